Context: an optimization exercise on an open-source flow, tuned for small area, a short achievable clock period and few clock cycles per item. The choices shown serve that exercise and are no tape-out recipe.
At most, simulation tests tie the RTL to the original design; equivalence was not proved.
Runs are listed by start time; runs that overlapped did not see each other's results, and the first one shown may already differ from the original design.
Not every run is shown, and edits may drop behaviour that the tests do not exercise.
For runs 3, 4, 7 to 10, 13, 15, 17, 19, 21 to 23, 25 to 27, 29 to 32, 34, 37 and 39 to 41, only the layout was checked, not whether the RTL still works.
Power is estimated from default activity; no workload was simulated.

==> flow/design.v <==
module kg9_bcd_addsub (
    input  wire [127:0] x,
    input  wire [127:0] y,
    input  wire         sub,
    output wire [127:0] s,
    output wire         cout
);
    wire [32:0] c;
    assign c[0] = sub;
    genvar i;
    generate
        for (i = 0; i < 32; i = i + 1) begin : g_digit
            wire [3:0] xd = x[4*i +: 4];
            wire [3:0] yd = sub ? (4'd9 - y[4*i +: 4]) : y[4*i +: 4];
            wire [4:0] t  = {1'b0, xd} + {1'b0, yd} + {4'b0, c[i]};
            wire       gt = (t > 5'd9);
            wire [3:0] u  = gt ? (t[3:0] + 4'd6) : t[3:0];
            assign s[4*i +: 4] = u;
            assign c[i+1]      = gt;
        end
    endgenerate
    assign cout = c[32];
endmodule
module kg9_decunit (
    input  wire         clk,
    input  wire         rst,
    input  wire         start,
    input  wire [2:0]   op,
    input  wire [127:0] a,
    input  wire [127:0] b,
    input  wire [13:0]  imm,
    output wire         ready,
    output reg          done,
    output reg  [127:0] res,
    output reg  [127:0] rem,
    output reg          z,
    output reg          n,
    output reg          dv,
    output reg          exc_data,
    output reg          exc_div
);
    localparam OP_ADDP = 3'd0, OP_SUBP = 3'd1, OP_MULP = 3'd2,
               OP_DIVP = 3'd3, OP_CMPP = 3'd4, OP_SHRP = 3'd5;
    localparam S_IDLE = 4'd0,  S_CHECK = 4'd1, S_ADD1 = 4'd2, S_ADD2 = 4'd3,
               S_MUL  = 4'd4,  S_MULF  = 4'd5, S_DIVS = 4'd6, S_DIVT = 4'd7,
               S_DIVF = 4'd8,  S_CMP   = 4'd9, S_SHL  = 4'd10, S_SHR = 4'd11,
               S_SHF  = 4'd12;
    reg [3:0]   state;
    reg [2:0]   op_r;
    reg [127:0] a_r, b_r;
    reg [4:0]   scale;
    reg [5:0]   sh;         
    reg [3:0]   rnd;        
    reg [127:0] acc;        
    reg [123:0] lo;         
    reg [123:0] q;          
    reg [3:0]   cnt;        
    reg [5:0]   idx;        
    reg         ovf;        
    reg [3:0]   drop;       
    wire [123:0] am = a_r[127:4];
    wire [123:0] bm = b_r[127:4];
    reg          sa, sb;    
    function automatic valid_pd(input [127:0] v);
        integer k;
        begin
            valid_pd = (v[3:0] == 4'hC) || (v[3:0] == 4'hD) || (v[3:0] == 4'hF);
            for (k = 1; k < 32; k = k + 1)
                if (v[4*k +: 4] > 4'd9) valid_pd = 1'b0;
        end
    endfunction
    wire a_ok = valid_pd(a_r);
    wire b_ok = valid_pd(b_r);
    wire eff_sub = sa ^ sb ^ (op_r == OP_SUBP);
    reg  [127:0] ax, ay;
    reg          asub;
    wire [127:0] asum;
    wire         acout;
    always @(*) begin
        ax   = {4'd0, am};
        ay   = {4'd0, bm};
        asub = 1'b0;
        case (state)
            S_ADD1: asub = eff_sub;
            S_ADD2: begin ax = {4'd0, bm}; ay = {4'd0, am}; asub = 1'b1; end
            S_MUL:  begin ax = acc; ay = {4'd0, am}; end
            S_DIVT: begin ax = acc; asub = 1'b1; end
            S_CMP:  asub = 1'b1;
            S_SHF:  begin ax = acc; ay = 128'd1; end
            default: ;
        endcase
    end
    kg9_bcd_addsub u_add (.x(ax), .y(ay), .sub(asub), .s(asum), .cout(acout));
    task automatic put_res(input [123:0] mag, input neg);
        begin
            res <= {mag, neg ? 4'hD : 4'hC};
            z   <= (mag == 124'd0);
            n   <= neg && (mag != 124'd0);
        end
    endtask
    wire [5:0]  sh_mag   = sh[5] ? (~sh + 6'd1) : sh;
    wire        rnd_up   = ({1'b0, drop} + {1'b0, rnd}) >= 5'd10;
    assign ready = (state == S_IDLE);
    always @(posedge clk) begin
        if (rst) begin
            state    <= S_IDLE;
            done     <= 1'b0;
        end else begin
            done <= 1'b0;
            case (state)
                S_IDLE: begin
                    if (start) begin
                        op_r  <= op;
                        a_r   <= a;
                        b_r   <= b;
                        sa    <= (a[3:0] == 4'hD);
                        sb    <= (b[3:0] == 4'hD);
                        scale <= imm[4:0];
                        sh    <= imm[13:8];
                        rnd   <= imm[3:0];
                        state <= S_CHECK;
                    end
                end
                S_CHECK: begin
                    exc_data <= 1'b0;
                    exc_div  <= 1'b0;
                    dv       <= 1'b0;
                    if (!b_ok || (op_r != OP_SHRP && !a_ok)) begin
                        exc_data <= 1'b1;
                        done     <= 1'b1;
                        state    <= S_IDLE;
                    end else begin
                        case (op_r)
                            OP_ADDP, OP_SUBP: state <= S_ADD1;
                            OP_MULP: begin
                                acc   <= 128'd0;
                                lo    <= 124'd0;
                                idx   <= 6'd0;
                                cnt   <= b_r[7:4];
                                state <= S_MUL;
                            end
                            OP_DIVP: begin
                                if (bm == 124'd0) begin
                                    exc_div <= 1'b1;
                                    done    <= 1'b1;
                                    state   <= S_IDLE;
                                end else begin
                                    acc   <= 128'd0;
                                    lo    <= am;
                                    q     <= 124'd0;
                                    idx   <= 6'd0;
                                    ovf   <= 1'b0;
                                    state <= S_DIVS;
                                end
                            end
                            OP_CMPP: state <= S_CMP;
                            default: begin  
                                acc   <= {4'd0, bm};
                                idx   <= 6'd0;
                                ovf   <= 1'b0;
                                drop  <= 4'd0;
                                if (sh == 6'd0)
                                    state <= S_SHF;
                                else if (sh[5])
                                    state <= S_SHR;
                                else
                                    state <= S_SHL;
                            end
                        endcase
                    end
                end
                S_ADD1: begin
                    if (!eff_sub) begin
                        put_res(asum[123:0], sa && (asum != 128'd0));
                        dv    <= (asum[127:124] != 4'd0);
                        done  <= 1'b1;
                        state <= S_IDLE;
                    end else if (acout) begin
                        put_res(asum[123:0], sa && (asum != 128'd0));
                        done  <= 1'b1;
                        state <= S_IDLE;
                    end else begin
                        state <= S_ADD2;    
                    end
                end
                S_ADD2: begin
                    put_res(asum[123:0], !sa);
                    done  <= 1'b1;
                    state <= S_IDLE;
                end
                S_MUL: begin
                    if (cnt != 4'd0) begin
                        acc <= asum;
                        cnt <= cnt - 4'd1;
                    end else begin
                        lo  <= {acc[3:0], lo[123:4]};
                        acc <= {4'd0, acc[127:4]};
                        b_r <= {4'd0, b_r[127:4]};
                        cnt <= b_r[11:8];
                        idx <= idx + 6'd1;
                        if (idx == 6'd30)
                            state <= S_MULF;
                    end
                end
                S_MULF: begin
                    put_res(lo, (sa ^ sb) && (lo != 124'd0 || acc != 128'd0));
                    dv    <= (acc != 128'd0);
                    done  <= 1'b1;
                    state <= S_IDLE;
                end
                S_DIVS: begin
                    acc   <= {acc[123:0], lo[123:120]};
                    lo    <= {lo[119:0], 4'd0};
                    cnt   <= 4'd0;
                    state <= S_DIVT;
                end
                S_DIVT: begin
                    if (acout) begin
                        acc <= asum;
                        cnt <= cnt + 4'd1;
                    end else begin
                        q <= {q[119:0], cnt};
                        if (idx < {1'b0, scale} && cnt != 4'd0)
                            ovf <= 1'b1;
                        if (idx == {1'b0, scale} + 6'd30) begin
                            state <= S_DIVF;
                        end else begin
                            idx   <= idx + 6'd1;
                            state <= S_DIVS;
                        end
                    end
                end
                S_DIVF: begin
                    if (ovf) begin
                        exc_div <= 1'b1;
                    end else begin
                        put_res(q, (sa ^ sb) && (q != 124'd0));
                        rem <= {acc[123:0], (sa && acc != 128'd0) ? 4'hD : 4'hC};
                    end
                    done  <= 1'b1;
                    state <= S_IDLE;
                end
                S_CMP: begin : cmp_blk
                    reg an, bn;
                    an = sa && (am != 124'd0);
                    bn = sb && (bm != 124'd0);
                    z  <= (an == bn) && (asum == 128'd0);
                    if (an != bn)
                        n <= an;
                    else if (an)
                        n <= acout && (asum != 128'd0);   
                    else
                        n <= !acout;                       
                    done  <= 1'b1;
                    state <= S_IDLE;
                end
                S_SHL: begin
                    if (acc[123:120] != 4'd0)
                        ovf <= 1'b1;
                    acc <= {4'd0, acc[119:0], 4'd0};
                    idx <= idx + 6'd1;
                    if (idx + 6'd1 == sh_mag)
                        state <= S_SHF;
                end
                S_SHR: begin
                    drop <= acc[3:0];
                    acc  <= {4'd0, acc[127:4]};
                    idx  <= idx + 6'd1;
                    if (idx + 6'd1 == sh_mag)
                        state <= S_SHF;
                end
                S_SHF: begin : shf_blk
                    reg [123:0] m;
                    m = (sh[5] && rnd_up) ? asum[123:0] : acc[123:0];
                    put_res(m, sb && (m != 124'd0 || ovf));
                    dv    <= ovf;
                    done  <= 1'b1;
                    state <= S_IDLE;
                end
                default: state <= S_IDLE;
            endcase
        end
    end
endmodule
==> flow/run.sh <==
#!/bin/bash
# synth_recipe.tcl (not shown) runs the flow's synth.tcl, then flattens the netlist and writes it again
# the make line also repeats each setting of config.mk as NAME=value (left out here)
make -C /OpenROAD-flow-scripts/flow DESIGN_CONFIG=/design/flow/config.mk WORK_HOME=/design/flow/orfs CLKGATE_MAP_FILE= SYNTH_SCRIPT=/design/flow/synth_recipe.tcl finish
==> flow/config.mk <==
export PLATFORM = sky130hd
export DESIGN_NAME = kg9_decunit
export DESIGN_NICKNAME = kg9_decunit
export VERILOG_FILES = /design/flow/design.v
export SDC_FILE = /design/flow/constraint.sdc
export NUM_CORES = 8
export LEC_CHECK = 0
export CAP_MARGIN = 40
export CORE_MARGIN = 2
export CORE_UTILIZATION = 30
export SLEW_MARGIN = 40
==> flow/constraint.sdc <==
create_clock -name core_clock -period 50.0 [get_ports {clk}]
set_input_delay 10.0000 -clock core_clock [delete_from_list [all_inputs] [get_ports {clk}]]
set_output_delay 10.0000 -clock core_clock [all_outputs]
set_load 0.01 [all_outputs]
==> summary.txt, run 1 <==
CP Class: reg2reg
global route overflow: 0
GRT met1 Usage: 38.7%
Reg-to-Reg Start: state[3]$_SDFFE_PP0P_
reg-to-reg slack, setup: 2.26 ns
count of flip-flops with a built-in enable after synthesis: 918
startpoint types: flip-flop
Cell Pwr Density: 32.0 nW/µm²
Worst slew margin: 25.8%
CP Capture Type: flip-flop
Ports: 539
static leakage: 0.0261 µW
Max Clock Freq: 0.0209 GHz
area grow syn2layout: 27.0%
first-pass GRT wire length: 438000 µm
Via-to-Cell Ratio: 6.35
simple-gate share of the synthesized area: 17.3%
arrival time at the worst endpoint: 48.28 ns
Cells after Synth: 5457
synthesized cell area: 56000 µm²
hold_sp: q[16]$_SDFFCE_PN0P_
XOR/XNOR Fraction of Synth Area: 2.25%
initial antenna violation count: 55
Port Buffers: 529
area fraction in compound gates after synthesis: 19.1%
status: no timing/DRC/antenna violations
Max Slew Vio Count: 0
VDD IR max: 0.0000315 V
vias in the first global route: 51.3k
mux cell area share after synthesis: 1.66%
ys flop type: edfxtp_1
CTS buffer count: 107
routing usage on met2: 47.6%
post-synthesis adder-cell area fraction: 6.10%
final WL: 329000 µm
CTS tree: done
Sum Neg Setup Slack: 0 ns
Layout Nets: 6719
RePlAce Congestion: 1.07
CTS Sinks: 923
crit share post-route: 95.5%
Final Hold Vio Count: 0
crit-path max FO: 12
Hold Path Depth: 1
unique cell type count in the Yosys netlist: 93
Skew-Pair Late Insertion Delay: 0.81 ns
starting density of the core: 30.2%
reg2reg end: n$_DFFE_PP_
Most Used Layer, Global Route: met2
gr usage total: 33.1%
ANT nets after route: 0
min cycle time layout: 47.74 ns
WP data required: 50.54 ns
total power: 2280 µW
Worst Skew: 0.0570 ns
H-tree Lvls: 3
Die Footprint: 190000 µm²
root buffer selected by CTS: clkbuf_16
clock slew at reported path FFs: 0.06 ns
Seq cells post-synth: 923
hold worst-path end: q[20]$_SDFFCE_PN0P_
setup violators final: 0
via count: 55.9k
Die H: 436 µm
fraction of layout cells with a size suffix above 1: 12.4%
wire length per cell: 37.4 µm
pin count of the biggest net entering global routing: 93
Layout Utilization: 38.4%
Worst-Margin Slew: 1.10 ns
reg2reg path depth: 190
Crit path top cell by count: fa_1
initial DRC count: 11.6k
Largest stage delay, worst path: 0.63 ns
part of the Yosys area used for sequential elements: 49.4%
Avg Synthesized Cell Area: 10.3 µm²
DP Wirelength: 248000 µm
drt pass-1 iters: 14
YS warnings: 1
Max clock buf depth: 3
# rows: 158
largest family of logic cells by synthesized area: compound AO/OA/AOI/OAI gates
slowest library cell on the worst path: nor2_1
chip width: 436 µm
CORE AREA: 185000 µm²
GR Layer Usage met3: 11.8%
# fillers: 18.4k
HP Class: reg2reg
Max-Cap Viols: 0
ys async rst share: 0%
Remaining DRCs: 0
[where the power goes]
| group | switching [µW] | internal (µW) |
|---|---|---|
| clock network | 358 | 448 |
| logic | 351 | 192 |
| registers | 49.8 | 878 |
| total | 758 | 1520 |
[how the worst max path moves through the flow]
| stage | start | slack, ns | to | cells past startpoint |
|---|---|---|---|---|
| after floorplan | state[0]$_SDFFE_PP0P_ | 0.03 | acc[0]$_DFFE_PP_ | 196 |
| after global placement | state[0]$_SDFFE_PP0P_ | 0.42 | n$_DFFE_PP_ | 195 |
| after detailed placement | state[0]$_SDFFE_PP0P_ | -0.07 | n$_DFFE_PP_ | 194 |
| after CTS | state[2]$_SDFFE_PP0P_ | 0.04 | n$_DFFE_PP_ | 190 |
| after global routing | state[3]$_SDFFE_PP0P_ | -0.07 | res[36]$_DFFE_PP_ | 206 |
| final | state[3]$_SDFFE_PP0P_ | 2.26 | n$_DFFE_PP_ | 190 |
[synth_stat cells (11+ instances only)]
cell type  number  area share [%]
edfxtp_1      918              49
a21boi_0       12            0.16
buf_1          50            0.34
a21o_1         22            0.29
nor4_1        175             2.0
a222oi_1      277             4.9
a31o_2         11            0.17
fa_1           62             2.2
o2111ai_1      13            0.20
nand3b_1       25            0.34
nand3_1        73            0.65
a22o_1         45            0.70
inv_1         271             1.8
nand2b_1       34            0.38
xor2_1         67             1.0
nand2_1       827             5.5
and3_1        107             1.2
nor3_1         56            0.50
a221o_1        63             1.1
nor2_1        208             1.4
or4_1          11            0.15
ha_1          174             3.9
mux2i_1        70             1.3
o211ai_1       19            0.25
and3b_1        16            0.25
or3_1          23            0.26
o21ai_0       352             3.1
o2bb2ai_1      11            0.17
a21oi_1       313             2.8
nor2b_1        70            0.78
o221ai_1       63            0.98
and2_1        215             2.4
a22oi_1       140             1.9
nor3b_1        12            0.16
clkbuf_1      287             1.9
nand4_1        68            0.76
xnor2_1        70             1.1
o21a_1         16            0.21
mux2_2         19            0.38
[what timing repair did]
action                     CTS  global route
setup buffers                3             9
cloned                       0             2
hold endpoints to repair     0             0
setup endpoints to repair  121           409
resized for setup            5            52
hold buffers                 0             0
pin swaps                    0             4
[routing by layer]
| layer | share of wire, % | vias to the layer above |
|---|---|---|
| met5 | 0.13 | - |
| li1 | - | 22600 |
| met1 | 34 | 27300 |
| met3 | 13 | 1263 |
| met2 | 42 | 4770 |
| met4 | 11 | 42 |
[per-stage QoR]
stage | instance area, µm² | setup slack [ns] | hold slack, ns | std cells
after global placement | 66900 | 0.423 | 0.563 | 8555
after floorplan | 56100 | 0.0276 | 0.503 | 5461
after detailed placement | 67100 | -0.0660 | 0.572 | 8558
after global routing | 71100 | -0.0718 | 0.610 | 8780
final | 71200 | 2.26 | 0.587 | 8801
after CTS | 70600 | 0.0381 | 0.583 | 8760
[final cells by class]
| type | count | area (µm²) | share of cell area (%) |
|---|---|---|---|
| inverters | 272 | 1020 | 1.43 |
| clock inverters | 72 | 644 | 0.906 |
| well taps | 2480 | 3100 | 4.36 |
| flip-flops and latches | 923 | 27700 | 38.9 |
| clock buffers | 127 | 2820 | 3.96 |
| repair buffers | 984 | 9160 | 12.9 |
| diodes | 24 | 60.1 | 0.0844 |
| multi-input cells | 3919 | 26700 | 37.5 |
[cell families (layout without fill, tap and decap cells)]
logic type	after synthesis	count (layout)
other	2	30
buffers and inverters	619	1455
xor gates and xnor gates	140	140
muxes	90	90
AOI/OAI and AO/OA	1486	1486
and+or+nand+nor	1961	1961
DFF	923	923
adders and majority gates	236	236
[cell usage in the layout, fill, tap and decap left out, types with 34 or more instances in the layout]
cell type / instances
edfxtp_1: 918
nand2_1: 823
clkdlybuf4s50_1: 529
buf_4: 409
o21ai_0: 328
a21oi_1: 305
a222oi_1: 277
inv_1: 270
and2_1: 212
nor2_1: 197
ha_1: 174
nor4_1: 165
a22oi_1: 140
clkbuf_16: 112
and3_1: 107
nand3_1: 73
nor2b_1: 69
nand4_1: 68
xor2_1: 67
mux2i_1: 67
xnor2_1: 63
a221o_1: 63
o221ai_1: 54
nor3_1: 51
a22o_1: 45
fa_1: 40
nand2b_1: 34
[registers in the layout (all words and copies together) (netlist names), 5 cells and up]
name and count:
a_r 128, scale 5, q 124, acc 128, rem 125, idx 6
sh 6, b_r 128, lo 124, res 125
[critical path, delay by kind of cell (launching register included)]
family,cells,cell delay [ns]
simple gates,51,8.44
compound gates,46,7.18
buf+inv,6,0.60
flops,1,0.42
fa+ha+maj,65,26.35
xor+xnor,22,4.42
Testbench counts, summed over its fixed seeds: cycles 59,500, ops 2,400.
==> run 2: changes to the inputs <==
==> flow/design.v (replaced) <==
module kg9_bcd_addsub (
    input  wire [127:0] x,
    input  wire [127:0] y,
    input  wire         sub,
    input  wire         cin,
    output wire [127:0] s,
    output wire         gt
);
    localparam N = 32;
    wire [N-1:0] g, p;
    wire [4*N-1:0] s0, s1;
    genvar i;
    generate
        for (i = 0; i < N; i = i + 1) begin : g_dig
            wire [3:0] xd = x[4*i +: 4];
            wire [3:0] yd = sub ? (4'd9 - y[4*i +: 4]) : y[4*i +: 4];
            wire [4:0] t  = xd + yd;
            assign g[i] = (t > 5'd9);
            assign p[i] = (t == 5'd9);
            wire [4:0] t1 = t + 5'd1;
            assign s0[4*i +: 4] = (t  > 5'd9) ? (t[3:0]  + 4'd6) : t[3:0];
            assign s1[4*i +: 4] = (t1 > 5'd9) ? (t1[3:0] + 4'd6) : t1[3:0];
        end
    endgenerate
    wire [N-1:0] gg, pp;
    kg9_prefix #(.N(N)) u_pre (.g(g), .p(p), .go(gg), .po(pp));
    wire cout0 = gg[N-1];
    wire ci    = sub ? cout0 : cin;
    wire neg   = sub & ~cout0;
    assign gt  = cout0;
    generate
        for (i = 0; i < N; i = i + 1) begin : g_out
            wire c = (i == 0) ? ci : (gg[i-1] | (pp[i-1] & ci));
            wire [3:0] d = c ? s1[4*i +: 4] : s0[4*i +: 4];
            assign s[4*i +: 4] = neg ? (4'd9 - d) : d;
        end
    endgenerate
endmodule
module kg9_prefix #(parameter N = 32) (
    input  wire [N-1:0] g,
    input  wire [N-1:0] p,
    output wire [N-1:0] go,
    output wire [N-1:0] po
);
    localparam L = (N <= 2) ? 1 : (N <= 4) ? 2 : (N <= 8) ? 3 : (N <= 16) ? 4 : (N <= 32) ? 5 : 6;
    wire [N-1:0] gl [0:L];
    wire [N-1:0] pl [0:L];
    assign gl[0] = g;
    assign pl[0] = p;
    genvar k, i;
    generate
        for (k = 0; k < L; k = k + 1) begin : g_lvl
            for (i = 0; i < N; i = i + 1) begin : g_b
                if ((i >> k) & 1) begin : g_c
                    localparam integer J = ((i >> k) << k) - 1;
                    assign gl[k+1][i] = gl[k][i] | (pl[k][i] & gl[k][J]);
                    assign pl[k+1][i] = pl[k][i] & pl[k][J];
                end else begin : g_p
                    assign gl[k+1][i] = gl[k][i];
                    assign pl[k+1][i] = pl[k][i];
                end
            end
        end
    endgenerate
    assign go = gl[L];
    assign po = pl[L];
endmodule
module kg9_bcd_cmp #(parameter N = 32) (
    input  wire [4*N-1:0] x,
    input  wire [4*N-1:0] y,
    output wire           ge,
    output wire           eq
);
    wire [N-1:0] gt, e;
    genvar i;
    generate
        for (i = 0; i < N; i = i + 1) begin : g_dig
            wire [3:0] a = x[4*i +: 4];
            wire [3:0] b = y[4*i +: 4];
            wire [3:0] q = a ~^ b;
            assign e[i]  = &q;
            assign gt[i] = (a[3] & ~b[3]) |
                           (q[3] & ((a[2] & ~b[2]) |
                           (q[2] & ((a[1] & ~b[1]) |
                           (q[1] & a[0] & ~b[0])))));
        end
    endgenerate
    wire ge_gt;
    kg9_cmp_tree #(.N(N)) u_t (.g(gt), .e(e), .go(ge_gt), .eo(eq));
    assign ge = ge_gt | eq;
endmodule
module kg9_cmp_tree #(parameter N = 32) (
    input  wire [N-1:0] g,
    input  wire [N-1:0] e,
    output wire         go,
    output wire         eo
);
    generate
        if (N == 1) begin : g_leaf
            assign go = g[0];
            assign eo = e[0];
        end else begin : g_node
            localparam L = N / 2;
            wire gl, el, gh, eh;
            kg9_cmp_tree #(.N(L))     u_lo (.g(g[L-1:0]), .e(e[L-1:0]), .go(gl), .eo(el));
            kg9_cmp_tree #(.N(N - L)) u_hi (.g(g[N-1:L]), .e(e[N-1:L]), .go(gh), .eo(eh));
            assign go = gh | (eh & gl);
            assign eo = eh & el;
        end
    endgenerate
endmodule
module kg9_bcd_x2 #(parameter N = 32) (
    input  wire [4*N-1:0] x,
    output wire [4*N-1:0] y
);
    genvar i;
    generate
        for (i = 0; i < N; i = i + 1) begin : g_dig
            wire [3:0] d  = x[4*i +: 4];
            wire       ci;
            if (i == 0) begin : g_c0
                assign ci = 1'b0;
            end else begin : g_c
                wire [3:0] dl = x[4*i-4 +: 4];
                assign ci = dl[3] | (dl[2] & (dl[1] | dl[0]));    
            end
            wire [2:0] h;
            assign h[2] = (d[2] & ~d[1] & ~d[0]) | (d[3] & d[0]);
            assign h[1] = (~d[3] & ~d[2] & d[1]) | (d[2] & d[1] & d[0]) | (d[3] & ~d[0]);
            assign h[0] = (~d[3] & ~d[2] & d[0]) | (d[2] & d[1] & ~d[0]) | (d[3] & ~d[0]);
            assign y[4*i +: 4] = {h, ci};
        end
    endgenerate
endmodule
module kg9_bcd_x5 #(parameter N = 32) (
    input  wire [4*N-1:0] x,
    output wire [4*N-1:0] y
);
    genvar i;
    generate
        for (i = 0; i < N; i = i + 1) begin : g_dig
            wire       od = x[4*i];
            wire [2:0] h;
            if (i == 0) begin : g_h0
                assign h = 3'd0;
            end else begin : g_h
                assign h = x[4*i-1 -: 3];     
            end
            assign y[4*i +: 4] = od ? {1'b0, h} + 4'd5 : {1'b0, h};
        end
    endgenerate
endmodule
module kg9_decunit (
    input  wire         clk,
    input  wire         rst,
    input  wire         start,
    input  wire [2:0]   op,
    input  wire [127:0] a,
    input  wire [127:0] b,
    input  wire [13:0]  imm,
    output wire         ready,
    output reg          done,
    output wire [127:0] res,
    output wire [127:0] rem,
    output reg          z,
    output reg          n,
    output reg          dv,
    output reg          exc_data,
    output reg          exc_div
);
    localparam OP_ADDP = 3'd0, OP_SUBP = 3'd1, OP_MULP = 3'd2,
               OP_DIVP = 3'd3, OP_CMPP = 3'd4, OP_SHRP = 3'd5;
    localparam S_IDLE = 3'd0, S_EXEC = 3'd1, S_MUL = 3'd2, S_DIV = 3'd3,
               S_SHL  = 3'd4, S_SHR  = 3'd5, S_SHF = 3'd6;
    reg [2:0]   state;
    reg [2:0]   op_r;
    reg [123:0] x1;
    reg [127:0] x2;
    reg [123:0] x3;
    reg [3:0]   asn, bsn;    
    reg [4:0]   scale;
    reg [5:0]   sh;
    reg [3:0]   rnd;
    reg [4:0]   cnt;         
    reg [3:0]   drop;        
    reg [3:0]   md;          
    reg [3:0]   qacc;        
    reg [4:0]   la;          
    reg [5:0]   nstep;       
    reg [4:0]   nreal;       
    reg         cur_real;    
    reg         lost;        
    reg         ovf;         
    reg         sgn;         
    reg         remsgn;      
    reg         resq;        
    wire sa = (asn == 4'hD);
    wire sb = (bsn == 4'hD);
    assign ready = (state == S_IDLE);
    assign res   = {resq ? x1 : x2[123:0], sgn ? 4'hD : 4'hC};
    assign rem   = {x2[123:0], remsgn ? 4'hD : 4'hC};
    function automatic digits_ok(input [123:0] v);
        integer k;
        begin
            digits_ok = 1'b1;
            for (k = 0; k < 31; k = k + 1)
                if (v[4*k+3] & (v[4*k+2] | v[4*k+1])) digits_ok = 1'b0;
        end
    endfunction
    wire a_ok = digits_ok(x1) && (asn == 4'hC || asn == 4'hD || asn == 4'hF);
    wire b_ok = digits_ok(x3) && (bsn == 4'hC || bsn == 4'hD || bsn == 4'hF);
    wire bad  = !b_ok || (op_r != OP_SHRP && !a_ok);
    wire x1_nz = |x1;
    wire x2_nz = |x2;
    wire x3_nz = |x3;
    wire [127:0] m1 = {4'd0, x3};
    wire [127:0] m2, m4, m5, m8;
    kg9_bcd_x2 #(.N(32)) u_m2 (.x(m1), .y(m2));
    kg9_bcd_x2 #(.N(32)) u_m4 (.x(m2), .y(m4));
    kg9_bcd_x2 #(.N(32)) u_m8 (.x(m4), .y(m8));
    kg9_bcd_x5 #(.N(32)) u_m5 (.x(m1), .y(m5));
    wire ge1, ge2, ge4, ge5, ge8, eq1, eq2, eq4, eq5, eq8;
    kg9_bcd_cmp #(.N(32)) u_c1 (.x(x2), .y(m1), .ge(ge1), .eq(eq1));
    kg9_bcd_cmp #(.N(32)) u_c2 (.x(x2), .y(m2), .ge(ge2), .eq(eq2));
    kg9_bcd_cmp #(.N(32)) u_c4 (.x(x2), .y(m4), .ge(ge4), .eq(eq4));
    kg9_bcd_cmp #(.N(32)) u_c5 (.x(x2), .y(m5), .ge(ge5), .eq(eq5));
    kg9_bcd_cmp #(.N(32)) u_c8 (.x(x2), .y(m8), .ge(ge8), .eq(eq8));
    wire [4:0] mul_sel = {md == 4'd8 || md == 4'd9,
                          md == 4'd5 || md == 4'd6 || md == 4'd7,
                          md == 4'd4,
                          md == 4'd2 || md == 4'd3,
                          md == 4'd1};    
    wire [3:0] md_next = (md == 4'd7) ? 4'd2 :
                         (md == 4'd3 || md == 4'd6 || md == 4'd9) ? 4'd1 : 4'd0;
    wire [4:0] div_sel = ge8 ? 5'b10000 :
                         ge5 ? 5'b01000 :
                         ge4 ? 5'b00100 :
                         ge2 ? 5'b00010 :
                         ge1 ? 5'b00001 : 5'b00000;
    wire [3:0] div_m   = ge8 ? 4'd8 : ge5 ? 4'd5 : ge4 ? 4'd4 : ge2 ? 4'd2 : ge1 ? 4'd1 : 4'd0;
    wire       div_fin = !ge1 || (ge1 && !ge2) || (ge4 && !ge5);
    wire       div_rz  = ge8 ? eq8 : ge5 ? eq5 : ge4 ? eq4 : ge2 ? eq2 : ge1 ? eq1 : !x2_nz;
    wire [3:0] div_q   = qacc + div_m;
    wire is_mul = (op_r == OP_MULP);
    wire is_div = (op_r == OP_DIVP);
    wire eff_sub = sa ^ sb ^ (op_r == OP_SUBP);
    wire [4:0] sel = is_mul ? mul_sel : (is_div ? div_sel : 5'b00001);
    wire [127:0] opy = ({128{sel[0]}} & m1) | ({128{sel[1]}} & m2) |
                       ({128{sel[2]}} & m4) | ({128{sel[3]}} & m5) |
                       ({128{sel[4]}} & m8);
    wire asub = is_div | ((op_r == OP_ADDP || op_r == OP_SUBP) & eff_sub);
    wire rnd_up = (op_r == OP_SHRP) && sh[5] && (({1'b0, drop} + {1'b0, rnd}) >= 5'd10);
    wire [127:0] sum;
    wire         sgt;
    kg9_bcd_addsub u_add (.x(x2), .y(opy), .sub(asub), .cin(rnd_up), .s(sum), .gt(sgt));
    wire sum_lo_z = (sum[123:0] == 124'd0);
    wire sum_nz   = |sum;
    reg [4:0] lead_n;     
    reg [3:0] lead_d;     
    integer k;
    always @(*) begin
        lead_n = 5'd0;
        lead_d = 4'd0;
        for (k = 0; k < 31; k = k + 1)
            if (x1[4*k +: 4] != 4'd0) begin
                lead_n = k + 1;
                lead_d = x1[4*k +: 4];
            end
    end
    wire [30:0] pos = 31'd1 << (la - 5'd1);
    reg  [3:0]  d_next;
    reg  [123:0] clr;
    integer j;
    always @(*) begin
        d_next = 4'd0;
        for (j = 0; j < 30; j = j + 1)
            if (pos[j+1]) d_next = x1[4*j +: 4];
        for (j = 0; j < 31; j = j + 1)
            clr[4*j +: 4] = {4{pos[j] & cur_real}};
    end
    wire [123:0] x1c     = x1 & ~clr;
    wire [123:0] x1_qn   = {x1c[119:0], div_q};
    wire [3:0]   d_in    = (nreal != 5'd0) ? d_next : 4'd0;
    wire         div_ov  = ovf | (x1c[123:120] != 4'd0);
    wire         q_zero  = (x1c[119:0] == 120'd0) && (div_q == 4'd0);
    wire is_shrp = (op_r == OP_SHRP);
    wire exec_ok = (state == S_EXEC) && !bad;
    wire mul_go  = (state == S_MUL) || (exec_ok && is_mul);
    wire shl_go  = (state == S_SHL) || (exec_ok && is_shrp && sh != 6'd0 && !sh[5]);
    wire shr_go  = (state == S_SHR) || (exec_ok && is_shrp && sh[5]);
    wire shf_go  = (state == S_SHF) || (exec_ok && is_shrp && sh == 6'd0);
    wire mul_neg = (state == S_EXEC) ? ((sa ^ sb) & x1_nz & x3_nz) : sgn;
    wire mul_ov  = ovf | (sum[127:124] != 4'd0) | (lost & (md != 4'd0));
    always @(posedge clk) begin
        if (rst) begin
            state <= S_IDLE;
            done  <= 1'b0;
        end else begin
            done <= 1'b0;
            if (state == S_IDLE && start) begin
                op_r  <= op;
                x1    <= a[127:4];
                x3    <= b[127:4];
                x2    <= (op == OP_ADDP || op == OP_SUBP || op == OP_CMPP) ?
                         {4'd0, a[127:4]} : 128'd0;
                asn   <= a[3:0];
                bsn   <= b[3:0];
                scale <= imm[4:0];
                sh    <= imm[13:8];
                rnd   <= imm[3:0];
                cnt   <= imm[13] ? (~imm[12:8] + 5'd1) : imm[12:8];
                md    <= a[7:4];
                qacc  <= 4'd0;
                lost  <= 1'b0;
                ovf   <= 1'b0;
                drop  <= 4'd0;
                resq  <= (op == OP_DIVP);
                state <= S_EXEC;
            end
            if (state == S_EXEC) begin
                exc_data <= 1'b0;
                exc_div  <= 1'b0;
                dv       <= 1'b0;
                remsgn   <= 1'b0;
                if (bad) begin
                    exc_data <= 1'b1;
                    done     <= 1'b1;
                    state    <= S_IDLE;
                end else begin
                    case (op_r)
                        OP_ADDP, OP_SUBP: begin
                            x2 <= sum;
                            z  <= sum_lo_z;
                            if (eff_sub) begin
                                sgn <= sgt ? sa : (!sa & sum_nz);
                                n   <= (sgt ? sa : !sa) & !sum_lo_z;
                            end else begin
                                sgn <= sa & sum_nz;
                                n   <= sa & !sum_lo_z;
                                dv  <= (sum[127:124] != 4'd0);
                            end
                            done  <= 1'b1;
                            state <= S_IDLE;
                        end
                        OP_CMPP: begin : cmp_blk
                            reg an, bn;
                            an = sa & x2_nz;
                            bn = sb & x3_nz;
                            z  <= (an == bn) & eq1;
                            if (an != bn)
                                n <= an;
                            else if (an)
                                n <= ge1 & !eq1;
                            else
                                n <= !ge1;
                            done  <= 1'b1;
                            state <= S_IDLE;
                        end
                        OP_MULP: begin
                            sgn   <= mul_neg;
                            state <= S_MUL;
                        end
                        OP_DIVP: begin
                            sgn <= 1'b0;
                            if (!x3_nz) begin
                                exc_div <= 1'b1;
                                done    <= 1'b1;
                                state   <= S_IDLE;
                            end else if (lead_n == 5'd0) begin
                                x2    <= 128'd0;
                                z     <= 1'b1;
                                n     <= 1'b0;
                                done  <= 1'b1;
                                state <= S_IDLE;
                            end else begin
                                x2       <= {124'd0, lead_d};
                                la       <= lead_n;
                                nreal    <= lead_n - 5'd1;
                                cur_real <= 1'b1;
                                nstep    <= {1'b0, lead_n} + {1'b0, scale} - 6'd1;
                                state    <= S_DIV;
                            end
                        end
                        default: ;
                    endcase
                end
            end
            if (mul_go) begin
                x2  <= {4'd0, sum[123:0]};
                ovf <= mul_ov;
                if (md_next == 4'd0) begin
                    x1   <= {4'd0, x1[123:4]};
                    x3   <= {x3[119:0], 4'd0};
                    lost <= lost | (x3[123:120] != 4'd0);
                    md   <= x1[7:4];
                    if (x1[123:4] == 120'd0) begin
                        z     <= sum_lo_z;
                        n     <= mul_neg & !sum_lo_z;
                        dv    <= mul_ov;
                        done  <= 1'b1;
                        state <= S_IDLE;
                    end
                end else begin
                    md <= md_next;
                end
            end
            if (state == S_DIV) begin
                if (div_fin) begin
                    x1    <= x1_qn;
                    ovf   <= div_ov;
                    qacc  <= 4'd0;
                    nstep <= nstep - 6'd1;
                    nreal <= (nreal != 5'd0) ? nreal - 5'd1 : 5'd0;
                    cur_real <= (nreal != 5'd0);
                    if (div_ov) begin
                        exc_div <= 1'b1;
                        done    <= 1'b1;
                        state   <= S_IDLE;
                    end else if (nstep == 6'd0) begin
                        x2     <= sum;
                        z      <= q_zero;
                        n      <= (sa ^ sb) & !q_zero;
                        sgn    <= (sa ^ sb) & !q_zero;
                        remsgn <= sa & !div_rz;
                        done   <= 1'b1;
                        state  <= S_IDLE;
                    end else begin
                        x2 <= {sum[123:0], d_in};
                    end
                end else begin
                    x2   <= sum;
                    qacc <= div_q;
                end
            end
            if (shl_go) begin
                x3    <= {x3[119:0], 4'd0};
                lost  <= lost | (x3[123:120] != 4'd0);
                cnt   <= cnt - 5'd1;
                state <= (cnt == 5'd1) ? S_SHF : S_SHL;
            end
            if (shr_go) begin
                x3    <= {4'd0, x3[123:4]};
                drop  <= x3[3:0];
                cnt   <= cnt - 5'd1;
                state <= (cnt == 5'd1) ? S_SHF : S_SHR;
            end
            if (shf_go) begin
                x2    <= sum;
                z     <= sum_lo_z;
                n     <= sb & !sum_lo_z;
                sgn   <= sb & (!sum_lo_z | lost);
                dv    <= lost;
                done  <= 1'b1;
                state <= S_IDLE;
            end
        end
    end
endmodule
==> summary.txt, run 2 <==
Layout Nets: 12.3k
drt pass-1 iters: 9
H-tree Lvls: 3
most frequent cells in the layout: nand2_1, o21ai_0, ha_1
initial DRC count: 13.3k
Final Hold Vio Count: 0
Avg Synthesized Cell Area: 7.50 µm²
# fillers: 29.0k
Max-Cap Viols: 0
Via-to-Cell Ratio: 6.18
Synth area leader: edfxtp_1
WP data required: 50.48 ns
most common cell in the netlist: nand2_1
via count: 90.0k
unique cell type count in the Yosys netlist: 135
post-CTS setup buffer count: 0
Synth area leaders: edfxtp_1, ha_1, o21ai_0
Worst Skew: 0.0436 ns
Crit path top cell by count: ha_1
arrival time at the worst endpoint: 18.43 ns
hold_buf cts: 0
root buffer selected by CTS: clkbuf_16
ys async rst share: 0%
DP Wirelength: 353000 µm
startpoint types: flip-flop
Port Buffers: 529
Seq cells post-synth: 446
first-pass GRT wire length: 617000 µm
starting density of the core: 30.1%
part of the Yosys area used for sequential elements: 16.4%
chip width: 525 µm
synthesized cell area: 81400 µm²
Ports: 539
Max Slew Vio Count: 0
gr usage total: 30.6%
status: no timing/DRC/antenna violations
clock slew at reported path FFs: 0.06 ns
Worst-Margin Slew: 0.974 ns
Cells after Synth: 10.8k
Layout Utilization: 34.3%
HP Class: reg2reg
# rows: 191
CTS tree: done
Largest stage delay, worst path: 0.80 ns
ANT nets after route: 0
ys flop type: edfxtp_1
Sum Neg Setup Slack: 0 ns
pin count of the biggest net entering global routing: 168
CORE AREA: 270000 µm²
final WL: 445000 µm
Max Clock Freq: 0.0557 GHz
wire length per cell: 30.6 µm
# resized after CTS: 0
Skew-Pair Late Insertion Delay: 0.74 ns
Max clock buf depth: 3
Die H: 525 µm
YS warnings: 2
CP Class: reg2reg
Biggest register: x2
RSZ-0062 raised after global routing: false
most common cell after layout, fill and taps aside: nand2_1
crit share post-route: 35.9%
Die Footprint: 275000 µm²
crit-path max FO: 57
count of flip-flops with a built-in enable after synthesis: 442
share of the synthesized area in the top cell type: 16.3%
initial antenna violation count: 43
area grow syn2layout: 14.0%
vias in the first global route: 81.5k
CTS Sinks: 446
fraction of layout cells with a size suffix above 1: 7.28%
min cycle time layout: 17.96 ns
Synth top cells by count: nand2_1, o21ai_0, ha_1, a21oi_1, inv_1
Worst slew margin: 34.6%
CP Capture Type: flip-flop
Remaining DRCs: 0
max reg flops: 128
global route overflow: 0
biggest regs: x2 x128, x1 x124, x3 x124
slowest library cell on the worst path: a2111oi_2
CTS buffer count: 67
setup violators final: 0
RePlAce Congestion: 1.02
-- run 2: cell types whose count changed after synthesis, moves of 366 or more --
cell / delta
a21oi_1: +377
edfxtp_1: -476
ha_1: +854
nand2_1: +435
nand3_1: +419
nor2_1: +366
o21ai_0: +728
xnor2_1: +390
-- run 2: per-stage QoR --
stage               hold slack, ns  worst slack (ns)  cells  instance area, µm²
CTS                          0.589             32.61  14500               92500
global placement             0.571             32.55  14400               89700
detailed placement           0.575             32.72  14400               90200
global route                 0.641             31.79  14500               92700
floorplan                    0.543             31.41  10900               81400
finish                       0.607             32.04  14600               92700
-- run 2: path summary, 6_finish.rpt --
kind,to,slack (ns),cells after the start,startpoint
setup / recovery,sgn$_DFFE_PN_,32.04,51,x3[29]$_DFFE_PN_
hold / removal,remsgn$_DFFE_PN_,0.61,2,remsgn$_DFFE_PN_
hold reg to reg,remsgn$_DFFE_PN_,0.61,2,remsgn$_DFFE_PN_
setup reg to reg,sgn$_DFFE_PN_,32.04,51,x3[29]$_DFFE_PN_
-- run 2: critical path, delay by kind of cell, from the launching register on --
| family | cells | cell delay [ns] |
|---|---|---|
| AO/OA/AOI/OAI | 17 | 6.51 |
| AND/OR/NAND/NOR | 18 | 4.66 |
| adder cells (fa/ha/maj) | 6 | 1.98 |
| buffers and inverters | 7 | 1.95 |
| multiplexers | 2 | 1.19 |
| flip-flops | 1 | 0.79 |
| XOR/XNOR | 1 | 0.50 |
-- run 2: per-layer routing --
layer,GRT usage (%),up-vias,wire length (µm)
met2,42.1,5776,172000
met5,0,-,183
met1,43.0,43100,189000
met3,7.72,913,54500
met4,16.8,30,28900
li1,-,40200,-
-- run 2: area by class of cell --
cell class	instances	area (µm²)	area share (%)
well taps	3570	4470	4.82
inverters	596	2250	2.43
diodes	15	37.5	0.0405
flip-flops and latches	446	13400	14.4
multi-input cells	8997	62600	67.5
clock buffers	74	1750	1.88
repair buffers	811	7750	8.36
clock inverters	42	533	0.575
-- run 2: kinds of logic (layout without fill, tap and decap cells) --
| logic type | count (synthesis) | count (layout) | share of synthesized area [%] |
|---|---|---|---|
| xor gates and xnor gates | 590 | 590 | 6.45 |
| adders and majority gates | 1099 | 1099 | 17.1 |
| buffers and inverters | 1410 | 1523 | 7.32 |
| AOI/OAI and AO/OA | 3405 | 3405 | 27.1 |
| other | 2 | 21 | 0.00923 |
| muxes | 333 | 333 | 4.40 |
| and+or+nand+nor | 3564 | 3564 | 21.2 |
| DFF | 446 | 446 | 16.4 |
Testbench counts for the RTL of run 2, summed over its fixed seeds: cycles 14,445, ops 2,400.
Power of run 2 is not shown: default switching activity piles up to over one toggle a cycle in this logic, so the estimate is an artifact.
==> run 3: changes to the inputs <==
--- a/flow/design.v
+++ b/flow/design.v
@@ -4,9 +4,10 @@
     input  wire         sub,
+    input  wire         ea,
     input  wire         cin,
     output wire [127:0] s,
-    output wire         gt
+    output wire         co
 );
     localparam N = 32;
-    wire [N-1:0] g, p;
-    wire [4*N-1:0] s0, s1;
+    wire [N-1:0]   g, p;
+    wire [4*N-1:0] v;
     genvar i;
@@ -15,9 +16,12 @@
             wire [3:0] xd = x[4*i +: 4];
-            wire [3:0] yd = sub ? (4'd9 - y[4*i +: 4]) : y[4*i +: 4];
-            wire [4:0] t  = xd + yd;
-            assign g[i] = (t > 5'd9);
-            assign p[i] = (t == 5'd9);
-            wire [4:0] t1 = t + 5'd1;
-            assign s0[4*i +: 4] = (t  > 5'd9) ? (t[3:0]  + 4'd6) : t[3:0];
-            assign s1[4*i +: 4] = (t1 > 5'd9) ? (t1[3:0] + 4'd6) : t1[3:0];
+            wire [3:0] yd = y[4*i +: 4];
+            wire [3:0] yb;
+            assign yb[0] = yd[0] ^ sub;
+            assign yb[1] = ~yd[1];
+            assign yb[2] = ~(yd[2] ^ (yd[1] & ~sub));
+            assign yb[3] = sub ? ~yd[3] : (yd[3] | yd[2] | yd[1]);
+            wire [4:0] t = xd + yb;
+            assign g[i] = t[4];
+            assign p[i] = &t[3:0];
+            assign v[4*i +: 4] = t[3:0];
         end
@@ -27,10 +31,17 @@
     wire cout0 = gg[N-1];
-    wire ci    = sub ? cout0 : cin;
-    wire neg   = sub & ~cout0;
-    assign gt  = cout0;
+    wire ci    = ea ? cout0 : cin;
+    wire neg   = ea & ~cout0;
+    assign co  = ea ? cout0 : (cout0 | (pp[N-1] & cin));
     generate
         for (i = 0; i < N; i = i + 1) begin : g_out
-            wire c = (i == 0) ? ci : (gg[i-1] | (pp[i-1] & ci));
-            wire [3:0] d = c ? s1[4*i +: 4] : s0[4*i +: 4];
-            assign s[4*i +: 4] = neg ? (4'd9 - d) : d;
+            wire c  = (i == 0) ? ci : (gg[i-1] | (pp[i-1] & ci));
+            wire cd = g[i] | (p[i] & c);
+            wire [3:0] w = v[4*i +: 4] + c;
+            wire [3:0] d = cd ? w : (w + 4'd10);
+            wire [3:0] dn;    
+            assign dn[0] = ~d[0];
+            assign dn[1] = d[1];
+            assign dn[2] = d[1] ^ d[2];
+            assign dn[3] = ~(d[3] | d[2] | d[1]);
+            assign s[4*i +: 4] = neg ? dn : d;
         end
@@ -67,46 +78,2 @@
 endmodule
-module kg9_bcd_cmp #(parameter N = 32) (
-    input  wire [4*N-1:0] x,
-    input  wire [4*N-1:0] y,
-    output wire           ge,
-    output wire           eq
-);
-    wire [N-1:0] gt, e;
-    genvar i;
-    generate
-        for (i = 0; i < N; i = i + 1) begin : g_dig
-            wire [3:0] a = x[4*i +: 4];
-            wire [3:0] b = y[4*i +: 4];
-            wire [3:0] q = a ~^ b;
-            assign e[i]  = &q;
-            assign gt[i] = (a[3] & ~b[3]) |
-                           (q[3] & ((a[2] & ~b[2]) |
-                           (q[2] & ((a[1] & ~b[1]) |
-                           (q[1] & a[0] & ~b[0])))));
-        end
-    endgenerate
-    wire ge_gt;
-    kg9_cmp_tree #(.N(N)) u_t (.g(gt), .e(e), .go(ge_gt), .eo(eq));
-    assign ge = ge_gt | eq;
-endmodule
-module kg9_cmp_tree #(parameter N = 32) (
-    input  wire [N-1:0] g,
-    input  wire [N-1:0] e,
-    output wire         go,
-    output wire         eo
-);
-    generate
-        if (N == 1) begin : g_leaf
-            assign go = g[0];
-            assign eo = e[0];
-        end else begin : g_node
-            localparam L = N / 2;
-            wire gl, el, gh, eh;
-            kg9_cmp_tree #(.N(L))     u_lo (.g(g[L-1:0]), .e(e[L-1:0]), .go(gl), .eo(el));
-            kg9_cmp_tree #(.N(N - L)) u_hi (.g(g[N-1:L]), .e(e[N-1:L]), .go(gh), .eo(eh));
-            assign go = gh | (eh & gl);
-            assign eo = eh & el;
-        end
-    endgenerate
-endmodule
 module kg9_bcd_x2 #(parameter N = 32) (
@@ -118,3 +85,3 @@
         for (i = 0; i < N; i = i + 1) begin : g_dig
-            wire [3:0] d  = x[4*i +: 4];
+            wire [3:0] d = x[4*i +: 4];
             wire       ci;
@@ -148,3 +115,6 @@
             end
-            assign y[4*i +: 4] = od ? {1'b0, h} + 4'd5 : {1'b0, h};
+            assign y[4*i]     = od ^ h[0];
+            assign y[4*i + 1] = od ? (~h[2] & (h[1] ^ h[0])) : h[1];
+            assign y[4*i + 2] = od ? (~h[2] & ~(h[1] & h[0])) : h[2];
+            assign y[4*i + 3] = od & (h[2] | (h[1] & h[0]));
         end
@@ -194,3 +164,3 @@
     reg         sgn;         
-    reg         remsgn;      
+    reg         remneg;      
     reg         resq;        
@@ -200,3 +170,3 @@
     assign res   = {resq ? x1 : x2[123:0], sgn ? 4'hD : 4'hC};
-    assign rem   = {x2[123:0], remsgn ? 4'hD : 4'hC};
+    assign rem   = {x2[123:0], (remneg && x2[123:0] != 124'd0) ? 4'hD : 4'hC};
     function automatic digits_ok(input [123:0] v);
@@ -221,8 +191,6 @@
     kg9_bcd_x5 #(.N(32)) u_m5 (.x(m1), .y(m5));
-    wire ge1, ge2, ge4, ge5, ge8, eq1, eq2, eq4, eq5, eq8;
-    kg9_bcd_cmp #(.N(32)) u_c1 (.x(x2), .y(m1), .ge(ge1), .eq(eq1));
-    kg9_bcd_cmp #(.N(32)) u_c2 (.x(x2), .y(m2), .ge(ge2), .eq(eq2));
-    kg9_bcd_cmp #(.N(32)) u_c4 (.x(x2), .y(m4), .ge(ge4), .eq(eq4));
-    kg9_bcd_cmp #(.N(32)) u_c5 (.x(x2), .y(m5), .ge(ge5), .eq(eq5));
-    kg9_bcd_cmp #(.N(32)) u_c8 (.x(x2), .y(m8), .ge(ge8), .eq(eq8));
+    wire ge2 = (x2 >= m2);
+    wire ge4 = (x2 >= m4);
+    wire ge5 = (x2 >= m5);
+    wire ge8 = (x2 >= m8);
     wire [4:0] mul_sel = {md == 4'd8 || md == 4'd9,
@@ -237,10 +205,10 @@
                          ge4 ? 5'b00100 :
-                         ge2 ? 5'b00010 :
-                         ge1 ? 5'b00001 : 5'b00000;
-    wire [3:0] div_m   = ge8 ? 4'd8 : ge5 ? 4'd5 : ge4 ? 4'd4 : ge2 ? 4'd2 : ge1 ? 4'd1 : 4'd0;
-    wire       div_fin = !ge1 || (ge1 && !ge2) || (ge4 && !ge5);
-    wire       div_rz  = ge8 ? eq8 : ge5 ? eq5 : ge4 ? eq4 : ge2 ? eq2 : ge1 ? eq1 : !x2_nz;
-    wire [3:0] div_q   = qacc + div_m;
+                         ge2 ? 5'b00010 : 5'b00001;
+    wire [3:0] div_m   = ge8 ? 4'd8 : ge5 ? 4'd5 : ge4 ? 4'd4 : ge2 ? 4'd2 : 4'd0;
+    wire       div_try = !ge2;                  
+    wire       div_fin = div_try || (ge4 && !ge5);
     wire is_mul = (op_r == OP_MULP);
     wire is_div = (op_r == OP_DIVP);
+    wire is_as  = (op_r == OP_ADDP || op_r == OP_SUBP);
+    wire is_cmp = (op_r == OP_CMPP);
     wire eff_sub = sa ^ sb ^ (op_r == OP_SUBP);
@@ -250,9 +218,14 @@
                        ({128{sel[4]}} & m8);
-    wire asub = is_div | ((op_r == OP_ADDP || op_r == OP_SUBP) & eff_sub);
+    wire a_ea  = is_cmp | (is_as & eff_sub);
+    wire asub  = is_div | a_ea;
     wire rnd_up = (op_r == OP_SHRP) && sh[5] && (({1'b0, drop} + {1'b0, rnd}) >= 5'd10);
     wire [127:0] sum;
-    wire         sgt;
-    kg9_bcd_addsub u_add (.x(x2), .y(opy), .sub(asub), .cin(rnd_up), .s(sum), .gt(sgt));
+    wire         aco;
+    kg9_bcd_addsub u_add (.x(x2), .y(opy), .sub(asub), .ea(a_ea), .cin(is_div | rnd_up),
+                          .s(sum), .co(aco));
     wire sum_lo_z = (sum[123:0] == 124'd0);
     wire sum_nz   = |sum;
+    wire         div_pos = !div_try || aco;
+    wire [127:0] div_r   = div_pos ? sum : x2;
+    wire [3:0]   div_q   = qacc + (div_try ? {3'd0, aco} : div_m);
     reg [4:0] lead_n;     
@@ -323,3 +296,3 @@
                 dv       <= 1'b0;
-                remsgn   <= 1'b0;
+                remneg   <= sa;
                 if (bad) begin
@@ -334,4 +307,4 @@
                             if (eff_sub) begin
-                                sgn <= sgt ? sa : (!sa & sum_nz);
-                                n   <= (sgt ? sa : !sa) & !sum_lo_z;
+                                sgn <= aco ? sa : (!sa & sum_nz);
+                                n   <= (aco ? sa : !sa) & !sum_lo_z;
                             end else begin
@@ -348,3 +321,3 @@
                             bn = sb & x3_nz;
-                            z  <= (an == bn) & eq1;
+                            z  <= (an == bn) & !sum_nz;
                             if (an != bn)
@@ -352,5 +325,5 @@
                             else if (an)
-                                n <= ge1 & !eq1;
+                                n <= aco;
                             else
-                                n <= !ge1;
+                                n <= !aco & sum_nz;
                             done  <= 1'b1;
@@ -419,3 +392,3 @@
                     end else if (nstep == 6'd0) begin
-                        x2     <= sum;
+                        x2     <= div_r;
                         z      <= q_zero;
@@ -423,3 +396,2 @@
                         sgn    <= (sa ^ sb) & !q_zero;
-                        remsgn <= sa & !div_rz;
                         done   <= 1'b1;
@@ -427,3 +399,3 @@
                     end else begin
-                        x2 <= {sum[123:0], d_in};
+                        x2 <= {div_r[123:0], d_in};
                     end
--- a/flow/config.mk
+++ b/flow/config.mk
@@ -7,2 +7,3 @@
 export LEC_CHECK = 0
+export ABC_AREA = 1
 export CAP_MARGIN = 40
==> summary.txt, run 3 <==
Crit path top cell by count: nand2_1
area grow syn2layout: 14.5%
Seq cells post-synth: 446
# fillers: 26.8k
placed insts: 14.8k
Biggest register: x2
reg2reg path depth: 80
wire length per cell: 26.3 µm
unique cell type count in the Yosys netlist: 82
crit share post-route: 34.8%
multi-input combinational cell area: 51400 µm²
max reg flops: 128
Max clock buf depth: 3
Cells after Synth: 11.5k
crit-path max FO: 50
Seq pwr share: 17.7%
CORE AREA: 243000 µm²
slowest library cell on the worst path: buf_4
Die Footprint: 247000 µm²
Max Slew Vio Count: 0
initial antenna violation count: 37
count of flip-flops with a built-in enable after synthesis: 442
clock share of power: 18.1%
reg-to-reg slack, setup: 32.61 ns
Skew-Pair Late Insertion Delay: 0.75 ns
static leakage: 0.0373 µW
Largest stage delay, worst path: 0.71 ns
global route overflow: 0
Via-to-Cell Ratio: 5.81
Die H: 497 µm
RePlAce Congestion: 1.03
CTS tree: done
Hold Path Depth: 2
Remaining DRCs: 0
Final Hold Vio Count: 0
Cell Pwr Density: 34.7 nW/µm²
Int Pwr: 1340 µW
DP Wirelength: 312000 µm
ys flop type: edfxtp_1
clock slew at reported path FFs: 0.06 ns
startpoint types: flip-flop
most frequent cells in the layout: nand2_1, inv_1, nor2_1
starting density of the core: 30.1%
worst hold margin: 0.610 ns
RSZ-0062 raised after global routing: false
post-CTS setup buffer count: 0
Max-Cap Viols: 0
H-tree Lvls: 3
CTS Sinks: 446
synthesized cell area: 73000 µm²
Layout Nets: 12.8k
Synth area leader: edfxtp_1
P_sw: 1560 µW
Worst-Margin Slew: 1.01 ns
biggest regs: x2 x128, x1 x124, x3 x124
# rows: 181
Worst slew margin: 32.6%
CTS buffer count: 68
Synth top cells by count: nand2_1, inv_1, nor2_1, o21ai_0, a21oi_1
drt pass-1 iters: 7
Port Buffers: 529
CP Capture Type: flip-flop
Sum Neg Setup Slack: 0 ns
root buffer selected by CTS: clkbuf_16
Synth area leaders: edfxtp_1, ha_1, nand2_1
VDD IR max: 0.0000343 V
register area: 13400 µm²
vias in the first global route: 77.3k
share of the synthesized area in the top cell type: 18.2%
# resized after CTS: 0
most common cell in the netlist: nand2_1
hold_buf cts: 0
arrival time at the worst endpoint: 17.90 ns
ys async rst share: 0%
ANT nets after route: 0
via count: 86.7k
chip width: 497 µm
Layout Cells excl Fill: 14.9k
setup violators final: 0
initial DRC count: 11.7k
Worst Skew: 0.0530 ns
Ports: 539
YS warnings: 2
pin count of the biggest net entering global routing: 178
Sw Ratio: 53.7%
gr usage total: 30.1%
final WL: 393000 µm
min cycle time layout: 17.39 ns
HP Class: reg2reg
fraction of layout cells with a size suffix above 1: 3.90%
CP Class: reg2reg
combinational share of power: 64.2%
most common cell after layout, fill and taps aside: nand2_1
status: no timing/DRC/antenna violations
first-pass GRT wire length: 552000 µm
part of the Yosys area used for sequential elements: 18.3%
Avg Synthesized Cell Area: 6.36 µm²
WP data required: 50.51 ns
Max Clock Freq: 0.0575 GHz
[run 3: area by class of cell]
cell class | count | share of cell area [%]
Multi-Input combinational cell | 8959 | 61.6
Sequential cell | 446 | 16.0
Timing Repair Buffer | 727 | 8.30
Inverter | 1463 | 6.62
Tap cell | 3202 | 4.80
Clock buffer | 82 | 2.13
Clock inverter | 40 | 0.539
Antenna cell | 11 | 0.0330
[run 3: worst paths after layout]
check                                           end                start
worst max-delay path                    z$_DFFE_PN_     x3[34]$_DFFE_PN_
worst min register to register  state[2]$_SDFF_PP0_  state[2]$_SDFF_PP0_
worst min-delay path            state[2]$_SDFF_PP0_  state[2]$_SDFF_PP0_
worst max register to register          z$_DFFE_PN_     x3[34]$_DFFE_PN_
[run 3: logic make-up (layout without fill, tap and decap cells)]
group / after synthesis / after routing / share of synthesized area (%)
compound gates: 3125 / 3125 / 24.4
mux: 1 / 1 / 0.0137
flops: 446 / 446 / 18.3
other cells: 2 / 17 / 0.0103
simple gates: 4660 / 4660 / 26.6
fa+ha+maj: 870 / 870 / 15.3
xor+xnor: 297 / 297 / 3.78
buf+inv: 2077 / 2312 / 11.6
[run 3: routing by layer]
| metal | track usage (%) | share of wire, % | wire (µm) |
|---|---|---|---|
| met1 | 38.2 | 39 | 153000 |
| met2 | 44.9 | 42 | 164000 |
| met3 | 7.47 | 11 | 44600 |
| met4 | 19.8 | 7.9 | 31100 |
| met5 | 0 | 0.035 | 136 |
[run 3: power by group through the flow]
stage / Sequential [µW] / Combinational [µW] / Clock [µW]
after global placement: 518 / 1780 / 0
after detailed placement: 518 / 1800 / 0
after global routing: 515 / 2050 / 535
after floorplan: 499 / 1250 / 0
final: 513 / 1860 / 524
after CTS: 511 / 1810 / 524
[run 3: critical path, delay by kind of cell (launching register included)]
| family | cells | cell delay [ns] |
|---|---|---|
| adders and majority gates | 6 | 1.67 |
| and+or+nand+nor | 48 | 7.58 |
| DFF | 1 | 0.50 |
| AOI/OAI and AO/OA | 11 | 2.83 |
| xor gates and xnor gates | 2 | 0.41 |
| buffers and inverters | 13 | 3.85 |
[run 3: through the flow]
step	worst slack [ns]	instance area [µm²]	util, %	total power [µW]
after global routing	31.96	83500	34.4	3100
after detailed placement	33.56	81100	33.4	2320
after CTS	33.49	83300	34.4	2850
after global placement	33.24	81000	33.4	2300
after floorplan	30.86	73000	-	1750
final	32.61	83500	34.4	2900
==> run 4: changes to the inputs <==
--- a/flow/config.mk
+++ b/flow/config.mk
@@ -7,3 +7,2 @@
 export LEC_CHECK = 0
-export ABC_AREA = 1
 export CAP_MARGIN = 40
==> summary.txt, run 4 <==
status: no timing/DRC/antenna violations
chip width: 506 µm
Layout Nets: 11.8k
gr usage total: 30.3%
most common cell in the netlist: nand2_1
Biggest register: x2
unique cell type count in the Yosys netlist: 108
Max Clock Freq: 0.0540 GHz
area grow syn2layout: 14.3%
worst hold margin: 0.617 ns
Cell Pwr Density: 58.2 nW/µm²
via count: 86.5k
pin count of the biggest net entering global routing: 188
startpoint types: flip-flop
most common cell after layout, fill and taps aside: nand2_1
ys flop type: edfxtp_1
initial DRC count: 12.8k
Max-Cap Viols: 0
Crit path top cell by count: ha_1
hold_sp: nreal[2]$_DFFE_PN_
root buffer selected by CTS: clkbuf_16
wire length per cell: 29.3 µm
ys async rst share: 0%
ANT nets after route: 0
# resized after CTS: 0
global route overflow: 0
YS warnings: 2
part of the Yosys area used for sequential elements: 17.6%
Worst Skew: 0.0625 ns
VDD IR max: 0.0000522 V
slowest library cell on the worst path: a2111oi_0
biggest regs: x2 x128, x1 x124, x3 x124
Skew-Pair Late Insertion Delay: 0.79 ns
Hold Path Depth: 1
hold_buf cts: 0
Port Buffers: 529
Max clock buf depth: 3
count of flip-flops with a built-in enable after synthesis: 442
drt pass-1 iters: 7
CORE AREA: 251000 µm²
CP Class: reg2reg
Via-to-Cell Ratio: 6.16
synthesized cell area: 75700 µm²
Max Slew Vio Count: 0
fraction of layout cells with a size suffix above 1: 7.06%
arrival time at the worst endpoint: 19.07 ns
CTS buffer count: 61
RSZ-0062 raised after global routing: false
Worst-Margin Slew: 1.06 ns
Largest stage delay, worst path: 0.91 ns
Cells after Synth: 10.6k
Reg-to-Reg Start: x3[119]$_DFFE_PN_
most frequent cells in the layout: nand2_1, a21oi_1, o21ai_0
Synth area leader: edfxtp_1
Die H: 506 µm
Remaining DRCs: 0
CTS Sinks: 446
reg-to-reg slack, setup: 31.47 ns
initial antenna violation count: 35
max reg flops: 128
Layout Utilization: 34.4%
CP Capture Type: flip-flop
Synth top cells by count: nand2_1, a21oi_1, o21ai_0, ha_1, nor2_1
Worst slew margin: 29.2%
clock slew at reported path FFs: 0.07 ns
# rows: 184
reg2reg end: sgn$_DFFE_PN_
HP Class: reg2reg
total power: 5030 µW
Seq cells post-synth: 446
WP data required: 50.54 ns
first-pass GRT wire length: 573000 µm
RePlAce Congestion: 1.07
# fillers: 26.9k
hold worst-path end: nreal[2]$_DFFE_PN_
setup violators final: 0
static leakage: 0.0352 µW
crit share post-route: 37.1%
final WL: 411000 µm
starting density of the core: 30.1%
crit-path max FO: 40
H-tree Lvls: 2
reg2reg path depth: 50
Sum Neg Setup Slack: 0 ns
post-CTS setup buffer count: 0
Die Footprint: 256000 µm²
Final Hold Vio Count: 0
Synth area leaders: edfxtp_1, ha_1, nand2_1
share of the synthesized area in the top cell type: 17.5%
min cycle time layout: 18.53 ns
DP Wirelength: 319000 µm
vias in the first global route: 77.5k
Avg Synthesized Cell Area: 7.12 µm²
CTS tree: done
Ports: 539
[run 4: cell types whose count changed after synthesis, sizes merged, moves of 192 or more]
cell / delta
a21o: +357
nor2: -422
nand2: -952
inv: -1017
clkbuf: +276
o22ai: -192
[run 4: routing by layer]
layer / GRT usage (%) / up-vias / share of wire (%) / routed length, µm
met1: 38.4 / 40700 / 38 / 157000
met3: 8.73 / 1207 / 12 / 50800
met5: 0.407 / - / 0.073 / 301
li1: - / 39000 / - / -
met4: 19.8 / 26 / 7.8 / 32200
met2: 44.7 / 5600 / 41 / 170000
[run 4: area by class of cell]
| cell class | instances | area [µm²] | area share [%] |
|---|---|---|---|
| Clock inverter | 36 | 424 | 0.490 |
| Tap cell | 3348 | 4190 | 4.84 |
| Sequential cell | 446 | 13400 | 15.4 |
| Inverter | 436 | 1640 | 1.90 |
| Antenna cell | 24 | 60.1 | 0.0694 |
| Timing Repair Buffer | 833 | 7790 | 9.01 |
| Multi-Input combinational cell | 8838 | 57400 | 66.4 |
| Clock buffer | 77 | 1640 | 1.89 |
[run 4: power by group]
part           total [µW]  internal, µW  switching [µW]
sequential            657           491             166
combinational        3890          1390            2510
clock                 481           267             214
[run 4: worst max-delay path by stage]
stage	from	endpoint	slack (ns)	depth (start not counted)
after floorplan	rst	cur_real$_DFFE_PN_	31.56	2
after global placement	x3[27]$_DFFE_PN_	sgn$_DFFE_PN_	31.65	50
final	x3[119]$_DFFE_PN_	sgn$_DFFE_PN_	31.47	50
after global routing	x3[27]$_DFFE_PN_	sgn$_DFFE_PN_	31.30	53
after CTS	x3[27]$_DFFE_PN_	sgn$_DFFE_PN_	32.50	53
after detailed placement	x3[27]$_DFFE_PN_	sgn$_DFFE_PN_	32.55	53
[run 4: per-stage QoR]
step	setup WS [ns]	std cells	cell area [µm²]
2_1_floorplan	31.56	10600	75700
3_3_place_gp	31.65	13900	83600
3_5_place_dp	32.55	13900	84100
4_1_cts	32.50	14000	86100
5_1_grt	31.30	14000	86400
6_report	31.47	14000	86500
[run 4: cells by family (layout without fill, tap and decap cells)]
| group | after synthesis | count (layout) | synth area share, % |
|---|---|---|---|
| flops | 446 | 446 | 17.6 |
| xor+xnor | 342 | 342 | 3.99 |
| mux | 299 | 299 | 4.27 |
| fa+ha+maj | 870 | 870 | 14.7 |
| simple gates | 3751 | 3751 | 23.0 |
| buf+inv | 1345 | 1382 | 7.46 |
| other cells | 2 | 30 | 0.00993 |
| compound gates | 3570 | 3570 | 28.9 |
[run 4: critical path: cells and delay by family (launching register included)]
kind | cells | cell delay, ns
multiplexers | 1 | 0.24
XOR/XNOR | 1 | 0.21
AND/OR/NAND/NOR | 21 | 7.83
AO/OA/AOI/OAI | 14 | 5.29
adder cells (fa/ha/maj) | 6 | 2.00
buffers and inverters | 7 | 1.77
flip-flops | 1 | 0.77
==> run 5: changes to the inputs <==
--- a/flow/design.v
+++ b/flow/design.v
@@ -4,3 +4,2 @@
     input  wire         sub,
-    input  wire         ea,
     input  wire         cin,
@@ -30,18 +29,9 @@
     kg9_prefix #(.N(N)) u_pre (.g(g), .p(p), .go(gg), .po(pp));
-    wire cout0 = gg[N-1];
-    wire ci    = ea ? cout0 : cin;
-    wire neg   = ea & ~cout0;
-    assign co  = ea ? cout0 : (cout0 | (pp[N-1] & cin));
+    assign co = gg[N-1] | (pp[N-1] & cin);
     generate
         for (i = 0; i < N; i = i + 1) begin : g_out
-            wire c  = (i == 0) ? ci : (gg[i-1] | (pp[i-1] & ci));
+            wire c  = (i == 0) ? cin : (gg[i-1] | (pp[i-1] & cin));
             wire cd = g[i] | (p[i] & c);
             wire [3:0] w = v[4*i +: 4] + c;
-            wire [3:0] d = cd ? w : (w + 4'd10);
-            wire [3:0] dn;    
-            assign dn[0] = ~d[0];
-            assign dn[1] = d[1];
-            assign dn[2] = d[1] ^ d[2];
-            assign dn[3] = ~(d[3] | d[2] | d[1]);
-            assign s[4*i +: 4] = neg ? dn : d;
+            assign s[4*i +: 4] = cd ? w : (w + 4'd10);
         end
@@ -134,4 +124,4 @@
     output wire [127:0] rem,
-    output reg          z,
-    output reg          n,
+    output wire         z,
+    output wire         n,
     output reg          dv,
@@ -143,3 +133,3 @@
     localparam S_IDLE = 3'd0, S_EXEC = 3'd1, S_MUL = 3'd2, S_DIV = 3'd3,
-               S_SHL  = 3'd4, S_SHR  = 3'd5, S_SHF = 3'd6;
+               S_SHL  = 3'd4, S_SHR  = 3'd5, S_SHF = 3'd6, S_NEG = 3'd7;
     reg [2:0]   state;
@@ -163,10 +153,19 @@
     reg         ovf;         
-    reg         sgn;         
+    reg         sflag;       
     reg         remneg;      
     reg         resq;        
+    reg         iscmp;       
     wire sa = (asn == 4'hD);
     wire sb = (bsn == 4'hD);
+    wire nz_x1   = |x1;
+    wire nz_x2lo = |x2[123:0];
+    wire nz_x2hi = |x2[127:124];
+    wire nz_lo   = resq ? nz_x1 : nz_x2lo;                  
+    wire nz_all  = resq ? nz_x1 : (nz_x2lo | nz_x2hi | dv);  
+    wire nz_zn   = iscmp ? nz_all : nz_lo;
     assign ready = (state == S_IDLE);
-    assign res   = {resq ? x1 : x2[123:0], sgn ? 4'hD : 4'hC};
-    assign rem   = {x2[123:0], (remneg && x2[123:0] != 124'd0) ? 4'hD : 4'hC};
+    assign res   = {resq ? x1 : x2[123:0], (sflag & nz_all) ? 4'hD : 4'hC};
+    assign rem   = {x2[123:0], (remneg & nz_x2lo) ? 4'hD : 4'hC};
+    assign z     = !nz_zn;
+    assign n     = sflag & nz_zn;
     function automatic digits_ok(input [123:0] v);
@@ -182,10 +181,7 @@
     wire bad  = !b_ok || (op_r != OP_SHRP && !a_ok);
-    wire x1_nz = |x1;
-    wire x2_nz = |x2;
     wire x3_nz = |x3;
     wire [127:0] m1 = {4'd0, x3};
-    wire [127:0] m2, m4, m5, m8;
+    wire [127:0] m2, m4, m5;
     kg9_bcd_x2 #(.N(32)) u_m2 (.x(m1), .y(m2));
     kg9_bcd_x2 #(.N(32)) u_m4 (.x(m2), .y(m4));
-    kg9_bcd_x2 #(.N(32)) u_m8 (.x(m4), .y(m8));
     kg9_bcd_x5 #(.N(32)) u_m5 (.x(m1), .y(m5));
@@ -194,35 +190,29 @@
     wire ge5 = (x2 >= m5);
-    wire ge8 = (x2 >= m8);
-    wire [4:0] mul_sel = {md == 4'd8 || md == 4'd9,
-                          md == 4'd5 || md == 4'd6 || md == 4'd7,
-                          md == 4'd4,
+    wire [3:0] mul_sel = {md == 4'd5 || md == 4'd6 || md == 4'd7 || md == 4'd9,
+                          md == 4'd4 || md == 4'd8,
                           md == 4'd2 || md == 4'd3,
-                          md == 4'd1};    
-    wire [3:0] md_next = (md == 4'd7) ? 4'd2 :
-                         (md == 4'd3 || md == 4'd6 || md == 4'd9) ? 4'd1 : 4'd0;
-    wire [4:0] div_sel = ge8 ? 5'b10000 :
-                         ge5 ? 5'b01000 :
-                         ge4 ? 5'b00100 :
-                         ge2 ? 5'b00010 : 5'b00001;
-    wire [3:0] div_m   = ge8 ? 4'd8 : ge5 ? 4'd5 : ge4 ? 4'd4 : ge2 ? 4'd2 : 4'd0;
+                          md == 4'd1};
+    wire [3:0] md_next = (md == 4'd8 || md == 4'd9) ? 4'd4 :
+                         (md == 4'd7) ? 4'd2 :
+                         (md == 4'd3 || md == 4'd6) ? 4'd1 : 4'd0;
+    wire [3:0] div_sel = ge5 ? 4'b1000 : ge4 ? 4'b0100 : ge2 ? 4'b0010 : 4'b0001;
+    wire [3:0] div_m   = ge5 ? 4'd5 : ge4 ? 4'd4 : 4'd2;
     wire       div_try = !ge2;                  
     wire       div_fin = div_try || (ge4 && !ge5);
-    wire is_mul = (op_r == OP_MULP);
-    wire is_div = (op_r == OP_DIVP);
-    wire is_as  = (op_r == OP_ADDP || op_r == OP_SUBP);
-    wire is_cmp = (op_r == OP_CMPP);
-    wire eff_sub = sa ^ sb ^ (op_r == OP_SUBP);
-    wire [4:0] sel = is_mul ? mul_sel : (is_div ? div_sel : 5'b00001);
+    wire is_mul  = (op_r == OP_MULP);
+    wire is_div  = (op_r == OP_DIVP);
+    wire is_shrp = (op_r == OP_SHRP);
+    wire is_neg  = (state == S_NEG);
+    wire eff_sub = sa ^ sb ^ (op_r == OP_SUBP || op_r == OP_CMPP);
+    wire [3:0] sel = is_mul ? mul_sel : (is_div ? div_sel : {3'd0, !is_neg});
     wire [127:0] opy = ({128{sel[0]}} & m1) | ({128{sel[1]}} & m2) |
                        ({128{sel[2]}} & m4) | ({128{sel[3]}} & m5) |
-                       ({128{sel[4]}} & m8);
-    wire a_ea  = is_cmp | (is_as & eff_sub);
-    wire asub  = is_div | a_ea;
-    wire rnd_up = (op_r == OP_SHRP) && sh[5] && (({1'b0, drop} + {1'b0, rnd}) >= 5'd10);
+                       ({128{is_neg}} & x2);
+    wire [127:0] opx = is_neg ? 128'd0 : x2;
+    wire asub   = is_div | is_neg | (!is_mul && !is_shrp && eff_sub);
+    wire rnd_up = is_shrp && sh[5] && (({1'b0, drop} + {1'b0, rnd}) >= 5'd10);
     wire [127:0] sum;
     wire         aco;
-    kg9_bcd_addsub u_add (.x(x2), .y(opy), .sub(asub), .ea(a_ea), .cin(is_div | rnd_up),
+    kg9_bcd_addsub u_add (.x(opx), .y(opy), .sub(asub), .cin(asub | rnd_up),
                           .s(sum), .co(aco));
-    wire sum_lo_z = (sum[123:0] == 124'd0);
-    wire sum_nz   = |sum;
     wire         div_pos = !div_try || aco;
@@ -243,3 +233,3 @@
     wire [30:0] pos = 31'd1 << (la - 5'd1);
-    reg  [3:0]  d_next;
+    reg  [3:0]   d_next;
     reg  [123:0] clr;
@@ -253,8 +243,6 @@
     end
-    wire [123:0] x1c     = x1 & ~clr;
-    wire [123:0] x1_qn   = {x1c[119:0], div_q};
-    wire [3:0]   d_in    = (nreal != 5'd0) ? d_next : 4'd0;
-    wire         div_ov  = ovf | (x1c[123:120] != 4'd0);
-    wire         q_zero  = (x1c[119:0] == 120'd0) && (div_q == 4'd0);
-    wire is_shrp = (op_r == OP_SHRP);
+    wire [123:0] x1c    = x1 & ~clr;
+    wire [123:0] x1_qn  = {x1c[119:0], div_q};
+    wire [3:0]   d_in   = (nreal != 5'd0) ? d_next : 4'd0;
+    wire         div_ov = ovf | (x1c[123:120] != 4'd0);
     wire exec_ok = (state == S_EXEC) && !bad;
@@ -264,3 +252,2 @@
     wire shf_go  = (state == S_SHF) || (exec_ok && is_shrp && sh == 6'd0);
-    wire mul_neg = (state == S_EXEC) ? ((sa ^ sb) & x1_nz & x3_nz) : sgn;
     wire mul_ov  = ovf | (sum[127:124] != 4'd0) | (lost & (md != 4'd0));
@@ -289,3 +276,5 @@
                 drop  <= 4'd0;
+                dv    <= 1'b0;
                 resq  <= (op == OP_DIVP);
+                iscmp <= (op == OP_CMPP);
                 state <= S_EXEC;
@@ -295,3 +284,2 @@
                 exc_div  <= 1'b0;
-                dv       <= 1'b0;
                 remneg   <= sa;
@@ -303,32 +291,21 @@
                     case (op_r)
-                        OP_ADDP, OP_SUBP: begin
+                        OP_ADDP, OP_SUBP, OP_CMPP: begin
                             x2 <= sum;
-                            z  <= sum_lo_z;
                             if (eff_sub) begin
-                                sgn <= aco ? sa : (!sa & sum_nz);
-                                n   <= (aco ? sa : !sa) & !sum_lo_z;
+                                sflag <= aco ? sa : !sa;
+                                if (!aco && !iscmp) begin
+                                    state <= S_NEG;    
+                                end else begin
+                                    done  <= 1'b1;
+                                    state <= S_IDLE;
+                                end
                             end else begin
-                                sgn <= sa & sum_nz;
-                                n   <= sa & !sum_lo_z;
-                                dv  <= (sum[127:124] != 4'd0);
+                                sflag <= sa;
+                                if (!iscmp) dv <= (sum[127:124] != 4'd0);
+                                done  <= 1'b1;
+                                state <= S_IDLE;
                             end
-                            done  <= 1'b1;
-                            state <= S_IDLE;
-                        end
-                        OP_CMPP: begin : cmp_blk
-                            reg an, bn;
-                            an = sa & x2_nz;
-                            bn = sb & x3_nz;
-                            z  <= (an == bn) & !sum_nz;
-                            if (an != bn)
-                                n <= an;
-                            else if (an)
-                                n <= aco;
-                            else
-                                n <= !aco & sum_nz;
-                            done  <= 1'b1;
-                            state <= S_IDLE;
                         end
                         OP_MULP: begin
-                            sgn   <= mul_neg;
+                            sflag <= sa ^ sb;
                             state <= S_MUL;
@@ -336,3 +313,3 @@
                         OP_DIVP: begin
-                            sgn <= 1'b0;
+                            sflag <= sa ^ sb;
                             if (!x3_nz) begin
@@ -342,5 +319,2 @@
                             end else if (lead_n == 5'd0) begin
-                                x2    <= 128'd0;
-                                z     <= 1'b1;
-                                n     <= 1'b0;
                                 done  <= 1'b1;
@@ -356,3 +330,3 @@
                         end
-                        default: ;
+                        default: sflag <= sb;    
                     endcase
@@ -360,2 +334,7 @@
             end
+            if (state == S_NEG) begin
+                x2    <= sum;
+                done  <= 1'b1;
+                state <= S_IDLE;
+            end
             if (mul_go) begin
@@ -369,4 +348,2 @@
                     if (x1[123:4] == 120'd0) begin
-                        z     <= sum_lo_z;
-                        n     <= mul_neg & !sum_lo_z;
                         dv    <= mul_ov;
@@ -392,8 +369,5 @@
                     end else if (nstep == 6'd0) begin
-                        x2     <= div_r;
-                        z      <= q_zero;
-                        n      <= (sa ^ sb) & !q_zero;
-                        sgn    <= (sa ^ sb) & !q_zero;
-                        done   <= 1'b1;
-                        state  <= S_IDLE;
+                        x2    <= div_r;
+                        done  <= 1'b1;
+                        state <= S_IDLE;
                     end else begin
@@ -420,5 +394,2 @@
                 x2    <= sum;
-                z     <= sum_lo_z;
-                n     <= sb & !sum_lo_z;
-                sgn   <= sb & (!sum_lo_z | lost);
                 dv    <= lost;
--- a/flow/config.mk
+++ b/flow/config.mk
@@ -7,2 +7,3 @@
 export LEC_CHECK = 0
+export ABC_AREA = 1
 export CAP_MARGIN = 40
==> summary.txt, run 5 <==
count of flip-flops with a built-in enable after synthesis: 441
HP Class: reg2reg
Synth area leaders: edfxtp_1, ha_1, nand2_1
CP startpoint: x2[28]$_DFFE_PN_
worst hold margin: 0.618 ns
Die Footprint: 223000 µm²
Max Clock Freq: 0.0664 GHz
clock slew at reported path FFs: 0.07 ns
# fillers: 24.0k
Final Hold Vio Count: 0
hold_buf cts: 0
via count: 75.5k
final design instance area without fill: 74800 µm²
most frequent cells in the layout: nand2_1, inv_1, nor2_1
Worst Skew: 0.0312 ns
DP Wirelength: 271000 µm
Largest stage delay, worst path: 0.75 ns
gr usage total: 29.3%
hold_sp: x1[88]$_DFFE_PN_
status: no timing/DRC/antenna violations
CTS Sinks: 445
Layout Cells excl Fill: 13.2k
root buffer selected by CTS: clkbuf_16
first-pass GRT wire length: 487000 µm
Synth top cells by count: nand2_1, inv_1, o21ai_0, nor2_1, ha_1
ANT nets after route: 0
Biggest register: x2
Seq cells post-synth: 445
min cycle time layout: 15.05 ns
Skew-Pair Late Insertion Delay: 0.74 ns
most common cell in the netlist: nand2_1
Die H: 472 µm
startpoint types: flip-flop
wire length per cell: 26.0 µm
initial DRC count: 9813
Synth area leader: edfxtp_1
part of the Yosys area used for sequential elements: 20.2%
Port Buffers: 529
CTS buffer count: 58
fraction of layout cells with a size suffix above 1: 3.10%
drt pass-1 iters: 7
Ports: 539
ys async rst share: 0%
Remaining DRCs: 0
synthesized cell area: 65800 µm²
RSZ-0062 raised after global routing: false
CTS tree: done
chip width: 472 µm
Sum Neg Setup Slack: 0 ns
setup violators final: 0
vias in the first global route: 68.2k
pin count of the biggest net entering global routing: 158
biggest regs: x2 x128, x1 x124, x3 x124
# resized after CTS: 0
CORE AREA: 218000 µm²
Max clock buf depth: 3
Max Slew Vio Count: 0
Cells after Synth: 10.2k
global route overflow: 0
# rows: 171
final WL: 343000 µm
CP Class: reg2out
area grow syn2layout: 13.6%
arrival time at the worst endpoint: 5.05 ns
Worst slew margin: 29.7%
ys flop type: edfxtp_1
VDD IR max: 0.0000352 V
total power: 2360 µW
share of the synthesized area in the top cell type: 20.1%
max reg flops: 128
Avg Synthesized Cell Area: 6.46 µm²
YS warnings: 2
Max-Cap Viols: 0
CP Capture Type: output port
Via-to-Cell Ratio: 5.73
WP data required: 40.00 ns
Cell Pwr Density: 31.5 nW/µm²
RePlAce Congestion: 1.04
initial antenna violation count: 31
unique cell type count in the Yosys netlist: 79
H-tree Lvls: 2
placed insts: 13.0k
static leakage: 0.0332 µW
Worst-Margin Slew: 1.04 ns
crit share post-route: 30.1%
post-CTS setup buffer count: 0
crit-path max FO: 7
Reg-to-Reg Start: x3[31]$_DFFE_PN_
starting density of the core: 30.3%
slowest library cell on the worst path: nor4_1
crit path cell chain: inv_1 > nand4_1 > nor4_2 > nand4_1 > nor4_1 > nand2_1 > nand2_1 > o21ai_1 > inv_1 > clkdlybuf4s50_1
Layout Nets: 11.3k
most common cell after layout, fill and taps aside: nand2_1
placed inst area: 72800 µm²
run 5: cell count changes after synthesis, moves of 151 or more:
cell      before   now
a21o_1       359     0
o22ai_1      174   423
nor2_1       740  1179
clkbuf_1     666   396
inv_1        429  1301
a21oi_1     1112   531
o21ai_1       14   203
o21ai_0     1007  1181
mux2_2       152     1
nand2_1     1499  1994
run 5: path summary, 6_finish.rpt:
kind                                    endpoint  slack, ns  depth (start not counted)
worst max register to register  x2[13]$_DFFE_PN_      35.49                         64
worst max-delay path                           z      34.95                         10
worst min-delay path            x1[92]$_DFFE_PN_       0.62                          2
worst min register to register  x1[92]$_DFFE_PN_       0.62                          2
run 5: report_power, final:
part | internal, µW | switching, µW
clock network | 237 | 212
logic | 478 | 899
registers | 454 | 75.6
total | 1170 | 1190
run 5: cell type report:
| cell class | instances | area (µm²) | area share [%] |
|---|---|---|---|
| clock inverters | 41 | 345 | 0.462 |
| well taps | 2854 | 3570 | 4.77 |
| repair buffers | 622 | 6110 | 8.17 |
| flip-flops and latches | 445 | 13300 | 17.8 |
| clock buffers | 67 | 1490 | 1.99 |
| inverters | 1336 | 5070 | 6.78 |
| multi-input cells | 7797 | 44800 | 59.9 |
| diodes | 24 | 60.1 | 0.0803 |
run 5: logic make-up after synthesis:
logic type / synth area share [%]
AND/OR/NAND/NOR: 24.4
AO/OA/AOI/OAI: 24.7
buffers and inverters: 12.0
adder cells (fa/ha/maj): 14.5
flip-flops: 20.2
XOR/XNOR: 3.88
multiplexers: 0.215
other: 0.0114
run 5: layer usage:
metal  vias to the layer above  GRT usage [%]  part of all wire [%]
li1                      34900              -                     -
met5                         -              0                 0.033
met4                        18           21.7                   8.6
met1                     35400           36.7                    38
met2                      4404           44.1                    42
met3                       826           6.50                    11
run 5: critical path: cells and delay by family (launching register included):
family / cells / cell delay (ns)
AOI/OAI and AO/OA: 1 / 0.24
buffers and inverters: 3 / 1.03
DFF: 1 / 0.54
and+or+nand+nor: 6 / 2.48
run 5: metrics by stage:
step / worst slack, ns / util [%]
4_1_cts: 35.24 / 34.3
3_5_place_dp: 35.69 / 33.5
3_3_place_gp: 35.50 / 33.4
6_report: 34.95 / 34.4
2_1_floorplan: 30.89 / -
5_1_grt: 34.88 / 34.4
Testbench counts for the RTL of run 5, summed over its fixed seeds: cycles 15,239, ops 2,400.
==> run 6: changes to the inputs <==
--- a/flow/config.mk
+++ b/flow/config.mk
@@ -8,5 +8,5 @@
 export ABC_AREA = 1
-export CAP_MARGIN = 40
+export CAP_MARGIN = 75
 export CORE_MARGIN = 2
 export CORE_UTILIZATION = 30
-export SLEW_MARGIN = 40
+export SLEW_MARGIN = 75
==> summary.txt, run 6 <==
status: no timing/DRC/antenna violations
DP Wirelength: 281000 µm
vias in the first global route: 70.3k
Via-to-Cell Ratio: 5.73
clock slew at reported path FFs: 0.08 ns
root buffer selected by CTS: clkbuf_16
ys flop type: edfxtp_1
CP Capture Type: output port
Port Buffers: 529
RePlAce Congestion: 1.04
ys async rst share: 0%
unique cell type count in the Yosys netlist: 79
GRT met1 Usage: 37.3%
slowest library cell on the worst path: edfxtp_1
CORE AREA: 218000 µm²
Cell Pwr Density: 30.5 nW/µm²
Synth area leader: edfxtp_1
part of the Yosys area used for sequential elements: 20.2%
Max clock buf depth: 3
initial antenna violation count: 24
setup violators final: 0
most frequent cells in the layout: nand2_1, inv_1, nor2_1
Max-Cap Viols: 0
static leakage: 0.0358 µW
Max Clock Freq: 0.0686 GHz
CP Buf/Inv Count: 5
via count: 77.6k
Crit path top cell by count: nor2_1
Die H: 472 µm
WP data required: 40.00 ns
# resized after CTS: 0
drt pass-1 iters: 8
biggest regs: x2 x128, x1 x124, x3 x124
Largest stage delay, worst path: 0.55 ns
CP Class: reg2out
global route overflow: 0
GR Layer Usage met3: 5.96%
RSZ-0062 raised after global routing: false
routing usage on met2: 44.8%
# rows: 171
Worst Skew: 0.0509 ns
Layout Nets: 11.6k
crit share post-route: 29.1%
count of flip-flops with a built-in enable after synthesis: 441
pin count of the biggest net entering global routing: 77
post-CTS setup buffer count: 0
min cycle time layout: 14.57 ns
Synth area leaders: edfxtp_1, ha_1, nand2_1
crit-path max FO: 6
final design instance area without fill: 80900 µm²
wire length per cell: 25.5 µm
CTS tree: done
Biggest register: x2
arrival time at the worst endpoint: 4.57 ns
Sum Neg Setup Slack: 0 ns
fraction of layout cells with a size suffix above 1: 10.9%
synthesized cell area: 65800 µm²
first-pass GRT wire length: 494000 µm
initial DRC count: 10.5k
most common cell after layout, fill and taps aside: nand2_1
Die Footprint: 223000 µm²
max reg flops: 128
share of the synthesized area in the top cell type: 20.1%
HP Class: reg2reg
startpoint types: flip-flop
gr usage total: 29.6%
Final Hold Vio Count: 0
Most Used Layer, Global Route: met2
YS warnings: 2
Synth top cells by count: nand2_1, inv_1, o21ai_0, nor2_1, ha_1
final WL: 346000 µm
Worst path top cell family by delay: simple AND/OR/NAND/NOR gates
Max Slew Vio Count: 0
CTS buffer count: 59
crit path cell chain: nor4_2 > inv_1 > nor2_1 > nand2_1 > nor2_1 > inv_1 > nor2_1 > nand3_2 > o41ai_2 > buf_1 > clkdlybuf4s50_1 > a21oi_2 > clkdlybuf4s50_1
Skew-Pair Late Insertion Delay: 0.73 ns
Ports: 539
hold_buf cts: 0
placed inst area: 78100 µm²
most common cell in the netlist: nand2_1
VDD IR max: 0.0000341 V
starting density of the core: 30.3%
placed insts: 13.4k
CTS Sinks: 445
Seq cells post-synth: 445
chip width: 472 µm
# fillers: 23.4k
total power: 2470 µW
Cells after Synth: 10.2k
Layout Cells excl Fill: 13.5k
Remaining DRCs: 0
H-tree Lvls: 2
Avg Synthesized Cell Area: 6.46 µm²
ANT nets after route: 0
area grow syn2layout: 22.9%
[run 6: changes by cell type in the layout (fill, tap and decap cells not counted), sizes merged]
cell,previous run,this run
buf,92,441
bufinv,5,7
clkbuf,69,86
clkdlybuf4s15,0,1
clkdlybuf4s18,0,3
clkdlybuf4s25,0,1
clkdlybuf4s50,528,527
clkinv,42,28
clkinvlp,3,5
diode,24,12
dlymetal6s2s,0,1
inv,1327,1329
[run 6: logic make-up (layout without fill, tap and decap cells)]
group                    Yosys count  after routing  share of synthesized area [%]
other                              2             18                         0.0114
buffers and inverters           1951           2429                           12.0
XOR/XNOR                         291            291                           3.88
flip-flops                       445            445                           20.2
AO/OA/AOI/OAI                   2830           2830                           24.7
AND/OR/NAND/NOR                 3913           3913                           24.4
multiplexers                      14             14                          0.215
adder cells (fa/ha/maj)          743            743                           14.5
[run 6: final timing paths]
path,start,to,slack [ns],cells after the start
setup reg to reg,x3[7]$_DFFE_PN_,x2[98]$_DFFE_PN_,36.29,72
hold / removal,x1[56]$_DFFE_PN_,x1[60]$_DFFE_PN_,0.58,2
hold reg to reg,x1[56]$_DFFE_PN_,x1[60]$_DFFE_PN_,0.58,2
setup / recovery,x1[109]$_DFFE_PN_,res[0],35.43,13
[run 6: layer usage]
| metal | share of wire, % | vias up |
|---|---|---|
| li1 | - | 35700 |
| met1 | 38 | 36300 |
| met2 | 42 | 4735 |
| met3 | 11 | 860 |
| met4 | 8.9 | 20 |
| met5 | 0.083 | - |
[run 6: cell type report]
type	instances	area [µm²]	share of cell area, %
antenna	12	30.0	0.0371
clock buffer	74	1560	1.93
clock inverter	33	344	0.425
inverter	1336	5170	6.39
multi-input combinational	7797	47300	58.5
sequential	445	13300	16.5
tap	2854	3570	4.41
timing repair buffer	986	9560	11.8
[run 6: power breakdown]
part | total [µW] | switching, µW | leakage [µW] | internal, µW
combinational | 1500 | 965 | 0.0305 | 534
clock | 463 | 208 | 0.000922 | 255
sequential | 504 | 50.3 | 0.00440 | 454
[run 6: tightest hold or removal path, cell delays in order (launching register included)]
cell      delay, ns
edfxtp_1       0.38
nand3_1        0.09
nand2_1        0.06
[run 6: metrics by stage]
stage               utilization [%]  setup WS, ns  hold slack [ns]
floorplan                         -         30.89            0.563
global placement               33.4         35.50            0.587
detailed placement             35.9         36.36            0.599
CTS                            36.8         35.58            0.588
global route                   37.2         35.39            0.612
finish                         37.2         35.43            0.585
==> run 7: changes to the inputs <==
--- a/flow/design.v
+++ b/flow/design.v
@@ -6,7 +6,9 @@
     output wire [127:0] s,
-    output wire         co
+    output wire         co,
+    output wire         zlo,
+    output wire         zall
 );
     localparam N = 32;
-    wire [N-1:0]   g, p;
-    wire [4*N-1:0] v;
+    wire [N-1:0]   g, p, za, zt;
+    wire [4*N-1:0] d0, d1;
     genvar i;
@@ -22,5 +24,9 @@
             wire [4:0] t = xd + yb;
+            wire [3:0] v = t[3:0];
             assign g[i] = t[4];
-            assign p[i] = &t[3:0];
-            assign v[4*i +: 4] = t[3:0];
+            assign p[i] = &v;
+            assign d0[4*i +: 4] = t[4] ? v : v - 4'd6;
+            assign d1[4*i +: 4] = (t[4] | (&v)) ? v + 4'd1 : v - 4'd5;
+            assign za[i] = ~t[4] & (v == 4'd6);
+            assign zt[i] = t[4] & (v == 4'd0);
         end
@@ -30,10 +36,13 @@
     assign co = gg[N-1] | (pp[N-1] & cin);
+    wire [N-1:0] zc;
     generate
         for (i = 0; i < N; i = i + 1) begin : g_out
-            wire c  = (i == 0) ? cin : (gg[i-1] | (pp[i-1] & cin));
-            wire cd = g[i] | (p[i] & c);
-            wire [3:0] w = v[4*i +: 4] + c;
-            assign s[4*i +: 4] = cd ? w : (w + 4'd10);
+            wire c = (i == 0) ? cin : (gg[i-1] | (pp[i-1] & cin));
+            assign s[4*i +: 4] = c ? d1[4*i +: 4] : d0[4*i +: 4];
+            wire cp = (i == 0) ? cin : ~za[i-1];
+            assign zc[i] = cp ? p[i] : (za[i] | zt[i]);
         end
     endgenerate
+    assign zlo  = &zc[N-2:0];
+    assign zall = &zc;
 endmodule
@@ -157,15 +166,13 @@
     reg         iscmp;       
+    reg         zzn;         
+    reg         zsg;         
+    reg         remz;        
+    reg         qnz;         
     wire sa = (asn == 4'hD);
     wire sb = (bsn == 4'hD);
-    wire nz_x1   = |x1;
-    wire nz_x2lo = |x2[123:0];
-    wire nz_x2hi = |x2[127:124];
-    wire nz_lo   = resq ? nz_x1 : nz_x2lo;                  
-    wire nz_all  = resq ? nz_x1 : (nz_x2lo | nz_x2hi | dv);  
-    wire nz_zn   = iscmp ? nz_all : nz_lo;
     assign ready = (state == S_IDLE);
-    assign res   = {resq ? x1 : x2[123:0], (sflag & nz_all) ? 4'hD : 4'hC};
-    assign rem   = {x2[123:0], (remneg & nz_x2lo) ? 4'hD : 4'hC};
-    assign z     = !nz_zn;
-    assign n     = sflag & nz_zn;
+    assign res   = {resq ? x1 : x2[123:0], (sflag & !zsg) ? 4'hD : 4'hC};
+    assign rem   = {x2[123:0], (remneg & !remz) ? 4'hD : 4'hC};
+    assign z     = zzn;
+    assign n     = sflag & !zzn;
     function automatic digits_ok(input [123:0] v);
@@ -187,2 +194,3 @@
     kg9_bcd_x5 #(.N(32)) u_m5 (.x(m1), .y(m5));
+    wire ge1 = (x2 >= m1);
     wire ge2 = (x2 >= m2);
@@ -197,6 +205,7 @@
                          (md == 4'd3 || md == 4'd6) ? 4'd1 : 4'd0;
-    wire [3:0] div_sel = ge5 ? 4'b1000 : ge4 ? 4'b0100 : ge2 ? 4'b0010 : 4'b0001;
-    wire [3:0] div_m   = ge5 ? 4'd5 : ge4 ? 4'd4 : 4'd2;
-    wire       div_try = !ge2;                  
-    wire       div_fin = div_try || (ge4 && !ge5);
+    wire [3:0] div_sel = ge5 ? 4'b1000 : ge4 ? 4'b0100 : ge2 ? 4'b0010 :
+                         ge1 ? 4'b0001 : 4'b0000;
+    wire [3:0] div_m   = ge5 ? 4'd5 : ge4 ? 4'd4 : ge2 ? 4'd2 : ge1 ? 4'd1 : 4'd0;
+    wire       div_fin = !ge2 || (ge4 && !ge5);
+    wire [3:0] div_q   = qacc + div_m;
     wire is_mul  = (op_r == OP_MULP);
@@ -206,2 +215,4 @@
     wire eff_sub = sa ^ sb ^ (op_r == OP_SUBP || op_r == OP_CMPP);
+    wire zero_x  = is_neg || (state == S_SHF) ||
+                   (state == S_EXEC && (is_mul || is_shrp));
     wire [3:0] sel = is_mul ? mul_sel : (is_div ? div_sel : {3'd0, !is_neg});
@@ -210,3 +221,3 @@
                        ({128{is_neg}} & x2);
-    wire [127:0] opx = is_neg ? 128'd0 : x2;
+    wire [127:0] opx = zero_x ? 128'd0 : x2;
     wire asub   = is_div | is_neg | (!is_mul && !is_shrp && eff_sub);
@@ -214,8 +225,5 @@
     wire [127:0] sum;
-    wire         aco;
+    wire         aco, zlo, zall;
     kg9_bcd_addsub u_add (.x(opx), .y(opy), .sub(asub), .cin(asub | rnd_up),
-                          .s(sum), .co(aco));
-    wire         div_pos = !div_try || aco;
-    wire [127:0] div_r   = div_pos ? sum : x2;
-    wire [3:0]   div_q   = qacc + (div_try ? {3'd0, aco} : div_m);
+                          .s(sum), .co(aco), .zlo(zlo), .zall(zall));
     reg [4:0] lead_n;     
@@ -259,8 +267,7 @@
             done <= 1'b0;
-            if (state == S_IDLE && start) begin
+            if (state == S_IDLE) begin
                 op_r  <= op;
                 x1    <= a[127:4];
+                x2    <= {4'd0, a[127:4]};
                 x3    <= b[127:4];
-                x2    <= (op == OP_ADDP || op == OP_SUBP || op == OP_CMPP) ?
-                         {4'd0, a[127:4]} : 128'd0;
                 asn   <= a[3:0];
@@ -273,2 +280,3 @@
                 qacc  <= 4'd0;
+                qnz   <= 1'b0;
                 lost  <= 1'b0;
@@ -276,6 +284,8 @@
                 drop  <= 4'd0;
-                dv    <= 1'b0;
                 resq  <= (op == OP_DIVP);
                 iscmp <= (op == OP_CMPP);
-                state <= S_EXEC;
+                if (start) begin
+                    dv    <= 1'b0;
+                    state <= S_EXEC;
+                end
             end
@@ -292,3 +302,5 @@
                         OP_ADDP, OP_SUBP, OP_CMPP: begin
-                            x2 <= sum;
+                            x2  <= sum;
+                            zzn <= iscmp ? zall : zlo;
+                            zsg <= zall;
                             if (eff_sub) begin
@@ -319,2 +331,6 @@
                             end else if (lead_n == 5'd0) begin
+                                x2    <= 128'd0;
+                                zzn   <= 1'b1;
+                                zsg   <= 1'b1;
+                                remz  <= 1'b1;
                                 done  <= 1'b1;
@@ -336,2 +352,4 @@
                 x2    <= sum;
+                zzn   <= zlo;
+                zsg   <= zall;
                 done  <= 1'b1;
@@ -349,2 +367,4 @@
                         dv    <= mul_ov;
+                        zzn   <= zlo;
+                        zsg   <= zlo & !mul_ov;
                         done  <= 1'b1;
@@ -361,2 +381,3 @@
                     qacc  <= 4'd0;
+                    qnz   <= qnz | (div_q != 4'd0);
                     nstep <= nstep - 6'd1;
@@ -369,3 +390,6 @@
                     end else if (nstep == 6'd0) begin
-                        x2    <= div_r;
+                        x2    <= sum;
+                        zzn   <= !(qnz | (div_q != 4'd0));
+                        zsg   <= !(qnz | (div_q != 4'd0));
+                        remz  <= zall;
                         done  <= 1'b1;
@@ -373,3 +397,3 @@
                     end else begin
-                        x2 <= {div_r[123:0], d_in};
+                        x2 <= {sum[123:0], d_in};
                     end
@@ -395,2 +419,4 @@
                 dv    <= lost;
+                zzn   <= zlo;
+                zsg   <= zlo & !lost;
                 done  <= 1'b1;
--- a/flow/config.mk
+++ b/flow/config.mk
@@ -8,5 +8,5 @@
 export ABC_AREA = 1
-export CAP_MARGIN = 75
+export CAP_MARGIN = 40
 export CORE_MARGIN = 2
 export CORE_UTILIZATION = 30
-export SLEW_MARGIN = 75
+export SLEW_MARGIN = 40
==> summary.txt, run 7 <==
ANT nets after route: 0
Seq cells post-synth: 449
static leakage: 0.0342 µW
initial DRC count: 10.0k
WP data required: 40.00 ns
Skew-Pair Late Insertion Delay: 0.76 ns
share of the synthesized area in the top cell type: 19.8%
P_sw: 1400 µW
RePlAce Congestion: 1.03
HP Class: reg2reg
Max clock buf depth: 3
clock share of power: 17.8%
gr usage total: 28.7%
synthesized cell area: 67600 µm²
Worst slew margin: 34.0%
drt pass-1 iters: 6
CP Class: reg2out
Max Slew Vio Count: 0
status: no timing/DRC/antenna violations
Synth top cells by count: nand2_1, o21ai_0, inv_1, nor2_1, ha_1
crit share post-route: 26.6%
CTS buffer count: 60
Die H: 479 µm
# rows: 174
vias in the first global route: 68.9k
initial antenna violation count: 16
chip width: 479 µm
startpoint types: flip-flop
biggest regs: x2 x128, x1 x124, x3 x124
via count: 75.3k
post-CTS setup buffer count: 0
fraction of layout cells with a size suffix above 1: 4.06%
Layout Cells excl Fill: 13.2k
CP Capture Type: output port
wire length per cell: 26.0 µm
first-pass GRT wire length: 489000 µm
crit path cell chain: buf_4 > buf_6 > nand2_1 > o21ai_0 > clkdlybuf4s50_1
Max Clock Freq: 0.0751 GHz
slowest library cell on the worst path: clkdlybuf4s50_1
ys flop type: edfxtp_1
CTS Sinks: 449
hold_buf cts: 0
Cells after Synth: 10.0k
DP Wirelength: 280000 µm
CTS tree: done
Final Hold Vio Count: 0
global route overflow: 0
Die Footprint: 229000 µm²
Layout Utilization: 34.3%
min cycle time layout: 13.32 ns
Largest stage delay, worst path: 0.66 ns
Int Pwr: 1280 µW
ys async rst share: 0%
Avg Synthesized Cell Area: 6.73 µm²
Seq pwr share: 19.8%
register area: 13400 µm²
Worst-Margin Slew: 0.983 ns
YS warnings: 2
Synth area leader: edfxtp_1
Worst Skew: 0.0345 ns
most common cell in the netlist: nand2_1
# fillers: 24.7k
placed insts: 13.1k
VDD IR max: 0.0000329 V
pin count of the biggest net entering global routing: 165
Ports: 539
count of flip-flops with a built-in enable after synthesis: 445
setup violators final: 0
Remaining DRCs: 0
most frequent cells in the layout: nand2_1, o21ai_0, inv_1
Port Buffers: 529
CORE AREA: 224000 µm²
Via-to-Cell Ratio: 5.69
RSZ-0062 raised after global routing: false
arrival time at the worst endpoint: 3.32 ns
root buffer selected by CTS: clkbuf_16
area grow syn2layout: 13.9%
final WL: 345000 µm
Synth area leaders: edfxtp_1, ha_1, nand2_1
crit-path max FO: 93
Layout Nets: 11.3k
H-tree Lvls: 2
Max-Cap Viols: 0
Sw Ratio: 52.2%
multi-input combinational cell area: 46700 µm²
starting density of the core: 30.1%
most common cell after layout, fill and taps aside: nand2_1
Cell Pwr Density: 34.7 nW/µm²
Sum Neg Setup Slack: 0 ns
unique cell type count in the Yosys netlist: 90
clock slew at reported path FFs: 0.06 ns
combinational share of power: 62.4%
part of the Yosys area used for sequential elements: 19.9%
Biggest register: x2
max reg flops: 128
# resized after CTS: 0
==> run 7: kinds of logic after synthesis <==
family | share of synthesized area (%)
and+or+nand+nor | 22.6
buffers and inverters | 11.4
AOI/OAI and AO/OA | 25.1
adders and majority gates | 16.8
xor gates and xnor gates | 4.09
muxes | 0.135
other | 0.0111
DFF | 19.9
==> run 7: power by group through the flow <==
stage | registers, µW | clock network, µW | logic [µW]
after floorplan | 503 | 0 | 1130
after global placement | 534 | 0 | 1610
after detailed placement | 534 | 0 | 1610
after CTS | 526 | 478 | 1620
after global routing | 533 | 487 | 1840
final | 530 | 476 | 1670
==> run 7: final cells by class <==
type,instances,area share [%]
Timing Repair Buffer,619,7.85
Clock inverter,31,0.500
Sequential cell,449,17.5
Clock buffer,78,2.06
Inverter,1345,6.60
Antenna cell,5,0.0162
Multi-Input combinational cell,7717,60.7
Tap cell,2992,4.86
==> run 7: routing by layer <==
metal,GRT usage [%],wire length (µm)
met5,0,40
met4,14.7,21100
met3,7.69,40100
met2,40.0,135000
met1,40.2,149000
==> run 7: stage by stage <==
stage	setup WS (ns)	hold slack, ns	area [µm²]	power [µW]
after floorplan	30.88	0.515	67600	1630
after global placement	36.03	0.539	74800	2140
after detailed placement	36.22	0.567	74900	2140
after CTS	36.58	0.585	76900	2630
after global routing	36.36	0.625	77000	2860
final	36.68	0.589	77000	2680
==> run 7: worst max-delay path, delay by kind of cell, from the launching register on <==
kind | cells | cell delay [ns]
compound gates | 1 | 0.28
buf+inv | 3 | 1.66
flops | 1 | 0.33
simple gates | 1 | 0.16
==> run 7: final timing paths <==
| path | start | slack, ns | cells past startpoint | end |
|---|---|---|---|---|
| worst max register to register | x3[1]$_DFFE_PN_ | 36.85 | 58 | done$_SDFF_PP0_ |
| worst max-delay path | resq$_DFFE_PP_ | 36.68 | 5 | res[73] |
| worst min register to register | remz$_DFFE_PN_ | 0.59 | 1 | remz$_DFFE_PN_ |
| worst min-delay path | remz$_DFFE_PN_ | 0.59 | 1 | remz$_DFFE_PN_ |
==> run 8: changes to the inputs <==
--- a/flow/design.v
+++ b/flow/design.v
@@ -165,2 +165,4 @@
     reg         resq;        
+    reg         resq2;       
+    reg         mfirst;      
     reg         iscmp;       
@@ -173,3 +175,4 @@
     assign ready = (state == S_IDLE);
-    assign res   = {resq ? x1 : x2[123:0], (sflag & !zsg) ? 4'hD : 4'hC};
+    assign res   = {resq2 ? x1[123:64] : x2[123:64], resq ? x1[63:0] : x2[63:0],
+                    (sflag & !zsg) ? 4'hD : 4'hC};
     assign rem   = {x2[123:0], (remneg & !remz) ? 4'hD : 4'hC};
@@ -215,3 +218,3 @@
     wire eff_sub = sa ^ sb ^ (op_r == OP_SUBP || op_r == OP_CMPP);
-    wire zero_x  = is_neg || (state == S_SHF) ||
+    wire zero_x  = is_neg || (state == S_SHF) || (state == S_MUL && mfirst) ||
                    (state == S_EXEC && (is_mul || is_shrp));
@@ -225,5 +228,5 @@
     wire [127:0] sum;
-    wire         aco, zlo, zall;
+    wire         zlo, zall;
     kg9_bcd_addsub u_add (.x(opx), .y(opy), .sub(asub), .cin(asub | rnd_up),
-                          .s(sum), .co(aco), .zlo(zlo), .zall(zall));
+                          .s(sum), .co(), .zlo(zlo), .zall(zall));
     reg [4:0] lead_n;     
@@ -256,3 +259,4 @@
     wire exec_ok = (state == S_EXEC) && !bad;
-    wire mul_go  = (state == S_MUL) || (exec_ok && is_mul);
+    wire mul_swap = ge1;                        
+    wire mul_go  = (state == S_MUL) || (exec_ok && is_mul && !mul_swap);
     wire shl_go  = (state == S_SHL) || (exec_ok && is_shrp && sh != 6'd0 && !sh[5]);
@@ -262,6 +266,3 @@
     always @(posedge clk) begin
-        if (rst) begin
-            state <= S_IDLE;
-            done  <= 1'b0;
-        end else begin
+        begin
             done <= 1'b0;
@@ -295,2 +296,3 @@
                 remneg   <= sa;
+                resq2    <= is_div;
                 if (bad) begin
@@ -306,4 +308,4 @@
                             if (eff_sub) begin
-                                sflag <= aco ? sa : !sa;
-                                if (!aco && !iscmp) begin
+                                sflag <= ge1 ? sa : !sa;
+                                if (!ge1 && !iscmp) begin
                                     state <= S_NEG;    
@@ -323,2 +325,8 @@
                             state <= S_MUL;
+                            mfirst <= mul_swap;
+                            if (mul_swap) begin
+                                x1 <= x3;
+                                x3 <= x1;
+                                md <= x3[3:0];
+                            end
                         end
@@ -358,2 +366,3 @@
             if (mul_go) begin
+                mfirst <= 1'b0;
                 x2  <= {4'd0, sum[123:0]};
@@ -425,2 +434,6 @@
         end
+        if (rst) begin
+            state <= S_IDLE;
+            done  <= 1'b0;
+        end
     end
==> summary.txt, run 8 <==
CTS buffer count: 67
final WL: 353000 µm
Die H: 472 µm
Worst slew margin: 29.3%
# rows: 171
Max Slew Vio Count: 0
Ports: 539
first-pass GRT wire length: 502000 µm
multi-input combinational cell area: 48700 µm²
via count: 79.1k
setup violators final: 0
ANT nets after route: 0
root buffer selected by CTS: clkbuf_16
Sum Neg Setup Slack: 0 ns
crit share post-route: 28.6%
CTS tree: done
Synth area leaders: ha_1, dfxtp_1, nand2_1
Biggest register: x2
YS warnings: 2
pin count of the biggest net entering global routing: 187
post-CTS setup buffer count: 0
min cycle time layout: 14.31 ns
most common cell after layout, fill and taps aside: nand2_1
clock slew at reported path FFs: 0.06 ns
Seq cells post-synth: 451
HP Class: reg2reg
Synth area leader: ha_1
# fillers: 24.2k
CP Capture Type: flip-flop
initial DRC count: 11.0k
max reg flops: 128
reg2reg path depth: 61
# resized after CTS: 0
Max clock buf depth: 3
Avg Synthesized Cell Area: 6.31 µm²
WP data required: 50.55 ns
crit path to: x2[94]$_DFF_P_
Worst Skew: 0.0437 ns
Synth top cells by count: nand2_1, o21ai_0, inv_1, nor2_1, ha_1
Crit path top cell by count: nand2_1
status: no timing/DRC/antenna violations
Final Hold Vio Count: 0
Max Clock Freq: 0.0699 GHz
startpoint types: flip-flop
area grow syn2layout: 14.4%
RSZ-0062 raised after global routing: false
CP startpoint: x3[29]$_DFF_P_
Worst-Margin Slew: 1.05 ns
Remaining DRCs: 0
wire length per cell: 26.3 µm
worst hold margin: 0.484 ns
Largest stage delay, worst path: 0.69 ns
CP Class: reg2reg
drt pass-1 iters: 7
Worst path top cell family by delay: simple AND/OR/NAND/NOR gates
gr usage total: 30.1%
Cells after Synth: 10.4k
most frequent cells in the layout: nand2_1, o21ai_0, inv_1
hold_buf cts: 0
vias in the first global route: 71.9k
Layout Nets: 11.7k
Port Buffers: 529
synthesized cell area: 65800 µm²
Via-to-Cell Ratio: 5.88
H-tree Lvls: 3
Reg-to-Reg Start: x3[29]$_DFF_P_
ys flop type: dfxtp_1
CTS Sinks: 451
register area: 9490 µm²
CP Buf/Inv Count: 14
Skew-Pair Late Insertion Delay: 0.73 ns
reg-to-reg slack, setup: 35.69 ns
chip width: 472 µm
reg2reg end: x2[94]$_DFF_P_
Max-Cap Viols: 0
arrival time at the worst endpoint: 14.86 ns
share of the synthesized area in the top cell type: 15.2%
fraction of layout cells with a size suffix above 1: 3.48%
Crit path depth: 61
count of flip-flops with a built-in enable after synthesis: 46
Die Footprint: 223000 µm²
ys async rst share: 0%
part of the Yosys area used for sequential elements: 14.4%
unique cell type count in the Yosys netlist: 79
starting density of the core: 30.2%
most common cell in the netlist: nand2_1
initial antenna violation count: 26
slowest library cell on the worst path: inv_2
global route overflow: 0
RePlAce Congestion: 1.04
DP Wirelength: 278000 µm
crit-path max FO: 25
biggest regs: x2 x128, x1 x124, x3 x124
CORE AREA: 218000 µm²
[run 8: cell families (layout without fill, tap and decap cells)]
| kind of cell | Yosys count | after routing | share of synthesized area [%] |
|---|---|---|---|
| xor gates and xnor gates | 322 | 322 | 4.41 |
| DFF | 451 | 451 | 14.4 |
| adders and majority gates | 867 | 867 | 17.3 |
| other | 2 | 16 | 0.0114 |
| buffers and inverters | 1972 | 2125 | 12.1 |
| muxes | 9 | 9 | 0.139 |
| AOI/OAI and AO/OA | 3125 | 3125 | 28.4 |
| and+or+nand+nor | 3682 | 3682 | 23.4 |
[run 8: worst min-delay path by stage]
stage,start,to,cells after the start
finish,mfirst$_SDFFE_PN0P_,mfirst$_SDFFE_PN0P_,1
global route,mfirst$_SDFFE_PN0P_,mfirst$_SDFFE_PN0P_,1
CTS,mfirst$_SDFFE_PN0P_,mfirst$_SDFFE_PN0P_,1
detailed placement,mfirst$_SDFFE_PN0P_,mfirst$_SDFFE_PN0P_,1
global placement,mfirst$_SDFFE_PN0P_,mfirst$_SDFFE_PN0P_,1
floorplan,remz$_DFF_P_,remz$_DFF_P_,2
[run 8: final cells by class]
type	instances	share of cell area [%]
clock inverters	26	0.366
inverters	1370	6.84
well taps	2854	4.74
multi-input cells	8011	64.7
clock buffers	91	2.56
diodes	10	0.0332
flip-flops and latches	451	12.6
repair buffers	638	8.16
[run 8: per-layer routing]
metal / track usage (%) / vias to the layer above / wire length (µm)
li1: - / 36100 / -
met3: 7.66 / 789 / 43200
met4: 14.1 / 28 / 19200
met1: 40.2 / 37100 / 144000
met5: 0 / - / 195
met2: 45.1 / 4999 / 147000
[run 8: per-stage QoR]
| stage | utilization, % | setup WS, ns | cell area (µm²) | cells |
|---|---|---|---|---|
| 3_3_place_gp | 33.5 | 36.02 | 72900 | 13300 |
| 5_1_grt | 34.6 | 35.34 | 75300 | 13400 |
| 6_report | 34.6 | 35.69 | 75300 | 13500 |
| 4_1_cts | 34.6 | 36.12 | 75200 | 13400 |
| 2_1_floorplan | - | 37.51 | 65800 | 10400 |
| 3_5_place_dp | 33.6 | 36.15 | 73000 | 13300 |
Power of run 8 is left out: the tool's default activity adds up to more than one toggle a clock period on the data nets, which glitch-free logic cannot reach.
==> run 9: changes to the inputs <==
--- a/flow/config.mk
+++ b/flow/config.mk
@@ -10,3 +10,3 @@
 export CORE_MARGIN = 2
-export CORE_UTILIZATION = 30
+export CORE_UTILIZATION = 45
 export SLEW_MARGIN = 40
==> summary.txt, run 9 <==
CP Buf/Inv Count: 13
XOR/XNOR Fraction of Synth Area: 4.41%
min cycle time layout: 15.65 ns
YS warnings: 2
Max Slew Vio Count: 0
drt pass-1 iters: 8
Synth area leaders: ha_1, dfxtp_1, nand2_1
Worst Skew: 0.0496 ns
unique cell type count in the Yosys netlist: 79
max reg flops: 128
Cells after Synth: 10.4k
crit share post-route: 31.3%
synthesized cell area: 65800 µm²
ys async rst share: 0%
HP Class: reg2reg
share of the synthesized area in the top cell type: 15.2%
CTS buffer count: 66
Remaining DRCs: 0
Via-to-Cell Ratio: 6.45
CP Capture Type: flip-flop
Max clock buf depth: 3
Max-Cap Viols: 0
ys flop type: dfxtp_1
biggest regs: x2 x128, x1 x124, x3 x124
Most Used Layer, Global Route: met2
Port Buffers: 529
first-pass GRT wire length: 509000 µm
fraction of layout cells with a size suffix above 1: 3.46%
Avg Synthesized Cell Area: 6.31 µm²
Crit path top cell by count: nand2_1
crit-path max FO: 26
setup violators final: 0
pin count of the biggest net entering global routing: 143
wire length per cell: 28.7 µm
Die Footprint: 149000 µm²
CP Class: reg2reg
post-CTS setup buffer count: 0
Worst-Margin Slew: 1.09 ns
hold_buf cts: 0
Worst path top cell family by delay: simple AND/OR/NAND/NOR gates
CTS Sinks: 451
via count: 80.6k
Largest stage delay, worst path: 0.77 ns
Layout Utilization: 51.0%
area grow syn2layout: 12.7%
DP Wirelength: 275000 µm
mux cell area share after synthesis: 0.139%
Biggest register: x2
final WL: 358000 µm
initial DRC count: 11.8k
Synth area leader: ha_1
Final Hold Vio Count: 0
Seq cells post-synth: 451
RSZ-0062 raised after global routing: false
part of the Yosys area used for sequential elements: 14.4%
status: no timing/DRC/antenna violations
routing usage on met2: 69.2%
Sum Neg Setup Slack: 0 ns
most frequent cells in the layout: nand2_1, o21ai_0, inv_1
root buffer selected by CTS: clkbuf_16
global route overflow: 0
gr usage total: 46.0%
GRT met1 Usage: 56.9%
Worst slew margin: 26.8%
most common cell in the netlist: nand2_1
Synth top cells by count: nand2_1, o21ai_0, inv_1, nor2_1, ha_1
count of flip-flops with a built-in enable after synthesis: 46
Skew-Pair Late Insertion Delay: 0.71 ns
Max Clock Freq: 0.0639 GHz
CTS tree: done
startpoint types: flip-flop
area fraction in compound gates after synthesis: 28.4%
Die H: 386 µm
chip width: 386 µm
starting density of the core: 45.3%
Ports: 539
most common cell after layout, fill and taps aside: nand2_1
post-synthesis adder-cell area fraction: 17.3%
vias in the first global route: 74.7k
H-tree Lvls: 3
clock slew at reported path FFs: 0.07 ns
arrival time at the worst endpoint: 16.18 ns
CORE AREA: 145000 µm²
simple-gate share of the synthesized area: 23.4%
Layout Nets: 11.7k
RePlAce Congestion: 1.05
GR Layer Usage met3: 12.8%
# resized after CTS: 0
initial antenna violation count: 11
largest family of logic cells by synthesized area: compound AO/OA/AOI/OAI gates
ANT nets after route: 0
slowest library cell on the worst path: o21ai_0
WP data required: 50.53 ns
# rows: 140
-- run 9: cell counts after synthesis --
No cell type changed its count.
-- run 9: final cells by class --
cell class,count,area [µm²]
antenna,7,17.5
tap,1917,2400
inverter,1370,5150
fill,15100,71200
sequential,451,9490
clock inverter,32,364
timing repair buffer,630,6140
multi-input combinational,8011,48700
clock buffer,87,1870
-- run 9: path summary, 6_finish.rpt --
check / slack (ns) / start / end / depth (start not counted)
max reg2reg: 34.35 / x3[60]$_DFF_P_ / x2[94]$_DFF_P_ / 56
min: 0.49 / nreal[4]$_DFF_P_ / nreal[4]$_DFF_P_ / 2
max: 34.35 / x3[60]$_DFF_P_ / x2[94]$_DFF_P_ / 56
min reg2reg: 0.49 / nreal[4]$_DFF_P_ / nreal[4]$_DFF_P_ / 2
-- run 9: cells by family (layout without fill, tap and decap cells) --
| logic type | after synthesis | count (layout) |
|---|---|---|
| xor gates and xnor gates | 322 | 322 |
| adders and majority gates | 867 | 867 |
| and+or+nand+nor | 3682 | 3682 |
| AOI/OAI and AO/OA | 3125 | 3125 |
| DFF | 451 | 451 |
| other | 2 | 13 |
| buffers and inverters | 1972 | 2119 |
| muxes | 9 | 9 |
-- run 9: routing by layer --
metal  wire length [µm]  part of all wire, %
met5                183                0.051
met4              28700                  8.0
met3              45100                   13
met2             150000                   42
met1             134000                   38
-- run 9: worst min-delay path: stages, from the launching register on --
cell	delay, ns
dfxtp_1	0.31
nand2_1	0.06
a31oi_1	0.07
-- run 9: through the flow --
stage | setup slack, ns | instances | cell area (µm²) | hold slack, ns
floorplan | 37.51 | 10400 | 65800 | 0.434
global placement | 35.18 | 12400 | 71700 | 0.461
detailed placement | 35.23 | 12400 | 71800 | 0.468
CTS | 35.21 | 12500 | 74100 | 0.482
global route | 34.17 | 12500 | 74100 | 0.506
finish | 34.35 | 12500 | 74200 | 0.487
Power of run 9 is left out for the same reason.
==> run 10: changes to the inputs <==
--- a/flow/design.v
+++ b/flow/design.v
@@ -219,4 +219,5 @@
     wire zero_x  = is_neg || (state == S_SHF) || (state == S_MUL && mfirst) ||
-                   (state == S_EXEC && (is_mul || is_shrp));
-    wire [3:0] sel = is_mul ? mul_sel : (is_div ? div_sel : {3'd0, !is_neg});
+                   (state == S_EXEC && (is_mul || is_div || is_shrp));
+    wire [3:0] sel = is_mul ? mul_sel :
+                     is_div ? (state == S_DIV ? div_sel : 4'b0000) : {3'd0, !is_neg};
     wire [127:0] opy = ({128{sel[0]}} & m1) | ({128{sel[1]}} & m2) |
@@ -256,3 +257,3 @@
     wire [123:0] x1_qn  = {x1c[119:0], div_q};
-    wire [3:0]   d_in   = (nreal != 5'd0) ? d_next : 4'd0;
+    wire [3:0]   d_in   = (state == S_EXEC) ? lead_d : (nreal != 5'd0) ? d_next : 4'd0;
     wire         div_ov = ovf | (x1c[123:120] != 4'd0);
@@ -265,2 +266,7 @@
     wire mul_ov  = ovf | (sum[127:124] != 4'd0) | (lost & (md != 4'd0));
+    wire x2_shift = (state == S_EXEC && is_div) ||
+                    (state == S_DIV && div_fin && nstep != 6'd0);
+    always @(posedge clk)
+        x2 <= (state == S_IDLE) ? {4'd0, a[127:4]} :
+              x2_shift ? {sum[123:0], d_in} : sum;
     always @(posedge clk) begin
@@ -271,3 +277,2 @@
                 x1    <= a[127:4];
-                x2    <= {4'd0, a[127:4]};
                 x3    <= b[127:4];
@@ -304,3 +309,2 @@
                         OP_ADDP, OP_SUBP, OP_CMPP: begin
-                            x2  <= sum;
                             zzn <= iscmp ? zall : zlo;
@@ -339,3 +343,2 @@
                             end else if (lead_n == 5'd0) begin
-                                x2    <= 128'd0;
                                 zzn   <= 1'b1;
@@ -346,3 +349,2 @@
                             end else begin
-                                x2       <= {124'd0, lead_d};
                                 la       <= lead_n;
@@ -359,3 +361,2 @@
             if (state == S_NEG) begin
-                x2    <= sum;
                 zzn   <= zlo;
@@ -367,3 +368,2 @@
                 mfirst <= 1'b0;
-                x2  <= {4'd0, sum[123:0]};
                 ovf <= mul_ov;
@@ -399,3 +399,2 @@
                     end else if (nstep == 6'd0) begin
-                        x2    <= sum;
                         zzn   <= !(qnz | (div_q != 4'd0));
@@ -406,6 +405,4 @@
                     end else begin
-                        x2 <= {sum[123:0], d_in};
                     end
                 end else begin
-                    x2   <= sum;
                     qacc <= div_q;
@@ -426,3 +423,2 @@
             if (shf_go) begin
-                x2    <= sum;
                 dv    <= lost;
--- a/flow/config.mk
+++ b/flow/config.mk
@@ -10,3 +10,3 @@
 export CORE_MARGIN = 2
-export CORE_UTILIZATION = 45
+export CORE_UTILIZATION = 30
 export SLEW_MARGIN = 40
==> summary.txt, run 10 <==
Max clock buf depth: 3
part of the Yosys area used for sequential elements: 14.8%
first-pass GRT wire length: 460000 µm
Layout Utilization: 34.8%
ys async rst share: 0%
crit-path max FO: 28
WL met2: 129000 µm
max reg flops: 128
starting density of the core: 30.2%
CTS buffer count: 67
fraction of layout cells with a size suffix above 1: 4.17%
hold_buf cts: 0
# resized after CTS: 0
count of flip-flops with a built-in enable after synthesis: 46
Sum Neg Setup Slack: 0 ns
Worst-Margin Slew: 0.959 ns
gr usage total: 28.2%
wire length per cell: 24.3 µm
P_sw: 2480 µW
Int Pwr: 1940 µW
min cycle time layout: 14.86 ns
biggest regs: x2 x128, x1 x124, x3 x124
CORE AREA: 213000 µm²
Cell Pwr Density: 59.8 nW/µm²
Die H: 467 µm
Ports: 539
setup violators final: 0
WL met1: 138000 µm
Biggest register: x2
Seq cells post-synth: 451
Seq pwr share: 14.1%
via count: 74.0k
Layout Nets: 11.5k
post-CTS setup buffer count: 0
final WL: 321000 µm
Skew-Pair Late Insertion Delay: 0.71 ns
Sw Ratio: 56.0%
Max-Cap Viols: 0
Port Buffers: 529
most common cell after layout, fill and taps aside: nand2_1
DP Wirelength: 259000 µm
Worst Skew: 0.0394 ns
drt pass-1 iters: 9
VDD IR max: 0.0000302 V
arrival time at the worst endpoint: 15.43 ns
Max Slew Vio Count: 0
pin count of the biggest net entering global routing: 209
RSZ-0062 raised after global routing: false
H-tree Lvls: 3
Via-to-Cell Ratio: 5.60
CTS Sinks: 451
multi-input combinational cell area: 47200 µm²
met3 wire len: 37200 µm
Worst slew margin: 35.9%
Cells after Synth: 10.2k
area grow syn2layout: 15.1%
most common cell in the netlist: nand2_1
Avg Synthesized Cell Area: 6.31 µm²
CP Class: reg2reg
HP Class: reg2reg
static leakage: 0.0335 µW
Max Clock Freq: 0.0673 GHz
Synth top cells by count: nand2_1, o21ai_0, inv_1, nor2_1, ha_1
initial antenna violation count: 17
Reg-to-Reg Start: x3[8]$_DFF_P_
chip width: 467 µm
YS warnings: 2
RePlAce Congestion: 1.01
synthesized cell area: 64200 µm²
ANT nets after route: 0
startpoint types: flip-flop
global route overflow: 0
CTS tree: done
# rows: 169
initial DRC count: 9308
Remaining DRCs: 0
register area: 9490 µm²
CP Capture Type: flip-flop
Die Footprint: 218000 µm²
most frequent cells in the layout: nand2_1, o21ai_0, inv_1
Top Metal Used: met5
worst hold margin: 0.484 ns
WP data required: 50.56 ns
Final Hold Vio Count: 0
slowest library cell on the worst path: clkinv_2
status: no timing/DRC/antenna violations
Crit path top cell by count: nand2_1
vias in the first global route: 67.1k
clock share of power: 11.6%
share of the synthesized area in the top cell type: 15.6%
crit share post-route: 29.7%
hold_sp: nreal[4]$_DFF_P_
combinational share of power: 74.3%
Synth area leaders: ha_1, dfxtp_1, nand2_1
CP startpoint: x3[8]$_DFF_P_
root buffer selected by CTS: clkbuf_16
ys flop type: dfxtp_1
clock slew at reported path FFs: 0.06 ns
Largest stage delay, worst path: 0.81 ns
Synth area leader: ha_1
unique cell type count in the Yosys netlist: 84
# fillers: 23.6k
[run 10: cell types whose count changed after synthesis, moves of 55 or more]
cell,change
nand2_1,+143
nor2_1,-111
a211oi_1,-115
o22ai_1,-147
o21ai_0,+92
clkbuf_1,-55
[run 10: path summary, 6_finish.rpt]
path | cells after the start | to | slack (ns)
max | 59 | x2[121]$_DFF_P_ | 35.14
max reg2reg | 59 | x2[121]$_DFF_P_ | 35.14
min | 2 | nreal[4]$_DFF_P_ | 0.48
min reg2reg | 2 | nreal[4]$_DFF_P_ | 0.48
[run 10: final cells by class]
type / instances / share of cell area (%)
multi-input cells: 7803 / 63.9
flip-flops and latches: 451 / 12.8
repair buffers: 656 / 8.58
inverters: 1353 / 6.91
well taps: 2821 / 4.77
clock buffers: 95 / 2.60
clock inverters: 25 / 0.425
diodes: 4 / 0.0135
[run 10: power groups by stage]
stage / Clock [µW] / Sequential (µW) / Combinational, µW
global route: 530 / 629 / 3670
CTS: 518 / 615 / 3220
floorplan: 0 / 533 / 2300
global placement: 0 / 623 / 3190
finish: 514 / 623 / 3290
detailed placement: 0 / 622 / 3200
[run 10: cells by family (layout without fill, tap and decap cells)]
family	after synthesis	count (layout)	synth area share (%)
xor gates and xnor gates	308	308	4.22
AOI/OAI and AO/OA	2984	2984	27.6
and+or+nand+nor	3629	3629	23.4
DFF	451	451	14.8
adders and majority gates	867	867	17.7
muxes	9	9	0.142
buffers and inverters	1924	2129	12.2
other	2	10	0.0117
[run 10: through the flow]
stage | cells | cell area (µm²) | total power, µW | setup WS [ns]
2_1_floorplan | 10200 | 64300 | 2830 | 37.77
3_3_place_gp | 13100 | 71400 | 3810 | 35.69
3_5_place_dp | 13100 | 71600 | 3820 | 36.22
4_1_cts | 13200 | 73800 | 4360 | 36.19
5_1_grt | 13200 | 74000 | 4830 | 34.61
6_report | 13200 | 74000 | 4420 | 35.14
[run 10: worst max-delay path: cells and delay by family, from the launching register on]
kind                       cells  cell delay [ns]
AOI/OAI and AO/OA             18             3.87
xor gates and xnor gates       2             0.46
adders and majority gates      3             0.92
buffers and inverters         10             2.44
DFF                            1             0.46
and+or+nand+nor               26             6.51
[run 10: routing by layer]
layer / vias to the layer above / global-route usage (%)
met5: - / 0
met4: 20 / 12.8
met3: 593 / 7.35
met2: 3900 / 40.5
met1: 34500 / 39.0
li1: 35000 / -
==> run 11: changes to the inputs <==
--- a/flow/design.v
+++ b/flow/design.v
@@ -164,4 +164,3 @@
     reg         remneg;      
-    reg         resq;        
-    reg         resq2;       
+    reg [3:0]   resq;        
     reg         mfirst;      
@@ -175,3 +174,4 @@
     assign ready = (state == S_IDLE);
-    assign res   = {resq2 ? x1[123:64] : x2[123:64], resq ? x1[63:0] : x2[63:0],
+    assign res   = {resq[3] ? x1[123:93] : x2[123:93], resq[2] ? x1[92:62] : x2[92:62],
+                    resq[1] ? x1[61:31]  : x2[61:31],  resq[0] ? x1[30:0]  : x2[30:0],
                     (sflag & !zsg) ? 4'hD : 4'hC};
@@ -290,3 +290,4 @@
                 drop  <= 4'd0;
-                resq  <= (op == OP_DIVP);
+                resq[0] <= (op == OP_DIVP);
+                resq[1] <= (op[1:0] == 2'b11);
                 iscmp <= (op == OP_CMPP);
@@ -301,3 +302,4 @@
                 remneg   <= sa;
-                resq2    <= is_div;
+                resq[2]  <= is_div;
+                resq[3]  <= (op_r[1:0] == 2'b11);
                 if (bad) begin
--- a/flow/config.mk
+++ b/flow/config.mk
@@ -11,2 +11,3 @@
 export CORE_UTILIZATION = 30
+export PLACE_DENSITY = 0.8
 export SLEW_MARGIN = 40
==> summary.txt, run 11 <==
Via-to-Cell Ratio: 5.69
most common cell after layout, fill and taps aside: nand2_1
clock slew at reported path FFs: 0.06 ns
DP Wirelength: 244000 µm
arrival time at the worst endpoint: 14.61 ns
Worst path top cell family by delay: simple AND/OR/NAND/NOR gates
wire length per cell: 22.9 µm
RePlAce Congestion: 1.04
Max Clock Freq: 0.0716 GHz
chip width: 466 µm
Worst slew margin: 36.6%
min cycle time layout: 13.97 ns
part of the Yosys area used for sequential elements: 14.9%
vias in the first global route: 67.4k
Synth area leader: ha_1
count of flip-flops with a built-in enable after synthesis: 48
final WL: 304000 µm
gr usage total: 26.5%
Sum Neg Setup Slack: 0 ns
CORE AREA: 212000 µm²
Max clock buf depth: 3
Port Buffers: 529
Seq cells post-synth: 453
Die Footprint: 218000 µm²
Biggest register: x2
placed insts: 13.1k
# resized after CTS: 0
reg-to-reg slack, setup: 36.03 ns
initial antenna violation count: 29
pin count of the biggest net entering global routing: 133
slowest library cell on the worst path: buf_4
Max-Cap Viols: 0
CTS buffer count: 58
CP Capture Type: flip-flop
# fillers: 23.1k
reg2reg end: zsg$_DFF_P_
most frequent cells in the layout: nand2_1, o21ai_0, inv_1
Layout Cells excl Fill: 13.2k
VDD IR max: 0.0000349 V
initial DRC count: 10.9k
Layout Utilization: 34.5%
root buffer selected by CTS: clkbuf_16
final setup margin: 36.03 ns
reg2reg path depth: 56
Worst Skew: 0.0423 ns
RSZ-0062 raised after global routing: false
CTS tree: done
CP Class: reg2reg
Crit path top cell by count: nand2_1
area grow syn2layout: 14.2%
share of the synthesized area in the top cell type: 15.6%
crit share post-route: 27.9%
synthesized cell area: 64100 µm²
Remaining DRCs: 0
HP Class: reg2reg
CP Buf/Inv Count: 6
status: no timing/DRC/antenna violations
post-CTS setup buffer count: 0
H-tree Lvls: 2
Reg-to-Reg Start: x3[1]$_DFF_P_
Worst-Margin Slew: 0.942 ns
WP data required: 50.64 ns
unique cell type count in the Yosys netlist: 82
Cell Pwr Density: 59.5 nW/µm²
Max Slew Vio Count: 0
Die H: 466 µm
fraction of layout cells with a size suffix above 1: 2.89%
YS warnings: 2
hold_buf cts: 0
ys flop type: dfxtp_1
CTS Sinks: 453
Synth area leaders: ha_1, dfxtp_1, nand2_1
setup violators final: 0
first-pass GRT wire length: 440000 µm
Hold Path Depth: 1
global route overflow: 0
via count: 75.3k
hold_sp: lost$_DFF_P_
Cells after Synth: 10.2k
Skew-Pair Late Insertion Delay: 0.72 ns
Final Hold Vio Count: 0
pre-CTS setup slack: 36.67 ns
startpoint types: flip-flop
ys async rst share: 0%
Synth top cells by count: nand2_1, o21ai_0, inv_1, nor2_1, ha_1
max reg flops: 128
Layout Nets: 11.5k
ANT nets after route: 0
# rows: 169
Largest stage delay, worst path: 0.68 ns
Avg Synthesized Cell Area: 6.26 µm²
crit-path max FO: 56
static leakage: 0.0333 µW
biggest regs: x2 x128, x1 x124, x3 x124
starting density of the core: 30.2%
drt pass-1 iters: 7
most common cell in the netlist: nand2_1
hold worst-path end: zsg$_DFF_P_
Ports: 539
[run 11: worst reg2reg max path: cells and delay by family, from the launching register on]
kind,cells,cell delay [ns]
AOI/OAI and AO/OA,18,4.69
xor gates and xnor gates,2,0.60
DFF,1,0.63
muxes,1,0.43
and+or+nand+nor,26,5.07
buffers and inverters,6,1.63
adders and majority gates,3,0.87
[run 11: worst max path at each step]
| stage | start | end | slack [ns] | cells after the start |
|---|---|---|---|---|
| floorplan | state[1]$_SDFF_PP0_ | ready | 37.62 | 7 |
| CTS | state[1]$_SDFF_PP0_ | ready | 36.58 | 4 |
| global route | x3[1]$_DFF_P_ | zsg$_DFF_P_ | 35.53 | 56 |
| global placement | x3[1]$_DFF_P_ | zsg$_DFF_P_ | 36.76 | 56 |
| detailed placement | x3[1]$_DFF_P_ | zsg$_DFF_P_ | 36.67 | 56 |
| finish | x3[1]$_DFF_P_ | zsg$_DFF_P_ | 36.03 | 56 |
[run 11: logic make-up after synthesis]
group	count (synthesis)	share of synthesized area, %
other	2	0.0117
AO/OA/AOI/OAI	2872	26.2
XOR/XNOR	312	4.32
buffers and inverters	1912	12.1
multiplexers	5	0.0800
flip-flops	453	14.9
adder cells (fa/ha/maj)	867	17.7
AND/OR/NAND/NOR	3820	24.7
[run 11: layer usage]
metal  part of all wire (%)  up-vias  GRT usage [%]  wire (µm)
met5                  0.077        -              0        233
li1                       -    35000              -          -
met3                     15      726           8.82      46500
met4                    5.2       36           11.5      15800
met2                     39     5144           36.9     118000
met1                     41    34400           36.8     123000
[run 11: metrics by stage]
step | area, µm² | hold slack (ns) | power [µW]
finish | 73300 | 0.462 | 4360
global route | 73300 | 0.485 | 4750
floorplan | 64200 | 0.433 | 2810
global placement | 71000 | 0.448 | 3730
detailed placement | 71100 | 0.452 | 3770
CTS | 73200 | 0.461 | 4260
[run 11: layout make-up]
type | instances | area [µm²] | share of cell area [%]
multi-input combinational | 7882 | 47100 | 64.2
antenna | 3 | 7.51 | 0.0102
clock inverter | 30 | 418 | 0.570
sequential | 453 | 9550 | 13.0
inverter | 1352 | 5100 | 6.95
tap | 2821 | 3530 | 4.82
clock buffer | 77 | 1610 | 2.20
timing repair buffer | 615 | 5980 | 8.17
[run 11: where the power goes]
group          total (µW)  switching, µW  internal (µW)
Clock                 479            206            273
Combinational        3250           2050           1200
Sequential            629            188            441
Total                4360           2450           1910
Testbench counts for the RTL of run 11, summed over its fixed seeds: cycles 13,959, ops 2,400.
==> run 12: changes to the inputs <==
--- a/flow/config.mk
+++ b/flow/config.mk
@@ -11,3 +11,2 @@
 export CORE_UTILIZATION = 30
-export PLACE_DENSITY = 0.8
 export SLEW_MARGIN = 40
==> summary.txt, run 12 <==
status: no timing/DRC/antenna violations
CP Capture Type: flip-flop
RSZ-0062 raised after global routing: false
VDD IR max: 0.0000341 V
max reg flops: 128
Top Metal Used: met5
Synth top cells by count: nand2_1, o21ai_0, inv_1, nor2_1, ha_1
Die Footprint: 218000 µm²
area grow syn2layout: 15.3%
Worst Skew: 0.0422 ns
Via-to-Cell Ratio: 5.58
Worst-Margin Slew: 0.987 ns
Cell Pwr Density: 59.5 nW/µm²
Max-Cap Viols: 0
synthesized cell area: 64100 µm²
Synth area leader: ha_1
Worst slew margin: 33.5%
share of the synthesized area in the top cell type: 15.6%
CP Class: reg2reg
# resized after CTS: 0
CP Buf/Inv Count: 8
unique cell type count in the Yosys netlist: 82
H-tree Lvls: 3
crit share post-route: 27.9%
Synth area leaders: ha_1, dfxtp_1, nand2_1
Max clock buf depth: 3
Die H: 466 µm
initial antenna violation count: 21
starting density of the core: 30.2%
WL met1: 135000 µm
drt pass-1 iters: 7
Seq pwr share: 14.1%
P_sw: 2450 µW
count of flip-flops with a built-in enable after synthesis: 48
pin count of the biggest net entering global routing: 191
Crit path top cell by count: nand2_1
Port Buffers: 529
Final Hold Vio Count: 0
crit-path max FO: 26
Layout Nets: 11.5k
WP data required: 50.56 ns
CORE AREA: 212000 µm²
Sw Ratio: 55.8%
Max Slew Vio Count: 0
clock slew at reported path FFs: 0.06 ns
Avg Synthesized Cell Area: 6.26 µm²
chip width: 466 µm
Layout Cells excl Fill: 13.3k
# rows: 169
Sum Neg Setup Slack: 0 ns
Skew-Pair Late Insertion Delay: 0.72 ns
ys flop type: dfxtp_1
HP Class: reg2reg
biggest regs: x2 x128, x1 x124, x3 x124
met3 wire len: 37600 µm
gr usage total: 27.2%
most frequent cells in the layout: nand2_1, o21ai_0, inv_1
Largest stage delay, worst path: 0.78 ns
Worst path top cell family by delay: simple AND/OR/NAND/NOR gates
Biggest register: x2
initial DRC count: 9245
CTS buffer count: 67
DP Wirelength: 249000 µm
CTS tree: done
part of the Yosys area used for sequential elements: 14.9%
wire length per cell: 23.4 µm
via count: 74.2k
startpoint types: flip-flop
YS warnings: 2
final design instance area without fill: 73900 µm²
CTS Sinks: 453
first-pass GRT wire length: 448000 µm
combinational share of power: 73.9%
Cells after Synth: 10.2k
Remaining DRCs: 0
placed inst area: 71500 µm²
Max Clock Freq: 0.0717 GHz
Ports: 539
vias in the first global route: 66.8k
ys async rst share: 0%
RePlAce Congestion: 0.974
final WL: 310000 µm
clock share of power: 12.0%
min cycle time layout: 13.94 ns
fraction of layout cells with a size suffix above 1: 3.43%
static leakage: 0.0337 µW
root buffer selected by CTS: clkbuf_16
post-CTS setup buffer count: 0
most common cell after layout, fill and taps aside: nand2_1
Int Pwr: 1950 µW
WL met2: 125000 µm
arrival time at the worst endpoint: 14.51 ns
most common cell in the netlist: nand2_1
global route overflow: 0
placed insts: 13.2k
ANT nets after route: 0
Seq cells post-synth: 453
reg-to-reg slack, setup: 36.06 ns
hold_buf cts: 0
setup violators final: 0
slowest library cell on the worst path: inv_1
-- run 12: cell counts after synthesis --
Identical to the previous run, type by type.
-- run 12: path summary, 6_finish.rpt --
path,from,depth (start not counted),to
worst max-delay path,x3[1]$_DFF_P_,53,x2[122]$_DFF_P_
worst min-delay path,lost$_DFF_P_,1,zsg$_DFF_P_
worst max register to register,x3[1]$_DFF_P_,53,x2[122]$_DFF_P_
worst min register to register,lost$_DFF_P_,1,zsg$_DFF_P_
-- run 12: area by class of cell --
type | count | area, µm²
repair buffers | 650 | 6290
fillers | 23700 | 138000
clock buffers | 93 | 1980
diodes | 8 | 20.0
inverters | 1352 | 5100
well taps | 2821 | 3530
clock inverters | 29 | 340
multi-input cells | 7882 | 47100
flip-flops and latches | 453 | 9550
-- run 12: kinds of logic after synthesis --
kind of cell,count (synthesis),share of synthesized area (%)
mux,5,0.0800
simple gates,3820,24.7
buf+inv,1912,12.1
xor+xnor,312,4.32
compound gates,2872,26.2
flops,453,14.9
fa+ha+maj,867,17.7
other cells,2,0.0117
-- run 12: metal layers --
layer  GRT usage, %  up-vias
met3           7.53      527
met4           10.0       20
li1               -    35100
met2           39.2     3963
met1           38.3    34600
met5              0        -
-- run 12: power by group through the flow --
stage	registers, µW	logic, µW	clock network (µW)
3_3_place_gp	623	3160	0
6_report	622	3250	527
5_1_grt	629	3640	541
4_1_cts	615	3200	529
2_1_floorplan	535	2280	0
3_5_place_dp	622	3170	0
-- run 12: per-stage QoR --
step | worst slack, ns | hold WS [ns] | utilization [%] | total power [µW]
5_1_grt | 35.78 | 0.496 | 34.8 | 4810
2_1_floorplan | 37.62 | 0.433 | - | 2810
6_report | 36.06 | 0.441 | 34.8 | 4400
3_5_place_dp | 36.52 | 0.445 | 33.7 | 3800
3_3_place_gp | 36.52 | 0.445 | 33.6 | 3780
4_1_cts | 36.48 | 0.444 | 34.8 | 4340
==> run 13: changes to the inputs <==
--- a/flow/design.v
+++ b/flow/design.v
@@ -171,2 +171,7 @@
     reg         qnz;         
+    reg [4:0]   lb;          
+    reg [6:0]   bw;          
+    reg         bexact;      
+    reg         tryp;        
+    reg         dneg;        
     wire sa = (asn == 4'hD);
@@ -197,6 +202,2 @@
     kg9_bcd_x5 #(.N(32)) u_m5 (.x(m1), .y(m5));
-    wire ge1 = (x2 >= m1);
-    wire ge2 = (x2 >= m2);
-    wire ge4 = (x2 >= m4);
-    wire ge5 = (x2 >= m5);
     wire [3:0] mul_sel = {md == 4'd5 || md == 4'd6 || md == 4'd7 || md == 4'd9,
@@ -208,7 +209,46 @@
                          (md == 4'd3 || md == 4'd6) ? 4'd1 : 4'd0;
-    wire [3:0] div_sel = ge5 ? 4'b1000 : ge4 ? 4'b0100 : ge2 ? 4'b0010 :
-                         ge1 ? 4'b0001 : 4'b0000;
-    wire [3:0] div_m   = ge5 ? 4'd5 : ge4 ? 4'd4 : ge2 ? 4'd2 : ge1 ? 4'd1 : 4'd0;
-    wire       div_fin = !ge2 || (ge4 && !ge5);
-    wire [3:0] div_q   = qacc + div_m;
+    reg [4:0] lb_n;
+    reg [3:0] bd1, bd0;
+    integer kb;
+    always @(*) begin
+        lb_n = 5'd0;
+        for (kb = 0; kb < 31; kb = kb + 1)
+            if (x3[4*kb +: 4] != 4'd0) lb_n = kb + 1;
+        bd1 = 4'd0;
+        bd0 = 4'd0;
+        for (kb = 0; kb < 31; kb = kb + 1) begin
+            if (lb_n == kb + 1) bd1 = x3[4*kb +: 4];
+            if (lb_n == kb + 2) bd0 = x3[4*kb +: 4];
+        end
+    end
+    reg [3:0] rd2, rd1, rd0;
+    always @(*) begin
+        rd2 = 4'd0;
+        rd1 = 4'd0;
+        rd0 = 4'd0;
+        for (kb = 0; kb < 32; kb = kb + 1) begin
+            if (lb == kb)     rd2 = x2[4*kb +: 4];
+            if (lb == kb + 1) rd1 = x2[4*kb +: 4];
+            if (lb == kb + 2) rd0 = x2[4*kb +: 4];
+        end
+    end
+    wire [9:0] rw  = rd2 * 7'd100 + rd1 * 4'd10 + rd0;
+    wire [6:0] bhi = bw + {6'd0, !bexact};
+    wire ge1 = (rw >= {3'd0, bhi});
+    wire ge2 = (rw >= {2'd0, bhi, 1'b0});
+    wire ge4 = (rw >= {1'd0, bhi, 2'b0});
+    wire ge5 = (rw >= {1'd0, bhi, 2'b0} + {3'd0, bhi});
+    wire lt1 = (rw < {3'd0, bw});
+    wire lt2 = (rw < {2'd0, bw, 1'b0});
+    wire lt3 = (rw < {2'd0, bw, 1'b0} + {3'd0, bw});
+    wire lt5 = (rw < {1'd0, bw, 2'b0} + {3'd0, bw});
+    wire lt6 = (rw < {1'd0, bw, 2'b0} + {2'd0, bw, 1'b0});
+    wire [3:0] est_m   = ge5 ? 4'd5 : ge4 ? 4'd4 : ge2 ? 4'd2 : ge1 ? 4'd1 : 4'd0;
+    wire       est_fin = ge5 ? lt6 : ge4 ? lt5 : ge2 ? lt3 : ge1 ? lt2 : lt1;
+    wire       div_try = !tryp && !ge1 && !lt1;       
+    wire [3:0] div_sel = tryp    ? {3'd0, dneg} :
+                         div_try ? 4'b0001 :
+                         {est_m == 4'd5, est_m == 4'd4, est_m == 4'd2, est_m == 4'd1};
+    wire       div_fin = tryp || (!div_try && est_fin);
+    wire [3:0] div_q   = qacc + (tryp ? {3'd0, !dneg} : est_m);
     wire is_mul  = (op_r == OP_MULP);
@@ -219,4 +259,5 @@
     wire zero_x  = is_neg || (state == S_SHF) || (state == S_MUL && mfirst) ||
-                   (state == S_EXEC && (is_mul || is_div || is_shrp));
-    wire [3:0] sel = is_mul ? mul_sel :
+                   (state == S_EXEC && (is_div || is_shrp));
+    wire is_exec = (state == S_EXEC);
+    wire [3:0] sel = is_mul ? (is_exec ? 4'b0001 : mul_sel) :
                      is_div ? (state == S_DIV ? div_sel : 4'b0000) : {3'd0, !is_neg};
@@ -226,8 +267,9 @@
     wire [127:0] opx = zero_x ? 128'd0 : x2;
-    wire asub   = is_div | is_neg | (!is_mul && !is_shrp && eff_sub);
+    wire asub   = is_exec ? (is_mul || (!is_div && !is_shrp && eff_sub)) :
+                  (is_neg || (state == S_DIV && !tryp));
     wire rnd_up = is_shrp && sh[5] && (({1'b0, drop} + {1'b0, rnd}) >= 5'd10);
     wire [127:0] sum;
-    wire         zlo, zall;
+    wire         aco, zlo, zall;
     kg9_bcd_addsub u_add (.x(opx), .y(opy), .sub(asub), .cin(asub | rnd_up),
-                          .s(sum), .co(), .zlo(zlo), .zall(zall));
+                          .s(sum), .co(aco), .zlo(zlo), .zall(zall));
     reg [4:0] lead_n;     
@@ -260,4 +302,4 @@
     wire exec_ok = (state == S_EXEC) && !bad;
-    wire mul_swap = ge1;                        
-    wire mul_go  = (state == S_MUL) || (exec_ok && is_mul && !mul_swap);
+    wire mul_swap = aco;                        
+    wire mul_go  = (state == S_MUL);
     wire shl_go  = (state == S_SHL) || (exec_ok && is_shrp && sh != 6'd0 && !sh[5]);
@@ -314,4 +356,4 @@
                             if (eff_sub) begin
-                                sflag <= ge1 ? sa : !sa;
-                                if (!ge1 && !iscmp) begin
+                                sflag <= aco ? sa : !sa;
+                                if (!aco && !iscmp) begin
                                     state <= S_NEG;    
@@ -331,3 +373,3 @@
                             state <= S_MUL;
-                            mfirst <= mul_swap;
+                            mfirst <= 1'b1;
                             if (mul_swap) begin
@@ -352,2 +394,6 @@
                                 la       <= lead_n;
+                                lb       <= lb_n;
+                                bw       <= bd1 * 4'd10 + bd0;
+                                bexact   <= (lb_n <= 5'd2);
+                                tryp     <= 1'b0;
                                 nreal    <= lead_n - 5'd1;
@@ -388,2 +434,4 @@
             if (state == S_DIV) begin
+                tryp <= div_try;
+                dneg <= !aco;
                 if (div_fin) begin
==> summary.txt, run 13 <==
Layout Nets: 11.1k
share of the synthesized area in the top cell type: 13.7%
CTS buffer count: 68
Die Footprint: 212000 µm²
fraction of layout cells with a size suffix above 1: 3.14%
Final Hold Vio Count: 0
ys flop type: dfxtp_1
WP data required: 50.56 ns
CTS tree: done
Worst-Margin Slew: 0.998 ns
Biggest register: x2
max reg flops: 128
most common cell after layout, fill and taps aside: nand2_1
Synth area leaders: nand2_1, dfxtp_1, ha_1
Reg-to-Reg Start: lb[4]$_DFFE_PP_
YS warnings: 2
largest family of logic cells by synthesized area: simple AND/OR/NAND/NOR gates
wire length per cell: 25.0 µm
Max Slew Vio Count: 0
static leakage: 0.0314 µW
reg2reg path depth: 85
global route overflow: 0
vias in the first global route: 67.1k
crit-path max FO: 106
initial DRC count: 9789
RSZ-0062 raised after global routing: false
WL met1: 138000 µm
post-synthesis adder-cell area fraction: 10.8%
arrival time at the worst endpoint: 21.83 ns
Max clock buf depth: 3
CP Class: reg2reg
final WL: 330000 µm
simple-gate share of the synthesized area: 28.0%
area fraction in compound gates after synthesis: 26.9%
Top Metal Used: met5
CP Buf/Inv Count: 15
met3 wire len: 35200 µm
Max Clock Freq: 0.0470 GHz
Worst path top cell family by delay: compound AO/OA/AOI/OAI gates
post-CTS setup buffer count: 0
initial antenna violation count: 8
count of flip-flops with a built-in enable after synthesis: 63
slowest library cell on the worst path: edfxtp_1
Avg Synthesized Cell Area: 6.05 µm²
CP Capture Type: flip-flop
XOR/XNOR Fraction of Synth Area: 4.85%
Ports: 539
most frequent cells in the layout: nand2_1, inv_1, nor2_1
Synth top cells by count: nand2_1, inv_1, nor2_1, o21ai_0, a21oi_1
most common cell in the netlist: nand2_1
CORE AREA: 207000 µm²
root buffer selected by CTS: clkbuf_16
final setup margin: 28.73 ns
ys async rst share: 0%
Worst slew margin: 33.0%
Synth area leader: nand2_1
Max-Cap Viols: 0
starting density of the core: 30.2%
startpoint types: flip-flop
Largest stage delay, worst path: 0.77 ns
crit share post-route: 42.5%
Skew-Pair Late Insertion Delay: 0.73 ns
part of the Yosys area used for sequential elements: 16.0%
CTS Sinks: 468
worst hold margin: 0.468 ns
pin count of the biggest net entering global routing: 167
mux cell area share after synthesis: 0.0641%
Seq cells post-synth: 468
Port Buffers: 529
Cells after Synth: 10.3k
biggest regs: x2 x128, x1 x124, x3 x124
RePlAce Congestion: 1.03
Via-to-Cell Ratio: 5.67
Sum Neg Setup Slack: 0 ns
HP Class: reg2reg
DP Wirelength: 265000 µm
hold_buf cts: 0
Hold Path Depth: 1
hold_sp: mfirst$_SDFFE_PP0P_
via count: 74.8k
# fillers: 23.3k
# rows: 167
WL met2: 135000 µm
total power: 3710 µW
Crit path top cell by count: a21oi_1
synthesized cell area: 62500 µm²
VDD IR max: 0.0000300 V
chip width: 460 µm
Cell Pwr Density: 52.1 nW/µm²
Worst Skew: 0.0492 ns
drt pass-1 iters: 7
gr usage total: 29.9%
pre-CTS setup slack: 29.68 ns
status: no timing/DRC/antenna violations
# resized after CTS: 0
H-tree Lvls: 3
Die H: 460 µm
unique cell type count in the Yosys netlist: 72
Crit path depth: 85
setup violators final: 0
area grow syn2layout: 14.0%
Remaining DRCs: 0
CP startpoint: lb[4]$_DFFE_PP_
min cycle time layout: 21.27 ns
ANT nets after route: 0
clock slew at reported path FFs: 0.06 ns
first-pass GRT wire length: 472000 µm
run 13: power breakdown:
group	leakage [µW]	switching, µW	internal [µW]	total [µW]
clock	0.00114	227	309	537
combinational	0.0262	1650	928	2570
sequential	0.00405	150	452	602
run 13: worst paths after layout:
path                              end  slack [ns]
hold reg to reg   mfirst$_SDFFE_PP0P_        0.47
setup reg to reg       x3[64]$_DFF_P_       28.73
setup / recovery       x3[64]$_DFF_P_       28.73
hold / removal    mfirst$_SDFFE_PP0P_        0.47
run 13: metal layers:
metal | track usage, % | vias to the layer above
met5 | 0 | -
met4 | 17.1 | 8
met3 | 6.00 | 666
met2 | 43.5 | 4139
met1 | 40.6 | 35100
li1 | - | 34900
run 13: kinds of logic after synthesis:
kind of cell | count (synthesis)
adder cells (fa/ha/maj) | 495
multiplexers | 4
buffers and inverters | 1974
AND/OR/NAND/NOR | 4239
AO/OA/AOI/OAI | 2798
flip-flops | 468
other | 2
XOR/XNOR | 346
run 13: cell type report:
type,instances,area [µm²],share of cell area (%)
Timing Repair Buffer,625,6100,8.57
Antenna cell,3,7.51,0.0105
Multi-Input combinational cell,7888,44400,62.3
Sequential cell,468,10000,14.0
Clock buffer,86,1870,2.63
Clock inverter,33,463,0.650
Tap cell,2788,3490,4.90
Inverter,1297,4910,6.90
run 13: worst reg2reg max path, delay by kind of cell, from the launching register on:
family | cells | cell delay (ns)
and+or+nand+nor | 18 | 3.20
buffers and inverters | 15 | 4.24
DFF | 1 | 0.77
xor gates and xnor gates | 3 | 0.53
adders and majority gates | 7 | 2.25
AOI/OAI and AO/OA | 42 | 10.16
run 13: through the flow:
stage	cells	util (%)	area [µm²]
after floorplan	10300	-	62500
after global placement	13100	33.2	68700
after detailed placement	13100	33.2	68800
after CTS	13200	34.3	71100
after global routing	13200	34.4	71200
final	13200	34.4	71200
==> run 14: changes to the inputs <==
--- a/flow/design.v
+++ b/flow/design.v
@@ -171,5 +171,5 @@
     reg         qnz;         
-    reg [4:0]   lb;          
-    reg [6:0]   bw;          
-    reg         bexact;      
+    reg [31:0]  lbd;         
+    reg [7:0]   bw;          
+    reg [47:0]  bhk;         
     reg         tryp;        
@@ -209,2 +209,15 @@
                          (md == 4'd3 || md == 4'd6) ? 4'd1 : 4'd0;
+    wire [30:0] nz3;      
+    wire [30:0] top3;     
+    genvar gi;
+    generate
+        for (gi = 0; gi < 31; gi = gi + 1) begin : g_nz3
+            assign nz3[gi] = |x3[4*gi +: 4];
+            if (gi == 30) begin : g_t
+                assign top3[gi] = nz3[gi];
+            end else begin : g_o
+                assign top3[gi] = nz3[gi] & ~|nz3[30:gi+1];
+            end
+        end
+    endgenerate
     reg [4:0] lb_n;
@@ -214,9 +227,8 @@
         lb_n = 5'd0;
-        for (kb = 0; kb < 31; kb = kb + 1)
-            if (x3[4*kb +: 4] != 4'd0) lb_n = kb + 1;
-        bd1 = 4'd0;
-        bd0 = 4'd0;
+        bd1  = 4'd0;
+        bd0  = 4'd0;
         for (kb = 0; kb < 31; kb = kb + 1) begin
-            if (lb_n == kb + 1) bd1 = x3[4*kb +: 4];
-            if (lb_n == kb + 2) bd0 = x3[4*kb +: 4];
+            lb_n = lb_n | ({5{top3[kb]}} & (kb + 1));
+            bd1  = bd1  | ({4{top3[kb]}} & x3[4*kb +: 4]);
+            if (kb > 0) bd0 = bd0 | ({4{top3[kb]}} & x3[4*kb-4 +: 4]);
         end
@@ -229,18 +241,39 @@
         for (kb = 0; kb < 32; kb = kb + 1) begin
-            if (lb == kb)     rd2 = x2[4*kb +: 4];
-            if (lb == kb + 1) rd1 = x2[4*kb +: 4];
-            if (lb == kb + 2) rd0 = x2[4*kb +: 4];
+            rd2 = rd2 | ({4{lbd[kb]}} & x2[4*kb +: 4]);
+            if (kb < 31) rd1 = rd1 | ({4{lbd[kb+1]}} & x2[4*kb +: 4]);
+            if (kb < 30) rd0 = rd0 | ({4{lbd[kb+2]}} & x2[4*kb +: 4]);
         end
     end
-    wire [9:0] rw  = rd2 * 7'd100 + rd1 * 4'd10 + rd0;
-    wire [6:0] bhi = bw + {6'd0, !bexact};
-    wire ge1 = (rw >= {3'd0, bhi});
-    wire ge2 = (rw >= {2'd0, bhi, 1'b0});
-    wire ge4 = (rw >= {1'd0, bhi, 2'b0});
-    wire ge5 = (rw >= {1'd0, bhi, 2'b0} + {3'd0, bhi});
-    wire lt1 = (rw < {3'd0, bw});
-    wire lt2 = (rw < {2'd0, bw, 1'b0});
-    wire lt3 = (rw < {2'd0, bw, 1'b0} + {3'd0, bw});
-    wire lt5 = (rw < {1'd0, bw, 2'b0} + {3'd0, bw});
-    wire lt6 = (rw < {1'd0, bw, 2'b0} + {2'd0, bw, 1'b0});
+    wire [11:0] rw = {rd2, rd1, rd0};
+    wire [7:0]  bwn = {bd1, bd0};
+    wire [11:0] bwi;                     
+    assign bwi[3:0]  = (bd0 == 4'd9) ? 4'd0 : bd0 + 4'd1;
+    assign bwi[7:4]  = (bd0 != 4'd9) ? bd1 : (bd1 == 4'd9) ? 4'd0 : bd1 + 4'd1;
+    assign bwi[11:8] = {3'd0, bwn == 8'h99};
+    wire [11:0] bhi = (lb_n <= 5'd2) ? {4'd0, bwn} : bwi;
+    wire [11:0] bhi2, bhi4, bhi5;
+    kg9_bcd_x2 #(.N(3)) u_h2 (.x(bhi),  .y(bhi2));
+    kg9_bcd_x2 #(.N(3)) u_h4 (.x(bhi2), .y(bhi4));
+    kg9_bcd_x5 #(.N(3)) u_h5 (.x(bhi),  .y(bhi5));
+    wire [11:0] bw1 = {4'd0, bw};
+    wire [11:0] bw2, bw3, bw5, bw6;
+    kg9_bcd_x2 #(.N(3)) u_l2 (.x(bw1),  .y(bw2));
+    kg9_bcd_x5 #(.N(3)) u_l5 (.x(bw1),  .y(bw5));
+    kg9_bcd_x2 #(.N(3)) u_l6 (.x(bw3),  .y(bw6));
+    wire [4:0] s30 = bw2[3:0] + bw1[3:0];
+    wire       c30 = (s30 > 5'd9);
+    wire [4:0] s31 = bw2[7:4] + bw1[7:4] + {4'd0, c30};
+    wire       c31 = (s31 > 5'd9);
+    assign bw3[3:0]  = c30 ? s30[3:0] + 4'd6 : s30[3:0];
+    assign bw3[7:4]  = c31 ? s31[3:0] + 4'd6 : s31[3:0];
+    assign bw3[11:8] = bw2[11:8] + {3'd0, c31};
+    wire ge1 = (rw >= bhk[11:0]);
+    wire ge2 = (rw >= bhk[23:12]);
+    wire ge4 = (rw >= bhk[35:24]);
+    wire ge5 = (rw >= bhk[47:36]);
+    wire lt1 = (rw < bw1);
+    wire lt2 = (rw < bw2);
+    wire lt3 = (rw < bw3);
+    wire lt5 = (rw < bw5);
+    wire lt6 = (rw < bw6);
     wire [3:0] est_m   = ge5 ? 4'd5 : ge4 ? 4'd4 : ge2 ? 4'd2 : ge1 ? 4'd1 : 4'd0;
@@ -259,5 +292,5 @@
     wire zero_x  = is_neg || (state == S_SHF) || (state == S_MUL && mfirst) ||
-                   (state == S_EXEC && (is_div || is_shrp));
+                   (state == S_EXEC && (is_mul || is_div || is_shrp));
     wire is_exec = (state == S_EXEC);
-    wire [3:0] sel = is_mul ? (is_exec ? 4'b0001 : mul_sel) :
+    wire [3:0] sel = is_mul ? mul_sel :
                      is_div ? (state == S_DIV ? div_sel : 4'b0000) : {3'd0, !is_neg};
@@ -267,3 +300,3 @@
     wire [127:0] opx = zero_x ? 128'd0 : x2;
-    wire asub   = is_exec ? (is_mul || (!is_div && !is_shrp && eff_sub)) :
+    wire asub   = is_exec ? (!is_mul && !is_div && !is_shrp && eff_sub) :
                   (is_neg || (state == S_DIV && !tryp));
@@ -274,2 +307,13 @@
                           .s(sum), .co(aco), .zlo(zlo), .zall(zall));
+    wire [30:0] nz1, top1;
+    generate
+        for (gi = 0; gi < 31; gi = gi + 1) begin : g_nz1
+            assign nz1[gi] = |x1[4*gi +: 4];
+            if (gi == 30) begin : g_t
+                assign top1[gi] = nz1[gi];
+            end else begin : g_o
+                assign top1[gi] = nz1[gi] & ~|nz1[30:gi+1];
+            end
+        end
+    endgenerate
     reg [4:0] lead_n;     
@@ -280,7 +324,6 @@
         lead_d = 4'd0;
-        for (k = 0; k < 31; k = k + 1)
-            if (x1[4*k +: 4] != 4'd0) begin
-                lead_n = k + 1;
-                lead_d = x1[4*k +: 4];
-            end
+        for (k = 0; k < 31; k = k + 1) begin
+            lead_n = lead_n | ({5{top1[k]}} & (k + 1));
+            lead_d = lead_d | ({4{top1[k]}} & x1[4*k +: 4]);
+        end
     end
@@ -302,4 +345,4 @@
     wire exec_ok = (state == S_EXEC) && !bad;
-    wire mul_swap = aco;                        
-    wire mul_go  = (state == S_MUL);
+    wire mul_swap = (lb_n < lead_n);            
+    wire mul_go  = (state == S_MUL) || (exec_ok && is_mul && !mul_swap);
     wire shl_go  = (state == S_SHL) || (exec_ok && is_shrp && sh != 6'd0 && !sh[5]);
@@ -373,3 +416,3 @@
                             state <= S_MUL;
-                            mfirst <= 1'b1;
+                            mfirst <= mul_swap;
                             if (mul_swap) begin
@@ -394,5 +437,5 @@
                                 la       <= lead_n;
-                                lb       <= lb_n;
-                                bw       <= bd1 * 4'd10 + bd0;
-                                bexact   <= (lb_n <= 5'd2);
+                                lbd      <= 32'd1 << lb_n;
+                                bw       <= {bd1, bd0};
+                                bhk      <= {bhi5, bhi4, bhi2, bhi};
                                 tryp     <= 1'b0;
==> summary.txt, run 14 <==
ANT nets after route: 0
CTS buffer count: 77
max reg flops: 128
Worst-Margin Slew: 1.05 ns
Cells after Synth: 10.6k
most frequent cells in the layout: nand2_1, inv_1, nor2_1
final design instance area without fill: 74000 µm²
DP Wirelength: 355000 µm
part of the Yosys area used for sequential elements: 18.4%
final WL: 432000 µm
placed inst area: 71200 µm²
fraction of layout cells with a size suffix above 1: 4.18%
# rows: 169
Crit path top cell by count: nand2_1
setup violators final: 0
gr usage total: 38.1%
pin count of the biggest net entering global routing: 163
Port Buffers: 529
wire length per cell: 31.6 µm
Synth area leader: nand2_1
root buffer selected by CTS: clkbuf_16
Final Hold Vio Count: 0
chip width: 466 µm
arrival time at the worst endpoint: 15.63 ns
initial antenna violation count: 47
synthesized cell area: 63900 µm²
startpoint types: flip-flop
CTS Sinks: 527
most common cell in the netlist: nand2_1
crit share post-route: 30.0%
HP Class: reg2reg
most common cell after layout, fill and taps aside: nand2_1
ys flop type: dfxtp_1
share of the synthesized area in the top cell type: 16.1%
multi-input combinational cell area: 44600 µm²
Die H: 466 µm
ys async rst share: 0%
reg2reg path depth: 49
starting density of the core: 30.2%
global route overflow: 0
Largest stage delay, worst path: 0.76 ns
CTS tree: done
pre-CTS setup slack: 35.93 ns
H-tree Lvls: 3
RSZ-0062 raised after global routing: false
Via-to-Cell Ratio: 5.83
Synth area leaders: nand2_1, dfxtp_1, o21ai_0
Biggest register: x2
hold_buf cts: 0
YS warnings: 2
worst hold margin: 0.479 ns
status: no timing/DRC/antenna violations
Skew-Pair Late Insertion Delay: 0.79 ns
unique cell type count in the Yosys netlist: 77
crit-path max FO: 26
Max-Cap Viols: 0
CP Capture Type: flip-flop
Layout Nets: 11.5k
CORE AREA: 212000 µm²
initial DRC count: 11.4k
Max Clock Freq: 0.0666 GHz
Synth top cells by count: nand2_1, inv_1, nor2_1, o21ai_0, nand3_1
Remaining DRCs: 0
Avg Synthesized Cell Area: 6.03 µm²
Sum Neg Setup Slack: 0 ns
area grow syn2layout: 15.8%
# fillers: 24.0k
final setup margin: 34.98 ns
Seq cells post-synth: 527
Max clock buf depth: 3
register area: 11800 µm²
Die Footprint: 217000 µm²
post-CTS setup buffer count: 0
# resized after CTS: 0
Hold Path Depth: 1
biggest regs: x2 x128, x1 x124, x3 x124
Ports: 539
CP Class: reg2reg
Worst Skew: 0.0728 ns
WP data required: 50.61 ns
RePlAce Congestion: 1.07
slowest library cell on the worst path: nor2_2
vias in the first global route: 72.2k
Worst slew margin: 29.7%
Max Slew Vio Count: 0
clock slew at reported path FFs: 0.05 ns
count of flip-flops with a built-in enable after synthesis: 122
drt pass-1 iters: 7
first-pass GRT wire length: 584000 µm
via count: 79.7k
min cycle time layout: 15.02 ns
==> run 14: cell types whose count changed after synthesis, sizes merged, moves of 81 or more <==
cell and change:
a21oi -203, a31oi -147, buf -81, nand2 +471, nand3 +101, o211ai -247
o21ai +217, o22ai +132
==> run 14: path summary, 6_finish.rpt <==
check                  startpoint                to  slack, ns
min              nreal[0]$_DFF_P_  nreal[0]$_DFF_P_       0.48
max reg2reg  lbd[2]$_SDFFCE_PN0P_    x2[84]$_DFF_P_      34.98
min reg2reg      nreal[0]$_DFF_P_  nreal[0]$_DFF_P_       0.48
max          lbd[2]$_SDFFCE_PN0P_    x2[84]$_DFF_P_      34.98
==> run 14: critical path, delay by kind of cell (launching register included) <==
family | cells | cell delay [ns]
flops | 1 | 0.51
simple gates | 26 | 6.87
xor+xnor | 3 | 0.84
compound gates | 11 | 3.58
buf+inv | 6 | 1.79
fa+ha+maj | 3 | 1.19
==> run 14: layout make-up <==
class / count / area share (%)
repair buffers: 666 / 8.71
diodes: 26 / 0.0879
clock buffers: 99 / 2.90
inverters: 1308 / 6.66
flip-flops and latches: 527 / 15.9
multi-input cells: 8192 / 60.3
clock inverters: 41 / 0.690
well taps: 2821 / 4.77
==> run 14: kinds of logic (layout without fill, tap and decap cells) <==
kind of cell	Yosys count	in the layout	synth area share (%)
mux	3	3	0.0470
other cells	2	32	0.0117
compound gates	2533	2533	23.4
buf+inv	1890	2114	12.3
xor+xnor	291	291	3.99
fa+ha+maj	472	472	10.1
simple gates	4887	4887	31.8
flops	527	527	18.4
==> run 14: layer usage <==
| metal | part of all wire [%] | global-route usage, % | vias up |
|---|---|---|---|
| met3 | 10 | 8.60 | 1124 |
| met1 | 39 | 47.4 | 37800 |
| li1 | - | - | 35800 |
| met5 | 0.040 | 0 | - |
| met2 | 41 | 56.5 | 4980 |
| met4 | 9.4 | 30.5 | 26 |
==> run 14: stage by stage <==
stage	instances	util, %
3_5_place_dp	13500	33.6
2_1_floorplan	10600	-
5_1_grt	13700	34.9
3_3_place_gp	13500	33.5
6_report	13700	34.9
4_1_cts	13700	34.9
Testbench counts for the RTL of run 14, summed over its fixed seeds: cycles 13,472, ops 2,400.
Power of run 14 is not shown: default switching activity piles up to over one toggle a cycle in this logic, so the estimate is an artifact.
==> run 15: changes to the inputs <==
--- a/flow/design.v
+++ b/flow/design.v
@@ -164,3 +164,2 @@
     reg         remneg;      
-    reg [3:0]   resq;        
     reg         mfirst;      
@@ -171,3 +170,3 @@
     reg         qnz;         
-    reg [31:0]  lbd;         
+    reg [4:0]   lbs;         
     reg [7:0]   bw;          
@@ -179,5 +178,3 @@
     assign ready = (state == S_IDLE);
-    assign res   = {resq[3] ? x1[123:93] : x2[123:93], resq[2] ? x1[92:62] : x2[92:62],
-                    resq[1] ? x1[61:31]  : x2[61:31],  resq[0] ? x1[30:0]  : x2[30:0],
-                    (sflag & !zsg) ? 4'hD : 4'hC};
+    assign res   = {x1, (sflag & !zsg) ? 4'hD : 4'hC};
     assign rem   = {x2[123:0], (remneg & !remz) ? 4'hD : 4'hC};
@@ -235,14 +232,5 @@
     end
-    reg [3:0] rd2, rd1, rd0;
-    always @(*) begin
-        rd2 = 4'd0;
-        rd1 = 4'd0;
-        rd0 = 4'd0;
-        for (kb = 0; kb < 32; kb = kb + 1) begin
-            rd2 = rd2 | ({4{lbd[kb]}} & x2[4*kb +: 4]);
-            if (kb < 31) rd1 = rd1 | ({4{lbd[kb+1]}} & x2[4*kb +: 4]);
-            if (kb < 30) rd0 = rd0 | ({4{lbd[kb+2]}} & x2[4*kb +: 4]);
-        end
-    end
-    wire [11:0] rw = {rd2, rd1, rd0};
+    wire [131:0] x2z = {x2, 4'd0};
+    wire [131:0] x2w = x2z >> {lbs, 2'b00};
+    wire [11:0] rw = x2w[11:0];
     wire [7:0]  bwn = {bd1, bd0};
@@ -375,4 +363,2 @@
                 drop  <= 4'd0;
-                resq[0] <= (op == OP_DIVP);
-                resq[1] <= (op[1:0] == 2'b11);
                 iscmp <= (op == OP_CMPP);
@@ -387,4 +373,2 @@
                 remneg   <= sa;
-                resq[2]  <= is_div;
-                resq[3]  <= (op_r[1:0] == 2'b11);
                 if (bad) begin
@@ -396,2 +380,3 @@
                         OP_ADDP, OP_SUBP, OP_CMPP: begin
+                            x1  <= sum[123:0];
                             zzn <= iscmp ? zall : zlo;
@@ -437,3 +422,3 @@
                                 la       <= lead_n;
-                                lbd      <= 32'd1 << lb_n;
+                                lbs      <= lb_n - 5'd1;
                                 bw       <= {bd1, bd0};
@@ -452,2 +437,3 @@
             if (state == S_NEG) begin
+                x1    <= sum[123:0];
                 zzn   <= zlo;
@@ -466,2 +452,3 @@
                     if (x1[123:4] == 120'd0) begin
+                        x1    <= sum[123:0];
                         dv    <= mul_ov;
@@ -516,2 +503,3 @@
             if (shf_go) begin
+                x1    <= sum[123:0];
                 dv    <= lost;
--- a/flow/config.mk
+++ b/flow/config.mk
@@ -7,3 +7,3 @@
 export LEC_CHECK = 0
-export ABC_AREA = 1
+export ABC_AREA = 0
 export CAP_MARGIN = 40
==> summary.txt, run 15 <==
unique cell type count in the Yosys netlist: 132
Layout Nets: 10.4k
final design instance area without fill: 78900 µm²
Via-to-Cell Ratio: 6.75
reg2reg path depth: 38
Max Clock Freq: 0.0697 GHz
min cycle time layout: 14.34 ns
vias in the first global route: 77.0k
hold_sp: x3[68]$_DFF_P_
Max Slew Vio Count: 0
slowest library cell on the worst path: o22ai_1
placed inst area: 75700 µm²
Synth top cells by count: a21oi_1, nand2_1, nor2_1, o21ai_0, clkbuf_1
initial DRC count: 14.7k
count of flip-flops with a built-in enable after synthesis: 91
reg-to-reg slack, setup: 35.66 ns
global route overflow: 0
area grow syn2layout: 17.8%
Worst Skew: 0.0435 ns
Max clock buf depth: 3
startpoint types: flip-flop
hold_buf cts: 0
CTS tree: done
crit-path max FO: 62
Avg Synthesized Cell Area: 7.07 µm²
Skew-Pair Late Insertion Delay: 0.77 ns
initial antenna violation count: 107
share of the synthesized area in the top cell type: 12.1%
Cells after Synth: 9464
Layout Cells excl Fill: 12.8k
reg2reg end: x1[79]$_DFF_P_
pre-CTS setup slack: 35.98 ns
HP Class: reg2reg
gr usage total: 42.5%
Die H: 476 µm
most frequent cells in the layout: a21oi_1, nand2_1, nor2_1
biggest regs: x2 x128, x1 x124, x3 x124
Worst slew margin: 31.5%
most common cell after layout, fill and taps aside: a21oi_1
Final Hold Vio Count: 0
Sum Neg Setup Slack: 0 ns
via count: 86.1k
# resized after CTS: 0
CP Class: reg2reg
Max-Cap Viols: 0
Worst-Margin Slew: 1.03 ns
crit share post-route: 28.7%
Synth area leader: dfxtp_1
starting density of the core: 30.1%
wire length per cell: 39.8 µm
ys flop type: dfxtp_1
Biggest register: x2
max reg flops: 128
clock slew at reported path FFs: 0.06 ns
final setup margin: 35.66 ns
Die Footprint: 227000 µm²
# rows: 173
DP Wirelength: 393000 µm
Crit path top cell by count: a21oi_1
placed insts: 12.5k
CORE AREA: 222000 µm²
root buffer selected by CTS: clkbuf_16
Hold Path Depth: 2
CTS buffer count: 74
Largest stage delay, worst path: 0.77 ns
RSZ-0062 raised after global routing: false
synthesized cell area: 67000 µm²
most common cell in the netlist: a21oi_1
WP data required: 50.58 ns
CP Capture Type: flip-flop
ANT nets after route: 0
Ports: 539
Port Buffers: 529
arrival time at the worst endpoint: 14.91 ns
ys async rst share: 0%
chip width: 476 µm
Remaining DRCs: 0
drt pass-1 iters: 17
Seq cells post-synth: 496
CTS Sinks: 496
hold worst-path end: x3[64]$_DFF_P_
YS warnings: 2
first-pass GRT wire length: 674000 µm
final WL: 508000 µm
Reg-to-Reg Start: lbs[1]$_DFFE_PP_
status: no timing/DRC/antenna violations
post-CTS setup buffer count: 0
RePlAce Congestion: 1.11
fraction of layout cells with a size suffix above 1: 10.4%
Synth area leaders: dfxtp_1, a21oi_1, ha_1
H-tree Lvls: 3
pin count of the biggest net entering global routing: 210
part of the Yosys area used for sequential elements: 16.2%
setup violators final: 0
==> run 15: cell count changes after synthesis, sizes merged, moves of 197 or more <==
cell | before | now
nand2 | 2763 | 1011
inv | 1252 | 412
a21oi | 429 | 1084
o21ai | 1217 | 850
nand3 | 554 | 251
nor2 | 1145 | 857
clkbuf | 342 | 539
==> run 15: worst max-delay path by stage <==
stage / slack [ns] / to / start
3_3_place_gp: 35.73 / sflag$_DFFE_PP_ / lbs[1]$_DFFE_PP_
5_1_grt: 35.61 / x1[79]$_DFF_P_ / lbs[1]$_DFFE_PP_
3_5_place_dp: 35.98 / x1[79]$_DFF_P_ / lbs[1]$_DFFE_PP_
6_report: 35.66 / x1[79]$_DFF_P_ / lbs[1]$_DFFE_PP_
2_1_floorplan: 36.82 / ready / state[2]$_SDFF_PP0_
4_1_cts: 35.95 / x1[79]$_DFF_P_ / lbs[1]$_DFFE_PP_
==> run 15: layer usage <==
layer	up-vias	track usage, %	part of all wire (%)
li1	35200	-	-
met1	41200	49.0	35
met2	7448	59.0	39
met3	2211	18.3	14
met4	50	38.0	11
met5	-	1.39	0.30
==> run 15: cell type report <==
| cell class | instances | area (µm²) |
|---|---|---|
| multi-input combinational | 7633 | 50900 |
| sequential | 496 | 10900 |
| tap | 2975 | 3720 |
| clock inverter | 31 | 445 |
| clock buffer | 105 | 2180 |
| fill | 23800 | 143000 |
| timing repair buffer | 983 | 8870 |
| inverter | 422 | 1590 |
| antenna | 114 | 285 |
==> run 15: critical path: cells and delay by family (launching register included) <==
family,cells,cell delay [ns]
flops,1,0.32
xor+xnor,2,0.78
buf+inv,5,2.11
compound gates,16,4.55
fa+ha+maj,3,1.01
mux,4,1.95
simple gates,8,3.19
==> run 15: logic make-up (layout without fill, tap and decap cells) <==
logic type	after synthesis	after routing	synth area share, %
xor gates and xnor gates	269	269	3.53
other	2	120	0.0112
buffers and inverters	1339	1541	8.82
adders and majority gates	474	474	9.64
and+or+nand+nor	3192	3192	23.2
muxes	299	299	6.34
AOI/OAI and AO/OA	3393	3393	32.3
DFF	496	496	16.2
==> run 15: through the flow <==
step	utilization, %	hold WS, ns
floorplan	-	0.438
global placement	33.9	0.437
detailed placement	34.1	0.437
CTS	35.3	0.448
global route	35.4	0.465
finish	35.5	0.447
Power of run 15 is left out for the same reason.
==> run 16: changes to the inputs <==
==> flow/design.v: back to that of run 14 <==
==> summary.txt, run 16 <==
status: no timing/DRC/antenna violations
Biggest register: x2
hold_buf cts: 0
CTS tree: done
slowest library cell on the worst path: a311oi_1
Layout Nets: 10.1k
unique cell type count in the Yosys netlist: 116
Top Metal Used: met5
most common cell in the netlist: nand2_1
ANT nets after route: 0
final WL: 459000 µm
ys async rst share: 0%
RSZ-0062 raised after global routing: false
mux cell area share after synthesis: 5.59%
startpoint types: flip-flop
drt pass-1 iters: 13
Die Footprint: 224000 µm²
Seq cells post-synth: 527
H-tree Lvls: 3
Largest stage delay, worst path: 0.76 ns
XOR/XNOR Fraction of Synth Area: 3.07%
synthesized cell area: 66000 µm²
pin count of the biggest net entering global routing: 173
min cycle time layout: 13.51 ns
gr usage total: 38.9%
initial DRC count: 14.8k
Worst-Margin Slew: 1.07 ns
Synth area leaders: dfxtp_1, ha_1, a21oi_1
final design instance area without fill: 77100 µm²
fraction of layout cells with a size suffix above 1: 9.78%
wire length per cell: 37.3 µm
placed insts: 12.1k
crit-path max FO: 31
starting density of the core: 30.1%
first-pass GRT wire length: 616000 µm
count of flip-flops with a built-in enable after synthesis: 122
chip width: 473 µm
Ports: 539
Cells after Synth: 9253
RePlAce Congestion: 1.13
Worst Skew: 0.0361 ns
Via-to-Cell Ratio: 6.76
WL met2: 177000 µm
Max clock buf depth: 3
Skew-Pair Late Insertion Delay: 0.78 ns
DP Wirelength: 352000 µm
WL met1: 165000 µm
area fraction in compound gates after synthesis: 32.0%
largest family of logic cells by synthesized area: compound AO/OA/AOI/OAI gates
max reg flops: 128
# rows: 172
CP Buf/Inv Count: 4
initial antenna violation count: 67
most frequent cells in the layout: nand2_1, a21oi_1, o21ai_0
CP Class: reg2reg
biggest regs: x2 x128, x1 x124, x3 x124
simple-gate share of the synthesized area: 22.7%
met3 wire len: 68100 µm
Remaining DRCs: 0
Synth area leader: dfxtp_1
Sum Neg Setup Slack: 0 ns
most common cell after layout, fill and taps aside: nand2_1
post-synthesis adder-cell area fraction: 9.74%
Max-Cap Viols: 0
Worst slew margin: 27.8%
Port Buffers: 529
via count: 83.2k
CTS buffer count: 74
post-CTS setup buffer count: 0
Layout Cells excl Fill: 12.3k
part of the Yosys area used for sequential elements: 17.8%
placed inst area: 74300 µm²
Worst path top cell family by delay: compound AO/OA/AOI/OAI gates
Crit path top cell by count: o21ai_0
# fillers: 23.0k
setup violators final: 0
Synth top cells by count: nand2_1, a21oi_1, o21ai_0, clkbuf_1, nor2_1
ys flop type: dfxtp_1
Die H: 473 µm
share of the synthesized area in the top cell type: 12.3%
vias in the first global route: 75.4k
Final Hold Vio Count: 0
clock slew at reported path FFs: 0.06 ns
global route overflow: 0
CTS Sinks: 527
CP Capture Type: flip-flop
crit share post-route: 27.0%
root buffer selected by CTS: clkbuf_16
CORE AREA: 219000 µm²
Max Clock Freq: 0.0740 GHz
WP data required: 50.60 ns
arrival time at the worst endpoint: 14.11 ns
HP Class: reg2reg
# resized after CTS: 0
Max Slew Vio Count: 0
YS warnings: 2
area grow syn2layout: 16.7%
Avg Synthesized Cell Area: 7.14 µm²
-- run 16: cell types whose count changed after synthesis, sizes merged, moves of 53 or more --
| cell | previous run | this run |
|---|---|---|
| a221oi | 112 | 45 |
| nand3 | 251 | 369 |
| mux4 | 93 | 2 |
| inv | 412 | 486 |
| clkbuf | 539 | 592 |
| a22oi | 106 | 395 |
| o211ai | 166 | 379 |
| a21oi | 1084 | 806 |
| nor2 | 857 | 571 |
| o21ai | 850 | 634 |
| mux2 | 67 | 190 |
| a211oi | 177 | 105 |
-- run 16: tightest hold or removal path, cell delays in order (launching register included) --
cell and delay [ns]:
dfxtp_1 0.30, inv_1 0.06, a21oi_1 0.06
-- run 16: area by class of cell --
| cell class | instances | area [µm²] | share of cell area [%] |
|---|---|---|---|
| Timing Repair Buffer | 925 | 8410 | 10.9 |
| Sequential cell | 527 | 11800 | 15.3 |
| Clock inverter | 35 | 404 | 0.524 |
| Clock buffer | 100 | 2090 | 2.71 |
| Multi-Input combinational cell | 7321 | 48800 | 63.3 |
| Antenna cell | 46 | 115 | 0.149 |
| Tap cell | 2871 | 3590 | 4.66 |
| Inverter | 490 | 1850 | 2.40 |
-- run 16: routing by layer --
layer	GRT usage, %	up-vias
met5	2.23	-
met4	32.4	42
met3	17.8	1966
met2	53.3	6993
met1	45.5	39800
li1	-	34400
-- run 16: metrics by stage --
stage / utilization (%) / hold WS [ns] / setup slack (ns)
after floorplan: - / 0.427 / 37.17
after global placement: 33.8 / 0.436 / 36.99
after detailed placement: 33.9 / 0.451 / 37.30
after CTS: 35.0 / 0.460 / 37.01
after global routing: 35.1 / 0.492 / 36.68
final: 35.1 / 0.474 / 36.49
-- run 16: final timing paths --
check / from / to / slack, ns / depth (start not counted)
min reg2reg: mfirst$_SDFFE_PN0P_ / mfirst$_SDFFE_PN0P_ / 0.47 / 2
max reg2reg: lbd[13]$_SDFFCE_PN0P_ / done$_SDFF_PP0_ / 36.49 / 33
max: lbd[13]$_SDFFCE_PN0P_ / done$_SDFF_PP0_ / 36.49 / 33
min: mfirst$_SDFFE_PN0P_ / mfirst$_SDFFE_PN0P_ / 0.47 / 2
-- run 16: logic make-up after synthesis --
kind of cell | Yosys count
flip-flops | 527
adder cells (fa/ha/maj) | 472
other | 2
XOR/XNOR | 229
AO/OA/AOI/OAI | 3205
buffers and inverters | 1409
multiplexers | 342
AND/OR/NAND/NOR | 3067
Testbench counts for the RTL of run 16, summed over its fixed seeds: cycles 13,472, ops 2,400.
Power of run 16 is not shown: the default activity estimate is doubtful for this run.
==> run 17: changes to the inputs <==
--- a/flow/design.v
+++ b/flow/design.v
@@ -141,5 +141,5 @@
                OP_DIVP = 3'd3, OP_CMPP = 3'd4, OP_SHRP = 3'd5;
-    localparam S_IDLE = 3'd0, S_EXEC = 3'd1, S_MUL = 3'd2, S_DIV = 3'd3,
-               S_SHL  = 3'd4, S_SHR  = 3'd5, S_SHF = 3'd6, S_NEG = 3'd7;
-    reg [2:0]   state;
+    localparam S_IDLE = 4'd8, S_EXEC = 4'd1, S_MUL = 4'd2, S_DIV = 4'd3,
+               S_SHL  = 4'd4, S_SHR  = 4'd5, S_SHF = 4'd6, S_NEG = 4'd7;
+    reg [3:0]   state;
     reg [2:0]   op_r;
@@ -178,3 +178,3 @@
     wire sb = (bsn == 4'hD);
-    assign ready = (state == S_IDLE);
+    assign ready = state[3];
     assign res   = {resq[3] ? x1[123:93] : x2[123:93], resq[2] ? x1[92:62] : x2[92:62],
@@ -196,3 +196,2 @@
     wire bad  = !b_ok || (op_r != OP_SHRP && !a_ok);
-    wire x3_nz = |x3;
     wire [127:0] m1 = {4'd0, x3};
@@ -354,3 +353,3 @@
     always @(posedge clk)
-        x2 <= (state == S_IDLE) ? {4'd0, a[127:4]} :
+        x2 <= state[3] ? {4'd0, a[127:4]} :
               x2_shift ? {sum[123:0], d_in} : sum;
@@ -359,3 +358,3 @@
             done <= 1'b0;
-            if (state == S_IDLE) begin
+            if (state[3]) begin
                 op_r  <= op;
@@ -425,3 +424,3 @@
                             sflag <= sa ^ sb;
-                            if (!x3_nz) begin
+                            if (lb_n == 5'd0) begin
                                 exc_div <= 1'b1;
==> summary.txt, run 17 <==
initial antenna violation count: 69
Sum Neg Setup Slack: 0 ns
# resized after CTS: 0
post-CTS setup buffer count: 0
status: no timing/DRC/antenna violations
drt pass-1 iters: 11
wire length per cell: 36.0 µm
Seq pwr share: 17.8%
crit share post-route: 28.4%
combinational share of power: 69.1%
VDD IR max: 0.0000273 V
setup violators final: 0
Die Footprint: 223000 µm²
WP data required: 50.56 ns
HP Class: reg2reg
Max Clock Freq: 0.0703 GHz
startpoint types: flip-flop
Die H: 472 µm
share of the synthesized area in the top cell type: 12.4%
ys flop type: dfxtp_1
static leakage: 0.0297 µW
clock slew at reported path FFs: 0.07 ns
H-tree Lvls: 3
max reg flops: 128
CTS tree: done
slowest library cell on the worst path: nor4_1
Sw Ratio: 56.6%
starting density of the core: 30.2%
Max-Cap Viols: 0
Largest stage delay, worst path: 0.83 ns
# rows: 171
Synth area leader: dfxtp_1
met3 wire len: 67000 µm
Crit path top cell by count: buf_4
vias in the first global route: 71.6k
Worst path top cell family by delay: compound AO/OA/AOI/OAI gates
first-pass GRT wire length: 587000 µm
Worst slew margin: 25.3%
Ports: 539
Layout Nets: 9849
clock share of power: 13.1%
most common cell after layout, fill and taps aside: a21oi_1
via count: 79.9k
unique cell type count in the Yosys netlist: 119
RePlAce Congestion: 1.13
fraction of layout cells with a size suffix above 1: 8.78%
initial DRC count: 15.2k
gr usage total: 37.1%
CP Class: reg2reg
ANT nets after route: 0
Cell Pwr Density: 61.3 nW/µm²
biggest regs: x2 x128, x1 x124, x3 x124
reg-to-reg slack, setup: 35.78 ns
hold_buf cts: 0
Synth top cells by count: a21oi_1, nor2_1, nand2_1, o21ai_0, clkbuf_1
CTS Sinks: 528
Synth area leaders: dfxtp_1, ha_1, a21oi_1
Worst-Margin Slew: 1.11 ns
global route overflow: 0
Remaining DRCs: 0
most frequent cells in the layout: a21oi_1, nor2_1, nand2_1
most common cell in the netlist: a21oi_1
Cells after Synth: 9085
CORE AREA: 217000 µm²
min cycle time layout: 14.22 ns
worst hold margin: 0.476 ns
WL met2: 164000 µm
Seq cells post-synth: 528
CP Buf/Inv Count: 9
WL met1: 164000 µm
YS warnings: 2
pin count of the biggest net entering global routing: 209
CP Capture Type: flip-flop
count of flip-flops with a built-in enable after synthesis: 122
RSZ-0062 raised after global routing: false
Via-to-Cell Ratio: 6.62
chip width: 472 µm
ys async rst share: 0%
Biggest register: x2
Port Buffers: 529
CTS buffer count: 75
Skew-Pair Late Insertion Delay: 0.78 ns
P_sw: 2650 µW
part of the Yosys area used for sequential elements: 17.9%
Final Hold Vio Count: 0
Avg Synthesized Cell Area: 7.23 µm²
crit-path max FO: 44
root buffer selected by CTS: clkbuf_16
Top Metal Used: met5
DP Wirelength: 337000 µm
arrival time at the worst endpoint: 14.79 ns
synthesized cell area: 65700 µm²
Max Slew Vio Count: 0
Max clock buf depth: 3
Worst Skew: 0.0730 ns
area grow syn2layout: 16.2%
final WL: 434000 µm
Int Pwr: 2030 µW
run 17: cell types whose count changed in the layout (fill, tap and decap cells not counted), moves of 53 or more:
cell,previous run,this run
nor2_1,561,776
nand3_1,369,259
a22oi_1,392,227
mux2i_1,149,259
o21ai_1,24,86
o221ai_1,29,82
a21boi_0,3,113
o211ai_1,379,50
a211oi_1,98,385
a21oi_1,792,980
buf_4,376,294
nand2_1,1011,621
run 17: area by class of cell:
type                            instances  area, µm²
Sequential cell                       528      11800
Inverter                              480       1810
Timing Repair Buffer                  847       7850
Clock inverter                         44        547
Fill cell                           22900     141000
Tap cell                             2854       3570
Antenna cell                           47        118
Multi-Input combinational cell       7169      48500
Clock buffer                           96       2130
run 17: stage by stage:
stage	instances	utilization (%)	worst slack, ns	instance area (µm²)	power (µW)
2_1_floorplan	9089	-	38.89	65700	2600
3_3_place_gp	11900	33.6	36.22	73100	3790
3_5_place_dp	11900	33.7	36.81	73300	3880
4_1_cts	12000	35.0	36.72	76000	4500
5_1_grt	12000	35.1	35.80	76200	4900
6_report	12100	35.1	35.78	76300	4680
run 17: kinds of logic after synthesis:
| kind of cell | after synthesis | synth area share [%] |
|---|---|---|
| XOR/XNOR | 275 | 3.69 |
| adder cells (fa/ha/maj) | 473 | 9.80 |
| AO/OA/AOI/OAI | 3287 | 32.3 |
| flip-flops | 528 | 17.9 |
| other | 2 | 0.0114 |
| AND/OR/NAND/NOR | 2712 | 20.6 |
| multiplexers | 416 | 6.65 |
| buffers and inverters | 1392 | 9.05 |
run 17: final timing paths:
check                              from         endpoint  cells past startpoint
setup / recovery  lbd[31]$_SDFFCE_PP0P_  done$_SDFF_PP0_                     39
hold / removal              qnz$_DFF_P_      qnz$_DFF_P_                      1
hold reg to reg             qnz$_DFF_P_      qnz$_DFF_P_                      1
setup reg to reg  lbd[31]$_SDFFCE_PP0P_  done$_SDFF_PP0_                     39
run 17: routing by layer:
metal / vias to the layer above / global-route usage (%)
met5: - / 0.389
met4: 50 / 26.7
met3: 1454 / 17.8
met2: 6457 / 49.3
met1: 38400 / 45.9
li1: 33600 / -
run 17: power groups by stage:
stage               Sequential (µW)  Clock, µW  Combinational [µW]
floorplan                       601          0                2000
global placement                806          0                2990
detailed placement              804          0                3070
CTS                             796        610                3090
global route                    812        627                3470
finish                          832        614                3240
==> run 18: changes to the inputs <==
--- a/flow/design.v
+++ b/flow/design.v
@@ -141,5 +141,5 @@
                OP_DIVP = 3'd3, OP_CMPP = 3'd4, OP_SHRP = 3'd5;
-    localparam S_IDLE = 4'd8, S_EXEC = 4'd1, S_MUL = 4'd2, S_DIV = 4'd3,
-               S_SHL  = 4'd4, S_SHR  = 4'd5, S_SHF = 4'd6, S_NEG = 4'd7;
-    reg [3:0]   state;
+    localparam S_IDLE = 3'd0, S_EXEC = 3'd1, S_MUL = 3'd2, S_DIV = 3'd3,
+               S_SHL  = 3'd4, S_SHR  = 3'd5, S_SHF = 3'd6, S_NEG = 3'd7;
+    reg [2:0]   state;
     reg [2:0]   op_r;
@@ -178,3 +178,3 @@
     wire sb = (bsn == 4'hD);
-    assign ready = state[3];
+    assign ready = (state == S_IDLE);
     assign res   = {resq[3] ? x1[123:93] : x2[123:93], resq[2] ? x1[92:62] : x2[92:62],
@@ -196,2 +196,3 @@
     wire bad  = !b_ok || (op_r != OP_SHRP && !a_ok);
+    wire x3_nz = |x3;
     wire [127:0] m1 = {4'd0, x3};
@@ -353,3 +354,3 @@
     always @(posedge clk)
-        x2 <= state[3] ? {4'd0, a[127:4]} :
+        x2 <= (state == S_IDLE) ? {4'd0, a[127:4]} :
               x2_shift ? {sum[123:0], d_in} : sum;
@@ -358,3 +359,3 @@
             done <= 1'b0;
-            if (state[3]) begin
+            if (state == S_IDLE) begin
                 op_r  <= op;
@@ -424,3 +425,3 @@
                             sflag <= sa ^ sb;
-                            if (lb_n == 5'd0) begin
+                            if (!x3_nz) begin
                                 exc_div <= 1'b1;
--- a/flow/config.mk
+++ b/flow/config.mk
@@ -8,5 +8,5 @@
 export ABC_AREA = 0
-export CAP_MARGIN = 40
+export CAP_MARGIN = 20
 export CORE_MARGIN = 2
 export CORE_UTILIZATION = 30
-export SLEW_MARGIN = 40
+export SLEW_MARGIN = 20
==> summary.txt, run 18 <==
WL met2: 178000 µm
Max clock buf depth: 3
HP Class: reg2reg
Largest stage delay, worst path: 0.93 ns
Ports: 539
Die Footprint: 224000 µm²
CTS tree: done
Die H: 473 µm
Worst Skew: 0.0493 ns
Via-to-Cell Ratio: 6.79
crit share post-route: 27.5%
hold_buf cts: 0
count of flip-flops with a built-in enable after synthesis: 122
arrival time at the worst endpoint: 14.34 ns
most common cell after layout, fill and taps aside: nand2_1
starting density of the core: 30.1%
WP data required: 50.61 ns
Biggest register: x2
slowest library cell on the worst path: nor2_1
ANT nets after route: 0
ys flop type: dfxtp_1
ys async rst share: 0%
WL met1: 166000 µm
fraction of layout cells with a size suffix above 1: 9.12%
share of the synthesized area in the top cell type: 12.3%
initial DRC count: 15.2k
RSZ-0062 raised after global routing: false
first-pass GRT wire length: 616000 µm
setup violators final: 0
Synth top cells by count: nand2_1, a21oi_1, o21ai_0, clkbuf_1, nor2_1
reg2reg path depth: 33
Sum Neg Setup Slack: 0 ns
Layout Nets: 10.1k
CTS buffer count: 75
max reg flops: 128
unique cell type count in the Yosys netlist: 116
status: no timing/DRC/antenna violations
Worst slew margin: 9.30%
synthesized cell area: 66000 µm²
Seq cells post-synth: 527
worst hold margin: 0.466 ns
startpoint types: flip-flop
Top Metal Used: met5
vias in the first global route: 75.1k
Port Buffers: 529
chip width: 473 µm
Synth area leaders: dfxtp_1, ha_1, a21oi_1
YS warnings: 2
Avg Synthesized Cell Area: 7.14 µm²
Crit path top cell by count: o21ai_0
most frequent cells in the layout: nand2_1, a21oi_1, o21ai_0
pin count of the biggest net entering global routing: 173
post-CTS setup buffer count: 0
Skew-Pair Late Insertion Delay: 0.77 ns
multi-input combinational cell area: 48500 µm²
part of the Yosys area used for sequential elements: 17.8%
drt pass-1 iters: 12
crit-path max FO: 31
min cycle time layout: 13.73 ns
Hold Path Depth: 2
wire length per cell: 37.2 µm
via count: 83.8k
Cells after Synth: 9253
area grow syn2layout: 16.3%
met3 wire len: 67400 µm
H-tree Lvls: 3
root buffer selected by CTS: clkbuf_16
CORE AREA: 219000 µm²
global route overflow: 0
DP Wirelength: 352000 µm
Worst-Margin Slew: 1.35 ns
# fillers: 23.0k
CP Capture Type: flip-flop
RePlAce Congestion: 1.13
Max-Cap Viols: 0
initial antenna violation count: 68
CP Class: reg2reg
Max Slew Vio Count: 0
register area: 11800 µm²
clock slew at reported path FFs: 0.06 ns
gr usage total: 38.9%
Max Clock Freq: 0.0729 GHz
Final Hold Vio Count: 0
# rows: 172
CTS Sinks: 527
biggest regs: x2 x128, x1 x124, x3 x124
Remaining DRCs: 0
Synth area leader: dfxtp_1
final WL: 459000 µm
most common cell in the netlist: nand2_1
# resized after CTS: 0
[run 18: cell types whose count changed after synthesis, moves of 110 or more]
cell	change
a211oi_1	-282
a21oi_1	-187
a22oi_1	+166
mux2i_1	-110
nand2_1	+390
nand3_1	+110
nor2_1	-212
o211ai_1	+329
[run 18: path summary, 6_finish.rpt]
path	slack (ns)	from	to
setup / recovery	36.27	lbd[13]$_SDFFCE_PN0P_	x2[109]$_DFF_P_
hold / removal	0.47	mfirst$_SDFFE_PN0P_	mfirst$_SDFFE_PN0P_
setup reg to reg	36.27	lbd[13]$_SDFFCE_PN0P_	x2[109]$_DFF_P_
hold reg to reg	0.47	mfirst$_SDFFE_PN0P_	mfirst$_SDFFE_PN0P_
[run 18: final cells by class]
cell class	instances	share of cell area (%)
tap	2871	4.68
clock buffer	100	2.73
antenna	62	0.202
clock inverter	39	0.676
multi-input combinational	7321	63.2
timing repair buffer	918	10.8
inverter	490	2.40
sequential	527	15.3
[run 18: metrics by stage]
stage	setup slack, ns	instance area [µm²]	utilization, %	cells
2_1_floorplan	37.17	66100	-	9257
3_3_place_gp	36.99	74000	33.8	12100
3_5_place_dp	37.11	74000	33.8	12100
4_1_cts	37.05	76700	35.0	12300
5_1_grt	36.44	76700	35.0	12300
6_report	36.27	76800	35.0	12300
[run 18: worst max-delay path, delay by kind of cell (launching register included)]
kind	cells	cell delay (ns)
compound gates	15	5.56
xor+xnor	2	0.83
fa+ha+maj	3	0.99
buf+inv	4	1.33
flops	1	0.74
mux	1	0.40
simple gates	8	3.62
[run 18: cells by family after synthesis]
kind of cell | Yosys count | share of synthesized area [%]
xor+xnor | 229 | 3.07
flops | 527 | 17.8
simple gates | 3067 | 22.7
other cells | 2 | 0.0114
mux | 342 | 5.59
fa+ha+maj | 472 | 9.74
buf+inv | 1409 | 9.04
compound gates | 3205 | 32.0
[run 18: metal layers]
layer,vias to the layer above,global-route usage [%]
met1,39900,46.0
met3,2031,17.2
met5,-,1.73
li1,34500,-
met4,32,31.7
met2,7291,53.5
Testbench counts for the RTL of run 18, summed over its fixed seeds: cycles 13,472, ops 2,400.
Power of run 18 is not shown: the default activity estimate is doubtful for this run.
==> run 19: changes to the inputs <==
--- a/flow/design.v
+++ b/flow/design.v
@@ -141,5 +141,5 @@
                OP_DIVP = 3'd3, OP_CMPP = 3'd4, OP_SHRP = 3'd5;
-    localparam S_IDLE = 3'd0, S_EXEC = 3'd1, S_MUL = 3'd2, S_DIV = 3'd3,
-               S_SHL  = 3'd4, S_SHR  = 3'd5, S_SHF = 3'd6, S_NEG = 3'd7;
-    reg [2:0]   state;
+    localparam S_IDLE = 4'd8, S_EXEC = 4'd1, S_MUL = 4'd2, S_DIV = 4'd3,
+               S_SHL  = 4'd4, S_SHR  = 4'd5, S_SHF = 4'd6, S_NEG = 4'd7;
+    reg [3:0]   state;
     reg [2:0]   op_r;
@@ -147,3 +147,3 @@
     reg [127:0] x2;
-    reg [123:0] x3;
+    reg [127:0] x3;
     reg [3:0]   asn, bsn;    
@@ -154,3 +154,8 @@
     reg [3:0]   drop;        
-    reg [3:0]   md;          
+    reg [2:0]   md;          
+    reg         mneg;        
+    reg         mcy;         
+    reg         mbig;        
+    reg         m32;         
+    reg         mzero;       
     reg [3:0]   qacc;        
@@ -178,3 +183,3 @@
     wire sb = (bsn == 4'hD);
-    assign ready = (state == S_IDLE);
+    assign ready = state[3];
     assign res   = {resq[3] ? x1[123:93] : x2[123:93], resq[2] ? x1[92:62] : x2[92:62],
@@ -194,6 +199,5 @@
     wire a_ok = digits_ok(x1) && (asn == 4'hC || asn == 4'hD || asn == 4'hF);
-    wire b_ok = digits_ok(x3) && (bsn == 4'hC || bsn == 4'hD || bsn == 4'hF);
+    wire b_ok = digits_ok(x3[123:0]) && (bsn == 4'hC || bsn == 4'hD || bsn == 4'hF);
     wire bad  = !b_ok || (op_r != OP_SHRP && !a_ok);
-    wire x3_nz = |x3;
-    wire [127:0] m1 = {4'd0, x3};
+    wire [127:0] m1 = x3;
     wire [127:0] m2, m4, m5;
@@ -202,9 +206,18 @@
     kg9_bcd_x5 #(.N(32)) u_m5 (.x(m1), .y(m5));
-    wire [3:0] mul_sel = {md == 4'd5 || md == 4'd6 || md == 4'd7 || md == 4'd9,
-                          md == 4'd4 || md == 4'd8,
-                          md == 4'd2 || md == 4'd3,
-                          md == 4'd1};
-    wire [3:0] md_next = (md == 4'd8 || md == 4'd9) ? 4'd4 :
-                         (md == 4'd7) ? 4'd2 :
-                         (md == 4'd3 || md == 4'd6) ? 4'd1 : 4'd0;
+    wire [3:0] mul_sel = {md == 3'd5, md == 3'd4, md == 3'd2 || md == 3'd3, md == 3'd1};
+    wire [2:0] md_next = (md == 3'd3) ? 3'd1 : 3'd0;
+    function automatic [4:0] recode(input [3:0] d, input c);
+        reg [3:0] e, t;
+        begin
+            e = d + {3'd0, c};
+            t = 4'd10 - e;
+            if (e >= 4'd6)
+                recode = {2'b11, t[2:0]};
+            else
+                recode = {2'b00, e[2:0]};
+        end
+    endfunction
+    wire [4:0] rc_in  = recode(a[7:4], 1'b0);       
+    wire [4:0] rc_sw  = recode(x3[3:0], 1'b0);      
+    wire [4:0] rc_nx  = recode(x1[7:4], mcy);       
     wire [30:0] nz3;      
@@ -300,4 +313,4 @@
     wire [127:0] opx = zero_x ? 128'd0 : x2;
-    wire asub   = is_exec ? (!is_mul && !is_div && !is_shrp && eff_sub) :
-                  (is_neg || (state == S_DIV && !tryp));
+    wire asub   = is_exec ? (is_mul ? mneg : (!is_div && !is_shrp && eff_sub)) :
+                  (is_neg || (state == S_DIV && !tryp) || (state == S_MUL && mneg));
     wire rnd_up = is_shrp && sh[5] && (({1'b0, drop} + {1'b0, rnd}) >= 5'd10);
@@ -350,3 +363,5 @@
     wire shf_go  = (state == S_SHF) || (exec_ok && is_shrp && sh == 6'd0);
-    wire mul_ov  = ovf | (sum[127:124] != 4'd0) | (lost & (md != 4'd0));
+    wire [5:0] mlen = {1'b0, lead_n} + {1'b0, lb_n};    
+    wire mul_ov  = (is_exec ? (mlen >= 6'd33) : mbig) |
+                   ((is_exec ? (mlen == 6'd32) : m32) & (sum[127:124] != 4'd0));
     wire x2_shift = (state == S_EXEC && is_div) ||
@@ -354,3 +369,3 @@
     always @(posedge clk)
-        x2 <= (state == S_IDLE) ? {4'd0, a[127:4]} :
+        x2 <= state[3] ? {4'd0, a[127:4]} :
               x2_shift ? {sum[123:0], d_in} : sum;
@@ -359,6 +374,6 @@
             done <= 1'b0;
-            if (state == S_IDLE) begin
+            if (state[3]) begin
                 op_r  <= op;
                 x1    <= a[127:4];
-                x3    <= b[127:4];
+                x3    <= {4'd0, b[127:4]};
                 asn   <= a[3:0];
@@ -369,3 +384,3 @@
                 cnt   <= imm[13] ? (~imm[12:8] + 5'd1) : imm[12:8];
-                md    <= a[7:4];
+                {mcy, mneg, md} <= rc_in;
                 qacc  <= 4'd0;
@@ -417,6 +432,9 @@
                             mfirst <= mul_swap;
+                            mbig   <= (mlen >= 6'd33);
+                            m32    <= (mlen == 6'd32);
+                            mzero  <= (lead_n == 5'd0) || (lb_n == 5'd0);
                             if (mul_swap) begin
-                                x1 <= x3;
-                                x3 <= x1;
-                                md <= x3[3:0];
+                                x1 <= x3[123:0];
+                                x3 <= {4'd0, x1};
+                                {mcy, mneg, md} <= rc_sw;
                             end
@@ -425,3 +443,3 @@
                             sflag <= sa ^ sb;
-                            if (!x3_nz) begin
+                            if (lb_n == 5'd0) begin
                                 exc_div <= 1'b1;
@@ -459,12 +477,10 @@
                 mfirst <= 1'b0;
-                ovf <= mul_ov;
-                if (md_next == 4'd0) begin
+                if (md_next == 3'd0) begin
                     x1   <= {4'd0, x1[123:4]};
-                    x3   <= {x3[119:0], 4'd0};
-                    lost <= lost | (x3[123:120] != 4'd0);
-                    md   <= x1[7:4];
-                    if (x1[123:4] == 120'd0) begin
+                    x3   <= {x3[123:0], 4'd0};
+                    {mcy, mneg, md} <= rc_nx;
+                    if (x1[123:4] == 120'd0 && !mcy) begin
                         dv    <= mul_ov;
                         zzn   <= zlo;
-                        zsg   <= zlo & !mul_ov;
+                        zsg   <= is_exec ? ((lead_n == 5'd0) || (lb_n == 5'd0)) : mzero;
                         done  <= 1'b1;
@@ -504,3 +520,3 @@
             if (shl_go) begin
-                x3    <= {x3[119:0], 4'd0};
+                x3    <= {x3[123:0], 4'd0};
                 lost  <= lost | (x3[123:120] != 4'd0);
@@ -510,3 +526,3 @@
             if (shr_go) begin
-                x3    <= {4'd0, x3[123:4]};
+                x3    <= {4'd0, x3[127:4]};
                 drop  <= x3[3:0];
--- a/flow/config.mk
+++ b/flow/config.mk
@@ -8,5 +8,5 @@
 export ABC_AREA = 0
-export CAP_MARGIN = 20
+export CAP_MARGIN = 40
 export CORE_MARGIN = 2
 export CORE_UTILIZATION = 30
-export SLEW_MARGIN = 20
+export SLEW_MARGIN = 40
==> summary.txt, run 19 <==
Largest stage delay, worst path: 0.97 ns
slowest library cell on the worst path: or4_1
post-synthesis adder-cell area fraction: 10.0%
DP Wirelength: 337000 µm
Synth area leader: dfxtp_1
pin count of the biggest net entering global routing: 169
CTS Sinks: 536
final WL: 429000 µm
YS warnings: 2
most common cell after layout, fill and taps aside: nor2_1
starting density of the core: 30.1%
gr usage total: 35.8%
Ports: 539
area grow syn2layout: 16.7%
ANT nets after route: 0
# rows: 173
worst hold margin: 0.466 ns
via count: 80.4k
setup violators final: 0
post-CTS setup buffer count: 0
Port Buffers: 529
Die H: 476 µm
HP Class: reg2reg
simple-gate share of the synthesized area: 22.0%
arrival time at the worst endpoint: 13.90 ns
Max Slew Vio Count: 0
placed inst area: 75100 µm²
first-pass GRT wire length: 587000 µm
Seq cells post-synth: 536
wire length per cell: 34.5 µm
root buffer selected by CTS: clkbuf_16
most frequent cells in the layout: nor2_1, nand2_1, a21oi_1
Synth area leaders: dfxtp_1, ha_1, edfxtp_1
RSZ-0062 raised after global routing: false
static leakage: 0.0302 µW
global route overflow: 0
# fillers: 23.4k
hold_buf cts: 0
multi-input combinational cell area: 49500 µm²
Worst Skew: 0.0515 ns
WP data required: 50.49 ns
mux cell area share after synthesis: 7.11%
largest family of logic cells by synthesized area: compound AO/OA/AOI/OAI gates
RePlAce Congestion: 1.07
CP Capture Type: flip-flop
chip width: 476 µm
VDD IR max: 0.0000403 V
startpoint types: flip-flop
Worst slew margin: 36.1%
area fraction in compound gates after synthesis: 30.7%
CTS tree: done
Max-Cap Viols: 0
drt pass-1 iters: 7
min cycle time layout: 13.40 ns
total power: 4640 µW
share of the synthesized area in the top cell type: 12.3%
Avg Synthesized Cell Area: 7.18 µm²
Cells after Synth: 9313
Final Hold Vio Count: 0
initial antenna violation count: 45
Max clock buf depth: 3
synthesized cell area: 66900 µm²
Max Clock Freq: 0.0746 GHz
Worst-Margin Slew: 0.957 ns
Sum Neg Setup Slack: 0 ns
crit share post-route: 26.8%
fraction of layout cells with a size suffix above 1: 8.81%
CORE AREA: 222000 µm²
part of the Yosys area used for sequential elements: 17.9%
crit-path max FO: 47
ys flop type: dfxtp_1
Cell Pwr Density: 59.4 nW/µm²
CTS buffer count: 77
register area: 12000 µm²
initial DRC count: 12.8k
most common cell in the netlist: nor2_1
Remaining DRCs: 0
Skew-Pair Late Insertion Delay: 0.76 ns
CP Class: reg2reg
Via-to-Cell Ratio: 6.45
biggest regs: x2 x128, x3 x128, x1 x124
Die Footprint: 227000 µm²
Layout Nets: 10.2k
XOR/XNOR Fraction of Synth Area: 3.46%
count of flip-flops with a built-in enable after synthesis: 126
ys async rst share: 0%
status: no timing/DRC/antenna violations
unique cell type count in the Yosys netlist: 114
H-tree Lvls: 3
clock slew at reported path FFs: 0.07 ns
Synth top cells by count: nor2_1, nand2_1, a21oi_1, o21ai_0, clkbuf_1
# resized after CTS: 0
vias in the first global route: 73.1k
final design instance area without fill: 78000 µm²
Crit path top cell by count: buf_4
## run 19: cell count changes after synthesis, sizes merged, moves of 52 or more
cell    before  now
nand2     1012  788
a21oi      806  754
a22oi      395  233
a211oi     105  433
nand3      369  306
o21ai      634  688
a21boi       6  111
clkbuf     592  672
buf        327  238
o211ai     379   60
mux2i      150  284
nor2       571  851
## run 19: worst paths after layout
kind                          from               end  slack (ns)  cells past startpoint
max          lbd[24]$_SDFFCE_PP0P_   sflag$_DFFE_PP_       36.60                     34
min               nstep[5]$_DFF_P_  nstep[5]$_DFF_P_        0.47                      2
max reg2reg  lbd[24]$_SDFFCE_PP0P_   sflag$_DFFE_PP_       36.60                     34
min reg2reg       nstep[5]$_DFF_P_  nstep[5]$_DFF_P_        0.47                      2
## run 19: cell type report
class | count | share of cell area, %
clock buffers | 103 | 2.79
well taps | 2975 | 4.77
flip-flops and latches | 536 | 15.4
multi-input cells | 7380 | 63.4
inverters | 491 | 2.37
repair buffers | 905 | 10.6
clock inverters | 37 | 0.524
diodes | 25 | 0.0802
## run 19: per-stage QoR
| stage | cells | setup WS [ns] | utilization (%) |
|---|---|---|---|
| floorplan | 9317 | 38.86 | - |
| finish | 12500 | 36.60 | 35.2 |
| global route | 12400 | 36.56 | 35.2 |
| detailed placement | 12300 | 37.20 | 33.9 |
| global placement | 12300 | 37.05 | 33.8 |
| CTS | 12400 | 37.13 | 35.0 |
## run 19: logic make-up after synthesis
logic type	Yosys count
simple gates	3026
other cells	2
xor+xnor	264
compound gates	3141
fa+ha+maj	492
buf+inv	1401
flops	536
mux	451
## run 19: report_power, final
part / total, µW / switching (µW) / internal [µW] / leakage (µW)
clock network: 598 / 251 / 347 / 0.00128
registers: 790 / 265 / 526 / 0.00466
logic: 3250 / 2060 / 1190 / 0.0243
total: 4640 / 2580 / 2060 / 0.0302
## run 19: layer usage
metal / wire, µm / vias to the layer above / GRT usage, %
li1: - / 34400 / -
met3: 50000 / 1189 / 10.5
met5: 139 / - / 0
met4: 37200 / 18 / 25.6
met2: 171000 / 5567 / 50.3
met1: 171000 / 39200 / 46.4
## run 19: critical path: cells and delay by family (launching register included)
kind                     cells  cell delay (ns)
XOR/XNOR                     2             0.68
AND/OR/NAND/NOR              9             3.26
adder cells (fa/ha/maj)      3             1.15
flip-flops                   1             0.73
buffers and inverters        6             2.06
AO/OA/AOI/OAI               14             5.12
==> run 20: changes to the inputs <==
--- a/flow/design.v
+++ b/flow/design.v
@@ -160,2 +160,3 @@
     reg         mzero;       
+    reg         negdo;       
     reg [3:0]   qacc;        
@@ -302,3 +303,3 @@
     wire is_shrp = (op_r == OP_SHRP);
-    wire is_neg  = (state == S_NEG);
+    wire is_neg  = (state == S_NEG) && negdo;
     wire eff_sub = sa ^ sb ^ (op_r == OP_SUBP || op_r == OP_CMPP);
@@ -308,3 +309,4 @@
     wire [3:0] sel = is_mul ? mul_sel :
-                     is_div ? (state == S_DIV ? div_sel : 4'b0000) : {3'd0, !is_neg};
+                     is_div ? (state == S_DIV ? div_sel : 4'b0000) :
+                     {3'd0, state != S_NEG};
     wire [127:0] opy = ({128{sel[0]}} & m1) | ({128{sel[1]}} & m2) |
@@ -364,2 +366,4 @@
     wire [5:0] mlen = {1'b0, lead_n} + {1'b0, lb_n};    
+    wire ab_gt = (lead_n > lb_n) || (lead_n == lb_n && lead_d > bd1);
+    wire ab_lt = (lead_n < lb_n) || (lead_n == lb_n && lead_d < bd1);
     wire mul_ov  = (is_exec ? (mlen >= 6'd33) : mbig) |
@@ -415,4 +419,5 @@
                                 sflag <= aco ? sa : !sa;
-                                if (!aco && !iscmp) begin
-                                    state <= S_NEG;    
+                                negdo <= ab_lt | !aco;
+                                if (!ab_gt && !iscmp) begin
+                                    state <= S_NEG;
                                 end else begin
@@ -470,2 +475,3 @@
             if (state == S_NEG) begin
+                sflag <= negdo ? !sa : sa;
                 zzn   <= zlo;
==> summary.txt, run 20 <==
DP Wirelength: 305000 µm
hold_buf cts: 0
RSZ-0062 raised after global routing: false
Die H: 474 µm
most common cell after layout, fill and taps aside: a21oi_1
CORE AREA: 220000 µm²
CTS buffer count: 78
Hold Path Depth: 1
Avg Synthesized Cell Area: 7.25 µm²
# fillers: 23.2k
ys async rst share: 0%
RePlAce Congestion: 1.05
multi-input combinational cell area: 49000 µm²
via count: 78.1k
Synth area leader: dfxtp_1
Layout Utilization: 35.0%
share of the synthesized area in the top cell type: 12.4%
chip width: 474 µm
Cells after Synth: 9148
register area: 12000 µm²
ANT nets after route: 0
global route overflow: 0
HP Class: reg2reg
post-CTS setup buffer count: 0
initial DRC count: 11.3k
VDD IR max: 0.0000323 V
Reg-to-Reg Start: lbd[27]$_SDFFCE_PN0P_
Synth top cells by count: a21oi_1, nor2_1, nand2_1, clkbuf_1, o21ai_0
drt pass-1 iters: 9
area grow syn2layout: 15.9%
biggest regs: x2 x128, x3 x128, x1 x124
Via-to-Cell Ratio: 6.41
Max-Cap Viols: 0
YS warnings: 2
Largest stage delay, worst path: 0.93 ns
Remaining DRCs: 0
count of flip-flops with a built-in enable after synthesis: 127
Sum Neg Setup Slack: 0 ns
clock slew at reported path FFs: 0.06 ns
Seq cells post-synth: 537
Max Clock Freq: 0.0788 GHz
# rows: 172
status: no timing/DRC/antenna violations
Cell Pwr Density: 58.3 nW/µm²
Max clock buf depth: 3
wire length per cell: 31.9 µm
most frequent cells in the layout: a21oi_1, nor2_1, nand2_1
Die Footprint: 225000 µm²
first-pass GRT wire length: 540000 µm
synthesized cell area: 66300 µm²
Layout Nets: 9930
gr usage total: 33.0%
static leakage: 0.0300 µW
ys flop type: dfxtp_1
reg2reg end: x2[66]$_DFF_P_
setup violators final: 0
hold worst-path end: qnz$_DFF_P_
unique cell type count in the Yosys netlist: 119
WP data required: 40.00 ns
fraction of layout cells with a size suffix above 1: 8.72%
initial antenna violation count: 57
arrival time at the worst endpoint: 2.69 ns
reg2reg path depth: 37
H-tree Lvls: 3
starting density of the core: 30.2%
Synth area leaders: dfxtp_1, ha_1, a21oi_1
Final Hold Vio Count: 0
CTS tree: done
crit-path max FO: 7
Max Slew Vio Count: 0
Worst Skew: 0.0630 ns
root buffer selected by CTS: clkbuf_16
Worst-Margin Slew: 0.964 ns
crit share post-route: 25.4%
Ports: 539
Skew-Pair Late Insertion Delay: 0.78 ns
most common cell in the netlist: a21oi_1
crit path cell chain: mux2_2 > clkdlybuf4s50_1
CTS Sinks: 537
CP Capture Type: output port
startpoint types: flip-flop
CP Class: reg2out
pin count of the biggest net entering global routing: 165
final WL: 389000 µm
reg-to-reg slack, setup: 37.49 ns
# resized after CTS: 0
Worst slew margin: 35.7%
part of the Yosys area used for sequential elements: 18.1%
Port Buffers: 529
min cycle time layout: 12.69 ns
vias in the first global route: 71.4k
slowest library cell on the worst path: dfxtp_1
hold_sp: qnz$_DFF_P_
## run 20: changes by cell type after synthesis, sizes merged, moves of 55 or more
cell,delta
a21oi,+290
o21ai,-71
nand2,-97
nor2,-114
a211oi,-55
nand3,-88
## run 20: critical path: cells and delay by family (launching register included)
family / cells / cell delay [ns]
flops: 1 / 0.93
buf+inv: 1 / 0.57
mux: 1 / 0.42
## run 20: area by class of cell
cell class	instances	share of cell area, %
diodes	21	0.0684
repair buffers	835	9.99
inverters	507	2.48
multi-input cells	7200	63.7
well taps	2958	4.81
clock inverters	42	0.563
clock buffers	97	2.74
flip-flops and latches	537	15.7
## run 20: cell families (layout without fill, tap and decap cells)
| logic type | after synthesis | after routing | synth area share (%) |
|---|---|---|---|
| fa+ha+maj | 495 | 495 | 10.1 |
| simple gates | 2650 | 2650 | 19.5 |
| other cells | 2 | 27 | 0.0113 |
| mux | 451 | 451 | 7.19 |
| xor+xnor | 251 | 251 | 3.31 |
| buf+inv | 1415 | 1481 | 8.84 |
| flops | 537 | 537 | 18.1 |
| compound gates | 3347 | 3347 | 32.9 |
## run 20: power by group
part,total [µW],switching [µW],internal (µW)
clock,588,257,331
sequential,884,358,526
combinational,3010,1840,1170
total,4480,2460,2020
## run 20: routing by layer
metal  global-route usage [%]  vias to the layer above  share of wire [%]  wire, µm
met5                        0                        -              0.070       273
met4                     19.1                       42                6.8     26600
met3                     10.5                     1088                 13     49800
met2                     47.6                     5285                 40    157000
met1                     42.8                    37800                 40    155000
li1                         -                    33900                  -         -
## run 20: worst max-delay path by stage
stage	startpoint	to	slack [ns]	cells past startpoint
2_1_floorplan	resq[3]$_DFFE_PP_	res[100]	38.89	2
3_3_place_gp	lbd[27]$_SDFFCE_PN0P_	x2[66]$_DFF_P_	37.64	37
3_5_place_dp	lbd[27]$_SDFFCE_PN0P_	x2[66]$_DFF_P_	37.77	37
4_1_cts	resq[1]$_DFFE_PP_	res[46]	37.32	3
5_1_grt	lbd[27]$_SDFFCE_PN0P_	x2[66]$_DFF_P_	37.11	37
6_report	x2[80]$_DFF_P_	res[84]	37.31	2
## run 20: per-stage QoR
step | setup slack [ns] | cell area, µm² | total power (µW) | hold slack [ns] | instances
3_5_place_dp | 37.77 | 74200 | 3780 | 0.448 | 12000
6_report | 37.31 | 76900 | 4480 | 0.472 | 12200
3_3_place_gp | 37.64 | 73900 | 3700 | 0.452 | 12000
4_1_cts | 37.32 | 76700 | 4380 | 0.467 | 12200
5_1_grt | 37.11 | 76800 | 4740 | 0.495 | 12200
2_1_floorplan | 38.89 | 66300 | 2670 | 0.432 | 9152
Testbench counts for the RTL of run 20, summed over its fixed seeds: cycles 12,996, ops 2,400.
==> run 21: changes to the inputs <==
--- a/flow/design.v
+++ b/flow/design.v
@@ -283,6 +283,23 @@
     assign bw3[11:8] = bw2[11:8] + {3'd0, c31};
-    wire ge1 = (rw >= bhk[11:0]);
-    wire ge2 = (rw >= bhk[23:12]);
-    wire ge4 = (rw >= bhk[35:24]);
-    wire ge5 = (rw >= bhk[47:36]);
+    function automatic dgt(input [3:0] r, input [3:0] t);    
+        reg [3:0] e;
+        begin
+            e = r ~^ t;
+            dgt = (r[3] & ~t[3]) | (e[3] & ((r[2] & ~t[2]) |
+                  (e[2] & ((r[1] & ~t[1]) | (e[1] & r[0] & ~t[0])))));
+        end
+    endfunction
+    function automatic ge3(input [11:0] r, input [11:0] t);
+        reg g2, e2, g1, e1, g0;
+        begin
+            g2 = dgt(r[11:8], t[11:8]);  e2 = (r[11:8] == t[11:8]);
+            g1 = dgt(r[7:4], t[7:4]);    e1 = (r[7:4] == t[7:4]);
+            g0 = dgt(r[3:0], t[3:0]) | (r[3:0] == t[3:0]);
+            ge3 = g2 | (e2 & (g1 | (e1 & g0)));
+        end
+    endfunction
+    wire ge1 = ge3(rw, bhk[11:0]);
+    wire ge2 = ge3(rw, bhk[23:12]);
+    wire ge4 = ge3(rw, bhk[35:24]);
+    wire ge5 = ge3(rw, bhk[47:36]);
     wire lt1 = (rw < bw1);
@@ -295,5 +312,4 @@
     wire       div_try = !tryp && !ge1 && !lt1;       
-    wire [3:0] div_sel = tryp    ? {3'd0, dneg} :
-                         div_try ? 4'b0001 :
-                         {est_m == 4'd5, est_m == 4'd4, est_m == 4'd2, est_m == 4'd1};
+    wire [3:0] div_sel = tryp ? {3'd0, dneg} :
+                         {ge5, ge4 & !ge5, ge2 & !ge4, (ge1 & !ge2) | (!ge1 & !lt1)};
     wire       div_fin = tryp || (!div_try && est_fin);
==> summary.txt, run 21 <==
final WL: 500000 µm
Synth area leader: dfxtp_1
HP Class: reg2reg
DP Wirelength: 386000 µm
Max clock buf depth: 3
worst hold margin: 0.466 ns
H-tree Lvls: 3
setup violators final: 0
mux cell area share after synthesis: 7.91%
# resized after CTS: 0
min cycle time layout: 12.94 ns
pin count of the biggest net entering global routing: 136
Cell Pwr Density: 62.2 nW/µm²
CTS tree: done
P_sw: 2860 µW
Reg-to-Reg Start: lbd[23]$_SDFFCE_PN0P_
biggest regs: x2 x128, x3 x128, x1 x124
reg-to-reg slack, setup: 37.19 ns
ANT nets after route: 0
hold_sp: x3[32]$_DFF_P_
wire length per cell: 39.7 µm
startpoint types: flip-flop
Port Buffers: 529
Int Pwr: 2080 µW
largest family of logic cells by synthesized area: compound AO/OA/AOI/OAI gates
reg2reg end: x2[111]$_DFF_P_
area fraction in compound gates after synthesis: 31.1%
Layout Nets: 10.2k
post-CTS setup buffer count: 0
most common cell after layout, fill and taps aside: o21ai_0
Sw Ratio: 57.9%
Max Clock Freq: 0.0773 GHz
combinational share of power: 71.1%
RSZ-0062 raised after global routing: false
Skew-Pair Late Insertion Delay: 0.79 ns
Die Footprint: 228000 µm²
CTS buffer count: 76
ys async rst share: 0%
XOR/XNOR Fraction of Synth Area: 3.16%
post-synthesis adder-cell area fraction: 9.82%
Worst-Margin Slew: 1.05 ns
static leakage: 0.0310 µW
CTS Sinks: 537
Hold Path Depth: 2
Seq pwr share: 16.4%
Synth area leaders: dfxtp_1, ha_1, o21ai_0
Synth top cells by count: o21ai_0, nand2_1, nor2_1, a21oi_1, clkbuf_1
CORE AREA: 223000 µm²
hold_buf cts: 0
Final Hold Vio Count: 0
via count: 84.2k
Ports: 539
CP Class: reg2out
Layout Utilization: 35.7%
starting density of the core: 30.2%
area grow syn2layout: 18.0%
placed inst area: 76300 µm²
# fillers: 23.5k
gr usage total: 41.9%
Cells after Synth: 9330
YS warnings: 2
vias in the first global route: 77.0k
fraction of layout cells with a size suffix above 1: 10.4%
initial DRC count: 13.7k
clock share of power: 12.4%
count of flip-flops with a built-in enable after synthesis: 127
Seq cells post-synth: 537
WP data required: 40.00 ns
final design instance area without fill: 79400 µm²
first-pass GRT wire length: 667000 µm
CP Capture Type: output port
final setup margin: 37.06 ns
most common cell in the netlist: o21ai_0
Max-Cap Viols: 0
arrival time at the worst endpoint: 2.94 ns
Worst Skew: 0.0398 ns
chip width: 478 µm
drt pass-1 iters: 9
VDD IR max: 0.0000457 V
crit-path max FO: 31
Avg Synthesized Cell Area: 7.22 µm²
clock slew at reported path FFs: 0.06 ns
Max Slew Vio Count: 0
Via-to-Cell Ratio: 6.69
most frequent cells in the layout: o21ai_0, nand2_1, nor2_1
synthesized cell area: 67300 µm²
RePlAce Congestion: 1.11
simple-gate share of the synthesized area: 21.4%
global route overflow: 0
crit share post-route: 25.9%
share of the synthesized area in the top cell type: 12.2%
reg2reg path depth: 35
unique cell type count in the Yosys netlist: 110
status: no timing/DRC/antenna violations
hold worst-path end: x3[28]$_DFF_P_
Die H: 478 µm
Sum Neg Setup Slack: 0 ns
Remaining DRCs: 0
# rows: 173
initial antenna violation count: 94
part of the Yosys area used for sequential elements: 17.9%
ys flop type: dfxtp_1
Worst slew margin: 30.0%
pre-CTS setup slack: 37.61 ns
root buffer selected by CTS: clkbuf_16
[run 21: cells by family after synthesis]
| group | count (synthesis) |
|---|---|
| and+or+nand+nor | 2954 |
| adders and majority gates | 486 |
| AOI/OAI and AO/OA | 3200 |
| DFF | 537 |
| other | 2 |
| buffers and inverters | 1401 |
| muxes | 508 |
| xor gates and xnor gates | 242 |
[run 21: critical path: stages, from the launching register on]
cell and delay [ns]:
edfxtp_1 0.32, buf_4 0.47, mux2_2 0.30, clkdlybuf4s50_1 1.01
[run 21: worst max-delay path by stage]
stage | end | start | slack (ns) | depth (start not counted)
CTS | res[34] | resq[0]$_DFFE_PP_ | 37.15 | 3
global route | x2[111]$_DFF_P_ | lbd[15]$_SDFFCE_PP0P_ | 37.02 | 35
finish | res[34] | resq[0]$_DFFE_PP_ | 37.06 | 3
detailed placement | dv$_DFF_P_ | lbd[23]$_SDFFCE_PN0P_ | 37.61 | 36
global placement | x2[111]$_DFF_P_ | lbd[23]$_SDFFCE_PN0P_ | 37.00 | 34
floorplan | res[100] | resq[3]$_DFFE_PP_ | 38.89 | 2
[run 21: final cells by class]
type	count	area [µm²]	area share, %
Antenna cell	86	215	0.271
Clock buffer	92	2060	2.60
Clock inverter	50	597	0.751
Inverter	476	1800	2.27
Multi-Input combinational cell	7396	50100	63.1
Sequential cell	537	12100	15.2
Tap cell	2975	3720	4.69
Timing Repair Buffer	971	8820	11.1
[run 21: power by group through the flow]
stage / clock (µW) / sequential [µW] / combinational, µW
floorplan: 0 / 611 / 2060
global placement: 0 / 789 / 3280
detailed placement: 0 / 789 / 3340
CTS: 613 / 781 / 3360
global route: 626 / 790 / 3710
finish: 614 / 811 / 3510
[run 21: per-layer routing]
layer	routed length, µm	vias to the layer above	part of all wire, %	global-route usage, %
li1	-	34800	-	-
met1	183000	40500	37	49.3
met2	198000	6816	40	59.1
met3	59700	1976	12	13.9
met4	58800	54	12	40.4
met5	378	-	0.076	0.0210
[run 21: through the flow]
stage	instances	total power, µW
2_1_floorplan	9334	2670
3_3_place_gp	12300	4070
5_1_grt	12500	5130
4_1_cts	12500	4750
3_5_place_dp	12300	4130
6_report	12600	4940
==> run 22: changes to the inputs <==
--- a/flow/design.v
+++ b/flow/design.v
@@ -8,3 +8,4 @@
     output wire         zlo,
-    output wire         zall
+    output wire         zall,
+    output wire         tnz
 );
@@ -12,3 +13,3 @@
     wire [N-1:0]   g, p, za, zt;
-    wire [4*N-1:0] d0, d1;
+    wire [4*N-1:0] vv;
     genvar i;
@@ -27,4 +28,3 @@
             assign p[i] = &v;
-            assign d0[4*i +: 4] = t[4] ? v : v - 4'd6;
-            assign d1[4*i +: 4] = (t[4] | (&v)) ? v + 4'd1 : v - 4'd5;
+            assign vv[4*i +: 4] = v;
             assign za[i] = ~t[4] & (v == 4'd6);
@@ -40,3 +40,5 @@
             wire c = (i == 0) ? cin : (gg[i-1] | (pp[i-1] & cin));
-            assign s[4*i +: 4] = c ? d1[4*i +: 4] : d0[4*i +: 4];
+            wire       cd = g[i] | (p[i] & c);
+            wire [3:0] w  = vv[4*i +: 4] + {3'd0, c};
+            assign s[4*i +: 4] = cd ? w : w + 4'd10;    
             wire cp = (i == 0) ? cin : ~za[i-1];
@@ -47,2 +49,4 @@
     assign zall = &zc;
+    wire c31 = gg[N-2] | (pp[N-2] & cin);
+    assign tnz = !(c31 ? p[N-1] : (za[N-1] | zt[N-1]));
 endmodule
@@ -170,3 +174,3 @@
     reg         remneg;      
-    reg [3:0]   resq;        
+    reg [7:0]   resq;        
     reg         mfirst;      
@@ -185,5 +189,11 @@
     assign ready = state[3];
-    assign res   = {resq[3] ? x1[123:93] : x2[123:93], resq[2] ? x1[92:62] : x2[92:62],
-                    resq[1] ? x1[61:31]  : x2[61:31],  resq[0] ? x1[30:0]  : x2[30:0],
-                    (sflag & !zsg) ? 4'hD : 4'hC};
+    genvar ri;
+    generate
+        for (ri = 0; ri < 8; ri = ri + 1) begin : g_res
+            localparam integer LO = 4 + 16 * ri;
+            localparam integer HI = (ri == 7) ? 127 : LO + 15;
+            assign res[HI:LO] = resq[ri] ? x1[HI-4:LO-4] : x2[HI-4:LO-4];
+        end
+    endgenerate
+    assign res[3:0] = (sflag & !zsg) ? 4'hD : 4'hC;
     assign rem   = {x2[123:0], (remneg & !remz) ? 4'hD : 4'hC};
@@ -335,5 +345,5 @@
     wire [127:0] sum;
-    wire         aco, zlo, zall;
+    wire         aco, zlo, zall, tnz;
     kg9_bcd_addsub u_add (.x(opx), .y(opy), .sub(asub), .cin(asub | rnd_up),
-                          .s(sum), .co(aco), .zlo(zlo), .zall(zall));
+                          .s(sum), .co(aco), .zlo(zlo), .zall(zall), .tnz(tnz));
     wire [30:0] nz1, top1;
@@ -385,3 +395,3 @@
     wire mul_ov  = (is_exec ? (mlen >= 6'd33) : mbig) |
-                   ((is_exec ? (mlen == 6'd32) : m32) & (sum[127:124] != 4'd0));
+                   ((is_exec ? (mlen == 6'd32) : m32) & tnz);
     wire x2_shift = (state == S_EXEC && is_div) ||
@@ -412,2 +422,4 @@
                 resq[1] <= (op[1:0] == 2'b11);
+                resq[2] <= (op == OP_DIVP) & start;
+                resq[3] <= (op[1:0] == 2'b11) & start;
                 iscmp <= (op == OP_CMPP);
@@ -422,4 +434,6 @@
                 remneg   <= sa;
-                resq[2]  <= is_div;
-                resq[3]  <= (op_r[1:0] == 2'b11);
+                resq[4]  <= is_div;
+                resq[5]  <= (op_r[1:0] == 2'b11);
+                resq[6]  <= is_div & !bad;
+                resq[7]  <= (op_r[1:0] == 2'b11) & !bad;
                 if (bad) begin
@@ -444,3 +458,3 @@
                                 sflag <= sa;
-                                if (!iscmp) dv <= (sum[127:124] != 4'd0);
+                                if (!iscmp) dv <= tnz;
                                 done  <= 1'b1;
==> summary.txt, run 22 <==
VDD IR max: 0.0000404 V
Max clock buf depth: 3
RSZ-0062 raised after global routing: false
startpoint types: flip-flop
unique cell type count in the Yosys netlist: 116
root buffer selected by CTS: clkbuf_16
initial DRC count: 13.0k
starting density of the core: 30.2%
share of the synthesized area in the top cell type: 12.7%
HP Class: reg2reg
Final Hold Vio Count: 0
CORE AREA: 215000 µm²
Seq cells post-synth: 541
Layout Nets: 9649
most common cell in the netlist: nor2_1
part of the Yosys area used for sequential elements: 18.7%
post-CTS setup buffer count: 0
hold_buf cts: 0
pin count of the biggest net entering global routing: 110
Port Buffers: 529
crit share post-route: 26.9%
Sw Ratio: 53.0%
worst hold margin: 0.476 ns
YS warnings: 2
Worst slew margin: 34.8%
area grow syn2layout: 17.7%
multi-input combinational cell area: 47700 µm²
Synth top cells by count: nor2_1, a21oi_1, o21ai_0, clkbuf_1, nand2_1
WP data required: 50.59 ns
Cells after Synth: 8761
status: no timing/DRC/antenna violations
most common cell after layout, fill and taps aside: nor2_1
register area: 12200 µm²
CTS buffer count: 77
drt pass-1 iters: 10
Largest stage delay, worst path: 0.97 ns
setup violators final: 0
slowest library cell on the worst path: or4_1
ys flop type: dfxtp_1
Remaining DRCs: 0
chip width: 469 µm
min cycle time layout: 13.47 ns
synthesized cell area: 64800 µm²
Max-Cap Viols: 0
Synth area leader: dfxtp_1
Seq pwr share: 17.0%
Worst Skew: 0.0570 ns
crit-path max FO: 59
arrival time at the worst endpoint: 14.07 ns
count of flip-flops with a built-in enable after synthesis: 131
vias in the first global route: 69.3k
Cell Pwr Density: 56.8 nW/µm²
CTS tree: done
gr usage total: 35.2%
Sum Neg Setup Slack: 0 ns
P_sw: 2300 µW
RePlAce Congestion: 1.10
static leakage: 0.0295 µW
wire length per cell: 34.4 µm
DP Wirelength: 319000 µm
Synth area leaders: dfxtp_1, ha_1, edfxtp_1
global route overflow: 0
Die Footprint: 220000 µm²
Crit path top cell by count: ha_1
Reg-to-Reg Start: lbd[14]$_SDFFCE_PP0P_
fraction of layout cells with a size suffix above 1: 9.94%
final WL: 406000 µm
initial antenna violation count: 58
combinational share of power: 68.4%
Ports: 539
via count: 76.3k
first-pass GRT wire length: 554000 µm
clock slew at reported path FFs: 0.06 ns
Int Pwr: 2040 µW
H-tree Lvls: 3
most frequent cells in the layout: nor2_1, a21oi_1, o21ai_0
CP startpoint: lbd[14]$_SDFFCE_PP0P_
CP Capture Type: flip-flop
hold_sp: nreal[4]$_DFF_P_
Worst-Margin Slew: 0.972 ns
Via-to-Cell Ratio: 6.46
CP Class: reg2reg
# resized after CTS: 0
Max Clock Freq: 0.0742 GHz
# fillers: 22.7k
biggest regs: x2 x128, x3 x128, x1 x124
ys async rst share: 0%
CTS Sinks: 541
Max Slew Vio Count: 0
Skew-Pair Late Insertion Delay: 0.78 ns
clock share of power: 14.6%
Avg Synthesized Cell Area: 7.40 µm²
ANT nets after route: 0
# rows: 170
Die H: 469 µm
[run 22: power groups by stage]
| stage | sequential (µW) | combinational, µW | clock (µW) |
|---|---|---|---|
| 3_3_place_gp | 730 | 2810 | 0 |
| 4_1_cts | 720 | 2870 | 634 |
| 3_5_place_dp | 729 | 2860 | 0 |
| 5_1_grt | 731 | 3140 | 647 |
| 6_report | 737 | 2960 | 631 |
| 2_1_floorplan | 615 | 1790 | 0 |
[run 22: worst paths after layout]
kind,depth (start not counted),slack (ns),endpoint
worst max-delay path,37,36.53,x2[115]$_DFF_P_
worst min-delay path,2,0.48,nreal[4]$_DFF_P_
worst max register to register,37,36.53,x2[115]$_DFF_P_
worst min register to register,2,0.48,nreal[4]$_DFF_P_
[run 22: cell families (layout without fill, tap and decap cells)]
group,after synthesis,count (layout),synth area share (%)
flip-flops,541,541,18.7
AND/OR/NAND/NOR,2611,2611,20.1
adder cells (fa/ha/maj),486,486,9.83
AO/OA/AOI/OAI,3027,3027,30.8
buffers and inverters,1302,1488,8.49
XOR/XNOR,295,295,4.00
other,2,32,0.0116
multiplexers,497,497,8.07
[run 22: metrics by stage]
step	util [%]	instances	cell area (µm²)	total power, µW	setup WS, ns
floorplan	-	8765	64900	2410	38.69
global placement	34.0	11600	73000	3540	36.47
detailed placement	34.1	11600	73400	3580	37.02
CTS	35.4	11800	76100	4230	36.94
global route	35.5	11800	76200	4520	36.45
finish	35.5	11800	76300	4330	36.53
[run 22: final cells by class]
type | instances | share of cell area, %
diodes | 26 | 0.0853
clock buffers | 106 | 2.95
clock inverters | 37 | 0.669
inverters | 412 | 2.03
multi-input cells | 6922 | 62.6
flip-flops and latches | 541 | 15.9
well taps | 2838 | 4.65
repair buffers | 933 | 11.1
[run 22: metal layers]
layer	share of wire (%)	GRT usage [%]	wire [µm]	vias up
li1	-	-	-	32800
met1	40	45.9	161000	37200
met2	40	50.9	164000	5266
met3	13	11.5	53500	1006
met4	6.6	19.3	27000	32
met5	0.053	0	214	-
[run 22: worst max-delay path, delay by kind of cell, from the launching register on]
family	cells	cell delay [ns]
buf+inv	4	1.27
simple gates	11	4.28
xor+xnor	2	0.49
compound gates	14	4.38
flops	1	0.71
fa+ha+maj	6	2.01
==> run 23: changes to the inputs <==
--- a/flow/design.v
+++ b/flow/design.v
@@ -164,2 +164,3 @@
     reg         mzero;       
+    reg [3:0]   mraw;        
     reg         negdo;       
@@ -217,4 +218,7 @@
     kg9_bcd_x5 #(.N(32)) u_m5 (.x(m1), .y(m5));
-    wire [3:0] mul_sel = {md == 3'd5, md == 3'd4, md == 3'd2 || md == 3'd3, md == 3'd1};
-    wire [2:0] md_next = (md == 3'd3) ? 3'd1 : 3'd0;
+    wire [2:0] md_e;
+    wire       mneg_e, mcy_e;
+    assign {mcy_e, mneg_e, md_e} = (state == S_EXEC) ? rc_in : {mcy, mneg, md};
+    wire [3:0] mul_sel = {md_e == 3'd5, md_e == 3'd4, md_e == 3'd2 || md_e == 3'd3, md_e == 3'd1};
+    wire [2:0] md_next = (md_e == 3'd3) ? 3'd1 : 3'd0;
     function automatic [4:0] recode(input [3:0] d, input c);
@@ -230,5 +234,5 @@
     endfunction
-    wire [4:0] rc_in  = recode(a[7:4], 1'b0);       
+    wire [4:0] rc_in  = recode(mraw, 1'b0);         
     wire [4:0] rc_sw  = recode(x3[3:0], 1'b0);      
-    wire [4:0] rc_nx  = recode(x1[7:4], mcy);       
+    wire [4:0] rc_nx  = recode(x1[7:4], mcy_e);     
     wire [30:0] nz3;      
@@ -314,7 +318,7 @@
     wire ge5 = ge3(rw, bhk[47:36]);
-    wire lt1 = (rw < bw1);
-    wire lt2 = (rw < bw2);
-    wire lt3 = (rw < bw3);
-    wire lt5 = (rw < bw5);
-    wire lt6 = (rw < bw6);
+    wire lt1 = !ge3(rw, bw1);
+    wire lt2 = !ge3(rw, bw2);
+    wire lt3 = !ge3(rw, bw3);
+    wire lt5 = !ge3(rw, bw5);
+    wire lt6 = !ge3(rw, bw6);
     wire [3:0] est_m   = ge5 ? 4'd5 : ge4 ? 4'd4 : ge2 ? 4'd2 : ge1 ? 4'd1 : 4'd0;
@@ -341,3 +345,3 @@
     wire [127:0] opx = zero_x ? 128'd0 : x2;
-    wire asub   = is_exec ? (is_mul ? mneg : (!is_div && !is_shrp && eff_sub)) :
+    wire asub   = is_exec ? (is_mul ? mneg_e : (!is_div && !is_shrp && eff_sub)) :
                   (is_neg || (state == S_DIV && !tryp) || (state == S_MUL && mneg));
@@ -388,2 +392,3 @@
     wire mul_go  = (state == S_MUL) || (exec_ok && is_mul && !mul_swap);
+    wire [4:0] cnt_e = is_exec ? (sh[5] ? (~sh[4:0] + 5'd1) : sh[4:0]) : cnt;
     wire shl_go  = (state == S_SHL) || (exec_ok && is_shrp && sh != 6'd0 && !sh[5]);
@@ -413,4 +418,3 @@
                 rnd   <= imm[3:0];
-                cnt   <= imm[13] ? (~imm[12:8] + 5'd1) : imm[12:8];
-                {mcy, mneg, md} <= rc_in;
+                mraw  <= a[7:4];
                 qacc  <= 4'd0;
@@ -517,3 +521,3 @@
                     {mcy, mneg, md} <= rc_nx;
-                    if (x1[123:4] == 120'd0 && !mcy) begin
+                    if (x1[123:4] == 120'd0 && !mcy_e) begin
                         dv    <= mul_ov;
@@ -525,3 +529,5 @@
                 end else begin
-                    md <= md_next;
+                    md   <= md_next;
+                    mneg <= mneg_e;
+                    mcy  <= mcy_e;
                 end
@@ -558,4 +564,4 @@
                 lost  <= lost | (x3[123:120] != 4'd0);
-                cnt   <= cnt - 5'd1;
-                state <= (cnt == 5'd1) ? S_SHF : S_SHL;
+                cnt   <= cnt_e - 5'd1;
+                state <= (cnt_e == 5'd1) ? S_SHF : S_SHL;
             end
@@ -564,4 +570,4 @@
                 drop  <= x3[3:0];
-                cnt   <= cnt - 5'd1;
-                state <= (cnt == 5'd1) ? S_SHF : S_SHR;
+                cnt   <= cnt_e - 5'd1;
+                state <= (cnt_e == 5'd1) ? S_SHF : S_SHR;
             end
==> summary.txt, run 23 <==
slowest library cell on the worst path: buf_4
Remaining DRCs: 0
ys async rst share: 0%
pre-CTS setup slack: 37.45 ns
VDD IR max: 0.0000332 V
CP Class: reg2reg
Worst Skew: 0.0667 ns
unique cell type count in the Yosys netlist: 112
Max Clock Freq: 0.0764 GHz
H-tree Lvls: 3
Synth top cells by count: nor2_1, a21oi_1, clkbuf_1, o21ai_0, nand2_1
final WL: 444000 µm
register area: 12400 µm²
pin count of the biggest net entering global routing: 121
Layout Nets: 9605
setup violators final: 0
arrival time at the worst endpoint: 13.74 ns
share of the synthesized area in the top cell type: 12.5%
global route overflow: 0
drt pass-1 iters: 10
Largest stage delay, worst path: 0.77 ns
count of flip-flops with a built-in enable after synthesis: 140
CTS buffer count: 76
HP Class: reg2reg
crit-path max FO: 59
Crit path top cell by count: ha_1
initial antenna violation count: 49
# fillers: 22.7k
starting density of the core: 30.2%
chip width: 469 µm
crit share post-route: 26.2%
# resized after CTS: 0
CP startpoint: lbd[6]$_SDFFCE_PN0P_
wire length per cell: 37.7 µm
min cycle time layout: 13.08 ns
Worst slew margin: 31.2%
Via-to-Cell Ratio: 6.65
status: no timing/DRC/antenna violations
post-synthesis adder-cell area fraction: 9.73%
gr usage total: 38.3%
Avg Synthesized Cell Area: 7.40 µm²
reg2reg path depth: 40
WP data required: 50.66 ns
biggest regs: x2 x128, x3 x128, x1 x124
largest family of logic cells by synthesized area: compound AO/OA/AOI/OAI gates
synthesized cell area: 65000 µm²
reg2reg end: x2[95]$_DFF_P_
Skew-Pair Late Insertion Delay: 0.78 ns
Die H: 469 µm
static leakage: 0.0298 µW
Sum Neg Setup Slack: 0 ns
post-CTS setup buffer count: 0
YS warnings: 2
most common cell after layout, fill and taps aside: nor2_1
CTS Sinks: 545
multi-input combinational cell area: 47700 µm²
startpoint types: flip-flop
simple-gate share of the synthesized area: 20.6%
RSZ-0062 raised after global routing: false
mux cell area share after synthesis: 7.73%
Reg-to-Reg Start: lbd[6]$_SDFFCE_PN0P_
XOR/XNOR Fraction of Synth Area: 3.46%
first-pass GRT wire length: 597000 µm
final setup margin: 36.92 ns
via count: 78.4k
root buffer selected by CTS: clkbuf_16
total power: 4070 µW
area fraction in compound gates after synthesis: 31.0%
ANT nets after route: 0
CP Capture Type: flip-flop
hold_buf cts: 0
Max-Cap Viols: 0
RePlAce Congestion: 1.12
Port Buffers: 529
part of the Yosys area used for sequential elements: 19.0%
clock slew at reported path FFs: 0.06 ns
Seq cells post-synth: 545
DP Wirelength: 345000 µm
Cells after Synth: 8779
Die Footprint: 220000 µm²
most frequent cells in the layout: nor2_1, a21oi_1, o21ai_0
initial DRC count: 12.4k
Final Hold Vio Count: 0
Synth area leaders: dfxtp_1, ha_1, edfxtp_1
crit path to: x2[95]$_DFF_P_
Synth area leader: dfxtp_1
CTS tree: done
vias in the first global route: 70.9k
area grow syn2layout: 17.1%
Max clock buf depth: 3
ys flop type: dfxtp_1
most common cell in the netlist: nor2_1
Max Slew Vio Count: 0
Cell Pwr Density: 53.5 nW/µm²
Ports: 539
CORE AREA: 215000 µm²
# rows: 170
fraction of layout cells with a size suffix above 1: 9.56%
reg-to-reg slack, setup: 36.92 ns
Worst-Margin Slew: 1.03 ns
## run 23: changes by cell type in the layout (fill, tap and decap cells not counted), moves of 38 or more
cell,before,now
mux2_2,180,135
nand2_1,591,523
a21oi_1,674,760
o211ai_1,56,94
buf_4,383,342
a21boi_0,104,46
o21ai_0,666,614
a221o_1,18,91
a211oi_1,400,358
## run 23: how the worst min path moves through the flow
| stage | endpoint | from | slack, ns | cells past startpoint |
|---|---|---|---|---|
| 6_report | mfirst$_SDFFE_PN0P_ | mfirst$_SDFFE_PN0P_ | 0.47 | 1 |
| 5_1_grt | mfirst$_SDFFE_PN0P_ | mfirst$_SDFFE_PN0P_ | 0.50 | 1 |
| 4_1_cts | mfirst$_SDFFE_PN0P_ | mfirst$_SDFFE_PN0P_ | 0.47 | 1 |
| 3_5_place_dp | mfirst$_SDFFE_PN0P_ | mfirst$_SDFFE_PN0P_ | 0.46 | 1 |
| 3_3_place_gp | mfirst$_SDFFE_PN0P_ | mfirst$_SDFFE_PN0P_ | 0.45 | 1 |
| 2_1_floorplan | nstep[0]$_DFF_P_ | nstep[0]$_DFF_P_ | 0.44 | 2 |
## run 23: worst max-delay path: cells and delay by family (launching register included)
| kind | cells | cell delay [ns] |
|---|---|---|
| multiplexers | 1 | 0.27 |
| AND/OR/NAND/NOR | 9 | 2.81 |
| flip-flops | 1 | 0.72 |
| buffers and inverters | 7 | 2.39 |
| XOR/XNOR | 4 | 0.86 |
| adder cells (fa/ha/maj) | 6 | 1.53 |
| AO/OA/AOI/OAI | 13 | 4.26 |
## run 23: layout make-up
| cell class | instances | share of cell area [%] |
|---|---|---|
| sequential | 545 | 16.3 |
| antenna | 28 | 0.0921 |
| timing repair buffer | 891 | 10.7 |
| clock inverter | 36 | 0.597 |
| clock buffer | 103 | 2.86 |
| multi-input combinational | 6916 | 62.7 |
| inverter | 418 | 2.07 |
| tap | 2838 | 4.67 |
## run 23: cell families (layout without fill, tap and decap cells)
| group | Yosys count | in the layout |
|---|---|---|
| adder cells (fa/ha/maj) | 482 | 482 |
| AND/OR/NAND/NOR | 2655 | 2655 |
| XOR/XNOR | 257 | 257 |
| flip-flops | 545 | 545 |
| buffers and inverters | 1322 | 1448 |
| other | 2 | 34 |
| multiplexers | 485 | 485 |
| AO/OA/AOI/OAI | 3031 | 3031 |
## run 23: routing by layer
layer | GRT usage [%] | vias to the layer above | part of all wire, %
met4 | 33.3 | 28 | 11
met3 | 13.1 | 1524 | 13
met5 | 0.0433 | - | 0.044
met2 | 53.8 | 6063 | 39
met1 | 46.1 | 37900 | 37
li1 | - | 32800 | -
## run 23: per-stage QoR
stage | utilization [%] | hold slack, ns | cells | instance area, µm²
2_1_floorplan | - | 0.441 | 8783 | 65000
3_3_place_gp | 33.8 | 0.452 | 11600 | 72700
3_5_place_dp | 34.0 | 0.458 | 11600 | 73100
4_1_cts | 35.2 | 0.472 | 11700 | 75700
5_1_grt | 35.4 | 0.502 | 11800 | 76000
6_report | 35.4 | 0.469 | 11800 | 76100
## run 23: where the power goes
group / leakage, µW / switching (µW) / internal [µW]
clock: 0.00128 / 266 / 335
combinational: 0.0238 / 1610 / 969
sequential: 0.00467 / 353 / 535
total: 0.0298 / 2230 / 1840
==> run 24: changes to the inputs <==
--- a/flow/design.v
+++ b/flow/design.v
@@ -164,3 +164,2 @@
     reg         mzero;       
-    reg [3:0]   mraw;        
     reg         negdo;       
@@ -175,3 +174,3 @@
     reg         remneg;      
-    reg [7:0]   resq;        
+    reg [3:0]   resq;        
     reg         mfirst;      
@@ -190,11 +189,5 @@
     assign ready = state[3];
-    genvar ri;
-    generate
-        for (ri = 0; ri < 8; ri = ri + 1) begin : g_res
-            localparam integer LO = 4 + 16 * ri;
-            localparam integer HI = (ri == 7) ? 127 : LO + 15;
-            assign res[HI:LO] = resq[ri] ? x1[HI-4:LO-4] : x2[HI-4:LO-4];
-        end
-    endgenerate
-    assign res[3:0] = (sflag & !zsg) ? 4'hD : 4'hC;
+    assign res   = {resq[3] ? x1[123:93] : x2[123:93], resq[2] ? x1[92:62] : x2[92:62],
+                    resq[1] ? x1[61:31]  : x2[61:31],  resq[0] ? x1[30:0]  : x2[30:0],
+                    (sflag & !zsg) ? 4'hD : 4'hC};
     assign rem   = {x2[123:0], (remneg & !remz) ? 4'hD : 4'hC};
@@ -218,7 +211,4 @@
     kg9_bcd_x5 #(.N(32)) u_m5 (.x(m1), .y(m5));
-    wire [2:0] md_e;
-    wire       mneg_e, mcy_e;
-    assign {mcy_e, mneg_e, md_e} = (state == S_EXEC) ? rc_in : {mcy, mneg, md};
-    wire [3:0] mul_sel = {md_e == 3'd5, md_e == 3'd4, md_e == 3'd2 || md_e == 3'd3, md_e == 3'd1};
-    wire [2:0] md_next = (md_e == 3'd3) ? 3'd1 : 3'd0;
+    wire [3:0] mul_sel = {md == 3'd5, md == 3'd4, md == 3'd2 || md == 3'd3, md == 3'd1};
+    wire [2:0] md_next = (md == 3'd3) ? 3'd1 : 3'd0;
     function automatic [4:0] recode(input [3:0] d, input c);
@@ -234,5 +224,5 @@
     endfunction
-    wire [4:0] rc_in  = recode(mraw, 1'b0);         
+    wire [4:0] rc_in  = recode(a[7:4], 1'b0);       
     wire [4:0] rc_sw  = recode(x3[3:0], 1'b0);      
-    wire [4:0] rc_nx  = recode(x1[7:4], mcy_e);     
+    wire [4:0] rc_nx  = recode(x1[7:4], mcy);       
     wire [30:0] nz3;      
@@ -318,7 +308,7 @@
     wire ge5 = ge3(rw, bhk[47:36]);
-    wire lt1 = !ge3(rw, bw1);
-    wire lt2 = !ge3(rw, bw2);
-    wire lt3 = !ge3(rw, bw3);
-    wire lt5 = !ge3(rw, bw5);
-    wire lt6 = !ge3(rw, bw6);
+    wire lt1 = (rw < bw1);
+    wire lt2 = (rw < bw2);
+    wire lt3 = (rw < bw3);
+    wire lt5 = (rw < bw5);
+    wire lt6 = (rw < bw6);
     wire [3:0] est_m   = ge5 ? 4'd5 : ge4 ? 4'd4 : ge2 ? 4'd2 : ge1 ? 4'd1 : 4'd0;
@@ -345,3 +335,3 @@
     wire [127:0] opx = zero_x ? 128'd0 : x2;
-    wire asub   = is_exec ? (is_mul ? mneg_e : (!is_div && !is_shrp && eff_sub)) :
+    wire asub   = is_exec ? (is_mul ? mneg : (!is_div && !is_shrp && eff_sub)) :
                   (is_neg || (state == S_DIV && !tryp) || (state == S_MUL && mneg));
@@ -392,3 +382,2 @@
     wire mul_go  = (state == S_MUL) || (exec_ok && is_mul && !mul_swap);
-    wire [4:0] cnt_e = is_exec ? (sh[5] ? (~sh[4:0] + 5'd1) : sh[4:0]) : cnt;
     wire shl_go  = (state == S_SHL) || (exec_ok && is_shrp && sh != 6'd0 && !sh[5]);
@@ -418,3 +407,4 @@
                 rnd   <= imm[3:0];
-                mraw  <= a[7:4];
+                cnt   <= imm[13] ? (~imm[12:8] + 5'd1) : imm[12:8];
+                {mcy, mneg, md} <= rc_in;
                 qacc  <= 4'd0;
@@ -426,4 +416,2 @@
                 resq[1] <= (op[1:0] == 2'b11);
-                resq[2] <= (op == OP_DIVP) & start;
-                resq[3] <= (op[1:0] == 2'b11) & start;
                 iscmp <= (op == OP_CMPP);
@@ -438,6 +426,4 @@
                 remneg   <= sa;
-                resq[4]  <= is_div;
-                resq[5]  <= (op_r[1:0] == 2'b11);
-                resq[6]  <= is_div & !bad;
-                resq[7]  <= (op_r[1:0] == 2'b11) & !bad;
+                resq[2]  <= is_div;
+                resq[3]  <= (op_r[1:0] == 2'b11);
                 if (bad) begin
@@ -521,3 +507,3 @@
                     {mcy, mneg, md} <= rc_nx;
-                    if (x1[123:4] == 120'd0 && !mcy_e) begin
+                    if (x1[123:4] == 120'd0 && !mcy) begin
                         dv    <= mul_ov;
@@ -529,5 +515,3 @@
                 end else begin
-                    md   <= md_next;
-                    mneg <= mneg_e;
-                    mcy  <= mcy_e;
+                    md <= md_next;
                 end
@@ -564,4 +548,4 @@
                 lost  <= lost | (x3[123:120] != 4'd0);
-                cnt   <= cnt_e - 5'd1;
-                state <= (cnt_e == 5'd1) ? S_SHF : S_SHL;
+                cnt   <= cnt - 5'd1;
+                state <= (cnt == 5'd1) ? S_SHF : S_SHL;
             end
@@ -570,4 +554,4 @@
                 drop  <= x3[3:0];
-                cnt   <= cnt_e - 5'd1;
-                state <= (cnt_e == 5'd1) ? S_SHF : S_SHR;
+                cnt   <= cnt - 5'd1;
+                state <= (cnt == 5'd1) ? S_SHF : S_SHR;
             end
==> summary.txt, run 24 <==
XOR/XNOR Fraction of Synth Area: 4.05%
Ports: 539
most frequent cells in the layout: nor2_1, a21oi_1, o21ai_0
initial DRC count: 10.9k
reg2reg path depth: 38
clock slew at reported path FFs: 0.06 ns
drt pass-1 iters: 12
H-tree Lvls: 3
static leakage: 0.0290 µW
ys flop type: dfxtp_1
Max clock buf depth: 3
worst hold margin: 0.476 ns
Cells after Synth: 8766
part of the Yosys area used for sequential elements: 18.6%
crit-path max FO: 21
Die Footprint: 219000 µm²
Seq cells post-synth: 537
area grow syn2layout: 17.2%
wire length per cell: 35.5 µm
Via-to-Cell Ratio: 6.55
Die H: 468 µm
Reg-to-Reg Start: lbd[19]$_SDFFCE_PN0P_
Cell Pwr Density: 56.6 nW/µm²
largest family of logic cells by synthesized area: compound AO/OA/AOI/OAI gates
Port Buffers: 529
DP Wirelength: 327000 µm
reg-to-reg slack, setup: 37.43 ns
simple-gate share of the synthesized area: 20.4%
starting density of the core: 30.1%
# resized after CTS: 0
placed inst area: 72700 µm²
setup violators final: 0
CP Class: reg2out
biggest regs: x2 x128, x3 x128, x1 x124
Final Hold Vio Count: 0
most common cell after layout, fill and taps aside: nor2_1
# rows: 170
most common cell in the netlist: nor2_1
pin count of the biggest net entering global routing: 166
status: no timing/DRC/antenna violations
Remaining DRCs: 0
ANT nets after route: 0
min cycle time layout: 12.79 ns
Synth area leader: dfxtp_1
crit path to: res[15]
Worst Skew: 0.0490 ns
unique cell type count in the Yosys netlist: 111
crit share post-route: 25.6%
arrival time at the worst endpoint: 2.79 ns
Synth area leaders: dfxtp_1, ha_1, edfxtp_1
CTS buffer count: 79
Sum Neg Setup Slack: 0 ns
Max Clock Freq: 0.0782 GHz
Worst-Margin Slew: 0.978 ns
chip width: 468 µm
WP data required: 40.00 ns
final design instance area without fill: 75600 µm²
Worst slew margin: 34.1%
post-CTS setup buffer count: 0
Max Slew Vio Count: 0
synthesized cell area: 64500 µm²
startpoint types: flip-flop
VDD IR max: 0.0000378 V
share of the synthesized area in the top cell type: 12.7%
global route overflow: 0
initial antenna violation count: 54
via count: 77.2k
Max-Cap Viols: 0
RePlAce Congestion: 1.06
gr usage total: 36.6%
mux cell area share after synthesis: 8.16%
reg2reg end: x2[118]$_DFF_P_
hold_buf cts: 0
first-pass GRT wire length: 571000 µm
area fraction in compound gates after synthesis: 30.4%
YS warnings: 2
post-synthesis adder-cell area fraction: 9.88%
Skew-Pair Late Insertion Delay: 0.77 ns
Layout Nets: 9605
CTS tree: done
CORE AREA: 214000 µm²
CP Capture Type: output port
RSZ-0062 raised after global routing: false
final WL: 418000 µm
root buffer selected by CTS: clkbuf_16
Avg Synthesized Cell Area: 7.36 µm²
HP Class: reg2reg
vias in the first global route: 71.1k
ys async rst share: 0%
CTS Sinks: 537
fraction of layout cells with a size suffix above 1: 9.65%
Synth top cells by count: nor2_1, a21oi_1, o21ai_0, clkbuf_1, nand2_1
CP startpoint: resq[0]$_DFFE_PP_
count of flip-flops with a built-in enable after synthesis: 127
run 24: cell count changes after synthesis, sizes merged, moves of 44 or more:
cell    previous run  this run
a221o             91        26
nor3             182       277
o21a              23        79
o21ai            627       686
nand4             78       122
xor2              71       117
clkbuf           681       622
run 24: layout make-up:
class	instances	area [µm²]
Inverter	436	1640
Clock buffer	104	2260
Fill cell	22600	139000
Multi-Input combinational cell	6925	47600
Tap cell	2838	3550
Antenna cell	34	85.1
Clock inverter	42	474
Timing Repair Buffer	864	7940
Sequential cell	537	12100
run 24: layer usage:
layer | global-route usage [%] | up-vias | share of wire [%]
met4 | 25.9 | 26 | 8.4
met3 | 12.3 | 1237 | 12
met1 | 45.4 | 37700 | 39
li1 | - | 32700 | -
met2 | 52.7 | 5532 | 41
met5 | 0.176 | - | 0.046
run 24: worst min-delay path by stage:
| stage | from | endpoint | depth (start not counted) |
|---|---|---|---|
| after floorplan | nreal[4]$_DFF_P_ | nreal[4]$_DFF_P_ | 2 |
| after global placement | qnz$_DFF_P_ | qnz$_DFF_P_ | 1 |
| after detailed placement | nreal[4]$_DFF_P_ | nreal[4]$_DFF_P_ | 2 |
| after CTS | nreal[4]$_DFF_P_ | nreal[4]$_DFF_P_ | 2 |
| after global routing | mfirst$_SDFFE_PN0P_ | mfirst$_SDFFE_PN0P_ | 1 |
| final | mfirst$_SDFFE_PN0P_ | mfirst$_SDFFE_PN0P_ | 1 |
run 24: logic make-up (layout without fill, tap and decap cells):
kind of cell | count (synthesis) | after routing
mux | 501 | 501
other cells | 2 | 40
xor+xnor | 298 | 298
compound gates | 3002 | 3002
simple gates | 2632 | 2632
fa+ha+maj | 486 | 486
buf+inv | 1308 | 1446
flops | 537 | 537
run 24: power breakdown:
part / total [µW] / internal [µW] / switching (µW)
combinational: 2780 / 1070 / 1710
clock: 626 / 361 / 265
sequential: 871 / 528 / 343
total: 4280 / 1960 / 2320
run 24: worst max-delay path, cell delays in order (launching register included):
cell and delay [ns]:
edfxtp_1 0.66, buf_4 0.43, mux2_2 0.45, clkdlybuf4s50_1 0.50
run 24: metrics by stage:
step | total power [µW] | instances | setup WS (ns) | util [%]
2_1_floorplan | 2340 | 8770 | 38.89 | -
3_3_place_gp | 3450 | 11600 | 37.50 | 33.8
3_5_place_dp | 3500 | 11600 | 37.83 | 33.9
4_1_cts | 4140 | 11700 | 37.19 | 35.2
5_1_grt | 4440 | 11700 | 36.89 | 35.3
6_report | 4280 | 11800 | 37.21 | 35.3
Testbench counts for the RTL of run 24, summed over its fixed seeds: cycles 12,996, ops 2,400.
==> run 25: changes to the inputs <==
--- a/flow/design.v
+++ b/flow/design.v
@@ -164,2 +164,3 @@
     reg         mzero;       
+    reg [3:0]   mraw;        
     reg         negdo;       
@@ -174,3 +175,3 @@
     reg         remneg;      
-    reg [3:0]   resq;        
+    reg [7:0]   resq;        
     reg         mfirst;      
@@ -183,3 +184,3 @@
     reg [7:0]   bw;          
-    reg [47:0]  bhk;         
+    reg [59:0]  bhk;         
     reg         tryp;        
@@ -189,5 +190,11 @@
     assign ready = state[3];
-    assign res   = {resq[3] ? x1[123:93] : x2[123:93], resq[2] ? x1[92:62] : x2[92:62],
-                    resq[1] ? x1[61:31]  : x2[61:31],  resq[0] ? x1[30:0]  : x2[30:0],
-                    (sflag & !zsg) ? 4'hD : 4'hC};
+    genvar ri;
+    generate
+        for (ri = 0; ri < 8; ri = ri + 1) begin : g_res
+            localparam integer LO = 4 + 16 * ri;
+            localparam integer HI = (ri == 7) ? 127 : LO + 15;
+            assign res[HI:LO] = resq[ri] ? x1[HI-4:LO-4] : x2[HI-4:LO-4];
+        end
+    endgenerate
+    assign res[3:0] = (sflag & !zsg) ? 4'hD : 4'hC;
     assign rem   = {x2[123:0], (remneg & !remz) ? 4'hD : 4'hC};
@@ -211,4 +218,7 @@
     kg9_bcd_x5 #(.N(32)) u_m5 (.x(m1), .y(m5));
-    wire [3:0] mul_sel = {md == 3'd5, md == 3'd4, md == 3'd2 || md == 3'd3, md == 3'd1};
-    wire [2:0] md_next = (md == 3'd3) ? 3'd1 : 3'd0;
+    wire [2:0] md_e;
+    wire       mneg_e, mcy_e;
+    assign {mcy_e, mneg_e, md_e} = (state == S_EXEC) ? rc_in : {mcy, mneg, md};
+    wire [3:0] mul_sel = {md_e == 3'd5, md_e == 3'd4, md_e == 3'd2 || md_e == 3'd3, md_e == 3'd1};
+    wire [2:0] md_next = (md_e == 3'd3) ? 3'd1 : 3'd0;
     function automatic [4:0] recode(input [3:0] d, input c);
@@ -224,5 +234,5 @@
     endfunction
-    wire [4:0] rc_in  = recode(a[7:4], 1'b0);       
+    wire [4:0] rc_in  = recode(mraw, 1'b0);         
     wire [4:0] rc_sw  = recode(x3[3:0], 1'b0);      
-    wire [4:0] rc_nx  = recode(x1[7:4], mcy);       
+    wire [4:0] rc_nx  = recode(x1[7:4], mcy_e);     
     wire [30:0] nz3;      
@@ -271,3 +281,3 @@
     wire [11:0] bhi = (lb_n <= 5'd2) ? {4'd0, bwn} : bwi;
-    wire [11:0] bhi2, bhi4, bhi5;
+    wire [11:0] bhi2, bhi4, bhi5, bhi8;
     kg9_bcd_x2 #(.N(3)) u_h2 (.x(bhi),  .y(bhi2));
@@ -275,2 +285,3 @@
     kg9_bcd_x5 #(.N(3)) u_h5 (.x(bhi),  .y(bhi5));
+    kg9_bcd_x2 #(.N(3)) u_h8 (.x(bhi4), .y(bhi8));
     wire [11:0] bw1 = {4'd0, bw};
@@ -308,12 +319,14 @@
     wire ge5 = ge3(rw, bhk[47:36]);
-    wire lt1 = (rw < bw1);
-    wire lt2 = (rw < bw2);
-    wire lt3 = (rw < bw3);
-    wire lt5 = (rw < bw5);
-    wire lt6 = (rw < bw6);
-    wire [3:0] est_m   = ge5 ? 4'd5 : ge4 ? 4'd4 : ge2 ? 4'd2 : ge1 ? 4'd1 : 4'd0;
-    wire       est_fin = ge5 ? lt6 : ge4 ? lt5 : ge2 ? lt3 : ge1 ? lt2 : lt1;
+    wire ge8 = ge3(rw, bhk[59:48]);
+    wire q8  = ge8;
+    wire lt1 = !ge3(rw, bw1);
+    wire lt2 = !ge3(rw, bw2);
+    wire lt3 = !ge3(rw, bw3);
+    wire lt5 = !ge3(rw, bw5);
+    wire lt6 = !ge3(rw, bw6);
+    wire [3:0] est_m   = q8 ? 4'd4 : ge5 ? 4'd5 : ge4 ? 4'd4 : ge2 ? 4'd2 : ge1 ? 4'd1 : 4'd0;
+    wire       est_fin = !q8 && (ge5 ? lt6 : ge4 ? lt5 : ge2 ? lt3 : ge1 ? lt2 : lt1);
     wire       div_try = !tryp && !ge1 && !lt1;       
     wire [3:0] div_sel = tryp ? {3'd0, dneg} :
-                         {ge5, ge4 & !ge5, ge2 & !ge4, (ge1 & !ge2) | (!ge1 & !lt1)};
+                         {ge5 & !q8, (ge4 & !ge5) | q8, ge2 & !ge4, (ge1 & !ge2) | (!ge1 & !lt1)};
     wire       div_fin = tryp || (!div_try && est_fin);
@@ -335,3 +348,3 @@
     wire [127:0] opx = zero_x ? 128'd0 : x2;
-    wire asub   = is_exec ? (is_mul ? mneg : (!is_div && !is_shrp && eff_sub)) :
+    wire asub   = is_exec ? (is_mul ? mneg_e : (!is_div && !is_shrp && eff_sub)) :
                   (is_neg || (state == S_DIV && !tryp) || (state == S_MUL && mneg));
@@ -371,3 +384,3 @@
         for (j = 0; j < 30; j = j + 1)
-            if (pos[j+1]) d_next = x1[4*j +: 4];
+            d_next = d_next | ({4{pos[j+1]}} & x1[4*j +: 4]);
         for (j = 0; j < 31; j = j + 1)
@@ -382,2 +395,3 @@
     wire mul_go  = (state == S_MUL) || (exec_ok && is_mul && !mul_swap);
+    wire [4:0] cnt_e = is_exec ? (sh[5] ? (~sh[4:0] + 5'd1) : sh[4:0]) : cnt;
     wire shl_go  = (state == S_SHL) || (exec_ok && is_shrp && sh != 6'd0 && !sh[5]);
@@ -407,4 +421,3 @@
                 rnd   <= imm[3:0];
-                cnt   <= imm[13] ? (~imm[12:8] + 5'd1) : imm[12:8];
-                {mcy, mneg, md} <= rc_in;
+                mraw  <= a[7:4];
                 qacc  <= 4'd0;
@@ -416,2 +429,4 @@
                 resq[1] <= (op[1:0] == 2'b11);
+                resq[2] <= (op == OP_DIVP) & start;
+                resq[3] <= (op[1:0] == 2'b11) & start;
                 iscmp <= (op == OP_CMPP);
@@ -426,4 +441,6 @@
                 remneg   <= sa;
-                resq[2]  <= is_div;
-                resq[3]  <= (op_r[1:0] == 2'b11);
+                resq[4]  <= is_div;
+                resq[5]  <= (op_r[1:0] == 2'b11);
+                resq[6]  <= is_div & !bad;
+                resq[7]  <= (op_r[1:0] == 2'b11) & !bad;
                 if (bad) begin
@@ -482,3 +499,3 @@
                                 bw       <= {bd1, bd0};
-                                bhk      <= {bhi5, bhi4, bhi2, bhi};
+                                bhk      <= {bhi8, bhi5, bhi4, bhi2, bhi};
                                 tryp     <= 1'b0;
@@ -507,3 +524,3 @@
                     {mcy, mneg, md} <= rc_nx;
-                    if (x1[123:4] == 120'd0 && !mcy) begin
+                    if (x1[123:4] == 120'd0 && !mcy_e) begin
                         dv    <= mul_ov;
@@ -515,3 +532,5 @@
                 end else begin
-                    md <= md_next;
+                    md   <= md_next;
+                    mneg <= mneg_e;
+                    mcy  <= mcy_e;
                 end
@@ -548,4 +567,4 @@
                 lost  <= lost | (x3[123:120] != 4'd0);
-                cnt   <= cnt - 5'd1;
-                state <= (cnt == 5'd1) ? S_SHF : S_SHL;
+                cnt   <= cnt_e - 5'd1;
+                state <= (cnt_e == 5'd1) ? S_SHF : S_SHL;
             end
@@ -554,4 +573,4 @@
                 drop  <= x3[3:0];
-                cnt   <= cnt - 5'd1;
-                state <= (cnt == 5'd1) ? S_SHF : S_SHR;
+                cnt   <= cnt_e - 5'd1;
+                state <= (cnt_e == 5'd1) ? S_SHF : S_SHR;
             end
==> summary.txt, run 25 <==
most common cell in the netlist: a21oi_1
Cell Pwr Density: 55.7 nW/µm²
Remaining DRCs: 0
Max clock buf depth: 3
synthesized cell area: 65800 µm²
initial DRC count: 11.0k
Die Footprint: 223000 µm²
startpoint types: flip-flop
Seq cells post-synth: 555
CP Capture Type: flip-flop
Worst-Margin Slew: 1.02 ns
Final Hold Vio Count: 0
drt pass-1 iters: 9
static leakage: 0.0299 µW
clock slew at reported path FFs: 0.06 ns
Layout Cells excl Fill: 11.9k
P_sw: 2240 µW
crit share post-route: 26.9%
post-CTS setup buffer count: 0
CORE AREA: 218000 µm²
Reg-to-Reg Start: lbd[26]$_SDFFCE_PP0P_
Seq pwr share: 19.1%
Crit path depth: 39
Port Buffers: 529
HP Class: reg2reg
YS warnings: 2
Avg Synthesized Cell Area: 7.44 µm²
Worst slew margin: 32.3%
setup violators final: 0
initial antenna violation count: 37
# rows: 171
area grow syn2layout: 16.8%
Worst Skew: 0.0539 ns
most frequent cells in the layout: a21oi_1, nor2_1, o21ai_0
reg2reg path depth: 39
Synth top cells by count: a21oi_1, nor2_1, clkbuf_1, o21ai_0, nand2_1
clock share of power: 14.5%
status: no timing/DRC/antenna violations
gr usage total: 33.4%
Synth area leaders: dfxtp_1, ha_1, a21oi_1
unique cell type count in the Yosys netlist: 121
Synth area leader: dfxtp_1
worst hold margin: 0.467 ns
CP Buf/Inv Count: 3
WP data required: 50.66 ns
hold_buf cts: 0
Sum Neg Setup Slack: 0 ns
Sw Ratio: 52.3%
ys async rst share: 0%
Largest stage delay, worst path: 0.79 ns
Via-to-Cell Ratio: 6.34
Skew-Pair Late Insertion Delay: 0.77 ns
CP Class: reg2reg
Crit path top cell by count: ha_1
RSZ-0062 raised after global routing: false
VDD IR max: 0.0000291 V
part of the Yosys area used for sequential elements: 19.2%
Max-Cap Viols: 0
final WL: 391000 µm
first-pass GRT wire length: 541000 µm
DP Wirelength: 307000 µm
# resized after CTS: 0
Die H: 472 µm
CTS buffer count: 77
placed insts: 11.7k
via count: 75.2k
crit path to: x2[127]$_SDFF_PP0_
final setup margin: 36.54 ns
register area: 12600 µm²
Int Pwr: 2040 µW
pre-CTS setup slack: 36.96 ns
CTS Sinks: 555
global route overflow: 0
Ports: 539
pin count of the biggest net entering global routing: 142
count of flip-flops with a built-in enable after synthesis: 150
ANT nets after route: 0
reg2reg end: x2[127]$_SDFF_PP0_
CTS tree: done
CP startpoint: lbd[26]$_SDFFCE_PP0P_
starting density of the core: 30.2%
combinational share of power: 66.4%
slowest library cell on the worst path: nor4_1
Max Clock Freq: 0.0743 GHz
most common cell after layout, fill and taps aside: a21oi_1
Worst path top cell family by delay: compound AO/OA/AOI/OAI gates
Layout Nets: 9688
# fillers: 22.6k
multi-input combinational cell area: 47900 µm²
min cycle time layout: 13.46 ns
fraction of layout cells with a size suffix above 1: 9.63%
reg-to-reg slack, setup: 36.54 ns
crit-path max FO: 82
Cells after Synth: 8846
arrival time at the worst endpoint: 14.11 ns
Max Slew Vio Count: 0
H-tree Lvls: 3
wire length per cell: 33.0 µm
root buffer selected by CTS: clkbuf_16
RePlAce Congestion: 1.05
biggest regs: x2 x128, x3 x128, x1 x124
share of the synthesized area in the top cell type: 12.3%
chip width: 472 µm
vias in the first global route: 69.4k
ys flop type: dfxtp_1
==> run 25: logic make-up after synthesis <==
family	Yosys count	synth area share (%)
XOR/XNOR	280	3.75
AND/OR/NAND/NOR	2413	18.4
other	2	0.0114
buffers and inverters	1336	8.76
adder cells (fa/ha/maj)	495	9.85
flip-flops	555	19.2
multiplexers	500	7.93
AO/OA/AOI/OAI	3265	32.1
==> run 25: per-stage QoR <==
| step | total power, µW | util [%] | cell area (µm²) |
|---|---|---|---|
| global placement | 3520 | 33.8 | 73500 |
| detailed placement | 3570 | 33.9 | 73900 |
| finish | 4280 | 35.3 | 76800 |
| floorplan | 2430 | - | 65800 |
| CTS | 4210 | 35.2 | 76600 |
| global route | 4500 | 35.3 | 76800 |
==> run 25: worst min-delay path by stage <==
stage                                 from          endpoint  depth (start not counted)
final                          qnz$_DFF_P_       qnz$_DFF_P_                          1
after global routing      nstep[5]$_DFF_P_  nstep[5]$_DFF_P_                          2
after global placement         qnz$_DFF_P_       qnz$_DFF_P_                          1
after floorplan                qnz$_DFF_P_       qnz$_DFF_P_                          1
after CTS                      qnz$_DFF_P_       qnz$_DFF_P_                          1
after detailed placement       qnz$_DFF_P_       qnz$_DFF_P_                          1
==> run 25: layer usage <==
layer | track usage (%) | wire length (µm) | vias up
li1 | - | - | 32900
met1 | 44.5 | 161000 | 36700
met2 | 49.0 | 161000 | 4668
met3 | 7.51 | 40800 | 926
met4 | 19.9 | 28000 | 14
met5 | 0 | 103 | -
==> run 25: cell type report <==
| type | instances | share of cell area, % |
|---|---|---|
| antenna | 16 | 0.0521 |
| clock buffer | 112 | 3.01 |
| clock inverter | 29 | 0.551 |
| inverter | 424 | 2.08 |
| multi-input combinational | 6959 | 62.4 |
| sequential | 555 | 16.5 |
| tap | 2854 | 4.65 |
| timing repair buffer | 904 | 10.8 |
==> run 25: power groups by stage <==
stage,Clock [µW],Combinational [µW],Sequential [µW]
2_1_floorplan,0,1800,631
3_3_place_gp,0,2710,810
3_5_place_dp,0,2770,809
4_1_cts,627,2780,800
5_1_grt,643,3040,809
6_report,621,2840,815
==> run 25: worst register-to-register path: cells and delay by family, from the launching register on <==
family,cells,cell delay [ns]
AOI/OAI and AO/OA,16,4.58
DFF,1,0.70
and+or+nand+nor,11,4.21
xor gates and xnor gates,2,0.42
muxes,1,0.23
buffers and inverters,3,1.17
adders and majority gates,6,2.05
==> run 26: changes to the inputs <==
--- a/flow/config.mk
+++ b/flow/config.mk
@@ -10,3 +10,3 @@
 export CORE_MARGIN = 2
-export CORE_UTILIZATION = 30
+export CORE_UTILIZATION = 36
 export SLEW_MARGIN = 40
==> summary.txt, run 26 <==
status: no timing/DRC/antenna violations
CORE AREA: 181000 µm²
synthesized cell area: 65800 µm²
final design instance area without fill: 76300 µm²
worst hold margin: 0.472 ns
ys async rst share: 0%
crit-path max FO: 49
fraction of layout cells with a size suffix above 1: 9.99%
slowest library cell on the worst path: or4_1
Layout Nets: 9713
CP Capture Type: flip-flop
starting density of the core: 36.3%
post-synthesis adder-cell area fraction: 9.85%
most common cell after layout, fill and taps aside: a21oi_1
placed inst area: 73400 µm²
Sum Neg Setup Slack: 0 ns
clock share of power: 14.3%
Int Pwr: 2040 µW
CTS Sinks: 555
final WL: 386000 µm
largest family of logic cells by synthesized area: compound AO/OA/AOI/OAI gates
initial DRC count: 10.9k
ys flop type: dfxtp_1
CP Class: reg2reg
count of flip-flops with a built-in enable after synthesis: 150
combinational share of power: 67.4%
XOR/XNOR Fraction of Synth Area: 3.75%
WP data required: 50.67 ns
YS warnings: 2
global route overflow: 0
startpoint types: flip-flop
# fillers: 18.5k
Largest stage delay, worst path: 0.74 ns
Max Slew Vio Count: 0
drt pass-1 iters: 10
Worst slew margin: 31.2%
Port Buffers: 529
Die Footprint: 186000 µm²
Avg Synthesized Cell Area: 7.44 µm²
most frequent cells in the layout: a21oi_1, nor2_1, o21ai_0
Crit path top cell by count: ha_1
share of the synthesized area in the top cell type: 12.3%
H-tree Lvls: 3
# resized after CTS: 0
CTS tree: done
Skew-Pair Late Insertion Delay: 0.77 ns
crit path to: x2[119]$_DFF_P_
first-pass GRT wire length: 532000 µm
ANT nets after route: 0
simple-gate share of the synthesized area: 18.4%
placed insts: 11.2k
crit share post-route: 27.5%
Remaining DRCs: 0
initial antenna violation count: 46
wire length per cell: 33.8 µm
CP startpoint: lbd[5]$_SDFFCE_PN0P_
unique cell type count in the Yosys netlist: 121
HP Class: reg2reg
Max-Cap Viols: 0
Cells after Synth: 8846
Worst-Margin Slew: 1.02 ns
P_sw: 2270 µW
RSZ-0062 raised after global routing: false
setup violators final: 0
mux cell area share after synthesis: 7.93%
Sw Ratio: 52.7%
gr usage total: 39.6%
Synth area leader: dfxtp_1
biggest regs: x2 x128, x3 x128, x1 x124
Layout Cells excl Fill: 11.4k
Ports: 539
chip width: 431 µm
Synth top cells by count: a21oi_1, nor2_1, clkbuf_1, o21ai_0, nand2_1
Final Hold Vio Count: 0
Seq cells post-synth: 555
VDD IR max: 0.0000342 V
most common cell in the netlist: a21oi_1
Max clock buf depth: 3
CTS buffer count: 78
pin count of the biggest net entering global routing: 161
# rows: 156
hold_buf cts: 0
Worst Skew: 0.0436 ns
min cycle time layout: 13.76 ns
Die H: 431 µm
Seq pwr share: 18.3%
arrival time at the worst endpoint: 14.43 ns
post-CTS setup buffer count: 0
part of the Yosys area used for sequential elements: 19.2%
clock slew at reported path FFs: 0.06 ns
area fraction in compound gates after synthesis: 32.1%
reg-to-reg slack, setup: 36.24 ns
via count: 76.2k
Max Clock Freq: 0.0727 GHz
DP Wirelength: 299000 µm
static leakage: 0.0301 µW
reg2reg path depth: 42
RePlAce Congestion: 1.09
reg2reg end: x2[119]$_DFF_P_
root buffer selected by CTS: clkbuf_16
Synth area leaders: dfxtp_1, ha_1, a21oi_1
Via-to-Cell Ratio: 6.69
Cell Pwr Density: 56.5 nW/µm²
area grow syn2layout: 16.1%
vias in the first global route: 69.6k
Reg-to-Reg Start: lbd[5]$_SDFFCE_PN0P_
[run 26: cell count changes in the layout (fill, tap and decap cells not counted), moves of 4 or more]
cell,before,now
clkinv_4,2,6
inv_6,3,7
nor3_2,4,8
buf_4,351,375
diode_2,16,22
a2111oi_0,19,23
clkbuf_8,15,8
clkinv_2,5,9
nor3_1,184,180
[run 26: critical path, delay by kind of cell, from the launching register on]
kind,cells,cell delay [ns]
AOI/OAI and AO/OA,14,4.61
and+or+nand+nor,13,4.52
adders and majority gates,6,1.81
buffers and inverters,5,1.47
xor gates and xnor gates,3,0.65
DFF,1,0.37
muxes,1,0.14
[run 26: metrics by stage]
stage | utilization (%) | setup WS, ns | total power, µW
2_1_floorplan | - | 38.69 | 2430
3_3_place_gp | 40.3 | 36.54 | 3520
4_1_cts | 42.0 | 36.65 | 4200
3_5_place_dp | 40.5 | 36.75 | 3570
6_report | 42.2 | 36.24 | 4310
5_1_grt | 42.1 | 36.02 | 4490
[run 26: logic make-up after synthesis]
kind of cell / count (synthesis)
buffers and inverters: 1336
other: 2
xor gates and xnor gates: 280
adders and majority gates: 495
DFF: 555
muxes: 500
AOI/OAI and AO/OA: 3265
and+or+nand+nor: 2413
[run 26: area by class of cell]
type	instances	area, µm²	share of cell area [%]
Timing Repair Buffer	928	8500	11.1
Antenna cell	22	55.1	0.0721
Clock buffer	109	2260	2.96
Multi-Input combinational cell	6959	47900	62.7
Tap cell	2370	2970	3.88
Sequential cell	555	12600	16.5
Inverter	424	1600	2.09
Clock inverter	37	447	0.585
[run 26: power groups by stage]
| stage | combinational, µW | sequential [µW] | clock (µW) |
|---|---|---|---|
| after floorplan | 1800 | 631 | 0 |
| after global placement | 2740 | 778 | 0 |
| after detailed placement | 2790 | 777 | 0 |
| after CTS | 2810 | 768 | 620 |
| after global routing | 3080 | 778 | 633 |
| final | 2910 | 788 | 618 |
[run 26: routing by layer]
layer	GRT usage, %	part of all wire, %
met5	0	0.029
met4	31.0	9.3
met3	11.8	12
met2	56.4	40
met1	49.5	39
[run 26: how the worst min path moves through the flow]
| stage | from | endpoint | slack [ns] | depth (start not counted) |
|---|---|---|---|---|
| floorplan | qnz$_DFF_P_ | qnz$_DFF_P_ | 0.43 | 1 |
| global placement | qnz$_DFF_P_ | qnz$_DFF_P_ | 0.45 | 1 |
| detailed placement | nstep[5]$_DFF_P_ | nstep[5]$_DFF_P_ | 0.46 | 2 |
| CTS | nstep[5]$_DFF_P_ | nstep[5]$_DFF_P_ | 0.47 | 2 |
| global route | qnz$_DFF_P_ | qnz$_DFF_P_ | 0.49 | 1 |
| finish | nstep[5]$_DFF_P_ | nstep[5]$_DFF_P_ | 0.47 | 2 |
==> run 27: changes to the inputs <==
--- a/flow/design.v
+++ b/flow/design.v
@@ -13,3 +13,3 @@
     wire [N-1:0]   g, p, za, zt;
-    wire [4*N-1:0] vv;
+    wire [4*N-1:0] d0, d1;
     genvar i;
@@ -28,3 +28,4 @@
             assign p[i] = &v;
-            assign vv[4*i +: 4] = v;
+            assign d0[4*i +: 4] = t[4] ? v : v - 4'd6;
+            assign d1[4*i +: 4] = (t[4] | (&v)) ? v + 4'd1 : v - 4'd5;
             assign za[i] = ~t[4] & (v == 4'd6);
@@ -40,5 +41,3 @@
             wire c = (i == 0) ? cin : (gg[i-1] | (pp[i-1] & cin));
-            wire       cd = g[i] | (p[i] & c);
-            wire [3:0] w  = vv[4*i +: 4] + {3'd0, c};
-            assign s[4*i +: 4] = cd ? w : w + 4'd10;    
+            assign s[4*i +: 4] = c ? d1[4*i +: 4] : d0[4*i +: 4];
             wire cp = (i == 0) ? cin : ~za[i-1];
==> summary.txt, run 27 <==
status: no timing/DRC/antenna violations
initial DRC count: 11.8k
unique cell type count in the Yosys netlist: 113
ys flop type: dfxtp_1
Avg Synthesized Cell Area: 7.39 µm²
starting density of the core: 36.2%
slowest library cell on the worst path: edfxtp_1
# rows: 159
Max-Cap Viols: 0
WP data required: 50.65 ns
static leakage: 0.0319 µW
Worst-Margin Slew: 0.997 ns
biggest regs: x2 x128, x3 x128, x1 x124
pre-CTS setup slack: 37.48 ns
most common cell after layout, fill and taps aside: nand2_1
Cells after Synth: 9200
most common cell in the netlist: nand2_1
combinational share of power: 68.9%
arrival time at the worst endpoint: 13.91 ns
post-CTS setup buffer count: 0
Layout Nets: 10.0k
global route overflow: 0
initial antenna violation count: 38
Final Hold Vio Count: 0
CP Capture Type: flip-flop
Synth top cells by count: nand2_1, nor2_1, clkbuf_1, o21ai_0, a21oi_1
Int Pwr: 2090 µW
root buffer selected by CTS: clkbuf_16
drt pass-1 iters: 27
clock slew at reported path FFs: 0.07 ns
Port Buffers: 529
min cycle time layout: 13.26 ns
area grow syn2layout: 15.5%
H-tree Lvls: 3
Largest stage delay, worst path: 0.72 ns
worst hold margin: 0.457 ns
part of the Yosys area used for sequential elements: 18.5%
Layout Utilization: 41.8%
CP Class: reg2reg
Ports: 539
Seq cells post-synth: 555
Synth area leader: dfxtp_1
CTS Sinks: 555
Max Clock Freq: 0.0754 GHz
gr usage total: 39.5%
placed insts: 11.7k
setup violators final: 0
clock share of power: 13.7%
# resized after CTS: 0
CTS tree: done
share of the synthesized area in the top cell type: 11.9%
Via-to-Cell Ratio: 6.67
Worst slew margin: 33.4%
YS warnings: 2
Sw Ratio: 54.5%
CTS buffer count: 79
P_sw: 2500 µW
Seq pwr share: 17.4%
Remaining DRCs: 0
Crit path top cell by count: buf_4
Sum Neg Setup Slack: 0 ns
crit-path max FO: 54
vias in the first global route: 72.1k
synthesized cell area: 68000 µm²
count of flip-flops with a built-in enable after synthesis: 150
crit share post-route: 26.5%
RePlAce Congestion: 1.12
Die H: 439 µm
VDD IR max: 0.0000460 V
Die Footprint: 192000 µm²
wire length per cell: 33.6 µm
ys async rst share: 0%
ANT nets after route: 0
via count: 79.0k
Worst Skew: 0.0637 ns
RSZ-0062 raised after global routing: false
HP Class: reg2reg
hold_buf cts: 0
Max Slew Vio Count: 0
Skew-Pair Late Insertion Delay: 0.79 ns
most frequent cells in the layout: nand2_1, nor2_1, o21ai_0
startpoint types: flip-flop
pin count of the biggest net entering global routing: 152
Synth area leaders: dfxtp_1, ha_1, edfxtp_1
CORE AREA: 188000 µm²
Max clock buf depth: 3
final setup margin: 36.74 ns
first-pass GRT wire length: 553000 µm
final WL: 397000 µm
DP Wirelength: 308000 µm
chip width: 439 µm
Cell Pwr Density: 58.4 nW/µm²
fraction of layout cells with a size suffix above 1: 9.16%
Layout Cells excl Fill: 11.8k
[run 27: cell types whose count changed after synthesis, sizes merged, moves of 41 or more]
cell    before  now
a211oi     370  454
a21oi     1040  617
a221oi      82  148
inv        420  485
nor2       748  700
nand3      169  210
nand2      530  849
o211ai      35   78
[run 27: stage by stage]
stage / instance area [µm²] / power, µW
2_1_floorplan: 68000 / 2670
3_3_place_gp: 75200 / 3760
3_5_place_dp: 75600 / 3830
4_1_cts: 78400 / 4470
5_1_grt: 78600 / 4830
6_report: 78600 / 4590
[run 27: path summary, 6_finish.rpt]
kind	startpoint	endpoint	slack (ns)	depth (start not counted)
hold / removal	nreal[4]$_DFF_P_	nreal[4]$_DFF_P_	0.46	1
setup reg to reg	lbd[8]$_SDFFCE_PN0P_	x2[86]$_DFF_P_	36.74	38
setup / recovery	lbd[8]$_SDFFCE_PN0P_	x2[86]$_DFF_P_	36.74	38
hold reg to reg	nreal[4]$_DFF_P_	nreal[4]$_DFF_P_	0.46	1
[run 27: final cells by class]
class                      count  area [µm²]
antenna                       20        50.0
clock inverter                45         497
timing repair buffer         903        8290
multi-input combinational   7228       49900
clock buffer                 103        2250
fill                       19100      109000
sequential                   555       12600
tap                         2495        3120
inverter                     487        1840
[run 27: kinds of logic (layout without fill, tap and decap cells)]
family,Yosys count,after routing,synth area share (%)
buffers and inverters,1421,1538,8.89
other,2,26,0.0110
muxes,503,503,7.71
adders and majority gates,497,497,9.90
and+or+nand+nor,2874,2874,20.9
AOI/OAI and AO/OA,3086,3086,30.6
xor gates and xnor gates,262,262,3.46
DFF,555,555,18.5
[run 27: per-layer routing]
layer  GRT usage [%]  vias up  routed length, µm
met5               0        -                208
met2            55.9     5322             159000
li1                -    34100                  -
met4            29.0       26              35500
met3            14.3     1317              51500
met1            48.9    38200             152000
[run 27: power by group through the flow]
stage          registers [µW]  logic, µW  clock network [µW]
2_1_floorplan             624       2040                   0
3_3_place_gp              789       2970                   0
3_5_place_dp              786       3050                   0
4_1_cts                   778       3060                 627
5_1_grt                   787       3400                 642
6_report                  800       3160                 628
[run 27: worst max-delay path: cells and delay by family, from the launching register on]
family,cells,cell delay (ns)
buffers and inverters,7,2.26
flip-flops,1,0.72
AO/OA/AOI/OAI,12,4.46
adder cells (fa/ha/maj),3,0.88
multiplexers,2,0.55
AND/OR/NAND/NOR,12,3.72
XOR/XNOR,2,0.38
==> run 28: changes to the inputs <==
==> flow/design.v: back to that of run 24 <==
==> summary.txt, run 28 <==
status: no timing/DRC/antenna violations
YS warnings: 2
Worst Skew: 0.0376 ns
via count: 76.0k
crit path cell chain: buf_4 > mux2_2 > clkdlybuf4s50_1
Final Hold Vio Count: 0
Remaining DRCs: 0
placed inst area: 71900 µm²
Max Slew Vio Count: 0
Die H: 427 µm
Seq cells post-synth: 537
setup violators final: 0
# rows: 155
largest family of logic cells by synthesized area: compound AO/OA/AOI/OAI gates
RePlAce Congestion: 1.08
first-pass GRT wire length: 560000 µm
initial antenna violation count: 60
chip width: 427 µm
initial DRC count: 11.4k
count of flip-flops with a built-in enable after synthesis: 127
post-CTS setup buffer count: 0
CTS Sinks: 537
area fraction in compound gates after synthesis: 30.4%
final design instance area without fill: 74700 µm²
wire length per cell: 36.5 µm
crit share post-route: 25.1%
pin count of the biggest net entering global routing: 128
static leakage: 0.0290 µW
most common cell in the netlist: nor2_1
Via-to-Cell Ratio: 6.74
fraction of layout cells with a size suffix above 1: 9.46%
VDD IR max: 0.0000367 V
Port Buffers: 529
DP Wirelength: 324000 µm
crit-path max FO: 31
Cell Pwr Density: 56.2 nW/µm²
most frequent cells in the layout: nor2_1, a21oi_1, o21ai_0
CORE AREA: 178000 µm²
ANT nets after route: 0
Skew-Pair Late Insertion Delay: 0.74 ns
area grow syn2layout: 15.9%
# resized after CTS: 0
Worst-Margin Slew: 0.966 ns
biggest regs: x2 x128, x3 x128, x1 x124
Layout Utilization: 41.9%
synthesized cell area: 64500 µm²
part of the Yosys area used for sequential elements: 18.6%
Max Clock Freq: 0.0795 GHz
Layout Nets: 9584
unique cell type count in the Yosys netlist: 111
Max clock buf depth: 3
CTS tree: done
Avg Synthesized Cell Area: 7.36 µm²
slowest library cell on the worst path: clkdlybuf4s50_1
Worst slew margin: 34.9%
post-synthesis adder-cell area fraction: 9.88%
pre-CTS setup slack: 37.90 ns
clock slew at reported path FFs: 0.06 ns
drt pass-1 iters: 7
reg-to-reg slack, setup: 37.61 ns
total power: 4200 µW
ys flop type: dfxtp_1
Synth area leaders: dfxtp_1, ha_1, edfxtp_1
CP Capture Type: output port
XOR/XNOR Fraction of Synth Area: 4.05%
most common cell after layout, fill and taps aside: nor2_1
global route overflow: 0
gr usage total: 43.2%
CP Class: reg2out
Sum Neg Setup Slack: 0 ns
ys async rst share: 0%
vias in the first global route: 69.1k
final setup margin: 37.43 ns
HP Class: reg2reg
Ports: 539
Cells after Synth: 8766
startpoint types: flip-flop
share of the synthesized area in the top cell type: 12.7%
Max-Cap Viols: 0
hold_buf cts: 0
CTS buffer count: 76
Die Footprint: 183000 µm²
Largest stage delay, worst path: 0.53 ns
simple-gate share of the synthesized area: 20.4%
RSZ-0062 raised after global routing: false
H-tree Lvls: 3
Synth top cells by count: nor2_1, a21oi_1, o21ai_0, clkbuf_1, nand2_1
final WL: 412000 µm
min cycle time layout: 12.57 ns
Synth area leader: dfxtp_1
starting density of the core: 36.2%
WP data required: 40.00 ns
arrival time at the worst endpoint: 2.57 ns
root buffer selected by CTS: clkbuf_16
mux cell area share after synthesis: 8.16%
## run 28: metrics by stage
stage	hold WS, ns	cells
3_5_place_dp	0.449	11100
5_1_grt	0.488	11200
4_1_cts	0.469	11200
6_report	0.472	11300
2_1_floorplan	0.419	8770
3_3_place_gp	0.444	11100
## run 28: final cells by class
| type | instances | area, µm² |
|---|---|---|
| clock inverters | 31 | 333 |
| multi-input cells | 6925 | 47600 |
| flip-flops and latches | 537 | 12100 |
| well taps | 2355 | 2950 |
| inverters | 436 | 1640 |
| repair buffers | 846 | 7770 |
| clock buffers | 108 | 2280 |
| diodes | 40 | 100 |
| fillers | 18200 | 103000 |
## run 28: per-layer routing
| layer | track usage [%] | vias to the layer above | part of all wire (%) |
|---|---|---|---|
| met2 | 61.8 | 5181 | 41 |
| met1 | 54.9 | 36900 | 39 |
| li1 | - | 32700 | - |
| met5 | 0 | - | 0.066 |
| met3 | 12.2 | 1213 | 11 |
| met4 | 32.3 | 38 | 8.7 |
## run 28: power breakdown
part | leakage (µW) | total (µW) | internal (µW) | switching, µW
Clock | 0.00128 | 596 | 345 | 251
Sequential | 0.00459 | 909 | 529 | 380
Combinational | 0.0231 | 2690 | 1060 | 1640
## run 28: kinds of logic after synthesis
| family | after synthesis |
|---|---|
| simple gates | 2632 |
| flops | 537 |
| compound gates | 3002 |
| buf+inv | 1308 |
| mux | 501 |
| xor+xnor | 298 |
| fa+ha+maj | 486 |
| other cells | 2 |
## run 28: worst paths after layout
path	start	end	cells past startpoint
hold reg to reg	qnz$_DFF_P_	qnz$_DFF_P_	1
setup / recovery	resq[2]$_DFFE_PP_	res[96]	3
hold / removal	qnz$_DFF_P_	qnz$_DFF_P_	1
setup reg to reg	lbd[18]$_SDFFCE_PN0P_	x2[90]$_DFF_P_	40
## run 28: worst max-delay path, delay by kind of cell, from the launching register on
family,cells,cell delay (ns)
flops,1,0.32
mux,1,0.45
buf+inv,2,0.98
Testbench counts for the RTL of run 28, summed over its fixed seeds: cycles 12,996, ops 2,400.
==> run 29: changes to the inputs <==
--- a/flow/design.v
+++ b/flow/design.v
@@ -379,3 +379,3 @@
     wire         div_ov = ovf | (x1c[123:120] != 4'd0);
-    wire exec_ok = (state == S_EXEC) && !bad;
+    wire exec_ok = (state == S_EXEC);
     wire mul_swap = (lb_n < lead_n);            
@@ -428,7 +428,2 @@
                 resq[3]  <= (op_r[1:0] == 2'b11);
-                if (bad) begin
-                    exc_data <= 1'b1;
-                    done     <= 1'b1;
-                    state    <= S_IDLE;
-                end else begin
                     case (op_r)
@@ -492,3 +487,2 @@
                     endcase
-                end
             end
@@ -564,2 +558,8 @@
             end
+            if (state == S_EXEC && bad) begin
+                exc_data <= 1'b1;
+                exc_div  <= 1'b0;
+                done     <= 1'b1;
+                state    <= S_IDLE;
+            end
         end
--- a/flow/config.mk
+++ b/flow/config.mk
@@ -10,3 +10,3 @@
 export CORE_MARGIN = 2
-export CORE_UTILIZATION = 36
+export CORE_UTILIZATION = 30
 export SLEW_MARGIN = 40
==> summary.txt, run 29 <==
status: no timing/DRC/antenna violations
gr usage total: 39.2%
final WL: 447000 µm
most common cell in the netlist: nor2_1
placed insts: 11.5k
# resized after CTS: 0
via count: 77.4k
Layout Utilization: 35.6%
Cells after Synth: 8622
RePlAce Congestion: 1.06
final setup margin: 37.01 ns
share of the synthesized area in the top cell type: 12.9%
starting density of the core: 30.2%
crit path to: res[62]
first-pass GRT wire length: 596000 µm
hold_buf cts: 0
Max-Cap Viols: 0
initial antenna violation count: 73
most frequent cells in the layout: nor2_1, a21oi_1, nand2_1
Layout Nets: 9515
setup violators final: 0
VDD IR max: 0.0000395 V
# rows: 168
crit share post-route: 26.0%
Ports: 539
clock slew at reported path FFs: 0.05 ns
combinational share of power: 70.0%
reg2reg path depth: 36
pin count of the biggest net entering global routing: 193
Worst-Margin Slew: 1.02 ns
Int Pwr: 2110 µW
worst hold margin: 0.465 ns
Seq pwr share: 17.1%
Max Clock Freq: 0.0770 GHz
Port Buffers: 529
count of flip-flops with a built-in enable after synthesis: 126
Max clock buf depth: 3
Synth area leaders: dfxtp_1, ha_1, edfxtp_1
Seq cells post-synth: 537
Layout Cells excl Fill: 11.7k
DP Wirelength: 354000 µm
H-tree Lvls: 3
CTS Sinks: 537
Die H: 464 µm
most common cell after layout, fill and taps aside: nor2_1
Avg Synthesized Cell Area: 7.37 µm²
root buffer selected by CTS: clkbuf_16
biggest regs: x2 x128, x3 x128, x1 x124
fraction of layout cells with a size suffix above 1: 9.59%
wire length per cell: 38.4 µm
Cell Pwr Density: 63.5 nW/µm²
synthesized cell area: 63600 µm²
Synth area leader: dfxtp_1
Sw Ratio: 55.6%
static leakage: 0.0292 µW
Die Footprint: 216000 µm²
reg-to-reg slack, setup: 37.11 ns
pre-CTS setup slack: 37.29 ns
ys async rst share: 0%
Worst Skew: 0.0496 ns
area grow syn2layout: 17.8%
global route overflow: 0
drt pass-1 iters: 9
CORE AREA: 210000 µm²
CP Class: reg2out
CP startpoint: resq[1]$_DFFE_PP_
Skew-Pair Late Insertion Delay: 0.76 ns
P_sw: 2650 µW
WP data required: 40.00 ns
CTS buffer count: 78
YS warnings: 2
Worst slew margin: 31.8%
part of the Yosys area used for sequential elements: 18.9%
Final Hold Vio Count: 0
crit-path max FO: 31
arrival time at the worst endpoint: 2.99 ns
ANT nets after route: 0
# fillers: 22.3k
initial DRC count: 11.7k
reg2reg end: x2[110]$_DFF_P_
CTS tree: done
vias in the first global route: 69.8k
RSZ-0062 raised after global routing: false
chip width: 464 µm
Reg-to-Reg Start: lbd[29]$_SDFFCE_PP0P_
ys flop type: dfxtp_1
min cycle time layout: 12.99 ns
Via-to-Cell Ratio: 6.64
CP Capture Type: output port
Synth top cells by count: nor2_1, a21oi_1, clkbuf_1, nand2_1, o21ai_0
Remaining DRCs: 0
clock share of power: 13.0%
Sum Neg Setup Slack: 0 ns
unique cell type count in the Yosys netlist: 108
HP Class: reg2reg
post-CTS setup buffer count: 0
Max Slew Vio Count: 0
startpoint types: flip-flop
==> run 29: worst min-delay path by stage <==
stage                     start          endpoint  slack [ns]  depth (start not counted)
4_1_cts        nstep[5]$_DFF_P_  nstep[5]$_DFF_P_        0.47                          2
6_report       nstep[5]$_DFF_P_  nstep[5]$_DFF_P_        0.47                          2
2_1_floorplan       qnz$_DFF_P_       qnz$_DFF_P_        0.43                          1
3_3_place_gp        qnz$_DFF_P_       qnz$_DFF_P_        0.45                          1
3_5_place_dp        ovf$_DFF_P_       ovf$_DFF_P_        0.46                          2
5_1_grt             ovf$_DFF_P_       ovf$_DFF_P_        0.50                          2
==> run 29: critical path: stages (launching register included) <==
cell	delay, ns
edfxtp_1	0.34
buf_4	0.56
mux2_2	0.60
clkdlybuf4s50_1	0.63
==> run 29: cells by family after synthesis <==
family,synth area share [%]
buffers and inverters,8.80
xor gates and xnor gates,3.89
adders and majority gates,10.0
AOI/OAI and AO/OA,30.4
muxes,7.74
other,0.0118
DFF,18.9
and+or+nand+nor,20.3
==> run 29: layout make-up <==
type                       count  area, µm²  share of cell area [%]
sequential                   537      12000                    16.1
tap                         2805       3510                    4.69
inverter                     468       1760                    2.35
antenna                       34       85.1                   0.114
clock inverter                36        398                   0.531
timing repair buffer         923       8420                    11.2
clock buffer                 109       2290                    3.06
multi-input combinational   6745      46400                    62.0
==> run 29: per-layer routing <==
layer | GRT usage (%) | wire (µm) | vias to the layer above
li1 | - | - | 32400
met2 | 56.0 | 181000 | 5638
met1 | 49.7 | 174000 | 38000
met5 | 0 | 253 | -
met4 | 28.8 | 38600 | 38
met3 | 11.6 | 53500 | 1259
==> run 29: per-stage QoR <==
step | area (µm²) | power (µW)
after CTS | 74700 | 4620
after global routing | 74800 | 4930
after floorplan | 63600 | 2590
final | 74900 | 4760
after detailed placement | 72000 | 3980
after global placement | 71800 | 3950
==> run 29: power groups by stage <==
| stage | registers [µW] | clock network (µW) | logic, µW |
|---|---|---|---|
| floorplan | 637 | 0 | 1950 |
| global placement | 799 | 0 | 3150 |
| detailed placement | 799 | 0 | 3180 |
| CTS | 791 | 618 | 3210 |
| global route | 802 | 629 | 3500 |
| finish | 813 | 616 | 3330 |
==> run 30: changes to the inputs <==
--- a/flow/config.mk
+++ b/flow/config.mk
@@ -10,3 +10,3 @@
 export CORE_MARGIN = 2
-export CORE_UTILIZATION = 30
+export CORE_UTILIZATION = 36
 export SLEW_MARGIN = 40
==> summary.txt, run 30 <==
initial antenna violation count: 67
Die H: 424 µm
slowest library cell on the worst path: nor4bb_1
initial DRC count: 12.8k
via count: 77.5k
CP Class: reg2reg
hold_buf cts: 0
# resized after CTS: 0
Largest stage delay, worst path: 0.84 ns
ys async rst share: 0%
synthesized cell area: 63600 µm²
ANT nets after route: 0
WP data required: 50.64 ns
Max Clock Freq: 0.0748 GHz
Worst Skew: 0.0456 ns
arrival time at the worst endpoint: 14.00 ns
Remaining DRCs: 0
most frequent cells in the layout: nor2_1, a21oi_1, nand2_1
part of the Yosys area used for sequential elements: 18.9%
fraction of layout cells with a size suffix above 1: 9.88%
ys flop type: dfxtp_1
starting density of the core: 36.2%
Seq cells post-synth: 537
VDD IR max: 0.0000582 V
crit share post-route: 26.7%
Ports: 539
CTS Sinks: 537
Synth area leaders: dfxtp_1, ha_1, edfxtp_1
# fillers: 18.1k
H-tree Lvls: 3
Cells after Synth: 8622
status: no timing/DRC/antenna violations
CTS buffer count: 76
CP Capture Type: flip-flop
min cycle time layout: 13.37 ns
CORE AREA: 176000 µm²
biggest regs: x2 x128, x3 x128, x1 x124
Crit path top cell by count: ha_1
drt pass-1 iters: 9
wire length per cell: 39.3 µm
Sum Neg Setup Slack: 0 ns
HP Class: reg2reg
Reg-to-Reg Start: lbd[13]$_SDFFCE_PN0P_
most common cell in the netlist: nor2_1
Worst slew margin: 29.4%
Synth area leader: dfxtp_1
total power: 4850 µW
reg2reg end: x2[106]$_DFF_P_
global route overflow: 0
YS warnings: 2
CTS tree: done
Avg Synthesized Cell Area: 7.37 µm²
setup violators final: 0
Worst-Margin Slew: 1.06 ns
Skew-Pair Late Insertion Delay: 0.75 ns
first-pass GRT wire length: 588000 µm
clock slew at reported path FFs: 0.06 ns
CP startpoint: lbd[13]$_SDFFCE_PN0P_
pin count of the biggest net entering global routing: 192
startpoint types: flip-flop
RePlAce Congestion: 1.11
Cell Pwr Density: 65.1 nW/µm²
crit path to: x2[106]$_DFF_P_
count of flip-flops with a built-in enable after synthesis: 126
hold_sp: exc_data$_SDFFE_PP1P_
Max clock buf depth: 3
gr usage total: 46.6%
reg2reg path depth: 39
multi-input combinational cell area: 46600 µm²
Die Footprint: 180000 µm²
share of the synthesized area in the top cell type: 12.9%
Layout Nets: 9516
# rows: 154
Max Slew Vio Count: 0
RSZ-0062 raised after global routing: false
Synth top cells by count: nor2_1, a21oi_1, clkbuf_1, nand2_1, o21ai_0
static leakage: 0.0292 µW
vias in the first global route: 69.8k
most common cell after layout, fill and taps aside: nor2_1
crit-path max FO: 55
DP Wirelength: 346000 µm
post-CTS setup buffer count: 0
Via-to-Cell Ratio: 6.92
Max-Cap Viols: 0
area grow syn2layout: 17.1%
register area: 12000 µm²
root buffer selected by CTS: clkbuf_16
final WL: 441000 µm
reg-to-reg slack, setup: 36.63 ns
unique cell type count in the Yosys netlist: 108
Final Hold Vio Count: 0
Port Buffers: 529
chip width: 424 µm
==> run 30: through the flow <==
stage	setup slack, ns	instances	cell area [µm²]	utilization [%]	hold WS, ns
4_1_cts	37.15	11200	74100	42.2	0.468
5_1_grt	36.61	11200	74400	42.3	0.484
3_5_place_dp	37.26	11000	71500	40.7	0.455
3_3_place_gp	36.58	11000	71200	40.5	0.444
2_1_floorplan	38.89	8626	63600	-	0.432
6_report	36.63	11200	74400	42.4	0.472
==> run 30: worst min path at each step <==
stage	slack [ns]	cells after the start	endpoint
finish	0.47	1	exc_data$_SDFFE_PP1P_
global route	0.48	1	qnz$_DFF_P_
CTS	0.47	1	exc_data$_SDFFE_PP1P_
detailed placement	0.45	1	exc_data$_SDFFE_PP1P_
global placement	0.44	1	qnz$_DFF_P_
floorplan	0.43	1	qnz$_DFF_P_
==> run 30: worst max-delay path, delay by kind of cell (launching register included) <==
family                     cells  cell delay (ns)
buffers and inverters          6             2.18
xor gates and xnor gates       3             0.59
AOI/OAI and AO/OA             12             4.03
and+or+nand+nor               13             4.12
adders and majority gates      5             1.43
DFF                            1             0.72
==> run 30: layer usage <==
layer  GRT usage, %  vias up  part of all wire [%]
li1               -    32400                     -
met3           18.4     1530                    14
met2           65.4     5963                    40
met4           36.6       38                   9.8
met5          0.847        -                 0.079
met1           56.2    37600                    37
==> run 30: power breakdown <==
group | leakage, µW | switching [µW] | internal [µW]
sequential | 0.00461 | 321 | 546
clock | 0.00129 | 248 | 346
combinational | 0.0233 | 2170 | 1220
total | 0.0292 | 2740 | 2110
==> run 30: cell type report <==
cell class,instances,share of cell area (%)
Antenna cell,41,0.138
Clock buffer,116,3.11
Clock inverter,26,0.390
Inverter,468,2.36
Multi-Input combinational cell,6745,62.5
Sequential cell,537,16.2
Tap cell,2340,3.93
Timing Repair Buffer,926,11.4
==> run 30: kinds of logic (layout without fill, tap and decap cells) <==
family | count (synthesis) | after routing | synth area share (%)
flops | 537 | 537 | 18.9
fa+ha+maj | 486 | 486 | 10.0
simple gates | 2645 | 2645 | 20.3
buf+inv | 1344 | 1536 | 8.80
mux | 465 | 465 | 7.74
xor+xnor | 279 | 279 | 3.89
other cells | 2 | 47 | 0.0118
compound gates | 2864 | 2864 | 30.4
==> run 31: changes to the inputs <==
--- a/flow/design.v
+++ b/flow/design.v
@@ -183,3 +183,3 @@
     reg [7:0]   bw;          
-    reg [47:0]  bhk;         
+    reg [59:0]  bhk;         
     reg         tryp;        
@@ -275,2 +275,4 @@
     kg9_bcd_x5 #(.N(3)) u_h5 (.x(bhi),  .y(bhi5));
+    wire [11:0] bhi8;
+    kg9_bcd_x2 #(.N(3)) u_h8 (.x(bhi4), .y(bhi8));
     wire [11:0] bw1 = {4'd0, bw};
@@ -308,2 +310,3 @@
     wire ge5 = ge3(rw, bhk[47:36]);
+    wire ge8 = ge3(rw, bhk[59:48]);
     wire lt1 = (rw < bw1);
@@ -313,7 +316,7 @@
     wire lt6 = (rw < bw6);
-    wire [3:0] est_m   = ge5 ? 4'd5 : ge4 ? 4'd4 : ge2 ? 4'd2 : ge1 ? 4'd1 : 4'd0;
-    wire       est_fin = ge5 ? lt6 : ge4 ? lt5 : ge2 ? lt3 : ge1 ? lt2 : lt1;
+    wire [3:0] est_m   = ge8 ? 4'd4 : ge5 ? 4'd5 : ge4 ? 4'd4 : ge2 ? 4'd2 : ge1 ? 4'd1 : 4'd0;
+    wire       est_fin = !ge8 && (ge5 ? lt6 : ge4 ? lt5 : ge2 ? lt3 : ge1 ? lt2 : lt1);
     wire       div_try = !tryp && !ge1 && !lt1;       
     wire [3:0] div_sel = tryp ? {3'd0, dneg} :
-                         {ge5, ge4 & !ge5, ge2 & !ge4, (ge1 & !ge2) | (!ge1 & !lt1)};
+                         {ge5 & !ge8, (ge4 & !ge5) | ge8, ge2 & !ge4, (ge1 & !ge2) | (!ge1 & !lt1)};
     wire       div_fin = tryp || (!div_try && est_fin);
@@ -477,3 +480,3 @@
                                 bw       <= {bd1, bd0};
-                                bhk      <= {bhi5, bhi4, bhi2, bhi};
+                                bhk      <= {bhi8, bhi5, bhi4, bhi2, bhi};
                                 tryp     <= 1'b0;
--- a/flow/config.mk
+++ b/flow/config.mk
@@ -10,3 +10,3 @@
 export CORE_MARGIN = 2
-export CORE_UTILIZATION = 36
+export CORE_UTILIZATION = 30
 export SLEW_MARGIN = 40
==> summary.txt, run 31 <==
status: no timing/DRC/antenna violations
Layout Cells excl Fill: 11.7k
ys flop type: dfxtp_1
min cycle time layout: 13.75 ns
Worst slew margin: 30.5%
initial DRC count: 12.9k
arrival time at the worst endpoint: 14.45 ns
ANT nets after route: 0
Cell Pwr Density: 62.1 nW/µm²
first-pass GRT wire length: 605000 µm
Seq cells post-synth: 547
Synth area leader: dfxtp_1
P_sw: 2610 µW
worst hold margin: 0.475 ns
Seq pwr share: 16.1%
vias in the first global route: 70.0k
static leakage: 0.0300 µW
count of flip-flops with a built-in enable after synthesis: 136
wire length per cell: 39.1 µm
Sum Neg Setup Slack: 0 ns
synthesized cell area: 63600 µm²
unique cell type count in the Yosys netlist: 116
crit-path max FO: 45
GRT met1 Usage: 50.2%
starting density of the core: 30.1%
Layout Utilization: 35.8%
fraction of layout cells with a size suffix above 1: 10.7%
initial antenna violation count: 64
Avg Synthesized Cell Area: 7.41 µm²
Port Buffers: 529
via count: 77.3k
clock slew at reported path FFs: 0.07 ns
CTS Sinks: 547
HP Class: reg2reg
area grow syn2layout: 18.9%
Sw Ratio: 55.6%
routing usage on met2: 54.0%
chip width: 465 µm
Cells after Synth: 8592
ys async rst share: 0%
CTS tree: done
DP Wirelength: 359000 µm
post-CTS setup buffer count: 0
GR Layer Usage met3: 15.9%
global route overflow: 0
Synth top cells by count: a21oi_1, nor2_1, clkbuf_1, nand2_1, o21ai_0
clock share of power: 13.4%
CORE AREA: 211000 µm²
Die Footprint: 216000 µm²
Worst-Margin Slew: 1.04 ns
pin count of the biggest net entering global routing: 169
Largest stage delay, worst path: 0.76 ns
Layout Nets: 9544
# rows: 169
hold_buf cts: 0
CP Class: reg2reg
crit share post-route: 27.5%
Skew-Pair Late Insertion Delay: 0.80 ns
final setup margin: 36.25 ns
Remaining DRCs: 0
Max-Cap Viols: 0
most frequent cells in the layout: a21oi_1, nor2_1, nand2_1
most common cell in the netlist: a21oi_1
final WL: 457000 µm
Crit path top cell by count: ha_1
Synth area leaders: dfxtp_1, ha_1, a21oi_1
setup violators final: 0
Max Clock Freq: 0.0727 GHz
WP data required: 50.70 ns
CP Capture Type: flip-flop
RSZ-0062 raised after global routing: false
CTS buffer count: 79
biggest regs: x2 x128, x3 x128, x1 x124
most common cell after layout, fill and taps aside: a21oi_1
RePlAce Congestion: 1.11
Max Slew Vio Count: 0
# resized after CTS: 0
Ports: 539
YS warnings: 2
# fillers: 22.4k
placed insts: 11.5k
part of the Yosys area used for sequential elements: 19.3%
slowest library cell on the worst path: edfxtp_1
Final Hold Vio Count: 0
gr usage total: 40.2%
combinational share of power: 70.5%
Worst Skew: 0.0524 ns
H-tree Lvls: 3
Max clock buf depth: 3
share of the synthesized area in the top cell type: 12.9%
root buffer selected by CTS: clkbuf_16
Via-to-Cell Ratio: 6.62
drt pass-1 iters: 10
pre-CTS setup slack: 36.82 ns
Int Pwr: 2090 µW
VDD IR max: 0.0000342 V
startpoint types: flip-flop
Die H: 465 µm
Most Used Layer, Global Route: met2
run 31: changes by cell type after synthesis, sizes merged, moves of 26 or more:
cell    before  now
a211oi     332  304
a221oi     139  105
a22oi      184  215
nand2      666  628
mux2       173  140
nand3      282  198
buf        208  256
a21oi      684  872
nor2       761  734
clkbuf     668  642
o221ai     109   78
run 31: logic make-up after synthesis:
logic type / share of synthesized area, %
AO/OA/AOI/OAI: 31.1
AND/OR/NAND/NOR: 18.9
buffers and inverters: 8.92
flip-flops: 19.3
adder cells (fa/ha/maj): 10.2
multiplexers: 7.46
XOR/XNOR: 4.00
other: 0.0118
run 31: worst max-delay path: cells and delay by family, from the launching register on:
kind	cells	cell delay, ns
xor+xnor	3	0.58
flops	1	0.76
buf+inv	4	1.25
simple gates	10	4.09
fa+ha+maj	6	1.75
compound gates	16	5.05
run 31: cell type report:
class / count / area [µm²] / share of cell area (%)
clock inverter: 41 / 557 / 0.735
inverter: 451 / 1700 / 2.24
antenna: 30 / 75.1 / 0.0992
timing repair buffer: 994 / 8960 / 11.8
sequential: 547 / 12300 / 16.3
clock buffer: 104 / 2200 / 2.91
tap: 2821 / 3530 / 4.66
multi-input combinational: 6700 / 46400 / 61.2
run 31: metal layers:
metal	share of wire [%]	up-vias
met2	38	6008
met5	0.11	-
met4	9.7	38
met3	14	1386
li1	-	32200
met1	39	37700
run 31: final timing paths:
kind / slack (ns) / startpoint / end / cells past startpoint
worst max-delay path: 36.25 / lbd[12]$_SDFFCE_PN0P_ / x2[127]$_SDFF_PP0_ / 39
worst max register to register: 36.25 / lbd[12]$_SDFFCE_PN0P_ / x2[127]$_SDFF_PP0_ / 39
worst min-delay path: 0.48 / ovf$_DFF_P_ / ovf$_DFF_P_ / 2
worst min register to register: 0.48 / ovf$_DFF_P_ / ovf$_DFF_P_ / 2
run 31: power by group through the flow:
stage / Sequential, µW / Combinational (µW) / Clock, µW
after floorplan: 647 / 1850 / 0
after global placement: 746 / 3090 / 0
after detailed placement: 747 / 3120 / 0
after CTS: 738 / 3140 / 629
after global routing: 749 / 3430 / 647
final: 758 / 3310 / 630
run 31: through the flow:
step                area [µm²]  total power, µW
finish                   75700             4700
floorplan                63700             2490
global placement         72200             3840
global route             75600             4830
CTS                      75400             4510
detailed placement       72600             3870
==> run 32: changes to the inputs <==
--- a/flow/config.mk
+++ b/flow/config.mk
@@ -10,3 +10,3 @@
 export CORE_MARGIN = 2
-export CORE_UTILIZATION = 30
+export CORE_UTILIZATION = 36
 export SLEW_MARGIN = 40
==> summary.txt, run 32 <==
status: no timing/DRC/antenna violations
vias in the first global route: 70.4k
via count: 78.9k
CP Class: reg2reg
setup violators final: 0
worst hold margin: 0.475 ns
Crit path top cell by count: ha_1
ys flop type: dfxtp_1
Layout Cells excl Fill: 11.2k
Largest stage delay, worst path: 0.93 ns
CP Capture Type: flip-flop
chip width: 424 µm
DP Wirelength: 354000 µm
routing usage on met2: 63.5%
CTS tree: done
Max Clock Freq: 0.0740 GHz
Remaining DRCs: 0
placed insts: 11.0k
Sum Neg Setup Slack: 0 ns
Most Used Layer, Global Route: met2
gr usage total: 48.0%
VDD IR max: 0.0000558 V
Ports: 539
Seq cells post-synth: 547
synthesized cell area: 63600 µm²
Max Slew Vio Count: 0
WP data required: 50.66 ns
GR Layer Usage met3: 21.9%
HP Class: reg2reg
wire length per cell: 40.5 µm
Cell Pwr Density: 62.8 nW/µm²
most common cell in the netlist: a21oi_1
part of the Yosys area used for sequential elements: 19.3%
post-CTS setup buffer count: 0
Avg Synthesized Cell Area: 7.41 µm²
ANT nets after route: 0
fraction of layout cells with a size suffix above 1: 10.5%
CTS Sinks: 547
global route overflow: 0
first-pass GRT wire length: 603000 µm
RSZ-0062 raised after global routing: false
Max-Cap Viols: 0
# resized after CTS: 0
Port Buffers: 529
most common cell after layout, fill and taps aside: a21oi_1
Synth area leader: dfxtp_1
clock slew at reported path FFs: 0.07 ns
GRT met1 Usage: 58.4%
crit-path max FO: 43
hold_buf cts: 0
# fillers: 18.0k
crit share post-route: 27.0%
starting density of the core: 36.2%
Synth area leaders: dfxtp_1, ha_1, a21oi_1
Worst slew margin: 29.5%
H-tree Lvls: 3
Worst-Margin Slew: 1.03 ns
count of flip-flops with a built-in enable after synthesis: 136
root buffer selected by CTS: clkbuf_16
Layout Nets: 9535
min cycle time layout: 13.51 ns
Final Hold Vio Count: 0
Skew-Pair Late Insertion Delay: 0.77 ns
biggest regs: x2 x128, x3 x128, x1 x124
most frequent cells in the layout: a21oi_1, nor2_1, nand2_1
CTS buffer count: 77
drt pass-1 iters: 9
Die Footprint: 180000 µm²
YS warnings: 2
Worst Skew: 0.0603 ns
initial DRC count: 14.6k
CORE AREA: 176000 µm²
startpoint types: flip-flop
# rows: 154
Die H: 424 µm
RePlAce Congestion: 1.14
Synth top cells by count: a21oi_1, nor2_1, clkbuf_1, nand2_1, o21ai_0
arrival time at the worst endpoint: 14.17 ns
initial antenna violation count: 67
unique cell type count in the Yosys netlist: 116
ys async rst share: 0%
share of the synthesized area in the top cell type: 12.9%
Via-to-Cell Ratio: 7.03
area grow syn2layout: 17.6%
final WL: 454000 µm
slowest library cell on the worst path: or4_1
pin count of the biggest net entering global routing: 105
Max clock buf depth: 3
Cells after Synth: 8592
static leakage: 0.0298 µW
[run 32: per-stage QoR]
step | total power, µW | util, % | area, µm² | setup WS (ns)
floorplan | 2490 | - | 63700 | 38.88
global placement | 3840 | 40.7 | 71600 | 36.42
detailed placement | 3880 | 40.9 | 71900 | 36.59
CTS | 4480 | 42.3 | 74500 | 36.59
global route | 4790 | 42.5 | 74700 | 36.35
finish | 4700 | 42.5 | 74900 | 36.49
[run 32: worst paths after layout]
check | from | end | slack (ns) | depth (start not counted)
max | lbd[21]$_SDFFCE_PP0P_ | x2[87]$_DFF_P_ | 36.49 | 40
max reg2reg | lbd[21]$_SDFFCE_PP0P_ | x2[87]$_DFF_P_ | 36.49 | 40
min | mfirst$_SDFFE_PN0P_ | mfirst$_SDFFE_PN0P_ | 0.47 | 1
min reg2reg | mfirst$_SDFFE_PN0P_ | mfirst$_SDFFE_PN0P_ | 0.47 | 1
[run 32: power breakdown]
group	switching [µW]	total [µW]	internal [µW]	leakage, µW
clock network	270	589	320	0.00122
registers	234	790	556	0.00470
logic	2150	3320	1170	0.0239
[run 32: metal layers]
metal	up-vias	part of all wire [%]
met5	-	0.15
met1	38200	36
li1	32200	-
met4	40	10
met3	1789	15
met2	6661	38
[run 32: cell type report]
type                    instances  area (µm²)  share of cell area [%]
multi-input cells            6700       46300                    61.9
flip-flops and latches        547       12300                    16.5
repair buffers                987        8900                    11.9
well taps                    2340        2930                    3.91
clock buffers                 102        2130                    2.85
inverters                     451        1700                    2.27
clock inverters                41         410                   0.548
diodes                         53         133                   0.177
[run 32: critical path, delay by kind of cell, from the launching register on]
family	cells	cell delay, ns
compound gates	15	4.20
xor+xnor	4	1.32
buf+inv	5	1.51
flops	1	0.76
simple gates	10	3.78
fa+ha+maj	6	1.70
[run 32: logic make-up after synthesis]
group,count (synthesis),synth area share (%)
AOI/OAI and AO/OA,2994,31.1
and+or+nand+nor,2464,18.9
buffers and inverters,1349,8.92
DFF,547,19.3
adders and majority gates,498,10.2
muxes,453,7.46
xor gates and xnor gates,285,4.00
other,2,0.0118
==> run 33: changes to the inputs <==
--- a/flow/design.v
+++ b/flow/design.v
@@ -183,3 +183,3 @@
     reg [7:0]   bw;          
-    reg [59:0]  bhk;         
+    reg [47:0]  bhk;         
     reg         tryp;        
@@ -275,4 +275,2 @@
     kg9_bcd_x5 #(.N(3)) u_h5 (.x(bhi),  .y(bhi5));
-    wire [11:0] bhi8;
-    kg9_bcd_x2 #(.N(3)) u_h8 (.x(bhi4), .y(bhi8));
     wire [11:0] bw1 = {4'd0, bw};
@@ -310,3 +308,2 @@
     wire ge5 = ge3(rw, bhk[47:36]);
-    wire ge8 = ge3(rw, bhk[59:48]);
     wire lt1 = (rw < bw1);
@@ -316,7 +313,7 @@
     wire lt6 = (rw < bw6);
-    wire [3:0] est_m   = ge8 ? 4'd4 : ge5 ? 4'd5 : ge4 ? 4'd4 : ge2 ? 4'd2 : ge1 ? 4'd1 : 4'd0;
-    wire       est_fin = !ge8 && (ge5 ? lt6 : ge4 ? lt5 : ge2 ? lt3 : ge1 ? lt2 : lt1);
+    wire [3:0] est_m   = ge5 ? 4'd5 : ge4 ? 4'd4 : ge2 ? 4'd2 : ge1 ? 4'd1 : 4'd0;
+    wire       est_fin = ge5 ? lt6 : ge4 ? lt5 : ge2 ? lt3 : ge1 ? lt2 : lt1;
     wire       div_try = !tryp && !ge1 && !lt1;       
     wire [3:0] div_sel = tryp ? {3'd0, dneg} :
-                         {ge5 & !ge8, (ge4 & !ge5) | ge8, ge2 & !ge4, (ge1 & !ge2) | (!ge1 & !lt1)};
+                         {ge5, ge4 & !ge5, ge2 & !ge4, (ge1 & !ge2) | (!ge1 & !lt1)};
     wire       div_fin = tryp || (!div_try && est_fin);
@@ -382,3 +379,3 @@
     wire         div_ov = ovf | (x1c[123:120] != 4'd0);
-    wire exec_ok = (state == S_EXEC);
+    wire exec_ok = (state == S_EXEC) && !bad;
     wire mul_swap = (lb_n < lead_n);            
@@ -431,2 +428,7 @@
                 resq[3]  <= (op_r[1:0] == 2'b11);
+                if (bad) begin
+                    exc_data <= 1'b1;
+                    done     <= 1'b1;
+                    state    <= S_IDLE;
+                end else begin
                     case (op_r)
@@ -480,3 +482,3 @@
                                 bw       <= {bd1, bd0};
-                                bhk      <= {bhi8, bhi5, bhi4, bhi2, bhi};
+                                bhk      <= {bhi5, bhi4, bhi2, bhi};
                                 tryp     <= 1'b0;
@@ -490,2 +492,3 @@
                     endcase
+                end
             end
@@ -561,8 +564,2 @@
             end
-            if (state == S_EXEC && bad) begin
-                exc_data <= 1'b1;
-                exc_div  <= 1'b0;
-                done     <= 1'b1;
-                state    <= S_IDLE;
-            end
         end
==> flow/flow/run.sh (new file) <==
#!/bin/bash
# Layout: the standard flow (standard.sh) unchanged, except that the
# buffers ORFS puts on the input and output ports are buf_1 cells.
set -e
export BUFFER_PORTS_ARGS="-buffer_cell sky130_fd_sc_hd__buf_1"
bash standard.sh > standard.log 2>&1
==> flow/standard.sh (new file) <==
#!/bin/bash
# synth_recipe.tcl (not shown) runs the flow's synth.tcl, then flattens the netlist and writes it again
# the make line also repeats each setting of config.mk as NAME=value (left out here)
make -C /OpenROAD-flow-scripts/flow DESIGN_CONFIG=/design/flow/config.mk WORK_HOME=/design/flow/orfs CLKGATE_MAP_FILE= SYNTH_SCRIPT=/design/flow/synth_recipe.tcl "${@:-finish}"
removed: flow/run.sh
==> summary.txt, run 33 <==
H-tree Lvls: 3
static leakage: 0.0276 µW
clock slew at reported path FFs: 0.06 ns
CP Capture Type: flip-flop
fraction of layout cells with a size suffix above 1: 9.46%
Die H: 427 µm
CTS Sinks: 537
chip width: 427 µm
Max clock buf depth: 3
share of the synthesized area in the top cell type: 12.7%
status: no timing/DRC/antenna violations
Max-Cap Viols: 0
reg-to-reg slack, setup: 37.20 ns
Synth top cells by count: nor2_1, a21oi_1, o21ai_0, clkbuf_1, nand2_1
unique cell type count in the Yosys netlist: 111
drt pass-1 iters: 9
Layout Nets: 9616
slowest library cell on the worst path: or4_1
post-CTS setup buffer count: 0
Worst slew margin: 31.3%
startpoint types: flip-flop
most common cell after layout, fill and taps aside: nor2_1
biggest regs: x2 x128, x3 x128, x1 x124
Largest stage delay, worst path: 0.94 ns
Skew-Pair Late Insertion Delay: 0.75 ns
Seq cells post-synth: 537
arrival time at the worst endpoint: 13.40 ns
hold worst-path end: nreal[4]$_DFF_P_
Cells after Synth: 8766
Ports: 539
setup violators final: 0
Synth area leaders: dfxtp_1, ha_1, edfxtp_1
Final Hold Vio Count: 0
hold_sp: nreal[4]$_DFF_P_
Layout Utilization: 40.1%
total power: 4080 µW
Reg-to-Reg Start: lbd[15]$_SDFFCE_PP0P_
post-synthesis adder-cell area fraction: 9.88%
initial antenna violation count: 50
pin count of the biggest net entering global routing: 164
YS warnings: 2
Die Footprint: 183000 µm²
Worst-Margin Slew: 1.03 ns
CORE AREA: 178000 µm²
vias in the first global route: 69.6k
combinational share of power: 65.8%
CTS tree: done
final WL: 409000 µm
part of the Yosys area used for sequential elements: 18.6%
largest family of logic cells by synthesized area: compound AO/OA/AOI/OAI gates
crit share post-route: 25.6%
min cycle time layout: 12.80 ns
gr usage total: 43.0%
Via-to-Cell Ratio: 6.76
mux cell area share after synthesis: 8.16%
CTS buffer count: 74
HP Class: reg2reg
wire length per cell: 36.2 µm
Cell Pwr Density: 57.1 nW/µm²
# rows: 155
starting density of the core: 36.2%
most common cell in the netlist: nor2_1
area grow syn2layout: 10.8%
area fraction in compound gates after synthesis: 30.4%
Sw Ratio: 55.7%
Seq pwr share: 20.1%
Sum Neg Setup Slack: 0 ns
initial DRC count: 11.4k
reg2reg end: x2[90]$_DFF_P_
global route overflow: 0
P_sw: 2270 µW
ys flop type: dfxtp_1
Worst Skew: 0.0345 ns
# resized after CTS: 0
Int Pwr: 1810 µW
Port Buffers: 529
most frequent cells in the layout: nor2_1, a21oi_1, o21ai_0
clock share of power: 14.0%
Max Slew Vio Count: 0
WP data required: 50.60 ns
RSZ-0062 raised after global routing: false
via count: 76.4k
root buffer selected by CTS: clkbuf_16
ys async rst share: 0%
XOR/XNOR Fraction of Synth Area: 4.05%
simple-gate share of the synthesized area: 20.4%
placed insts: 11.1k
CP Class: reg2reg
first-pass GRT wire length: 558000 µm
reg2reg path depth: 41
hold_buf cts: 0
crit-path max FO: 60
Synth area leader: dfxtp_1
worst hold margin: 0.472 ns
# fillers: 18.9k
synthesized cell area: 64500 µm²
Remaining DRCs: 0
DP Wirelength: 320000 µm
Max Clock Freq: 0.0781 GHz
count of flip-flops with a built-in enable after synthesis: 127
Hold Path Depth: 2
Avg Synthesized Cell Area: 7.36 µm²
CP startpoint: lbd[15]$_SDFFCE_PP0P_
Layout Cells excl Fill: 11.3k
VDD IR max: 0.0000360 V
RePlAce Congestion: 1.08
ANT nets after route: 0
[run 33: cell families after synthesis]
family / after synthesis
compound gates: 3002
xor+xnor: 298
other cells: 2
fa+ha+maj: 486
buf+inv: 1308
simple gates: 2632
mux: 501
flops: 537
[run 33: routing by layer]
layer | vias to the layer above | track usage (%) | wire length [µm]
li1 | 32700 | - | -
met1 | 37100 | 53.6 | 157000
met2 | 5266 | 62.0 | 167000
met3 | 1263 | 12.9 | 47600
met4 | 32 | 32.1 | 36300
met5 | - | 0 | 217
[run 33: power groups by stage]
stage | registers, µW | clock network (µW) | logic (µW)
after floorplan | 611 | 0 | 1730
after global placement | 798 | 0 | 2540
after detailed placement | 799 | 0 | 2570
after CTS | 790 | 573 | 2590
after global routing | 802 | 588 | 2850
final | 821 | 573 | 2680
[run 33: critical path, delay by kind of cell, from the launching register on]
kind	cells	cell delay, ns
buffers and inverters	4	1.56
AOI/OAI and AO/OA	21	5.44
adders and majority gates	6	1.80
muxes	2	0.60
and+or+nand+nor	5	1.57
DFF	1	0.72
xor gates and xnor gates	3	0.79
[run 33: worst max path at each step]
stage                           end  slack (ns)  cells after the start
global placement    x2[119]$_DFF_P_       37.43                     39
detailed placement   x2[90]$_DFF_P_       37.56                     41
finish               x2[90]$_DFF_P_       37.20                     41
global route         x2[90]$_DFF_P_       36.82                     41
CTS                  x2[90]$_DFF_P_       37.51                     41
floorplan                  res[100]       38.89                      2
[run 33: through the flow]
stage / instance area (µm²) / setup WS, ns
floorplan: 64500 / 38.89
global placement: 68500 / 37.43
detailed placement: 68800 / 37.56
CTS: 71200 / 37.51
global route: 71400 / 36.82
finish: 71500 / 37.20
[run 33: area by class of cell]
cell class	instances	area [µm²]	share of cell area (%)
inverter	436	1640	2.29
sequential	537	12000	16.9
timing repair buffer	880	4730	6.62
clock inverter	37	402	0.562
clock buffer	97	2070	2.90
tap	2355	2950	4.12
multi-input combinational	6925	47500	66.5
antenna	39	97.6	0.137
Testbench counts for the RTL of run 33, summed over its fixed seeds: cycles 12,996, ops 2,400.
==> run 34: changes to the inputs <==
--- a/flow/design.v
+++ b/flow/design.v
@@ -379,3 +379,3 @@
     wire         div_ov = ovf | (x1c[123:120] != 4'd0);
-    wire exec_ok = (state == S_EXEC) && !bad;
+    wire exec_ok = (state == S_EXEC);
     wire mul_swap = (lb_n < lead_n);            
@@ -428,7 +428,2 @@
                 resq[3]  <= (op_r[1:0] == 2'b11);
-                if (bad) begin
-                    exc_data <= 1'b1;
-                    done     <= 1'b1;
-                    state    <= S_IDLE;
-                end else begin
                     case (op_r)
@@ -492,3 +487,2 @@
                     endcase
-                end
             end
@@ -564,2 +558,8 @@
             end
+            if (state == S_EXEC && bad) begin
+                exc_data <= 1'b1;
+                exc_div  <= 1'b0;
+                done     <= 1'b1;
+                state    <= S_IDLE;
+            end
         end
==> summary.txt, run 34 <==
most frequent cells in the layout: nor2_1, a21oi_1, nand2_1
ANT nets after route: 0
area grow syn2layout: 11.4%
starting density of the core: 36.2%
CP Class: reg2reg
Cell Pwr Density: 65.3 nW/µm²
wire length per cell: 37.8 µm
CTS buffer count: 77
chip width: 424 µm
CORE AREA: 176000 µm²
total power: 4620 µW
DP Wirelength: 326000 µm
slowest library cell on the worst path: or4_1
share of the synthesized area in the top cell type: 12.9%
Ports: 539
clock slew at reported path FFs: 0.06 ns
ys flop type: dfxtp_1
Avg Synthesized Cell Area: 7.37 µm²
count of flip-flops with a built-in enable after synthesis: 126
Max Clock Freq: 0.0738 GHz
CP Capture Type: flip-flop
final WL: 421000 µm
most common cell after layout, fill and taps aside: nor2_1
WP data required: 50.69 ns
arrival time at the worst endpoint: 14.24 ns
H-tree Lvls: 3
Via-to-Cell Ratio: 6.97
CTS Sinks: 537
most common cell in the netlist: nor2_1
min cycle time layout: 13.56 ns
initial antenna violation count: 64
pin count of the biggest net entering global routing: 178
root buffer selected by CTS: clkbuf_16
static leakage: 0.0276 µW
CTS tree: done
Largest stage delay, worst path: 0.88 ns
Layout Utilization: 40.3%
Synth area leader: dfxtp_1
Cells after Synth: 8622
setup violators final: 0
Worst-Margin Slew: 1.03 ns
# resized after CTS: 0
startpoint types: flip-flop
Synth area leaders: dfxtp_1, ha_1, edfxtp_1
RePlAce Congestion: 1.14
VDD IR max: 0.0000670 V
Worst Skew: 0.0627 ns
gr usage total: 44.5%
Crit path top cell by count: ha_1
Final Hold Vio Count: 0
synthesized cell area: 63600 µm²
Die H: 424 µm
Skew-Pair Late Insertion Delay: 0.78 ns
Max clock buf depth: 3
global route overflow: 0
Seq cells post-synth: 537
biggest regs: x2 x128, x3 x128, x1 x124
Die Footprint: 180000 µm²
first-pass GRT wire length: 568000 µm
post-CTS setup buffer count: 0
status: no timing/DRC/antenna violations
via count: 77.7k
ys async rst share: 0%
Layout Nets: 9481
unique cell type count in the Yosys netlist: 108
RSZ-0062 raised after global routing: false
Max Slew Vio Count: 0
# rows: 154
Max-Cap Viols: 0
Synth top cells by count: nor2_1, a21oi_1, clkbuf_1, nand2_1, o21ai_0
YS warnings: 2
register area: 12000 µm²
drt pass-1 iters: 9
Remaining DRCs: 0
initial DRC count: 13.0k
multi-input combinational cell area: 46500 µm²
Sum Neg Setup Slack: 0 ns
crit share post-route: 27.1%
fraction of layout cells with a size suffix above 1: 9.43%
HP Class: reg2reg
vias in the first global route: 69.5k
Worst slew margin: 31.3%
part of the Yosys area used for sequential elements: 18.9%
# fillers: 18.3k
hold_buf cts: 0
crit-path max FO: 120
Port Buffers: 529
-- run 34: cell types whose count changed in the layout (fill, tap and decap cells not counted), moves of 33 or more --
cell | previous run | this run
a21oi_1 | 730 | 682
a211oi_1 | 389 | 327
o21ai_0 | 667 | 553
a21boi_0 | 71 | 6
a311oi_1 | 7 | 87
nand2_1 | 544 | 663
a221oi_1 | 70 | 138
mux2i_1 | 321 | 285
inv_1 | 416 | 462
o221ai_1 | 49 | 109
or3_1 | 31 | 64
nor3_1 | 263 | 168
-- run 34: path summary, 6_finish.rpt --
check                           slack (ns)                  start                to  cells after the start
worst max-delay path                 36.44  lbd[11]$_SDFFCE_PN0P_   x2[110]$_DFF_P_                     36
worst min-delay path                  0.46       nstep[5]$_DFF_P_  nstep[5]$_DFF_P_                      2
worst max register to register       36.44  lbd[11]$_SDFFCE_PN0P_   x2[110]$_DFF_P_                     36
worst min register to register        0.46       nstep[5]$_DFF_P_  nstep[5]$_DFF_P_                      2
-- run 34: power breakdown --
part | internal, µW | total [µW] | switching (µW)
Combinational | 1090 | 3160 | 2070
Sequential | 546 | 854 | 308
Clock | 349 | 605 | 256
Total | 1980 | 4620 | 2640
-- run 34: cell families after synthesis --
group	count (synthesis)	share of synthesized area (%)
buffers and inverters	1344	8.80
and+or+nand+nor	2645	20.3
DFF	537	18.9
AOI/OAI and AO/OA	2864	30.4
xor gates and xnor gates	279	3.89
adders and majority gates	486	10.0
other	2	0.0118
muxes	465	7.74
-- run 34: critical path, delay by kind of cell, from the launching register on --
kind	cells	cell delay [ns]
AO/OA/AOI/OAI	14	5.97
AND/OR/NAND/NOR	9	3.25
adder cells (fa/ha/maj)	6	1.87
buffers and inverters	4	0.85
flip-flops	1	0.72
XOR/XNOR	3	0.55
-- run 34: per-stage QoR --
stage	cell area, µm²	setup WS [ns]	cells	hold WS (ns)
detailed placement	67800	36.88	11000	0.455
global placement	67600	36.21	11000	0.444
global route	70800	36.34	11100	0.481
floorplan	63600	38.89	8626	0.432
finish	70800	36.44	11200	0.464
CTS	70400	36.80	11100	0.466
-- run 34: final cells by class --
class	count	area share (%)
Clock inverter	42	0.779
Inverter	468	2.49
Tap cell	2340	4.13
Sequential cell	537	17.0
Timing Repair Buffer	890	6.92
Antenna cell	33	0.117
Multi-Input combinational cell	6745	65.7
Clock buffer	99	2.91
-- run 34: layer usage --
layer  GRT usage, %  routed length, µm  up-vias
met4           40.0              46000       38
met1           52.5             150000    37400
met5          0.952                340        -
met3           18.4              59800     1681
met2           60.9             165000     6240
li1               -                  -    32300
==> run 35: changes to the inputs <==
--- a/flow/design.v
+++ b/flow/design.v
@@ -379,3 +379,3 @@
     wire         div_ov = ovf | (x1c[123:120] != 4'd0);
-    wire exec_ok = (state == S_EXEC);
+    wire exec_ok = (state == S_EXEC) && !bad;
     wire mul_swap = (lb_n < lead_n);            
@@ -428,2 +428,7 @@
                 resq[3]  <= (op_r[1:0] == 2'b11);
+                if (bad) begin
+                    exc_data <= 1'b1;
+                    done     <= 1'b1;
+                    state    <= S_IDLE;
+                end else begin
                     case (op_r)
@@ -487,2 +492,3 @@
                     endcase
+                end
             end
@@ -558,8 +564,2 @@
             end
-            if (state == S_EXEC && bad) begin
-                exc_data <= 1'b1;
-                exc_div  <= 1'b0;
-                done     <= 1'b1;
-                state    <= S_IDLE;
-            end
         end
--- a/flow/config.mk
+++ b/flow/config.mk
@@ -11,2 +11,3 @@
 export CORE_UTILIZATION = 36
+export CTS_BUF_LIST = sky130_fd_sc_hd__clkbuf_4 sky130_fd_sc_hd__clkbuf_8
 export SLEW_MARGIN = 40
==> summary.txt, run 35 <==
pin count of the biggest net entering global routing: 164
ys flop type: dfxtp_1
Cells after Synth: 8766
Sum Neg Setup Slack: 0 ns
Worst Skew: 0.0495 ns
CP Buf/Inv Count: 4
CTS Sinks: 537
drt pass-1 iters: 10
ANT nets after route: 0
RePlAce Congestion: 1.08
hold worst-path end: qnz$_DFF_P_
Worst slew margin: 29.9%
CP Capture Type: flip-flop
Synth area leader: dfxtp_1
Layout Cells excl Fill: 11.4k
via count: 76.8k
crit-path max FO: 60
Ports: 539
Port Buffers: 529
Worst path top cell family by delay: compound AO/OA/AOI/OAI gates
Max clock buf depth: 3
most common cell after layout, fill and taps aside: nor2_1
initial DRC count: 11.5k
reg2reg end: x2[90]$_DFF_P_
crit share post-route: 25.8%
hold_sp: qnz$_DFF_P_
WP data required: 50.81 ns
static leakage: 0.0277 µW
Layout Nets: 9653
count of flip-flops with a built-in enable after synthesis: 127
Cell Pwr Density: 57.1 nW/µm²
Die H: 427 µm
chip width: 427 µm
Worst-Margin Slew: 1.05 ns
RSZ-0062 raised after global routing: false
status: no timing/DRC/antenna violations
setup violators final: 0
# rows: 155
area grow syn2layout: 11.0%
unique cell type count in the Yosys netlist: 111
min cycle time layout: 12.89 ns
CP startpoint: lbd[18]$_SDFFCE_PN0P_
root buffer selected by CTS: clkbuf_8
HP Class: reg2reg
wire length per cell: 36.0 µm
Final Hold Vio Count: 0
synthesized cell area: 64500 µm²
Synth top cells by count: nor2_1, a21oi_1, o21ai_0, clkbuf_1, nand2_1
Max Slew Vio Count: 0
YS warnings: 2
Remaining DRCs: 0
Max-Cap Viols: 0
global route overflow: 0
ys async rst share: 0%
biggest regs: x2 x128, x3 x128, x1 x124
initial antenna violation count: 49
Skew-Pair Late Insertion Delay: 0.96 ns
slowest library cell on the worst path: or4_1
Largest stage delay, worst path: 0.99 ns
CORE AREA: 178000 µm²
clock slew at reported path FFs: 0.06 ns
most frequent cells in the layout: nor2_1, a21oi_1, o21ai_0
Via-to-Cell Ratio: 6.75
Avg Synthesized Cell Area: 7.36 µm²
H-tree Lvls: 3
reg-to-reg slack, setup: 37.11 ns
starting density of the core: 36.2%
vias in the first global route: 69.9k
Reg-to-Reg Start: lbd[18]$_SDFFCE_PN0P_
startpoint types: flip-flop
Synth area leaders: dfxtp_1, ha_1, edfxtp_1
Die Footprint: 183000 µm²
fraction of layout cells with a size suffix above 1: 10.3%
Crit path top cell by count: ha_1
CP Class: reg2reg
most common cell in the netlist: nor2_1
VDD IR max: 0.0000344 V
gr usage total: 43.1%
Hold Path Depth: 1
first-pass GRT wire length: 559000 µm
arrival time at the worst endpoint: 13.70 ns
share of the synthesized area in the top cell type: 12.7%
DP Wirelength: 320000 µm
# resized after CTS: 0
post-CTS setup buffer count: 0
hold_buf cts: 0
part of the Yosys area used for sequential elements: 18.6%
CTS tree: done
Max Clock Freq: 0.0776 GHz
final WL: 410000 µm
placed insts: 11.1k
Seq cells post-synth: 537
CTS buffer count: 110
reg2reg path depth: 40
-- run 35: logic make-up (layout without fill, tap and decap cells) --
kind of cell / Yosys count / in the layout / share of synthesized area, %
compound gates: 3002 / 3002 / 30.4
xor+xnor: 298 / 298 / 4.05
fa+ha+maj: 486 / 486 / 9.88
buf+inv: 1308 / 1524 / 8.50
flops: 537 / 537 / 18.6
mux: 501 / 501 / 8.16
other cells: 2 / 42 / 0.0116
simple gates: 2632 / 2632 / 20.4
-- run 35: stage by stage --
step	utilization, %	total power [µW]	cell area [µm²]	worst slack, ns	hold slack, ns
after CTS	40.0	3960	71300	37.49	0.470
after floorplan	-	2340	64500	38.89	0.419
after global routing	40.1	4240	71500	36.78	0.490
after detailed placement	38.6	3370	68800	37.56	0.449
after global placement	38.4	3340	68500	37.43	0.443
final	40.2	4080	71600	37.11	0.473
-- run 35: layer usage --
layer / vias to the layer above / GRT usage [%] / share of wire, %
li1: 32800 / - / -
met1: 37600 / 53.6 / 38
met2: 5167 / 61.8 / 41
met3: 1205 / 13.3 / 12
met4: 30 / 32.9 / 8.9
met5: - / 0 / 0.056
-- run 35: where the power goes --
| part | switching, µW | total (µW) | leakage, µW | internal [µW] |
|---|---|---|---|---|
| clock network | 252 | 575 | 0.00135 | 323 |
| registers | 292 | 819 | 0.00459 | 527 |
| logic | 1730 | 2690 | 0.0218 | 956 |
| total | 2280 | 4080 | 0.0277 | 1810 |
-- run 35: how the worst max path moves through the flow --
stage / end / slack [ns] / cells past startpoint
final: x2[90]$_DFF_P_ / 37.11 / 40
after detailed placement: x2[90]$_DFF_P_ / 37.56 / 41
after floorplan: res[100] / 38.89 / 2
after global placement: x2[119]$_DFF_P_ / 37.43 / 39
after global routing: x2[90]$_DFF_P_ / 36.78 / 41
after CTS: x2[90]$_DFF_P_ / 37.49 / 41
-- run 35: cell type report --
type	count	area, µm²
inverters	436	1640
flip-flops and latches	537	12100
diodes	36	90.1
clock inverters	48	547
clock buffers	159	2030
multi-input cells	6925	47500
fillers	18900	107000
well taps	2355	2950
repair buffers	881	4740
Testbench counts for the RTL of run 35, summed over its fixed seeds: cycles 12,996, ops 2,400.
==> run 36: changes to the inputs <==
--- a/flow/config.mk
+++ b/flow/config.mk
@@ -11,3 +11,3 @@
 export CORE_UTILIZATION = 36
-export CTS_BUF_LIST = sky130_fd_sc_hd__clkbuf_4 sky130_fd_sc_hd__clkbuf_8
+export CTS_BUF_LIST = sky130_fd_sc_hd__clkbuf_8
 export SLEW_MARGIN = 40
==> summary.txt, run 36 <==
gr usage total: 43.0%
crit path to: x2[90]$_DFF_P_
first-pass GRT wire length: 558000 µm
Die H: 427 µm
count of flip-flops with a built-in enable after synthesis: 127
CTS buffer count: 110
startpoint types: flip-flop
unique cell type count in the Yosys netlist: 111
pin count of the biggest net entering global routing: 164
CORE AREA: 178000 µm²
Avg Synthesized Cell Area: 7.36 µm²
Synth top cells by count: nor2_1, a21oi_1, o21ai_0, clkbuf_1, nand2_1
Sum Neg Setup Slack: 0 ns
Remaining DRCs: 0
total power: 4060 µW
RSZ-0062 raised after global routing: false
share of the synthesized area in the top cell type: 12.7%
wire length per cell: 36.0 µm
Max-Cap Viols: 0
Die Footprint: 183000 µm²
min cycle time layout: 12.91 ns
CP Capture Type: flip-flop
HP Class: reg2reg
Synth area leader: dfxtp_1
Final Hold Vio Count: 0
root buffer selected by CTS: clkbuf_8
status: no timing/DRC/antenna violations
Synth area leaders: dfxtp_1, ha_1, edfxtp_1
Cell Pwr Density: 56.8 nW/µm²
ys flop type: dfxtp_1
slowest library cell on the worst path: or4_1
Worst Skew: 0.0537 ns
crit-path max FO: 60
Reg-to-Reg Start: lbd[15]$_SDFFCE_PP0P_
Max Clock Freq: 0.0775 GHz
H-tree Lvls: 3
Largest stage delay, worst path: 0.96 ns
arrival time at the worst endpoint: 13.71 ns
hold_buf cts: 0
via count: 76.7k
placed insts: 11.1k
Worst slew margin: 31.3%
RePlAce Congestion: 1.08
most common cell in the netlist: nor2_1
clock slew at reported path FFs: 0.07 ns
Seq cells post-synth: 537
CP startpoint: lbd[15]$_SDFFCE_PP0P_
Layout Utilization: 40.1%
biggest regs: x2 x128, x3 x128, x1 x124
final WL: 409000 µm
Layout Nets: 9653
global route overflow: 0
Port Buffers: 529
fraction of layout cells with a size suffix above 1: 10.0%
reg2reg path depth: 41
setup violators final: 0
part of the Yosys area used for sequential elements: 18.6%
post-CTS setup buffer count: 0
Worst-Margin Slew: 1.02 ns
Max clock buf depth: 3
VDD IR max: 0.0000347 V
CTS Sinks: 537
Cells after Synth: 8766
vias in the first global route: 70.0k
initial DRC count: 11.7k
most common cell after layout, fill and taps aside: nor2_1
Ports: 539
DP Wirelength: 320000 µm
Via-to-Cell Ratio: 6.74
most frequent cells in the layout: nor2_1, a21oi_1, o21ai_0
starting density of the core: 36.2%
crit share post-route: 25.8%
drt pass-1 iters: 7
Layout Cells excl Fill: 11.4k
ys async rst share: 0%
ANT nets after route: 0
WP data required: 50.81 ns
Max Slew Vio Count: 0
CTS tree: done
reg-to-reg slack, setup: 37.09 ns
synthesized cell area: 64500 µm²
initial antenna violation count: 49
static leakage: 0.0278 µW
chip width: 427 µm
# resized after CTS: 0
YS warnings: 2
area grow syn2layout: 10.8%
CP Class: reg2reg
Skew-Pair Late Insertion Delay: 0.96 ns
reg2reg end: x2[90]$_DFF_P_
# rows: 155
-- run 36: cell counts after synthesis --
Identical to the previous run, type by type.
-- run 36: layout make-up --
cell class                 count  area (µm²)
inverter                     436        1640
multi-input combinational   6925       47500
clock buffer                 134        1840
fill                       18900      107000
antenna                       24        60.1
tap                         2355        2950
clock inverter                73         641
sequential                   537       12100
timing repair buffer         881        4740
-- run 36: cell families (layout without fill, tap and decap cells) --
kind of cell	Yosys count	in the layout	share of synthesized area, %
AOI/OAI and AO/OA	3002	3002	30.4
adders and majority gates	486	486	9.88
muxes	501	501	8.16
and+or+nand+nor	2632	2632	20.4
xor gates and xnor gates	298	298	4.05
other	2	30	0.0116
DFF	537	537	18.6
buffers and inverters	1308	1524	8.50
-- run 36: stage by stage --
stage | setup WS, ns | instance area (µm²) | hold slack, ns
after floorplan | 38.89 | 64500 | 0.419
after global placement | 37.43 | 68500 | 0.443
after detailed placement | 37.56 | 68800 | 0.449
after CTS | 37.50 | 71300 | 0.470
after global routing | 36.78 | 71400 | 0.489
final | 37.09 | 71500 | 0.473
-- run 36: per-layer routing --
metal,track usage [%],part of all wire (%),up-vias
met4,33.3,9.3,24
met1,53.7,38,37300
li1,-,-,32800
met5,0,0.038,-
met2,61.6,41,5264
met3,12.9,12,1257
-- run 36: worst min path at each step --
stage / start / to / slack [ns] / depth (start not counted)
finish: nreal[4]$_DFF_P_ / nreal[4]$_DFF_P_ / 0.47 / 2
global route: mfirst$_SDFFE_PN0P_ / mfirst$_SDFFE_PN0P_ / 0.49 / 1
CTS: qnz$_DFF_P_ / qnz$_DFF_P_ / 0.47 / 1
detailed placement: nreal[4]$_DFF_P_ / nreal[4]$_DFF_P_ / 0.45 / 2
global placement: nreal[4]$_DFF_P_ / nreal[4]$_DFF_P_ / 0.44 / 2
floorplan: nreal[4]$_DFF_P_ / nreal[4]$_DFF_P_ / 0.42 / 2
-- run 36: critical path: cells and delay by family, from the launching register on --
family	cells	cell delay (ns)
AOI/OAI and AO/OA	21	5.53
adders and majority gates	6	1.79
buffers and inverters	4	1.61
and+or+nand+nor	5	1.60
xor gates and xnor gates	3	0.78
DFF	1	0.70
muxes	2	0.60
-- run 36: power breakdown --
| group | switching (µW) | internal, µW | total, µW |
|---|---|---|---|
| clock network | 252 | 304 | 556 |
| registers | 291 | 527 | 819 |
| logic | 1730 | 955 | 2690 |
| total | 2270 | 1790 | 4060 |
==> run 37: changes to the inputs <==
--- a/flow/design.v
+++ b/flow/design.v
@@ -13,3 +13,3 @@
     wire [N-1:0]   g, p, za, zt;
-    wire [4*N-1:0] vv;
+    wire [4*N-1:0] d0, d1;
     genvar i;
@@ -28,3 +28,4 @@
             assign p[i] = &v;
-            assign vv[4*i +: 4] = v;
+            assign d0[4*i +: 4] = t[4] ? v : v - 4'd6;
+            assign d1[4*i +: 4] = (t[4] | (&v)) ? v + 4'd1 : v - 4'd5;
             assign za[i] = ~t[4] & (v == 4'd6);
@@ -40,5 +41,3 @@
             wire c = (i == 0) ? cin : (gg[i-1] | (pp[i-1] & cin));
-            wire       cd = g[i] | (p[i] & c);
-            wire [3:0] w  = vv[4*i +: 4] + {3'd0, c};
-            assign s[4*i +: 4] = cd ? w : w + 4'd10;    
+            assign s[4*i +: 4] = c ? d1[4*i +: 4] : d0[4*i +: 4];
             wire cp = (i == 0) ? cin : ~za[i-1];
@@ -379,3 +378,3 @@
     wire         div_ov = ovf | (x1c[123:120] != 4'd0);
-    wire exec_ok = (state == S_EXEC) && !bad;
+    wire exec_ok = (state == S_EXEC);
     wire mul_swap = (lb_n < lead_n);            
@@ -428,7 +427,2 @@
                 resq[3]  <= (op_r[1:0] == 2'b11);
-                if (bad) begin
-                    exc_data <= 1'b1;
-                    done     <= 1'b1;
-                    state    <= S_IDLE;
-                end else begin
                     case (op_r)
@@ -492,3 +486,2 @@
                     endcase
-                end
             end
@@ -564,2 +557,8 @@
             end
+            if (state == S_EXEC && bad) begin
+                exc_data <= 1'b1;
+                exc_div  <= 1'b0;
+                done     <= 1'b1;
+                state    <= S_IDLE;
+            end
         end
--- a/flow/config.mk
+++ b/flow/config.mk
@@ -11,3 +11,2 @@
 export CORE_UTILIZATION = 36
-export CTS_BUF_LIST = sky130_fd_sc_hd__clkbuf_8
 export SLEW_MARGIN = 40
==> summary.txt, run 37 <==
Ports: 539
Remaining DRCs: 0
crit share post-route: 27.2%
share of the synthesized area in the top cell type: 12.2%
VDD IR max: 0.0000624 V
biggest regs: x2 x128, x3 x128, x1 x124
global route overflow: 0
Crit path top cell by count: o21ai_0
Skew-Pair Late Insertion Delay: 0.77 ns
fraction of layout cells with a size suffix above 1: 10.5%
YS warnings: 2
startpoint types: flip-flop
part of the Yosys area used for sequential elements: 17.8%
Sum Neg Setup Slack: 0 ns
Port Buffers: 529
final WL: 470000 µm
status: no timing/DRC/antenna violations
final design instance area without fill: 75700 µm²
Hold Path Depth: 2
DP Wirelength: 367000 µm
Worst slew margin: 21.7%
gr usage total: 46.6%
Die Footprint: 191000 µm²
RePlAce Congestion: 1.13
Worst-Margin Slew: 1.16 ns
ys async rst share: 0%
ys flop type: dfxtp_1
Cells after Synth: 9282
CORE AREA: 186000 µm²
setup violators final: 0
unique cell type count in the Yosys netlist: 107
most frequent cells in the layout: nor2_1, nand2_1, a21oi_1
Avg Synthesized Cell Area: 7.26 µm²
area grow syn2layout: 12.3%
placed inst area: 72800 µm²
synthesized cell area: 67400 µm²
Int Pwr: 2120 µW
Synth area leader: dfxtp_1
Worst Skew: 0.0361 ns
clock share of power: 11.5%
min cycle time layout: 13.59 ns
root buffer selected by CTS: clkbuf_16
CP Capture Type: flip-flop
reg2reg path depth: 33
initial DRC count: 15.8k
first-pass GRT wire length: 625000 µm
Via-to-Cell Ratio: 7.03
pin count of the biggest net entering global routing: 132
CTS tree: done
P_sw: 3060 µW
crit-path max FO: 22
slowest library cell on the worst path: o31ai_1
static leakage: 0.0294 µW
Seq pwr share: 14.8%
most common cell in the netlist: nor2_1
combinational share of power: 73.6%
count of flip-flops with a built-in enable after synthesis: 126
HP Class: reg2reg
starting density of the core: 36.3%
hold_sp: exc_div$_SDFF_PP0_
arrival time at the worst endpoint: 14.26 ns
hold worst-path end: exc_div$_SDFF_PP0_
Synth top cells by count: nor2_1, nand2_1, a21oi_1, clkbuf_1, o21ai_0
Seq cells post-synth: 537
vias in the first global route: 74.4k
wire length per cell: 39.1 µm
Max-Cap Viols: 0
H-tree Lvls: 3
CTS buffer count: 73
Die H: 437 µm
post-CTS setup buffer count: 0
initial antenna violation count: 74
# fillers: 19.3k
Layout Nets: 10.2k
drt pass-1 iters: 13
CTS Sinks: 537
Max Slew Vio Count: 0
reg-to-reg slack, setup: 36.41 ns
via count: 84.6k
clock slew at reported path FFs: 0.06 ns
Max clock buf depth: 3
# rows: 158
reg2reg end: dv$_DFF_P_
# resized after CTS: 0
ANT nets after route: 0
Reg-to-Reg Start: lbd[18]$_SDFFCE_PP0P_
Max Clock Freq: 0.0736 GHz
RSZ-0062 raised after global routing: false
WP data required: 50.67 ns
Synth area leaders: dfxtp_1, ha_1, edfxtp_1
CP Class: reg2reg
Largest stage delay, worst path: 0.87 ns
Sw Ratio: 59.0%
Final Hold Vio Count: 0
hold_buf cts: 0
final setup margin: 36.41 ns
chip width: 437 µm
most common cell after layout, fill and taps aside: nor2_1
Cell Pwr Density: 68.5 nW/µm²
pre-CTS setup slack: 37.51 ns
run 37: power by group through the flow:
stage	sequential (µW)	clock, µW	combinational (µW)
2_1_floorplan	636	0	2320
3_3_place_gp	747	0	3510
3_5_place_dp	748	0	3580
4_1_cts	739	592	3600
5_1_grt	753	608	4010
6_report	769	598	3820
run 37: worst max-delay path: cells and delay by family, from the launching register on:
| family | cells | cell delay, ns |
|---|---|---|
| buf+inv | 3 | 0.89 |
| xor+xnor | 1 | 0.84 |
| fa+ha+maj | 2 | 0.72 |
| flops | 1 | 0.79 |
| simple gates | 11 | 3.99 |
| compound gates | 16 | 6.17 |
run 37: through the flow:
step / instances / utilization (%) / power (µW) / hold slack, ns
2_1_floorplan: 9286 / - / 2950 / 0.440
3_3_place_gp: 11800 / 38.9 / 4260 / 0.468
3_5_place_dp: 11800 / 39.2 / 4320 / 0.468
4_1_cts: 12000 / 40.6 / 4930 / 0.486
5_1_grt: 12000 / 40.7 / 5370 / 0.521
6_report: 12000 / 40.8 / 5180 / 0.484
run 37: area by class of cell:
cell class	count	area (µm²)	share of cell area, %
Tap cell	2480	3100	4.10
Clock buffer	97	2060	2.72
Sequential cell	537	12000	15.9
Antenna cell	58	145	0.192
Inverter	526	1980	2.61
Timing Repair Buffer	1002	5710	7.55
Multi-Input combinational cell	7300	50100	66.3
Clock inverter	37	503	0.665
run 37: how the worst max path moves through the flow:
stage,end,from,cells after the start
global placement,dv$_DFF_P_,lbd[29]$_SDFFCE_PP0P_,34
floorplan,md[1]$_DFF_P_,a[4],8
finish,dv$_DFF_P_,lbd[18]$_SDFFCE_PP0P_,33
CTS,dv$_DFF_P_,lbd[9]$_SDFFCE_PN0P_,31
global route,dv$_DFF_P_,lbd[18]$_SDFFCE_PP0P_,33
detailed placement,dv$_DFF_P_,lbd[9]$_SDFFCE_PN0P_,31
run 37: layer usage:
| metal | global-route usage, % | share of wire (%) |
|---|---|---|
| met5 | 0.101 | 0.076 |
| met3 | 21.4 | 16 |
| met4 | 37.2 | 10 |
| met2 | 61.1 | 37 |
| met1 | 57.8 | 37 |
run 37: cells by family (layout without fill, tap and decap cells):
logic type / count (synthesis) / after routing / synth area share, %
simple gates: 2904 / 2904 / 21.1
fa+ha+maj: 487 / 487 / 9.83
mux: 498 / 498 / 7.77
compound gates: 3159 / 3159 / 31.3
other cells: 2 / 64 / 0.0111
flops: 537 / 537 / 17.8
buf+inv: 1449 / 1662 / 8.90
xor+xnor: 246 / 246 / 3.25
==> run 38: changes to the inputs <==
==> flow/design.v: back to that of run 20 <==
==> summary.txt, run 38 <==
status: no timing/DRC/antenna violations
Skew-Pair Late Insertion Delay: 0.77 ns
Max clock buf depth: 3
area grow syn2layout: 10.3%
Max-Cap Viols: 0
crit path cell chain: mux2_2 > buf_1
via count: 78.8k
WL met2: 161000 µm
# resized after CTS: 0
first-pass GRT wire length: 543000 µm
final WL: 393000 µm
Max Clock Freq: 0.0794 GHz
chip width: 433 µm
CTS buffer count: 77
Max Slew Vio Count: 0
ANT nets after route: 0
Worst Skew: 0.0588 ns
post-synthesis adder-cell area fraction: 10.1%
RePlAce Congestion: 1.08
vias in the first global route: 71.4k
clock slew at reported path FFs: 0.06 ns
initial DRC count: 11.2k
WP data required: 40.00 ns
CORE AREA: 183000 µm²
CP startpoint: x2[86]$_DFF_P_
synthesized cell area: 66300 µm²
Cells after Synth: 9148
Synth area leaders: dfxtp_1, ha_1, a21oi_1
initial antenna violation count: 46
Largest stage delay, worst path: 0.91 ns
most common cell after layout, fill and taps aside: a21oi_1
Ports: 539
met3 wire len: 47800 µm
CP Capture Type: output port
Cell Pwr Density: 60.5 nW/µm²
startpoint types: flip-flop
CTS Sinks: 537
most frequent cells in the layout: a21oi_1, nor2_1, nand2_1
fraction of layout cells with a size suffix above 1: 8.68%
Synth top cells by count: a21oi_1, nor2_1, nand2_1, clkbuf_1, o21ai_0
global route overflow: 0
unique cell type count in the Yosys netlist: 119
largest family of logic cells by synthesized area: compound AO/OA/AOI/OAI gates
worst hold margin: 0.487 ns
wire length per cell: 33.5 µm
setup violators final: 0
HP Class: reg2reg
Avg Synthesized Cell Area: 7.25 µm²
final design instance area without fill: 73200 µm²
WL met1: 148000 µm
reg-to-reg slack, setup: 37.88 ns
placed insts: 11.5k
mux cell area share after synthesis: 7.19%
starting density of the core: 36.2%
CTS tree: done
reg2reg end: x2[63]$_DFF_P_
CP Class: reg2out
hold_buf cts: 0
root buffer selected by CTS: clkbuf_16
min cycle time layout: 12.59 ns
drt pass-1 iters: 10
area fraction in compound gates after synthesis: 32.9%
Sum Neg Setup Slack: 0 ns
part of the Yosys area used for sequential elements: 18.1%
Worst slew margin: 31.7%
post-CTS setup buffer count: 0
Die H: 433 µm
ys async rst share: 0%
H-tree Lvls: 3
VDD IR max: 0.0000552 V
Layout Cells excl Fill: 11.7k
Seq cells post-synth: 537
crit-path max FO: 7
Layout Nets: 9931
slowest library cell on the worst path: dfxtp_1
Die Footprint: 188000 µm²
static leakage: 0.0287 µW
crit path to: res[90]
Via-to-Cell Ratio: 6.72
DP Wirelength: 304000 µm
Worst-Margin Slew: 1.02 ns
biggest regs: x2 x128, x3 x128, x1 x124
count of flip-flops with a built-in enable after synthesis: 127
pin count of the biggest net entering global routing: 166
simple-gate share of the synthesized area: 19.5%
XOR/XNOR Fraction of Synth Area: 3.31%
Reg-to-Reg Start: lbd[22]$_SDFFCE_PN0P_
YS warnings: 2
most common cell in the netlist: a21oi_1
Port Buffers: 529
ys flop type: dfxtp_1
RSZ-0062 raised after global routing: false
Remaining DRCs: 0
arrival time at the worst endpoint: 2.59 ns
crit share post-route: 25.2%
Synth area leader: dfxtp_1
gr usage total: 40.0%
Final Hold Vio Count: 0
reg2reg path depth: 32
placed inst area: 70200 µm²
share of the synthesized area in the top cell type: 12.4%
Top Metal Used: met5
# rows: 157
## run 38: cell count changes in the layout (fill, tap and decap cells not counted), sizes merged, moves of 75 or more
cell	before	now
nand3	327	218
a31oi	179	70
a21oi	697	1044
buf	1002	836
nor2	813	737
a21boi	8	120
a211oi	303	378
a311oi	118	8
## run 38: worst min-delay path by stage
stage / depth (start not counted) / start / endpoint / slack [ns]
after global placement: 1 / mfirst$_SDFFE_PN0P_ / mfirst$_SDFFE_PN0P_ / 0.46
after detailed placement: 2 / nreal[3]$_DFF_P_ / nreal[3]$_DFF_P_ / 0.47
after CTS: 2 / nreal[3]$_DFF_P_ / nreal[3]$_DFF_P_ / 0.48
after global routing: 1 / mfirst$_SDFFE_PN0P_ / mfirst$_SDFFE_PN0P_ / 0.52
after floorplan: 1 / qnz$_DFF_P_ / qnz$_DFF_P_ / 0.43
final: 1 / ovf$_DFF_P_ / ovf$_DFF_P_ / 0.49
## run 38: cell type report
type / instances / area, µm²
Sequential cell: 537 / 12000
Clock buffer: 100 / 2210
Tap cell: 2464 / 3080
Inverter: 507 / 1910
Antenna cell: 41 / 103
Fill cell: 19200 / 110000
Clock inverter: 39 / 432
Timing Repair Buffer: 837 / 4400
Multi-Input combinational cell: 7200 / 49000
## run 38: worst max-delay path, delay by kind of cell, from the launching register on
kind,cells,cell delay [ns]
multiplexers,1,0.29
buffers and inverters,1,0.60
flip-flops,1,0.91
## run 38: where the power goes
group	internal, µW	switching [µW]	total, µW
Clock	352	254	606
Sequential	526	322	847
Combinational	1060	1910	2970
## run 38: kinds of logic (layout without fill, tap and decap cells)
group | Yosys count | after routing
AO/OA/AOI/OAI | 3347 | 3347
multiplexers | 451 | 451
flip-flops | 537 | 537
AND/OR/NAND/NOR | 2650 | 2650
buffers and inverters | 1415 | 1483
other | 2 | 47
XOR/XNOR | 251 | 251
adder cells (fa/ha/maj) | 495 | 495
## run 38: metal layers
| layer | vias up | GRT usage [%] |
|---|---|---|
| li1 | 33900 | - |
| met1 | 38000 | 49.5 |
| met2 | 5621 | 57.9 |
| met3 | 1324 | 12.0 |
| met4 | 28 | 30.8 |
| met5 | - | 0 |
## run 38: per-stage QoR
stage          utilization, %  setup WS, ns  power (µW)
2_1_floorplan               -         38.89        2670
3_3_place_gp             38.2         37.84        3600
6_report                 40.0         37.41        4420
5_1_grt                  39.9         37.47        4660
4_1_cts                  39.8         37.60        4300
3_5_place_dp             38.4         37.88        3680
Testbench counts for the RTL of run 38, summed over its fixed seeds: cycles 12,996, ops 2,400.
==> run 39: changes to the inputs <==
--- a/flow/design.v
+++ b/flow/design.v
@@ -170,3 +170,3 @@
     reg         remneg;      
-    reg [3:0]   resq;        
+    reg [7:0]   resq;        
     reg         mfirst;      
@@ -185,5 +185,11 @@
     assign ready = state[3];
-    assign res   = {resq[3] ? x1[123:93] : x2[123:93], resq[2] ? x1[92:62] : x2[92:62],
-                    resq[1] ? x1[61:31]  : x2[61:31],  resq[0] ? x1[30:0]  : x2[30:0],
-                    (sflag & !zsg) ? 4'hD : 4'hC};
+    genvar ri;
+    generate
+        for (ri = 0; ri < 8; ri = ri + 1) begin : g_res
+            localparam integer LO = 4 + 16 * ri;
+            localparam integer HI = (ri == 7) ? 127 : LO + 15;
+            assign res[HI:LO] = resq[ri] ? x1[HI-4:LO-4] : x2[HI-4:LO-4];
+        end
+    endgenerate
+    assign res[3:0] = (sflag & !zsg) ? 4'hD : 4'hC;
     assign rem   = {x2[123:0], (remneg & !remz) ? 4'hD : 4'hC};
@@ -396,2 +402,4 @@
                 resq[1] <= (op[1:0] == 2'b11);
+                resq[2] <= (op == OP_DIVP) & start;
+                resq[3] <= (op[1:0] == 2'b11) & start;
                 iscmp <= (op == OP_CMPP);
@@ -406,4 +414,6 @@
                 remneg   <= sa;
-                resq[2]  <= is_div;
-                resq[3]  <= (op_r[1:0] == 2'b11);
+                resq[4]  <= is_div;
+                resq[5]  <= (op_r[1:0] == 2'b11);
+                resq[6]  <= is_div & !bad;
+                resq[7]  <= (op_r[1:0] == 2'b11) & !bad;
                 if (bad) begin
==> summary.txt, run 39 <==
H-tree Lvls: 3
Cells after Synth: 9267
CP Class: reg2reg
Max clock buf depth: 3
Seq cells post-synth: 541
Worst-Margin Slew: 1.11 ns
Layout Utilization: 40.6%
startpoint types: flip-flop
Die H: 434 µm
VDD IR max: 0.0000627 V
most common cell after layout, fill and taps aside: nor2_1
min cycle time layout: 13.48 ns
most common cell in the netlist: nor2_1
final WL: 437000 µm
static leakage: 0.0293 µW
first-pass GRT wire length: 589000 µm
Remaining DRCs: 0
crit share post-route: 27.0%
global route overflow: 0
hold_buf cts: 0
DP Wirelength: 340000 µm
ys flop type: dfxtp_1
WP data required: 50.58 ns
post-CTS setup buffer count: 0
share of the synthesized area in the top cell type: 12.3%
area grow syn2layout: 11.6%
ANT nets after route: 0
wire length per cell: 36.6 µm
clock slew at reported path FFs: 0.06 ns
ys async rst share: 0%
Avg Synthesized Cell Area: 7.19 µm²
chip width: 434 µm
Via-to-Cell Ratio: 6.83
Largest stage delay, worst path: 0.96 ns
CTS Sinks: 541
Synth area leader: dfxtp_1
Skew-Pair Late Insertion Delay: 0.75 ns
CORE AREA: 183000 µm²
RePlAce Congestion: 1.15
Max-Cap Viols: 0
initial antenna violation count: 65
Max Clock Freq: 0.0742 GHz
Synth area leaders: dfxtp_1, ha_1, a21oi_1
status: no timing/DRC/antenna violations
Layout Nets: 10.2k
placed inst area: 71500 µm²
vias in the first global route: 73.1k
initial DRC count: 13.6k
Ports: 539
Cell Pwr Density: 60.8 nW/µm²
HP Class: reg2reg
pin count of the biggest net entering global routing: 176
drt pass-1 iters: 9
unique cell type count in the Yosys netlist: 110
count of flip-flops with a built-in enable after synthesis: 131
Die Footprint: 189000 µm²
YS warnings: 2
Port Buffers: 529
arrival time at the worst endpoint: 14.07 ns
CP Capture Type: flip-flop
Max Slew Vio Count: 0
final design instance area without fill: 74400 µm²
via count: 81.7k
Sum Neg Setup Slack: 0 ns
root buffer selected by CTS: clkbuf_16
slowest library cell on the worst path: or4_2
gr usage total: 44.3%
# rows: 157
Synth top cells by count: nor2_1, a21oi_1, o21ai_0, clkbuf_1, nand2_1
most frequent cells in the layout: nor2_1, a21oi_1, o21ai_0
RSZ-0062 raised after global routing: false
Worst slew margin: 25.4%
starting density of the core: 36.3%
crit-path max FO: 47
# resized after CTS: 0
Final Hold Vio Count: 0
CTS tree: done
synthesized cell area: 66600 µm²
fraction of layout cells with a size suffix above 1: 9.25%
biggest regs: x2 x128, x3 x128, x1 x124
Worst Skew: 0.0478 ns
setup violators final: 0
CTS buffer count: 75
part of the Yosys area used for sequential elements: 18.2%
run 39: cell types whose count changed in the layout (fill, tap and decap cells not counted), moves of 30 or more:
cell,change
a21oi_1,-222
buf_4,+116
mux2_2,-30
nand2_1,-41
nand2b_1,+35
nand3_1,+127
nor2_1,+181
o21ai_0,+134
run 39: where the power goes:
part / switching, µW / total, µW / leakage [µW] / internal, µW
registers: 231 / 760 / 0.00463 / 529
clock network: 251 / 589 / 0.00127 / 338
logic: 2120 / 3180 / 0.0234 / 1060
total: 2600 / 4520 / 0.0293 / 1930
run 39: final timing paths:
check,startpoint,endpoint,slack [ns],cells past startpoint
worst max-delay path,lbd[20]$_SDFFCE_PN0P_,dv$_DFF_P_,36.52,34
worst min-delay path,qnz$_DFF_P_,qnz$_DFF_P_,0.46,1
worst max register to register,lbd[20]$_SDFFCE_PN0P_,dv$_DFF_P_,36.52,34
worst min register to register,qnz$_DFF_P_,qnz$_DFF_P_,0.46,1
run 39: per-stage QoR:
step | hold WS [ns] | power [µW] | std cells | worst slack (ns)
2_1_floorplan | 0.429 | 2590 | 9271 | 38.69
3_3_place_gp | 0.444 | 3690 | 11800 | 36.03
3_5_place_dp | 0.449 | 3760 | 11800 | 37.32
4_1_cts | 0.466 | 4350 | 11900 | 37.27
5_1_grt | 0.488 | 4710 | 11900 | 36.39
6_report | 0.464 | 4520 | 12000 | 36.52
run 39: kinds of logic after synthesis:
kind of cell             share of synthesized area (%)
flip-flops                                        18.2
multiplexers                                      7.00
adder cells (fa/ha/maj)                           10.1
XOR/XNOR                                          3.55
AO/OA/AOI/OAI                                     30.7
buffers and inverters                             8.93
other                                           0.0113
AND/OR/NAND/NOR                                   21.5
run 39: metal layers:
layer	GRT usage, %	routed length, µm	up-vias
met5	0.104	275	-
met4	37.9	45800	38
met3	17.3	60700	1731
met2	62.2	174000	6413
met1	52.3	157000	39300
li1	-	-	34300
run 39: worst max-delay path: cells and delay by family (launching register included):
kind	cells	cell delay [ns]
AO/OA/AOI/OAI	15	5.83
AND/OR/NAND/NOR	12	3.69
buffers and inverters	4	1.55
flip-flops	1	0.71
adder cells (fa/ha/maj)	2	0.82
XOR/XNOR	1	0.57
run 39: layout make-up:
class | count | area (µm²)
Fill cell | 19400 | 109000
Multi-Input combinational cell | 7299 | 49100
Sequential cell | 541 | 12200
Timing Repair Buffer | 958 | 5390
Tap cell | 2464 | 3080
Clock buffer | 107 | 2220
Inverter | 517 | 1950
Clock inverter | 33 | 348
Antenna cell | 46 | 115
==> run 40: changes to the inputs <==
--- a/flow/design.v
+++ b/flow/design.v
@@ -365,3 +365,3 @@
     wire         div_ov = ovf | (x1c[123:120] != 4'd0);
-    wire exec_ok = (state == S_EXEC) && !bad;
+    wire exec_ok = (state == S_EXEC);
     wire mul_swap = (lb_n < lead_n);            
@@ -418,7 +418,2 @@
                 resq[7]  <= (op_r[1:0] == 2'b11) & !bad;
-                if (bad) begin
-                    exc_data <= 1'b1;
-                    done     <= 1'b1;
-                    state    <= S_IDLE;
-                end else begin
                     case (op_r)
@@ -482,3 +477,2 @@
                     endcase
-                end
             end
@@ -554,2 +548,8 @@
             end
+            if (state == S_EXEC && bad) begin
+                exc_data <= 1'b1;
+                exc_div  <= 1'b0;
+                done     <= 1'b1;
+                state    <= S_IDLE;
+            end
         end
==> summary.txt, run 40 <==
P_sw: 2780 µW
Final Hold Vio Count: 0
Worst slew margin: 26.7%
hold worst-path end: exc_data$_SDFFE_PP1P_
setup violators final: 0
RePlAce Congestion: 1.08
mux cell area share after synthesis: 6.97%
Reg-to-Reg Start: lbd[19]$_SDFFCE_PN0P_
Max Clock Freq: 0.0786 GHz
# rows: 158
post-CTS setup buffer count: 0
simple-gate share of the synthesized area: 20.4%
Avg Synthesized Cell Area: 7.23 µm²
placed insts: 11.6k
ANT nets after route: 0
Max Slew Vio Count: 0
area fraction in compound gates after synthesis: 31.6%
# resized after CTS: 0
CTS Sinks: 541
CP Capture Type: flip-flop
ys async rst share: 0%
Worst-Margin Slew: 1.10 ns
worst hold margin: 0.464 ns
largest family of logic cells by synthesized area: compound AO/OA/AOI/OAI gates
Max-Cap Viols: 0
synthesized cell area: 66800 µm²
CTS buffer count: 75
status: no timing/DRC/antenna violations
static leakage: 0.0287 µW
Hold Path Depth: 2
gr usage total: 39.1%
WP data required: 50.67 ns
Ports: 539
chip width: 435 µm
Largest stage delay, worst path: 0.99 ns
Die Footprint: 189000 µm²
final WL: 386000 µm
fraction of layout cells with a size suffix above 1: 8.81%
CP Buf/Inv Count: 2
Synth area leaders: dfxtp_1, ha_1, a21oi_1
Synth top cells by count: a21oi_1, nor2_1, nand2_1, clkbuf_1, o21ai_0
most common cell in the netlist: a21oi_1
starting density of the core: 36.1%
pin count of the biggest net entering global routing: 182
Skew-Pair Late Insertion Delay: 0.76 ns
Via-to-Cell Ratio: 6.66
slowest library cell on the worst path: or4_1
Cells after Synth: 9228
Worst path top cell family by delay: compound AO/OA/AOI/OAI gates
part of the Yosys area used for sequential elements: 18.2%
Port Buffers: 529
initial antenna violation count: 37
drt pass-1 iters: 7
Crit path top cell by count: a21oi_1
H-tree Lvls: 3
Seq pwr share: 18.0%
hold_buf cts: 0
Cell Pwr Density: 66.0 nW/µm²
share of the synthesized area in the top cell type: 12.3%
arrival time at the worst endpoint: 13.38 ns
root buffer selected by CTS: clkbuf_16
area grow syn2layout: 10.4%
biggest regs: x2 x128, x3 x128, x1 x124
VDD IR max: 0.0000407 V
first-pass GRT wire length: 535000 µm
Sw Ratio: 57.1%
post-synthesis adder-cell area fraction: 10.1%
via count: 78.7k
CORE AREA: 185000 µm²
global route overflow: 0
crit share post-route: 25.4%
clock share of power: 12.3%
Remaining DRCs: 0
wire length per cell: 32.7 µm
reg-to-reg slack, setup: 37.28 ns
Layout Nets: 10.0k
RSZ-0062 raised after global routing: false
min cycle time layout: 12.72 ns
DP Wirelength: 299000 µm
HP Class: reg2reg
ys flop type: dfxtp_1
CTS tree: done
startpoint types: flip-flop
vias in the first global route: 71.4k
reg2reg end: x2[90]$_DFF_P_
crit-path max FO: 34
YS warnings: 2
clock slew at reported path FFs: 0.07 ns
count of flip-flops with a built-in enable after synthesis: 130
combinational share of power: 69.7%
Sum Neg Setup Slack: 0 ns
XOR/XNOR Fraction of Synth Area: 3.71%
Max clock buf depth: 3
Int Pwr: 2090 µW
Synth area leader: dfxtp_1
initial DRC count: 11.6k
Seq cells post-synth: 541
unique cell type count in the Yosys netlist: 114
Layout Cells excl Fill: 11.8k
hold_sp: exc_data$_SDFFE_PP1P_
Die H: 435 µm
CP Class: reg2reg
most common cell after layout, fill and taps aside: a21oi_1
Worst Skew: 0.0312 ns
most frequent cells in the layout: a21oi_1, nor2_1, nand2_1
reg2reg path depth: 29
==> run 40: final cells by class <==
type / instances / area (µm²)
well taps: 2480 / 3100
multi-input cells: 7245 / 49200
diodes: 23 / 57.6
fillers: 19300 / 111000
flip-flops and latches: 541 / 12200
inverters: 530 / 1990
clock inverters: 37 / 417
clock buffers: 102 / 2160
repair buffers: 851 / 4600
==> run 40: worst max-delay path by stage <==
stage	from	endpoint	depth (start not counted)
floorplan	resq[5]$_DFFE_PP_	res[89]	3
global placement	lbd[19]$_SDFFCE_PN0P_	x2[99]$_DFF_P_	31
detailed placement	lbd[19]$_SDFFCE_PN0P_	x2[99]$_DFF_P_	31
CTS	resq[3]$_DFFE_PP_	res[52]	2
global route	lbd[19]$_SDFFCE_PN0P_	x2[99]$_DFF_P_	31
finish	lbd[19]$_SDFFCE_PN0P_	x2[90]$_DFF_P_	29
==> run 40: metal layers <==
metal  vias to the layer above  GRT usage, %  part of all wire (%)
met5                         -             0                 0.072
met4                        29          29.8                   9.1
met3                      1292          12.0                    12
met2                      5343          56.3                    40
met1                     37900          48.6                    38
li1                      34200             -                     -
==> run 40: cells by family after synthesis <==
logic type / count (synthesis)
compound gates: 3241
xor+xnor: 281
fa+ha+maj: 495
buf+inv: 1446
flops: 541
mux: 442
other cells: 2
simple gates: 2780
==> run 40: power groups by stage <==
| stage | sequential [µW] | combinational [µW] | clock (µW) |
|---|---|---|---|
| global placement | 856 | 3180 | 0 |
| detailed placement | 855 | 3260 | 0 |
| CTS | 847 | 3280 | 596 |
| finish | 877 | 3390 | 599 |
| floorplan | 639 | 2340 | 0 |
| global route | 863 | 3660 | 611 |
==> run 40: metrics by stage <==
stage               instance area, µm²  total power [µW]  utilization (%)  worst slack [ns]
floorplan                        66800              2970                -             38.69
global placement                 70400              4030             38.1             37.29
detailed placement               70800              4120             38.3             37.63
CTS                              73300              4730             39.7             37.61
global route                     73700              5140             39.9             37.14
finish                           73700              4870             39.9             37.28
==> run 40: tightest hold or removal path, delay by kind of cell, from the launching register on <==
kind	cells	cell delay, ns
simple gates	1	0.05
compound gates	1	0.05
flops	1	0.33
==> run 41: changes to the inputs <==
--- a/flow/design.v
+++ b/flow/design.v
@@ -166,2 +166,3 @@
     reg         cur_real;    
+    reg         dfirst;      
     reg         lost;        
@@ -170,3 +171,3 @@
     reg         remneg;      
-    reg [7:0]   resq;        
+    reg [3:0]   resq;        
     reg         mfirst;      
@@ -185,11 +186,5 @@
     assign ready = state[3];
-    genvar ri;
-    generate
-        for (ri = 0; ri < 8; ri = ri + 1) begin : g_res
-            localparam integer LO = 4 + 16 * ri;
-            localparam integer HI = (ri == 7) ? 127 : LO + 15;
-            assign res[HI:LO] = resq[ri] ? x1[HI-4:LO-4] : x2[HI-4:LO-4];
-        end
-    endgenerate
-    assign res[3:0] = (sflag & !zsg) ? 4'hD : 4'hC;
+    assign res   = {resq[3] ? x1[123:93] : x2[123:93], resq[2] ? x1[92:62] : x2[92:62],
+                    resq[1] ? x1[61:31]  : x2[61:31],  resq[0] ? x1[30:0]  : x2[30:0],
+                    (sflag & !zsg) ? 4'hD : 4'hC};
     assign rem   = {x2[123:0], (remneg & !remz) ? 4'hD : 4'hC};
@@ -354,8 +349,13 @@
     integer j;
+    wire two = (lb_n >= 5'd2) && (lead_n >= 5'd2);
+    reg  [3:0] lead_d2;   
     always @(*) begin
-        d_next = 4'd0;
-        for (j = 0; j < 30; j = j + 1)
-            if (pos[j+1]) d_next = x1[4*j +: 4];
+        d_next  = 4'd0;
+        lead_d2 = 4'd0;
+        for (j = 0; j < 30; j = j + 1) begin
+            d_next  = d_next  | ({4{pos[j+1]}}  & x1[4*j +: 4]);
+            lead_d2 = lead_d2 | ({4{top1[j+1]}} & x1[4*j +: 4]);
+        end
         for (j = 0; j < 31; j = j + 1)
-            clr[4*j +: 4] = {4{pos[j] & cur_real}};
+            clr[4*j +: 4] = {4{(pos[j] | (dfirst & (j > 0) & pos[(j > 0) ? j-1 : 0])) & cur_real}};
     end
@@ -363,5 +363,6 @@
     wire [123:0] x1_qn  = {x1c[119:0], div_q};
-    wire [3:0]   d_in   = (state == S_EXEC) ? lead_d : (nreal != 5'd0) ? d_next : 4'd0;
+    wire [3:0]   d_in   = (state == S_EXEC) ? (two ? lead_d2 : lead_d) :
+                          (nreal != 5'd0) ? d_next : 4'd0;
     wire         div_ov = ovf | (x1c[123:120] != 4'd0);
-    wire exec_ok = (state == S_EXEC);
+    wire exec_ok = (state == S_EXEC) && !bad;
     wire mul_swap = (lb_n < lead_n);            
@@ -380,3 +381,4 @@
         x2 <= state[3] ? {4'd0, a[127:4]} :
-              x2_shift ? {sum[123:0], d_in} : sum;
+              x2_shift ? {sum[123:4], sum[3:0] | ((is_exec && two) ? lead_d : 4'd0), d_in} :
+              sum;
     always @(posedge clk) begin
@@ -402,4 +404,2 @@
                 resq[1] <= (op[1:0] == 2'b11);
-                resq[2] <= (op == OP_DIVP) & start;
-                resq[3] <= (op[1:0] == 2'b11) & start;
                 iscmp <= (op == OP_CMPP);
@@ -414,6 +414,9 @@
                 remneg   <= sa;
-                resq[4]  <= is_div;
-                resq[5]  <= (op_r[1:0] == 2'b11);
-                resq[6]  <= is_div & !bad;
-                resq[7]  <= (op_r[1:0] == 2'b11) & !bad;
+                resq[2]  <= is_div;
+                resq[3]  <= (op_r[1:0] == 2'b11);
+                if (bad) begin
+                    exc_data <= 1'b1;
+                    done     <= 1'b1;
+                    state    <= S_IDLE;
+                end else begin
                     case (op_r)
@@ -464,3 +467,4 @@
                             end else begin
-                                la       <= lead_n;
+                                la       <= two ? lead_n - 5'd1 : lead_n;
+                                dfirst   <= two;
                                 lbd      <= 32'd1 << lb_n;
@@ -469,5 +473,5 @@
                                 tryp     <= 1'b0;
-                                nreal    <= lead_n - 5'd1;
+                                nreal    <= lead_n - (two ? 5'd2 : 5'd1);
                                 cur_real <= 1'b1;
-                                nstep    <= {1'b0, lead_n} + {1'b0, scale} - 6'd1;
+                                nstep    <= {1'b0, lead_n} + {1'b0, scale} - (two ? 6'd2 : 6'd1);
                                 state    <= S_DIV;
@@ -477,2 +481,3 @@
                     endcase
+                end
             end
@@ -513,2 +518,3 @@
                     cur_real <= (nreal != 5'd0);
+                    dfirst   <= 1'b0;
                     if (div_ov) begin
@@ -548,8 +554,2 @@
             end
-            if (state == S_EXEC && bad) begin
-                exc_data <= 1'b1;
-                exc_div  <= 1'b0;
-                done     <= 1'b1;
-                state    <= S_IDLE;
-            end
         end
==> summary.txt, run 41 <==
status: no timing/DRC/antenna violations
global route overflow: 0
reg-to-reg slack, setup: 36.72 ns
unique cell type count in the Yosys netlist: 112
min cycle time layout: 13.28 ns
hold_buf cts: 0
vias in the first global route: 74.7k
Layout Nets: 10.3k
pin count of the biggest net entering global routing: 144
CORE AREA: 187000 µm²
final WL: 443000 µm
reg2reg end: x2[126]$_SDFF_PP0_
Hold Path Depth: 2
Avg Synthesized Cell Area: 7.16 µm²
final setup margin: 36.72 ns
first-pass GRT wire length: 602000 µm
ys async rst share: 0%
crit share post-route: 26.6%
chip width: 437 µm
ys flop type: dfxtp_1
CTS buffer count: 79
Final Hold Vio Count: 0
synthesized cell area: 67600 µm²
most frequent cells in the layout: nor2_1, a21oi_1, o21ai_0
Skew-Pair Late Insertion Delay: 0.78 ns
VDD IR max: 0.0000536 V
placed inst area: 72400 µm²
root buffer selected by CTS: clkbuf_16
static leakage: 0.0297 µW
wire length per cell: 36.5 µm
CTS Sinks: 538
CTS tree: done
Max Slew Vio Count: 0
Worst Skew: 0.0605 ns
startpoint types: flip-flop
drt pass-1 iters: 8
# resized after CTS: 0
Die H: 437 µm
Via-to-Cell Ratio: 6.76
Die Footprint: 191000 µm²
initial antenna violation count: 52
starting density of the core: 36.1%
arrival time at the worst endpoint: 13.85 ns
crit-path max FO: 38
DP Wirelength: 343000 µm
Cells after Synth: 9449
most common cell in the netlist: nor2_1
RePlAce Congestion: 1.09
setup violators final: 0
WP data required: 50.57 ns
gr usage total: 44.1%
Cell Pwr Density: 63.2 nW/µm²
H-tree Lvls: 3
HP Class: reg2reg
biggest regs: x2 x128, x3 x128, x1 x124
worst hold margin: 0.463 ns
hold worst-path end: qnz$_DFF_P_
Reg-to-Reg Start: lbd[4]$_SDFFCE_PN0P_
CP Capture Type: flip-flop
Max clock buf depth: 3
fraction of layout cells with a size suffix above 1: 9.26%
final design instance area without fill: 75600 µm²
Worst-Margin Slew: 1.03 ns
Port Buffers: 529
Worst slew margin: 30.9%
initial DRC count: 12.8k
Synth top cells by count: nor2_1, a21oi_1, o21ai_0, clkbuf_1, nand2_1
Max-Cap Viols: 0
Sum Neg Setup Slack: 0 ns
Remaining DRCs: 0
Largest stage delay, worst path: 0.96 ns
pre-CTS setup slack: 37.44 ns
Layout Utilization: 40.4%
Synth area leaders: dfxtp_1, ha_1, a21oi_1
YS warnings: 2
Crit path top cell by count: o21ai_0
RSZ-0062 raised after global routing: false
Synth area leader: dfxtp_1
via count: 82.1k
reg2reg path depth: 34
area grow syn2layout: 11.7%
most common cell after layout, fill and taps aside: nor2_1
ANT nets after route: 0
Ports: 539
slowest library cell on the worst path: or4_1
clock slew at reported path FFs: 0.07 ns
Seq cells post-synth: 538
CP Class: reg2reg
hold_sp: qnz$_DFF_P_
part of the Yosys area used for sequential elements: 17.8%
share of the synthesized area in the top cell type: 12.2%
count of flip-flops with a built-in enable after synthesis: 127
post-CTS setup buffer count: 0
Max Clock Freq: 0.0753 GHz
# rows: 159
-- run 41: changes by cell type in the layout (fill, tap and decap cells not counted), moves of 109 or more --
cell	previous run	this run
a311oi_1	118	9
nand3_1	206	347
a21oi_1	1033	786
a211oi_1	297	431
o21ai_0	576	769
nor2_1	776	914
-- run 41: final cells by class --
cell class                 instances  area, µm²
fill                           19700     112000
inverter                         487       1840
clock inverter                    38        659
tap                             2495       3120
multi-input combinational       7494      50200
clock buffer                     109       2280
timing repair buffer             942       5260
sequential                       538      12100
antenna                           44        110
-- run 41: worst max-delay path: cells and delay by family (launching register included) --
family                     cells  cell delay, ns
DFF                            1            0.73
adders and majority gates      3            1.18
AOI/OAI and AO/OA             16            6.62
muxes                          1            0.33
xor gates and xnor gates       2            0.48
and+or+nand+nor                8            2.30
buffers and inverters          4            1.25
-- run 41: report_power, final --
group | internal (µW) | total, µW | switching, µW
clock network | 395 | 663 | 269
logic | 1110 | 3320 | 2210
registers | 529 | 790 | 261
total | 2030 | 4780 | 2740
-- run 41: routing by layer --
metal / wire [µm] / vias up / global-route usage [%]
li1: - / 35000 / -
met1: 163000 / 39600 / 52.5
met2: 180000 / 5940 / 63.5
met3: 50700 / 1564 / 12.4
met4: 50200 / 16 / 41.3
met5: 100 / - / 0
-- run 41: worst max path at each step --
stage | start | end | slack (ns) | cells after the start
2_1_floorplan | a[4] | md[2]$_DFF_P_ | 38.85 | 10
3_5_place_dp | lbd[15]$_SDFFCE_PN0P_ | negdo$_DFFE_PP_ | 37.44 | 37
5_1_grt | lbd[15]$_SDFFCE_PN0P_ | x2[119]$_DFF_P_ | 36.68 | 38
6_report | lbd[4]$_SDFFCE_PN0P_ | x2[126]$_SDFF_PP0_ | 36.72 | 34
4_1_cts | lbd[15]$_SDFFCE_PN0P_ | negdo$_DFFE_PP_ | 37.29 | 37
3_3_place_gp | lbd[4]$_SDFFCE_PN0P_ | negdo$_DFFE_PP_ | 37.42 | 34
-- run 41: metrics by stage --
step	cells	total power, µW
after floorplan	9453	2710
after global placement	11900	3870
after detailed placement	12000	3950
after CTS	12100	4620
after global routing	12100	4990
final	12100	4780
-- run 41: kinds of logic after synthesis --
kind of cell             count (synthesis)  share of synthesized area (%)
AO/OA/AOI/OAI                         3285                           31.4
XOR/XNOR                               272                           3.55
adder cells (fa/ha/maj)                500                           10.1
buffers and inverters                 1421                           8.72
flip-flops                             538                           17.8
multiplexers                           439                           6.83
other                                    2                         0.0111
AND/OR/NAND/NOR                       2992                           21.6

==> port drivers added, routing unchanged <==
How much do the figures lean on ideal ports? The routed layouts below were timed once more, with nothing changed but the port constraints.
Step 1, drivers: a clkbuf_16 drives clk and a buf_2 each remaining input, both assumed.
Step 2, shift: input delay + t, output delay - t, t = (earliest + latest rising clock arrival at the registers) / 2. This alone moves slack from input paths to output paths.
Three values: no drivers, after step 1, after step 2; two values: the first two.
| run | shift t [ns] | setup slack, ns | clock arrival spread, ns | worst slew at a driven data input, ns | cell pins on the clock port's net |
|---|---|---|---|---|---|
| run 1 | 0.873 | 2.257 / 2.257 / 2.257 | 0.057 / 0.057 | 0.09 | 1 |
| run 2 | 0.823 | 32.044 / 32.044 / 32.044 | 0.043 / 0.044 | 0.13 | 1 |
| run 3 | 0.812 | 32.615 / 32.615 / 32.615 | 0.053 / 0.053 | 0.26 | 1 |
| run 4 | 0.855 | 31.474 / 31.474 / 31.474 | 0.063 / 0.063 | 0.23 | 1 |
| run 5 | 0.817 | 34.951 / 34.860 / 35.491 | 0.031 / 0.031 | 0.15 | 1 |
| run 6 | 0.793 | 35.427 / 35.339 / 36.133 | 0.051 / 0.051 | 0.16 | 1 |
| run 7 | 0.841 | 36.680 / 36.579 / 36.853 | 0.035 / 0.034 | 0.09 | 1 |
| run 8 | 0.809 | 35.692 / 35.692 / 35.692 | 0.044 / 0.043 | 0.14 | 1 |
| run 9 | 0.780 | 34.353 / 34.353 / 34.353 | 0.049 / 0.049 | 0.08 | 1 |
| run 10 | 0.778 | 35.138 / 35.138 / 35.138 | 0.039 / 0.039 | 0.11 | 1 |
| run 11 | 0.783 | 36.029 / 36.029 / 36.029 | 0.043 / 0.042 | 0.17 | 1 |
| run 12 | 0.786 | 36.056 / 36.056 / 36.056 | 0.042 / 0.042 | 0.09 | 1 |
| run 13 | 0.799 | 28.727 / 28.727 / 28.727 | 0.049 / 0.049 | 0.20 | 1 |
| run 14 | 0.845 | 34.977 / 34.977 / 34.977 | 0.073 / 0.073 | 0.17 | 1 |
| run 15 | 0.851 | 35.663 / 35.663 / 35.663 | 0.044 / 0.044 | 0.11 | 1 |
| run 16 | 0.863 | 36.494 / 36.494 / 36.494 | 0.036 / 0.037 | 0.15 | 1 |
| run 17 | 0.828 | 35.776 / 35.776 / 35.776 | 0.073 / 0.073 | 0.18 | 1 |
| run 18 | 0.853 | 36.274 / 36.274 / 36.274 | 0.050 / 0.049 | 0.17 | 1 |
| run 19 | 0.825 | 36.596 / 36.596 / 36.596 | 0.052 / 0.052 | 0.23 | 1 |
| run 20 | 0.838 | 37.307 / 37.214 / 37.490 | 0.063 / 0.064 | 0.11 | 1 |
| run 21 | 0.864 | 37.056 / 36.960 / 37.193 | 0.039 / 0.040 | 0.10 | 1 |
| run 22 | 0.851 | 36.529 / 36.529 / 36.529 | 0.057 / 0.057 | 0.13 | 1 |
| run 23 | 0.843 | 36.917 / 36.917 / 36.917 | 0.067 / 0.067 | 0.13 | 1 |
| run 24 | 0.844 | 37.212 / 37.116 / 37.427 | 0.050 / 0.050 | 0.15 | 1 |
| run 25 | 0.825 | 36.543 / 36.543 / 36.543 | 0.054 / 0.054 | 0.09 | 1 |
| run 26 | 0.841 | 36.242 / 36.242 / 36.242 | 0.044 / 0.043 | 0.06 | 1 |
| run 27 | 0.848 | 36.740 / 36.740 / 36.740 | 0.064 / 0.064 | 0.10 | 1 |
| run 28 | 0.816 | 37.427 / 37.329 / 37.612 | 0.038 / 0.038 | 0.33 | 1 |
| run 29 | 0.837 | 37.009 / 36.907 / 37.109 | 0.049 / 0.050 | 0.26 | 1 |
| run 30 | 0.829 | 36.632 / 36.632 / 36.632 | 0.045 / 0.045 | 0.22 | 1 |
| run 31 | 0.866 | 36.249 / 36.249 / 36.249 | 0.053 / 0.052 | 0.26 | 1 |
| run 32 | 0.827 | 36.494 / 36.494 / 36.494 | 0.060 / 0.060 | 0.17 | 1 |
| run 33 | 0.831 | 37.198 / 37.198 / 37.198 | 0.034 / 0.034 | 0.20 | 1 |
| run 34 | 0.845 | 36.442 / 36.442 / 36.442 | 0.063 / 0.063 | 0.09 | 1 |
| run 35 | 1.023 | 37.110 / 37.110 / 37.110 | 0.050 / 0.050 | 0.20 | 1 |
| run 36 | 1.022 | 37.094 / 37.094 / 37.094 | 0.053 / 0.053 | 0.21 | 1 |
| run 37 | 0.845 | 36.408 / 36.408 / 36.408 | 0.038 / 0.038 | 0.15 | 1 |
| run 38 | 0.835 | 37.411 / 37.321 / 37.876 | 0.059 / 0.059 | 0.10 | 1 |
| run 39 | 0.811 | 36.516 / 36.516 / 36.516 | 0.048 / 0.048 | 0.10 | 1 |
| run 40 | 0.826 | 37.284 / 37.284 / 37.284 | 0.031 / 0.031 | 0.10 | 1 |
| run 41 | 0.847 | 36.719 / 36.719 / 36.719 | 0.061 / 0.061 | 0.26 | 1 |
After both steps setup and hold are still met in every run listed.
